Context: an optimization exercise on an open-source flow, tuned for small area, a short achievable clock period and few clock cycles per item. The choices shown serve that exercise and are no tape-out recipe. At most, simulation tests tie the RTL to the original design; equivalence was not proved. The runs stand in the order in which they began. Some may have run side by side, so a run need not build on the results above it, and the first need not be the original design. The series may have gaps, and a smaller design here may also do less where the tests do not look. The RTL of runs 2 and 13 was laid out without a check of its function.

==> flow/design.v <==
module slot_sbox (
    input  wire [7:0] a,
    output reg  [7:0] y
);
    always @(*) begin
        case (a)
            8'h00: y = 8'h63;
            8'h01: y = 8'h7c;
            8'h02: y = 8'h77;
            8'h03: y = 8'h7b;
            8'h04: y = 8'hf2;
            8'h05: y = 8'h6b;
            8'h06: y = 8'h6f;
            8'h07: y = 8'hc5;
            8'h08: y = 8'h30;
            8'h09: y = 8'h01;
            8'h0a: y = 8'h67;
            8'h0b: y = 8'h2b;
            8'h0c: y = 8'hfe;
            8'h0d: y = 8'hd7;
            8'h0e: y = 8'hab;
            8'h0f: y = 8'h76;
            8'h10: y = 8'hca;
            8'h11: y = 8'h82;
            8'h12: y = 8'hc9;
            8'h13: y = 8'h7d;
            8'h14: y = 8'hfa;
            8'h15: y = 8'h59;
            8'h16: y = 8'h47;
            8'h17: y = 8'hf0;
            8'h18: y = 8'had;
            8'h19: y = 8'hd4;
            8'h1a: y = 8'ha2;
            8'h1b: y = 8'haf;
            8'h1c: y = 8'h9c;
            8'h1d: y = 8'ha4;
            8'h1e: y = 8'h72;
            8'h1f: y = 8'hc0;
            8'h20: y = 8'hb7;
            8'h21: y = 8'hfd;
            8'h22: y = 8'h93;
            8'h23: y = 8'h26;
            8'h24: y = 8'h36;
            8'h25: y = 8'h3f;
            8'h26: y = 8'hf7;
            8'h27: y = 8'hcc;
            8'h28: y = 8'h34;
            8'h29: y = 8'ha5;
            8'h2a: y = 8'he5;
            8'h2b: y = 8'hf1;
            8'h2c: y = 8'h71;
            8'h2d: y = 8'hd8;
            8'h2e: y = 8'h31;
            8'h2f: y = 8'h15;
            8'h30: y = 8'h04;
            8'h31: y = 8'hc7;
            8'h32: y = 8'h23;
            8'h33: y = 8'hc3;
            8'h34: y = 8'h18;
            8'h35: y = 8'h96;
            8'h36: y = 8'h05;
            8'h37: y = 8'h9a;
            8'h38: y = 8'h07;
            8'h39: y = 8'h12;
            8'h3a: y = 8'h80;
            8'h3b: y = 8'he2;
            8'h3c: y = 8'heb;
            8'h3d: y = 8'h27;
            8'h3e: y = 8'hb2;
            8'h3f: y = 8'h75;
            8'h40: y = 8'h09;
            8'h41: y = 8'h83;
            8'h42: y = 8'h2c;
            8'h43: y = 8'h1a;
            8'h44: y = 8'h1b;
            8'h45: y = 8'h6e;
            8'h46: y = 8'h5a;
            8'h47: y = 8'ha0;
            8'h48: y = 8'h52;
            8'h49: y = 8'h3b;
            8'h4a: y = 8'hd6;
            8'h4b: y = 8'hb3;
            8'h4c: y = 8'h29;
            8'h4d: y = 8'he3;
            8'h4e: y = 8'h2f;
            8'h4f: y = 8'h84;
            8'h50: y = 8'h53;
            8'h51: y = 8'hd1;
            8'h52: y = 8'h00;
            8'h53: y = 8'hed;
            8'h54: y = 8'h20;
            8'h55: y = 8'hfc;
            8'h56: y = 8'hb1;
            8'h57: y = 8'h5b;
            8'h58: y = 8'h6a;
            8'h59: y = 8'hcb;
            8'h5a: y = 8'hbe;
            8'h5b: y = 8'h39;
            8'h5c: y = 8'h4a;
            8'h5d: y = 8'h4c;
            8'h5e: y = 8'h58;
            8'h5f: y = 8'hcf;
            8'h60: y = 8'hd0;
            8'h61: y = 8'hef;
            8'h62: y = 8'haa;
            8'h63: y = 8'hfb;
            8'h64: y = 8'h43;
            8'h65: y = 8'h4d;
            8'h66: y = 8'h33;
            8'h67: y = 8'h85;
            8'h68: y = 8'h45;
            8'h69: y = 8'hf9;
            8'h6a: y = 8'h02;
            8'h6b: y = 8'h7f;
            8'h6c: y = 8'h50;
            8'h6d: y = 8'h3c;
            8'h6e: y = 8'h9f;
            8'h6f: y = 8'ha8;
            8'h70: y = 8'h51;
            8'h71: y = 8'ha3;
            8'h72: y = 8'h40;
            8'h73: y = 8'h8f;
            8'h74: y = 8'h92;
            8'h75: y = 8'h9d;
            8'h76: y = 8'h38;
            8'h77: y = 8'hf5;
            8'h78: y = 8'hbc;
            8'h79: y = 8'hb6;
            8'h7a: y = 8'hda;
            8'h7b: y = 8'h21;
            8'h7c: y = 8'h10;
            8'h7d: y = 8'hff;
            8'h7e: y = 8'hf3;
            8'h7f: y = 8'hd2;
            8'h80: y = 8'hcd;
            8'h81: y = 8'h0c;
            8'h82: y = 8'h13;
            8'h83: y = 8'hec;
            8'h84: y = 8'h5f;
            8'h85: y = 8'h97;
            8'h86: y = 8'h44;
            8'h87: y = 8'h17;
            8'h88: y = 8'hc4;
            8'h89: y = 8'ha7;
            8'h8a: y = 8'h7e;
            8'h8b: y = 8'h3d;
            8'h8c: y = 8'h64;
            8'h8d: y = 8'h5d;
            8'h8e: y = 8'h19;
            8'h8f: y = 8'h73;
            8'h90: y = 8'h60;
            8'h91: y = 8'h81;
            8'h92: y = 8'h4f;
            8'h93: y = 8'hdc;
            8'h94: y = 8'h22;
            8'h95: y = 8'h2a;
            8'h96: y = 8'h90;
            8'h97: y = 8'h88;
            8'h98: y = 8'h46;
            8'h99: y = 8'hee;
            8'h9a: y = 8'hb8;
            8'h9b: y = 8'h14;
            8'h9c: y = 8'hde;
            8'h9d: y = 8'h5e;
            8'h9e: y = 8'h0b;
            8'h9f: y = 8'hdb;
            8'ha0: y = 8'he0;
            8'ha1: y = 8'h32;
            8'ha2: y = 8'h3a;
            8'ha3: y = 8'h0a;
            8'ha4: y = 8'h49;
            8'ha5: y = 8'h06;
            8'ha6: y = 8'h24;
            8'ha7: y = 8'h5c;
            8'ha8: y = 8'hc2;
            8'ha9: y = 8'hd3;
            8'haa: y = 8'hac;
            8'hab: y = 8'h62;
            8'hac: y = 8'h91;
            8'had: y = 8'h95;
            8'hae: y = 8'he4;
            8'haf: y = 8'h79;
            8'hb0: y = 8'he7;
            8'hb1: y = 8'hc8;
            8'hb2: y = 8'h37;
            8'hb3: y = 8'h6d;
            8'hb4: y = 8'h8d;
            8'hb5: y = 8'hd5;
            8'hb6: y = 8'h4e;
            8'hb7: y = 8'ha9;
            8'hb8: y = 8'h6c;
            8'hb9: y = 8'h56;
            8'hba: y = 8'hf4;
            8'hbb: y = 8'hea;
            8'hbc: y = 8'h65;
            8'hbd: y = 8'h7a;
            8'hbe: y = 8'hae;
            8'hbf: y = 8'h08;
            8'hc0: y = 8'hba;
            8'hc1: y = 8'h78;
            8'hc2: y = 8'h25;
            8'hc3: y = 8'h2e;
            8'hc4: y = 8'h1c;
            8'hc5: y = 8'ha6;
            8'hc6: y = 8'hb4;
            8'hc7: y = 8'hc6;
            8'hc8: y = 8'he8;
            8'hc9: y = 8'hdd;
            8'hca: y = 8'h74;
            8'hcb: y = 8'h1f;
            8'hcc: y = 8'h4b;
            8'hcd: y = 8'hbd;
            8'hce: y = 8'h8b;
            8'hcf: y = 8'h8a;
            8'hd0: y = 8'h70;
            8'hd1: y = 8'h3e;
            8'hd2: y = 8'hb5;
            8'hd3: y = 8'h66;
            8'hd4: y = 8'h48;
            8'hd5: y = 8'h03;
            8'hd6: y = 8'hf6;
            8'hd7: y = 8'h0e;
            8'hd8: y = 8'h61;
            8'hd9: y = 8'h35;
            8'hda: y = 8'h57;
            8'hdb: y = 8'hb9;
            8'hdc: y = 8'h86;
            8'hdd: y = 8'hc1;
            8'hde: y = 8'h1d;
            8'hdf: y = 8'h9e;
            8'he0: y = 8'he1;
            8'he1: y = 8'hf8;
            8'he2: y = 8'h98;
            8'he3: y = 8'h11;
            8'he4: y = 8'h69;
            8'he5: y = 8'hd9;
            8'he6: y = 8'h8e;
            8'he7: y = 8'h94;
            8'he8: y = 8'h9b;
            8'he9: y = 8'h1e;
            8'hea: y = 8'h87;
            8'heb: y = 8'he9;
            8'hec: y = 8'hce;
            8'hed: y = 8'h55;
            8'hee: y = 8'h28;
            8'hef: y = 8'hdf;
            8'hf0: y = 8'h8c;
            8'hf1: y = 8'ha1;
            8'hf2: y = 8'h89;
            8'hf3: y = 8'h0d;
            8'hf4: y = 8'hbf;
            8'hf5: y = 8'he6;
            8'hf6: y = 8'h42;
            8'hf7: y = 8'h68;
            8'hf8: y = 8'h41;
            8'hf9: y = 8'h99;
            8'hfa: y = 8'h2d;
            8'hfb: y = 8'h0f;
            8'hfc: y = 8'hb0;
            8'hfd: y = 8'h54;
            8'hfe: y = 8'hbb;
            8'hff: y = 8'h16;
            default: y = 8'h00;
        endcase
    end
endmodule
module slot_aes_round (
    input  wire [127:0] state_in,    
    input  wire [127:0] rk_in,       
    input  wire [7:0]   rcon,        
    input  wire         last,        
    output wire [127:0] state_out,   
    output wire [127:0] rk_out       
);
    wire [31:0] w0 = rk_in[127:96];
    wire [31:0] w1 = rk_in[95:64];
    wire [31:0] w2 = rk_in[63:32];
    wire [31:0] w3 = rk_in[31:0];
    wire [31:0] rot = {w3[23:0], w3[31:24]};
    wire [31:0] sub;
    slot_sbox ks0 (.a(rot[31:24]), .y(sub[31:24]));
    slot_sbox ks1 (.a(rot[23:16]), .y(sub[23:16]));
    slot_sbox ks2 (.a(rot[15:8]),  .y(sub[15:8]));
    slot_sbox ks3 (.a(rot[7:0]),   .y(sub[7:0]));
    wire [31:0] n0 = w0 ^ sub ^ {rcon, 24'h000000};
    wire [31:0] n1 = w1 ^ n0;
    wire [31:0] n2 = w2 ^ n1;
    wire [31:0] n3 = w3 ^ n2;
    assign rk_out = {n0, n1, n2, n3};
    wire [127:0] sb;
    genvar i;
    generate
        for (i = 0; i < 16; i = i + 1) begin : g_sub
            slot_sbox sbox (.a(state_in[127-8*i -: 8]), .y(sb[127-8*i -: 8]));
        end
    endgenerate
    wire [127:0] sr;
    genvar r, c;
    generate
        for (c = 0; c < 4; c = c + 1) begin : g_col
            for (r = 0; r < 4; r = r + 1) begin : g_row
                assign sr[127-8*(r+4*c) -: 8] = sb[127-8*(r+4*((c+r)%4)) -: 8];
            end
        end
    endgenerate
    function [7:0] xtime(input [7:0] b);
        xtime = {b[6:0], 1'b0} ^ (b[7] ? 8'h1b : 8'h00);
    endfunction
    wire [127:0] mc;
    generate
        for (c = 0; c < 4; c = c + 1) begin : g_mix
            wire [7:0] a0 = sr[127-32*c -: 8];
            wire [7:0] a1 = sr[119-32*c -: 8];
            wire [7:0] a2 = sr[111-32*c -: 8];
            wire [7:0] a3 = sr[103-32*c -: 8];
            assign mc[127-32*c -: 8] = xtime(a0) ^ (xtime(a1) ^ a1) ^ a2 ^ a3;
            assign mc[119-32*c -: 8] = a0 ^ xtime(a1) ^ (xtime(a2) ^ a2) ^ a3;
            assign mc[111-32*c -: 8] = a0 ^ a1 ^ xtime(a2) ^ (xtime(a3) ^ a3);
            assign mc[103-32*c -: 8] = (xtime(a0) ^ a0) ^ a1 ^ a2 ^ xtime(a3);
        end
    endgenerate
    assign state_out = (last ? sr : mc) ^ rk_out;
endmodule
module slot_seal (
    input  wire         clk,
    input  wire         rst,          
    input  wire         start,
    input  wire [127:0] key,
    input  wire [511:0] slot,
    input  wire [31:0]  generation,
    input  wire [15:0]  index,
    output wire         ready,
    output reg          done,
    output reg  [63:0]  tag,
    output reg  [31:0]  crc,
    output reg          tag_ok,
    output reg          crc_ok
);
    localparam [1:0] S_IDLE = 2'd0, S_RUN = 2'd1, S_FINAL = 2'd2;
    function [127:0] to_be(input [127:0] x);
        integer b;
        begin
            for (b = 0; b < 16; b = b + 1)
                to_be[127-8*b -: 8] = x[8*b +: 8];
        end
    endfunction
    function [127:0] dbl(input [127:0] x);
        dbl = {x[126:0], 1'b0} ^ (x[127] ? 128'h87 : 128'h0);
    endfunction
    function [31:0] crc_word(input [31:0] c, input [31:0] w);
        integer k;
        reg [31:0] v;
        begin
            v = c ^ w;
            for (k = 0; k < 32; k = k + 1)
                v = (v >> 1) ^ (v[0] ? 32'h82F63B78 : 32'h0);
            crc_word = v;
        end
    endfunction
    function [7:0] rcon_of(input [3:0] r);
        case (r)
            4'd1:    rcon_of = 8'h01;
            4'd2:    rcon_of = 8'h02;
            4'd3:    rcon_of = 8'h04;
            4'd4:    rcon_of = 8'h08;
            4'd5:    rcon_of = 8'h10;
            4'd6:    rcon_of = 8'h20;
            4'd7:    rcon_of = 8'h40;
            4'd8:    rcon_of = 8'h80;
            4'd9:    rcon_of = 8'h1b;
            4'd10:   rcon_of = 8'h36;
            default: rcon_of = 8'h00;
        endcase
    endfunction
    reg [1:0]   fsm;
    reg [127:0] st;       
    reg [127:0] rk;       
    reg [127:0] lsub;     
    reg [3:0]   rnd;      
    reg [2:0]   blk;      
    reg [3:0]   wcnt;     
    reg [31:0]  crc_p;    
    reg [31:0]  crc_c;    
    assign ready = (fsm == S_IDLE);
    wire [127:0] key_be = to_be(key);
    wire [127:0] k2     = dbl(dbl(lsub));
    wire [127:0] m1     = to_be(slot[127:0]);
    wire [127:0] m2     = to_be(slot[255:128]);
    wire [127:0] m3     = to_be(slot[383:256]);
    wire [127:0] m4     = to_be({40'h0, 8'h80, index, generation, slot[415:384]}) ^ k2;
    wire [127:0] round_out, rk_next;
    slot_aes_round u_round (
        .state_in (st),
        .rk_in    (rk),
        .rcon     (rcon_of(rnd)),
        .last     (rnd == 4'd10),
        .state_out(round_out),
        .rk_out   (rk_next)
    );
    reg [127:0] next_msg;
    always @(*) begin
        case (blk)
            3'd0:    next_msg = m1;
            3'd1:    next_msg = round_out ^ m2;
            3'd2:    next_msg = round_out ^ m3;
            default: next_msg = round_out ^ m4;
        endcase
    end
    wire [31:0] word = slot[32*wcnt +: 32];
    wire [63:0] tag_le;
    genvar j;
    generate
        for (j = 0; j < 8; j = j + 1) begin : g_tag
            assign tag_le[8*j +: 8] = st[127-8*j -: 8];
        end
    endgenerate
    wire [31:0] crc_seal = crc_word(crc_word(crc_p, tag_le[31:0]), tag_le[63:32]) ^ 32'hFFFFFFFF;
    always @(posedge clk) begin
        if (rst) begin
            fsm  <= S_IDLE;
            done <= 1'b0;
        end else begin
            done <= 1'b0;
            case (fsm)
                S_IDLE: begin
                    if (start) begin
                        st    <= key_be;           
                        rk    <= key_be;
                        rnd   <= 4'd1;
                        blk   <= 3'd0;
                        wcnt  <= 4'd0;
                        crc_p <= 32'hFFFFFFFF;
                        fsm   <= S_RUN;
                    end
                end
                S_RUN: begin
                    if (wcnt < 4'd13) begin
                        crc_p <= crc_word(crc_p, word);
                        wcnt  <= wcnt + 4'd1;
                    end else if (wcnt == 4'd13) begin
                        crc_c <= crc_word(crc_p, word);
                        wcnt  <= wcnt + 4'd1;
                    end else if (wcnt == 4'd14) begin
                        crc_c <= crc_word(crc_c, word);
                        wcnt  <= wcnt + 4'd1;
                    end
                    if (rnd != 4'd10) begin
                        st  <= round_out;
                        rk  <= rk_next;
                        rnd <= rnd + 4'd1;
                    end else begin
                        if (blk == 3'd0)
                            lsub <= round_out;
                        if (blk == 3'd4) begin
                            st  <= round_out;      
                            fsm <= S_FINAL;
                        end else begin
                            st  <= next_msg ^ key_be;
                            rk  <= key_be;
                            rnd <= 4'd1;
                            blk <= blk + 3'd1;
                        end
                    end
                end
                default: begin
                    tag    <= tag_le;
                    crc    <= crc_seal;
                    tag_ok <= (slot[479:416] == tag_le);
                    crc_ok <= ((crc_c ^ 32'hFFFFFFFF) == slot[511:480]);
                    done   <= 1'b1;
                    fsm    <= S_IDLE;
                end
            endcase
        end
    end
endmodule
==> flow/run.sh <==
#!/bin/bash
# synth_recipe.tcl (not shown) runs the flow's synth.tcl, then flattens the netlist and writes it again
# the make line also repeats each setting of config.mk as NAME=value (left out here)
make -C /OpenROAD-flow-scripts/flow DESIGN_CONFIG=/design/flow/config.mk WORK_HOME=/design/flow/orfs CLKGATE_MAP_FILE= SYNTH_SCRIPT=/design/flow/synth_recipe.tcl finish
==> flow/config.mk <==
export PLATFORM = sky130hd
export DESIGN_NAME = slot_seal
export DESIGN_NICKNAME = slot_seal
export VERILOG_FILES = /design/flow/design.v
export SDC_FILE = /design/flow/constraint.sdc
export NUM_CORES = 8
export LEC_CHECK = 0
export CAP_MARGIN = 20
export CORE_MARGIN = 2
export CORE_UTILIZATION = 25
export PLACE_DENSITY = 0.5
export SLEW_MARGIN = 20
==> flow/constraint.sdc <==
create_clock -name core_clock -period 10.0 [get_ports {clk}]
set_input_delay 2.0000 -clock core_clock [delete_from_list [all_inputs] [get_ports {clk}]]
set_output_delay 2.0000 -clock core_clock [all_outputs]
set_load 0.01 [all_outputs]
==> reports/qor.csv, run 1 <==
stage;metric;value;unit
clock_network;CTS tree;built;
setup_path;Crit path largest cell delay;0.88;ns
die;Die Wd;711;um
logic_synthesis;Syn Inst Count;16700;
clock_network;clk slew on worst S/H paths;0.07;ns
global_routing;GRT Util Overall;0.348;
timing;setup_tns;0;ns
route;Via Count;151000;
clock_network;# hold bufs at CTS;0;
setup_path;Max FO, Critical Path;7;
logic_synthesis;Synth warnings;3;
status;status;complete, no violations;
logic_synthesis;ys flop type;edfxtp_1;
timing;Worst Clk Skew;0.139;ns
finish;area delta synth->final;17.7;%
clock_network;TritonCTS buffer count;108;
clock_network;worst skew pair latency;0.99;ns
route;routed wl met3;111000;um
clock_network;postcts setup bufs;0;
route;wire per inst;39.1;um
global_routing;first-pass GRT wire length;1230000;um
route;DR top layer;met5;
placed_design;Final GP Congestion;1.08;
clock_network;Clock Sinks;728;
placed_design;dpl hpwl;725000;um
route;DR pass1 iterations;9;
setup_path;Setup crit start;st[126];
finish;share of cells above drive strength 1;0.0917;
route;drt initial violations;27600;
logic_synthesis;number of synthesized flops with an enable pin;557;
route;Post-DRT Antenna Nets;0;
logic_synthesis;Post-synth top cells;nand2_1, a21oi_1, o21ai_0;
route;Vias/cell;6.34;
die;row cnt;259;
global_routing;vias in the first global route;134000;
logic_synthesis;area leader, netlist;edfxtp_1;
logic_synthesis;Post-Syn Area;125000;sq um
die;Core Box Area;498000;sq um
die;Die ar.;505000;sq um
worst_hold_path;HP Start;st[87];
clock_network;clk root buf;clkbuf_16;
logic_synthesis;count leader, synth;nand2_1;
timing;RSZ-0062 raised after global routing;no;
logic_synthesis;Synth top area share;0.134;
setup_path;R2R Path Start;st[126];
timing;Worst-Margin Slew;1.34;ns
finish;Layout fillers;54400;
timing;Final setup viols;0;
timing;Max Slew Vio Count;0;
setup_path;Critical Path RT;10.63;ns
logic_synthesis;asr flop ratio synth;0;
setup_path;Slowest-stage cell, CP;edfxtp_1;
route;DR WL met2;384000;um
timing;fin crit share;0.945;
setup_path;crit path buf inv count;0;
setup_path;cell family with most CP delay;XOR/XNOR gates;
logic_synthesis;sequential area share after synthesis;0.161;
worst_hold_path;HP Class;register to register;
die;Starting Density;0.251;
logic_synthesis;ranking of synthesized cells by area;edfxtp_1, xnor2_1, a21oi_1, o21ai_0, nand2_1;
timing;worst hold slack;0.604;ns
global_routing;largest net degree at the start of global routing;120;
route;total length of routed wires;929000;um
setup_path;nature of the critical path startpoint;register;
die;# IOs;791;
logic_synthesis;synth unique cells;87;
setup_path;Arrival @ worst endpoint;10.08;ns
flow_run;Max Cap Violations;0;
global_routing;initial antenna violation count;256;
clock_network;post_cts resized;0;
die;Die Span Y;711;um
route;DRC;0;
timing;max frequency;106;MHz
timing;Final Hold Fails;0;
placed_design;PortBufs;790;
logic_synthesis;register bit total from synthesis;728;
setup_path;most frequent CP cell;xnor3_1;
global_routing;grt ovf;0;
setup_path;crit end category;register;
setup_path;crit-path cells;xor2_2, xnor3_1, xnor2_1, xnor3_1, xor3_1, xnor3_1, xnor3_1, xor2_2, xnor2_1, xnor3_1, xnor3_2, xnor3_2, xnor3_1, xnor3_2, xor2_2, xnor3_1, xnor2_1, xor3_1;
clock_network;Clock Tree Buf Depth;4;
clock_network;# H-tree levels;3;
timing;min cycle time layout;9.45;ns
finish;nets@finish;17800;
logic_synthesis;mean area per synthesized cell;7.46;sq um
route;Met1 Wirelength;346000;um
setup_path;Critical Setup Path Class;register to register;
timing;Worst slew margin;0.108;
cells in the final DEF (no fill, tap or decap), types with 57 or more instances in the layout:
cell and count:
nor3_1 476, clkdlybuf4s50_1 790, a31oi_1 305, mux4_2 188
and2_1 97, a211oi_1 364, buf_4 761, a221oi_1 151
diode_2 223, nand2_1 1877, nand2b_1 177, inv_1 176
o311ai_0 185, o221ai_1 128, clkbuf_16 110, mux2i_1 230
nor2_1 1540, xor3_1 57, nand3_1 421, xnor3_1 308
a21oi_1 1690, a311oi_1 222, dfxtp_1 171, mux2i_4 70
edfxtp_1 557, xor2_1 456, o22ai_1 201, ha_1 313
o211ai_1 408, o21ai_0 1649, xnor2_1 1362, a22oi_1 104
o31ai_1 69
cell type report:
type	instances	area, sq um	area share
sequential	728	20100	0.137
inverter	211	808	0.00550
tap	6655	8330	0.0566
antenna	223	558	0.00380
timing repair buffer	1574	14100	0.0957
clock inverter	58	795	0.00540
clock buffer	141	2970	0.0202
multi-input combinational	14200	99400	0.676
worst paths after layout:
| path | endpoint | slack (ns) | depth (start not counted) |
|---|---|---|---|
| max | crc[5] | 0.55 | 18 |
| min reg2reg | tag[47] | 0.60 | 0 |
| max reg2reg | crc[5] | 0.55 | 18 |
| min | tag[47] | 0.60 | 0 |
per-stage QoR:
stage	util	cell area [sq um]	cells	setup WS (ns)
6_report	0.295	147000	23800	0.554
3_3_place_gp	0.287	143000	23300	0.299
3_5_place_dp	0.287	143000	23300	0.333
4_1_cts	0.294	146000	23500	0.624
5_1_grt	0.295	147000	23700	0.340
2_1_floorplan	-	125000	16700	0.0128
state kept, by name, summed over array words and instances, names as in the netlist, 8 cells and up:
name,cells
u_round.g_mix.a3,32
crc,32
u_round.ks1.y,8
lsub,128
st,128
u_round.rcon,8
crc_c,32
tag,64
crc_p,32
u_round.ks0.y,8
u_round.g_mix.a0,32
u_round.g_mix.a2,32
rk,128
u_round.ks2.y,8
u_round.ks3.y,8
u_round.g_mix.a1,32
routing by layer:
layer  global-route usage  vias up
li1                     -    62300
met1                0.435    73700
met2                0.504    12300
met3               0.0963     2323
met4                0.272       58
met5                    0        -
kinds of logic after synthesis:
group | after synthesis | synth area share
muxes | 545 | 0.0628
adders and majority gates | 313 | 0.0313
xor gates and xnor gates | 2305 | 0.214
and+or+nand+nor | 4946 | 0.171
AOI/OAI and AO/OA | 6066 | 0.304
DFF | 728 | 0.161
buffers and inverters | 1838 | 0.0557
worst register-to-register path, delay by kind of cell (launching register included):
kind,cells,cell delay [ns]
xor gates and xnor gates,18,8.23
DFF,1,0.88
Testbench counts, summed over its fixed seeds: cycles 66,568, items 1,280.
Power of run 1 is not shown: default switching activity piles up to over one toggle a cycle in this logic, so the estimate is an artifact.
==> run 2, diff against run 1 <==
==> flow/design.v (replaced) <==
module slot_sbox (input wire [7:0] a, output wire [7:0] y);
    wire U0=a[7],U1=a[6],U2=a[5],U3=a[4],U4=a[3],U5=a[2],U6=a[1],U7=a[0];
    wire T1; slot_x2 x0(.a(U0),.b(U3),.y(T1));
    wire T2; slot_x2 x1(.a(U0),.b(U5),.y(T2));
    wire T3; slot_x2 x2(.a(U0),.b(U6),.y(T3));
    wire T4; slot_x2 x3(.a(U3),.b(U5),.y(T4));
    wire T5; slot_x2 x4(.a(U4),.b(U6),.y(T5));
    wire T6; slot_x2 x5(.a(T1),.b(T5),.y(T6));
    wire T7; slot_x2 x6(.a(U1),.b(U2),.y(T7));
    wire T8; slot_x2 x7(.a(U7),.b(T6),.y(T8));
    wire T9; slot_x2 x8(.a(U7),.b(T7),.y(T9));
    wire T10; slot_x2 x9(.a(T6),.b(T7),.y(T10));
    wire T11; slot_x2 x10(.a(U1),.b(U5),.y(T11));
    wire T12; slot_x2 x11(.a(U2),.b(U5),.y(T12));
    wire T13; slot_x2 x12(.a(T3),.b(T4),.y(T13));
    wire T14; slot_x2 x13(.a(T6),.b(T11),.y(T14));
    wire T15; slot_x2 x14(.a(T5),.b(T11),.y(T15));
    wire T16; slot_x2 x15(.a(T5),.b(T12),.y(T16));
    wire T17; slot_x2 x16(.a(T9),.b(T16),.y(T17));
    wire T18; slot_x2 x17(.a(U3),.b(U7),.y(T18));
    wire T19; slot_x2 x18(.a(T7),.b(T18),.y(T19));
    wire T20; slot_x2 x19(.a(T1),.b(T19),.y(T20));
    wire T21; slot_x2 x20(.a(U6),.b(U7),.y(T21));
    wire T22; slot_x2 x21(.a(T7),.b(T21),.y(T22));
    wire T23; slot_x2 x22(.a(T2),.b(T22),.y(T23));
    wire T24; slot_x2 x23(.a(T2),.b(T10),.y(T24));
    wire T25; slot_x2 x24(.a(T20),.b(T17),.y(T25));
    wire T26; slot_x2 x25(.a(T3),.b(T16),.y(T26));
    wire T27; slot_x2 x26(.a(T1),.b(T12),.y(T27));
    wire M1 = T13 & T6;
    wire M2 = T23 & T8;
    wire M3; slot_x2 x27(.a(T14),.b(M1),.y(M3));
    wire M4 = T19 & U7;
    wire M5; slot_x2 x28(.a(M4),.b(M1),.y(M5));
    wire M6 = T3 & T16;
    wire M7 = T22 & T9;
    wire M8; slot_x2 x29(.a(T26),.b(M6),.y(M8));
    wire M9 = T20 & T17;
    wire M10; slot_x2 x30(.a(M9),.b(M6),.y(M10));
    wire M11 = T1 & T15;
    wire M12 = T4 & T27;
    wire M13; slot_x2 x31(.a(M12),.b(M11),.y(M13));
    wire M14 = T2 & T10;
    wire M15; slot_x2 x32(.a(M14),.b(M11),.y(M15));
    wire M16; slot_x2 x33(.a(M3),.b(M2),.y(M16));
    wire M17; slot_x2 x34(.a(M5),.b(T24),.y(M17));
    wire M18; slot_x2 x35(.a(M8),.b(M7),.y(M18));
    wire M19; slot_x2 x36(.a(M10),.b(M15),.y(M19));
    wire M20; slot_x2 x37(.a(M16),.b(M13),.y(M20));
    wire M21; slot_x2 x38(.a(M17),.b(M15),.y(M21));
    wire M22; slot_x2 x39(.a(M18),.b(M13),.y(M22));
    wire M23; slot_x2 x40(.a(M19),.b(T25),.y(M23));
    wire M24; slot_x2 x41(.a(M22),.b(M23),.y(M24));
    wire M25 = M22 & M20;
    wire M26; slot_x2 x42(.a(M21),.b(M25),.y(M26));
    wire M27; slot_x2 x43(.a(M20),.b(M21),.y(M27));
    wire M28; slot_x2 x44(.a(M23),.b(M25),.y(M28));
    wire M29 = M28 & M27;
    wire M30 = M26 & M24;
    wire M31 = M20 & M23;
    wire M32 = M27 & M31;
    wire M33; slot_x2 x45(.a(M27),.b(M25),.y(M33));
    wire M34 = M21 & M22;
    wire M35 = M24 & M34;
    wire M36; slot_x2 x46(.a(M24),.b(M25),.y(M36));
    wire M37; slot_x2 x47(.a(M21),.b(M29),.y(M37));
    wire M38; slot_x2 x48(.a(M32),.b(M33),.y(M38));
    wire M39; slot_x2 x49(.a(M23),.b(M30),.y(M39));
    wire M40; slot_x2 x50(.a(M35),.b(M36),.y(M40));
    wire M41; slot_x2 x51(.a(M38),.b(M40),.y(M41));
    wire M42; slot_x2 x52(.a(M37),.b(M39),.y(M42));
    wire M43; slot_x2 x53(.a(M37),.b(M38),.y(M43));
    wire M44; slot_x2 x54(.a(M39),.b(M40),.y(M44));
    wire M45; slot_x2 x55(.a(M42),.b(M41),.y(M45));
    wire M46 = M44 & T6;
    wire M47 = M40 & T8;
    wire M48 = M39 & U7;
    wire M49 = M43 & T16;
    wire M50 = M38 & T9;
    wire M51 = M37 & T17;
    wire M52 = M42 & T15;
    wire M53 = M45 & T27;
    wire M54 = M41 & T10;
    wire M55 = M44 & T13;
    wire M56 = M40 & T23;
    wire M57 = M39 & T19;
    wire M58 = M43 & T3;
    wire M59 = M38 & T22;
    wire M60 = M37 & T20;
    wire M61 = M42 & T1;
    wire M62 = M45 & T4;
    wire M63 = M41 & T2;
    wire L0; slot_x2 x56(.a(M61),.b(M62),.y(L0));
    wire L1; slot_x2 x57(.a(M50),.b(M56),.y(L1));
    wire L2; slot_x2 x58(.a(M46),.b(M48),.y(L2));
    wire L3; slot_x2 x59(.a(M47),.b(M55),.y(L3));
    wire L4; slot_x2 x60(.a(M54),.b(M58),.y(L4));
    wire L5; slot_x2 x61(.a(M49),.b(M61),.y(L5));
    wire L6; slot_x2 x62(.a(M62),.b(L5),.y(L6));
    wire L7; slot_x2 x63(.a(M46),.b(L3),.y(L7));
    wire L8; slot_x2 x64(.a(M51),.b(M59),.y(L8));
    wire L9; slot_x2 x65(.a(M52),.b(M53),.y(L9));
    wire L10; slot_x2 x66(.a(M53),.b(L4),.y(L10));
    wire L11; slot_x2 x67(.a(M60),.b(L2),.y(L11));
    wire L12; slot_x2 x68(.a(M48),.b(M51),.y(L12));
    wire L13; slot_x2 x69(.a(M50),.b(L0),.y(L13));
    wire L14; slot_x2 x70(.a(M52),.b(M61),.y(L14));
    wire L15; slot_x2 x71(.a(M55),.b(L1),.y(L15));
    wire L16; slot_x2 x72(.a(M56),.b(L0),.y(L16));
    wire L17; slot_x2 x73(.a(M57),.b(L1),.y(L17));
    wire L18; slot_x2 x74(.a(M58),.b(L8),.y(L18));
    wire L19; slot_x2 x75(.a(M63),.b(L4),.y(L19));
    wire L20; slot_x2 x76(.a(L0),.b(L1),.y(L20));
    wire L21; slot_x2 x77(.a(L1),.b(L7),.y(L21));
    wire L22; slot_x2 x78(.a(L3),.b(L12),.y(L22));
    wire L23; slot_x2 x79(.a(L18),.b(L2),.y(L23));
    wire L24; slot_x2 x80(.a(L15),.b(L9),.y(L24));
    wire L25; slot_x2 x81(.a(L6),.b(L10),.y(L25));
    wire L26; slot_x2 x82(.a(L7),.b(L9),.y(L26));
    wire L27; slot_x2 x83(.a(L8),.b(L10),.y(L27));
    wire L28; slot_x2 x84(.a(L11),.b(L14),.y(L28));
    wire L29; slot_x2 x85(.a(L11),.b(L17),.y(L29));
    assign y[7] = L6 ^ L24;
    assign y[6] = ~(L16 ^ L26);
    assign y[5] = ~(L19 ^ L28);
    assign y[4] = L6 ^ L21;
    assign y[3] = L20 ^ L22;
    assign y[2] = L25 ^ L29;
    assign y[1] = ~(L13 ^ L27);
    assign y[0] = ~(L6 ^ L23);
endmodule
module slot_x2(input wire a, input wire b, output wire y);
    assign y = a ^ b;
endmodule
module slot_aes_round (
    input  wire [127:0] state_in,    
    input  wire [127:0] rk_in,       
    input  wire [7:0]   rcon,        
    output wire [127:0] sr,          
    output wire [127:0] mc,          
    output wire [127:0] rk_out       
);
    wire [31:0] w0 = rk_in[127:96];
    wire [31:0] w1 = rk_in[95:64];
    wire [31:0] w2 = rk_in[63:32];
    wire [31:0] w3 = rk_in[31:0];
    wire [31:0] rot = {w3[23:0], w3[31:24]};
    wire [31:0] sub;
    slot_sbox ks0 (.a(rot[31:24]), .y(sub[31:24]));
    slot_sbox ks1 (.a(rot[23:16]), .y(sub[23:16]));
    slot_sbox ks2 (.a(rot[15:8]),  .y(sub[15:8]));
    slot_sbox ks3 (.a(rot[7:0]),   .y(sub[7:0]));
    wire [31:0] a0, a1, b2, b3, n0, n1, n2, n3;
    slot_xv #(8)  xrc (.a(w0[31:24]), .b(rcon), .y(a0[31:24]));
    assign a0[23:0] = w0[23:0];
    slot_xv #(32) xa1 (.a(w1), .b(a0), .y(a1));
    slot_xv #(32) xb2 (.a(w2), .b(w1), .y(b2));
    slot_xv #(32) xb3 (.a(w3), .b(w2), .y(b3));
    slot_xv #(32) xn0 (.a(a0), .b(sub), .y(n0));
    slot_xv #(32) xn1 (.a(a1), .b(sub), .y(n1));
    slot_xv #(32) xn2 (.a(b2), .b(n0), .y(n2));
    slot_xv #(32) xn3 (.a(b3), .b(n1), .y(n3));
    assign rk_out = {n0, n1, n2, n3};
    wire [127:0] ark;
    slot_xv #(128) xark (.a(state_in), .b(rk_in), .y(ark));
    wire [127:0] sb;
    genvar i;
    generate
        for (i = 0; i < 16; i = i + 1) begin : g_sub
            slot_sbox sbox (.a(ark[127-8*i -: 8]), .y(sb[127-8*i -: 8]));
        end
    endgenerate
    genvar r, c;
    generate
        for (c = 0; c < 4; c = c + 1) begin : g_col
            for (r = 0; r < 4; r = r + 1) begin : g_row
                assign sr[127-8*(r+4*c) -: 8] = sb[127-8*(r+4*((c+r)%4)) -: 8];
            end
        end
    endgenerate
    generate
        for (c = 0; c < 4; c = c + 1) begin : g_mix
            slot_mixcol mix (.a(sr[127-32*c -: 32]), .y(mc[127-32*c -: 32]));
        end
    endgenerate
endmodule
module slot_mixcol (
    input  wire [31:0] a,
    output wire [31:0] y
);
    wire [7:0] a0 = a[31:24], a1 = a[23:16], a2 = a[15:8], a3 = a[7:0];
    wire [7:0] u0, u1, u2, u3, v0, v1, v2, v3, x0, x1, x2, x3;
    slot_xv #(8) xu0 (.a(a0), .b(a1), .y(u0));
    slot_xv #(8) xu1 (.a(a1), .b(a2), .y(u1));
    slot_xv #(8) xu2 (.a(a2), .b(a3), .y(u2));
    slot_xv #(8) xu3 (.a(a3), .b(a0), .y(u3));
    slot_xv #(8) xv0 (.a(a1), .b(u2), .y(v0));
    slot_xv #(8) xv1 (.a(a2), .b(u3), .y(v1));
    slot_xv #(8) xv2 (.a(a3), .b(u0), .y(v2));
    slot_xv #(8) xv3 (.a(a0), .b(u1), .y(v3));
    slot_xtime xt0 (.a(u0), .y(x0));
    slot_xtime xt1 (.a(u1), .y(x1));
    slot_xtime xt2 (.a(u2), .y(x2));
    slot_xtime xt3 (.a(u3), .y(x3));
    wire [7:0] y0, y1, y2, y3;
    slot_xv #(8) xy0 (.a(v0), .b(x0), .y(y0));
    slot_xv #(8) xy1 (.a(v1), .b(x1), .y(y1));
    slot_xv #(8) xy2 (.a(v2), .b(x2), .y(y2));
    slot_xv #(8) xy3 (.a(v3), .b(x3), .y(y3));
    assign y = {y0, y1, y2, y3};
endmodule
module slot_xtime (
    input  wire [7:0] a,
    output wire [7:0] y
);
    wire t1, t3, t4;
    slot_x2 x1 (.a(a[0]), .b(a[7]), .y(t1));
    slot_x2 x3 (.a(a[2]), .b(a[7]), .y(t3));
    slot_x2 x4 (.a(a[3]), .b(a[7]), .y(t4));
    assign y = {a[6:4], t4, t3, a[1], t1, a[7]};
endmodule
module slot_xv #(parameter W = 8) (
    input  wire [W-1:0] a,
    input  wire [W-1:0] b,
    output wire [W-1:0] y
);
    genvar k;
    generate
        for (k = 0; k < W; k = k + 1) begin : g_x
            slot_x2 x (.a(a[k]), .b(b[k]), .y(y[k]));
        end
    endgenerate
endmodule
module slot_seal (
    input  wire         clk,
    input  wire         rst,          
    input  wire         start,
    input  wire [127:0] key,
    input  wire [511:0] slot,
    input  wire [31:0]  generation,
    input  wire [15:0]  index,
    output wire         ready,
    output reg          done,
    output wire [63:0]  tag,
    output wire [31:0]  crc,
    output reg          tag_ok,
    output reg          crc_ok
);
    function [127:0] to_be(input [127:0] x);
        integer b;
        begin
            for (b = 0; b < 16; b = b + 1)
                to_be[127-8*b -: 8] = x[8*b +: 8];
        end
    endfunction
    function [127:0] dbl(input [127:0] x);
        dbl = {x[126:0], 1'b0} ^ (x[127] ? 128'h87 : 128'h0);
    endfunction
    function [7:0] rcon_of(input [3:0] r);
        case (r)
            4'd1:    rcon_of = 8'h01;
            4'd2:    rcon_of = 8'h02;
            4'd3:    rcon_of = 8'h04;
            4'd4:    rcon_of = 8'h08;
            4'd5:    rcon_of = 8'h10;
            4'd6:    rcon_of = 8'h20;
            4'd7:    rcon_of = 8'h40;
            4'd8:    rcon_of = 8'h80;
            4'd9:    rcon_of = 8'h1b;
            4'd10:   rcon_of = 8'h36;
            default: rcon_of = 8'h00;
        endcase
    endfunction
    reg         busy;     
    reg [127:0] st;       
    reg [127:0] rk;       
    reg [127:0] k2;       
    reg [127:0] ckey;     
    reg         kvalid;   
    reg [3:0]   rnd;      
    reg [2:0]   blk;      
    reg [4:0]   cidx;     
    reg [31:0]  cst;      
    assign ready = !busy;
    wire         last   = (rnd == 4'd10);
    wire [127:0] key_be = to_be(key);
    wire         hit    = kvalid && (ckey == key);
    wire [127:0] m1     = to_be(slot[127:0]);
    wire [127:0] m2     = to_be(slot[255:128]);
    wire [127:0] m3     = to_be(slot[383:256]);
    wire [127:0] m4p    = to_be({40'h0, 8'h80, index, generation, slot[415:384]});
    wire [127:0] m4;
    slot_xv #(128) xm4 (.a(m4p), .b(k2), .y(m4));
    wire [127:0] sr, mc, rk_next;
    slot_aes_round u_round (
        .state_in (st),
        .rk_in    (rk),
        .rcon     (rcon_of(rnd)),
        .sr       (sr),
        .mc       (mc),
        .rk_out   (rk_next)
    );
    reg [127:0] nxt;
    always @(*) begin
        case (blk)
            3'd1:    nxt = m2;
            3'd2:    nxt = m3;
            3'd3:    nxt = m4;
            default: nxt = 128'h0;
        endcase
    end
    wire [127:0] knx, last_out, blk_out;
    slot_xv #(128) xknx (.a(rk_next), .b(nxt), .y(knx));
    slot_xv #(128) xlo  (.a(sr), .b(rk_next), .y(last_out));    
    slot_xv #(128) xbo  (.a(sr), .b(knx), .y(blk_out));         
    wire [63:0] last_tag;
    genvar j;
    generate
        for (j = 0; j < 8; j = j + 1) begin : g_tag
            assign tag[8*j +: 8]      = st[127-8*j -: 8];
            assign last_tag[8*j +: 8] = last_out[127-8*j -: 8];
        end
    endgenerate
    wire [31:0] t_of, crc_raw;
    slot_crc_t u_crct (.t(busy ? slot[479:416] : tag), .y(t_of));
    slot_xv #(32) xcrc (.a(cst), .b(t_of), .y(crc_raw));
    assign crc = ~crc_raw;
    wire [15:0] cword = (cidx < 5'd26) ? slot[16*cidx +: 16] : 16'h0;
    wire [31:0] cst_next;
    slot_crc_step u_crcs (.c(cst), .w(cword), .y(cst_next));
    always @(posedge clk) begin
        if (rst) begin
            busy   <= 1'b0;
            done   <= 1'b0;
            kvalid <= 1'b0;
        end else begin
            done <= 1'b0;
            if (!busy) begin
                st   <= hit ? m1 : 128'h0;
                rk   <= key_be;
                rnd  <= 4'd1;
                blk  <= hit ? 3'd1 : 3'd0;
                cidx <= 5'd0;
                cst  <= 32'hFFFFFFFF;
                if (start)
                    busy <= 1'b1;
            end else begin
                if (cidx < 5'd30) begin
                    cst  <= cst_next;
                    cidx <= cidx + 5'd1;
                end else if (cidx == 5'd30) begin
                    crc_ok <= (crc == slot[511:480]);
                    cidx   <= 5'd31;
                end
                if (!last) begin
                    st  <= mc;
                    rk  <= rk_next;
                    rnd <= rnd + 4'd1;
                end else begin
                    rk  <= key_be;
                    rnd <= 4'd1;
                    blk <= blk + 3'd1;
                    if (blk == 3'd0) begin
                        k2     <= dbl(dbl(last_out));
                        ckey   <= key;
                        kvalid <= 1'b1;
                        st     <= m1;
                    end else begin
                        st <= blk_out;
                    end
                    if (blk == 3'd4) begin
                        tag_ok <= (last_tag == slot[479:416]);
                        done   <= 1'b1;
                        busy   <= 1'b0;
                    end
                end
            end
        end
    end
endmodule
module slot_crc_step (
    input  wire [31:0] c,
    input  wire [15:0] w,
    output wire [31:0] y
);
    wire [145:0] n;
    slot_x2 x0 (.a(c[7]), .b(w[7]), .y(n[0]));
    slot_x2 x1 (.a(c[9]), .b(w[9]), .y(n[1]));
    slot_x2 x2 (.a(c[10]), .b(w[10]), .y(n[2]));
    slot_x2 x3 (.a(c[4]), .b(w[4]), .y(n[3]));
    slot_x2 x4 (.a(c[11]), .b(w[11]), .y(n[4]));
    slot_x2 x5 (.a(c[12]), .b(w[12]), .y(n[5]));
    slot_x2 x6 (.a(c[5]), .b(w[5]), .y(n[6]));
    slot_x2 x7 (.a(c[13]), .b(w[13]), .y(n[7]));
    slot_x2 x8 (.a(c[6]), .b(w[6]), .y(n[8]));
    slot_x2 x9 (.a(c[14]), .b(w[14]), .y(n[9]));
    slot_x2 x10 (.a(c[15]), .b(w[15]), .y(n[10]));
    slot_x2 x11 (.a(c[0]), .b(w[0]), .y(n[11]));
    slot_x2 x12 (.a(c[8]), .b(w[8]), .y(n[12]));
    slot_x2 x13 (.a(c[1]), .b(w[1]), .y(n[13]));
    slot_x2 x14 (.a(c[2]), .b(w[2]), .y(n[14]));
    slot_x2 x15 (.a(c[3]), .b(w[3]), .y(n[15]));
    slot_x2 x16 (.a(n[0]), .b(n[1]), .y(n[16]));
    slot_x2 x17 (.a(n[3]), .b(n[6]), .y(n[17]));
    slot_x2 x18 (.a(n[2]), .b(n[5]), .y(n[18]));
    slot_x2 x19 (.a(n[4]), .b(n[7]), .y(n[19]));
    slot_x2 x20 (.a(n[9]), .b(n[10]), .y(n[20]));
    slot_x2 x21 (.a(n[8]), .b(n[15]), .y(n[21]));
    slot_x2 x22 (.a(n[13]), .b(n[16]), .y(n[22]));
    slot_x2 x23 (.a(n[11]), .b(n[12]), .y(n[23]));
    slot_x2 x24 (.a(n[14]), .b(n[17]), .y(n[24]));
    slot_x2 x25 (.a(n[18]), .b(n[19]), .y(n[25]));
    slot_x2 x26 (.a(n[8]), .b(n[9]), .y(n[26]));
    slot_x2 x27 (.a(n[2]), .b(n[11]), .y(n[27]));
    slot_x2 x28 (.a(n[15]), .b(n[20]), .y(n[28]));
    slot_x2 x29 (.a(n[0]), .b(n[21]), .y(n[29]));
    slot_x2 x30 (.a(n[1]), .b(n[25]), .y(n[30]));
    slot_x2 x31 (.a(n[3]), .b(n[4]), .y(n[31]));
    slot_x2 x32 (.a(n[0]), .b(n[13]), .y(n[32]));
    slot_x2 x33 (.a(n[6]), .b(n[12]), .y(n[33]));
    slot_x2 x34 (.a(n[18]), .b(n[23]), .y(n[34]));
    slot_x2 x35 (.a(n[14]), .b(n[16]), .y(n[35]));
    slot_x2 x36 (.a(n[19]), .b(n[22]), .y(n[36]));
    slot_x2 x37 (.a(n[10]), .b(n[24]), .y(n[37]));
    slot_x2 x38 (.a(n[11]), .b(n[14]), .y(n[38]));
    slot_x2 x39 (.a(n[5]), .b(n[10]), .y(n[39]));
    slot_x2 x40 (.a(n[9]), .b(n[14]), .y(n[40]));
    slot_x2 x41 (.a(n[2]), .b(n[4]), .y(n[41]));
    slot_x2 x42 (.a(n[7]), .b(n[18]), .y(n[42]));
    slot_x2 x43 (.a(n[0]), .b(n[19]), .y(n[43]));
    slot_x2 x44 (.a(n[20]), .b(n[31]), .y(n[44]));
    slot_x2 x45 (.a(n[16]), .b(n[21]), .y(n[45]));
    slot_x2 x46 (.a(n[7]), .b(n[17]), .y(n[46]));
    slot_x2 x47 (.a(n[13]), .b(n[21]), .y(n[47]));
    slot_x2 x48 (.a(n[22]), .b(n[27]), .y(n[48]));
    slot_x2 x49 (.a(n[4]), .b(n[24]), .y(n[49]));
    slot_x2 x50 (.a(n[13]), .b(n[30]), .y(n[50]));
    slot_x2 x51 (.a(c[16]), .b(n[16]), .y(n[51]));
    slot_x2 x52 (.a(n[31]), .b(n[34]), .y(n[52]));
    slot_x2 x53 (.a(n[51]), .b(n[52]), .y(n[53]));
    slot_x2 x54 (.a(c[17]), .b(n[6]), .y(n[54]));
    slot_x2 x55 (.a(n[23]), .b(n[54]), .y(n[55]));
    slot_x2 x56 (.a(n[55]), .b(n[50]), .y(n[56]));
    slot_x2 x57 (.a(c[18]), .b(n[26]), .y(n[57]));
    slot_x2 x58 (.a(n[38]), .b(n[57]), .y(n[58]));
    slot_x2 x59 (.a(n[58]), .b(n[50]), .y(n[59]));
    slot_x2 x60 (.a(c[19]), .b(n[14]), .y(n[60]));
    slot_x2 x61 (.a(n[32]), .b(n[60]), .y(n[61]));
    slot_x2 x62 (.a(n[25]), .b(n[28]), .y(n[62]));
    slot_x2 x63 (.a(n[61]), .b(n[62]), .y(n[63]));
    slot_x2 x64 (.a(c[20]), .b(n[7]), .y(n[64]));
    slot_x2 x65 (.a(n[27]), .b(n[64]), .y(n[65]));
    slot_x2 x66 (.a(n[28]), .b(n[35]), .y(n[66]));
    slot_x2 x67 (.a(n[65]), .b(n[66]), .y(n[67]));
    slot_x2 x68 (.a(c[21]), .b(n[5]), .y(n[68]));
    slot_x2 x69 (.a(n[11]), .b(n[68]), .y(n[69]));
    slot_x2 x70 (.a(n[22]), .b(n[28]), .y(n[70]));
    slot_x2 x71 (.a(n[69]), .b(n[70]), .y(n[71]));
    slot_x2 x72 (.a(c[22]), .b(n[38]), .y(n[72]));
    slot_x2 x73 (.a(n[39]), .b(n[72]), .y(n[73]));
    slot_x2 x74 (.a(n[36]), .b(n[73]), .y(n[74]));
    slot_x2 x75 (.a(c[23]), .b(n[3]), .y(n[75]));
    slot_x2 x76 (.a(n[15]), .b(n[40]), .y(n[76]));
    slot_x2 x77 (.a(n[75]), .b(n[76]), .y(n[77]));
    slot_x2 x78 (.a(n[36]), .b(n[77]), .y(n[78]));
    slot_x2 x79 (.a(c[24]), .b(n[12]), .y(n[79]));
    slot_x2 x80 (.a(n[18]), .b(n[79]), .y(n[80]));
    slot_x2 x81 (.a(n[24]), .b(n[28]), .y(n[81]));
    slot_x2 x82 (.a(n[80]), .b(n[81]), .y(n[82]));
    slot_x2 x83 (.a(c[25]), .b(n[10]), .y(n[83]));
    slot_x2 x84 (.a(n[33]), .b(n[83]), .y(n[84]));
    slot_x2 x85 (.a(n[29]), .b(n[42]), .y(n[85]));
    slot_x2 x86 (.a(n[84]), .b(n[85]), .y(n[86]));
    slot_x2 x87 (.a(c[26]), .b(n[26]), .y(n[87]));
    slot_x2 x88 (.a(n[42]), .b(n[87]), .y(n[88]));
    slot_x2 x89 (.a(c[27]), .b(n[11]), .y(n[89]));
    slot_x2 x90 (.a(n[20]), .b(n[89]), .y(n[90]));
    slot_x2 x91 (.a(n[43]), .b(n[90]), .y(n[91]));
    slot_x2 x92 (.a(c[28]), .b(n[44]), .y(n[92]));
    slot_x2 x93 (.a(n[48]), .b(n[92]), .y(n[93]));
    slot_x2 x94 (.a(c[29]), .b(n[22]), .y(n[94]));
    slot_x2 x95 (.a(n[37]), .b(n[94]), .y(n[95]));
    slot_x2 x96 (.a(c[30]), .b(n[5]), .y(n[96]));
    slot_x2 x97 (.a(n[96]), .b(n[45]), .y(n[97]));
    slot_x2 x98 (.a(n[49]), .b(n[97]), .y(n[98]));
    slot_x2 x99 (.a(c[31]), .b(n[29]), .y(n[99]));
    slot_x2 x100 (.a(n[34]), .b(n[46]), .y(n[100]));
    slot_x2 x101 (.a(n[99]), .b(n[100]), .y(n[101]));
    slot_x2 x102 (.a(n[12]), .b(n[17]), .y(n[102]));
    slot_x2 x103 (.a(n[26]), .b(n[102]), .y(n[103]));
    slot_x2 x104 (.a(n[36]), .b(n[103]), .y(n[104]));
    slot_x2 x105 (.a(n[6]), .b(n[8]), .y(n[105]));
    slot_x2 x106 (.a(n[20]), .b(n[105]), .y(n[106]));
    slot_x2 x107 (.a(n[34]), .b(n[35]), .y(n[107]));
    slot_x2 x108 (.a(n[106]), .b(n[107]), .y(n[108]));
    slot_x2 x109 (.a(n[3]), .b(n[7]), .y(n[109]));
    slot_x2 x110 (.a(n[39]), .b(n[109]), .y(n[110]));
    slot_x2 x111 (.a(n[47]), .b(n[110]), .y(n[111]));
    slot_x2 x112 (.a(n[33]), .b(n[40]), .y(n[112]));
    slot_x2 x113 (.a(n[112]), .b(n[30]), .y(n[113]));
    slot_x2 x114 (.a(n[20]), .b(n[21]), .y(n[114]));
    slot_x2 x115 (.a(n[114]), .b(n[30]), .y(n[115]));
    slot_x2 x116 (.a(n[1]), .b(n[7]), .y(n[116]));
    slot_x2 x117 (.a(n[20]), .b(n[23]), .y(n[117]));
    slot_x2 x118 (.a(n[116]), .b(n[117]), .y(n[118]));
    slot_x2 x119 (.a(n[5]), .b(n[12]), .y(n[119]));
    slot_x2 x120 (.a(n[32]), .b(n[119]), .y(n[120]));
    slot_x2 x121 (.a(n[44]), .b(n[120]), .y(n[121]));
    slot_x2 x122 (.a(n[27]), .b(n[43]), .y(n[122]));
    slot_x2 x123 (.a(n[37]), .b(n[122]), .y(n[123]));
    slot_x2 x124 (.a(n[9]), .b(n[17]), .y(n[124]));
    slot_x2 x125 (.a(n[21]), .b(n[124]), .y(n[125]));
    slot_x2 x126 (.a(n[48]), .b(n[125]), .y(n[126]));
    slot_x2 x127 (.a(n[8]), .b(n[23]), .y(n[127]));
    slot_x2 x128 (.a(n[32]), .b(n[41]), .y(n[128]));
    slot_x2 x129 (.a(n[127]), .b(n[128]), .y(n[129]));
    slot_x2 x130 (.a(n[37]), .b(n[129]), .y(n[130]));
    slot_x2 x131 (.a(n[2]), .b(n[24]), .y(n[131]));
    slot_x2 x132 (.a(n[47]), .b(n[131]), .y(n[132]));
    slot_x2 x133 (.a(n[29]), .b(n[49]), .y(n[133]));
    slot_x2 x134 (.a(n[5]), .b(n[17]), .y(n[134]));
    slot_x2 x135 (.a(n[23]), .b(n[29]), .y(n[135]));
    slot_x2 x136 (.a(n[134]), .b(n[135]), .y(n[136]));
    slot_x2 x137 (.a(n[8]), .b(n[12]), .y(n[137]));
    slot_x2 x138 (.a(n[137]), .b(n[22]), .y(n[138]));
    slot_x2 x139 (.a(n[46]), .b(n[138]), .y(n[139]));
    slot_x2 x140 (.a(n[2]), .b(n[26]), .y(n[140]));
    slot_x2 x141 (.a(n[33]), .b(n[35]), .y(n[141]));
    slot_x2 x142 (.a(n[140]), .b(n[141]), .y(n[142]));
    slot_x2 x143 (.a(n[10]), .b(n[12]), .y(n[143]));
    slot_x2 x144 (.a(n[41]), .b(n[143]), .y(n[144]));
    slot_x2 x145 (.a(n[45]), .b(n[144]), .y(n[145]));
    assign y[0] = n[53];
    assign y[1] = n[56];
    assign y[2] = n[59];
    assign y[3] = n[63];
    assign y[4] = n[67];
    assign y[5] = n[71];
    assign y[6] = n[74];
    assign y[7] = n[78];
    assign y[8] = n[82];
    assign y[9] = n[86];
    assign y[10] = n[88];
    assign y[11] = n[91];
    assign y[12] = n[93];
    assign y[13] = n[95];
    assign y[14] = n[98];
    assign y[15] = n[101];
    assign y[16] = n[104];
    assign y[17] = n[108];
    assign y[18] = n[111];
    assign y[19] = n[113];
    assign y[20] = n[115];
    assign y[21] = n[118];
    assign y[22] = n[121];
    assign y[23] = n[123];
    assign y[24] = n[126];
    assign y[25] = n[130];
    assign y[26] = n[132];
    assign y[27] = n[133];
    assign y[28] = n[136];
    assign y[29] = n[139];
    assign y[30] = n[142];
    assign y[31] = n[145];
endmodule
module slot_crc_t (
    input  wire [63:0] t,
    output wire [31:0] y
);
    wire [423:0] n;
    slot_x2 x0 (.a(t[18]), .b(t[38]), .y(n[0]));
    slot_x2 x1 (.a(t[32]), .b(t[55]), .y(n[1]));
    slot_x2 x2 (.a(t[0]), .b(t[11]), .y(n[2]));
    slot_x2 x3 (.a(t[33]), .b(t[52]), .y(n[3]));
    slot_x2 x4 (.a(t[34]), .b(t[57]), .y(n[4]));
    slot_x2 x5 (.a(t[1]), .b(t[12]), .y(n[5]));
    slot_x2 x6 (.a(t[13]), .b(t[58]), .y(n[6]));
    slot_x2 x7 (.a(t[28]), .b(t[47]), .y(n[7]));
    slot_x2 x8 (.a(t[29]), .b(t[48]), .y(n[8]));
    slot_x2 x9 (.a(t[14]), .b(t[61]), .y(n[9]));
    slot_x2 x10 (.a(t[30]), .b(t[35]), .y(n[10]));
    slot_x2 x11 (.a(t[15]), .b(t[62]), .y(n[11]));
    slot_x2 x12 (.a(t[31]), .b(t[50]), .y(n[12]));
    slot_x2 x13 (.a(t[36]), .b(t[45]), .y(n[13]));
    slot_x2 x14 (.a(t[53]), .b(t[54]), .y(n[14]));
    slot_x2 x15 (.a(t[27]), .b(t[46]), .y(n[15]));
    slot_x2 x16 (.a(t[40]), .b(t[49]), .y(n[16]));
    slot_x2 x17 (.a(t[24]), .b(t[43]), .y(n[17]));
    slot_x2 x18 (.a(t[25]), .b(t[44]), .y(n[18]));
    slot_x2 x19 (.a(t[26]), .b(n[1]), .y(n[19]));
    slot_x2 x20 (.a(t[2]), .b(t[60]), .y(n[20]));
    slot_x2 x21 (.a(t[16]), .b(t[41]), .y(n[21]));
    slot_x2 x22 (.a(t[21]), .b(t[37]), .y(n[22]));
    slot_x2 x23 (.a(t[22]), .b(t[59]), .y(n[23]));
    slot_x2 x24 (.a(t[17]), .b(t[42]), .y(n[24]));
    slot_x2 x25 (.a(t[4]), .b(t[63]), .y(n[25]));
    slot_x2 x26 (.a(t[6]), .b(t[39]), .y(n[26]));
    slot_x2 x27 (.a(t[5]), .b(t[10]), .y(n[27]));
    slot_x2 x28 (.a(t[7]), .b(t[23]), .y(n[28]));
    slot_x2 x29 (.a(t[56]), .b(n[0]), .y(n[29]));
    slot_x2 x30 (.a(t[3]), .b(n[9]), .y(n[30]));
    slot_x2 x31 (.a(t[51]), .b(n[6]), .y(n[31]));
    slot_x2 x32 (.a(t[19]), .b(t[20]), .y(n[32]));
    slot_x2 x33 (.a(n[2]), .b(n[7]), .y(n[33]));
    slot_x2 x34 (.a(n[3]), .b(n[15]), .y(n[34]));
    slot_x2 x35 (.a(n[4]), .b(n[8]), .y(n[35]));
    slot_x2 x36 (.a(n[5]), .b(n[10]), .y(n[36]));
    slot_x2 x37 (.a(t[8]), .b(n[17]), .y(n[37]));
    slot_x2 x38 (.a(t[9]), .b(n[18]), .y(n[38]));
    slot_x2 x39 (.a(n[14]), .b(n[21]), .y(n[39]));
    slot_x2 x40 (.a(n[11]), .b(n[25]), .y(n[40]));
    slot_x2 x41 (.a(n[13]), .b(n[19]), .y(n[41]));
    slot_x2 x42 (.a(t[57]), .b(t[59]), .y(n[42]));
    slot_x2 x43 (.a(t[55]), .b(n[23]), .y(n[43]));
    slot_x2 x44 (.a(n[22]), .b(n[27]), .y(n[44]));
    slot_x2 x45 (.a(t[14]), .b(n[12]), .y(n[45]));
    slot_x2 x46 (.a(t[23]), .b(t[53]), .y(n[46]));
    slot_x2 x47 (.a(t[12]), .b(t[13]), .y(n[47]));
    slot_x2 x48 (.a(t[41]), .b(t[56]), .y(n[48]));
    slot_x2 x49 (.a(t[58]), .b(n[24]), .y(n[49]));
    slot_x2 x50 (.a(t[60]), .b(n[26]), .y(n[50]));
    slot_x2 x51 (.a(n[16]), .b(n[32]), .y(n[51]));
    slot_x2 x52 (.a(n[0]), .b(n[20]), .y(n[52]));
    slot_x2 x53 (.a(t[15]), .b(n[28]), .y(n[53]));
    slot_x2 x54 (.a(t[34]), .b(n[3]), .y(n[54]));
    slot_x2 x55 (.a(n[29]), .b(n[33]), .y(n[55]));
    slot_x2 x56 (.a(n[34]), .b(n[44]), .y(n[56]));
    slot_x2 x57 (.a(n[30]), .b(n[35]), .y(n[57]));
    slot_x2 x58 (.a(t[42]), .b(n[31]), .y(n[58]));
    slot_x2 x59 (.a(t[36]), .b(t[39]), .y(n[59]));
    slot_x2 x60 (.a(t[1]), .b(t[46]), .y(n[60]));
    slot_x2 x61 (.a(t[30]), .b(t[62]), .y(n[61]));
    slot_x2 x62 (.a(t[11]), .b(t[25]), .y(n[62]));
    slot_x2 x63 (.a(t[16]), .b(t[18]), .y(n[63]));
    slot_x2 x64 (.a(t[9]), .b(t[51]), .y(n[64]));
    slot_x2 x65 (.a(t[26]), .b(t[31]), .y(n[65]));
    slot_x2 x66 (.a(t[42]), .b(t[60]), .y(n[66]));
    slot_x2 x67 (.a(n[21]), .b(n[59]), .y(n[67]));
    slot_x2 x68 (.a(t[21]), .b(n[17]), .y(n[68]));
    slot_x2 x69 (.a(t[41]), .b(n[13]), .y(n[69]));
    slot_x2 x70 (.a(t[54]), .b(n[42]), .y(n[70]));
    slot_x2 x71 (.a(t[61]), .b(n[11]), .y(n[71]));
    slot_x2 x72 (.a(t[63]), .b(n[12]), .y(n[72]));
    slot_x2 x73 (.a(t[7]), .b(n[16]), .y(n[73]));
    slot_x2 x74 (.a(n[4]), .b(n[10]), .y(n[74]));
    slot_x2 x75 (.a(t[38]), .b(n[23]), .y(n[75]));
    slot_x2 x76 (.a(t[29]), .b(n[46]), .y(n[76]));
    slot_x2 x77 (.a(t[35]), .b(n[25]), .y(n[77]));
    slot_x2 x78 (.a(t[47]), .b(n[2]), .y(n[78]));
    slot_x2 x79 (.a(n[5]), .b(n[20]), .y(n[79]));
    slot_x2 x80 (.a(t[43]), .b(n[43]), .y(n[80]));
    slot_x2 x81 (.a(n[36]), .b(n[50]), .y(n[81]));
    slot_x2 x82 (.a(n[30]), .b(n[61]), .y(n[82]));
    slot_x2 x83 (.a(n[26]), .b(n[40]), .y(n[83]));
    slot_x2 x84 (.a(n[19]), .b(n[47]), .y(n[84]));
    slot_x2 x85 (.a(n[37]), .b(n[75]), .y(n[85]));
    slot_x2 x86 (.a(t[27]), .b(n[38]), .y(n[86]));
    slot_x2 x87 (.a(n[45]), .b(n[54]), .y(n[87]));
    slot_x2 x88 (.a(t[17]), .b(n[56]), .y(n[88]));
    slot_x2 x89 (.a(t[40]), .b(n[41]), .y(n[89]));
    slot_x2 x90 (.a(t[23]), .b(t[28]), .y(n[90]));
    slot_x2 x91 (.a(t[14]), .b(t[51]), .y(n[91]));
    slot_x2 x92 (.a(t[22]), .b(t[24]), .y(n[92]));
    slot_x2 x93 (.a(t[8]), .b(t[17]), .y(n[93]));
    slot_x2 x94 (.a(t[3]), .b(t[49]), .y(n[94]));
    slot_x2 x95 (.a(t[44]), .b(t[50]), .y(n[95]));
    slot_x2 x96 (.a(t[16]), .b(t[19]), .y(n[96]));
    slot_x2 x97 (.a(t[10]), .b(t[31]), .y(n[97]));
    slot_x2 x98 (.a(t[11]), .b(t[37]), .y(n[98]));
    slot_x2 x99 (.a(t[22]), .b(t[32]), .y(n[99]));
    slot_x2 x100 (.a(t[10]), .b(t[13]), .y(n[100]));
    slot_x2 x101 (.a(t[21]), .b(t[59]), .y(n[101]));
    slot_x2 x102 (.a(t[37]), .b(t[56]), .y(n[102]));
    slot_x2 x103 (.a(t[19]), .b(n[6]), .y(n[103]));
    slot_x2 x104 (.a(t[4]), .b(n[12]), .y(n[104]));
    slot_x2 x105 (.a(t[39]), .b(n[8]), .y(n[105]));
    slot_x2 x106 (.a(t[5]), .b(n[1]), .y(n[106]));
    slot_x2 x107 (.a(n[18]), .b(n[22]), .y(n[107]));
    slot_x2 x108 (.a(n[12]), .b(n[27]), .y(n[108]));
    slot_x2 x109 (.a(n[15]), .b(n[32]), .y(n[109]));
    slot_x2 x110 (.a(t[10]), .b(n[7]), .y(n[110]));
    slot_x2 x111 (.a(t[35]), .b(n[93]), .y(n[111]));
    slot_x2 x112 (.a(t[58]), .b(n[0]), .y(n[112]));
    slot_x2 x113 (.a(n[18]), .b(n[65]), .y(n[113]));
    slot_x2 x114 (.a(t[52]), .b(n[28]), .y(n[114]));
    slot_x2 x115 (.a(n[5]), .b(n[22]), .y(n[115]));
    slot_x2 x116 (.a(t[20]), .b(n[24]), .y(n[116]));
    slot_x2 x117 (.a(n[8]), .b(n[14]), .y(n[117]));
    slot_x2 x118 (.a(t[2]), .b(n[14]), .y(n[118]));
    slot_x2 x119 (.a(t[18]), .b(n[48]), .y(n[119]));
    slot_x2 x120 (.a(t[3]), .b(n[4]), .y(n[120]));
    slot_x2 x121 (.a(t[38]), .b(n[7]), .y(n[121]));
    slot_x2 x122 (.a(t[15]), .b(n[9]), .y(n[122]));
    slot_x2 x123 (.a(t[33]), .b(n[15]), .y(n[123]));
    slot_x2 x124 (.a(n[20]), .b(n[67]), .y(n[124]));
    slot_x2 x125 (.a(t[44]), .b(n[49]), .y(n[125]));
    slot_x2 x126 (.a(n[23]), .b(n[51]), .y(n[126]));
    slot_x2 x127 (.a(t[0]), .b(n[52]), .y(n[127]));
    slot_x2 x128 (.a(n[6]), .b(n[71]), .y(n[128]));
    slot_x2 x129 (.a(n[36]), .b(n[68]), .y(n[129]));
    slot_x2 x130 (.a(n[51]), .b(n[69]), .y(n[130]));
    slot_x2 x131 (.a(n[60]), .b(n[72]), .y(n[131]));
    slot_x2 x132 (.a(n[73]), .b(n[74]), .y(n[132]));
    slot_x2 x133 (.a(n[16]), .b(n[53]), .y(n[133]));
    slot_x2 x134 (.a(t[16]), .b(n[77]), .y(n[134]));
    slot_x2 x135 (.a(n[13]), .b(n[31]), .y(n[135]));
    slot_x2 x136 (.a(t[6]), .b(n[39]), .y(n[136]));
    slot_x2 x137 (.a(t[45]), .b(n[19]), .y(n[137]));
    slot_x2 x138 (.a(t[63]), .b(n[29]), .y(n[138]));
    slot_x2 x139 (.a(t[54]), .b(n[78]), .y(n[139]));
    slot_x2 x140 (.a(n[37]), .b(n[113]), .y(n[140]));
    slot_x2 x141 (.a(n[76]), .b(n[116]), .y(n[141]));
    slot_x2 x142 (.a(t[51]), .b(n[33]), .y(n[142]));
    slot_x2 x143 (.a(n[38]), .b(n[39]), .y(n[143]));
    slot_x2 x144 (.a(n[24]), .b(n[117]), .y(n[144]));
    slot_x2 x145 (.a(n[34]), .b(n[119]), .y(n[145]));
    slot_x2 x146 (.a(n[40]), .b(n[66]), .y(n[146]));
    slot_x2 x147 (.a(n[45]), .b(n[120]), .y(n[147]));
    slot_x2 x148 (.a(n[10]), .b(n[39]), .y(n[148]));
    slot_x2 x149 (.a(n[35]), .b(n[80]), .y(n[149]));
    slot_x2 x150 (.a(n[55]), .b(n[57]), .y(n[150]));
    slot_x2 x151 (.a(n[58]), .b(n[82]), .y(n[151]));
    slot_x2 x152 (.a(n[57]), .b(n[62]), .y(n[152]));
    slot_x2 x153 (.a(t[48]), .b(n[83]), .y(n[153]));
    slot_x2 x154 (.a(n[36]), .b(n[41]), .y(n[154]));
    slot_x2 x155 (.a(n[103]), .b(n[55]), .y(n[155]));
    slot_x2 x156 (.a(n[124]), .b(n[88]), .y(n[156]));
    slot_x2 x157 (.a(n[149]), .b(n[155]), .y(n[157]));
    slot_x2 x158 (.a(n[156]), .b(n[157]), .y(n[158]));
    slot_x2 x159 (.a(t[37]), .b(n[46]), .y(n[159]));
    slot_x2 x160 (.a(n[159]), .b(n[81]), .y(n[160]));
    slot_x2 x161 (.a(n[125]), .b(n[126]), .y(n[161]));
    slot_x2 x162 (.a(n[150]), .b(n[160]), .y(n[162]));
    slot_x2 x163 (.a(n[161]), .b(n[162]), .y(n[163]));
    slot_x2 x164 (.a(n[28]), .b(n[70]), .y(n[164]));
    slot_x2 x165 (.a(n[104]), .b(n[105]), .y(n[165]));
    slot_x2 x166 (.a(n[127]), .b(n[128]), .y(n[166]));
    slot_x2 x167 (.a(n[129]), .b(n[130]), .y(n[167]));
    slot_x2 x168 (.a(n[164]), .b(n[165]), .y(n[168]));
    slot_x2 x169 (.a(n[166]), .b(n[167]), .y(n[169]));
    slot_x2 x170 (.a(n[168]), .b(n[169]), .y(n[170]));
    slot_x2 x171 (.a(t[8]), .b(t[24]), .y(n[171]));
    slot_x2 x172 (.a(n[171]), .b(n[106]), .y(n[172]));
    slot_x2 x173 (.a(n[107]), .b(n[124]), .y(n[173]));
    slot_x2 x174 (.a(n[126]), .b(n[131]), .y(n[174]));
    slot_x2 x175 (.a(n[172]), .b(n[151]), .y(n[175]));
    slot_x2 x176 (.a(n[173]), .b(n[174]), .y(n[176]));
    slot_x2 x177 (.a(n[175]), .b(n[176]), .y(n[177]));
    slot_x2 x178 (.a(t[9]), .b(n[63]), .y(n[178]));
    slot_x2 x179 (.a(n[90]), .b(n[108]), .y(n[179]));
    slot_x2 x180 (.a(n[109]), .b(n[178]), .y(n[180]));
    slot_x2 x181 (.a(n[58]), .b(n[83]), .y(n[181]));
    slot_x2 x182 (.a(n[179]), .b(n[180]), .y(n[182]));
    slot_x2 x183 (.a(n[89]), .b(n[152]), .y(n[183]));
    slot_x2 x184 (.a(n[181]), .b(n[182]), .y(n[184]));
    slot_x2 x185 (.a(n[183]), .b(n[184]), .y(n[185]));
    slot_x2 x186 (.a(t[20]), .b(t[36]), .y(n[186]));
    slot_x2 x187 (.a(n[91]), .b(n[92]), .y(n[187]));
    slot_x2 x188 (.a(n[186]), .b(n[187]), .y(n[188]));
    slot_x2 x189 (.a(n[84]), .b(n[127]), .y(n[189]));
    slot_x2 x190 (.a(n[132]), .b(n[188]), .y(n[190]));
    slot_x2 x191 (.a(n[153]), .b(n[189]), .y(n[191]));
    slot_x2 x192 (.a(n[190]), .b(n[191]), .y(n[192]));
    slot_x2 x193 (.a(n[52]), .b(n[110]), .y(n[193]));
    slot_x2 x194 (.a(n[111]), .b(n[80]), .y(n[194]));
    slot_x2 x195 (.a(n[131]), .b(n[133]), .y(n[195]));
    slot_x2 x196 (.a(n[193]), .b(n[152]), .y(n[196]));
    slot_x2 x197 (.a(n[194]), .b(n[195]), .y(n[197]));
    slot_x2 x198 (.a(n[196]), .b(n[197]), .y(n[198]));
    slot_x2 x199 (.a(t[4]), .b(n[64]), .y(n[199]));
    slot_x2 x200 (.a(n[90]), .b(n[94]), .y(n[200]));
    slot_x2 x201 (.a(n[95]), .b(n[71]), .y(n[201]));
    slot_x2 x202 (.a(n[74]), .b(n[199]), .y(n[202]));
    slot_x2 x203 (.a(n[200]), .b(n[84]), .y(n[203]));
    slot_x2 x204 (.a(n[85]), .b(n[201]), .y(n[204]));
    slot_x2 x205 (.a(n[202]), .b(n[88]), .y(n[205]));
    slot_x2 x206 (.a(n[203]), .b(n[204]), .y(n[206]));
    slot_x2 x207 (.a(n[205]), .b(n[206]), .y(n[207]));
    slot_x2 x208 (.a(t[62]), .b(n[27]), .y(n[208]));
    slot_x2 x209 (.a(n[92]), .b(n[50]), .y(n[209]));
    slot_x2 x210 (.a(n[76]), .b(n[208]), .y(n[210]));
    slot_x2 x211 (.a(n[55]), .b(n[86]), .y(n[211]));
    slot_x2 x212 (.a(n[87]), .b(n[134]), .y(n[212]));
    slot_x2 x213 (.a(n[135]), .b(n[209]), .y(n[213]));
    slot_x2 x214 (.a(n[210]), .b(n[211]), .y(n[214]));
    slot_x2 x215 (.a(n[212]), .b(n[213]), .y(n[215]));
    slot_x2 x216 (.a(n[214]), .b(n[215]), .y(n[216]));
    slot_x2 x217 (.a(t[22]), .b(t[25]), .y(n[217]));
    slot_x2 x218 (.a(t[27]), .b(t[33]), .y(n[218]));
    slot_x2 x219 (.a(t[40]), .b(t[47]), .y(n[219]));
    slot_x2 x220 (.a(n[9]), .b(n[20]), .y(n[220]));
    slot_x2 x221 (.a(n[217]), .b(n[218]), .y(n[221]));
    slot_x2 x222 (.a(n[219]), .b(n[31]), .y(n[222]));
    slot_x2 x223 (.a(n[53]), .b(n[220]), .y(n[223]));
    slot_x2 x224 (.a(n[221]), .b(n[129]), .y(n[224]));
    slot_x2 x225 (.a(n[136]), .b(n[137]), .y(n[225]));
    slot_x2 x226 (.a(n[138]), .b(n[222]), .y(n[226]));
    slot_x2 x227 (.a(n[223]), .b(n[224]), .y(n[227]));
    slot_x2 x228 (.a(n[225]), .b(n[226]), .y(n[228]));
    slot_x2 x229 (.a(n[227]), .b(n[228]), .y(n[229]));
    slot_x2 x230 (.a(t[29]), .b(n[11]), .y(n[230]));
    slot_x2 x231 (.a(n[28]), .b(n[66]), .y(n[231]));
    slot_x2 x232 (.a(n[30]), .b(n[44]), .y(n[232]));
    slot_x2 x233 (.a(n[112]), .b(n[230]), .y(n[233]));
    slot_x2 x234 (.a(n[231]), .b(n[139]), .y(n[234]));
    slot_x2 x235 (.a(n[140]), .b(n[232]), .y(n[235]));
    slot_x2 x236 (.a(n[233]), .b(n[234]), .y(n[236]));
    slot_x2 x237 (.a(n[235]), .b(n[236]), .y(n[237]));
    slot_x2 x238 (.a(t[30]), .b(t[61]), .y(n[238]));
    slot_x2 x239 (.a(n[2]), .b(n[5]), .y(n[239]));
    slot_x2 x240 (.a(n[96]), .b(n[238]), .y(n[240]));
    slot_x2 x241 (.a(n[239]), .b(n[240]), .y(n[241]));
    slot_x2 x242 (.a(n[85]), .b(n[86]), .y(n[242]));
    slot_x2 x243 (.a(n[137]), .b(n[241]), .y(n[243]));
    slot_x2 x244 (.a(n[153]), .b(n[242]), .y(n[244]));
    slot_x2 x245 (.a(n[243]), .b(n[244]), .y(n[245]));
    slot_x2 x246 (.a(t[62]), .b(t[63]), .y(n[246]));
    slot_x2 x247 (.a(n[65]), .b(n[246]), .y(n[247]));
    slot_x2 x248 (.a(n[38]), .b(n[78]), .y(n[248]));
    slot_x2 x249 (.a(n[112]), .b(n[114]), .y(n[249]));
    slot_x2 x250 (.a(n[115]), .b(n[247]), .y(n[250]));
    slot_x2 x251 (.a(n[130]), .b(n[248]), .y(n[251]));
    slot_x2 x252 (.a(n[249]), .b(n[250]), .y(n[252]));
    slot_x2 x253 (.a(n[149]), .b(n[251]), .y(n[253]));
    slot_x2 x254 (.a(n[252]), .b(n[253]), .y(n[254]));
    slot_x2 x255 (.a(t[5]), .b(t[49]), .y(n[255]));
    slot_x2 x256 (.a(t[63]), .b(n[3]), .y(n[256]));
    slot_x2 x257 (.a(n[4]), .b(n[63]), .y(n[257]));
    slot_x2 x258 (.a(n[95]), .b(n[255]), .y(n[258]));
    slot_x2 x259 (.a(n[33]), .b(n[37]), .y(n[259]));
    slot_x2 x260 (.a(n[256]), .b(n[257]), .y(n[260]));
    slot_x2 x261 (.a(n[258]), .b(n[141]), .y(n[261]));
    slot_x2 x262 (.a(n[259]), .b(n[260]), .y(n[262]));
    slot_x2 x263 (.a(n[154]), .b(n[261]), .y(n[263]));
    slot_x2 x264 (.a(n[262]), .b(n[263]), .y(n[264]));
    slot_x2 x265 (.a(t[24]), .b(t[38]), .y(n[265]));
    slot_x2 x266 (.a(t[45]), .b(t[52]), .y(n[266]));
    slot_x2 x267 (.a(t[57]), .b(n[265]), .y(n[267]));
    slot_x2 x268 (.a(n[266]), .b(n[43]), .y(n[268]));
    slot_x2 x269 (.a(n[108]), .b(n[267]), .y(n[269]));
    slot_x2 x270 (.a(n[81]), .b(n[142]), .y(n[270]));
    slot_x2 x271 (.a(n[143]), .b(n[268]), .y(n[271]));
    slot_x2 x272 (.a(n[269]), .b(n[270]), .y(n[272]));
    slot_x2 x273 (.a(n[271]), .b(n[272]), .y(n[273]));
    slot_x2 x274 (.a(t[46]), .b(t[56]), .y(n[274]));
    slot_x2 x275 (.a(t[61]), .b(n[26]), .y(n[275]));
    slot_x2 x276 (.a(n[62]), .b(n[97]), .y(n[276]));
    slot_x2 x277 (.a(n[274]), .b(n[31]), .y(n[277]));
    slot_x2 x278 (.a(n[79]), .b(n[114]), .y(n[278]));
    slot_x2 x279 (.a(n[275]), .b(n[276]), .y(n[279]));
    slot_x2 x280 (.a(n[144]), .b(n[277]), .y(n[280]));
    slot_x2 x281 (.a(n[278]), .b(n[279]), .y(n[281]));
    slot_x2 x282 (.a(n[89]), .b(n[280]), .y(n[282]));
    slot_x2 x283 (.a(n[281]), .b(n[282]), .y(n[283]));
    slot_x2 x284 (.a(t[47]), .b(n[42]), .y(n[284]));
    slot_x2 x285 (.a(n[98]), .b(n[37]), .y(n[285]));
    slot_x2 x286 (.a(n[73]), .b(n[118]), .y(n[286]));
    slot_x2 x287 (.a(n[284]), .b(n[82]), .y(n[287]));
    slot_x2 x288 (.a(n[84]), .b(n[145]), .y(n[288]));
    slot_x2 x289 (.a(n[285]), .b(n[286]), .y(n[289]));
    slot_x2 x290 (.a(n[287]), .b(n[288]), .y(n[290]));
    slot_x2 x291 (.a(n[289]), .b(n[290]), .y(n[291]));
    slot_x2 x292 (.a(t[8]), .b(t[12]), .y(n[292]));
    slot_x2 x293 (.a(t[33]), .b(t[48]), .y(n[293]));
    slot_x2 x294 (.a(t[55]), .b(n[14]), .y(n[294]));
    slot_x2 x295 (.a(n[48]), .b(n[292]), .y(n[295]));
    slot_x2 x296 (.a(n[293]), .b(n[103]), .y(n[296]));
    slot_x2 x297 (.a(n[121]), .b(n[294]), .y(n[297]));
    slot_x2 x298 (.a(n[295]), .b(n[86]), .y(n[298]));
    slot_x2 x299 (.a(n[146]), .b(n[147]), .y(n[299]));
    slot_x2 x300 (.a(n[296]), .b(n[297]), .y(n[300]));
    slot_x2 x301 (.a(n[298]), .b(n[299]), .y(n[301]));
    slot_x2 x302 (.a(n[300]), .b(n[301]), .y(n[302]));
    slot_x2 x303 (.a(t[26]), .b(t[49]), .y(n[303]));
    slot_x2 x304 (.a(n[22]), .b(n[24]), .y(n[304]));
    slot_x2 x305 (.a(n[32]), .b(n[64]), .y(n[305]));
    slot_x2 x306 (.a(n[99]), .b(n[303]), .y(n[306]));
    slot_x2 x307 (.a(n[34]), .b(n[52]), .y(n[307]));
    slot_x2 x308 (.a(n[69]), .b(n[77]), .y(n[308]));
    slot_x2 x309 (.a(n[122]), .b(n[304]), .y(n[309]));
    slot_x2 x310 (.a(n[305]), .b(n[306]), .y(n[310]));
    slot_x2 x311 (.a(n[139]), .b(n[307]), .y(n[311]));
    slot_x2 x312 (.a(n[308]), .b(n[309]), .y(n[312]));
    slot_x2 x313 (.a(n[310]), .b(n[311]), .y(n[313]));
    slot_x2 x314 (.a(n[312]), .b(n[313]), .y(n[314]));
    slot_x2 x315 (.a(t[3]), .b(t[50]), .y(n[315]));
    slot_x2 x316 (.a(n[2]), .b(n[42]), .y(n[316]));
    slot_x2 x317 (.a(n[48]), .b(n[315]), .y(n[317]));
    slot_x2 x318 (.a(n[79]), .b(n[316]), .y(n[318]));
    slot_x2 x319 (.a(n[317]), .b(n[128]), .y(n[319]));
    slot_x2 x320 (.a(n[141]), .b(n[318]), .y(n[320]));
    slot_x2 x321 (.a(n[319]), .b(n[320]), .y(n[321]));
    slot_x2 x322 (.a(t[0]), .b(n[25]), .y(n[322]));
    slot_x2 x323 (.a(n[63]), .b(n[68]), .y(n[323]));
    slot_x2 x324 (.a(n[70]), .b(n[79]), .y(n[324]));
    slot_x2 x325 (.a(n[322]), .b(n[323]), .y(n[325]));
    slot_x2 x326 (.a(n[324]), .b(n[151]), .y(n[326]));
    slot_x2 x327 (.a(n[325]), .b(n[326]), .y(n[327]));
    slot_x2 x328 (.a(t[1]), .b(n[97]), .y(n[328]));
    slot_x2 x329 (.a(n[40]), .b(n[67]), .y(n[329]));
    slot_x2 x330 (.a(n[107]), .b(n[123]), .y(n[330]));
    slot_x2 x331 (.a(n[328]), .b(n[329]), .y(n[331]));
    slot_x2 x332 (.a(n[330]), .b(n[150]), .y(n[332]));
    slot_x2 x333 (.a(n[331]), .b(n[332]), .y(n[333]));
    slot_x2 x334 (.a(t[43]), .b(n[16]), .y(n[334]));
    slot_x2 x335 (.a(n[100]), .b(n[101]), .y(n[335]));
    slot_x2 x336 (.a(n[334]), .b(n[335]), .y(n[336]));
    slot_x2 x337 (.a(n[145]), .b(n[146]), .y(n[337]));
    slot_x2 x338 (.a(n[336]), .b(n[154]), .y(n[338]));
    slot_x2 x339 (.a(n[337]), .b(n[338]), .y(n[339]));
    slot_x2 x340 (.a(t[10]), .b(t[52]), .y(n[340]));
    slot_x2 x341 (.a(t[53]), .b(t[55]), .y(n[341]));
    slot_x2 x342 (.a(n[0]), .b(n[9]), .y(n[342]));
    slot_x2 x343 (.a(n[101]), .b(n[340]), .y(n[343]));
    slot_x2 x344 (.a(n[341]), .b(n[72]), .y(n[344]));
    slot_x2 x345 (.a(n[105]), .b(n[342]), .y(n[345]));
    slot_x2 x346 (.a(n[343]), .b(n[125]), .y(n[346]));
    slot_x2 x347 (.a(n[344]), .b(n[345]), .y(n[347]));
    slot_x2 x348 (.a(n[346]), .b(n[347]), .y(n[348]));
    slot_x2 x349 (.a(t[0]), .b(t[2]), .y(n[349]));
    slot_x2 x350 (.a(t[30]), .b(n[1]), .y(n[350]));
    slot_x2 x351 (.a(n[11]), .b(n[16]), .y(n[351]));
    slot_x2 x352 (.a(n[349]), .b(n[35]), .y(n[352]));
    slot_x2 x353 (.a(n[39]), .b(n[121]), .y(n[353]));
    slot_x2 x354 (.a(n[350]), .b(n[351]), .y(n[354]));
    slot_x2 x355 (.a(n[135]), .b(n[352]), .y(n[355]));
    slot_x2 x356 (.a(n[353]), .b(n[354]), .y(n[356]));
    slot_x2 x357 (.a(n[88]), .b(n[355]), .y(n[357]));
    slot_x2 x358 (.a(n[356]), .b(n[357]), .y(n[358]));
    slot_x2 x359 (.a(n[7]), .b(n[8]), .y(n[359]));
    slot_x2 x360 (.a(n[26]), .b(n[60]), .y(n[360]));
    slot_x2 x361 (.a(n[94]), .b(n[98]), .y(n[361]));
    slot_x2 x362 (.a(n[43]), .b(n[49]), .y(n[362]));
    slot_x2 x363 (.a(n[359]), .b(n[360]), .y(n[363]));
    slot_x2 x364 (.a(n[361]), .b(n[87]), .y(n[364]));
    slot_x2 x365 (.a(n[138]), .b(n[148]), .y(n[365]));
    slot_x2 x366 (.a(n[362]), .b(n[363]), .y(n[366]));
    slot_x2 x367 (.a(n[364]), .b(n[365]), .y(n[367]));
    slot_x2 x368 (.a(n[366]), .b(n[367]), .y(n[368]));
    slot_x2 x369 (.a(t[11]), .b(t[12]), .y(n[369]));
    slot_x2 x370 (.a(t[28]), .b(n[99]), .y(n[370]));
    slot_x2 x371 (.a(n[369]), .b(n[104]), .y(n[371]));
    slot_x2 x372 (.a(n[370]), .b(n[56]), .y(n[372]));
    slot_x2 x373 (.a(n[58]), .b(n[133]), .y(n[373]));
    slot_x2 x374 (.a(n[148]), .b(n[371]), .y(n[374]));
    slot_x2 x375 (.a(n[372]), .b(n[373]), .y(n[375]));
    slot_x2 x376 (.a(n[374]), .b(n[375]), .y(n[376]));
    slot_x2 x377 (.a(t[23]), .b(t[29]), .y(n[377]));
    slot_x2 x378 (.a(t[36]), .b(n[24]), .y(n[378]));
    slot_x2 x379 (.a(n[47]), .b(n[377]), .y(n[379]));
    slot_x2 x380 (.a(n[106]), .b(n[378]), .y(n[380]));
    slot_x2 x381 (.a(n[379]), .b(n[85]), .y(n[381]));
    slot_x2 x382 (.a(n[87]), .b(n[136]), .y(n[382]));
    slot_x2 x383 (.a(n[142]), .b(n[380]), .y(n[383]));
    slot_x2 x384 (.a(n[381]), .b(n[382]), .y(n[384]));
    slot_x2 x385 (.a(n[383]), .b(n[384]), .y(n[385]));
    slot_x2 x386 (.a(t[13]), .b(t[18]), .y(n[386]));
    slot_x2 x387 (.a(n[1]), .b(n[17]), .y(n[387]));
    slot_x2 x388 (.a(n[91]), .b(n[102]), .y(n[388]));
    slot_x2 x389 (.a(n[386]), .b(n[38]), .y(n[389]));
    slot_x2 x390 (.a(n[53]), .b(n[54]), .y(n[390]));
    slot_x2 x391 (.a(n[387]), .b(n[388]), .y(n[391]));
    slot_x2 x392 (.a(n[81]), .b(n[144]), .y(n[392]));
    slot_x2 x393 (.a(n[389]), .b(n[390]), .y(n[393]));
    slot_x2 x394 (.a(n[391]), .b(n[392]), .y(n[394]));
    slot_x2 x395 (.a(n[393]), .b(n[394]), .y(n[395]));
    slot_x2 x396 (.a(t[55]), .b(n[3]), .y(n[396]));
    slot_x2 x397 (.a(n[13]), .b(n[96]), .y(n[397]));
    slot_x2 x398 (.a(n[100]), .b(n[29]), .y(n[398]));
    slot_x2 x399 (.a(n[118]), .b(n[122]), .y(n[399]));
    slot_x2 x400 (.a(n[396]), .b(n[397]), .y(n[400]));
    slot_x2 x401 (.a(n[132]), .b(n[140]), .y(n[401]));
    slot_x2 x402 (.a(n[398]), .b(n[399]), .y(n[402]));
    slot_x2 x403 (.a(n[400]), .b(n[401]), .y(n[403]));
    slot_x2 x404 (.a(n[402]), .b(n[403]), .y(n[404]));
    slot_x2 x405 (.a(t[39]), .b(t[58]), .y(n[405]));
    slot_x2 x406 (.a(n[2]), .b(n[11]), .y(n[406]));
    slot_x2 x407 (.a(n[102]), .b(n[405]), .y(n[407]));
    slot_x2 x408 (.a(n[109]), .b(n[111]), .y(n[408]));
    slot_x2 x409 (.a(n[406]), .b(n[407]), .y(n[409]));
    slot_x2 x410 (.a(n[41]), .b(n[143]), .y(n[410]));
    slot_x2 x411 (.a(n[147]), .b(n[408]), .y(n[411]));
    slot_x2 x412 (.a(n[409]), .b(n[410]), .y(n[412]));
    slot_x2 x413 (.a(n[411]), .b(n[412]), .y(n[413]));
    slot_x2 x414 (.a(t[15]), .b(t[20]), .y(n[414]));
    slot_x2 x415 (.a(n[64]), .b(n[414]), .y(n[415]));
    slot_x2 x416 (.a(n[29]), .b(n[49]), .y(n[416]));
    slot_x2 x417 (.a(n[70]), .b(n[110]), .y(n[417]));
    slot_x2 x418 (.a(n[115]), .b(n[123]), .y(n[418]));
    slot_x2 x419 (.a(n[415]), .b(n[134]), .y(n[419]));
    slot_x2 x420 (.a(n[416]), .b(n[417]), .y(n[420]));
    slot_x2 x421 (.a(n[418]), .b(n[89]), .y(n[421]));
    slot_x2 x422 (.a(n[419]), .b(n[420]), .y(n[422]));
    slot_x2 x423 (.a(n[421]), .b(n[422]), .y(n[423]));
    assign y[0] = n[158];
    assign y[1] = n[163];
    assign y[2] = n[170];
    assign y[3] = n[177];
    assign y[4] = n[185];
    assign y[5] = n[192];
    assign y[6] = n[198];
    assign y[7] = n[207];
    assign y[8] = n[216];
    assign y[9] = n[229];
    assign y[10] = n[237];
    assign y[11] = n[245];
    assign y[12] = n[254];
    assign y[13] = n[264];
    assign y[14] = n[273];
    assign y[15] = n[283];
    assign y[16] = n[291];
    assign y[17] = n[302];
    assign y[18] = n[314];
    assign y[19] = n[321];
    assign y[20] = n[327];
    assign y[21] = n[333];
    assign y[22] = n[339];
    assign y[23] = n[348];
    assign y[24] = n[358];
    assign y[25] = n[368];
    assign y[26] = n[376];
    assign y[27] = n[385];
    assign y[28] = n[395];
    assign y[29] = n[404];
    assign y[30] = n[413];
    assign y[31] = n[423];
endmodule
--- a/flow/config.mk
+++ b/flow/config.mk
@@ -10,3 +10,5 @@
 export CORE_UTILIZATION = 25
 export PLACE_DENSITY = 0.5
 export SLEW_MARGIN = 20
+export SYNTH_HIERARCHICAL = 1
+export SYNTH_MINIMUM_KEEP_SIZE = 0
==> reports/qor.csv, run 2 <==
stage;metric;value;unit;change
logic_synthesis;mean area per synthesized cell;9.68;sq um;was 7.46 sq um
route;Vias/cell;5.11;;was 6.34
flow_run;Max Cap Violations;0;;unchanged
die;Starting Density;0.251;;about the same
finish;Layout fillers;29600;;was 54400
placed_design;dpl hpwl;407000;um;was 725000 um
clock_network;# H-tree levels;3;;unchanged
finish;Reg area;17000;sq um;was 20100 sq um
route;total length of routed wires;470000;um;was 929000 um
timing;Worst Clk Skew;0.0696;ns;was 0.139 ns
clock_network;Clock Sinks;569;;was 728
logic_synthesis;sequential area share after synthesis;0.239;;was 0.161
logic_synthesis;ys flop type;edfxtp_1;;unchanged
timing;Worst-Margin Slew;1.32;ns;was 1.34 ns
timing;Final Hold Fails;0;;unchanged
timing;RSZ-0062 raised after global routing;no;;unchanged
finish;commonest non-fill, non-tap cell in the layout;xor2_1;;was nand2_1
die;row cnt;195;;was 259
worst_hold_path;HP Class;register to register;;unchanged
logic_synthesis;number of synthesized flops with an enable pin;558;;was 557
placed_design;Post-DP Area;83300;sq um;was 143000 sq um
die;Core Box Area;283000;sq um;was 498000 sq um
timing;Final setup viols;0;;unchanged
clock_network;postcts setup bufs;0;;unchanged
setup_path;Critical Path RT;8.00;ns;was 10.63 ns
logic_synthesis;Synth top area share;0.466;;was 0.134
setup_path;most frequent CP cell;xor2_1;;was xnor3_1
clock_network;TritonCTS buffer count;80;;was 108
route;drt initial violations;7897;;was 27600
die;Die Span Y;537;um;was 711 um
global_routing;largest net degree at the start of global routing;154;;was 120
logic_synthesis;Synth warnings;7;;was 3
global_routing;vias in the first global route;58700;;was 134000
global_routing;grt ovf;0;;unchanged
global_routing;initial antenna violation count;95;;was 256
timing;Worst slew margin;0.122;;was 0.108
route;Post-DRT Antenna Nets;0;;unchanged
timing;Max Slew Vio Count;0;;unchanged
route;wire per inst;39.4;um;was 39.1 um
placed_design;PortBufs;790;;unchanged
logic_synthesis;register bit total from synthesis;569;;was 728
timing;fin crit share;0.915;;was 0.945
logic_synthesis;area leader, netlist;xor2_1;;was edfxtp_1
logic_synthesis;synth unique cells;46;;was 87
setup_path;Arrival @ worst endpoint;7.15;ns;was 10.08 ns
logic_synthesis;Post-synth top cells;xor2_1, nand2_1, and2_1;;was nand2_1, a21oi_1, o21ai_0
finish;most frequent cells in the layout;xor2_1, clkdlybuf4s50_1, nand2_1;;was nand2_1, a21oi_1, o21ai_0
setup_path;Crit path largest cell delay;0.90;ns;was 0.88 ns
route;DRC;0;;unchanged
timing;setup_tns;0;ns;unchanged
global_routing;GRT Util Overall;0.314;;was 0.348
setup_path;crit-path cells;clkdlybuf4s50_1, mux2_2, xor2_1, xor2_1, xor2_1, xor2_1, xor2_1, xor2_1, xor2_1, inv_1, clkdlybuf4s50_1;;was xor2_2, xnor3_1, xnor2_1, xnor3_1, xor3_1, xnor3_1, xnor3_1, xor2_2, xnor2_1, xnor3_1, xnor3_2, xnor3_2, xnor3_1, xnor3_2, xor2_2, xnor3_1, xnor2_1, xor3_1
clock_network;Clock Tree Buf Depth;3;;was 4
finish;share of cells above drive strength 1;0.0778;;was 0.0917
global_routing;first-pass GRT wire length;592000;um;was 1230000 um
timing;min cycle time layout;9.15;ns;was 9.45 ns
setup_path;Max FO, Critical Path;5;;was 7
logic_synthesis;Post-Syn Area;71000;sq um;was 125000 sq um
finish;nets@finish;8763;;was 17800
logic_synthesis;asr flop ratio synth;0;;unchanged
finish;area delta synth->final;21.4;%;was 17.7%
setup_path;flop2flop setup slack;0.96;ns;was 0.55 ns
clock_network;CTS tree;built;;unchanged
die;Die ar.;288000;sq um;was 505000 sq um
clock_network;clk slew on worst S/H paths;0.06;ns;was 0.07 ns
logic_synthesis;count leader, synth;xor2_1;;was nand2_1
timing;max frequency;109;MHz;was 106 MHz
clock_network;clk root buf;clkbuf_16;;unchanged
die;Die Wd;537;um;was 711 um
logic_synthesis;Syn Inst Count;7343;;was 16700
clock_network;worst skew pair latency;0.76;ns;was 0.99 ns
placed_design;Final GP Congestion;1.04;;was 1.08
route;Via Count;60900;;was 151000
setup_path;crit end category;output pin;;was register
die;# IOs;791;;unchanged
logic_synthesis;ranking of synthesized cells by area;xor2_1, edfxtp_1, and2_1, mux4_2, nand2_1;;was edfxtp_1, xnor2_1, a21oi_1, o21ai_0, nand2_1
setup_path;nature of the critical path startpoint;primary input;;was register
route;DR pass1 iterations;9;;unchanged
setup_path;Critical Setup Path Class;primary input to output pin;;was register to register
status;status;complete, no violations;;unchanged
clock_network;# hold bufs at CTS;0;;unchanged
finish;area of the multi-input gates;51100;sq um;was 99400 sq um
clock_network;post_cts resized;0;;unchanged
finish;post-route cell area;86200;sq um;was 147000 sq um
setup_path;Slowest-stage cell, CP;clkdlybuf4s50_1;;was edfxtp_1
## run 2: cell families after synthesis
| family | share of synthesized area |
|---|---|
| flip-flops | 0.239 |
| other | 0.000106 |
| XOR/XNOR | 0.489 |
| buffers and inverters | 0.0486 |
| AND/OR/NAND/NOR | 0.106 |
| AO/OA/AOI/OAI | 0.0522 |
| multiplexers | 0.0634 |
| adder cells (fa/ha/maj) | 0.00211 |
## run 2: layout make-up
type | count | area share
Inverter | 202 | 0.00888
Timing Repair Buffer | 1026 | 0.113
Clock inverter | 45 | 0.00676
Antenna cell | 50 | 0.00145
Clock buffer | 103 | 0.0255
Tap cell | 3743 | 0.0543
Multi-Input combinational cell | 6181 | 0.593
Sequential cell | 569 | 0.197
## run 2: per-stage QoR
stage	utilization	hold WS [ns]	cells	setup WS (ns)
after floorplan	-	0.431	7389	1.18
after global placement	0.295	0.442	11700	0.889
after detailed placement	0.295	0.448	11700	1.03
after CTS	0.305	0.462	11900	1.02
after global routing	0.305	0.478	11900	0.765
final	0.305	0.463	11900	0.854
## run 2: path summary, 6_finish.rpt
kind	start	endpoint	depth (start not counted)
max reg2reg	rk[47]	tag_ok	22
max	slot[479]	crc[31]	11
min	kvalid	kvalid	1
min reg2reg	kvalid	kvalid	1
## run 2: critical path, delay by kind of cell
| family | cells | cell delay, ns |
|---|---|---|
| muxes | 1 | 0.51 |
| buffers and inverters | 3 | 1.46 |
| xor gates and xnor gates | 7 | 3.14 |
## run 2: Yosys stat by module (local to each module, per instance), excerpt
module	flops+latches	copies in the design	cells inside
slot_seal	569	1	2725
slot_sbox	0	20	40
slot_crc_step	0	1	32
slot_crc_t	0	1	32
slot_xtime	0	16	8
slot_x2	0	3626	1
## run 2: metal layers
| layer | GRT usage | routed length [um] |
|---|---|---|
| met1 | 0.393 | 188000 |
| met2 | 0.478 | 204000 |
| met3 | 0.0682 | 39600 |
| met4 | 0.220 | 37600 |
| met5 | 0 | 241 |
Power of run 2 is left out for the same reason.
==> run 3, diff against run 2 <==
--- a/flow/design.v
+++ b/flow/design.v
@@ -150,16 +150,16 @@
     slot_sbox ks1 (.a(rot[23:16]), .y(sub[23:16]));
     slot_sbox ks2 (.a(rot[15:8]),  .y(sub[15:8]));
     slot_sbox ks3 (.a(rot[7:0]),   .y(sub[7:0]));
-    wire [31:0] a0, a1, b2, b3, n0, n1, n2, n3;
+    wire [31:0] a0, a1, a2, a3, n0, n1, n2, n3;
     slot_xv #(8)  xrc (.a(w0[31:24]), .b(rcon), .y(a0[31:24]));
     assign a0[23:0] = w0[23:0];
     slot_xv #(32) xa1 (.a(w1), .b(a0), .y(a1));
-    slot_xv #(32) xb2 (.a(w2), .b(w1), .y(b2));
-    slot_xv #(32) xb3 (.a(w3), .b(w2), .y(b3));
+    slot_xv #(32) xa2 (.a(w2), .b(a1), .y(a2));
+    slot_xv #(32) xa3 (.a(w3), .b(a2), .y(a3));
     slot_xv #(32) xn0 (.a(a0), .b(sub), .y(n0));
     slot_xv #(32) xn1 (.a(a1), .b(sub), .y(n1));
-    slot_xv #(32) xn2 (.a(b2), .b(n0), .y(n2));
-    slot_xv #(32) xn3 (.a(b3), .b(n1), .y(n3));
+    slot_xv #(32) xn2 (.a(a2), .b(sub), .y(n2));
+    slot_xv #(32) xn3 (.a(a3), .b(sub), .y(n3));
     assign rk_out = {n0, n1, n2, n3};
     wire [127:0] ark;
     slot_xv #(128) xark (.a(state_in), .b(rk_in), .y(ark));
@@ -243,7 +243,7 @@
     output reg          done,
     output wire [63:0]  tag,
     output wire [31:0]  crc,
-    output reg          tag_ok,
+    output wire         tag_ok,
     output reg          crc_ok
 );
     function [127:0] to_be(input [127:0] x);
@@ -253,23 +253,18 @@
                 to_be[127-8*b -: 8] = x[8*b +: 8];
         end
     endfunction
+    function [79:0] to_be80(input [79:0] x);
+        integer b;
+        begin
+            for (b = 0; b < 10; b = b + 1)
+                to_be80[79-8*b -: 8] = x[8*b +: 8];
+        end
+    endfunction
     function [127:0] dbl(input [127:0] x);
         dbl = {x[126:0], 1'b0} ^ (x[127] ? 128'h87 : 128'h0);
     endfunction
-    function [7:0] rcon_of(input [3:0] r);
-        case (r)
-            4'd1:    rcon_of = 8'h01;
-            4'd2:    rcon_of = 8'h02;
-            4'd3:    rcon_of = 8'h04;
-            4'd4:    rcon_of = 8'h08;
-            4'd5:    rcon_of = 8'h10;
-            4'd6:    rcon_of = 8'h20;
-            4'd7:    rcon_of = 8'h40;
-            4'd8:    rcon_of = 8'h80;
-            4'd9:    rcon_of = 8'h1b;
-            4'd10:   rcon_of = 8'h36;
-            default: rcon_of = 8'h00;
-        endcase
+    function [7:0] xtime(input [7:0] b);
+        xtime = {b[6:0], 1'b0} ^ (b[7] ? 8'h1b : 8'h00);
     endfunction
     reg         busy;     
     reg [127:0] st;       
@@ -277,58 +272,103 @@
     reg [127:0] k2;       
     reg [127:0] ckey;     
     reg         kvalid;   
-    reg [3:0]   rnd;      
+    reg [7:0]   rc;       
     reg [2:0]   blk;      
-    reg [4:0]   cidx;     
     reg [31:0]  cst;      
+    reg [7:0]   tag_eq;   
     assign ready = !busy;
-    wire         last   = (rnd == 4'd10);
+    wire         last   = (rc == 8'h36);                   
+    wire         early  = !(rc == 8'h1b) && !last;          
     wire [127:0] key_be = to_be(key);
     wire         hit    = kvalid && (ckey == key);
     wire [127:0] m1     = to_be(slot[127:0]);
     wire [127:0] m2     = to_be(slot[255:128]);
     wire [127:0] m3     = to_be(slot[383:256]);
-    wire [127:0] m4p    = to_be({40'h0, 8'h80, index, generation, slot[415:384]});
+    wire [79:0]  m4d    = to_be80({index, generation, slot[415:384]});
     wire [127:0] m4;
-    slot_xv #(128) xm4 (.a(m4p), .b(k2), .y(m4));
+    slot_xv #(80) xm4 (.a(m4d), .b(k2[127:48]), .y(m4[127:48]));
+    assign m4[47:0] = {~k2[47], k2[46:0]};
     wire [127:0] sr, mc, rk_next;
     slot_aes_round u_round (
         .state_in (st),
         .rk_in    (rk),
-        .rcon     (rcon_of(rnd)),
+        .rcon     (rc),
         .sr       (sr),
         .mc       (mc),
         .rk_out   (rk_next)
     );
-    reg [127:0] nxt;
-    always @(*) begin
-        case (blk)
-            3'd1:    nxt = m2;
-            3'd2:    nxt = m3;
-            3'd3:    nxt = m4;
-            default: nxt = 128'h0;
-        endcase
-    end
-    wire [127:0] knx, last_out, blk_out;
+    wire sel1 = (blk == 3'd1) &&  early;
+    wire sel2 = ((blk == 3'd1) && !early) || ((blk == 3'd2) && early);
+    wire sel3 = ((blk == 3'd2) && !early) || ((blk == 3'd3) && early);
+    wire sel4 = (blk == 3'd3) && !early;
+    wire [127:0] nxt = ({128{sel1}} & m1) | ({128{sel2}} & m2) |
+                       ({128{sel3}} & m3) | ({128{sel4}} & m4);
+    wire [127:0] knx, blk_out;
     slot_xv #(128) xknx (.a(rk_next), .b(nxt), .y(knx));
-    slot_xv #(128) xlo  (.a(sr), .b(rk_next), .y(last_out));    
-    slot_xv #(128) xbo  (.a(sr), .b(knx), .y(blk_out));         
+    slot_xv #(128) xbo  (.a(sr), .b(knx), .y(blk_out));
     wire [63:0] last_tag;
     genvar j;
     generate
         for (j = 0; j < 8; j = j + 1) begin : g_tag
             assign tag[8*j +: 8]      = st[127-8*j -: 8];
-            assign last_tag[8*j +: 8] = last_out[127-8*j -: 8];
+            assign last_tag[8*j +: 8] = blk_out[127-8*j -: 8];
         end
     endgenerate
     wire [31:0] t_of, crc_raw;
     slot_crc_t u_crct (.t(busy ? slot[479:416] : tag), .y(t_of));
     slot_xv #(32) xcrc (.a(cst), .b(t_of), .y(crc_raw));
     assign crc = ~crc_raw;
-    wire [15:0] cword = (cidx < 5'd26) ? slot[16*cidx +: 16] : 16'h0;
+    reg [15:0] cword;
+    always @(*) begin
+        if (blk == 3'd4)
+            cword = (rc == 8'h01) ? slot[399:384] :
+                    (rc == 8'h02) ? slot[415:400] : 16'h0;
+        else
+            case (rc)
+                8'h01:   cword = {nxt[119:112], nxt[127:120]};
+                8'h02:   cword = {nxt[103:96],  nxt[111:104]};
+                8'h04:   cword = {nxt[87:80],   nxt[95:88]};
+                8'h08:   cword = {nxt[71:64],   nxt[79:72]};
+                8'h10:   cword = {nxt[55:48],   nxt[63:56]};
+                8'h20:   cword = {nxt[39:32],   nxt[47:40]};
+                8'h40:   cword = {nxt[23:16],   nxt[31:24]};
+                default: cword = {nxt[7:0],     nxt[15:8]};
+            endcase
+    end
+    wire crc_run = (blk == 3'd4) ? (early && !rc[6] && !rc[7]) : ((blk != 3'd0) && early);
     wire [31:0] cst_next;
     slot_crc_step u_crcs (.c(cst), .w(cword), .y(cst_next));
     always @(posedge clk) begin
+        if (!busy) begin
+            st  <= hit ? m1 : 128'h0;
+            rk  <= key_be;
+            cst <= 32'hFFFFFFFF;
+        end else begin
+            if (!last)
+                st <= mc;
+            else if (blk == 3'd0)
+                st <= m1;
+            else
+                st <= blk_out;
+            rk <= last ? key_be : rk_next;
+            if (crc_run)
+                cst <= cst_next;
+        end
+    end
+    assign tag_ok = &tag_eq;
+    integer b;
+    always @(posedge clk) begin
+        if (busy && last && blk == 3'd0) begin
+            k2   <= dbl(dbl(blk_out));
+            ckey <= key;
+        end
+        if (busy && blk == 3'd4 && rc == 8'h40)
+            crc_ok <= (crc == slot[511:480]);
+        if (busy && blk == 3'd4 && last)
+            for (b = 0; b < 8; b = b + 1)
+                tag_eq[b] <= (last_tag[8*b +: 8] == slot[416+8*b +: 8]);
+    end
+    always @(posedge clk) begin
         if (rst) begin
             busy   <= 1'b0;
             done   <= 1'b0;
@@ -336,43 +376,20 @@
         end else begin
             done <= 1'b0;
             if (!busy) begin
-                st   <= hit ? m1 : 128'h0;
-                rk   <= key_be;
-                rnd  <= 4'd1;
-                blk  <= hit ? 3'd1 : 3'd0;
-                cidx <= 5'd0;
-                cst  <= 32'hFFFFFFFF;
+                rc <= 8'h01;
+                blk <= hit ? 3'd1 : 3'd0;
                 if (start)
                     busy <= 1'b1;
+            end else if (!last) begin
+                rc <= xtime(rc);
             end else begin
-                if (cidx < 5'd30) begin
-                    cst  <= cst_next;
-                    cidx <= cidx + 5'd1;
-                end else if (cidx == 5'd30) begin
-                    crc_ok <= (crc == slot[511:480]);
-                    cidx   <= 5'd31;
-                end
-                if (!last) begin
-                    st  <= mc;
-                    rk  <= rk_next;
-                    rnd <= rnd + 4'd1;
-                end else begin
-                    rk  <= key_be;
-                    rnd <= 4'd1;
-                    blk <= blk + 3'd1;
-                    if (blk == 3'd0) begin
-                        k2     <= dbl(dbl(last_out));
-                        ckey   <= key;
-                        kvalid <= 1'b1;
-                        st     <= m1;
-                    end else begin
-                        st <= blk_out;
-                    end
-                    if (blk == 3'd4) begin
-                        tag_ok <= (last_tag == slot[479:416]);
-                        done   <= 1'b1;
-                        busy   <= 1'b0;
-                    end
+                rc <= 8'h01;
+                blk <= blk + 3'd1;
+                if (blk == 3'd0)
+                    kvalid <= 1'b1;
+                if (blk == 3'd4) begin
+                    done <= 1'b1;
+                    busy <= 1'b0;
                 end
             end
         end
==> flow/flow/run.sh (new file) <==
#!/bin/bash
# Layout: the standard flow (standard.sh), with every input and output
# port buffered by the smallest buffer, sky130_fd_sc_hd__buf_1, instead of
# the cell buffer_ports picks by default. Everything else is unchanged.
set -euo pipefail
export BUFFER_PORTS_ARGS="-buffer_cell sky130_fd_sc_hd__buf_1"
bash standard.sh > standard.log 2>&1
==> flow/standard.sh (new file) <==
#!/bin/bash
# synth_recipe.tcl (not shown) runs the flow's synth.tcl, then flattens the netlist and writes it again
# the make line also repeats each setting of config.mk as NAME=value (left out here)
make -C /OpenROAD-flow-scripts/flow DESIGN_CONFIG=/design/flow/config.mk WORK_HOME=/design/flow/orfs CLKGATE_MAP_FILE= SYNTH_SCRIPT=/design/flow/synth_recipe.tcl "${@:-finish}"
--- a/flow/config.mk
+++ b/flow/config.mk
@@ -7,8 +7,9 @@
 export LEC_CHECK = 0
 export CAP_MARGIN = 20
 export CORE_MARGIN = 2
-export CORE_UTILIZATION = 25
-export PLACE_DENSITY = 0.5
+export CORE_UTILIZATION = 40
+export PLACE_DENSITY = 0.6
+export SETUP_SLACK_MARGIN = 3
 export SLEW_MARGIN = 20
 export SYNTH_HIERARCHICAL = 1
 export SYNTH_MINIMUM_KEEP_SIZE = 0
removed: flow/run.sh
==> reports/qor.csv, run 3 <==
stage;metric;value;unit;change
clock_network;clk root buf;clkbuf_16;;unchanged
die;Die Span Y;408;um;was 537 um
timing;Worst Clk Skew;0.0485;ns;was 0.0696 ns
route;wire per inst;36.2;um;was 39.4 um
finish;nets@finish;8581;;was 8763
timing;fin crit share;0.707;;was 0.915
setup_path;flop2flop setup slack;2.93;ns;was 0.96 ns
logic_synthesis;register bit total from synthesis;567;;was 569
global_routing;vias in the first global route;54800;;was 58700
logic_synthesis;area leader, netlist;xor2_1;;unchanged
clock_network;Clock Sinks;567;;was 569
timing;Max Slew Vio Count;0;;unchanged
logic_synthesis;asr flop ratio synth;0;;unchanged
die;Starting Density;0.402;;was 0.251
worst_hold_path;hold depth;2;;was 1
route;Via Count;58000;;was 60900
logic_synthesis;number of synthesized flops with an enable pin;276;;was 558
setup_path;FF-to-FF End;cst[5];;was tag_ok
route;DR pass1 iterations;9;;unchanged
logic_synthesis;Synth warnings;7;;unchanged
timing;Final setup viols;0;;unchanged
logic_synthesis;Synth top area share;0.475;;was 0.466
finish;share of cells above drive strength 1;0.150;;was 0.0778
die;# IOs;791;;unchanged
clock_network;TritonCTS buffer count;76;;was 80
finish;area delta synth->final;21.1;%;was 21.4%
finish;Layout fillers;15700;;was 29600
status;status;complete, no violations;;unchanged
logic_synthesis;sequential area share after synthesis;0.216;;was 0.239
setup_path;Max FO, Critical Path;13;;was 5
route;Vias/cell;5.71;;was 5.11
logic_synthesis;synth unique cells;63;;was 46
global_routing;Top Usage Layer GRT;met2;;unchanged
timing;Worst slew margin;0.136;;was 0.122
timing;worst hold slack;0.506;ns;was 0.463 ns
finish;area of the multi-input gates;54000;sq um;was 51100 sq um
global_routing;GRT Util Overall;0.422;;was 0.314
global_routing;grt ovf;0;;unchanged
global_routing;met2 Track Usage GR;0.609;;was 0.478
timing;setup_tns;0;ns;unchanged
placed_design;Final GP Congestion;1.10;;was 1.04
die;Core Box Area;162000;sq um;was 283000 sq um
placed_design;dpl hpwl;310000;um;was 407000 um
setup_path;Critical Path RT;10.67;ns;was 8.00 ns
worst_hold_path;HP Start;kvalid;;unchanged
route;total length of routed wires;367000;um;was 470000 um
setup_path;Critical Setup Path Class;register to register;;was primary input to output pin
route;drt initial violations;7754;;was 7897
die;Die Wd;408;um;was 537 um
clock_network;Clock Tree Buf Depth;3;;unchanged
setup_path;nature of the critical path startpoint;register;;was primary input
logic_synthesis;Syn Inst Count;7194;;was 7343
logic_synthesis;count leader, synth;xor2_1;;unchanged
global_routing;initial antenna violation count;70;;was 95
setup_path;crit end category;register;;was output pin
route;DRC;0;;unchanged
clock_network;# H-tree levels;3;;unchanged
flow_run;Max Cap Violations;0;;unchanged
finish;Core Util, Final;0.487;;was 0.305
setup_path;R2R Path Start;blk[2];;was rk[47]
global_routing;GR Util met3;0.137;;was 0.0682
logic_synthesis;ranking of synthesized cells by area;xor2_1, edfxtp_1, dfxtp_1, and2_1, xnor2_1;;was xor2_1, edfxtp_1, and2_1, mux4_2, nand2_1
timing;min cycle time layout;7.07;ns;was 9.15 ns
placed_design;PortBufs;790;;unchanged
logic_synthesis;ys flop type;dfxtp_1;;was edfxtp_1
global_routing;largest net degree at the start of global routing;130;;was 154
logic_synthesis;mean area per synthesized cell;9.08;sq um;was 9.68 sq um
finish;commonest non-fill, non-tap cell in the layout;xor2_1;;unchanged
worst_hold_path;HP Class;register to register;;unchanged
setup_path;Arrival @ worst endpoint;7.74;ns;was 7.15 ns
timing;RSZ-0062 raised after global routing;yes;;was no
timing;Worst-Margin Slew;1.28;ns;was 1.32 ns
finish;most frequent cells in the layout;xor2_1, buf_1, and2_1;;was xor2_1, clkdlybuf4s50_1, nand2_1
worst_hold_path;worst min-delay path endpoint;kvalid;;unchanged
logic_synthesis;Post-synth top cells;xor2_1, and2_1, nand2_1;;was xor2_1, nand2_1, and2_1
global_routing;first-pass GRT wire length;479000;um;was 592000 um
clock_network;clk slew on worst S/H paths;0.06;ns;about the same
clock_network;CTS tree;built;;unchanged
logic_synthesis;Post-Syn Area;65300;sq um;was 71000 sq um
global_routing;met1 usage;0.533;;was 0.393
timing;max frequency;142;MHz;was 109 MHz
route;Post-DRT Antenna Nets;0;;unchanged
timing;Final Hold Fails;0;;unchanged
die;row cnt;148;;was 195
clock_network;# hold bufs at CTS;0;;unchanged
clock_network;worst skew pair latency;0.76;ns;about the same
setup_path;Worst R2R Path Depth;19;;was 22
die;Die ar.;167000;sq um;was 288000 sq um
finish;Reg area;14200;sq um;was 17000 sq um
[run 3: cell types whose count changed in the layout (fill, tap and decap cells not counted), moves of 84 or more]
cell,change
clkdlybuf4s50_1,-790
buf_1,+780
xor2_1,-731
xor2_2,+386
edfxtp_1,-282
dfxtp_1,+212
mux4_2,-160
a22o_1,+128
inv_1,-124
xor2_4,+111
a22oi_1,-84
[run 3: area by class of cell]
class	count	share of cell area
clock inverter	43	0.00745
inverter	77	0.00365
sequential	567	0.180
tap	2175	0.0344
antenna	27	0.000854
multi-input combinational	6108	0.683
timing repair buffer	1055	0.0652
clock buffer	98	0.0261
[run 3: how the worst max path moves through the flow]
stage / start / end / slack, ns / cells after the start
after floorplan: rc[3] / st[100] / 1.62 / 9
after global placement: rc[7] / cst[28] / 1.39 / 15
after detailed placement: rk[17] / k2[2] / 1.85 / 23
after CTS: rk[18] / k2[2] / 2.85 / 23
after global routing: rk[31] / tag_eq[3] / 2.90 / 23
final: blk[2] / cst[5] / 2.93 / 19
[run 3: kinds of logic (layout without fill, tap and decap cells)]
logic type	count (synthesis)	in the layout	synth area share
flip-flops	567	567	0.216
AO/OA/AOI/OAI	663	664	0.0797
adder cells (fa/ha/maj)	5	5	0.000957
multiplexers	193	194	0.0319
AND/OR/NAND/NOR	1460	1460	0.117
XOR/XNOR	3785	3785	0.507
buffers and inverters	521	1273	0.0471
other	0	27	0
[run 3: critical path, stage by stage, from the launching register on]
cell and delay (ns):
edfxtp_1 0.66, inv_1 0.34, nand2_1 0.14, buf_4 0.44, mux2i_4 0.17, buf_4 0.19, buf_4 0.15, buf_4 0.19
a222oi_1 0.42, a21oi_1 0.38, a2111oi_2 1.18, a31oi_1 0.44, xor2_1 0.61, xor2_1 0.20, buf_4 0.21, xor2_1 0.58
xor2_1 0.31, xor2_1 0.18, nand2_1 0.06, nand3_1 0.11
[run 3: Yosys stat by module (local to each module, per instance), excerpt]
module         cell area, sq um  flops+latches  copies in the design  cells
slot_crc_step               240              0                     1     32
slot_crc_t                  240              0                     1     32
slot_sbox                   270              0                    20     40
slot_seal                 28300            567                     1   2752
slot_x2                    8.76              0                  3450      1
slot_xtime                 60.1              0                    16      8
[run 3: timing repair]
item,in CTS,in global routing
gates cloned,2,0
endpoints found under the setup margin,229,229
setup buffers,19,124
pin swaps,13,63
gates resized for setup,376,420
[run 3: stage by stage]
stage,area (sq um),setup WS (ns),cells
global placement,69300,1.39,9834
finish,79100,2.93,10200
floorplan,65400,1.62,7194
global route,79100,2.90,10100
detailed placement,69400,1.85,9836
CTS,75000,2.85,9998
[run 3: layer usage]
| layer | up-vias | wire (um) | share of wire |
|---|---|---|---|
| li1 | 24400 | - | - |
| met1 | 28600 | 143000 | 0.39 |
| met2 | 3947 | 151000 | 0.41 |
| met3 | 991 | 42400 | 0.12 |
| met4 | 42 | 30800 | 0.084 |
| met5 | - | 324 | 0.00088 |
Testbench counts for the RTL of run 3, summed over its fixed seeds: cycles 54,118, items 1,280.
Power of run 3 is left out for the same reason.
==> run 4, diff against run 3 <==
==> flow/run.sh (new file) <==
#!/bin/bash
# synth_recipe.tcl (not shown) runs the flow's synth.tcl, then flattens the netlist and writes it again
# the make line also repeats each setting of config.mk as NAME=value (left out here)
make -C /OpenROAD-flow-scripts/flow DESIGN_CONFIG=/design/flow/config.mk WORK_HOME=/design/flow/orfs CLKGATE_MAP_FILE= SYNTH_SCRIPT=/design/flow/synth_recipe.tcl finish
removed: flow/flow/run.sh
removed: flow/standard.sh
==> reports/qor.csv, run 4 <==
stage;metric;value;unit;change
die;Core Box Area;162000;sq um;unchanged
logic_synthesis;Post-Syn Area;65300;sq um;unchanged
route;DR pass1 iterations;9;;unchanged
global_routing;first-pass GRT wire length;503000;um;was 479000 um
clock_network;TritonCTS buffer count;76;;unchanged
setup_path;Worst R2R Path Depth;18;;was 19
logic_synthesis;Post-synth top cells;xor2_1, and2_1, nand2_1;;unchanged
clock_network;# H-tree levels;3;;unchanged
timing;max frequency;139;MHz;was 142 MHz
setup_path;cell family with most CP delay;buffers and inverters;;was compound AO/OA/AOI/OAI gates
timing;fin crit share;0.720;;was 0.707
setup_path;Critical Path RT;10.65;ns;was 10.67 ns
timing;Worst slew margin;0.158;;was 0.136
clock_network;worst skew pair latency;0.74;ns;was 0.76 ns
die;# IOs;791;;unchanged
route;drt initial violations;8194;;was 7754
timing;Worst-Margin Slew;1.25;ns;was 1.28 ns
setup_path;most frequent CP cell;xor2_1;;
timing;setup_tns;0;ns;unchanged
clock_network;clk slew on worst S/H paths;0.07;ns;was 0.06 ns
setup_path;Slowest-stage cell, CP;a21oi_1;;was a2111oi_2
finish;fin cells;10400;;was 10200
die;row cnt;148;;unchanged
route;DRC;0;;unchanged
clock_network;CTS tree;built;;unchanged
logic_synthesis;area leader, netlist;xor2_1;;unchanged
worst_hold_path;hold depth;2;;unchanged
die;Starting Density;0.402;;unchanged
timing;Final setup viols;0;;unchanged
logic_synthesis;Synth warnings;7;;unchanged
route;Via Count;59200;;was 58000
placed_design;dpl hpwl;325000;um;was 310000 um
finish;commonest non-fill, non-tap cell in the layout;xor2_1;;unchanged
setup_path;flop2flop setup slack;2.80;ns;was 2.93 ns
placed_design;dpl cells;9852;;was 9836
setup_path;nature of the critical path startpoint;register;;unchanged
route;wire per inst;37.1;um;was 36.2 um
clock_network;Clock Tree Buf Depth;3;;unchanged
finish;Layout fillers;14800;;was 15700
logic_synthesis;sequential area share after synthesis;0.216;;unchanged
placed_design;Final GP Congestion;1.07;;was 1.10
logic_synthesis;ranking of synthesized cells by area;xor2_1, edfxtp_1, dfxtp_1, and2_1, xnor2_1;;unchanged
logic_synthesis;Synth top area share;0.475;;unchanged
logic_synthesis;number of synthesized flops with an enable pin;276;;unchanged
global_routing;GRT Util Overall;0.445;;was 0.422
finish;nets@finish;8874;;was 8581
logic_synthesis;asr flop ratio synth;0;;unchanged
placed_design;Post-DP Area;74500;sq um;was 69400 sq um
logic_synthesis;mean area per synthesized cell;9.08;sq um;unchanged
setup_path;Crit path largest cell delay;0.78;ns;was 1.18 ns
worst_hold_path;HP Start;kvalid;;unchanged
finish;post-route cell area;89200;sq um;was 79100 sq um
placed_design;PortBufs;790;;unchanged
timing;Final Hold Fails;0;;unchanged
flow_run;Max Cap Violations;0;;unchanged
die;Die Span Y;408;um;unchanged
setup_path;Max FO, Critical Path;36;;was 13
setup_path;Critical Setup Path Class;register to register;;unchanged
global_routing;largest net degree at the start of global routing;180;;was 130
global_routing;vias in the first global route;56600;;was 54800
worst_hold_path;HP Class;register to register;;unchanged
route;Vias/cell;5.68;;was 5.71
clock_network;clk root buf;clkbuf_16;;unchanged
global_routing;initial antenna violation count;38;;was 70
logic_synthesis;count leader, synth;xor2_1;;unchanged
worst_hold_path;worst min-delay path endpoint;kvalid;;unchanged
finish;share of cells above drive strength 1;0.201;;was 0.150
route;Post-DRT Antenna Nets;0;;unchanged
setup_path;Arrival @ worst endpoint;7.85;ns;was 7.74 ns
timing;RSZ-0062 raised after global routing;yes;;unchanged
logic_synthesis;synth unique cells;63;;unchanged
finish;area delta synth->final;36.5;%;was 21.1%
setup_path;R2R Path Start;blk[2];;unchanged
die;Die Wd;408;um;unchanged
status;status;complete, no violations;;unchanged
finish;most frequent cells in the layout;xor2_1, clkdlybuf4s50_1, and2_1;;was xor2_1, buf_1, and2_1
timing;min cycle time layout;7.20;ns;was 7.07 ns
logic_synthesis;register bit total from synthesis;567;;unchanged
clock_network;Clock Sinks;567;;unchanged
setup_path;FF-to-FF End;cst[3];;was cst[5]
setup_path;crit path buf inv count;5;;was 6
timing;Worst Clk Skew;0.0400;ns;was 0.0485 ns
setup_path;crit end category;register;;unchanged
timing;Max Slew Vio Count;0;;unchanged
setup_path;crit-path cells;inv_1, nand2_1, nor2_4, buf_4, buf_4, a222oi_1, a21oi_1, a2111oi_1, buf_4, a31oi_1, xor2_1, xor2_1, buf_4, xor2_1, xor2_1, xor2_1, nand2_1, nand3_1;;was inv_1, nand2_1, buf_4, mux2i_4, buf_4, buf_4, buf_4, a222oi_1, a21oi_1, a2111oi_2, a31oi_1, xor2_1, xor2_1, buf_4, xor2_1, xor2_1, xor2_1, nand2_1, nand3_1
logic_synthesis;Syn Inst Count;7194;;unchanged
die;Die ar.;167000;sq um;unchanged
logic_synthesis;ys flop type;dfxtp_1;;unchanged
global_routing;grt ovf;0;;unchanged
route;total length of routed wires;387000;um;was 367000 um
run 4: changes by cell type in the layout (fill, tap and decap cells not counted), sizes merged, moves of 2 or more:
cell,delta
dlymetal6s2s,+20
clkdlybuf4s15,+2
clkdlybuf4s50,+709
inv,-3
buf,-493
dlygate4sd2,+52
clkbuf,+11
diode,-4
bufinv,-6
run 4: layout make-up:
cell class	count	area (sq um)	area share
diodes	23	57.6	0.000645
flip-flops and latches	567	14200	0.160
inverters	77	289	0.00324
repair buffers	1350	12800	0.143
well taps	2175	2720	0.0305
clock buffers	104	2120	0.0238
clock inverters	36	353	0.00396
multi-input cells	6106	56700	0.635
run 4: cell families after synthesis:
| kind of cell | synth area share |
|---|---|
| AO/OA/AOI/OAI | 0.0797 |
| XOR/XNOR | 0.507 |
| adder cells (fa/ha/maj) | 0.000957 |
| buffers and inverters | 0.0471 |
| flip-flops | 0.216 |
| multiplexers | 0.0319 |
| AND/OR/NAND/NOR | 0.117 |
run 4: timing repair:
| item | CTS | global route |
|---|---|---|
| setup endpoints to repair | 224 | 216 |
| pin swaps | 155 | 119 |
| setup buffers | 249 | 173 |
| resized for setup | 709 | 514 |
| hold buffers | 0 | 0 |
run 4: stage by stage:
step | hold WS, ns | setup WS [ns] | utilization
finish | 0.485 | 2.80 | 0.549
global route | 0.490 | 2.88 | 0.549
CTS | 0.476 | 2.80 | 0.518
detailed placement | 0.467 | 1.74 | 0.459
global placement | 0.459 | 1.62 | 0.459
floorplan | 0.449 | 1.62 | -
run 4: worst max-delay path by stage:
| stage | from | endpoint | slack (ns) | cells after the start |
|---|---|---|---|---|
| floorplan | rc[3] | st[100] | 1.62 | 9 |
| global placement | slot[471] | crc[5] | 1.62 | 11 |
| detailed placement | slot[478] | crc[5] | 1.74 | 11 |
| CTS | slot[453] | crc[24] | 2.80 | 12 |
| global route | rk[2] | st[114] | 2.88 | 24 |
| finish | blk[2] | cst[3] | 2.80 | 18 |
run 4: Yosys stat by module, one instance, submodules excluded, a selection:
module	flip-flops and latches	cells inside	cell area, sq um	times used
slot_crc_step	0	32	240	1
slot_seal	567	2752	28300	1
slot_crc_t	0	32	240	1
slot_sbox	0	40	270	20
slot_x2	0	1	8.76	3450
slot_xtime	0	8	60.1	16
run 4: metal layers:
metal | vias up | GRT usage | part of all wire
li1 | 24800 | - | -
met1 | 29400 | 0.581 | 0.40
met2 | 4051 | 0.645 | 0.41
met3 | 947 | 0.121 | 0.11
met4 | 32 | 0.280 | 0.077
met5 | - | 0 | 0.00065
run 4: worst min-delay path: stages, from the launching register on:
cell and delay (ns):
dfxtp_1 0.31, nor2_1 0.08, nor2_1 0.05
Power of run 4 is left out for the same reason.
==> run 5, diff against run 4 <==
--- a/flow/design.v
+++ b/flow/design.v
@@ -1,137 +1,230 @@
-module slot_sbox (input wire [7:0] a, output wire [7:0] y);
-    wire U0=a[7],U1=a[6],U2=a[5],U3=a[4],U4=a[3],U5=a[2],U6=a[1],U7=a[0];
-    wire T1; slot_x2 x0(.a(U0),.b(U3),.y(T1));
-    wire T2; slot_x2 x1(.a(U0),.b(U5),.y(T2));
-    wire T3; slot_x2 x2(.a(U0),.b(U6),.y(T3));
-    wire T4; slot_x2 x3(.a(U3),.b(U5),.y(T4));
-    wire T5; slot_x2 x4(.a(U4),.b(U6),.y(T5));
-    wire T6; slot_x2 x5(.a(T1),.b(T5),.y(T6));
-    wire T7; slot_x2 x6(.a(U1),.b(U2),.y(T7));
-    wire T8; slot_x2 x7(.a(U7),.b(T6),.y(T8));
-    wire T9; slot_x2 x8(.a(U7),.b(T7),.y(T9));
-    wire T10; slot_x2 x9(.a(T6),.b(T7),.y(T10));
-    wire T11; slot_x2 x10(.a(U1),.b(U5),.y(T11));
-    wire T12; slot_x2 x11(.a(U2),.b(U5),.y(T12));
-    wire T13; slot_x2 x12(.a(T3),.b(T4),.y(T13));
-    wire T14; slot_x2 x13(.a(T6),.b(T11),.y(T14));
-    wire T15; slot_x2 x14(.a(T5),.b(T11),.y(T15));
-    wire T16; slot_x2 x15(.a(T5),.b(T12),.y(T16));
-    wire T17; slot_x2 x16(.a(T9),.b(T16),.y(T17));
-    wire T18; slot_x2 x17(.a(U3),.b(U7),.y(T18));
-    wire T19; slot_x2 x18(.a(T7),.b(T18),.y(T19));
-    wire T20; slot_x2 x19(.a(T1),.b(T19),.y(T20));
-    wire T21; slot_x2 x20(.a(U6),.b(U7),.y(T21));
-    wire T22; slot_x2 x21(.a(T7),.b(T21),.y(T22));
-    wire T23; slot_x2 x22(.a(T2),.b(T22),.y(T23));
-    wire T24; slot_x2 x23(.a(T2),.b(T10),.y(T24));
-    wire T25; slot_x2 x24(.a(T20),.b(T17),.y(T25));
-    wire T26; slot_x2 x25(.a(T3),.b(T16),.y(T26));
-    wire T27; slot_x2 x26(.a(T1),.b(T12),.y(T27));
-    wire M1 = T13 & T6;
-    wire M2 = T23 & T8;
-    wire M3; slot_x2 x27(.a(T14),.b(M1),.y(M3));
-    wire M4 = T19 & U7;
-    wire M5; slot_x2 x28(.a(M4),.b(M1),.y(M5));
-    wire M6 = T3 & T16;
-    wire M7 = T22 & T9;
-    wire M8; slot_x2 x29(.a(T26),.b(M6),.y(M8));
-    wire M9 = T20 & T17;
-    wire M10; slot_x2 x30(.a(M9),.b(M6),.y(M10));
-    wire M11 = T1 & T15;
-    wire M12 = T4 & T27;
-    wire M13; slot_x2 x31(.a(M12),.b(M11),.y(M13));
-    wire M14 = T2 & T10;
-    wire M15; slot_x2 x32(.a(M14),.b(M11),.y(M15));
-    wire M16; slot_x2 x33(.a(M3),.b(M2),.y(M16));
-    wire M17; slot_x2 x34(.a(M5),.b(T24),.y(M17));
-    wire M18; slot_x2 x35(.a(M8),.b(M7),.y(M18));
-    wire M19; slot_x2 x36(.a(M10),.b(M15),.y(M19));
-    wire M20; slot_x2 x37(.a(M16),.b(M13),.y(M20));
-    wire M21; slot_x2 x38(.a(M17),.b(M15),.y(M21));
-    wire M22; slot_x2 x39(.a(M18),.b(M13),.y(M22));
-    wire M23; slot_x2 x40(.a(M19),.b(T25),.y(M23));
-    wire M24; slot_x2 x41(.a(M22),.b(M23),.y(M24));
-    wire M25 = M22 & M20;
-    wire M26; slot_x2 x42(.a(M21),.b(M25),.y(M26));
-    wire M27; slot_x2 x43(.a(M20),.b(M21),.y(M27));
-    wire M28; slot_x2 x44(.a(M23),.b(M25),.y(M28));
-    wire M29 = M28 & M27;
-    wire M30 = M26 & M24;
-    wire M31 = M20 & M23;
-    wire M32 = M27 & M31;
-    wire M33; slot_x2 x45(.a(M27),.b(M25),.y(M33));
-    wire M34 = M21 & M22;
-    wire M35 = M24 & M34;
-    wire M36; slot_x2 x46(.a(M24),.b(M25),.y(M36));
-    wire M37; slot_x2 x47(.a(M21),.b(M29),.y(M37));
-    wire M38; slot_x2 x48(.a(M32),.b(M33),.y(M38));
-    wire M39; slot_x2 x49(.a(M23),.b(M30),.y(M39));
-    wire M40; slot_x2 x50(.a(M35),.b(M36),.y(M40));
-    wire M41; slot_x2 x51(.a(M38),.b(M40),.y(M41));
-    wire M42; slot_x2 x52(.a(M37),.b(M39),.y(M42));
-    wire M43; slot_x2 x53(.a(M37),.b(M38),.y(M43));
-    wire M44; slot_x2 x54(.a(M39),.b(M40),.y(M44));
-    wire M45; slot_x2 x55(.a(M42),.b(M41),.y(M45));
-    wire M46 = M44 & T6;
-    wire M47 = M40 & T8;
-    wire M48 = M39 & U7;
-    wire M49 = M43 & T16;
-    wire M50 = M38 & T9;
-    wire M51 = M37 & T17;
-    wire M52 = M42 & T15;
-    wire M53 = M45 & T27;
-    wire M54 = M41 & T10;
-    wire M55 = M44 & T13;
-    wire M56 = M40 & T23;
-    wire M57 = M39 & T19;
-    wire M58 = M43 & T3;
-    wire M59 = M38 & T22;
-    wire M60 = M37 & T20;
-    wire M61 = M42 & T1;
-    wire M62 = M45 & T4;
-    wire M63 = M41 & T2;
-    wire L0; slot_x2 x56(.a(M61),.b(M62),.y(L0));
-    wire L1; slot_x2 x57(.a(M50),.b(M56),.y(L1));
-    wire L2; slot_x2 x58(.a(M46),.b(M48),.y(L2));
-    wire L3; slot_x2 x59(.a(M47),.b(M55),.y(L3));
-    wire L4; slot_x2 x60(.a(M54),.b(M58),.y(L4));
-    wire L5; slot_x2 x61(.a(M49),.b(M61),.y(L5));
-    wire L6; slot_x2 x62(.a(M62),.b(L5),.y(L6));
-    wire L7; slot_x2 x63(.a(M46),.b(L3),.y(L7));
-    wire L8; slot_x2 x64(.a(M51),.b(M59),.y(L8));
-    wire L9; slot_x2 x65(.a(M52),.b(M53),.y(L9));
-    wire L10; slot_x2 x66(.a(M53),.b(L4),.y(L10));
-    wire L11; slot_x2 x67(.a(M60),.b(L2),.y(L11));
-    wire L12; slot_x2 x68(.a(M48),.b(M51),.y(L12));
-    wire L13; slot_x2 x69(.a(M50),.b(L0),.y(L13));
-    wire L14; slot_x2 x70(.a(M52),.b(M61),.y(L14));
-    wire L15; slot_x2 x71(.a(M55),.b(L1),.y(L15));
-    wire L16; slot_x2 x72(.a(M56),.b(L0),.y(L16));
-    wire L17; slot_x2 x73(.a(M57),.b(L1),.y(L17));
-    wire L18; slot_x2 x74(.a(M58),.b(L8),.y(L18));
-    wire L19; slot_x2 x75(.a(M63),.b(L4),.y(L19));
-    wire L20; slot_x2 x76(.a(L0),.b(L1),.y(L20));
-    wire L21; slot_x2 x77(.a(L1),.b(L7),.y(L21));
-    wire L22; slot_x2 x78(.a(L3),.b(L12),.y(L22));
-    wire L23; slot_x2 x79(.a(L18),.b(L2),.y(L23));
-    wire L24; slot_x2 x80(.a(L15),.b(L9),.y(L24));
-    wire L25; slot_x2 x81(.a(L6),.b(L10),.y(L25));
-    wire L26; slot_x2 x82(.a(L7),.b(L9),.y(L26));
-    wire L27; slot_x2 x83(.a(L8),.b(L10),.y(L27));
-    wire L28; slot_x2 x84(.a(L11),.b(L14),.y(L28));
-    wire L29; slot_x2 x85(.a(L11),.b(L17),.y(L29));
-    assign y[7] = L6 ^ L24;
-    assign y[6] = ~(L16 ^ L26);
-    assign y[5] = ~(L19 ^ L28);
-    assign y[4] = L6 ^ L21;
-    assign y[3] = L20 ^ L22;
-    assign y[2] = L25 ^ L29;
-    assign y[1] = ~(L13 ^ L27);
-    assign y[0] = ~(L6 ^ L23);
+module slot_sbox (
+    input  wire [7:0] a,
+    output wire [7:0] y
+);
+    wire U0 = a[7], U1 = a[6], U2 = a[5], U3 = a[4];
+    wire U4 = a[3], U5 = a[2], U6 = a[1], U7 = a[0];
+    wire T1;
+    slot_x2 xT1 (.a(U0), .b(U3), .y(T1));
+    wire T2;
+    slot_x2 xT2 (.a(U0), .b(U5), .y(T2));
+    wire T3;
+    slot_x2 xT3 (.a(U0), .b(U6), .y(T3));
+    wire T4;
+    slot_x2 xT4 (.a(U3), .b(U5), .y(T4));
+    wire T5;
+    slot_x2 xT5 (.a(U4), .b(U6), .y(T5));
+    wire T6;
+    slot_x2 xT6 (.a(T1), .b(T5), .y(T6));
+    wire T7;
+    slot_x2 xT7 (.a(U1), .b(U2), .y(T7));
+    wire T8;
+    slot_x2 xT8 (.a(U7), .b(T6), .y(T8));
+    wire T9;
+    slot_x2 xT9 (.a(U7), .b(T7), .y(T9));
+    wire T10;
+    slot_x2 xT10 (.a(T6), .b(T7), .y(T10));
+    wire T11;
+    slot_x2 xT11 (.a(U1), .b(U5), .y(T11));
+    wire T12;
+    slot_x2 xT12 (.a(U2), .b(U5), .y(T12));
+    wire T13;
+    slot_x2 xT13 (.a(T3), .b(T4), .y(T13));
+    wire T14;
+    slot_x2 xT14 (.a(T6), .b(T11), .y(T14));
+    wire T15;
+    slot_x2 xT15 (.a(T5), .b(T11), .y(T15));
+    wire T16;
+    slot_x2 xT16 (.a(T5), .b(T12), .y(T16));
+    wire T17;
+    slot_x2 xT17 (.a(T9), .b(T16), .y(T17));
+    wire T18;
+    slot_x2 xT18 (.a(U3), .b(U7), .y(T18));
+    wire T19;
+    slot_x2 xT19 (.a(T7), .b(T18), .y(T19));
+    wire T20;
+    slot_x2 xT20 (.a(T1), .b(T19), .y(T20));
+    wire T21;
+    slot_x2 xT21 (.a(U6), .b(U7), .y(T21));
+    wire T22;
+    slot_x2 xT22 (.a(T7), .b(T21), .y(T22));
+    wire T23;
+    slot_x2 xT23 (.a(T2), .b(T22), .y(T23));
+    wire T24;
+    slot_x2 xT24 (.a(T2), .b(T10), .y(T24));
+    wire T25;
+    slot_x2 xT25 (.a(T20), .b(T17), .y(T25));
+    wire T26;
+    slot_x2 xT26 (.a(T3), .b(T16), .y(T26));
+    wire T27;
+    slot_x2 xT27 (.a(T1), .b(T12), .y(T27));
+    wire n_M1 = ~(T13 & T6);
+    wire n_M2 = ~(T23 & T8);
+    wire n_M3;
+    slot_x2 xM3 (.a(T14), .b(n_M1), .y(n_M3));
+    wire n_M4 = ~(T19 & U7);
+    wire M5;
+    slot_x2 xM5 (.a(n_M4), .b(n_M1), .y(M5));
+    wire n_M6 = ~(T3 & T16);
+    wire n_M7 = ~(T22 & T9);
+    wire n_M8;
+    slot_x2 xM8 (.a(T26), .b(n_M6), .y(n_M8));
+    wire n_M9 = ~(T20 & T17);
+    wire M10;
+    slot_x2 xM10 (.a(n_M9), .b(n_M6), .y(M10));
+    wire n_M11 = ~(T1 & T15);
+    wire n_M12 = ~(T4 & T27);
+    wire M13;
+    slot_x2 xM13 (.a(n_M12), .b(n_M11), .y(M13));
+    wire n_M14 = ~(T2 & T10);
+    wire M15;
+    slot_x2 xM15 (.a(n_M14), .b(n_M11), .y(M15));
+    wire M16;
+    slot_x2 xM16 (.a(n_M3), .b(n_M2), .y(M16));
+    wire M17;
+    slot_x2 xM17 (.a(M5), .b(T24), .y(M17));
+    wire M18;
+    slot_x2 xM18 (.a(n_M8), .b(n_M7), .y(M18));
+    wire M19;
+    slot_x2 xM19 (.a(M10), .b(M15), .y(M19));
+    wire M20;
+    slot_x2 xM20 (.a(M16), .b(M13), .y(M20));
+    wire M21;
+    slot_x2 xM21 (.a(M17), .b(M15), .y(M21));
+    wire M22;
+    slot_x2 xM22 (.a(M18), .b(M13), .y(M22));
+    wire M23;
+    slot_x2 xM23 (.a(M19), .b(T25), .y(M23));
+    wire M24;
+    slot_x2 xM24 (.a(M22), .b(M23), .y(M24));
+    wire n_M25 = ~(M22 & M20);
+    wire n_M26;
+    slot_x2 xM26 (.a(M21), .b(n_M25), .y(n_M26));
+    wire M27;
+    slot_x2 xM27 (.a(M20), .b(M21), .y(M27));
+    wire n_M28;
+    slot_x2 xM28 (.a(M23), .b(n_M25), .y(n_M28));
+    wire M29 = ~(n_M28 | ~M27);
+    wire M30 = ~(n_M26 | ~M24);
+    wire n_M31 = ~(M20 & M23);
+    wire M32 = ~(n_M31 | ~M27);
+    wire n_M33;
+    slot_x2 xM33 (.a(M27), .b(n_M25), .y(n_M33));
+    wire n_M34 = ~(M21 & M22);
+    wire M35 = ~(n_M34 | ~M24);
+    wire n_M36;
+    slot_x2 xM36 (.a(M24), .b(n_M25), .y(n_M36));
+    wire M37;
+    slot_x2 xM37 (.a(M21), .b(M29), .y(M37));
+    wire n_M38;
+    slot_x2 xM38 (.a(M32), .b(n_M33), .y(n_M38));
+    wire M39;
+    slot_x2 xM39 (.a(M23), .b(M30), .y(M39));
+    wire n_M40;
+    slot_x2 xM40 (.a(M35), .b(n_M36), .y(n_M40));
+    wire M41;
+    slot_x2 xM41 (.a(n_M38), .b(n_M40), .y(M41));
+    wire M42;
+    slot_x2 xM42 (.a(M37), .b(M39), .y(M42));
+    wire n_M43;
+    slot_x2 xM43 (.a(M37), .b(n_M38), .y(n_M43));
+    wire n_M44;
+    slot_x2 xM44 (.a(M39), .b(n_M40), .y(n_M44));
+    wire M45;
+    slot_x2 xM45 (.a(M42), .b(M41), .y(M45));
+    wire M46 = ~(n_M44 | ~T6);
+    wire M47 = ~(n_M40 | ~T8);
+    wire n_M48 = ~(M39 & U7);
+    wire M49 = ~(n_M43 | ~T16);
+    wire M50 = ~(n_M38 | ~T9);
+    wire n_M51 = ~(M37 & T17);
+    wire n_M52 = ~(M42 & T15);
+    wire n_M53 = ~(M45 & T27);
+    wire n_M54 = ~(M41 & T10);
+    wire M55 = ~(n_M44 | ~T13);
+    wire M56 = ~(n_M40 | ~T23);
+    wire n_M57 = ~(M39 & T19);
+    wire M58 = ~(n_M43 | ~T3);
+    wire M59 = ~(n_M38 | ~T22);
+    wire n_M60 = ~(M37 & T20);
+    wire n_M61 = ~(M42 & T1);
+    wire n_M62 = ~(M45 & T4);
+    wire n_M63 = ~(M41 & T2);
+    wire L0;
+    slot_x2 xL0 (.a(n_M61), .b(n_M62), .y(L0));
+    wire L1;
+    slot_x2 xL1 (.a(M50), .b(M56), .y(L1));
+    wire n_L2;
+    slot_x2 xL2 (.a(M46), .b(n_M48), .y(n_L2));
+    wire L3;
+    slot_x2 xL3 (.a(M47), .b(M55), .y(L3));
+    wire n_L4;
+    slot_x2 xL4 (.a(n_M54), .b(M58), .y(n_L4));
+    wire n_L5;
+    slot_x2 xL5 (.a(M49), .b(n_M61), .y(n_L5));
+    wire L6;
+    slot_x2 xL6 (.a(n_M62), .b(n_L5), .y(L6));
+    wire L7;
+    slot_x2 xL7 (.a(M46), .b(L3), .y(L7));
+    wire n_L8;
+    slot_x2 xL8 (.a(n_M51), .b(M59), .y(n_L8));
+    wire L9;
+    slot_x2 xL9 (.a(n_M52), .b(n_M53), .y(L9));
+    wire L10;
+    slot_x2 xL10 (.a(n_M53), .b(n_L4), .y(L10));
+    wire L11;
+    slot_x2 xL11 (.a(n_M60), .b(n_L2), .y(L11));
+    wire L12;
+    slot_x2 xL12 (.a(n_M48), .b(n_M51), .y(L12));
+    wire L13;
+    slot_x2 xL13 (.a(M50), .b(L0), .y(L13));
+    wire L14;
+    slot_x2 xL14 (.a(n_M52), .b(n_M61), .y(L14));
+    wire L15;
+    slot_x2 xL15 (.a(M55), .b(L1), .y(L15));
+    wire L16;
+    slot_x2 xL16 (.a(M56), .b(L0), .y(L16));
+    wire n_L17;
+    slot_x2 xL17 (.a(n_M57), .b(L1), .y(n_L17));
+    wire n_L18;
+    slot_x2 xL18 (.a(M58), .b(n_L8), .y(n_L18));
+    wire L19;
+    slot_x2 xL19 (.a(n_M63), .b(n_L4), .y(L19));
+    wire L20;
+    slot_x2 xL20 (.a(L0), .b(L1), .y(L20));
+    wire L21;
+    slot_x2 xL21 (.a(L1), .b(L7), .y(L21));
+    wire L22;
+    slot_x2 xL22 (.a(L3), .b(L12), .y(L22));
+    wire L23;
+    slot_x2 xL23 (.a(n_L18), .b(n_L2), .y(L23));
+    wire L24;
+    slot_x2 xL24 (.a(L15), .b(L9), .y(L24));
+    wire L25;
+    slot_x2 xL25 (.a(L6), .b(L10), .y(L25));
+    wire L26;
+    slot_x2 xL26 (.a(L7), .b(L9), .y(L26));
+    wire n_L27;
+    slot_x2 xL27 (.a(n_L8), .b(L10), .y(n_L27));
+    wire L28;
+    slot_x2 xL28 (.a(L11), .b(L14), .y(L28));
+    wire n_L29;
+    slot_x2 xL29 (.a(L11), .b(n_L17), .y(n_L29));
+    slot_x2 xy7 (.a(L6), .b(L24), .y(y[7]));
+    slot_xn2 xy6 (.a(L16), .b(L26), .y(y[6]));
+    slot_xn2 xy5 (.a(L19), .b(L28), .y(y[5]));
+    slot_x2 xy4 (.a(L6), .b(L21), .y(y[4]));
+    slot_x2 xy3 (.a(L20), .b(L22), .y(y[3]));
+    slot_xn2 xy2 (.a(L25), .b(n_L29), .y(y[2]));
+    slot_x2 xy1 (.a(L13), .b(n_L27), .y(y[1]));
+    slot_xn2 xy0 (.a(L6), .b(L23), .y(y[0]));
 endmodule
-module slot_x2(input wire a, input wire b, output wire y);
+module slot_x2 (input wire a, input wire b, output wire y);
     assign y = a ^ b;
 endmodule
+module slot_xn2 (input wire a, input wire b, output wire y);
+    assign y = ~(a ^ b);
+endmodule
 module slot_aes_round (
     input  wire [127:0] state_in,    
     input  wire [127:0] rk_in,       
@@ -338,18 +431,18 @@
     wire crc_run = (blk == 3'd4) ? (early && !rc[6] && !rc[7]) : ((blk != 3'd0) && early);
     wire [31:0] cst_next;
     slot_crc_step u_crcs (.c(cst), .w(cword), .y(cst_next));
+    wire sel_mc = busy && !last;
+    wire sel_bo = busy && last && (blk != 3'd0);
+    wire sel_m1 = busy ? (last && (blk == 3'd0)) : hit;
+    wire [127:0] st_oth = ({128{sel_bo}} & blk_out) | ({128{sel_m1}} & m1);
+    wire [127:0] st_next;
+    slot_ao21 #(128) u_stmux (.a(mc), .s(sel_mc), .b(st_oth), .y(st_next));
     always @(posedge clk) begin
+        st <= st_next;
         if (!busy) begin
-            st  <= hit ? m1 : 128'h0;
             rk  <= key_be;
             cst <= 32'hFFFFFFFF;
         end else begin
-            if (!last)
-                st <= mc;
-            else if (blk == 3'd0)
-                st <= m1;
-            else
-                st <= blk_out;
             rk <= last ? key_be : rk_next;
             if (crc_run)
                 cst <= cst_next;
@@ -1042,3 +1135,19 @@
     assign y[30] = n[413];
     assign y[31] = n[423];
 endmodule
+module slot_ao21 #(parameter W = 8) (
+    input  wire [W-1:0] a,
+    input  wire         s,
+    input  wire [W-1:0] b,
+    output wire [W-1:0] y
+);
+    genvar k;
+    generate
+        for (k = 0; k < W; k = k + 1) begin : g_ao
+            slot_ao21b u (.a(a[k]), .s(s), .b(b[k]), .y(y[k]));
+        end
+    endgenerate
+endmodule
+module slot_ao21b (input wire a, input wire s, input wire b, output wire y);
+    assign y = (a & s) | b;
+endmodule
==> flow/flow/run.sh (new file) <==
#!/bin/bash
# Layout: the standard flow (standard.sh), with every input and output
# port buffered by the smallest buffer, sky130_fd_sc_hd__buf_1, instead of
# the cell buffer_ports picks by default. Everything else is unchanged.
set -euo pipefail
export BUFFER_PORTS_ARGS="-buffer_cell sky130_fd_sc_hd__buf_1"
bash standard.sh > standard.log 2>&1
==> flow/standard.sh (new file) <==
#!/bin/bash
# synth_recipe.tcl (not shown) runs the flow's synth.tcl, then flattens the netlist and writes it again
# the make line also repeats each setting of config.mk as NAME=value (left out here)
make -C /OpenROAD-flow-scripts/flow DESIGN_CONFIG=/design/flow/config.mk WORK_HOME=/design/flow/orfs CLKGATE_MAP_FILE= SYNTH_SCRIPT=/design/flow/synth_recipe.tcl "${@:-finish}"
--- a/flow/config.mk
+++ b/flow/config.mk
@@ -7,8 +7,8 @@
 export LEC_CHECK = 0
 export CAP_MARGIN = 20
 export CORE_MARGIN = 2
-export CORE_UTILIZATION = 40
-export PLACE_DENSITY = 0.6
+export CORE_UTILIZATION = 50
+export PLACE_DENSITY = 0.7
 export SETUP_SLACK_MARGIN = 3
 export SLEW_MARGIN = 20
 export SYNTH_HIERARCHICAL = 1
removed: flow/run.sh
==> reports/qor.csv, run 5 <==
stage;metric;value;unit;change
status;status;complete, no violations;;unchanged
clock_network;TritonCTS buffer count;74;;was 76
die;# IOs;791;;unchanged
finish;commonest non-fill, non-tap cell in the layout;xor2_1;;unchanged
route;drt initial violations;9416;;was 8194
route;Met1 Wirelength;131000;um;was 154000 um
route;DRC;0;;unchanged
clock_network;clk slew on worst S/H paths;0.06;ns;was 0.07 ns
placed_design;Final GP Congestion;1.17;;was 1.07
setup_path;Critical Setup Path Class;register to register;;unchanged
route;total length of routed wires;365000;um;was 387000 um
logic_synthesis;Synth top area share;0.481;;was 0.475
clock_network;worst skew pair latency;0.75;ns;was 0.74 ns
timing;Worst slew margin;0.157;;was 0.158
logic_synthesis;number of synthesized flops with an enable pin;276;;unchanged
setup_path;crit end category;register;;unchanged
route;DR pass1 iterations;7;;was 9
die;Die Span Y;363;um;was 408 um
die;row cnt;131;;was 148
route;DR WL met2;143000;um;was 160000 um
route;routed wl met3;53600;um;was 42700 um
timing;Final setup viols;0;;unchanged
logic_synthesis;ys flop type;dfxtp_1;;unchanged
die;Starting Density;0.505;;was 0.402
global_routing;initial antenna violation count;77;;was 38
logic_synthesis;area leader, netlist;xor2_1;;unchanged
global_routing;largest net degree at the start of global routing;171;;was 180
logic_synthesis;mean area per synthesized cell;8.89;sq um;was 9.08 sq um
logic_synthesis;asr flop ratio synth;0;;unchanged
setup_path;Max FO, Critical Path;26;;was 36
global_routing;GRT Util Overall;0.529;;was 0.445
logic_synthesis;Syn Inst Count;7258;;was 7194
timing;max frequency;141;MHz;was 139 MHz
logic_synthesis;ranking of synthesized cells by area;xor2_1, edfxtp_1, dfxtp_1, nand2_1, xnor2_1;;was xor2_1, edfxtp_1, dfxtp_1, and2_1, xnor2_1
route;Post-DRT Antenna Nets;0;;unchanged
timing;Max Slew Vio Count;0;;unchanged
timing;min cycle time layout;7.11;ns;was 7.20 ns
setup_path;Critical Path RT;10.56;ns;was 10.65 ns
finish;post-route cell area;76700;sq um;was 89200 sq um
clock_network;CTS tree;built;;unchanged
clock_network;# H-tree levels;3;;unchanged
flow_run;Max Cap Violations;0;;unchanged
worst_hold_path;HP Class;register to register;;unchanged
clock_network;Clock Tree Buf Depth;3;;unchanged
clock_network;# hold bufs at CTS;0;;unchanged
placed_design;PortBufs;790;;unchanged
finish;nets@finish;8576;;was 8874
timing;setup_tns;0;ns;unchanged
die;Die ar.;132000;sq um;was 167000 sq um
finish;area delta synth->final;18.9;%;was 36.5%
logic_synthesis;Post-Syn Area;64500;sq um;was 65300 sq um
clock_network;Clock Sinks;567;;unchanged
die;Die Wd;363;um;was 408 um
global_routing;vias in the first global route;56200;;was 56600
placed_design;dpl hpwl;304000;um;was 325000 um
finish;share of cells above drive strength 1;0.128;;was 0.201
logic_synthesis;count leader, synth;xor2_1;;unchanged
setup_path;nature of the critical path startpoint;register;;unchanged
logic_synthesis;Post-synth top cells;xor2_1, nand2_1, dfxtp_1;;was xor2_1, and2_1, nand2_1
clock_network;clk root buf;clkbuf_16;;unchanged
route;wire per inst;37.8;um;was 37.1 um
timing;Final Hold Fails;0;;unchanged
logic_synthesis;Synth warnings;7;;unchanged
logic_synthesis;synth unique cells;63;;unchanged
logic_synthesis;register bit total from synthesis;567;;unchanged
route;Vias/cell;6.27;;was 5.68
timing;Worst-Margin Slew;1.27;ns;was 1.25 ns
setup_path;Arrival @ worst endpoint;7.67;ns;was 7.85 ns
route;Via Count;60500;;was 59200
timing;Worst Clk Skew;0.0450;ns;was 0.0400 ns
global_routing;grt ovf;0;;unchanged
die;Core Box Area;128000;sq um;was 162000 sq um
placed_design;Post-DP Area;67900;sq um;was 74500 sq um
logic_synthesis;sequential area share after synthesis;0.219;;was 0.216
finish;most frequent cells in the layout;xor2_1, nand2_1, buf_1;;was xor2_1, clkdlybuf4s50_1, and2_1
route;DR top layer;met5;;unchanged
global_routing;first-pass GRT wire length;473000;um;was 503000 um
timing;fin crit share;0.711;;was 0.720
timing;RSZ-0062 raised after global routing;yes;;unchanged
==> run 5: cell count changes in the layout (fill, tap and decap cells not counted), moves of 122 or more <==
| cell | change |
|---|---|
| buf_4 | -316 |
| and2_1 | -603 |
| clkdlybuf4s50_1 | -709 |
| xor2_2 | -122 |
| buf_1 | +768 |
| nand2_1 | +477 |
| nor2b_1 | +179 |
| xor2_1 | +225 |
==> run 5: worst max-delay path, stage by stage (launching register included) <==
cell	delay (ns)
edfxtp_1	0.55
inv_1	0.46
nand2_1	0.48
nor2_4	0.83
buf_4	0.47
buf_4	0.41
a221o_1	0.49
a221oi_1	0.17
a31oi_1	0.53
xor2_1	0.42
xor2_1	0.66
xor2_2	0.51
xor2_1	0.54
xor2_1	0.19
nand2_1	0.11
nand3_1	0.08
==> run 5: cell type report <==
type | count | area (sq um)
Fill cell | 11400 | 51200
Timing Repair Buffer | 983 | 4640
Antenna cell | 54 | 135
Clock inverter | 46 | 537
Clock buffer | 92 | 1980
Sequential cell | 567 | 14200
Inverter | 71 | 274
Tap cell | 1662 | 2080
Multi-Input combinational cell | 6183 | 52900
==> run 5: worst paths after layout <==
path,end,cells after the start,slack [ns],start
worst max-delay path,cst[16],15,2.89,blk[2]
worst min register to register,kvalid,2,0.50,kvalid
worst min-delay path,kvalid,2,0.50,kvalid
worst max register to register,cst[16],15,2.89,blk[2]
==> run 5: logic make-up (layout without fill, tap and decap cells) <==
family                   after synthesis  count (layout)  share of synthesized area
XOR/XNOR                            3797            3797                      0.515
adder cells (fa/ha/maj)                5               5                   0.000970
AO/OA/AOI/OAI                        624             624                     0.0799
multiplexers                         164             165                     0.0281
flip-flops                           567             567                      0.219
buffers and inverters                509            1192                     0.0454
AND/OR/NAND/NOR                     1592            1592                      0.111
other                                  0              54                          0
==> run 5: modules after synthesis, one instance, submodules excluded, a selection <==
module | cells | area, sq um | times used
slot_seal | 2688 | 27500 | 1
slot_crc_step | 32 | 240 | 1
slot_crc_t | 32 | 240 | 1
slot_sbox | 32 | 150 | 20
slot_xtime | 8 | 60.1 | 16
slot_x2 | 1 | 8.76 | 3530
slot_xn2 | 1 | 8.76 | 80
slot_ao21b | 1 | 7.51 | 128
==> run 5: through the flow <==
step	instances	setup WS (ns)	utilization	hold slack, ns
finish	9658	2.89	0.600	0.495
global route	9617	2.78	0.599	0.508
CTS	9526	2.89	0.570	0.490
detailed placement	9376	1.90	0.531	0.475
global placement	9376	1.72	0.531	0.462
floorplan	7258	1.54	-	0.449
==> run 5: what timing repair did <==
action | CTS | global route
endpoints found under the setup margin | 191 | 236
gates resized for setup | 313 | 399
pin swaps | 16 | 56
cloned | 0 | 1
setup buffers | 12 | 75
==> run 5: routing by layer <==
layer | vias up | track usage
li1 | 24500 | -
met1 | 29500 | 0.637
met2 | 5103 | 0.723
met3 | 1418 | 0.225
met4 | 46 | 0.441
met5 | - | 0.00944
Testbench counts for the RTL of run 5, summed over its fixed seeds: cycles 54,118, items 1,280.
Power of run 5 is left out for the same reason.
==> run 6, diff against run 5 <==
--- a/flow/design.v
+++ b/flow/design.v
@@ -95,57 +95,30 @@
     slot_x2 xM22 (.a(M18), .b(M13), .y(M22));
     wire M23;
     slot_x2 xM23 (.a(M19), .b(T25), .y(M23));
-    wire M24;
-    slot_x2 xM24 (.a(M22), .b(M23), .y(M24));
-    wire n_M25 = ~(M22 & M20);
-    wire n_M26;
-    slot_x2 xM26 (.a(M21), .b(n_M25), .y(n_M26));
-    wire M27;
-    slot_x2 xM27 (.a(M20), .b(M21), .y(M27));
-    wire n_M28;
-    slot_x2 xM28 (.a(M23), .b(n_M25), .y(n_M28));
-    wire M29 = ~(n_M28 | ~M27);
-    wire M30 = ~(n_M26 | ~M24);
-    wire n_M31 = ~(M20 & M23);
-    wire M32 = ~(n_M31 | ~M27);
-    wire n_M33;
-    slot_x2 xM33 (.a(M27), .b(n_M25), .y(n_M33));
-    wire n_M34 = ~(M21 & M22);
-    wire M35 = ~(n_M34 | ~M24);
-    wire n_M36;
-    slot_x2 xM36 (.a(M24), .b(n_M25), .y(n_M36));
-    wire M37;
-    slot_x2 xM37 (.a(M21), .b(M29), .y(M37));
-    wire n_M38;
-    slot_x2 xM38 (.a(M32), .b(n_M33), .y(n_M38));
-    wire M39;
-    slot_x2 xM39 (.a(M23), .b(M30), .y(M39));
-    wire n_M40;
-    slot_x2 xM40 (.a(M35), .b(n_M36), .y(n_M40));
     wire M41;
-    slot_x2 xM41 (.a(n_M38), .b(n_M40), .y(M41));
+    slot_x2 xM41 (.a(M38), .b(M40), .y(M41));
     wire M42;
     slot_x2 xM42 (.a(M37), .b(M39), .y(M42));
-    wire n_M43;
-    slot_x2 xM43 (.a(M37), .b(n_M38), .y(n_M43));
-    wire n_M44;
-    slot_x2 xM44 (.a(M39), .b(n_M40), .y(n_M44));
+    wire M43;
+    slot_x2 xM43 (.a(M37), .b(M38), .y(M43));
+    wire M44;
+    slot_x2 xM44 (.a(M39), .b(M40), .y(M44));
     wire M45;
     slot_x2 xM45 (.a(M42), .b(M41), .y(M45));
-    wire M46 = ~(n_M44 | ~T6);
-    wire M47 = ~(n_M40 | ~T8);
+    wire n_M46 = ~(M44 & T6);
+    wire n_M47 = ~(M40 & T8);
     wire n_M48 = ~(M39 & U7);
-    wire M49 = ~(n_M43 | ~T16);
-    wire M50 = ~(n_M38 | ~T9);
+    wire n_M49 = ~(M43 & T16);
+    wire n_M50 = ~(M38 & T9);
     wire n_M51 = ~(M37 & T17);
     wire n_M52 = ~(M42 & T15);
     wire n_M53 = ~(M45 & T27);
     wire n_M54 = ~(M41 & T10);
-    wire M55 = ~(n_M44 | ~T13);
-    wire M56 = ~(n_M40 | ~T23);
+    wire n_M55 = ~(M44 & T13);
+    wire n_M56 = ~(M40 & T23);
     wire n_M57 = ~(M39 & T19);
-    wire M58 = ~(n_M43 | ~T3);
-    wire M59 = ~(n_M38 | ~T22);
+    wire n_M58 = ~(M43 & T3);
+    wire n_M59 = ~(M38 & T22);
     wire n_M60 = ~(M37 & T20);
     wire n_M61 = ~(M42 & T1);
     wire n_M62 = ~(M45 & T4);
@@ -153,71 +126,92 @@
     wire L0;
     slot_x2 xL0 (.a(n_M61), .b(n_M62), .y(L0));
     wire L1;
-    slot_x2 xL1 (.a(M50), .b(M56), .y(L1));
-    wire n_L2;
-    slot_x2 xL2 (.a(M46), .b(n_M48), .y(n_L2));
+    slot_x2 xL1 (.a(n_M50), .b(n_M56), .y(L1));
+    wire L2;
+    slot_x2 xL2 (.a(n_M46), .b(n_M48), .y(L2));
     wire L3;
-    slot_x2 xL3 (.a(M47), .b(M55), .y(L3));
-    wire n_L4;
-    slot_x2 xL4 (.a(n_M54), .b(M58), .y(n_L4));
-    wire n_L5;
-    slot_x2 xL5 (.a(M49), .b(n_M61), .y(n_L5));
-    wire L6;
-    slot_x2 xL6 (.a(n_M62), .b(n_L5), .y(L6));
-    wire L7;
-    slot_x2 xL7 (.a(M46), .b(L3), .y(L7));
-    wire n_L8;
-    slot_x2 xL8 (.a(n_M51), .b(M59), .y(n_L8));
+    slot_x2 xL3 (.a(n_M47), .b(n_M55), .y(L3));
+    wire L4;
+    slot_x2 xL4 (.a(n_M54), .b(n_M58), .y(L4));
+    wire L5;
+    slot_x2 xL5 (.a(n_M49), .b(n_M61), .y(L5));
+    wire n_L6;
+    slot_x2 xL6 (.a(n_M62), .b(L5), .y(n_L6));
+    wire n_L7;
+    slot_x2 xL7 (.a(n_M46), .b(L3), .y(n_L7));
+    wire L8;
+    slot_x2 xL8 (.a(n_M51), .b(n_M59), .y(L8));
     wire L9;
     slot_x2 xL9 (.a(n_M52), .b(n_M53), .y(L9));
-    wire L10;
-    slot_x2 xL10 (.a(n_M53), .b(n_L4), .y(L10));
-    wire L11;
-    slot_x2 xL11 (.a(n_M60), .b(n_L2), .y(L11));
+    wire n_L10;
+    slot_x2 xL10 (.a(n_M53), .b(L4), .y(n_L10));
+    wire n_L11;
+    slot_x2 xL11 (.a(n_M60), .b(L2), .y(n_L11));
     wire L12;
     slot_x2 xL12 (.a(n_M48), .b(n_M51), .y(L12));
-    wire L13;
-    slot_x2 xL13 (.a(M50), .b(L0), .y(L13));
+    wire n_L13;
+    slot_x2 xL13 (.a(n_M50), .b(L0), .y(n_L13));
     wire L14;
     slot_x2 xL14 (.a(n_M52), .b(n_M61), .y(L14));
-    wire L15;
-    slot_x2 xL15 (.a(M55), .b(L1), .y(L15));
-    wire L16;
-    slot_x2 xL16 (.a(M56), .b(L0), .y(L16));
+    wire n_L15;
+    slot_x2 xL15 (.a(n_M55), .b(L1), .y(n_L15));
+    wire n_L16;
+    slot_x2 xL16 (.a(n_M56), .b(L0), .y(n_L16));
     wire n_L17;
     slot_x2 xL17 (.a(n_M57), .b(L1), .y(n_L17));
     wire n_L18;
-    slot_x2 xL18 (.a(M58), .b(n_L8), .y(n_L18));
-    wire L19;
-    slot_x2 xL19 (.a(n_M63), .b(n_L4), .y(L19));
+    slot_x2 xL18 (.a(n_M58), .b(L8), .y(n_L18));
+    wire n_L19;
+    slot_x2 xL19 (.a(n_M63), .b(L4), .y(n_L19));
     wire L20;
     slot_x2 xL20 (.a(L0), .b(L1), .y(L20));
-    wire L21;
-    slot_x2 xL21 (.a(L1), .b(L7), .y(L21));
+    wire n_L21;
+    slot_x2 xL21 (.a(L1), .b(n_L7), .y(n_L21));
     wire L22;
     slot_x2 xL22 (.a(L3), .b(L12), .y(L22));
-    wire L23;
-    slot_x2 xL23 (.a(n_L18), .b(n_L2), .y(L23));
-    wire L24;
-    slot_x2 xL24 (.a(L15), .b(L9), .y(L24));
+    wire n_L23;
+    slot_x2 xL23 (.a(n_L18), .b(L2), .y(n_L23));
+    wire n_L24;
+    slot_x2 xL24 (.a(n_L15), .b(L9), .y(n_L24));
     wire L25;
-    slot_x2 xL25 (.a(L6), .b(L10), .y(L25));
-    wire L26;
-    slot_x2 xL26 (.a(L7), .b(L9), .y(L26));
+    slot_x2 xL25 (.a(n_L6), .b(n_L10), .y(L25));
+    wire n_L26;
+    slot_x2 xL26 (.a(n_L7), .b(L9), .y(n_L26));
     wire n_L27;
-    slot_x2 xL27 (.a(n_L8), .b(L10), .y(n_L27));
-    wire L28;
-    slot_x2 xL28 (.a(L11), .b(L14), .y(L28));
-    wire n_L29;
-    slot_x2 xL29 (.a(L11), .b(n_L17), .y(n_L29));
-    slot_x2 xy7 (.a(L6), .b(L24), .y(y[7]));
-    slot_xn2 xy6 (.a(L16), .b(L26), .y(y[6]));
-    slot_xn2 xy5 (.a(L19), .b(L28), .y(y[5]));
-    slot_x2 xy4 (.a(L6), .b(L21), .y(y[4]));
+    slot_x2 xL27 (.a(L8), .b(n_L10), .y(n_L27));
+    wire n_L28;
+    slot_x2 xL28 (.a(n_L11), .b(L14), .y(n_L28));
+    wire L29;
+    slot_x2 xL29 (.a(n_L11), .b(n_L17), .y(L29));
+    wire M37, M38, M39, M40;
+    slot_gf16_inv u_inv (.M20(M20), .M21(M21), .M22(M22), .M23(M23), .M37(M37), .M38(M38), .M39(M39), .M40(M40));
+    slot_x2 xy7 (.a(n_L6), .b(n_L24), .y(y[7]));
+    slot_xn2 xy6 (.a(n_L16), .b(n_L26), .y(y[6]));
+    slot_xn2 xy5 (.a(n_L19), .b(n_L28), .y(y[5]));
+    slot_x2 xy4 (.a(n_L6), .b(n_L21), .y(y[4]));
     slot_x2 xy3 (.a(L20), .b(L22), .y(y[3]));
-    slot_xn2 xy2 (.a(L25), .b(n_L29), .y(y[2]));
-    slot_x2 xy1 (.a(L13), .b(n_L27), .y(y[1]));
-    slot_xn2 xy0 (.a(L6), .b(L23), .y(y[0]));
+    slot_x2 xy2 (.a(L25), .b(L29), .y(y[2]));
+    slot_xn2 xy1 (.a(n_L13), .b(n_L27), .y(y[1]));
+    slot_xn2 xy0 (.a(n_L6), .b(n_L23), .y(y[0]));
+endmodule
+module slot_gf16_inv (input wire M20, input wire M21, input wire M22, input wire M23, output wire M37, output wire M38, output wire M39, output wire M40);
+    wire M24 = M22 ^ M23;
+    wire M25 = M22 & M20;
+    wire M26 = M21 ^ M25;
+    wire M27 = M20 ^ M21;
+    wire M28 = M23 ^ M25;
+    wire M29 = M28 & M27;
+    wire M30 = M26 & M24;
+    wire M31 = M20 & M23;
+    wire M32 = M27 & M31;
+    wire M33 = M27 ^ M25;
+    wire M34 = M21 & M22;
+    wire M35 = M24 & M34;
+    wire M36 = M24 ^ M25;
+    assign M37 = M21 ^ M29;
+    assign M38 = M32 ^ M33;
+    assign M39 = M23 ^ M30;
+    assign M40 = M35 ^ M36;
 endmodule
 module slot_x2 (input wire a, input wire b, output wire y);
     assign y = a ^ b;
--- a/flow/config.mk
+++ b/flow/config.mk
@@ -8,8 +8,8 @@
 export CAP_MARGIN = 20
 export CORE_MARGIN = 2
 export CORE_UTILIZATION = 50
-export PLACE_DENSITY = 0.7
-export SETUP_SLACK_MARGIN = 3
+export PLACE_DENSITY = 0.6
+export SETUP_SLACK_MARGIN = 3.25
 export SLEW_MARGIN = 20
 export SYNTH_HIERARCHICAL = 1
 export SYNTH_MINIMUM_KEEP_SIZE = 0
==> reports/qor.csv, run 6 <==
stage;metric;value;unit;change
status;status;complete, no violations;;unchanged
logic_synthesis;complex-gate fraction of the synthesized area;0.0939;;was 0.0799
timing;min cycle time layout;7.02;ns;was 7.11 ns
timing;setup_tns;0;ns;unchanged
timing;Worst slew margin;0.0581;;was 0.157
logic_synthesis;Post-synth top cells;xor2_1, nand2_1, dfxtp_1;;unchanged
global_routing;vias in the first global route;56100;;was 56200
logic_synthesis;ranking of synthesized cells by area;xor2_1, edfxtp_1, dfxtp_1, nand2_1, xnor2_1;;unchanged
global_routing;largest net degree at the start of global routing;148;;was 171
setup_path;Critical Path RT;10.58;ns;was 10.56 ns
logic_synthesis;mux cell area share after synthesis;0.0283;;was 0.0281
placed_design;Final GP Congestion;1.16;;was 1.17
logic_synthesis;ys flop type;dfxtp_1;;unchanged
timing;Worst Clk Skew;0.0548;ns;was 0.0450 ns
global_routing;GR Util met3;0.214;;was 0.225
finish;nets@finish;8583;;was 8576
global_routing;met1 usage;0.626;;was 0.637
clock_network;Clock Sinks;567;;unchanged
clock_network;clk root buf;clkbuf_16;;unchanged
global_routing;first-pass GRT wire length;466000;um;was 473000 um
logic_synthesis;sequential area share after synthesis;0.220;;was 0.219
route;total length of routed wires;356000;um;was 365000 um
finish;most frequent cells in the layout;xor2_1, nand2_1, buf_1;;unchanged
finish;commonest non-fill, non-tap cell in the layout;xor2_1;;unchanged
die;Die ar.;131000;sq um;was 132000 sq um
clock_network;TritonCTS buffer count;75;;was 74
setup_path;Critical Setup Path Class;register to register;;unchanged
die;Core Box Area;128000;sq um;about the same
logic_synthesis;register bit total from synthesis;567;;unchanged
timing;max frequency;143;MHz;was 141 MHz
setup_path;Arrival @ worst endpoint;7.60;ns;was 7.67 ns
timing;Max Slew Vio Count;0;;unchanged
flow_run;Max Cap Violations;0;;unchanged
setup_path;Crit path largest cell delay;0.78;ns;was 0.83 ns
timing;Final Hold Fails;0;;unchanged
logic_synthesis;Syn Inst Count;7258;;unchanged
logic_synthesis;Adder-Cell Fraction of Synth Area;0.000975;;was 0.000970
global_routing;grt ovf;0;;unchanged
route;DR pass1 iterations;8;;was 7
timing;fin crit share;0.702;;was 0.711
route;DRC;0;;unchanged
clock_network;clk slew on worst S/H paths;0.06;ns;about the same
route;drt initial violations;9516;;was 9416
logic_synthesis;area leader, netlist;xor2_1;;unchanged
setup_path;nature of the critical path startpoint;register;;unchanged
logic_synthesis;number of synthesized flops with an enable pin;276;;unchanged
clock_network;Clock Tree Buf Depth;3;;unchanged
setup_path;most frequent CP cell;xor2_1;;unchanged
clock_network;worst skew pair latency;0.75;ns;about the same
route;Vias/cell;6.26;;was 6.27
timing;Worst-Margin Slew;1.41;ns;was 1.27 ns
setup_path;crit end category;register;;unchanged
logic_synthesis;combinational family with the most area after synthesis;XOR/XNOR gates;;unchanged
die;Die Span Y;362;um;was 363 um
logic_synthesis;count leader, synth;xor2_1;;unchanged
global_routing;GRT Util Overall;0.520;;was 0.529
logic_synthesis;Simple-Gate Fraction of Synth Area;0.114;;was 0.111
timing;Final setup viols;0;;unchanged
setup_path;Max FO, Critical Path;32;;was 26
die;Starting Density;0.503;;was 0.505
finish;area delta synth->final;18.5;%;was 18.9%
worst_hold_path;HP Class;register to register;;unchanged
logic_synthesis;synth unique cells;66;;was 63
logic_synthesis;xor and xnor area share after synthesis;0.494;;was 0.515
logic_synthesis;asr flop ratio synth;0;;unchanged
finish;share of cells above drive strength 1;0.123;;was 0.128
global_routing;initial antenna violation count;71;;was 77
die;Die Wd;362;um;was 363 um
clock_network;# H-tree levels;3;;unchanged
die;# IOs;791;;unchanged
die;row cnt;131;;unchanged
setup_path;crit-path cells;and4bb_1, o21a_4, buf_4, mux2_1, a222oi_1, a21oi_1, a2111oi_0, a31oi_1, xor2_2, xor2_1, xor2_1, xor2_1, xor2_1, nand2_1, nand3_1;;was inv_1, nand2_1, nor2_4, buf_4, buf_4, a221o_1, a221oi_1, a31oi_1, xor2_1, xor2_1, xor2_2, xor2_1, xor2_1, nand2_1, nand3_1
clock_network;CTS tree;built;;unchanged
placed_design;dpl hpwl;297000;um;was 304000 um
setup_path;Slowest-stage cell, CP;a2111oi_0;;was nor2_4
route;Post-DRT Antenna Nets;0;;unchanged
logic_synthesis;Post-Syn Area;64200;sq um;was 64500 sq um
route;wire per inst;36.9;um;was 37.8 um
placed_design;PortBufs;790;;unchanged
global_routing;Top Usage Layer GRT;met2;;unchanged
route;Via Count;60400;;was 60500
logic_synthesis;Synth warnings;7;;unchanged
timing;RSZ-0062 raised after global routing;yes;;unchanged
logic_synthesis;mean area per synthesized cell;8.84;sq um;was 8.89 sq um
global_routing;met2 Track Usage GR;0.726;;was 0.723
logic_synthesis;Synth top area share;0.459;;was 0.481
==> run 6: cell count changes in the layout (fill, tap and decap cells not counted), moves of 22 or more <==
cell     before   now
mux2_4        8    38
a21o_1      137   159
nor4b_1       0    40
xor2_2      369   346
nor2b_1     219    99
a211o_1       9    49
xor2_1     3067  2920
mux2_2       78    48
nand2_1    1035  1175
==> run 6: metrics by stage <==
| stage | area, sq um | hold WS [ns] | cells | worst slack, ns | utilization |
|---|---|---|---|---|---|
| floorplan | 64300 | 0.449 | 7258 | 1.54 | - |
| global placement | 67100 | 0.458 | 9332 | 2.00 | 0.526 |
| detailed placement | 67100 | 0.474 | 9332 | 2.14 | 0.526 |
| CTS | 72600 | 0.482 | 9515 | 3.09 | 0.569 |
| global route | 76000 | 0.520 | 9624 | 3.09 | 0.596 |
| finish | 76000 | 0.490 | 9656 | 2.98 | 0.596 |
==> run 6: metal layers <==
layer | vias to the layer above | routed length, um
met1 | 29500 | 128000
met4 | 50 | 35800
met3 | 1262 | 51400
met2 | 4857 | 140000
li1 | 24700 | -
met5 | - | 520
==> run 6: kinds of logic after synthesis <==
kind of cell    after synthesis
xor+xnor                   3617
simple gates               1652
compound gates              724
flops                       567
buf+inv                     529
mux                         164
fa+ha+maj                     5
==> run 6: Yosys stat by module, one instance, submodules excluded, a selection <==
module	times used	cells	flops+latches	cell area, sq um
slot_crc_step	1	32	0	240
slot_sbox	20	27	0	101
slot_xn2	80	1	0	8.76
slot_crc_t	1	32	0	240
slot_gf16_inv	20	15	0	119
slot_ao21b	128	1	0	7.51
slot_x2	3330	1	0	8.76
slot_seal	1	2688	567	27500
slot_xtime	16	8	0	60.1
==> run 6: cell type report <==
type	instances	area [sq um]
Timing Repair Buffer	1010	4930
Sequential cell	567	14200
Clock inverter	42	444
Tap cell	1662	2080
Antenna cell	45	113
Inverter	71	274
Fill cell	11500	51500
Multi-Input combinational cell	6162	52000
Clock buffer	97	2050
==> run 6: worst paths after layout <==
kind / from / to / slack [ns] / cells after the start
worst max register to register: rc[2] / cst[15] / 2.98 / 15
worst min register to register: kvalid / kvalid / 0.49 / 2
worst max-delay path: rc[2] / cst[15] / 2.98 / 15
worst min-delay path: kvalid / kvalid / 0.49 / 2
==> run 6: critical path: cells and delay by family, from the launching register on <==
family	cells	cell delay (ns)
AND/OR/NAND/NOR	3	0.65
flip-flops	1	0.59
multiplexers	1	0.38
AO/OA/AOI/OAI	5	2.63
buffers and inverters	1	0.58
XOR/XNOR	5	1.94
==> run 6: what timing repair did <==
action / CTS / global route
setup endpoints to repair: 190 / 238
setup buffers: 44 / 96
gates cloned: 0 / 0
gates resized for setup: 335 / 353
pin swaps: 38 / 68
endpoints found under the hold margin: 0 / 0
hold buffers: 0 / 0
Testbench counts for the RTL of run 6, summed over its fixed seeds: cycles 54,118, items 1,280.
Power of run 6 is left out for the same reason.
==> run 7, diff against run 6 <==
--- a/flow/design.v
+++ b/flow/design.v
@@ -401,10 +401,7 @@
             assign last_tag[8*j +: 8] = blk_out[127-8*j -: 8];
         end
     endgenerate
-    wire [31:0] t_of, crc_raw;
-    slot_crc_t u_crct (.t(busy ? slot[479:416] : tag), .y(t_of));
-    slot_xv #(32) xcrc (.a(cst), .b(t_of), .y(crc_raw));
-    assign crc = ~crc_raw;
+    slot_crc_t u_crct (.t(busy ? slot[479:416] : tag), .z(cst), .y(crc));
     reg [15:0] cword;
     always @(*) begin
         if (blk == 3'd4)
@@ -669,9 +666,10 @@
 endmodule
 module slot_crc_t (
     input  wire [63:0] t,
+    input  wire [31:0] z,
     output wire [31:0] y
 );
-    wire [423:0] n;
+    wire [455:0] n;
     slot_x2 x0 (.a(t[18]), .b(t[38]), .y(n[0]));
     slot_x2 x1 (.a(t[32]), .b(t[55]), .y(n[1]));
     slot_x2 x2 (.a(t[0]), .b(t[11]), .y(n[2]));
@@ -827,307 +825,339 @@
     slot_x2 x152 (.a(n[57]), .b(n[62]), .y(n[152]));
     slot_x2 x153 (.a(t[48]), .b(n[83]), .y(n[153]));
     slot_x2 x154 (.a(n[36]), .b(n[41]), .y(n[154]));
-    slot_x2 x155 (.a(n[103]), .b(n[55]), .y(n[155]));
-    slot_x2 x156 (.a(n[124]), .b(n[88]), .y(n[156]));
-    slot_x2 x157 (.a(n[149]), .b(n[155]), .y(n[157]));
-    slot_x2 x158 (.a(n[156]), .b(n[157]), .y(n[158]));
-    slot_x2 x159 (.a(t[37]), .b(n[46]), .y(n[159]));
-    slot_x2 x160 (.a(n[159]), .b(n[81]), .y(n[160]));
-    slot_x2 x161 (.a(n[125]), .b(n[126]), .y(n[161]));
-    slot_x2 x162 (.a(n[150]), .b(n[160]), .y(n[162]));
-    slot_x2 x163 (.a(n[161]), .b(n[162]), .y(n[163]));
-    slot_x2 x164 (.a(n[28]), .b(n[70]), .y(n[164]));
-    slot_x2 x165 (.a(n[104]), .b(n[105]), .y(n[165]));
-    slot_x2 x166 (.a(n[127]), .b(n[128]), .y(n[166]));
-    slot_x2 x167 (.a(n[129]), .b(n[130]), .y(n[167]));
-    slot_x2 x168 (.a(n[164]), .b(n[165]), .y(n[168]));
-    slot_x2 x169 (.a(n[166]), .b(n[167]), .y(n[169]));
-    slot_x2 x170 (.a(n[168]), .b(n[169]), .y(n[170]));
-    slot_x2 x171 (.a(t[8]), .b(t[24]), .y(n[171]));
-    slot_x2 x172 (.a(n[171]), .b(n[106]), .y(n[172]));
-    slot_x2 x173 (.a(n[107]), .b(n[124]), .y(n[173]));
-    slot_x2 x174 (.a(n[126]), .b(n[131]), .y(n[174]));
-    slot_x2 x175 (.a(n[172]), .b(n[151]), .y(n[175]));
-    slot_x2 x176 (.a(n[173]), .b(n[174]), .y(n[176]));
-    slot_x2 x177 (.a(n[175]), .b(n[176]), .y(n[177]));
-    slot_x2 x178 (.a(t[9]), .b(n[63]), .y(n[178]));
-    slot_x2 x179 (.a(n[90]), .b(n[108]), .y(n[179]));
-    slot_x2 x180 (.a(n[109]), .b(n[178]), .y(n[180]));
-    slot_x2 x181 (.a(n[58]), .b(n[83]), .y(n[181]));
-    slot_x2 x182 (.a(n[179]), .b(n[180]), .y(n[182]));
-    slot_x2 x183 (.a(n[89]), .b(n[152]), .y(n[183]));
-    slot_x2 x184 (.a(n[181]), .b(n[182]), .y(n[184]));
-    slot_x2 x185 (.a(n[183]), .b(n[184]), .y(n[185]));
-    slot_x2 x186 (.a(t[20]), .b(t[36]), .y(n[186]));
-    slot_x2 x187 (.a(n[91]), .b(n[92]), .y(n[187]));
-    slot_x2 x188 (.a(n[186]), .b(n[187]), .y(n[188]));
-    slot_x2 x189 (.a(n[84]), .b(n[127]), .y(n[189]));
-    slot_x2 x190 (.a(n[132]), .b(n[188]), .y(n[190]));
-    slot_x2 x191 (.a(n[153]), .b(n[189]), .y(n[191]));
-    slot_x2 x192 (.a(n[190]), .b(n[191]), .y(n[192]));
-    slot_x2 x193 (.a(n[52]), .b(n[110]), .y(n[193]));
-    slot_x2 x194 (.a(n[111]), .b(n[80]), .y(n[194]));
-    slot_x2 x195 (.a(n[131]), .b(n[133]), .y(n[195]));
-    slot_x2 x196 (.a(n[193]), .b(n[152]), .y(n[196]));
-    slot_x2 x197 (.a(n[194]), .b(n[195]), .y(n[197]));
-    slot_x2 x198 (.a(n[196]), .b(n[197]), .y(n[198]));
-    slot_x2 x199 (.a(t[4]), .b(n[64]), .y(n[199]));
-    slot_x2 x200 (.a(n[90]), .b(n[94]), .y(n[200]));
-    slot_x2 x201 (.a(n[95]), .b(n[71]), .y(n[201]));
-    slot_x2 x202 (.a(n[74]), .b(n[199]), .y(n[202]));
-    slot_x2 x203 (.a(n[200]), .b(n[84]), .y(n[203]));
-    slot_x2 x204 (.a(n[85]), .b(n[201]), .y(n[204]));
-    slot_x2 x205 (.a(n[202]), .b(n[88]), .y(n[205]));
-    slot_x2 x206 (.a(n[203]), .b(n[204]), .y(n[206]));
-    slot_x2 x207 (.a(n[205]), .b(n[206]), .y(n[207]));
-    slot_x2 x208 (.a(t[62]), .b(n[27]), .y(n[208]));
-    slot_x2 x209 (.a(n[92]), .b(n[50]), .y(n[209]));
-    slot_x2 x210 (.a(n[76]), .b(n[208]), .y(n[210]));
-    slot_x2 x211 (.a(n[55]), .b(n[86]), .y(n[211]));
-    slot_x2 x212 (.a(n[87]), .b(n[134]), .y(n[212]));
-    slot_x2 x213 (.a(n[135]), .b(n[209]), .y(n[213]));
-    slot_x2 x214 (.a(n[210]), .b(n[211]), .y(n[214]));
-    slot_x2 x215 (.a(n[212]), .b(n[213]), .y(n[215]));
-    slot_x2 x216 (.a(n[214]), .b(n[215]), .y(n[216]));
-    slot_x2 x217 (.a(t[22]), .b(t[25]), .y(n[217]));
-    slot_x2 x218 (.a(t[27]), .b(t[33]), .y(n[218]));
-    slot_x2 x219 (.a(t[40]), .b(t[47]), .y(n[219]));
-    slot_x2 x220 (.a(n[9]), .b(n[20]), .y(n[220]));
-    slot_x2 x221 (.a(n[217]), .b(n[218]), .y(n[221]));
-    slot_x2 x222 (.a(n[219]), .b(n[31]), .y(n[222]));
-    slot_x2 x223 (.a(n[53]), .b(n[220]), .y(n[223]));
-    slot_x2 x224 (.a(n[221]), .b(n[129]), .y(n[224]));
-    slot_x2 x225 (.a(n[136]), .b(n[137]), .y(n[225]));
-    slot_x2 x226 (.a(n[138]), .b(n[222]), .y(n[226]));
-    slot_x2 x227 (.a(n[223]), .b(n[224]), .y(n[227]));
-    slot_x2 x228 (.a(n[225]), .b(n[226]), .y(n[228]));
-    slot_x2 x229 (.a(n[227]), .b(n[228]), .y(n[229]));
-    slot_x2 x230 (.a(t[29]), .b(n[11]), .y(n[230]));
-    slot_x2 x231 (.a(n[28]), .b(n[66]), .y(n[231]));
-    slot_x2 x232 (.a(n[30]), .b(n[44]), .y(n[232]));
-    slot_x2 x233 (.a(n[112]), .b(n[230]), .y(n[233]));
-    slot_x2 x234 (.a(n[231]), .b(n[139]), .y(n[234]));
-    slot_x2 x235 (.a(n[140]), .b(n[232]), .y(n[235]));
-    slot_x2 x236 (.a(n[233]), .b(n[234]), .y(n[236]));
-    slot_x2 x237 (.a(n[235]), .b(n[236]), .y(n[237]));
-    slot_x2 x238 (.a(t[30]), .b(t[61]), .y(n[238]));
-    slot_x2 x239 (.a(n[2]), .b(n[5]), .y(n[239]));
-    slot_x2 x240 (.a(n[96]), .b(n[238]), .y(n[240]));
-    slot_x2 x241 (.a(n[239]), .b(n[240]), .y(n[241]));
-    slot_x2 x242 (.a(n[85]), .b(n[86]), .y(n[242]));
-    slot_x2 x243 (.a(n[137]), .b(n[241]), .y(n[243]));
-    slot_x2 x244 (.a(n[153]), .b(n[242]), .y(n[244]));
-    slot_x2 x245 (.a(n[243]), .b(n[244]), .y(n[245]));
-    slot_x2 x246 (.a(t[62]), .b(t[63]), .y(n[246]));
-    slot_x2 x247 (.a(n[65]), .b(n[246]), .y(n[247]));
-    slot_x2 x248 (.a(n[38]), .b(n[78]), .y(n[248]));
-    slot_x2 x249 (.a(n[112]), .b(n[114]), .y(n[249]));
-    slot_x2 x250 (.a(n[115]), .b(n[247]), .y(n[250]));
-    slot_x2 x251 (.a(n[130]), .b(n[248]), .y(n[251]));
+    slot_x2 x155 (.a(z[0]), .b(n[103]), .y(n[155]));
+    slot_x2 x156 (.a(n[55]), .b(n[124]), .y(n[156]));
+    slot_x2 x157 (.a(n[155]), .b(n[88]), .y(n[157]));
+    slot_x2 x158 (.a(n[149]), .b(n[156]), .y(n[158]));
+    slot_xn2 x159 (.a(n[157]), .b(n[158]), .y(n[159]));
+    slot_x2 x160 (.a(t[37]), .b(z[1]), .y(n[160]));
+    slot_x2 x161 (.a(n[46]), .b(n[160]), .y(n[161]));
+    slot_x2 x162 (.a(n[161]), .b(n[81]), .y(n[162]));
+    slot_x2 x163 (.a(n[125]), .b(n[126]), .y(n[163]));
+    slot_x2 x164 (.a(n[150]), .b(n[162]), .y(n[164]));
+    slot_xn2 x165 (.a(n[163]), .b(n[164]), .y(n[165]));
+    slot_x2 x166 (.a(z[2]), .b(n[28]), .y(n[166]));
+    slot_x2 x167 (.a(n[70]), .b(n[104]), .y(n[167]));
+    slot_x2 x168 (.a(n[105]), .b(n[166]), .y(n[168]));
+    slot_x2 x169 (.a(n[127]), .b(n[128]), .y(n[169]));
+    slot_x2 x170 (.a(n[129]), .b(n[130]), .y(n[170]));
+    slot_x2 x171 (.a(n[167]), .b(n[168]), .y(n[171]));
+    slot_x2 x172 (.a(n[169]), .b(n[170]), .y(n[172]));
+    slot_xn2 x173 (.a(n[171]), .b(n[172]), .y(n[173]));
+    slot_x2 x174 (.a(t[8]), .b(t[24]), .y(n[174]));
+    slot_x2 x175 (.a(z[3]), .b(n[174]), .y(n[175]));
+    slot_x2 x176 (.a(n[106]), .b(n[107]), .y(n[176]));
+    slot_x2 x177 (.a(n[175]), .b(n[124]), .y(n[177]));
+    slot_x2 x178 (.a(n[126]), .b(n[131]), .y(n[178]));
+    slot_x2 x179 (.a(n[176]), .b(n[151]), .y(n[179]));
+    slot_x2 x180 (.a(n[177]), .b(n[178]), .y(n[180]));
+    slot_xn2 x181 (.a(n[179]), .b(n[180]), .y(n[181]));
+    slot_x2 x182 (.a(t[9]), .b(z[4]), .y(n[182]));
+    slot_x2 x183 (.a(n[63]), .b(n[90]), .y(n[183]));
+    slot_x2 x184 (.a(n[182]), .b(n[108]), .y(n[184]));
+    slot_x2 x185 (.a(n[109]), .b(n[183]), .y(n[185]));
+    slot_x2 x186 (.a(n[58]), .b(n[83]), .y(n[186]));
+    slot_x2 x187 (.a(n[184]), .b(n[185]), .y(n[187]));
+    slot_x2 x188 (.a(n[89]), .b(n[152]), .y(n[188]));
+    slot_x2 x189 (.a(n[186]), .b(n[187]), .y(n[189]));
+    slot_xn2 x190 (.a(n[188]), .b(n[189]), .y(n[190]));
+    slot_x2 x191 (.a(t[20]), .b(t[36]), .y(n[191]));
+    slot_x2 x192 (.a(z[5]), .b(n[91]), .y(n[192]));
+    slot_x2 x193 (.a(n[92]), .b(n[191]), .y(n[193]));
+    slot_x2 x194 (.a(n[192]), .b(n[193]), .y(n[194]));
+    slot_x2 x195 (.a(n[84]), .b(n[127]), .y(n[195]));
+    slot_x2 x196 (.a(n[132]), .b(n[194]), .y(n[196]));
+    slot_x2 x197 (.a(n[153]), .b(n[195]), .y(n[197]));
+    slot_xn2 x198 (.a(n[196]), .b(n[197]), .y(n[198]));
+    slot_x2 x199 (.a(z[6]), .b(n[52]), .y(n[199]));
+    slot_x2 x200 (.a(n[110]), .b(n[111]), .y(n[200]));
+    slot_x2 x201 (.a(n[80]), .b(n[131]), .y(n[201]));
+    slot_x2 x202 (.a(n[133]), .b(n[199]), .y(n[202]));
+    slot_x2 x203 (.a(n[200]), .b(n[152]), .y(n[203]));
+    slot_x2 x204 (.a(n[201]), .b(n[202]), .y(n[204]));
+    slot_xn2 x205 (.a(n[203]), .b(n[204]), .y(n[205]));
+    slot_x2 x206 (.a(t[4]), .b(z[7]), .y(n[206]));
+    slot_x2 x207 (.a(n[64]), .b(n[90]), .y(n[207]));
+    slot_x2 x208 (.a(n[94]), .b(n[95]), .y(n[208]));
+    slot_x2 x209 (.a(n[206]), .b(n[71]), .y(n[209]));
+    slot_x2 x210 (.a(n[74]), .b(n[207]), .y(n[210]));
+    slot_x2 x211 (.a(n[208]), .b(n[84]), .y(n[211]));
+    slot_x2 x212 (.a(n[85]), .b(n[209]), .y(n[212]));
+    slot_x2 x213 (.a(n[210]), .b(n[88]), .y(n[213]));
+    slot_x2 x214 (.a(n[211]), .b(n[212]), .y(n[214]));
+    slot_xn2 x215 (.a(n[213]), .b(n[214]), .y(n[215]));
+    slot_x2 x216 (.a(t[62]), .b(z[8]), .y(n[216]));
+    slot_x2 x217 (.a(n[27]), .b(n[92]), .y(n[217]));
+    slot_x2 x218 (.a(n[216]), .b(n[50]), .y(n[218]));
+    slot_x2 x219 (.a(n[76]), .b(n[217]), .y(n[219]));
+    slot_x2 x220 (.a(n[55]), .b(n[86]), .y(n[220]));
+    slot_x2 x221 (.a(n[87]), .b(n[134]), .y(n[221]));
+    slot_x2 x222 (.a(n[135]), .b(n[218]), .y(n[222]));
+    slot_x2 x223 (.a(n[219]), .b(n[220]), .y(n[223]));
+    slot_x2 x224 (.a(n[221]), .b(n[222]), .y(n[224]));
+    slot_xn2 x225 (.a(n[223]), .b(n[224]), .y(n[225]));
+    slot_x2 x226 (.a(t[22]), .b(t[25]), .y(n[226]));
+    slot_x2 x227 (.a(t[27]), .b(t[33]), .y(n[227]));
+    slot_x2 x228 (.a(t[40]), .b(t[47]), .y(n[228]));
+    slot_x2 x229 (.a(z[9]), .b(n[9]), .y(n[229]));
+    slot_x2 x230 (.a(n[20]), .b(n[226]), .y(n[230]));
+    slot_x2 x231 (.a(n[227]), .b(n[228]), .y(n[231]));
+    slot_x2 x232 (.a(n[31]), .b(n[53]), .y(n[232]));
+    slot_x2 x233 (.a(n[229]), .b(n[230]), .y(n[233]));
+    slot_x2 x234 (.a(n[231]), .b(n[129]), .y(n[234]));
+    slot_x2 x235 (.a(n[136]), .b(n[137]), .y(n[235]));
+    slot_x2 x236 (.a(n[138]), .b(n[232]), .y(n[236]));
+    slot_x2 x237 (.a(n[233]), .b(n[234]), .y(n[237]));
+    slot_x2 x238 (.a(n[235]), .b(n[236]), .y(n[238]));
+    slot_xn2 x239 (.a(n[237]), .b(n[238]), .y(n[239]));
+    slot_x2 x240 (.a(t[29]), .b(z[10]), .y(n[240]));
+    slot_x2 x241 (.a(n[11]), .b(n[28]), .y(n[241]));
+    slot_x2 x242 (.a(n[66]), .b(n[240]), .y(n[242]));
+    slot_x2 x243 (.a(n[30]), .b(n[44]), .y(n[243]));
+    slot_x2 x244 (.a(n[112]), .b(n[241]), .y(n[244]));
+    slot_x2 x245 (.a(n[242]), .b(n[139]), .y(n[245]));
+    slot_x2 x246 (.a(n[140]), .b(n[243]), .y(n[246]));
+    slot_x2 x247 (.a(n[244]), .b(n[245]), .y(n[247]));
+    slot_xn2 x248 (.a(n[246]), .b(n[247]), .y(n[248]));
+    slot_x2 x249 (.a(t[30]), .b(t[61]), .y(n[249]));
+    slot_x2 x250 (.a(z[11]), .b(n[2]), .y(n[250]));
+    slot_x2 x251 (.a(n[5]), .b(n[96]), .y(n[251]));
     slot_x2 x252 (.a(n[249]), .b(n[250]), .y(n[252]));
-    slot_x2 x253 (.a(n[149]), .b(n[251]), .y(n[253]));
-    slot_x2 x254 (.a(n[252]), .b(n[253]), .y(n[254]));
-    slot_x2 x255 (.a(t[5]), .b(t[49]), .y(n[255]));
-    slot_x2 x256 (.a(t[63]), .b(n[3]), .y(n[256]));
-    slot_x2 x257 (.a(n[4]), .b(n[63]), .y(n[257]));
-    slot_x2 x258 (.a(n[95]), .b(n[255]), .y(n[258]));
-    slot_x2 x259 (.a(n[33]), .b(n[37]), .y(n[259]));
-    slot_x2 x260 (.a(n[256]), .b(n[257]), .y(n[260]));
-    slot_x2 x261 (.a(n[258]), .b(n[141]), .y(n[261]));
-    slot_x2 x262 (.a(n[259]), .b(n[260]), .y(n[262]));
-    slot_x2 x263 (.a(n[154]), .b(n[261]), .y(n[263]));
-    slot_x2 x264 (.a(n[262]), .b(n[263]), .y(n[264]));
-    slot_x2 x265 (.a(t[24]), .b(t[38]), .y(n[265]));
-    slot_x2 x266 (.a(t[45]), .b(t[52]), .y(n[266]));
-    slot_x2 x267 (.a(t[57]), .b(n[265]), .y(n[267]));
-    slot_x2 x268 (.a(n[266]), .b(n[43]), .y(n[268]));
-    slot_x2 x269 (.a(n[108]), .b(n[267]), .y(n[269]));
-    slot_x2 x270 (.a(n[81]), .b(n[142]), .y(n[270]));
-    slot_x2 x271 (.a(n[143]), .b(n[268]), .y(n[271]));
-    slot_x2 x272 (.a(n[269]), .b(n[270]), .y(n[272]));
-    slot_x2 x273 (.a(n[271]), .b(n[272]), .y(n[273]));
-    slot_x2 x274 (.a(t[46]), .b(t[56]), .y(n[274]));
-    slot_x2 x275 (.a(t[61]), .b(n[26]), .y(n[275]));
-    slot_x2 x276 (.a(n[62]), .b(n[97]), .y(n[276]));
-    slot_x2 x277 (.a(n[274]), .b(n[31]), .y(n[277]));
-    slot_x2 x278 (.a(n[79]), .b(n[114]), .y(n[278]));
-    slot_x2 x279 (.a(n[275]), .b(n[276]), .y(n[279]));
-    slot_x2 x280 (.a(n[144]), .b(n[277]), .y(n[280]));
-    slot_x2 x281 (.a(n[278]), .b(n[279]), .y(n[281]));
-    slot_x2 x282 (.a(n[89]), .b(n[280]), .y(n[282]));
-    slot_x2 x283 (.a(n[281]), .b(n[282]), .y(n[283]));
-    slot_x2 x284 (.a(t[47]), .b(n[42]), .y(n[284]));
-    slot_x2 x285 (.a(n[98]), .b(n[37]), .y(n[285]));
-    slot_x2 x286 (.a(n[73]), .b(n[118]), .y(n[286]));
-    slot_x2 x287 (.a(n[284]), .b(n[82]), .y(n[287]));
-    slot_x2 x288 (.a(n[84]), .b(n[145]), .y(n[288]));
-    slot_x2 x289 (.a(n[285]), .b(n[286]), .y(n[289]));
-    slot_x2 x290 (.a(n[287]), .b(n[288]), .y(n[290]));
-    slot_x2 x291 (.a(n[289]), .b(n[290]), .y(n[291]));
-    slot_x2 x292 (.a(t[8]), .b(t[12]), .y(n[292]));
-    slot_x2 x293 (.a(t[33]), .b(t[48]), .y(n[293]));
-    slot_x2 x294 (.a(t[55]), .b(n[14]), .y(n[294]));
-    slot_x2 x295 (.a(n[48]), .b(n[292]), .y(n[295]));
-    slot_x2 x296 (.a(n[293]), .b(n[103]), .y(n[296]));
-    slot_x2 x297 (.a(n[121]), .b(n[294]), .y(n[297]));
-    slot_x2 x298 (.a(n[295]), .b(n[86]), .y(n[298]));
-    slot_x2 x299 (.a(n[146]), .b(n[147]), .y(n[299]));
-    slot_x2 x300 (.a(n[296]), .b(n[297]), .y(n[300]));
-    slot_x2 x301 (.a(n[298]), .b(n[299]), .y(n[301]));
-    slot_x2 x302 (.a(n[300]), .b(n[301]), .y(n[302]));
-    slot_x2 x303 (.a(t[26]), .b(t[49]), .y(n[303]));
-    slot_x2 x304 (.a(n[22]), .b(n[24]), .y(n[304]));
-    slot_x2 x305 (.a(n[32]), .b(n[64]), .y(n[305]));
-    slot_x2 x306 (.a(n[99]), .b(n[303]), .y(n[306]));
-    slot_x2 x307 (.a(n[34]), .b(n[52]), .y(n[307]));
-    slot_x2 x308 (.a(n[69]), .b(n[77]), .y(n[308]));
-    slot_x2 x309 (.a(n[122]), .b(n[304]), .y(n[309]));
-    slot_x2 x310 (.a(n[305]), .b(n[306]), .y(n[310]));
-    slot_x2 x311 (.a(n[139]), .b(n[307]), .y(n[311]));
-    slot_x2 x312 (.a(n[308]), .b(n[309]), .y(n[312]));
-    slot_x2 x313 (.a(n[310]), .b(n[311]), .y(n[313]));
-    slot_x2 x314 (.a(n[312]), .b(n[313]), .y(n[314]));
-    slot_x2 x315 (.a(t[3]), .b(t[50]), .y(n[315]));
-    slot_x2 x316 (.a(n[2]), .b(n[42]), .y(n[316]));
-    slot_x2 x317 (.a(n[48]), .b(n[315]), .y(n[317]));
-    slot_x2 x318 (.a(n[79]), .b(n[316]), .y(n[318]));
-    slot_x2 x319 (.a(n[317]), .b(n[128]), .y(n[319]));
-    slot_x2 x320 (.a(n[141]), .b(n[318]), .y(n[320]));
-    slot_x2 x321 (.a(n[319]), .b(n[320]), .y(n[321]));
-    slot_x2 x322 (.a(t[0]), .b(n[25]), .y(n[322]));
-    slot_x2 x323 (.a(n[63]), .b(n[68]), .y(n[323]));
-    slot_x2 x324 (.a(n[70]), .b(n[79]), .y(n[324]));
-    slot_x2 x325 (.a(n[322]), .b(n[323]), .y(n[325]));
-    slot_x2 x326 (.a(n[324]), .b(n[151]), .y(n[326]));
-    slot_x2 x327 (.a(n[325]), .b(n[326]), .y(n[327]));
-    slot_x2 x328 (.a(t[1]), .b(n[97]), .y(n[328]));
-    slot_x2 x329 (.a(n[40]), .b(n[67]), .y(n[329]));
-    slot_x2 x330 (.a(n[107]), .b(n[123]), .y(n[330]));
-    slot_x2 x331 (.a(n[328]), .b(n[329]), .y(n[331]));
-    slot_x2 x332 (.a(n[330]), .b(n[150]), .y(n[332]));
-    slot_x2 x333 (.a(n[331]), .b(n[332]), .y(n[333]));
-    slot_x2 x334 (.a(t[43]), .b(n[16]), .y(n[334]));
-    slot_x2 x335 (.a(n[100]), .b(n[101]), .y(n[335]));
-    slot_x2 x336 (.a(n[334]), .b(n[335]), .y(n[336]));
-    slot_x2 x337 (.a(n[145]), .b(n[146]), .y(n[337]));
-    slot_x2 x338 (.a(n[336]), .b(n[154]), .y(n[338]));
-    slot_x2 x339 (.a(n[337]), .b(n[338]), .y(n[339]));
-    slot_x2 x340 (.a(t[10]), .b(t[52]), .y(n[340]));
-    slot_x2 x341 (.a(t[53]), .b(t[55]), .y(n[341]));
-    slot_x2 x342 (.a(n[0]), .b(n[9]), .y(n[342]));
-    slot_x2 x343 (.a(n[101]), .b(n[340]), .y(n[343]));
-    slot_x2 x344 (.a(n[341]), .b(n[72]), .y(n[344]));
-    slot_x2 x345 (.a(n[105]), .b(n[342]), .y(n[345]));
-    slot_x2 x346 (.a(n[343]), .b(n[125]), .y(n[346]));
-    slot_x2 x347 (.a(n[344]), .b(n[345]), .y(n[347]));
-    slot_x2 x348 (.a(n[346]), .b(n[347]), .y(n[348]));
-    slot_x2 x349 (.a(t[0]), .b(t[2]), .y(n[349]));
-    slot_x2 x350 (.a(t[30]), .b(n[1]), .y(n[350]));
-    slot_x2 x351 (.a(n[11]), .b(n[16]), .y(n[351]));
-    slot_x2 x352 (.a(n[349]), .b(n[35]), .y(n[352]));
-    slot_x2 x353 (.a(n[39]), .b(n[121]), .y(n[353]));
-    slot_x2 x354 (.a(n[350]), .b(n[351]), .y(n[354]));
-    slot_x2 x355 (.a(n[135]), .b(n[352]), .y(n[355]));
-    slot_x2 x356 (.a(n[353]), .b(n[354]), .y(n[356]));
-    slot_x2 x357 (.a(n[88]), .b(n[355]), .y(n[357]));
-    slot_x2 x358 (.a(n[356]), .b(n[357]), .y(n[358]));
-    slot_x2 x359 (.a(n[7]), .b(n[8]), .y(n[359]));
-    slot_x2 x360 (.a(n[26]), .b(n[60]), .y(n[360]));
-    slot_x2 x361 (.a(n[94]), .b(n[98]), .y(n[361]));
-    slot_x2 x362 (.a(n[43]), .b(n[49]), .y(n[362]));
-    slot_x2 x363 (.a(n[359]), .b(n[360]), .y(n[363]));
-    slot_x2 x364 (.a(n[361]), .b(n[87]), .y(n[364]));
-    slot_x2 x365 (.a(n[138]), .b(n[148]), .y(n[365]));
-    slot_x2 x366 (.a(n[362]), .b(n[363]), .y(n[366]));
-    slot_x2 x367 (.a(n[364]), .b(n[365]), .y(n[367]));
-    slot_x2 x368 (.a(n[366]), .b(n[367]), .y(n[368]));
-    slot_x2 x369 (.a(t[11]), .b(t[12]), .y(n[369]));
-    slot_x2 x370 (.a(t[28]), .b(n[99]), .y(n[370]));
-    slot_x2 x371 (.a(n[369]), .b(n[104]), .y(n[371]));
-    slot_x2 x372 (.a(n[370]), .b(n[56]), .y(n[372]));
-    slot_x2 x373 (.a(n[58]), .b(n[133]), .y(n[373]));
-    slot_x2 x374 (.a(n[148]), .b(n[371]), .y(n[374]));
-    slot_x2 x375 (.a(n[372]), .b(n[373]), .y(n[375]));
-    slot_x2 x376 (.a(n[374]), .b(n[375]), .y(n[376]));
-    slot_x2 x377 (.a(t[23]), .b(t[29]), .y(n[377]));
-    slot_x2 x378 (.a(t[36]), .b(n[24]), .y(n[378]));
-    slot_x2 x379 (.a(n[47]), .b(n[377]), .y(n[379]));
-    slot_x2 x380 (.a(n[106]), .b(n[378]), .y(n[380]));
-    slot_x2 x381 (.a(n[379]), .b(n[85]), .y(n[381]));
-    slot_x2 x382 (.a(n[87]), .b(n[136]), .y(n[382]));
-    slot_x2 x383 (.a(n[142]), .b(n[380]), .y(n[383]));
-    slot_x2 x384 (.a(n[381]), .b(n[382]), .y(n[384]));
-    slot_x2 x385 (.a(n[383]), .b(n[384]), .y(n[385]));
-    slot_x2 x386 (.a(t[13]), .b(t[18]), .y(n[386]));
-    slot_x2 x387 (.a(n[1]), .b(n[17]), .y(n[387]));
-    slot_x2 x388 (.a(n[91]), .b(n[102]), .y(n[388]));
-    slot_x2 x389 (.a(n[386]), .b(n[38]), .y(n[389]));
-    slot_x2 x390 (.a(n[53]), .b(n[54]), .y(n[390]));
-    slot_x2 x391 (.a(n[387]), .b(n[388]), .y(n[391]));
-    slot_x2 x392 (.a(n[81]), .b(n[144]), .y(n[392]));
-    slot_x2 x393 (.a(n[389]), .b(n[390]), .y(n[393]));
-    slot_x2 x394 (.a(n[391]), .b(n[392]), .y(n[394]));
-    slot_x2 x395 (.a(n[393]), .b(n[394]), .y(n[395]));
-    slot_x2 x396 (.a(t[55]), .b(n[3]), .y(n[396]));
-    slot_x2 x397 (.a(n[13]), .b(n[96]), .y(n[397]));
-    slot_x2 x398 (.a(n[100]), .b(n[29]), .y(n[398]));
-    slot_x2 x399 (.a(n[118]), .b(n[122]), .y(n[399]));
-    slot_x2 x400 (.a(n[396]), .b(n[397]), .y(n[400]));
-    slot_x2 x401 (.a(n[132]), .b(n[140]), .y(n[401]));
-    slot_x2 x402 (.a(n[398]), .b(n[399]), .y(n[402]));
-    slot_x2 x403 (.a(n[400]), .b(n[401]), .y(n[403]));
-    slot_x2 x404 (.a(n[402]), .b(n[403]), .y(n[404]));
-    slot_x2 x405 (.a(t[39]), .b(t[58]), .y(n[405]));
-    slot_x2 x406 (.a(n[2]), .b(n[11]), .y(n[406]));
-    slot_x2 x407 (.a(n[102]), .b(n[405]), .y(n[407]));
-    slot_x2 x408 (.a(n[109]), .b(n[111]), .y(n[408]));
-    slot_x2 x409 (.a(n[406]), .b(n[407]), .y(n[409]));
-    slot_x2 x410 (.a(n[41]), .b(n[143]), .y(n[410]));
-    slot_x2 x411 (.a(n[147]), .b(n[408]), .y(n[411]));
+    slot_x2 x253 (.a(n[251]), .b(n[85]), .y(n[253]));
+    slot_x2 x254 (.a(n[86]), .b(n[137]), .y(n[254]));
+    slot_x2 x255 (.a(n[252]), .b(n[153]), .y(n[255]));
+    slot_x2 x256 (.a(n[253]), .b(n[254]), .y(n[256]));
+    slot_xn2 x257 (.a(n[255]), .b(n[256]), .y(n[257]));
+    slot_x2 x258 (.a(t[62]), .b(t[63]), .y(n[258]));
+    slot_x2 x259 (.a(z[12]), .b(n[65]), .y(n[259]));
+    slot_x2 x260 (.a(n[258]), .b(n[38]), .y(n[260]));
+    slot_x2 x261 (.a(n[78]), .b(n[112]), .y(n[261]));
+    slot_x2 x262 (.a(n[114]), .b(n[115]), .y(n[262]));
+    slot_x2 x263 (.a(n[259]), .b(n[130]), .y(n[263]));
+    slot_x2 x264 (.a(n[260]), .b(n[261]), .y(n[264]));
+    slot_x2 x265 (.a(n[262]), .b(n[149]), .y(n[265]));
+    slot_x2 x266 (.a(n[263]), .b(n[264]), .y(n[266]));
+    slot_xn2 x267 (.a(n[265]), .b(n[266]), .y(n[267]));
+    slot_x2 x268 (.a(t[5]), .b(t[49]), .y(n[268]));
+    slot_x2 x269 (.a(t[63]), .b(z[13]), .y(n[269]));
+    slot_x2 x270 (.a(n[3]), .b(n[4]), .y(n[270]));
+    slot_x2 x271 (.a(n[63]), .b(n[95]), .y(n[271]));
+    slot_x2 x272 (.a(n[268]), .b(n[269]), .y(n[272]));
+    slot_x2 x273 (.a(n[33]), .b(n[37]), .y(n[273]));
+    slot_x2 x274 (.a(n[270]), .b(n[271]), .y(n[274]));
+    slot_x2 x275 (.a(n[272]), .b(n[141]), .y(n[275]));
+    slot_x2 x276 (.a(n[273]), .b(n[274]), .y(n[276]));
+    slot_x2 x277 (.a(n[154]), .b(n[275]), .y(n[277]));
+    slot_xn2 x278 (.a(n[276]), .b(n[277]), .y(n[278]));
+    slot_x2 x279 (.a(t[24]), .b(t[38]), .y(n[279]));
+    slot_x2 x280 (.a(t[45]), .b(t[52]), .y(n[280]));
+    slot_x2 x281 (.a(t[57]), .b(z[14]), .y(n[281]));
+    slot_x2 x282 (.a(n[279]), .b(n[280]), .y(n[282]));
+    slot_x2 x283 (.a(n[281]), .b(n[43]), .y(n[283]));
+    slot_x2 x284 (.a(n[108]), .b(n[282]), .y(n[284]));
+    slot_x2 x285 (.a(n[81]), .b(n[142]), .y(n[285]));
+    slot_x2 x286 (.a(n[143]), .b(n[283]), .y(n[286]));
+    slot_x2 x287 (.a(n[284]), .b(n[285]), .y(n[287]));
+    slot_xn2 x288 (.a(n[286]), .b(n[287]), .y(n[288]));
+    slot_x2 x289 (.a(t[46]), .b(t[56]), .y(n[289]));
+    slot_x2 x290 (.a(t[61]), .b(z[15]), .y(n[290]));
+    slot_x2 x291 (.a(n[26]), .b(n[62]), .y(n[291]));
+    slot_x2 x292 (.a(n[97]), .b(n[289]), .y(n[292]));
+    slot_x2 x293 (.a(n[290]), .b(n[31]), .y(n[293]));
+    slot_x2 x294 (.a(n[79]), .b(n[114]), .y(n[294]));
+    slot_x2 x295 (.a(n[291]), .b(n[292]), .y(n[295]));
+    slot_x2 x296 (.a(n[144]), .b(n[293]), .y(n[296]));
+    slot_x2 x297 (.a(n[294]), .b(n[295]), .y(n[297]));
+    slot_x2 x298 (.a(n[89]), .b(n[296]), .y(n[298]));
+    slot_xn2 x299 (.a(n[297]), .b(n[298]), .y(n[299]));
+    slot_x2 x300 (.a(t[47]), .b(z[16]), .y(n[300]));
+    slot_x2 x301 (.a(n[42]), .b(n[98]), .y(n[301]));
+    slot_x2 x302 (.a(n[300]), .b(n[37]), .y(n[302]));
+    slot_x2 x303 (.a(n[73]), .b(n[118]), .y(n[303]));
+    slot_x2 x304 (.a(n[301]), .b(n[82]), .y(n[304]));
+    slot_x2 x305 (.a(n[84]), .b(n[145]), .y(n[305]));
+    slot_x2 x306 (.a(n[302]), .b(n[303]), .y(n[306]));
+    slot_x2 x307 (.a(n[304]), .b(n[305]), .y(n[307]));
+    slot_xn2 x308 (.a(n[306]), .b(n[307]), .y(n[308]));
+    slot_x2 x309 (.a(t[8]), .b(t[12]), .y(n[309]));
+    slot_x2 x310 (.a(t[33]), .b(t[48]), .y(n[310]));
+    slot_x2 x311 (.a(t[55]), .b(z[17]), .y(n[311]));
+    slot_x2 x312 (.a(n[14]), .b(n[48]), .y(n[312]));
+    slot_x2 x313 (.a(n[309]), .b(n[310]), .y(n[313]));
+    slot_x2 x314 (.a(n[311]), .b(n[103]), .y(n[314]));
+    slot_x2 x315 (.a(n[121]), .b(n[312]), .y(n[315]));
+    slot_x2 x316 (.a(n[313]), .b(n[86]), .y(n[316]));
+    slot_x2 x317 (.a(n[146]), .b(n[147]), .y(n[317]));
+    slot_x2 x318 (.a(n[314]), .b(n[315]), .y(n[318]));
+    slot_x2 x319 (.a(n[316]), .b(n[317]), .y(n[319]));
+    slot_xn2 x320 (.a(n[318]), .b(n[319]), .y(n[320]));
+    slot_x2 x321 (.a(t[26]), .b(t[49]), .y(n[321]));
+    slot_x2 x322 (.a(z[18]), .b(n[22]), .y(n[322]));
+    slot_x2 x323 (.a(n[24]), .b(n[32]), .y(n[323]));
+    slot_x2 x324 (.a(n[64]), .b(n[99]), .y(n[324]));
+    slot_x2 x325 (.a(n[321]), .b(n[34]), .y(n[325]));
+    slot_x2 x326 (.a(n[52]), .b(n[69]), .y(n[326]));
+    slot_x2 x327 (.a(n[77]), .b(n[122]), .y(n[327]));
+    slot_x2 x328 (.a(n[322]), .b(n[323]), .y(n[328]));
+    slot_x2 x329 (.a(n[324]), .b(n[139]), .y(n[329]));
+    slot_x2 x330 (.a(n[325]), .b(n[326]), .y(n[330]));
+    slot_x2 x331 (.a(n[327]), .b(n[328]), .y(n[331]));
+    slot_x2 x332 (.a(n[329]), .b(n[330]), .y(n[332]));
+    slot_xn2 x333 (.a(n[331]), .b(n[332]), .y(n[333]));
+    slot_x2 x334 (.a(t[3]), .b(t[50]), .y(n[334]));
+    slot_x2 x335 (.a(z[19]), .b(n[2]), .y(n[335]));
+    slot_x2 x336 (.a(n[42]), .b(n[48]), .y(n[336]));
+    slot_x2 x337 (.a(n[334]), .b(n[79]), .y(n[337]));
+    slot_x2 x338 (.a(n[335]), .b(n[336]), .y(n[338]));
+    slot_x2 x339 (.a(n[128]), .b(n[141]), .y(n[339]));
+    slot_x2 x340 (.a(n[337]), .b(n[338]), .y(n[340]));
+    slot_xn2 x341 (.a(n[339]), .b(n[340]), .y(n[341]));
+    slot_x2 x342 (.a(t[0]), .b(z[20]), .y(n[342]));
+    slot_x2 x343 (.a(n[25]), .b(n[63]), .y(n[343]));
+    slot_x2 x344 (.a(n[342]), .b(n[68]), .y(n[344]));
+    slot_x2 x345 (.a(n[70]), .b(n[79]), .y(n[345]));
+    slot_x2 x346 (.a(n[343]), .b(n[344]), .y(n[346]));
+    slot_x2 x347 (.a(n[345]), .b(n[151]), .y(n[347]));
+    slot_xn2 x348 (.a(n[346]), .b(n[347]), .y(n[348]));
+    slot_x2 x349 (.a(t[1]), .b(z[21]), .y(n[349]));
+    slot_x2 x350 (.a(n[97]), .b(n[349]), .y(n[350]));
+    slot_x2 x351 (.a(n[40]), .b(n[67]), .y(n[351]));
+    slot_x2 x352 (.a(n[107]), .b(n[123]), .y(n[352]));
+    slot_x2 x353 (.a(n[350]), .b(n[351]), .y(n[353]));
+    slot_x2 x354 (.a(n[352]), .b(n[150]), .y(n[354]));
+    slot_xn2 x355 (.a(n[353]), .b(n[354]), .y(n[355]));
+    slot_x2 x356 (.a(t[43]), .b(z[22]), .y(n[356]));
+    slot_x2 x357 (.a(n[16]), .b(n[100]), .y(n[357]));
+    slot_x2 x358 (.a(n[101]), .b(n[356]), .y(n[358]));
+    slot_x2 x359 (.a(n[357]), .b(n[358]), .y(n[359]));
+    slot_x2 x360 (.a(n[145]), .b(n[146]), .y(n[360]));
+    slot_x2 x361 (.a(n[359]), .b(n[154]), .y(n[361]));
+    slot_xn2 x362 (.a(n[360]), .b(n[361]), .y(n[362]));
+    slot_x2 x363 (.a(t[10]), .b(t[52]), .y(n[363]));
+    slot_x2 x364 (.a(t[53]), .b(t[55]), .y(n[364]));
+    slot_x2 x365 (.a(z[23]), .b(n[0]), .y(n[365]));
+    slot_x2 x366 (.a(n[9]), .b(n[101]), .y(n[366]));
+    slot_x2 x367 (.a(n[363]), .b(n[364]), .y(n[367]));
+    slot_x2 x368 (.a(n[72]), .b(n[105]), .y(n[368]));
+    slot_x2 x369 (.a(n[365]), .b(n[366]), .y(n[369]));
+    slot_x2 x370 (.a(n[367]), .b(n[125]), .y(n[370]));
+    slot_x2 x371 (.a(n[368]), .b(n[369]), .y(n[371]));
+    slot_xn2 x372 (.a(n[370]), .b(n[371]), .y(n[372]));
+    slot_x2 x373 (.a(t[0]), .b(t[2]), .y(n[373]));
+    slot_x2 x374 (.a(t[30]), .b(z[24]), .y(n[374]));
+    slot_x2 x375 (.a(n[1]), .b(n[11]), .y(n[375]));
+    slot_x2 x376 (.a(n[16]), .b(n[373]), .y(n[376]));
+    slot_x2 x377 (.a(n[374]), .b(n[35]), .y(n[377]));
+    slot_x2 x378 (.a(n[39]), .b(n[121]), .y(n[378]));
+    slot_x2 x379 (.a(n[375]), .b(n[376]), .y(n[379]));
+    slot_x2 x380 (.a(n[135]), .b(n[377]), .y(n[380]));
+    slot_x2 x381 (.a(n[378]), .b(n[379]), .y(n[381]));
+    slot_x2 x382 (.a(n[88]), .b(n[380]), .y(n[382]));
+    slot_xn2 x383 (.a(n[381]), .b(n[382]), .y(n[383]));
+    slot_x2 x384 (.a(z[25]), .b(n[7]), .y(n[384]));
+    slot_x2 x385 (.a(n[8]), .b(n[26]), .y(n[385]));
+    slot_x2 x386 (.a(n[60]), .b(n[94]), .y(n[386]));
+    slot_x2 x387 (.a(n[98]), .b(n[43]), .y(n[387]));
+    slot_x2 x388 (.a(n[49]), .b(n[384]), .y(n[388]));
+    slot_x2 x389 (.a(n[385]), .b(n[386]), .y(n[389]));
+    slot_x2 x390 (.a(n[87]), .b(n[138]), .y(n[390]));
+    slot_x2 x391 (.a(n[148]), .b(n[387]), .y(n[391]));
+    slot_x2 x392 (.a(n[388]), .b(n[389]), .y(n[392]));
+    slot_x2 x393 (.a(n[390]), .b(n[391]), .y(n[393]));
+    slot_xn2 x394 (.a(n[392]), .b(n[393]), .y(n[394]));
+    slot_x2 x395 (.a(t[11]), .b(t[12]), .y(n[395]));
+    slot_x2 x396 (.a(t[28]), .b(z[26]), .y(n[396]));
+    slot_x2 x397 (.a(n[99]), .b(n[395]), .y(n[397]));
+    slot_x2 x398 (.a(n[396]), .b(n[104]), .y(n[398]));
+    slot_x2 x399 (.a(n[397]), .b(n[56]), .y(n[399]));
+    slot_x2 x400 (.a(n[58]), .b(n[133]), .y(n[400]));
+    slot_x2 x401 (.a(n[148]), .b(n[398]), .y(n[401]));
+    slot_x2 x402 (.a(n[399]), .b(n[400]), .y(n[402]));
+    slot_xn2 x403 (.a(n[401]), .b(n[402]), .y(n[403]));
+    slot_x2 x404 (.a(t[23]), .b(t[29]), .y(n[404]));
+    slot_x2 x405 (.a(t[36]), .b(z[27]), .y(n[405]));
+    slot_x2 x406 (.a(n[24]), .b(n[47]), .y(n[406]));
+    slot_x2 x407 (.a(n[404]), .b(n[405]), .y(n[407]));
+    slot_x2 x408 (.a(n[106]), .b(n[406]), .y(n[408]));
+    slot_x2 x409 (.a(n[407]), .b(n[85]), .y(n[409]));
+    slot_x2 x410 (.a(n[87]), .b(n[136]), .y(n[410]));
+    slot_x2 x411 (.a(n[142]), .b(n[408]), .y(n[411]));
     slot_x2 x412 (.a(n[409]), .b(n[410]), .y(n[412]));
-    slot_x2 x413 (.a(n[411]), .b(n[412]), .y(n[413]));
-    slot_x2 x414 (.a(t[15]), .b(t[20]), .y(n[414]));
-    slot_x2 x415 (.a(n[64]), .b(n[414]), .y(n[415]));
-    slot_x2 x416 (.a(n[29]), .b(n[49]), .y(n[416]));
-    slot_x2 x417 (.a(n[70]), .b(n[110]), .y(n[417]));
-    slot_x2 x418 (.a(n[115]), .b(n[123]), .y(n[418]));
-    slot_x2 x419 (.a(n[415]), .b(n[134]), .y(n[419]));
+    slot_xn2 x413 (.a(n[411]), .b(n[412]), .y(n[413]));
+    slot_x2 x414 (.a(t[13]), .b(t[18]), .y(n[414]));
+    slot_x2 x415 (.a(z[28]), .b(n[1]), .y(n[415]));
+    slot_x2 x416 (.a(n[17]), .b(n[91]), .y(n[416]));
+    slot_x2 x417 (.a(n[102]), .b(n[414]), .y(n[417]));
+    slot_x2 x418 (.a(n[38]), .b(n[53]), .y(n[418]));
+    slot_x2 x419 (.a(n[54]), .b(n[415]), .y(n[419]));
     slot_x2 x420 (.a(n[416]), .b(n[417]), .y(n[420]));
-    slot_x2 x421 (.a(n[418]), .b(n[89]), .y(n[421]));
-    slot_x2 x422 (.a(n[419]), .b(n[420]), .y(n[422]));
-    slot_x2 x423 (.a(n[421]), .b(n[422]), .y(n[423]));
-    assign y[0] = n[158];
-    assign y[1] = n[163];
-    assign y[2] = n[170];
-    assign y[3] = n[177];
-    assign y[4] = n[185];
-    assign y[5] = n[192];
-    assign y[6] = n[198];
-    assign y[7] = n[207];
-    assign y[8] = n[216];
-    assign y[9] = n[229];
-    assign y[10] = n[237];
-    assign y[11] = n[245];
-    assign y[12] = n[254];
-    assign y[13] = n[264];
-    assign y[14] = n[273];
-    assign y[15] = n[283];
-    assign y[16] = n[291];
-    assign y[17] = n[302];
-    assign y[18] = n[314];
-    assign y[19] = n[321];
-    assign y[20] = n[327];
-    assign y[21] = n[333];
-    assign y[22] = n[339];
-    assign y[23] = n[348];
-    assign y[24] = n[358];
-    assign y[25] = n[368];
-    assign y[26] = n[376];
-    assign y[27] = n[385];
-    assign y[28] = n[395];
-    assign y[29] = n[404];
-    assign y[30] = n[413];
-    assign y[31] = n[423];
+    slot_x2 x421 (.a(n[81]), .b(n[144]), .y(n[421]));
+    slot_x2 x422 (.a(n[418]), .b(n[419]), .y(n[422]));
+    slot_x2 x423 (.a(n[420]), .b(n[421]), .y(n[423]));
+    slot_xn2 x424 (.a(n[422]), .b(n[423]), .y(n[424]));
+    slot_x2 x425 (.a(t[55]), .b(z[29]), .y(n[425]));
+    slot_x2 x426 (.a(n[3]), .b(n[13]), .y(n[426]));
+    slot_x2 x427 (.a(n[96]), .b(n[100]), .y(n[427]));
+    slot_x2 x428 (.a(n[425]), .b(n[29]), .y(n[428]));
+    slot_x2 x429 (.a(n[118]), .b(n[122]), .y(n[429]));
+    slot_x2 x430 (.a(n[426]), .b(n[427]), .y(n[430]));
+    slot_x2 x431 (.a(n[132]), .b(n[140]), .y(n[431]));
+    slot_x2 x432 (.a(n[428]), .b(n[429]), .y(n[432]));
+    slot_x2 x433 (.a(n[430]), .b(n[431]), .y(n[433]));
+    slot_xn2 x434 (.a(n[432]), .b(n[433]), .y(n[434]));
+    slot_x2 x435 (.a(t[39]), .b(t[58]), .y(n[435]));
+    slot_x2 x436 (.a(z[30]), .b(n[2]), .y(n[436]));
+    slot_x2 x437 (.a(n[11]), .b(n[102]), .y(n[437]));
+    slot_x2 x438 (.a(n[435]), .b(n[109]), .y(n[438]));
+    slot_x2 x439 (.a(n[111]), .b(n[436]), .y(n[439]));
+    slot_x2 x440 (.a(n[437]), .b(n[41]), .y(n[440]));
+    slot_x2 x441 (.a(n[143]), .b(n[147]), .y(n[441]));
+    slot_x2 x442 (.a(n[438]), .b(n[439]), .y(n[442]));
+    slot_x2 x443 (.a(n[440]), .b(n[441]), .y(n[443]));
+    slot_xn2 x444 (.a(n[442]), .b(n[443]), .y(n[444]));
+    slot_x2 x445 (.a(t[15]), .b(t[20]), .y(n[445]));
+    slot_x2 x446 (.a(z[31]), .b(n[64]), .y(n[446]));
+    slot_x2 x447 (.a(n[445]), .b(n[29]), .y(n[447]));
+    slot_x2 x448 (.a(n[49]), .b(n[70]), .y(n[448]));
+    slot_x2 x449 (.a(n[110]), .b(n[115]), .y(n[449]));
+    slot_x2 x450 (.a(n[123]), .b(n[446]), .y(n[450]));
+    slot_x2 x451 (.a(n[134]), .b(n[447]), .y(n[451]));
+    slot_x2 x452 (.a(n[448]), .b(n[449]), .y(n[452]));
+    slot_x2 x453 (.a(n[450]), .b(n[89]), .y(n[453]));
+    slot_x2 x454 (.a(n[451]), .b(n[452]), .y(n[454]));
+    slot_xn2 x455 (.a(n[453]), .b(n[454]), .y(n[455]));
+    assign y[0] = n[159];
+    assign y[1] = n[165];
+    assign y[2] = n[173];
+    assign y[3] = n[181];
+    assign y[4] = n[190];
+    assign y[5] = n[198];
+    assign y[6] = n[205];
+    assign y[7] = n[215];
+    assign y[8] = n[225];
+    assign y[9] = n[239];
+    assign y[10] = n[248];
+    assign y[11] = n[257];
+    assign y[12] = n[267];
+    assign y[13] = n[278];
+    assign y[14] = n[288];
+    assign y[15] = n[299];
+    assign y[16] = n[308];
+    assign y[17] = n[320];
+    assign y[18] = n[333];
+    assign y[19] = n[341];
+    assign y[20] = n[348];
+    assign y[21] = n[355];
+    assign y[22] = n[362];
+    assign y[23] = n[372];
+    assign y[24] = n[383];
+    assign y[25] = n[394];
+    assign y[26] = n[403];
+    assign y[27] = n[413];
+    assign y[28] = n[424];
+    assign y[29] = n[434];
+    assign y[30] = n[444];
+    assign y[31] = n[455];
 endmodule
 module slot_ao21 #(parameter W = 8) (
     input  wire [W-1:0] a,
==> reports/qor.csv, run 7 <==
stage;metric;value;unit;change
status;status;complete, no violations;;unchanged
global_routing;largest net degree at the start of global routing;179;;was 148
finish;Reg area;14200;sq um;about the same
setup_path;crit path buf inv count;2;;was 1
setup_path;Crit path largest cell delay;0.67;ns;was 0.78 ns
route;drt initial violations;9045;;was 9516
logic_synthesis;synth unique cells;66;;unchanged
die;Core Box Area;127000;sq um;was 128000 sq um
timing;Worst Clk Skew;0.0442;ns;was 0.0548 ns
route;total length of routed wires;346000;um;was 356000 um
finish;Core Util, Final;0.580;;was 0.596
die;Starting Density;0.503;;about the same
clock_network;CTS tree;built;;unchanged
worst_hold_path;HP Class;register to register;;unchanged
finish;area of the multi-input gates;50700;sq um;was 52000 sq um
global_routing;first-pass GRT wire length;452000;um;was 466000 um
finish;area delta synth->final;15.3;%;was 18.5%
finish;commonest non-fill, non-tap cell in the layout;xor2_1;;unchanged
route;wire per inst;36.4;um;was 36.9 um
logic_synthesis;Syn Inst Count;7226;;was 7258
die;Die ar.;131000;sq um;about the same
clock_network;clk root buf;clkbuf_16;;unchanged
route;Post-DRT Antenna Nets;0;;unchanged
finish;fin cells;9519;;was 9656
clock_network;Clock Tree Buf Depth;3;;unchanged
clock_network;clk slew on worst S/H paths;0.06;ns;about the same
logic_synthesis;Post-synth top cells;xor2_1, nand2_1, dfxtp_1;;unchanged
route;DR pass1 iterations;8;;unchanged
logic_synthesis;count leader, synth;xor2_1;;unchanged
clock_network;Clock Sinks;567;;unchanged
timing;max frequency;145;MHz;was 143 MHz
placed_design;dpl cells;9317;;was 9332
finish;share of cells above drive strength 1;0.103;;was 0.123
finish;most frequent cells in the layout;xor2_1, nand2_1, buf_1;;unchanged
setup_path;Slowest-stage cell, CP;xor2_1;;was a2111oi_0
finish;nets@finish;8473;;was 8583
timing;Max Slew Vio Count;0;;unchanged
clock_network;worst skew pair latency;0.72;ns;was 0.75 ns
logic_synthesis;register bit total from synthesis;567;;unchanged
logic_synthesis;Synth top area share;0.460;;was 0.459
logic_synthesis;mean area per synthesized cell;8.86;sq um;was 8.84 sq um
die;Die Wd;362;um;about the same
die;row cnt;131;;unchanged
timing;Worst slew margin;0.143;;was 0.0581
clock_network;TritonCTS buffer count;74;;was 75
placed_design;Final GP Congestion;1.15;;was 1.16
global_routing;grt ovf;0;;unchanged
route;Vias/cell;6.24;;was 6.26
timing;Worst-Margin Slew;1.29;ns;was 1.41 ns
timing;setup_tns;0;ns;unchanged
placed_design;PortBufs;790;;unchanged
setup_path;nature of the critical path startpoint;register;;unchanged
logic_synthesis;ys flop type;dfxtp_1;;unchanged
setup_path;Critical Setup Path Class;register to register;;unchanged
logic_synthesis;Synth warnings;7;;unchanged
setup_path;crit-path cells;and4bb_4, o21a_4, buf_4, buf_4, mux2_1, a22oi_1, nand3_1, a222oi_1, a21oi_1, xor2_1, xor2_2, xor2_1, xor2_1, xor2_1, nand2_1, nand3_1;;was and4bb_1, o21a_4, buf_4, mux2_1, a222oi_1, a21oi_1, a2111oi_0, a31oi_1, xor2_2, xor2_1, xor2_1, xor2_1, xor2_1, nand2_1, nand3_1
clock_network;# hold bufs at CTS;0;;unchanged
finish;Layout fillers;11700;;was 11500
timing;min cycle time layout;6.89;ns;was 7.02 ns
logic_synthesis;Post-Syn Area;64000;sq um;was 64200 sq um
placed_design;dpl hpwl;289000;um;was 297000 um
setup_path;cell family with most CP delay;XOR/XNOR gates;;was compound AO/OA/AOI/OAI gates
logic_synthesis;asr flop ratio synth;0;;unchanged
flow_run;Max Cap Violations;0;;unchanged
setup_path;crit end category;register;;unchanged
logic_synthesis;number of synthesized flops with an enable pin;276;;unchanged
clock_network;# H-tree levels;3;;unchanged
timing;fin crit share;0.689;;was 0.702
setup_path;Critical Path RT;10.62;ns;was 10.58 ns
setup_path;Max FO, Critical Path;29;;was 32
global_routing;GRT Util Overall;0.505;;was 0.520
route;Via Count;59400;;was 60400
logic_synthesis;area leader, netlist;xor2_1;;unchanged
logic_synthesis;ranking of synthesized cells by area;xor2_1, edfxtp_1, dfxtp_1, nand2_1, xnor2_1;;unchanged
die;# IOs;791;;unchanged
global_routing;vias in the first global route;55200;;was 56100
timing;Final setup viols;0;;unchanged
logic_synthesis;sequential area share after synthesis;0.220;;about the same
timing;RSZ-0062 raised after global routing;yes;;unchanged
global_routing;initial antenna violation count;57;;was 71
timing;Final Hold Fails;0;;unchanged
setup_path;Arrival @ worst endpoint;7.52;ns;was 7.60 ns
die;Die Span Y;362;um;about the same
setup_path;most frequent CP cell;xor2_1;;unchanged
route;DRC;0;;unchanged
==> run 7: cell type report <==
class                           count  share of cell area
Antenna cell                       22            0.000746
Tap cell                         1662              0.0282
Multi-Input combinational cell   6162               0.687
Sequential cell                   567               0.192
Clock inverter                     41             0.00615
Inverter                           39             0.00208
Timing Repair Buffer              933              0.0572
Clock buffer                       93              0.0273
==> run 7: final timing paths <==
check / startpoint / end / slack, ns / cells past startpoint
worst min-delay path: kvalid / kvalid / 0.49 / 2
worst max-delay path: rc[7] / cst[28] / 3.11 / 16
worst max register to register: rc[7] / cst[28] / 3.11 / 16
worst min register to register: kvalid / kvalid / 0.49 / 2
==> run 7: through the flow <==
step           instance area [sq um]  setup WS (ns)  hold slack [ns]
3_5_place_dp                   67200           2.62            0.477
3_3_place_gp                   67200           2.50            0.464
5_1_grt                        73800           3.17            0.518
6_report                       73800           3.11            0.492
4_1_cts                        71200           3.19            0.489
2_1_floorplan                  64200           1.54            0.449
==> run 7: per-layer routing <==
layer | track usage | part of all wire
met5 | 0 | 0.00097
met4 | 0.343 | 0.084
met3 | 0.199 | 0.15
met2 | 0.696 | 0.39
met1 | 0.643 | 0.38
==> run 7: timing repair <==
action / 4_1_cts / 5_1_grt
endpoints found under the setup margin: 172 / 257
pin swaps: 4 / 16
resized for setup: 185 / 305
setup buffers: 3 / 41
==> run 7: cell families (layout without fill, tap and decap cells) <==
kind of cell / Yosys count / after routing / share of synthesized area
compound gates: 724 / 724 / 0.0941
xor+xnor: 3617 / 3617 / 0.495
fa+ha+maj: 5 / 5 / 0.000977
buf+inv: 497 / 1106 / 0.0474
flops: 567 / 567 / 0.220
mux: 164 / 164 / 0.0283
other cells: 0 / 22 / 0
simple gates: 1652 / 1652 / 0.114
==> run 7: modules after synthesis, one instance, submodules excluded, a selection <==
module	cells inside	flip-flops and latches	copies in the design	area (sq um)
slot_ao21b	1	0	128	7.51
slot_crc_step	32	0	1	240
slot_crc_t	32	0	1	240
slot_gf16_inv	15	0	20	119
slot_sbox	27	0	20	101
slot_seal	2656	567	1	27400
slot_x2	1	0	3298	8.76
slot_xn2	1	0	112	8.76
slot_xtime	8	0	16	60.1
==> run 7: worst register-to-register path: stages, from the launching register on <==
cell	delay, ns
edfxtp_1	0.61
and4bb_4	0.52
o21a_4	0.50
buf_4	0.49
buf_4	0.43
mux2_1	0.38
a22oi_1	0.20
nand3_1	0.53
a222oi_1	0.51
a21oi_1	0.21
xor2_1	0.56
xor2_2	0.44
xor2_1	0.67
xor2_1	0.23
xor2_1	0.31
nand2_1	0.09
nand3_1	0.12
Testbench counts for the RTL of run 7, summed over its fixed seeds: cycles 54,118, items 1,280.
Power of run 7 is left out for the same reason.
==> run 8, diff against run 7 <==
--- a/flow/config.mk
+++ b/flow/config.mk
@@ -9,7 +9,7 @@
 export CORE_MARGIN = 2
 export CORE_UTILIZATION = 50
 export PLACE_DENSITY = 0.6
-export SETUP_SLACK_MARGIN = 3.25
+export SETUP_SLACK_MARGIN = 3.5
 export SLEW_MARGIN = 20
 export SYNTH_HIERARCHICAL = 1
 export SYNTH_MINIMUM_KEEP_SIZE = 0
==> reports/qor.csv, run 8 <==
stage;metric;value;unit;change
status;status;complete, no violations;;unchanged
logic_synthesis;Post-synth top cells;xor2_1, nand2_1, dfxtp_1;;unchanged
clock_network;clk slew on worst S/H paths;0.06;ns;about the same
global_routing;vias in the first global route;55600;;was 55200
die;Core Box Area;127000;sq um;unchanged
timing;Final Hold Fails;0;;unchanged
die;# IOs;791;;unchanged
timing;Max Slew Vio Count;0;;unchanged
logic_synthesis;Syn Inst Count;7226;;unchanged
finish;share of cells above drive strength 1;0.145;;was 0.103
global_routing;first-pass GRT wire length;455000;um;was 452000 um
timing;max frequency;153;MHz;was 145 MHz
route;Via Count;60100;;was 59400
logic_synthesis;synth unique cells;66;;unchanged
timing;setup ws final;3.45;ns;was 3.11 ns
setup_path;flop2flop setup slack;3.48;ns;was 3.11 ns
clock_network;Clock Tree Buf Depth;3;;unchanged
die;row cnt;131;;unchanged
flow_run;Max Cap Violations;0;;unchanged
logic_synthesis;number of synthesized flops with an enable pin;276;;unchanged
logic_synthesis;sequential area share after synthesis;0.220;;unchanged
worst_hold_path;HP Class;register to register;;unchanged
clock_network;clk root buf;clkbuf_16;;unchanged
finish;commonest non-fill, non-tap cell in the layout;xor2_1;;unchanged
placed_design;dpl hpwl;289000;um;unchanged
die;Die Span Y;362;um;unchanged
die;Die Wd;362;um;unchanged
placed_design;pre-CTS setup slack;2.62;ns;unchanged
logic_synthesis;mean area per synthesized cell;8.86;sq um;unchanged
logic_synthesis;count leader, synth;xor2_1;;unchanged
global_routing;largest net degree at the start of global routing;179;;unchanged
logic_synthesis;Post-Syn Area;64000;sq um;unchanged
timing;Final setup viols;0;;unchanged
timing;Worst Clk Skew;0.0464;ns;was 0.0442 ns
logic_synthesis;ranking of synthesized cells by area;xor2_1, edfxtp_1, dfxtp_1, nand2_1, xnor2_1;;unchanged
logic_synthesis;Synth warnings;7;;unchanged
logic_synthesis;Synth top area share;0.460;;unchanged
finish;most frequent cells in the layout;xor2_1, nand2_1, buf_1;;unchanged
clock_network;CTS tree;built;;unchanged
setup_path;Critical Setup Path Class;primary input to output pin;;was register to register
clock_network;TritonCTS buffer count;74;;unchanged
timing;Worst-Margin Slew;1.25;ns;was 1.29 ns
setup_path;nature of the critical path startpoint;primary input;;was register
timing;setup_tns;0;ns;unchanged
timing;min cycle time layout;6.55;ns;was 6.89 ns
finish;Layout fillers;11300;;was 11700
global_routing;GRT Util Overall;0.508;;was 0.505
route;DRC;0;;unchanged
placed_design;Final GP Congestion;1.15;;unchanged
setup_path;crit end category;output pin;;was register
global_routing;initial antenna violation count;65;;was 57
finish;Core Util, Final;0.608;;was 0.580
clock_network;# hold bufs at CTS;0;;unchanged
die;Starting Density;0.503;;unchanged
setup_path;Max FO, Critical Path;3;;was 29
finish;nets@finish;8596;;was 8473
route;Post-DRT Antenna Nets;0;;unchanged
setup_path;Arrival @ worst endpoint;4.55;ns;was 7.52 ns
setup_path;Critical Path RT;8.00;ns;was 10.62 ns
logic_synthesis;register bit total from synthesis;567;;unchanged
logic_synthesis;asr flop ratio synth;0;;unchanged
global_routing;grt ovf;0;;unchanged
route;total length of routed wires;349000;um;was 346000 um
clock_network;# H-tree levels;3;;unchanged
route;Vias/cell;6.23;;was 6.24
logic_synthesis;area leader, netlist;xor2_1;;unchanged
route;wire per inst;36.2;um;was 36.4 um
logic_synthesis;ys flop type;dfxtp_1;;unchanged
timing;Worst slew margin;0.165;;was 0.143
die;Die ar.;131000;sq um;unchanged
finish;area delta synth->final;20.9;%;was 15.3%
clock_network;Clock Sinks;567;;unchanged
timing;fin crit share;0.655;;was 0.689
route;drt initial violations;9424;;was 9045
route;DR pass1 iterations;10;;was 8
timing;RSZ-0062 raised after global routing;yes;;unchanged
clock_network;worst skew pair latency;0.72;ns;about the same
placed_design;PortBufs;790;;unchanged
-- run 8: cell counts after synthesis --
No cell type changed its count.
-- run 8: worst max-delay path, cell delays in order --
cell and delay (ns):
buf_1 0.32, mux2_4 0.35, xor2_4 0.25, xor2_2 0.40, xor2_2 0.27, xor2_2 0.28
xor2_1 0.12, xnor2_1 0.34, buf_1 0.21
-- run 8: layout make-up --
type | count | area [sq um] | share of cell area
Antenna cell | 27 | 67.6 | 0.000872
Tap cell | 1662 | 2080 | 0.0269
Multi-Input combinational cell | 6163 | 53100 | 0.686
Timing Repair Buffer | 1055 | 5360 | 0.0692
Inverter | 39 | 154 | 0.00199
Clock inverter | 41 | 454 | 0.00586
Clock buffer | 93 | 2020 | 0.0260
Sequential cell | 567 | 14200 | 0.183
-- run 8: final timing paths --
| path | to | from | cells after the start |
|---|---|---|---|
| setup / recovery | crc[2] | slot[459] | 9 |
| hold / removal | kvalid | kvalid | 2 |
| setup reg to reg | cst[16] | blk[2] | 16 |
| hold reg to reg | kvalid | kvalid | 2 |
-- run 8: timing repair --
item,CTS,global route
setup buffers,34,130
setup endpoints to repair,251,264
pin swaps,30,71
gates cloned,0,1
gates resized for setup,408,417
-- run 8: per-module statistics from Yosys, one instance, submodules excluded, excerpt --
module,cell area [sq um],cells
slot_crc_step,240,32
slot_xtime,60.1,8
slot_ao21b,7.51,1
slot_sbox,101,27
slot_seal,27400,2656
slot_x2,8.76,1
slot_xn2,8.76,1
slot_gf16_inv,119,15
slot_crc_t,240,32
-- run 8: layer usage --
layer	vias up	routed length (um)	global-route usage
met1	29300	131000	0.648
met2	4904	137000	0.700
li1	24700	-	-
met3	1217	51200	0.198
met4	42	30400	0.348
met5	-	333	0
-- run 8: kinds of logic after synthesis --
logic type,count (synthesis),synth area share
flops,567,0.220
fa+ha+maj,5,0.000977
simple gates,1652,0.114
compound gates,724,0.0941
mux,164,0.0283
buf+inv,497,0.0474
xor+xnor,3617,0.495
-- run 8: per-stage QoR --
| stage | instances | hold WS, ns | area (sq um) |
|---|---|---|---|
| 6_report | 9647 | 0.496 | 77400 |
| 5_1_grt | 9632 | 0.518 | 77400 |
| 4_1_cts | 9485 | 0.489 | 73200 |
| 3_5_place_dp | 9317 | 0.477 | 67200 |
| 3_3_place_gp | 9315 | 0.464 | 67200 |
| 2_1_floorplan | 7226 | 0.449 | 64200 |
Power of run 8 is left out for the same reason.
==> run 9, diff against run 8 <==
--- a/flow/design.v
+++ b/flow/design.v
@@ -362,6 +362,10 @@
     reg [7:0]   rc;       
     reg [2:0]   blk;      
     reg [31:0]  cst;      
+    reg [31:0]  cd;       
+    reg         s1, s2, s3, s4;   
+    reg         b4;       
+    reg         crun;     
     reg [7:0]   tag_eq;   
     assign ready = !busy;
     wire         last   = (rc == 8'h36);                   
@@ -384,12 +388,8 @@
         .mc       (mc),
         .rk_out   (rk_next)
     );
-    wire sel1 = (blk == 3'd1) &&  early;
-    wire sel2 = ((blk == 3'd1) && !early) || ((blk == 3'd2) && early);
-    wire sel3 = ((blk == 3'd2) && !early) || ((blk == 3'd3) && early);
-    wire sel4 = (blk == 3'd3) && !early;
-    wire [127:0] nxt = ({128{sel1}} & m1) | ({128{sel2}} & m2) |
-                       ({128{sel3}} & m3) | ({128{sel4}} & m4);
+    wire [127:0] nxt = ({128{s1}} & m1) | ({128{s2}} & m2) |
+                       ({128{s3}} & m3) | ({128{s4}} & m4);
     wire [127:0] knx, blk_out;
     slot_xv #(128) xknx (.a(rk_next), .b(nxt), .y(knx));
     slot_xv #(128) xbo  (.a(sr), .b(knx), .y(blk_out));
@@ -401,12 +401,19 @@
             assign last_tag[8*j +: 8] = blk_out[127-8*j -: 8];
         end
     endgenerate
-    slot_crc_t u_crct (.t(busy ? slot[479:416] : tag), .z(cst), .y(crc));
+    slot_crc_t u_crct (.t(tag), .z(cst), .y(crc));
     reg [15:0] cword;
     always @(*) begin
-        if (blk == 3'd4)
-            cword = (rc == 8'h01) ? slot[399:384] :
-                    (rc == 8'h02) ? slot[415:400] : 16'h0;
+        if (b4)
+            case (rc)
+                8'h01:   cword = slot[399:384];
+                8'h02:   cword = slot[415:400];
+                8'h04:   cword = slot[431:416];
+                8'h08:   cword = slot[447:432];
+                8'h10:   cword = slot[463:448];
+                8'h20:   cword = slot[479:464];
+                default: cword = 16'h0;
+            endcase
         else
             case (rc)
                 8'h01:   cword = {nxt[119:112], nxt[127:120]};
@@ -419,9 +426,8 @@
                 default: cword = {nxt[7:0],     nxt[15:8]};
             endcase
     end
-    wire crc_run = (blk == 3'd4) ? (early && !rc[6] && !rc[7]) : ((blk != 3'd0) && early);
     wire [31:0] cst_next;
-    slot_crc_step u_crcs (.c(cst), .w(cword), .y(cst_next));
+    slot_crc_step u_crcs (.c((b4 && rc == 8'h40) ? cd : cst), .w(cword), .y(cst_next));
     wire sel_mc = busy && !last;
     wire sel_bo = busy && last && (blk != 3'd0);
     wire sel_m1 = busy ? (last && (blk == 3'd0)) : hit;
@@ -435,8 +441,10 @@
             cst <= 32'hFFFFFFFF;
         end else begin
             rk <= last ? key_be : rk_next;
-            if (crc_run)
+            if (crun)
                 cst <= cst_next;
+            if (b4 && rc == 8'h04)
+                cd <= cst;
         end
     end
     assign tag_ok = &tag_eq;
@@ -446,37 +454,50 @@
             k2   <= dbl(dbl(blk_out));
             ckey <= key;
         end
-        if (busy && blk == 3'd4 && rc == 8'h40)
-            crc_ok <= (crc == slot[511:480]);
+        if (b4 && rc == 8'h40)
+            crc_ok <= (~cst == slot[511:480]);
         if (busy && blk == 3'd4 && last)
             for (b = 0; b < 8; b = b + 1)
                 tag_eq[b] <= (last_tag[8*b +: 8] == slot[416+8*b +: 8]);
     end
-    always @(posedge clk) begin
-        if (rst) begin
-            busy   <= 1'b0;
-            done   <= 1'b0;
-            kvalid <= 1'b0;
+    reg       busy_n;
+    reg [2:0] blk_n;
+    reg [7:0] rc_n;
+    always @(*) begin
+        busy_n = busy;
+        blk_n  = blk;
+        rc_n   = rc;
+        if (!busy) begin
+            rc_n   = 8'h01;
+            blk_n  = hit ? 3'd1 : 3'd0;
+            busy_n = start;
+        end else if (!last) begin
+            rc_n = xtime(rc);
         end else begin
-            done <= 1'b0;
-            if (!busy) begin
-                rc <= 8'h01;
-                blk <= hit ? 3'd1 : 3'd0;
-                if (start)
-                    busy <= 1'b1;
-            end else if (!last) begin
-                rc <= xtime(rc);
-            end else begin
-                rc <= 8'h01;
-                blk <= blk + 3'd1;
-                if (blk == 3'd0)
-                    kvalid <= 1'b1;
-                if (blk == 3'd4) begin
-                    done <= 1'b1;
-                    busy <= 1'b0;
-                end
-            end
+            rc_n  = 8'h01;
+            blk_n = blk + 3'd1;
+            if (blk == 3'd4)
+                busy_n = 1'b0;
         end
+        if (rst)
+            busy_n = 1'b0;
+    end
+    wire early_n = !(rc_n == 8'h1b) && !(rc_n == 8'h36);
+    always @(posedge clk) begin
+        busy <= busy_n;
+        blk  <= blk_n;
+        rc   <= rc_n;
+        done <= !rst && busy && last && (blk == 3'd4);
+        if (rst)
+            kvalid <= 1'b0;
+        else if (busy && last && (blk == 3'd0))
+            kvalid <= 1'b1;
+        s1   <= busy_n && (blk_n == 3'd1) && early_n;
+        s2   <= busy_n && (((blk_n == 3'd1) && !early_n) || ((blk_n == 3'd2) && early_n));
+        s3   <= busy_n && (((blk_n == 3'd2) && !early_n) || ((blk_n == 3'd3) && early_n));
+        s4   <= busy_n && (blk_n == 3'd3) && !early_n;
+        b4   <= busy_n && (blk_n == 3'd4);
+        crun <= busy_n && ((blk_n == 3'd4) || ((blk_n != 3'd0) && early_n));
     end
 endmodule
 module slot_crc_step (
--- a/flow/config.mk
+++ b/flow/config.mk
@@ -9,7 +9,7 @@
 export CORE_MARGIN = 2
 export CORE_UTILIZATION = 50
 export PLACE_DENSITY = 0.6
-export SETUP_SLACK_MARGIN = 3.5
+export SETUP_SLACK_MARGIN = 3.25
 export SLEW_MARGIN = 20
 export SYNTH_HIERARCHICAL = 1
 export SYNTH_MINIMUM_KEEP_SIZE = 0
==> reports/qor.csv, run 9 <==
stage;metric;value;unit;change
setup_path;R2R Path Start;st[95];;was blk[2]
logic_synthesis;number of synthesized flops with an enable pin;297;;was 276
clock_network;# H-tree levels;3;;unchanged
route;DR pass1 iterations;6;;was 10
worst_hold_path;worst min-delay path endpoint;kvalid;;unchanged
timing;setup_tns;0;ns;unchanged
finish;area delta synth->final;14.1;%;was 20.9%
finish;share of cells above drive strength 1;0.0847;;was 0.145
timing;Worst slew margin;0.192;;was 0.165
logic_synthesis;ranking of synthesized cells by area;xor2_1, edfxtp_1, dfxtp_1, nand2_1, xnor2_1;;unchanged
route;total length of routed wires;312000;um;was 349000 um
finish;Layout fillers;11600;;was 11300
flow_run;Max Cap Violations;0;;unchanged
global_routing;largest net degree at the start of global routing;134;;was 179
timing;RSZ-0062 raised after global routing;yes;;unchanged
logic_synthesis;synth unique cells;52;;was 66
timing;min cycle time layout;6.63;ns;was 6.55 ns
global_routing;vias in the first global route;52500;;was 55600
setup_path;Setup crit start;st[95];;was slot[459]
finish;nets@finish;8223;;was 8596
setup_path;FF-to-FF End;st[87];;was cst[16]
clock_network;CTS tree;built;;unchanged
route;DRC;0;;unchanged
die;Die ar.;129000;sq um;was 131000 sq um
setup_path;Arrival @ worst endpoint;7.28;ns;was 4.55 ns
logic_synthesis;Post-Syn Area;63100;sq um;was 64000 sq um
route;wire per inst;33.7;um;was 36.2 um
logic_synthesis;Post-synth top cells;xor2_1, nand2_1, dfxtp_1;;unchanged
route;drt initial violations;6893;;was 9424
route;Post-DRT Antenna Nets;0;;unchanged
timing;Final Hold Fails;0;;unchanged
finish;most frequent cells in the layout;xor2_1, nand2_1, buf_1;;unchanged
logic_synthesis;Synth warnings;7;;unchanged
placed_design;dpl hpwl;259000;um;was 289000 um
clock_network;clk root buf;clkbuf_16;;unchanged
die;Die Span Y;359;um;was 362 um
setup_path;crit end category;register;;was output pin
clock_network;Clock Tree Buf Depth;3;;unchanged
logic_synthesis;area leader, netlist;xor2_1;;unchanged
finish;commonest non-fill, non-tap cell in the layout;xor2_1;;unchanged
clock_network;Clock Sinks;605;;was 567
timing;Worst Clk Skew;0.0435;ns;was 0.0464 ns
timing;Worst-Margin Slew;1.21;ns;was 1.25 ns
clock_network;worst skew pair latency;0.73;ns;was 0.72 ns
setup_path;flop2flop setup slack;3.37;ns;was 3.48 ns
logic_synthesis;Syn Inst Count;6995;;was 7226
global_routing;initial antenna violation count;34;;was 65
status;status;complete, no violations;;unchanged
timing;Final setup viols;0;;unchanged
clock_network;TritonCTS buffer count;77;;was 74
global_routing;GRT Util Overall;0.462;;was 0.508
timing;fin crit share;0.663;;was 0.655
logic_synthesis;asr flop ratio synth;0;;unchanged
die;Core Box Area;125000;sq um;was 127000 sq um
setup_path;nature of the critical path startpoint;register;;was primary input
logic_synthesis;mean area per synthesized cell;9.02;sq um;was 8.86 sq um
timing;max frequency;151;MHz;was 153 MHz
die;Die Wd;359;um;was 362 um
logic_synthesis;register bit total from synthesis;605;;was 567
global_routing;first-pass GRT wire length;417000;um;was 455000 um
global_routing;grt ovf;0;;unchanged
die;row cnt;130;;was 131
placed_design;Final GP Congestion;1.09;;was 1.15
setup_path;Critical Setup Path Class;register to register;;was primary input to output pin
worst_hold_path;HP Class;register to register;;unchanged
placed_design;PortBufs;790;;unchanged
logic_synthesis;ys flop type;dfxtp_1;;unchanged
die;Starting Density;0.503;;about the same
clock_network;# hold bufs at CTS;0;;unchanged
clock_network;clk slew on worst S/H paths;0.07;ns;was 0.06 ns
route;Via Count;55400;;was 60100
setup_path;Critical Path RT;10.64;ns;was 8.00 ns
route;Vias/cell;5.98;;was 6.23
timing;Max Slew Vio Count;0;;unchanged
logic_synthesis;Synth top area share;0.463;;was 0.460
setup_path;Max FO, Critical Path;9;;was 3
worst_hold_path;HP Start;kvalid;;unchanged
die;# IOs;791;;unchanged
logic_synthesis;count leader, synth;xor2_1;;unchanged
worst_hold_path;hold depth;2;;unchanged
logic_synthesis;sequential area share after synthesis;0.239;;was 0.220
setup_path;Worst R2R Path Depth;20;;was 16
[run 9: cell count changes in the layout (fill, tap and decap cells not counted), sizes merged, moves of 50 or more]
cell   previous run  this run
a22oi            15       304
a32o             50         0
buf            1053       890
mux2            139        32
nand2          1177      1071
nand3           124         4
[run 9: how the worst max path moves through the flow]
stage / endpoint / slack (ns)
finish: st[87] / 3.37
global route: tag_eq[4] / 3.10
global placement: tag_eq[4] / 2.50
floorplan: st[100] / 1.23
detailed placement: tag_eq[6] / 2.42
CTS: tag_eq[6] / 3.21
[run 9: what timing repair did]
item	in CTS	in global routing
pin swaps	2	25
endpoints found under the setup margin	161	189
setup buffers	1	31
resized for setup	158	253
endpoints found under the hold margin	0	0
[run 9: cell type report]
cell class	count	area (sq um)	area share
Multi-Input combinational cell	5919	48100	0.668
Antenna cell	20	50.0	0.000695
Tap cell	1650	2060	0.0287
Clock inverter	48	503	0.00699
Timing Repair Buffer	890	3830	0.0532
Clock buffer	95	2150	0.0299
Sequential cell	605	15200	0.210
Inverter	37	146	0.00203
[run 9: metal layers]
layer	GRT usage	share of wire	vias up
met5	0	0.00043	-
met4	0.363	0.096	22
met3	0.0921	0.091	925
met2	0.704	0.43	3571
met1	0.572	0.38	27200
li1	-	-	23700
[run 9: per-stage QoR]
stage                util  hold slack [ns]  setup WS, ns  std cells  cell area, sq um
floorplan               -            0.449          1.23       6995             63100
global placement    0.526            0.471          2.50       9068             65900
detailed placement  0.526            0.480          2.42       9069             66000
CTS                 0.556            0.493          3.21       9213             69700
global route        0.574            0.517          3.10       9253             72000
finish              0.574            0.491          3.37       9264             72000
[run 9: modules after synthesis, one instance, submodules excluded, a selection]
module         flops+latches  cell area (sq um)  times used  cells
slot_x2                    0               8.76        3298      1
slot_ao21b                 0               7.51         128      1
slot_crc_step              0                240           1     32
slot_seal                605              26400           1   2425
slot_gf16_inv              0                119          20     15
slot_xtime                 0               60.1          16      8
slot_crc_t                 0                240           1     32
slot_xn2                   0               8.76         112      1
slot_sbox                  0                101          20     27
[run 9: kinds of logic (layout without fill, tap and decap cells)]
family,Yosys count,after routing,share of synthesized area
buffers and inverters,471,1070,0.0473
multiplexers,67,67,0.0113
adder cells (fa/ha/maj),2,2,0.000397
AND/OR/NAND/NOR,1421,1421,0.0990
AO/OA/AOI/OAI,802,802,0.0995
other,0,20,0
flip-flops,605,605,0.239
XOR/XNOR,3627,3627,0.503
[run 9: critical path: stages, from the launching register on]
cell and delay, ns:
dfxtp_1 0.64, xor2_1 0.54, xor2_2 0.38, xor2_2 0.34, xor2_1 0.30, nand2_1 0.11, xor2_1 0.26, xor2_1 0.25
xor2_2 0.36, nor2b_1 0.24, o32a_1 0.29, xor2_1 0.31, xor2_1 0.24, nand2_1 0.13, xor2_1 0.31, xor2_1 0.28
xor2_2 0.43, xor2_2 0.44, xor2_1 0.21, xor2_1 0.28, a21o_1 0.20
Testbench counts for the RTL of run 9, summed over its fixed seeds: cycles 54,118, items 1,280.
Power of run 9 is left out for the same reason.
==> run 10, diff against run 9 <==
--- a/flow/design.v
+++ b/flow/design.v
@@ -93,8 +93,14 @@
     slot_x2 xM21 (.a(M17), .b(M15), .y(M21));
     wire M22;
     slot_x2 xM22 (.a(M18), .b(M13), .y(M22));
+    wire M23a;
+    slot_x2 xM23a (.a(n_M6), .b(n_M11), .y(M23a));
+    wire M23b;
+    slot_x2 xM23b (.a(n_M9), .b(n_M14), .y(M23b));
+    wire M23c;
+    slot_x2 xM23c (.a(T25), .b(M23a), .y(M23c));
     wire M23;
-    slot_x2 xM23 (.a(M19), .b(T25), .y(M23));
+    slot_x2 xM23 (.a(M23b), .b(M23c), .y(M23));
     wire M41;
     slot_x2 xM41 (.a(M38), .b(M40), .y(M41));
     wire M42;
@@ -222,15 +228,16 @@
 module slot_aes_round (
     input  wire [127:0] state_in,    
     input  wire [127:0] rk_in,       
+    input  wire [127:0] ks_in,       
     input  wire [7:0]   rcon,        
     output wire [127:0] sr,          
-    output wire [127:0] mc,          
-    output wire [127:0] rk_out       
+    output wire [127:0] mca,         
+    output wire [127:0] ks_out       
 );
-    wire [31:0] w0 = rk_in[127:96];
-    wire [31:0] w1 = rk_in[95:64];
-    wire [31:0] w2 = rk_in[63:32];
-    wire [31:0] w3 = rk_in[31:0];
+    wire [31:0] w0 = ks_in[127:96];
+    wire [31:0] w1 = ks_in[95:64];
+    wire [31:0] w2 = ks_in[63:32];
+    wire [31:0] w3 = ks_in[31:0];
     wire [31:0] rot = {w3[23:0], w3[31:24]};
     wire [31:0] sub;
     slot_sbox ks0 (.a(rot[31:24]), .y(sub[31:24]));
@@ -247,14 +254,12 @@
     slot_xv #(32) xn1 (.a(a1), .b(sub), .y(n1));
     slot_xv #(32) xn2 (.a(a2), .b(sub), .y(n2));
     slot_xv #(32) xn3 (.a(a3), .b(sub), .y(n3));
-    assign rk_out = {n0, n1, n2, n3};
-    wire [127:0] ark;
-    slot_xv #(128) xark (.a(state_in), .b(rk_in), .y(ark));
+    assign ks_out = {n0, n1, n2, n3};
     wire [127:0] sb;
     genvar i;
     generate
         for (i = 0; i < 16; i = i + 1) begin : g_sub
-            slot_sbox sbox (.a(ark[127-8*i -: 8]), .y(sb[127-8*i -: 8]));
+            slot_sbox sbox (.a(state_in[127-8*i -: 8]), .y(sb[127-8*i -: 8]));
         end
     endgenerate
     genvar r, c;
@@ -267,44 +272,189 @@
     endgenerate
     generate
         for (c = 0; c < 4; c = c + 1) begin : g_mix
-            slot_mixcol mix (.a(sr[127-32*c -: 32]), .y(mc[127-32*c -: 32]));
+            slot_mixcola mix (.a(sr[127-32*c -: 32]), .k(rk_in[127-32*c -: 32]),
+                              .y(mca[127-32*c -: 32]));
         end
     endgenerate
 endmodule
-module slot_mixcol (
+module slot_mixcola (
     input  wire [31:0] a,
+    input  wire [31:0] k,
     output wire [31:0] y
 );
-    wire [7:0] a0 = a[31:24], a1 = a[23:16], a2 = a[15:8], a3 = a[7:0];
-    wire [7:0] u0, u1, u2, u3, v0, v1, v2, v3, x0, x1, x2, x3;
-    slot_xv #(8) xu0 (.a(a0), .b(a1), .y(u0));
-    slot_xv #(8) xu1 (.a(a1), .b(a2), .y(u1));
-    slot_xv #(8) xu2 (.a(a2), .b(a3), .y(u2));
-    slot_xv #(8) xu3 (.a(a3), .b(a0), .y(u3));
-    slot_xv #(8) xv0 (.a(a1), .b(u2), .y(v0));
-    slot_xv #(8) xv1 (.a(a2), .b(u3), .y(v1));
-    slot_xv #(8) xv2 (.a(a3), .b(u0), .y(v2));
-    slot_xv #(8) xv3 (.a(a0), .b(u1), .y(v3));
-    slot_xtime xt0 (.a(u0), .y(x0));
-    slot_xtime xt1 (.a(u1), .y(x1));
-    slot_xtime xt2 (.a(u2), .y(x2));
-    slot_xtime xt3 (.a(u3), .y(x3));
-    wire [7:0] y0, y1, y2, y3;
-    slot_xv #(8) xy0 (.a(v0), .b(x0), .y(y0));
-    slot_xv #(8) xy1 (.a(v1), .b(x1), .y(y1));
-    slot_xv #(8) xy2 (.a(v2), .b(x2), .y(y2));
-    slot_xv #(8) xy3 (.a(v3), .b(x3), .y(y3));
-    assign y = {y0, y1, y2, y3};
-endmodule
-module slot_xtime (
-    input  wire [7:0] a,
-    output wire [7:0] y
-);
-    wire t1, t3, t4;
-    slot_x2 x1 (.a(a[0]), .b(a[7]), .y(t1));
-    slot_x2 x3 (.a(a[2]), .b(a[7]), .y(t3));
-    slot_x2 x4 (.a(a[3]), .b(a[7]), .y(t4));
-    assign y = {a[6:4], t4, t3, a[1], t1, a[7]};
+    wire [139:0] n;
+    slot_x2 x0 (.a(a[7]), .b(a[31]), .y(n[0]));
+    slot_x2 x1 (.a(a[15]), .b(a[23]), .y(n[1]));
+    slot_x2 x2 (.a(a[7]), .b(a[15]), .y(n[2]));
+    slot_x2 x3 (.a(a[23]), .b(a[31]), .y(n[3]));
+    slot_x2 x4 (.a(a[8]), .b(a[16]), .y(n[4]));
+    slot_x2 x5 (.a(a[0]), .b(a[24]), .y(n[5]));
+    slot_x2 x6 (.a(a[9]), .b(a[17]), .y(n[6]));
+    slot_x2 x7 (.a(a[1]), .b(a[25]), .y(n[7]));
+    slot_x2 x8 (.a(a[10]), .b(a[18]), .y(n[8]));
+    slot_x2 x9 (.a(a[2]), .b(a[26]), .y(n[9]));
+    slot_x2 x10 (.a(a[11]), .b(a[19]), .y(n[10]));
+    slot_x2 x11 (.a(a[3]), .b(a[27]), .y(n[11]));
+    slot_x2 x12 (.a(a[12]), .b(a[20]), .y(n[12]));
+    slot_x2 x13 (.a(a[4]), .b(a[28]), .y(n[13]));
+    slot_x2 x14 (.a(a[13]), .b(a[21]), .y(n[14]));
+    slot_x2 x15 (.a(a[5]), .b(a[29]), .y(n[15]));
+    slot_x2 x16 (.a(a[14]), .b(a[22]), .y(n[16]));
+    slot_x2 x17 (.a(a[6]), .b(a[30]), .y(n[17]));
+    slot_x2 x18 (.a(a[24]), .b(k[0]), .y(n[18]));
+    slot_x2 x19 (.a(n[0]), .b(n[4]), .y(n[19]));
+    slot_x2 x20 (.a(n[18]), .b(n[19]), .y(n[20]));
+    slot_x2 x21 (.a(a[25]), .b(k[1]), .y(n[21]));
+    slot_x2 x22 (.a(n[0]), .b(n[5]), .y(n[22]));
+    slot_x2 x23 (.a(n[6]), .b(n[21]), .y(n[23]));
+    slot_x2 x24 (.a(n[22]), .b(n[23]), .y(n[24]));
+    slot_x2 x25 (.a(a[26]), .b(k[2]), .y(n[25]));
+    slot_x2 x26 (.a(n[7]), .b(n[8]), .y(n[26]));
+    slot_x2 x27 (.a(n[25]), .b(n[26]), .y(n[27]));
+    slot_x2 x28 (.a(a[27]), .b(k[3]), .y(n[28]));
+    slot_x2 x29 (.a(n[0]), .b(n[9]), .y(n[29]));
+    slot_x2 x30 (.a(n[10]), .b(n[28]), .y(n[30]));
+    slot_x2 x31 (.a(n[29]), .b(n[30]), .y(n[31]));
+    slot_x2 x32 (.a(a[28]), .b(k[4]), .y(n[32]));
+    slot_x2 x33 (.a(n[0]), .b(n[11]), .y(n[33]));
+    slot_x2 x34 (.a(n[12]), .b(n[32]), .y(n[34]));
+    slot_x2 x35 (.a(n[33]), .b(n[34]), .y(n[35]));
+    slot_x2 x36 (.a(a[29]), .b(k[5]), .y(n[36]));
+    slot_x2 x37 (.a(n[13]), .b(n[14]), .y(n[37]));
+    slot_x2 x38 (.a(n[36]), .b(n[37]), .y(n[38]));
+    slot_x2 x39 (.a(a[30]), .b(k[6]), .y(n[39]));
+    slot_x2 x40 (.a(n[15]), .b(n[16]), .y(n[40]));
+    slot_x2 x41 (.a(n[39]), .b(n[40]), .y(n[41]));
+    slot_x2 x42 (.a(a[31]), .b(k[7]), .y(n[42]));
+    slot_x2 x43 (.a(n[1]), .b(n[17]), .y(n[43]));
+    slot_x2 x44 (.a(n[42]), .b(n[43]), .y(n[44]));
+    slot_x2 x45 (.a(a[16]), .b(k[8]), .y(n[45]));
+    slot_x2 x46 (.a(n[2]), .b(n[5]), .y(n[46]));
+    slot_x2 x47 (.a(n[45]), .b(n[46]), .y(n[47]));
+    slot_x2 x48 (.a(a[0]), .b(a[8]), .y(n[48]));
+    slot_x2 x49 (.a(a[17]), .b(k[9]), .y(n[49]));
+    slot_x2 x50 (.a(n[2]), .b(n[7]), .y(n[50]));
+    slot_x2 x51 (.a(n[48]), .b(n[49]), .y(n[51]));
+    slot_x2 x52 (.a(n[50]), .b(n[51]), .y(n[52]));
+    slot_x2 x53 (.a(a[1]), .b(a[9]), .y(n[53]));
+    slot_x2 x54 (.a(a[18]), .b(k[10]), .y(n[54]));
+    slot_x2 x55 (.a(n[9]), .b(n[53]), .y(n[55]));
+    slot_x2 x56 (.a(n[54]), .b(n[55]), .y(n[56]));
+    slot_x2 x57 (.a(a[2]), .b(a[10]), .y(n[57]));
+    slot_x2 x58 (.a(a[19]), .b(k[11]), .y(n[58]));
+    slot_x2 x59 (.a(n[2]), .b(n[11]), .y(n[59]));
+    slot_x2 x60 (.a(n[57]), .b(n[58]), .y(n[60]));
+    slot_x2 x61 (.a(n[59]), .b(n[60]), .y(n[61]));
+    slot_x2 x62 (.a(a[3]), .b(a[11]), .y(n[62]));
+    slot_x2 x63 (.a(a[20]), .b(k[12]), .y(n[63]));
+    slot_x2 x64 (.a(n[2]), .b(n[13]), .y(n[64]));
+    slot_x2 x65 (.a(n[62]), .b(n[63]), .y(n[65]));
+    slot_x2 x66 (.a(n[64]), .b(n[65]), .y(n[66]));
+    slot_x2 x67 (.a(a[4]), .b(a[12]), .y(n[67]));
+    slot_x2 x68 (.a(a[21]), .b(k[13]), .y(n[68]));
+    slot_x2 x69 (.a(n[15]), .b(n[67]), .y(n[69]));
+    slot_x2 x70 (.a(n[68]), .b(n[69]), .y(n[70]));
+    slot_x2 x71 (.a(a[5]), .b(a[13]), .y(n[71]));
+    slot_x2 x72 (.a(a[22]), .b(k[14]), .y(n[72]));
+    slot_x2 x73 (.a(n[17]), .b(n[71]), .y(n[73]));
+    slot_x2 x74 (.a(n[72]), .b(n[73]), .y(n[74]));
+    slot_x2 x75 (.a(a[6]), .b(a[14]), .y(n[75]));
+    slot_x2 x76 (.a(a[23]), .b(k[15]), .y(n[76]));
+    slot_x2 x77 (.a(n[0]), .b(n[75]), .y(n[77]));
+    slot_x2 x78 (.a(n[76]), .b(n[77]), .y(n[78]));
+    slot_x2 x79 (.a(a[8]), .b(k[16]), .y(n[79]));
+    slot_x2 x80 (.a(n[1]), .b(n[5]), .y(n[80]));
+    slot_x2 x81 (.a(n[79]), .b(n[80]), .y(n[81]));
+    slot_x2 x82 (.a(a[9]), .b(k[17]), .y(n[82]));
+    slot_x2 x83 (.a(n[1]), .b(n[4]), .y(n[83]));
+    slot_x2 x84 (.a(n[7]), .b(n[82]), .y(n[84]));
+    slot_x2 x85 (.a(n[83]), .b(n[84]), .y(n[85]));
+    slot_x2 x86 (.a(a[10]), .b(k[18]), .y(n[86]));
+    slot_x2 x87 (.a(n[6]), .b(n[9]), .y(n[87]));
+    slot_x2 x88 (.a(n[86]), .b(n[87]), .y(n[88]));
+    slot_x2 x89 (.a(a[11]), .b(k[19]), .y(n[89]));
+    slot_x2 x90 (.a(n[1]), .b(n[8]), .y(n[90]));
+    slot_x2 x91 (.a(n[11]), .b(n[89]), .y(n[91]));
+    slot_x2 x92 (.a(n[90]), .b(n[91]), .y(n[92]));
+    slot_x2 x93 (.a(a[12]), .b(k[20]), .y(n[93]));
+    slot_x2 x94 (.a(n[1]), .b(n[10]), .y(n[94]));
+    slot_x2 x95 (.a(n[13]), .b(n[93]), .y(n[95]));
+    slot_x2 x96 (.a(n[94]), .b(n[95]), .y(n[96]));
+    slot_x2 x97 (.a(a[13]), .b(k[21]), .y(n[97]));
+    slot_x2 x98 (.a(n[12]), .b(n[15]), .y(n[98]));
+    slot_x2 x99 (.a(n[97]), .b(n[98]), .y(n[99]));
+    slot_x2 x100 (.a(a[14]), .b(k[22]), .y(n[100]));
+    slot_x2 x101 (.a(n[14]), .b(n[17]), .y(n[101]));
+    slot_x2 x102 (.a(n[100]), .b(n[101]), .y(n[102]));
+    slot_x2 x103 (.a(a[15]), .b(k[23]), .y(n[103]));
+    slot_x2 x104 (.a(n[0]), .b(n[16]), .y(n[104]));
+    slot_x2 x105 (.a(n[103]), .b(n[104]), .y(n[105]));
+    slot_x2 x106 (.a(a[0]), .b(k[24]), .y(n[106]));
+    slot_x2 x107 (.a(n[3]), .b(n[4]), .y(n[107]));
+    slot_x2 x108 (.a(n[106]), .b(n[107]), .y(n[108]));
+    slot_x2 x109 (.a(a[1]), .b(a[16]), .y(n[109]));
+    slot_x2 x110 (.a(a[24]), .b(k[25]), .y(n[110]));
+    slot_x2 x111 (.a(n[3]), .b(n[6]), .y(n[111]));
+    slot_x2 x112 (.a(n[109]), .b(n[110]), .y(n[112]));
+    slot_x2 x113 (.a(n[111]), .b(n[112]), .y(n[113]));
+    slot_x2 x114 (.a(a[2]), .b(a[17]), .y(n[114]));
+    slot_x2 x115 (.a(a[25]), .b(k[26]), .y(n[115]));
+    slot_x2 x116 (.a(n[8]), .b(n[114]), .y(n[116]));
+    slot_x2 x117 (.a(n[115]), .b(n[116]), .y(n[117]));
+    slot_x2 x118 (.a(a[3]), .b(a[18]), .y(n[118]));
+    slot_x2 x119 (.a(a[26]), .b(k[27]), .y(n[119]));
+    slot_x2 x120 (.a(n[3]), .b(n[10]), .y(n[120]));
+    slot_x2 x121 (.a(n[118]), .b(n[119]), .y(n[121]));
+    slot_x2 x122 (.a(n[120]), .b(n[121]), .y(n[122]));
+    slot_x2 x123 (.a(a[4]), .b(a[19]), .y(n[123]));
+    slot_x2 x124 (.a(a[27]), .b(k[28]), .y(n[124]));
+    slot_x2 x125 (.a(n[3]), .b(n[12]), .y(n[125]));
+    slot_x2 x126 (.a(n[123]), .b(n[124]), .y(n[126]));
+    slot_x2 x127 (.a(n[125]), .b(n[126]), .y(n[127]));
+    slot_x2 x128 (.a(a[5]), .b(a[20]), .y(n[128]));
+    slot_x2 x129 (.a(a[28]), .b(k[29]), .y(n[129]));
+    slot_x2 x130 (.a(n[14]), .b(n[128]), .y(n[130]));
+    slot_x2 x131 (.a(n[129]), .b(n[130]), .y(n[131]));
+    slot_x2 x132 (.a(a[6]), .b(a[21]), .y(n[132]));
+    slot_x2 x133 (.a(a[29]), .b(k[30]), .y(n[133]));
+    slot_x2 x134 (.a(n[16]), .b(n[132]), .y(n[134]));
+    slot_x2 x135 (.a(n[133]), .b(n[134]), .y(n[135]));
+    slot_x2 x136 (.a(a[7]), .b(a[22]), .y(n[136]));
+    slot_x2 x137 (.a(a[30]), .b(k[31]), .y(n[137]));
+    slot_x2 x138 (.a(n[1]), .b(n[136]), .y(n[138]));
+    slot_x2 x139 (.a(n[137]), .b(n[138]), .y(n[139]));
+    assign y[0] = n[20];
+    assign y[1] = n[24];
+    assign y[2] = n[27];
+    assign y[3] = n[31];
+    assign y[4] = n[35];
+    assign y[5] = n[38];
+    assign y[6] = n[41];
+    assign y[7] = n[44];
+    assign y[8] = n[47];
+    assign y[9] = n[52];
+    assign y[10] = n[56];
+    assign y[11] = n[61];
+    assign y[12] = n[66];
+    assign y[13] = n[70];
+    assign y[14] = n[74];
+    assign y[15] = n[78];
+    assign y[16] = n[81];
+    assign y[17] = n[85];
+    assign y[18] = n[88];
+    assign y[19] = n[92];
+    assign y[20] = n[96];
+    assign y[21] = n[99];
+    assign y[22] = n[102];
+    assign y[23] = n[105];
+    assign y[24] = n[108];
+    assign y[25] = n[113];
+    assign y[26] = n[117];
+    assign y[27] = n[122];
+    assign y[28] = n[127];
+    assign y[29] = n[131];
+    assign y[30] = n[135];
+    assign y[31] = n[139];
 endmodule
 module slot_xv #(parameter W = 8) (
     input  wire [W-1:0] a,
@@ -354,6 +504,8 @@
         xtime = {b[6:0], 1'b0} ^ (b[7] ? 8'h1b : 8'h00);
     endfunction
     reg         busy;     
+    reg         prep;     
+    reg         post;     
     reg [127:0] st;       
     reg [127:0] rk;       
     reg [127:0] k2;       
@@ -363,15 +515,18 @@
     reg [2:0]   blk;      
     reg [31:0]  cst;      
     reg [31:0]  cd;       
+    reg [7:0]   tag_eq;   
     reg         s1, s2, s3, s4;   
+    reg         kg;       
     reg         b4;       
     reg         crun;     
-    reg [7:0]   tag_eq;   
+    reg         ks_key;   
     assign ready = !busy;
-    wire         last   = (rc == 8'h36);                   
-    wire         early  = !(rc == 8'h1b) && !last;          
-    wire [127:0] key_be = to_be(key);
+    wire         run    = busy && !prep && !post;    
+    wire         last   = (rc == 8'h36);              
+    wire         early  = !(rc == 8'h1b) && !last;    
     wire         hit    = kvalid && (ckey == key);
+    wire [127:0] ckey_be = to_be(ckey);
     wire [127:0] m1     = to_be(slot[127:0]);
     wire [127:0] m2     = to_be(slot[255:128]);
     wire [127:0] m3     = to_be(slot[383:256]);
@@ -379,20 +534,22 @@
     wire [127:0] m4;
     slot_xv #(80) xm4 (.a(m4d), .b(k2[127:48]), .y(m4[127:48]));
     assign m4[47:0] = {~k2[47], k2[46:0]};
-    wire [127:0] sr, mc, rk_next;
+    wire [127:0] sr, mca, ks_out;
     slot_aes_round u_round (
         .state_in (st),
         .rk_in    (rk),
-        .rcon     (rc),
+        .ks_in    (ks_key ? ckey_be : rk),
+        .rcon     (ks_key ? 8'h01 : xtime(rc)),
         .sr       (sr),
-        .mc       (mc),
-        .rk_out   (rk_next)
+        .mca      (mca),
+        .ks_out   (ks_out)
     );
     wire [127:0] nxt = ({128{s1}} & m1) | ({128{s2}} & m2) |
                        ({128{s3}} & m3) | ({128{s4}} & m4);
-    wire [127:0] knx, blk_out;
-    slot_xv #(128) xknx (.a(rk_next), .b(nxt), .y(knx));
-    slot_xv #(128) xbo  (.a(sr), .b(knx), .y(blk_out));
+    wire [127:0] nk, knx, blk_out;
+    slot_xv #(128) xnk  (.a(nxt), .b(ckey_be & {128{kg}}), .y(nk));
+    slot_xv #(128) xknx (.a(rk), .b(nk), .y(knx));
+    slot_xv #(128) xbo  (.a(sr), .b(knx), .y(blk_out));    
     wire [63:0] last_tag;
     genvar j;
     generate
@@ -428,76 +585,87 @@
     end
     wire [31:0] cst_next;
     slot_crc_step u_crcs (.c((b4 && rc == 8'h40) ? cd : cst), .w(cword), .y(cst_next));
-    wire sel_mc = busy && !last;
-    wire sel_bo = busy && last && (blk != 3'd0);
-    wire sel_m1 = busy ? (last && (blk == 3'd0)) : hit;
-    wire [127:0] st_oth = ({128{sel_bo}} & blk_out) | ({128{sel_m1}} & m1);
+    wire sel_mc = run && !last;
+    wire sel_bo = run && last;
+    wire sel_ld = !run;
+    wire [127:0] st_oth = ({128{sel_bo}} & blk_out) | ({128{sel_ld}} & nk);
     wire [127:0] st_next;
-    slot_ao21 #(128) u_stmux (.a(mc), .s(sel_mc), .b(st_oth), .y(st_next));
+    slot_ao21 #(128) u_stmux (.a(mca), .s(sel_mc), .b(st_oth), .y(st_next));
     always @(posedge clk) begin
         st <= st_next;
-        if (!busy) begin
-            rk  <= key_be;
+        rk <= ks_out;
+        if (!busy)
             cst <= 32'hFFFFFFFF;
-        end else begin
-            rk <= last ? key_be : rk_next;
-            if (crun)
-                cst <= cst_next;
-            if (b4 && rc == 8'h04)
-                cd <= cst;
-        end
+        else if (crun)
+            cst <= cst_next;
+        if (b4 && rc == 8'h04)
+            cd <= cst;
     end
     assign tag_ok = &tag_eq;
     integer b;
     always @(posedge clk) begin
-        if (busy && last && blk == 3'd0) begin
-            k2   <= dbl(dbl(blk_out));
+        if (!busy && start && !hit)
             ckey <= key;
-        end
+        if (run && last && blk == 3'd0)
+            k2 <= dbl(dbl(blk_out));
         if (b4 && rc == 8'h40)
             crc_ok <= (~cst == slot[511:480]);
-        if (busy && blk == 3'd4 && last)
+        if (b4 && last)
             for (b = 0; b < 8; b = b + 1)
                 tag_eq[b] <= (last_tag[8*b +: 8] == slot[416+8*b +: 8]);
     end
-    reg       busy_n;
+    reg       busy_n, prep_n, post_n;
     reg [2:0] blk_n;
     reg [7:0] rc_n;
     always @(*) begin
         busy_n = busy;
+        prep_n = 1'b0;
+        post_n = 1'b0;
         blk_n  = blk;
         rc_n   = rc;
         if (!busy) begin
             rc_n   = 8'h01;
             blk_n  = hit ? 3'd1 : 3'd0;
             busy_n = start;
+            prep_n = start && !hit;
+        end else if (prep || post) begin
+            rc_n = 8'h01;
         end else if (!last) begin
             rc_n = xtime(rc);
         end else begin
             rc_n  = 8'h01;
             blk_n = blk + 3'd1;
+            post_n = (blk == 3'd0);
             if (blk == 3'd4)
                 busy_n = 1'b0;
         end
-        if (rst)
+        if (rst) begin
             busy_n = 1'b0;
+            prep_n = 1'b0;
+            post_n = 1'b0;
+        end
     end
     wire early_n = !(rc_n == 8'h1b) && !(rc_n == 8'h36);
+    wire run_n   = busy_n && !prep_n && !post_n;
     always @(posedge clk) begin
         busy <= busy_n;
+        prep <= prep_n;
+        post <= post_n;
         blk  <= blk_n;
         rc   <= rc_n;
-        done <= !rst && busy && last && (blk == 3'd4);
-        if (rst)
+        done <= !rst && run && last && (blk == 3'd4);
+        if (rst || (!busy && start && !hit))
             kvalid <= 1'b0;
-        else if (busy && last && (blk == 3'd0))
+        else if (run && last && (blk == 3'd0))
             kvalid <= 1'b1;
-        s1   <= busy_n && (blk_n == 3'd1) && early_n;
-        s2   <= busy_n && (((blk_n == 3'd1) && !early_n) || ((blk_n == 3'd2) && early_n));
-        s3   <= busy_n && (((blk_n == 3'd2) && !early_n) || ((blk_n == 3'd3) && early_n));
-        s4   <= busy_n && (blk_n == 3'd3) && !early_n;
-        b4   <= busy_n && (blk_n == 3'd4);
-        crun <= busy_n && ((blk_n == 3'd4) || ((blk_n != 3'd0) && early_n));
+        s1   <= !busy_n || post_n || (run_n && (blk_n == 3'd1) && early_n);
+        s2   <= run_n && (((blk_n == 3'd1) && !early_n) || ((blk_n == 3'd2) && early_n));
+        s3   <= run_n && (((blk_n == 3'd2) && !early_n) || ((blk_n == 3'd3) && early_n));
+        s4   <= run_n && (blk_n == 3'd3) && !early_n;
+        kg   <= !run_n || ((blk_n != 3'd0) && (blk_n != 3'd4));
+        b4   <= run_n && (blk_n == 3'd4);
+        crun <= run_n && ((blk_n == 3'd4) || ((blk_n != 3'd0) && early_n));
+        ks_key <= !run_n || (rc_n == 8'h36);
     end
 endmodule
 module slot_crc_step (
--- a/flow/config.mk
+++ b/flow/config.mk
@@ -9,7 +9,7 @@
 export CORE_MARGIN = 2
 export CORE_UTILIZATION = 50
 export PLACE_DENSITY = 0.6
-export SETUP_SLACK_MARGIN = 3.25
+export SETUP_SLACK_MARGIN = 4
 export SLEW_MARGIN = 20
 export SYNTH_HIERARCHICAL = 1
 export SYNTH_MINIMUM_KEEP_SIZE = 0
==> reports/qor.csv, run 10 <==
stage;metric;value;unit;change
clock_network;Clock Sinks;609;;was 605
timing;Final setup viols;0;;unchanged
logic_synthesis;sequential area share after synthesis;0.231;;was 0.239
placed_design;PortBufs;790;;unchanged
timing;setup_tns;0;ns;unchanged
global_routing;largest net degree at the start of global routing;101;;was 134
clock_network;clk root buf;clkbuf_16;;unchanged
global_routing;vias in the first global route;54300;;was 52500
timing;Max Slew Vio Count;0;;unchanged
die;Core Box Area;131000;sq um;was 125000 sq um
status;status;complete, no violations;;unchanged
worst_hold_path;HP Start;blk[2];;was kvalid
route;wire per inst;34.8;um;was 33.7 um
finish;Core Util, Final;0.585;;was 0.574
setup_path;crit end category;register;;unchanged
setup_path;Critical Path RT;10.58;ns;was 10.64 ns
route;DRC;0;;unchanged
clock_network;worst skew pair latency;0.74;ns;was 0.73 ns
timing;Worst slew margin;0.0841;;was 0.192
finish;most frequent cells in the layout;xor2_1, buf_1, nand2_1;;was xor2_1, nand2_1, buf_1
worst_hold_path;worst min-delay path endpoint;busy;;was kvalid
logic_synthesis;Synth warnings;7;;unchanged
route;Vias/cell;5.95;;was 5.98
clock_network;# H-tree levels;3;;unchanged
global_routing;first-pass GRT wire length;441000;um;was 417000 um
finish;nets@finish;8445;;was 8223
clock_network;Clock Tree Buf Depth;3;;unchanged
global_routing;initial antenna violation count;30;;was 34
timing;fin crit share;0.614;;was 0.663
setup_path;FF-to-FF End;cst[2];;was st[87]
setup_path;Critical Setup Path Class;primary input to register;;was register to register
setup_path;flop2flop setup slack;4.03;ns;was 3.37 ns
die;Die Span Y;367;um;was 359 um
setup_path;most frequent CP cell;xor2_1;;unchanged
finish;area delta synth->final;16.4;%;was 14.1%
die;# IOs;791;;unchanged
setup_path;crit-path cells;buf_1, xor2_1, a22oi_1, nand2_1, a222oi_1, nand3_1, mux2i_1, o21ai_1, xor2_2, xor2_4, xor2_2, xor2_1, xor2_1, mux2i_1, nand2_1;;was xor2_1, xor2_2, xor2_2, xor2_1, nand2_1, xor2_1, xor2_1, xor2_2, nor2b_1, o32a_1, xor2_1, xor2_1, nand2_1, xor2_1, xor2_1, xor2_2, xor2_2, xor2_1, xor2_1, a21o_1
timing;Worst-Margin Slew;1.37;ns;was 1.21 ns
logic_synthesis;area leader, netlist;xor2_1;;unchanged
die;Starting Density;0.502;;was 0.503
setup_path;crit path buf inv count;1;;was 0
timing;setup ws final;3.86;ns;was 3.37 ns
worst_hold_path;hold depth;1;;was 2
timing;min cycle time layout;6.14;ns;was 6.63 ns
clock_network;TritonCTS buffer count;77;;unchanged
setup_path;cell family with most CP delay;XOR/XNOR gates;;unchanged
setup_path;Setup crit start;slot[404];;was st[95]
setup_path;Arrival @ worst endpoint;6.72;ns;was 7.28 ns
finish;share of cells above drive strength 1;0.122;;was 0.0847
finish;commonest non-fill, non-tap cell in the layout;xor2_1;;unchanged
placed_design;pre-CTS setup slack;2.88;ns;was 2.42 ns
clock_network;clk slew on worst S/H paths;0.06;ns;was 0.07 ns
flow_run;Max Cap Violations;0;;unchanged
logic_synthesis;synth unique cells;65;;was 52
logic_synthesis;asr flop ratio synth;0;;unchanged
logic_synthesis;mean area per synthesized cell;9.25;sq um;was 9.02 sq um
placed_design;Final GP Congestion;1.14;;was 1.09
setup_path;Slowest-stage cell, CP;a222oi_1;;was dfxtp_1
global_routing;GRT Util Overall;0.474;;was 0.462
route;total length of routed wires;334000;um;was 312000 um
die;Die ar.;134000;sq um;was 129000 sq um
route;DR pass1 iterations;7;;was 6
timing;Worst Clk Skew;0.0651;ns;was 0.0435 ns
clock_network;CTS tree;built;;unchanged
setup_path;Max FO, Critical Path;5;;was 9
placed_design;dpl hpwl;277000;um;was 259000 um
setup_path;nature of the critical path startpoint;primary input;;was register
logic_synthesis;Synth top area share;0.469;;was 0.463
logic_synthesis;Post-synth top cells;xor2_1, nand2_1, a22oi_1;;was xor2_1, nand2_1, dfxtp_1
die;Die Wd;367;um;was 359 um
die;row cnt;133;;was 130
timing;Final Hold Fails;0;;unchanged
logic_synthesis;count leader, synth;xor2_1;;unchanged
timing;RSZ-0062 raised after global routing;yes;;unchanged
timing;max frequency;163;MHz;was 151 MHz
setup_path;Crit path largest cell delay;0.75;ns;was 0.64 ns
route;drt initial violations;6812;;was 6893
worst_hold_path;HP Class;register to register;;unchanged
logic_synthesis;number of synthesized flops with an enable pin;297;;unchanged
finish;Layout fillers;11800;;was 11600
logic_synthesis;ys flop type;dfxtp_1;;unchanged
route;Post-DRT Antenna Nets;0;;unchanged
setup_path;R2R Path Start;rc[7];;was st[95]
logic_synthesis;Post-Syn Area;65800;sq um;was 63100 sq um
setup_path;Worst R2R Path Depth;16;;was 20
timing;worst hold slack;0.550;ns;was 0.491 ns
route;Via Count;57100;;was 55400
logic_synthesis;ranking of synthesized cells by area;xor2_1, edfxtp_1, dfxtp_1, nand2_1, a22oi_1;;was xor2_1, edfxtp_1, dfxtp_1, nand2_1, xnor2_1
global_routing;grt ovf;0;;unchanged
logic_synthesis;register bit total from synthesis;609;;was 605
logic_synthesis;Syn Inst Count;7110;;was 6995
## run 10: worst max-delay path by stage
stage | endpoint | slack (ns) | depth (start not counted)
after CTS | st[42] | 3.85 | 18
after detailed placement | cst[13] | 2.88 | 15
final | cst[23] | 3.86 | 15
after global placement | cst[13] | 2.76 | 15
after floorplan | rc[6] | 4.25 | 7
after global routing | rk[6] | 3.88 | 17
## run 10: worst reg2reg max path, cell delays in order, from the launching register on
cell and delay, ns:
dfxtp_1 0.56, or3_1 0.42, nor4_4 0.08, buf_4 0.32
or4_4 0.66, nor4_4 0.20, buf_4 0.39, mux2i_1 0.59
o21ai_2 0.31, xor2_4 0.44, xor2_1 0.44, xor2_1 0.30
xor2_1 0.40, xor2_1 0.31, xor2_1 0.13, mux2i_1 0.16
nand2_1 0.08
## run 10: Yosys stat by module, one instance, submodules excluded, a selection
module	copies in the design	cell area [sq um]
slot_seal	1	27800
slot_crc_t	1	240
slot_crc_step	1	240
slot_gf16_inv	20	119
slot_x2	3446	8.76
slot_xn2	112	8.76
slot_ao21b	128	7.51
## run 10: per-stage QoR
step	area, sq um	std cells
5_1_grt	76500	9578
6_report	76600	9596
4_1_cts	73600	9495
3_3_place_gp	69200	9340
3_5_place_dp	69200	9340
2_1_floorplan	65800	7110
## run 10: timing repair
action / in CTS / in global routing
gates cloned: 0 / 3
endpoints found under the hold margin: 0 / 0
pin swaps: 8 / 56
resized for setup: 221 / 290
hold buffers: 0 / 0
setup buffers: 11 / 74
setup endpoints to repair: 313 / 299
## run 10: final cells by class
cell class              instances  area, sq um  area share
clock buffers                 103         2160      0.0282
well taps                    1755         2200      0.0287
diodes                         24         60.1    0.000784
inverters                      25         93.8     0.00123
multi-input cells            6046        51700       0.675
clock inverters                41          512     0.00668
repair buffers                993         4650      0.0607
flip-flops and latches        609        15200       0.199
## run 10: logic make-up after synthesis
logic type,synth area share
adder cells (fa/ha/maj),0.000380
AO/OA/AOI/OAI,0.0907
flip-flops,0.231
buffers and inverters,0.0438
multiplexers,0.0352
XOR/XNOR,0.500
AND/OR/NAND/NOR,0.0989
## run 10: layer usage
| layer | vias to the layer above | share of wire | global-route usage |
|---|---|---|---|
| met5 | - | 0.00052 | 0 |
| li1 | 24400 | - | - |
| met2 | 3772 | 0.43 | 0.711 |
| met4 | 26 | 0.11 | 0.437 |
| met1 | 27900 | 0.37 | 0.569 |
| met3 | 1008 | 0.092 | 0.0971 |
Testbench counts for the RTL of run 10, summed over its fixed seeds: cycles 54,444, items 1,280.
Power of run 10 is left out for the same reason.
==> run 11, diff against run 10 <==
--- a/flow/config.mk
+++ b/flow/config.mk
@@ -9,7 +9,7 @@
 export CORE_MARGIN = 2
 export CORE_UTILIZATION = 50
 export PLACE_DENSITY = 0.6
-export SETUP_SLACK_MARGIN = 4
+export SETUP_SLACK_MARGIN = 3.75
 export SLEW_MARGIN = 20
 export SYNTH_HIERARCHICAL = 1
 export SYNTH_MINIMUM_KEEP_SIZE = 0
==> reports/qor.csv, run 11 <==
stage;metric;value;unit;change
status;status;complete, no violations;;unchanged
finish;most frequent cells in the layout;xor2_1, buf_1, nand2_1;;unchanged
route;Via Count;56500;;was 57100
route;DR pass1 iterations;6;;was 7
route;total length of routed wires;332000;um;was 334000 um
worst_hold_path;HP Class;register to register;;unchanged
clock_network;Clock Tree Buf Depth;3;;unchanged
setup_path;Crit path largest cell delay;0.82;ns;was 0.75 ns
timing;RSZ-0062 raised after global routing;yes;;unchanged
logic_synthesis;Post-synth top cells;xor2_1, nand2_1, a22oi_1;;unchanged
finish;area delta synth->final;13.0;%;was 16.4%
logic_synthesis;sequential area share after synthesis;0.231;;unchanged
logic_synthesis;register bit total from synthesis;609;;unchanged
logic_synthesis;number of synthesized flops with an enable pin;297;;unchanged
global_routing;first-pass GRT wire length;440000;um;was 441000 um
timing;Max Slew Vio Count;0;;unchanged
die;Starting Density;0.502;;unchanged
timing;Final setup viols;0;;unchanged
timing;setup_tns;0;ns;unchanged
die;Die ar.;134000;sq um;unchanged
clock_network;TritonCTS buffer count;77;;unchanged
route;wire per inst;34.9;um;was 34.8 um
die;# IOs;791;;unchanged
setup_path;Slowest-stage cell, CP;a22oi_1;;was a222oi_1
die;Die Span Y;367;um;unchanged
logic_synthesis;area leader, netlist;xor2_1;;unchanged
setup_path;Critical Setup Path Class;primary input to register;;unchanged
clock_network;worst skew pair latency;0.74;ns;about the same
clock_network;# H-tree levels;3;;unchanged
logic_synthesis;mean area per synthesized cell;9.25;sq um;unchanged
placed_design;Final GP Congestion;1.14;;unchanged
timing;Worst Clk Skew;0.0643;ns;was 0.0651 ns
timing;max frequency;154;MHz;was 163 MHz
logic_synthesis;Synth warnings;7;;unchanged
route;Post-DRT Antenna Nets;0;;unchanged
global_routing;vias in the first global route;54200;;was 54300
timing;Worst-Margin Slew;1.28;ns;was 1.37 ns
clock_network;clk root buf;clkbuf_16;;unchanged
clock_network;clk slew on worst S/H paths;0.06;ns;about the same
setup_path;crit end category;register;;unchanged
global_routing;initial antenna violation count;23;;was 30
clock_network;CTS tree;built;;unchanged
logic_synthesis;ranking of synthesized cells by area;xor2_1, edfxtp_1, dfxtp_1, nand2_1, a22oi_1;;unchanged
setup_path;Critical Path RT;10.55;ns;was 10.58 ns
placed_design;dpl hpwl;277000;um;unchanged
setup_path;most frequent CP cell;xor2_1;;unchanged
finish;commonest non-fill, non-tap cell in the layout;xor2_1;;unchanged
timing;min cycle time layout;6.48;ns;was 6.14 ns
timing;Worst slew margin;0.146;;was 0.0841
logic_synthesis;Synth top area share;0.469;;unchanged
placed_design;PortBufs;790;;unchanged
logic_synthesis;mux cell area share after synthesis;0.0352;;unchanged
setup_path;nature of the critical path startpoint;primary input;;unchanged
global_routing;largest net degree at the start of global routing;101;;unchanged
finish;share of cells above drive strength 1;0.0936;;was 0.122
logic_synthesis;xor and xnor area share after synthesis;0.500;;unchanged
logic_synthesis;combinational family with the most area after synthesis;XOR/XNOR gates;;unchanged
logic_synthesis;synth unique cells;65;;unchanged
global_routing;grt ovf;0;;unchanged
die;Core Box Area;131000;sq um;unchanged
finish;nets@finish;8367;;was 8445
logic_synthesis;Simple-Gate Fraction of Synth Area;0.0989;;unchanged
logic_synthesis;Syn Inst Count;7110;;unchanged
logic_synthesis;Post-Syn Area;65800;sq um;unchanged
flow_run;Max Cap Violations;0;;unchanged
global_routing;GRT Util Overall;0.473;;was 0.474
die;Die Wd;367;um;unchanged
logic_synthesis;count leader, synth;xor2_1;;unchanged
clock_network;Clock Sinks;609;;unchanged
die;row cnt;133;;unchanged
logic_synthesis;Adder-Cell Fraction of Synth Area;0.000380;;unchanged
setup_path;Arrival @ worst endpoint;7.04;ns;was 6.72 ns
logic_synthesis;asr flop ratio synth;0;;unchanged
setup_path;crit-path cells;buf_1, a22oi_1, nand2_1, a22oi_1, nand3_1, mux2i_1, o21ai_1, xor2_2, xor2_1, xor2_1, xor2_1, xor2_1, xor2_1, mux2i_1, nand2_1;;was buf_1, xor2_1, a22oi_1, nand2_1, a222oi_1, nand3_1, mux2i_1, o21ai_1, xor2_2, xor2_4, xor2_2, xor2_1, xor2_1, mux2i_1, nand2_1
logic_synthesis;ys flop type;dfxtp_1;;unchanged
route;DRC;0;;unchanged
logic_synthesis;complex-gate fraction of the synthesized area;0.0907;;unchanged
route;drt initial violations;6929;;was 6812
setup_path;Max FO, Critical Path;6;;was 5
route;Vias/cell;5.94;;was 5.95
timing;Final Hold Fails;0;;unchanged
timing;fin crit share;0.648;;was 0.614
==> run 11: path summary, 6_finish.rpt <==
path | start | endpoint | slack, ns | cells past startpoint
hold / removal | blk[2] | busy | 0.55 | 1
hold reg to reg | blk[2] | busy | 0.55 | 1
setup reg to reg | rc[7] | cst[15] | 3.69 | 15
setup / recovery | slot[140] | cst[2] | 3.52 | 15
==> run 11: cell type report <==
class	instances	area [sq um]
Fill cell	12000	56700
Multi-Input combinational cell	6043	50100
Sequential cell	609	15200
Timing Repair Buffer	918	4000
Tap cell	1755	2200
Clock buffer	103	2160
Clock inverter	41	512
Inverter	25	93.8
Antenna cell	12	30.0
==> run 11: stage by stage <==
step	util	std cells	hold WS [ns]	worst slack (ns)	cell area, sq um
floorplan	-	7110	0.457	4.25	65800
global placement	0.529	9340	0.519	2.76	69200
detailed placement	0.529	9340	0.543	2.88	69200
CTS	0.554	9485	0.555	3.65	72600
global route	0.567	9498	0.569	3.65	74300
finish	0.567	9506	0.551	3.52	74300
==> run 11: Yosys stat by module, one instance, submodules excluded, a selection <==
module,flops+latches,cells inside
slot_sbox,0,27
slot_mixcola,0,32
slot_x2,0,1
slot_xn2,0,1
slot_seal,609,2392
slot_crc_step,0,32
slot_ao21b,0,1
slot_gf16_inv,0,15
slot_crc_t,0,32
==> run 11: repair_timing <==
action                     in CTS  in global routing
setup endpoints to repair     202                284
pin swaps                       1                 11
setup buffers                   1                  9
hold buffers                    0                  0
gates resized for setup        96                211
==> run 11: metal layers <==
metal  vias to the layer above  part of all wire  track usage
met1                     27600              0.37        0.564
met4                        22              0.11        0.440
li1                      24300                 -            -
met3                       998             0.097        0.102
met5                         -           0.00043            0
met2                      3624              0.42        0.707
==> run 11: cell families after synthesis <==
family,count (synthesis)
XOR/XNOR,3758
AO/OA/AOI/OAI,754
adder cells (fa/ha/maj),2
buffers and inverters,458
AND/OR/NAND/NOR,1318
flip-flops,609
multiplexers,211
==> run 11: worst max-delay path, delay by kind of cell <==
kind | cells | cell delay, ns
AND/OR/NAND/NOR | 3 | 0.48
AO/OA/AOI/OAI | 3 | 1.55
buffers and inverters | 1 | 0.14
XOR/XNOR | 6 | 2.26
multiplexers | 2 | 0.57
Power of run 11 is left out for the same reason.
==> run 12, diff against run 11 <==
--- a/flow/config.mk
+++ b/flow/config.mk
@@ -7,9 +7,9 @@
 export LEC_CHECK = 0
 export CAP_MARGIN = 20
 export CORE_MARGIN = 2
-export CORE_UTILIZATION = 50
-export PLACE_DENSITY = 0.6
-export SETUP_SLACK_MARGIN = 3.75
+export CORE_UTILIZATION = 60
+export PLACE_DENSITY = 0.7
+export SETUP_SLACK_MARGIN = 4
 export SLEW_MARGIN = 20
 export SYNTH_HIERARCHICAL = 1
 export SYNTH_MINIMUM_KEEP_SIZE = 0
==> reports/qor.csv, run 12 <==
stage;metric;value;unit;change
flow_run;Max Cap Violations;0;;unchanged
setup_path;Arrival @ worst endpoint;4.09;ns;was 7.04 ns
worst_hold_path;HP Start;cst[20];;was blk[2]
logic_synthesis;ys flop type;dfxtp_1;;unchanged
die;Starting Density;0.604;;was 0.502
route;Via Count;58900;;was 56500
setup_path;Setup crit start;st[100];;was slot[140]
logic_synthesis;mean area per synthesized cell;9.25;sq um;unchanged
route;total length of routed wires;312000;um;was 332000 um
global_routing;vias in the first global route;55400;;was 54200
setup_path;crit path buf inv count;2;;was 1
clock_network;Clock Tree Buf Depth;3;;unchanged
clock_network;clk root buf;clkbuf_16;;unchanged
timing;fin crit share;0.609;;was 0.648
placed_design;PortBufs;790;;unchanged
route;Post-DRT Antenna Nets;0;;unchanged
route;DR pass1 iterations;8;;was 6
logic_synthesis;Post-synth top cells;xor2_1, nand2_1, a22oi_1;;unchanged
finish;nets@finish;8443;;was 8367
global_routing;GRT Util Overall;0.526;;was 0.473
logic_synthesis;Post-Syn Area;65800;sq um;unchanged
finish;area delta synth->final;15.8;%;was 13.0%
logic_synthesis;Synth warnings;7;;unchanged
setup_path;flop2flop setup slack;3.98;ns;was 3.69 ns
status;status;complete, no violations;;unchanged
die;Die Span Y;335;um;was 367 um
clock_network;TritonCTS buffer count;73;;was 77
timing;Final setup viols;0;;unchanged
timing;Worst slew margin;0.178;;was 0.146
placed_design;pre-CTS setup slack;2.97;ns;was 2.88 ns
die;Die Wd;335;um;was 367 um
setup_path;cell family with most CP delay;XOR/XNOR gates;;unchanged
route;Vias/cell;6.38;;was 5.94
logic_synthesis;area leader, netlist;xor2_1;;unchanged
timing;setup ws final;3.91;ns;was 3.52 ns
global_routing;first-pass GRT wire length;414000;um;was 440000 um
finish;commonest non-fill, non-tap cell in the layout;xor2_1;;unchanged
global_routing;initial antenna violation count;34;;was 23
logic_synthesis;number of synthesized flops with an enable pin;297;;unchanged
timing;Worst Clk Skew;0.0699;ns;was 0.0643 ns
finish;Reg area;15300;sq um;was 15200 sq um
timing;RSZ-0062 raised after global routing;yes;;unchanged
route;wire per inst;33.7;um;was 34.9 um
timing;Max Slew Vio Count;0;;unchanged
setup_path;crit-path cells;buf_4, xor2_1, xor2_1, xor2_1, xor2_1, xor2_1, xnor2_1, buf_1;;was buf_1, a22oi_1, nand2_1, a22oi_1, nand3_1, mux2i_1, o21ai_1, xor2_2, xor2_1, xor2_1, xor2_1, xor2_1, xor2_1, mux2i_1, nand2_1
finish;Core Util, Final;0.700;;was 0.567
logic_synthesis;register bit total from synthesis;609;;unchanged
logic_synthesis;asr flop ratio synth;0;;unchanged
logic_synthesis;Syn Inst Count;7110;;unchanged
setup_path;nature of the critical path startpoint;register;;was primary input
clock_network;CTS tree;built;;unchanged
die;row cnt;121;;was 133
setup_path;Critical Setup Path Class;register to output pin;;was primary input to register
timing;worst hold slack;0.567;ns;was 0.551 ns
timing;max frequency;164;MHz;was 154 MHz
clock_network;clk slew on worst S/H paths;0.07;ns;was 0.06 ns
logic_synthesis;Synth top area share;0.469;;unchanged
logic_synthesis;ranking of synthesized cells by area;xor2_1, edfxtp_1, dfxtp_1, nand2_1, a22oi_1;;unchanged
timing;setup_tns;0;ns;unchanged
die;Core Box Area;109000;sq um;was 131000 sq um
clock_network;Clock Sinks;609;;unchanged
logic_synthesis;synth unique cells;65;;unchanged
clock_network;worst skew pair latency;0.71;ns;was 0.74 ns
timing;min cycle time layout;6.09;ns;was 6.48 ns
timing;Worst-Margin Slew;1.23;ns;was 1.28 ns
setup_path;Max FO, Critical Path;7;;was 6
setup_path;Slowest-stage cell, CP;xnor2_1;;was a22oi_1
finish;share of cells above drive strength 1;0.125;;was 0.0936
clock_network;# H-tree levels;3;;unchanged
logic_synthesis;count leader, synth;xor2_1;;unchanged
route;drt initial violations;8274;;was 6929
placed_design;dpl hpwl;249000;um;was 277000 um
global_routing;grt ovf;0;;unchanged
setup_path;R2R Path Start;st[101];;was rc[7]
die;Die ar.;112000;sq um;was 134000 sq um
setup_path;most frequent CP cell;xor2_1;;unchanged
setup_path;Crit path largest cell delay;0.70;ns;was 0.82 ns
finish;most frequent cells in the layout;xor2_1, buf_1, nand2_1;;unchanged
setup_path;Critical Path RT;8.00;ns;was 10.55 ns
setup_path;crit end category;output pin;;was register
finish;Layout fillers;8546;;was 12000
finish;area of the multi-input gates;51600;sq um;was 50100 sq um
logic_synthesis;sequential area share after synthesis;0.231;;unchanged
timing;Final Hold Fails;0;;unchanged
placed_design;Final GP Congestion;1.18;;was 1.14
global_routing;largest net degree at the start of global routing;116;;was 101
worst_hold_path;HP Class;register to register;;unchanged
route;DRC;0;;unchanged
die;# IOs;791;;unchanged
run 12: area by class of cell:
cell class	instances	area share
clock inverter	38	0.00656
timing repair buffer	995	0.0624
clock buffer	98	0.0275
antenna	18	0.000592
sequential	609	0.200
inverter	25	0.00123
tap	1414	0.0232
multi-input combinational	6046	0.678
run 12: path summary, 6_finish.rpt:
path                                end  cells past startpoint
worst max-delay path            crc[14]                      8
worst min-delay path             cd[20]                      0
worst max register to register   st[71]                     19
worst min register to register   cd[20]                      0
run 12: kinds of logic after synthesis:
group | after synthesis | synth area share
fa+ha+maj | 2 | 0.000380
mux | 211 | 0.0352
xor+xnor | 3758 | 0.500
simple gates | 1318 | 0.0989
compound gates | 754 | 0.0907
flops | 609 | 0.231
buf+inv | 458 | 0.0438
run 12: metal layers:
layer / global-route usage / vias up / wire length, um
li1: - / 24400 / -
met1: 0.626 / 28400 / 109000
met2: 0.761 / 4860 / 127000
met3: 0.141 / 1309 / 38700
met4: 0.512 / 16 / 37400
met5: 0 / - / 94
run 12: modules after synthesis (local to each module, per instance), excerpt:
module | copies in the design | cells inside
slot_seal | 1 | 2392
slot_xn2 | 112 | 1
slot_mixcola | 4 | 32
slot_sbox | 20 | 27
slot_ao21b | 128 | 1
slot_gf16_inv | 20 | 15
run 12: per-stage QoR:
stage	cells	cell area (sq um)
floorplan	7110	65800
global placement	8991	68700
detailed placement	8992	68700
CTS	9141	73000
global route	9227	76100
finish	9243	76100
run 12: what timing repair did:
item / CTS / global route
endpoints found under the setup margin: 284 / 291
hold endpoints to repair: 0 / 0
resized for setup: 222 / 301
gates cloned: 1 / 3
pin swaps: 7 / 44
hold buffers: 0 / 0
setup buffers: 12 / 79
Power of run 12 is left out for the same reason.
==> run 13, diff against run 12 <==
--- a/flow/design.v
+++ b/flow/design.v
@@ -101,16 +101,6 @@
     slot_x2 xM23c (.a(T25), .b(M23a), .y(M23c));
     wire M23;
     slot_x2 xM23 (.a(M23b), .b(M23c), .y(M23));
-    wire M41;
-    slot_x2 xM41 (.a(M38), .b(M40), .y(M41));
-    wire M42;
-    slot_x2 xM42 (.a(M37), .b(M39), .y(M42));
-    wire M43;
-    slot_x2 xM43 (.a(M37), .b(M38), .y(M43));
-    wire M44;
-    slot_x2 xM44 (.a(M39), .b(M40), .y(M44));
-    wire M45;
-    slot_x2 xM45 (.a(M42), .b(M41), .y(M45));
     wire n_M46 = ~(M44 & T6);
     wire n_M47 = ~(M40 & T8);
     wire n_M48 = ~(M39 & U7);
@@ -189,8 +179,8 @@
     slot_x2 xL28 (.a(n_L11), .b(L14), .y(n_L28));
     wire L29;
     slot_x2 xL29 (.a(n_L11), .b(n_L17), .y(L29));
-    wire M37, M38, M39, M40;
-    slot_gf16_inv u_inv (.M20(M20), .M21(M21), .M22(M22), .M23(M23), .M37(M37), .M38(M38), .M39(M39), .M40(M40));
+    wire M37, M38, M39, M40, M41, M42, M43, M44, M45;
+    slot_gf16_inv u_inv (.M20(M20), .M21(M21), .M22(M22), .M23(M23), .M37(M37), .M38(M38), .M39(M39), .M40(M40), .M41(M41), .M42(M42), .M43(M43), .M44(M44), .M45(M45));
     slot_x2 xy7 (.a(n_L6), .b(n_L24), .y(y[7]));
     slot_xn2 xy6 (.a(n_L16), .b(n_L26), .y(y[6]));
     slot_xn2 xy5 (.a(n_L19), .b(n_L28), .y(y[5]));
@@ -200,7 +190,7 @@
     slot_xn2 xy1 (.a(n_L13), .b(n_L27), .y(y[1]));
     slot_xn2 xy0 (.a(n_L6), .b(n_L23), .y(y[0]));
 endmodule
-module slot_gf16_inv (input wire M20, input wire M21, input wire M22, input wire M23, output wire M37, output wire M38, output wire M39, output wire M40);
+module slot_gf16_inv (input wire M20, input wire M21, input wire M22, input wire M23, output wire M37, output wire M38, output wire M39, output wire M40, output wire M41, output wire M42, output wire M43, output wire M44, output wire M45);
     wire M24 = M22 ^ M23;
     wire M25 = M22 & M20;
     wire M26 = M21 ^ M25;
@@ -218,6 +208,11 @@
     assign M38 = M32 ^ M33;
     assign M39 = M23 ^ M30;
     assign M40 = M35 ^ M36;
+    assign M41 = M38 ^ M40;
+    assign M42 = M37 ^ M39;
+    assign M43 = M37 ^ M38;
+    assign M44 = M39 ^ M40;
+    assign M45 = M42 ^ M41;
 endmodule
 module slot_x2 (input wire a, input wire b, output wire y);
     assign y = a ^ b;
--- a/flow/config.mk
+++ b/flow/config.mk
@@ -7,8 +7,8 @@
 export LEC_CHECK = 0
 export CAP_MARGIN = 20
 export CORE_MARGIN = 2
-export CORE_UTILIZATION = 60
-export PLACE_DENSITY = 0.7
+export CORE_UTILIZATION = 50
+export PLACE_DENSITY = 0.6
 export SETUP_SLACK_MARGIN = 4
 export SLEW_MARGIN = 20
 export SYNTH_HIERARCHICAL = 1
==> reports/qor.csv, run 13 <==
stage;metric;value;unit;change
die;Die Span Y;370;um;was 335 um
timing;Worst Clk Skew;0.0631;ns;was 0.0699 ns
setup_path;most frequent CP cell;xor2_1;;unchanged
flow_run;Max Cap Violations;0;;unchanged
timing;Worst slew margin;0.198;;was 0.178
timing;Worst-Margin Slew;1.20;ns;was 1.23 ns
setup_path;crit path to;crc[27];;was crc[14]
route;Post-DRT Antenna Nets;0;;unchanged
finish;Reg area;15200;sq um;was 15300 sq um
finish;Layout fillers;12200;;was 8546
die;Starting Density;0.504;;was 0.604
clock_network;Clock Tree Buf Depth;3;;unchanged
status;status;complete, no violations;;unchanged
logic_synthesis;combinational family with the most area after synthesis;XOR/XNOR gates;;unchanged
global_routing;GRT Util Overall;0.459;;was 0.526
setup_path;Critical Setup Path Class;register to output pin;;unchanged
placed_design;pre-CTS setup slack;3.16;ns;was 2.97 ns
global_routing;vias in the first global route;55200;;was 55400
logic_synthesis;Synth top area share;0.444;;was 0.469
timing;fin crit share;0.613;;was 0.609
die;# IOs;791;;unchanged
timing;setup ws final;3.87;ns;was 3.91 ns
placed_design;PortBufs;790;;unchanged
setup_path;FF-to-FF End;tag_eq[3];;was st[71]
finish;area delta synth->final;13.2;%;was 15.8%
timing;min cycle time layout;6.13;ns;was 6.09 ns
timing;Final setup viols;0;;unchanged
placed_design;Final GP Congestion;1.11;;was 1.18
logic_synthesis;Post-synth top cells;xor2_1, nand2_1, a22oi_1;;unchanged
logic_synthesis;ys flop type;dfxtp_1;;unchanged
setup_path;R2R Path Start;st[1];;was st[101]
logic_synthesis;Post-Syn Area;67100;sq um;was 65800 sq um
logic_synthesis;complex-gate fraction of the synthesized area;0.107;;was 0.0907
finish;area of the multi-input gates;51100;sq um;was 51600 sq um
route;DR pass1 iterations;7;;was 8
clock_network;# H-tree levels;3;;unchanged
logic_synthesis;Adder-Cell Fraction of Synth Area;0.000373;;was 0.000380
logic_synthesis;ranking of synthesized cells by area;xor2_1, edfxtp_1, dfxtp_1, nand2_1, a22oi_1;;unchanged
setup_path;cell family with most CP delay;XOR/XNOR gates;;unchanged
logic_synthesis;count leader, synth;xor2_1;;unchanged
setup_path;Worst R2R Path Depth;18;;was 19
clock_network;clk root buf;clkbuf_16;;unchanged
clock_network;worst skew pair latency;0.75;ns;was 0.71 ns
finish;nets@finish;8686;;was 8443
finish;most frequent cells in the layout;xor2_1, buf_1, nand2_1;;unchanged
global_routing;grt ovf;0;;unchanged
setup_path;crit-path cells;buf_4, xor2_1, xor2_1, xor2_1, xor2_1, xor2_1, xnor2_1, buf_1;;unchanged
logic_synthesis;register bit total from synthesis;609;;unchanged
route;wire per inst;33.5;um;was 33.7 um
route;Vias/cell;6.01;;was 6.38
logic_synthesis;xor and xnor area share after synthesis;0.477;;was 0.500
timing;Max Slew Vio Count;0;;unchanged
setup_path;Setup crit start;st[96];;was st[100]
die;row cnt;134;;was 121
finish;share of cells above drive strength 1;0.107;;was 0.125
logic_synthesis;sequential area share after synthesis;0.226;;was 0.231
route;total length of routed wires;330000;um;was 312000 um
timing;Final Hold Fails;0;;unchanged
setup_path;Slowest-stage cell, CP;dfxtp_1;;was xnor2_1
setup_path;WP depth;8;;unchanged
clock_network;TritonCTS buffer count;78;;was 73
setup_path;crit path buf inv count;2;;unchanged
setup_path;flop2flop setup slack;4.01;ns;was 3.98 ns
logic_synthesis;number of synthesized flops with an enable pin;297;;unchanged
setup_path;Critical Path RT;8.00;ns;about the same
clock_network;# hold bufs at CTS;0;;unchanged
clock_network;Clock Sinks;609;;unchanged
global_routing;initial antenna violation count;27;;was 34
global_routing;largest net degree at the start of global routing;107;;was 116
logic_synthesis;mean area per synthesized cell;9.03;sq um;was 9.25 sq um
global_routing;first-pass GRT wire length;437000;um;was 414000 um
finish;Core Util, Final;0.570;;was 0.700
clock_network;clk slew on worst S/H paths;0.06;ns;was 0.07 ns
route;drt initial violations;7233;;was 8274
timing;max frequency;163;MHz;was 164 MHz
logic_synthesis;asr flop ratio synth;0;;unchanged
logic_synthesis;Synth warnings;7;;unchanged
setup_path;Max FO, Critical Path;8;;was 7
die;Die Wd;370;um;was 335 um
logic_synthesis;area leader, netlist;xor2_1;;unchanged
worst_hold_path;HP Class;register to register;;unchanged
die;Die ar.;137000;sq um;was 112000 sq um
route;Via Count;59100;;was 58900
setup_path;Arrival @ worst endpoint;4.13;ns;was 4.09 ns
setup_path;Crit path largest cell delay;0.68;ns;was 0.70 ns
setup_path;crit end category;output pin;;unchanged
finish;commonest non-fill, non-tap cell in the layout;xor2_1;;unchanged
setup_path;nature of the critical path startpoint;register;;unchanged
route;DRC;0;;unchanged
placed_design;dpl hpwl;273000;um;was 249000 um
logic_synthesis;Simple-Gate Fraction of Synth Area;0.102;;was 0.0989
die;Core Box Area;133000;sq um;was 109000 sq um
timing;RSZ-0062 raised after global routing;yes;;unchanged
logic_synthesis;synth unique cells;68;;was 65
logic_synthesis;mux cell area share after synthesis;0.0344;;was 0.0352
timing;setup_tns;0;ns;unchanged
clock_network;CTS tree;built;;unchanged
logic_synthesis;Syn Inst Count;7430;;was 7110
run 13: changes by cell type in the layout (fill, tap and decap cells not counted), sizes merged, moves of 60 or more:
cell and change:
inv +62, nor2b -60, a21oi +120, xor2 -123
run 13: layout make-up:
class                      instances  area share
multi-input combinational       6243       0.673
sequential                       609       0.200
timing repair buffer             976      0.0582
tap                             1768      0.0291
clock buffer                      98      0.0280
clock inverter                    45     0.00670
inverter                          85     0.00420
antenna                           12    0.000395
run 13: worst min-delay path by stage:
| stage | startpoint | end | slack [ns] | depth (start not counted) |
|---|---|---|---|---|
| CTS | blk[2] | busy | 0.53 | 1 |
| global route | blk[2] | busy | 0.56 | 1 |
| global placement | blk[2] | busy | 0.50 | 1 |
| detailed placement | blk[2] | busy | 0.52 | 1 |
| finish | blk[2] | busy | 0.54 | 1 |
| floorplan | blk[2] | busy | 0.46 | 1 |
run 13: logic make-up after synthesis:
group	Yosys count
and+or+nand+nor	1398
muxes	211
DFF	609
adders and majority gates	2
AOI/OAI and AO/OA	974
buffers and inverters	578
xor gates and xnor gates	3658
run 13: metrics by stage:
| step | std cells | cell area, sq um | hold slack (ns) |
|---|---|---|---|
| 3_3_place_gp | 9635 | 70300 | 0.496 |
| 5_1_grt | 9826 | 76000 | 0.562 |
| 3_5_place_dp | 9635 | 70300 | 0.517 |
| 4_1_cts | 9779 | 74100 | 0.535 |
| 2_1_floorplan | 7430 | 67100 | 0.457 |
| 6_report | 9836 | 76000 | 0.537 |
run 13: Yosys stat by module, one instance, submodules excluded, excerpt:
module / cells inside / flip-flops and latches / area [sq um]
slot_seal: 2392 / 609 / 27800
slot_crc_step: 32 / 0 / 240
slot_crc_t: 32 / 0 / 240
slot_mixcola: 32 / 0 / 240
slot_gf16_inv: 36 / 0 / 230
slot_sbox: 27 / 0 / 101
slot_x2: 1 / 0 / 8.76
slot_xn2: 1 / 0 / 8.76
slot_ao21b: 1 / 0 / 7.51
run 13: routing by layer:
metal	vias up	track usage	wire, um
li1	25500	-	-
met1	28800	0.568	126000
met2	3850	0.687	140000
met3	939	0.101	32700
met4	22	0.369	31700
met5	-	0	149
run 13: timing repair:
item / in CTS / in global routing
endpoints found under the hold margin: 0 / 0
pin swaps: 1 / 24
setup buffers: 1 / 44
gates resized for setup: 155 / 192
endpoints found under the setup margin: 284 / 293
Power of run 13 is left out for the same reason.

-- re-timing with driven ports --
The flow's constraints put no driver on any port. The routed layouts listed below were extracted and timed again, unchanged, in two steps. Step 1 (the two cells are an assumption about what drives the block):
set clk [get_ports {clk}]
set_driving_cell -lib_cell sky130_fd_sc_hd__clkbuf_16 $clk
set_driving_cell -lib_cell sky130_fd_sc_hd__buf_2 [delete_from_list [all_inputs] $clk]
Step 2 adds t to the input delays and takes it off the output delays; t is the mean of the earliest and latest rising clock arrival at the registers after step 1. Input paths then give back, and output paths get back, about the clock's delay inside the block. a / b / c = ideal ports / drivers / drivers and shift; a / b = the first two.
| run | shift t [ns] | setup slack, ns | worst slew at a driven data input, ns |
|---|---|---|---|
| run 1 | 1.059 | 0.554 / 0.554 / -0.031 | 0.43 |
| run 2 | 0.818 | 0.854 / 0.816 / 0.816 | 0.24 |
| run 3 | 0.837 | 2.934 / 2.934 / 2.845 | 0.28 |
| run 4 | 0.813 | 2.800 / 2.800 / 2.555 | 0.29 |
| run 5 | 0.815 | 2.888 / 2.888 / 2.397 | 0.26 |
| run 6 | 0.815 | 2.984 / 2.984 / 2.687 | 0.29 |
| run 7 | 0.791 | 3.107 / 3.090 / 3.090 | 0.21 |
| run 8 | 0.788 | 3.452 / 3.416 / 3.219 | 0.22 |
| run 9 | 0.796 | 3.366 / 3.366 / 2.736 | 0.21 |
| run 10 | 0.788 | 3.859 / 3.863 / 3.118 | 0.19 |
| run 11 | 0.788 | 3.516 / 3.578 / 2.790 | 0.19 |
| run 12 | 0.765 | 3.906 / 3.817 / 3.226 | 0.23 |
| run 13 | 0.803 | 3.868 / 3.780 / 3.185 | 0.38 |
With both steps, setup timing fails in run 1, where it was met with ideal ports. For run 10, which loses most, drivers alone change the setup slack by +0.004 ns; drivers and shift together by -0.741 ns.
